Context: an optimization exercise on an open-source flow, tuned for small area, a short achievable clock period and few clock cycles. The choices shown serve that exercise and are no tape-out recipe.
Where RTL was checked, it was by simulation tests only, not by an equivalence proof against the original.
The runs stand in the order in which they began. Some may have run side by side, so a run need not build on the results above it, and the first need not be the original design.
The series may have gaps, and a smaller design here may also do less where the tests do not look.
The RTL of runs 2 to 8, 10, 12 to 15, 19 to 22, 28, 31 and 34 to 38 was laid out without a check of its function.
No activity file was given, so power comes from the tool's default toggle rates.

### flow/config.mk
export PLATFORM = sky130hd
export DESIGN_NAME = mxenc
export DESIGN_NICKNAME = mxenc
export VERILOG_FILES = /design/flow/design.v
export SDC_FILE = /design/flow/constraint.sdc
export NUM_CORES = 8
export LEC_CHECK = 0
export CAP_MARGIN = 20
export CORE_MARGIN = 2
export CORE_UTILIZATION = 30
export PLACE_DENSITY = 0.42
export SLEW_MARGIN = 20
export SYNTH_HIERARCHICAL = 1
### flow/constraint.sdc
create_clock -name core_clock -period 24.0 [get_ports {clk}]
set_input_delay 4.8000 -clock core_clock [delete_from_list [all_inputs] [get_ports {clk}]]
set_output_delay 4.8000 -clock core_clock [all_outputs]
set_load 0.01 [all_outputs]
### flow/design.v
module mx_elem_enc (
    input  wire [31:0]      x,
    input  wire [2:0]       fsel,
    input  wire             rtz,        
    input  wire             nan_inf,    
    input  wire signed [8:0] es,        
    output reg  [7:0]       code,
    output reg              f_of,
    output reg              f_uf,
    output reg              f_nx
);
    reg [2:0]         mb;         
    reg signed [9:0]  emin;       
    reg [4:0]         bias;
    reg [6:0]         maxcode;    
    reg [2:0]         wm1;        
    reg               is_int;
    always @(*) begin
        is_int = 1'b0;
        case (fsel)
            3'd0: begin mb = 3'd3; emin = -10'sd6;  bias = 5'd7;  maxcode = 7'h7E; wm1 = 3'd7; end
            3'd1: begin mb = 3'd2; emin = -10'sd14; bias = 5'd15; maxcode = 7'h7B; wm1 = 3'd7; end
            3'd2: begin mb = 3'd2; emin = -10'sd2;  bias = 5'd3;  maxcode = 7'h1F; wm1 = 3'd5; end
            3'd3: begin mb = 3'd3; emin = 10'sd0;   bias = 5'd1;  maxcode = 7'h1F; wm1 = 3'd5; end
            3'd4: begin mb = 3'd1; emin = 10'sd0;   bias = 5'd1;  maxcode = 7'h07; wm1 = 3'd3; end
            default: begin mb = 3'd6; emin = 10'sd0; bias = 5'd1; maxcode = 7'h7F; wm1 = 3'd7; is_int = 1'b1; end
        endcase
    end
    wire        s     = x[31];
    wire [7:0]  e     = x[30:23];
    wire [22:0] f     = x[22:0];
    wire        is_nan  = (e == 8'hFF) && (f != 23'd0);
    wire        is_inf  = (e == 8'hFF) && (f == 23'd0);
    wire        is_zero = (e == 8'h00) && (f == 23'd0);
    reg [4:0] lz;
    integer i;
    always @(*) begin
        lz = 5'd23;
        for (i = 0; i < 23; i = i + 1)
            if (f[i]) lz = 5'd22 - i[4:0];
    end
    wire [23:0]       m_sig = (e != 8'h00) ? {1'b1, f} : ({1'b0, f} << (lz + 5'd1));
    wire signed [9:0] ex    = (e != 8'h00) ? ($signed({2'b00, e}) - 10'sd127)
                                           : (-10'sd127 - $signed({5'b0, lz}));
    wire signed [10:0] eq   = $signed({ex[9], ex}) - $signed({{2{es[8]}}, es});
    wire signed [10:0] emin_x = {emin[9], emin};
    wire signed [10:0] eqc  = (eq < emin_x) ? emin_x : eq;
    wire signed [10:0] shs  = 11'sd23 - $signed({8'b0, mb}) + (eqc - eq);
    wire [5:0]         sh   = (shs > 11'sd26) ? 6'd26 : shs[5:0];
    wire [49:0] w    = {m_sig, 26'b0} >> sh;
    wire [23:0] n    = w[49:26];
    wire        g    = w[25];
    wire        st   = |w[24:0];
    wire        inc  = !rtz && g && (st || n[0]);
    wire [8:0]  nr   = n[8:0] + {8'b0, inc};
    wire        inexact = g || st;
    wire signed [10:0] ebase = eqc + $signed({6'b0, bias}) - 11'sd1;
    wire [10:0]        cmag  = ({ebase[10:0]} << mb) + {2'b0, nr};
    wire               ovf   = cmag > {4'b0, maxcode};
    wire [7:0] sgn = {7'b0, s} << wm1;
    wire [7:0] sat = is_int ? (s ? 8'h81 : 8'h7F) : (sgn | {1'b0, maxcode});
    wire [7:0] int_code = s ? (8'd0 - cmag[7:0]) : cmag[7:0];
    always @(*) begin
        code = 8'h00;
        f_of = 1'b0;
        f_uf = 1'b0;
        f_nx = 1'b0;
        if (is_nan) begin
            code = (fsel == 3'd0) ? 8'h7F : (fsel == 3'd1) ? 8'h7E : 8'h00;
        end else if (is_inf) begin
            if (nan_inf && fsel == 3'd1) begin
                code = sgn | 8'h7C;                      
            end else begin
                f_of = 1'b1;
                f_nx = 1'b1;
                code = (nan_inf && fsel == 3'd0) ? (sgn | 8'h7F) : sat;
            end
        end else if (is_zero) begin
            code = is_int ? 8'h00 : sgn;
        end else if (ovf) begin
            f_of = 1'b1;
            f_nx = 1'b1;
            if (nan_inf && !rtz)
                code = (fsel == 3'd0) ? (sgn | 8'h7F) : (sgn | 8'h7C);
            else
                code = sat;
        end else begin
            f_nx = inexact;
            f_uf = (nr == 9'd0);
            code = is_int ? int_code : (sgn | cmag[7:0]);
        end
    end
endmodule
module mxenc (
    input  wire         clk,
    input  wire         rst,           
    input  wire         in_valid,
    output wire         in_ready,
    input  wire [31:0]  in_data,       
    input  wire [3:0]   in_fmt,        
    input  wire [3:0]   in_ctl,        
    output reg          out_valid,
    input  wire         out_ready,
    output reg  [7:0]   out_scale,
    output reg  [255:0] out_data,
    output reg  [3:0]   out_flags,     
    output reg          out_err        
);
    localparam S_COLLECT = 2'd0, S_ENCODE = 2'd1, S_OUT = 2'd2;
    reg [1:0]  state;
    reg [4:0]  cnt;
    reg [31:0] buffer [0:31];
    reg [3:0]  fmt_q;
    reg [3:0]  ctl_q;
    reg               any_fnz;     
    reg signed [9:0]  lead;        
    reg               any_nan;
    reg               any_snan;
    assign in_ready = (state == S_COLLECT);
    wire   in_fire  = in_valid && in_ready;
    wire [7:0]  ie = in_data[30:23];
    wire [22:0] ifr = in_data[22:0];
    wire        i_nan  = (ie == 8'hFF) && (ifr != 23'd0);
    wire        i_snan = i_nan && !ifr[22];
    wire        i_fnz  = (ie != 8'hFF) && !((ie == 8'h00) && (ifr == 23'd0));
    reg  [4:0]  ilz;
    integer k;
    always @(*) begin
        ilz = 5'd23;
        for (k = 0; k < 23; k = k + 1)
            if (ifr[k]) ilz = 5'd22 - k[4:0];
    end
    wire signed [9:0] i_lead = (ie != 8'h00) ? ($signed({2'b00, ie}) - 10'sd127)
                                             : (-10'sd127 - $signed({5'b0, ilz}));
    always @(posedge clk) begin
        if (in_fire)
            buffer[cnt] <= in_data;
    end
    always @(posedge clk) begin
        if (rst) begin
            state    <= S_COLLECT;
            cnt      <= 5'd0;
            any_fnz  <= 1'b0;
            lead     <= 10'sd0;
            any_nan  <= 1'b0;
            any_snan <= 1'b0;
            fmt_q    <= 4'd0;
            ctl_q    <= 4'd0;
        end else begin
            case (state)
                S_COLLECT: if (in_fire) begin
                    if (cnt == 5'd0) begin
                        fmt_q    <= in_fmt;
                        ctl_q    <= in_ctl;
                        any_fnz  <= i_fnz;
                        lead     <= i_lead;
                        any_nan  <= i_nan;
                        any_snan <= i_snan;
                    end else begin
                        if (i_fnz && (!any_fnz || i_lead > lead))
                            lead <= i_lead;
                        any_fnz  <= any_fnz | i_fnz;
                        any_nan  <= any_nan | i_nan;
                        any_snan <= any_snan | i_snan;
                    end
                    cnt <= cnt + 5'd1;
                    if (cnt == 5'd31)
                        state <= S_ENCODE;
                end
                S_ENCODE: state <= S_OUT;
                S_OUT: if (out_ready) state <= S_COLLECT;
                default: state <= S_COLLECT;
            endcase
        end
    end
    reg [2:0]        fsel;
    reg signed [9:0] emax;
    reg              fmt_ok;
    always @(*) begin
        fmt_ok = 1'b1;
        case (fmt_q)
            4'h4: begin fsel = 3'd0; emax = 10'sd8;  end    
            4'h5: begin fsel = 3'd1; emax = 10'sd15; end    
            4'h6: begin fsel = 3'd2; emax = 10'sd4;  end    
            4'h7: begin fsel = 3'd3; emax = 10'sd2;  end    
            4'h8: begin fsel = 3'd4; emax = 10'sd2;  end    
            4'h9: begin fsel = 3'd5; emax = 10'sd0;  end    
            default: begin fsel = 3'd0; emax = 10'sd0; fmt_ok = 1'b0; end
        endcase
    end
    wire cfg_err = !fmt_ok || (ctl_q > 4'd3) || (ctl_q[0] && fsel != 3'd0 && fsel != 3'd1);
    wire rtz     = ctl_q[1];
    wire nan_inf = ctl_q[0];
    wire signed [9:0] es_raw = lead - emax;
    wire signed [8:0] es = !any_fnz ? 9'sd0 :
                           (es_raw < -10'sd127) ? -9'sd127 :
                           (es_raw > 10'sd127)  ?  9'sd127 : es_raw[8:0];
    wire nan_block = any_nan && (fsel != 3'd0) && (fsel != 3'd1);
    wire [7:0] codes [0:31];
    wire [31:0] e_of, e_uf, e_nx;
    genvar gi;
    generate
        for (gi = 0; gi < 32; gi = gi + 1) begin : g_elem
            mx_elem_enc u_enc (
                .x       (buffer[gi]),
                .fsel    (fsel),
                .rtz     (rtz),
                .nan_inf (nan_inf),
                .es      (es),
                .code    (codes[gi]),
                .f_of    (e_of[gi]),
                .f_uf    (e_uf[gi]),
                .f_nx    (e_nx[gi])
            );
        end
    endgenerate
    reg [255:0] packed_data;
    integer j;
    always @(*) begin
        packed_data = 256'd0;
        for (j = 0; j < 32; j = j + 1) begin
            case (fsel)
                3'd2, 3'd3: packed_data[j*6 +: 6] = codes[j][5:0];
                3'd4:       packed_data[j*4 +: 4] = codes[j][3:0];
                default:    packed_data[j*8 +: 8] = codes[j];
            endcase
        end
    end
    always @(posedge clk) begin
        if (rst) begin
            out_valid <= 1'b0;
            out_scale <= 8'd0;
            out_data  <= 256'd0;
            out_flags <= 4'd0;
            out_err   <= 1'b0;
        end else if (state == S_ENCODE) begin
            out_valid <= 1'b1;
            if (cfg_err) begin
                out_scale <= 8'd0;
                out_data  <= 256'd0;
                out_flags <= 4'd0;
                out_err   <= 1'b1;
            end else if (nan_block) begin
                out_scale <= 8'hFF;
                out_data  <= 256'd0;
                out_flags <= {any_snan, 3'b000};
                out_err   <= 1'b0;
            end else begin
                out_scale <= es[7:0] + 8'd127;
                out_data  <= packed_data;
                out_flags <= {any_snan, |e_of, |e_uf, |e_nx};
                out_err   <= 1'b0;
            end
        end else if (state == S_OUT && out_ready) begin
            out_valid <= 1'b0;
        end
    end
endmodule
### flow/run.sh
#!/bin/bash
# synth_recipe.tcl (not shown) runs the flow's synth.tcl, then flattens the netlist and writes it again
# the make line also repeats each setting of config.mk as NAME=value (left out here)
make -C /OpenROAD-flow-scripts/flow DESIGN_CONFIG=/design/flow/config.mk WORK_HOME=/design/flow/orfs CLKGATE_MAP_FILE= SYNTH_SCRIPT=/design/flow/synth_recipe.tcl finish
==> flow_summary.json, run 1 <==
{
  "met1_length_mm": 688,
  "crit_path_top_delay_cell": "fa_1",
  "ant_nets": 0,
  "reg2reg_to": "out_flags[0]",
  "cts.sinks": 1321,
  "endpoint": "out_flags[0]",
  "rsz0062_at_grt": "no",
  "grt_max_degree": 138,
  "crit_path_end_kind": "register",
  "synth_top_area_share_pct": 10.3,
  "root_buffer": "clkbuf_16",
  "wl_per_cell_um": 30.3,
  "wl_met3_mm": 140,
  "max-slew-margin-rel_pct": 7.90,
  "die_h_mm": 1.00,
  "reg2reg_depth": 58,
  "via_per_inst": 6.47,
  "hold_viol_final": 0,
  "grt_usage_pct": 30.4,
  "crit_path_start_kind": "register",
  "arrival_ps": 22260,
  "synthDistinctLibCells": 113,
  "clk_pin_slew_worst_paths_ps": 90,
  "critPathMaxStageDelay_ps": 970,
  "worstSetupPathType": "reg -> reg",
  "status": "complete, no violations",
  "cts_tree": "built",
  "topRoutingLayerUsed": "met5",
  "synth-edff-count": 1024,
  "setup_violations": 0,
  "grt_overflow": 0,
  "grt_pass1_vias": 321813,
  "antenna_found_initial": 188,
  "num_io_pins": 315,
  "holdWs_ps": 454,
  "ys_top_cells_by_count": "3733 x nor2_1, 3590 x nand2_1, 2635 x a21oi_1, 2382 x o21ai_0, 1974 x ha_1",
  "ys_ff_latch": 1321,
  "maxCapViolations": 0,
  "die_area_um2": 1010000,
  "initial_core_util_pct": 30.1,
  "clock_path_buffers": 4,
  "hold_buffers": 0,
  "die_w_mm": 1.00,
  "synth_most_common_cell": "nor2_1",
  "area_growth_pct": 8.08,
  "yosysWarnings": 8,
  "drt_drc_violations_left": 0,
  "nNetsFinal": 42062,
  "hold_class": "reg -> reg",
  "min_from": "out_data[20]",
  "finalSetupTns_ps": 0,
  "cts_buffers": 197,
  "skew_ps": 106,
  "fmax_mhz": 46.7,
  "synth_area_per_cell_um2": 7.29,
  "syn-instance-count": 41090,
  "synth_area_leaders": "edfxtp_1 10%, ha_1 8.2%, mux2i_1 6.3%",
  "fp.coreArea_um2": 997000,
  "period_minus_slack_ps": 21420,
  "synth_flop_cell": "edfxtp_1",
  "synthArstFlopShare_pct": 0,
  "wl_met2_mm": 702,
  "gp_congestion": 0.978,
  "vias": 347881,
  "crit_fanout": 36,
  "wl_mm": 1630,
  "firstDrtPassIters": 10,
  "clk_latency_ps": 980,
  "crit_path_start": "fmt_q[3]",
  "h-tree-depth": 4,
  "grt_pass1_wl_mm": 2320,
  "yosysTopAreaCell": "edfxtp_1",
  "synth_area_um2": 300000,
  "port-buffer-count": 314,
  "drt_iter0_drc": 43870,
  "timing.rr.start": "fmt_q[3]",
  "finalMaxSlewViolations": 0,
  "rows": 367,
  "tightestPinTransition_ps": 1380,
  "critPathMostFrequentCell": "a21oi_1",
  "drive_above_1_share_pct": 8.71,
  "required_ps": 24840,
  "post-cts-setup-buffer-count": 0,
  "cts_resized": 0,
  "synth_nets": 43237,
  "period_share_pct": 89.2,
  "regToRegSetupSlack_ps": 2580,
  "ys_seq_area_share_pct": 12.2,
  "hpwl_mm": 1250
}
-- placed cells by master, fill, tap and decap left out, drive strengths merged, types with 388 or more instances in the layout --
master / netlist / final
buf: 791 / 769
nand3: 1668 / 1668
nand2b: 582 / 582
a21o: 514 / 514
inv: 1753 / 1780
nor3: 1518 / 1518
nor2: 3830 / 3830
a21oi: 2667 / 2667
edfxtp: 1024 / 1024
xor2: 456 / 456
nor4: 388 / 388
mux2i: 1891 / 1891
a211oi: 1003 / 1003
and2: 422 / 422
o21ai: 2674 / 2674
o22ai: 513 / 513
a31oi: 547 / 547
nand2: 3622 / 3622
xnor2: 1035 / 1035
mux2: 608 / 608
or3: 483 / 483
o21a: 454 / 454
ha: 1974 / 1974
nor2b: 616 / 616
and3: 454 / 454
o211ai: 1277 / 1277
-- metrics by stage --
step	util (%)	area, µm²	cells	setup slack, ps
finish	32.5	324000	53742	2580
global route	32.4	323000	53446	1520
detailed placement	31.7	316000	52991	3140
CTS	32.4	323000	53359	3070
floorplan	-	300000	41090	6920
global placement	31.7	316000	52985	2570
-- critical path: cells and delay by family, from the launching register on --
family | cells | cell delay [ps]
buf+inv | 5 | 2060
fa+ha+maj | 8 | 3810
mux | 1 | 630
compound gates | 26 | 7210
simple gates | 17 | 6870
xor+xnor | 1 | 180
flops | 1 | 410
-- per-module statistics from Yosys, one instance, submodules excluded --
| module | cells | area, µm² | flops+latches | copies in the design |
|---|---|---|---|---|
| mxenc | 3138 | 45800 | 1321 | 1 |
| mx_elem_enc | 1186 | 7930 | 0 | 32 |
-- cell families (layout without fill, tap and decap cells) --
kind of cell,Yosys count,in the layout,share of synthesized area [%]
buffers and inverters,4201,3195,5.65
adders and majority gates,2103,2103,9.11
xor gates and xnor gates,1491,1491,4.36
DFF,1321,1321,12.2
AOI/OAI and AO/OA,14414,14414,34.2
and+or+nand+nor,14901,14901,24.8
muxes,2627,2627,9.60
other,32,406,0.0401
-- layer usage --
layer	vias up	track usage [%]
li1	156135	-
met1	169570	40.4
met2	18852	46.2
met3	3278	5.71
met4	46	16.8
met5	-	0
-- registers in the layout, indices dropped and copies added (netlist names) --
name,cells
out_scale,8
any_fnz,1
fmt_q,4
buffer,1024
lead,9
out_err,1
cnt,5
any_snan,1
out_data,256
any_nan,1
state,2
ctl_q,4
out_flags,4
out_valid,1
-- area by class of cell --
class | count | area, µm²
Timing Repair Buffer | 1074 | 9200
Fill cell | 107058 | 673000
Tap cell | 13284 | 16600
Clock inverter | 140 | 1480
Clock buffer | 228 | 5260
Multi-Input combinational cell | 35568 | 247000
Inverter | 1753 | 6610
Antenna cell | 374 | 936
Sequential cell | 1321 | 36700
-- how the worst min path moves through the flow --
stage / to / slack [ps] / depth (start not counted)
2_1_floorplan: ctl_q[3] / 440 / 2
3_3_place_gp: out_data[66] / 450 / 2
3_5_place_dp: out_data[80] / 450 / 2
4_1_cts: out_data[29] / 460 / 2
5_1_grt: out_data[29] / 470 / 2
6_report: out_data[20] / 450 / 2
Testbench counts, summed over its fixed seeds: cycles 13,056.
Power of run 1 is not shown: the default activity estimate is doubtful for this run.
==> run 2, diff against run 1 <==
==> flow/design.v (replaced) <==
module mx_src_pack (
    input  wire [31:0] x,
    output wire [17:0] p,
    output wire        fnz,     
    output wire        nan,
    output wire        snan
);
    wire [7:0]  e = x[30:23];
    wire [22:0] f = x[22:0];
    wire        e_max  = &e;
    wire        e_zero = ~|e;
    wire        f_zero = ~|f;
    wire        z16 = ~|f[22:7];
    wire [22:0] s1  = z16 ? {f[6:0], 16'b0} : f;
    wire        z8  = ~|s1[22:15];
    wire [22:0] s2  = z8 ? {s1[14:0], 8'b0} : s1;
    wire        z4  = ~|s2[22:19];
    wire [22:0] s3  = z4 ? {s2[18:0], 4'b0} : s2;
    wire        z2  = ~|s3[22:21];
    wire [22:0] s4  = z2 ? {s3[20:0], 2'b0} : s3;
    wire        z1  = ~s4[22];
    wire [22:0] s5  = z1 ? {s4[21:0], 1'b0} : s4;
    wire [4:0]  lz  = {z16, z8, z4, z2, z1};
    assign nan  = e_max & ~f_zero;
    assign snan = nan & ~f[22];
    assign fnz  = ~e_max & ~(e_zero & f_zero);
    reg [8:0] xe;
    reg [7:0] fr;
    always @(*) begin
        if (e_max) begin
            xe = f_zero ? 9'h1FF : 9'h1FE;
            fr = {7'b0, ~f[22]};
        end else if (!e_zero) begin
            xe = {1'b0, e} + 9'd23;
            fr = {f[22:16], |f[15:0]};
        end else if (!f_zero) begin
            xe = 9'd23 - {4'b0, lz};
            fr = {s5[21:15], |s5[14:0]};
        end else begin
            xe = 9'd0;
            fr = 8'd0;
        end
    end
    assign p = {x[31], xe, fr};
endmodule
module mx_elem_enc (
    input  wire [17:0] p,
    input  wire [2:0]  fsel,
    input  wire        rtz,
    input  wire        nan_inf,
    input  wire [8:0]  kb,
    output reg  [7:0]  code,
    output reg         f_of,
    output reg         f_uf,
    output reg         f_nx
);
    reg [2:0] mb;
    reg [6:0] maxcode;
    reg [2:0] wm1;
    reg       is_int;
    always @(*) begin
        is_int = 1'b0;
        case (fsel)
            3'd0: begin mb = 3'd3; maxcode = 7'h7E; wm1 = 3'd7; end
            3'd1: begin mb = 3'd2; maxcode = 7'h7B; wm1 = 3'd7; end
            3'd2: begin mb = 3'd2; maxcode = 7'h1F; wm1 = 3'd5; end
            3'd3: begin mb = 3'd3; maxcode = 7'h1F; wm1 = 3'd5; end
            3'd4: begin mb = 3'd1; maxcode = 7'h07; wm1 = 3'd3; end
            default: begin mb = 3'd6; maxcode = 7'h7F; wm1 = 3'd7; is_int = 1'b1; end
        endcase
    end
    wire       s  = p[17];
    wire [8:0] xe = p[16:8];
    wire [7:0] fr = p[7:0];
    wire is_zero = (xe == 9'd0);
    wire is_nan  = (xe == 9'h1FE);
    wire is_inf  = (xe == 9'h1FF);
    wire signed [9:0] d = $signed({1'b0, xe}) - $signed({1'b0, kb});
    wire              dneg = d[9];
    wire [9:0]        dn   = -d;
    wire [3:0]        r    = !dneg ? 4'd0 : (dn > 10'd10) ? 4'd10 : dn[3:0];
    wire [4:0]        t0   = {2'b0, 3'd0 - mb} + {1'b0, r};
    wire [3:0]        t    = (t0 > 5'd10) ? 4'd10 : t0[3:0];
    wire [18:0] w  = {1'b1, fr, 10'b0} >> t;
    wire [8:0]  n  = w[18:10];
    wire        g  = w[9];
    wire        st = |w[8:0];
    wire        inc = !rtz && g && (st || n[0]);
    wire [4:0]  eb  = dneg ? 5'd0 : d[4:0];
    wire [9:0]  cmag = ({5'b0, eb} << mb) + {1'b0, n} + {9'b0, inc};
    wire        ovf  = cmag > {3'b0, maxcode};
    wire        zr   = (n == 9'd0) && !inc;
    wire        inexact = g || st;
    wire [7:0] sgn = {7'b0, s} << wm1;
    wire [7:0] sat = is_int ? (s ? 8'h81 : 8'h7F) : (sgn | {1'b0, maxcode});
    wire [7:0] int_code = s ? (8'd0 - cmag[7:0]) : cmag[7:0];
    always @(*) begin
        code = 8'h00;
        f_of = 1'b0;
        f_uf = 1'b0;
        f_nx = 1'b0;
        if (is_nan) begin
            code = (fsel == 3'd0) ? 8'h7F : (fsel == 3'd1) ? 8'h7E : 8'h00;
        end else if (is_inf) begin
            if (nan_inf && fsel == 3'd1) begin
                code = sgn | 8'h7C;
            end else begin
                f_of = 1'b1;
                f_nx = 1'b1;
                code = (nan_inf && fsel == 3'd0) ? (sgn | 8'h7F) : sat;
            end
        end else if (is_zero) begin
            code = is_int ? 8'h00 : sgn;
        end else if (ovf) begin
            f_of = 1'b1;
            f_nx = 1'b1;
            if (nan_inf && !rtz)
                code = (fsel == 3'd0) ? (sgn | 8'h7F) : (sgn | 8'h7C);
            else
                code = sat;
        end else begin
            f_nx = inexact;
            f_uf = zr;
            code = is_int ? int_code : (sgn | cmag[7:0]);
        end
    end
endmodule
module mxenc (
    input  wire         clk,
    input  wire         rst,           
    input  wire         in_valid,
    output wire         in_ready,
    input  wire [31:0]  in_data,       
    input  wire [3:0]   in_fmt,        
    input  wire [3:0]   in_ctl,        
    output reg          out_valid,
    input  wire         out_ready,
    output reg  [7:0]   out_scale,
    output wire [255:0] out_data,
    output reg  [3:0]   out_flags,     
    output reg          out_err        
);
    reg         in_ready_r;
    assign in_ready = in_ready_r;
    wire in_fire = in_valid && in_ready_r && !rst;
    reg [31:0] i0_d;
    reg [3:0]  i0_fmt, i0_ctl;
    reg        i0_v;
    reg [4:0]  acnt;                
    always @(posedge clk) begin
        i0_d   <= in_data;
        i0_fmt <= in_fmt;
        i0_ctl <= in_ctl;
    end
    wire [17:0] c0;
    wire        c0_fnz, c0_nan, c0_snan;
    mx_src_pack u_pack (.x(i0_d), .p(c0), .fnz(c0_fnz), .nan(c0_nan), .snan(c0_snan));
    reg [5:0] i0_cfg;
    always @(*) begin
        i0_cfg[2:0] = 3'd0;
        i0_cfg[5]   = 1'b0;
        case (i0_fmt)
            4'h4: i0_cfg[2:0] = 3'd0;
            4'h5: i0_cfg[2:0] = 3'd1;
            4'h6: i0_cfg[2:0] = 3'd2;
            4'h7: i0_cfg[2:0] = 3'd3;
            4'h8: i0_cfg[2:0] = 3'd4;
            4'h9: i0_cfg[2:0] = 3'd5;
            default: i0_cfg[5] = 1'b1;
        endcase
        if (i0_ctl > 4'd3) i0_cfg[5] = 1'b1;
        if (i0_ctl[0] && !(i0_fmt == 4'h4 || i0_fmt == 4'h5)) i0_cfg[5] = 1'b1;
        i0_cfg[4] = i0_ctl[1];
        i0_cfg[3] = i0_ctl[0];
    end
    reg [5:0] cfg_in;               
    reg [17:0] s1, s2;
    reg        s1v, s2v;
    reg [4:0]  h;                   
    reg [17:0] ring [0:31];
    reg [4:0]  wcnt;                
    reg [4:0]  dcnt;                
    reg        dpend;               
    wire        cand_v = s1v || i0_v;
    wire [17:0] cand   = s1v ? s1 : c0;
    wire        stall;
    wire        drain  = dpend && (h == dcnt) && !stall;
    wire        free   = !dpend || (wcnt < dcnt) || drain;
    wire        wr     = cand_v && (h == wcnt) && free;
    integer ri;
    always @(posedge clk) begin
        for (ri = 0; ri < 31; ri = ri + 1)
            ring[ri] <= ring[ri + 1];
        ring[31] <= wr ? cand : ring[0];
    end
    wire [8:0] cand_xe  = cand[16:8];
    wire       cand_nan = (cand_xe == 9'h1FE);
    wire       cand_fnz = (cand_xe != 9'd0) && (cand_xe[8:1] != 8'hFF);
    wire [8:0] cand_l   = cand_fnz ? cand_xe : 9'd0;
    reg  [8:0] lead;                
    reg        any_nan, any_snan;
    reg  [5:0] cfg_blk;
    always @(posedge clk) begin
        if (rst) begin
            i0_v       <= 1'b0;
            acnt       <= 5'd0;
            s1v        <= 1'b0;
            s2v        <= 1'b0;
            in_ready_r <= 1'b1;
            h          <= 5'd31;
            wcnt       <= 5'd0;
        end else begin
            i0_v <= in_fire;
            if (i0_v) begin
                acnt <= acnt + 5'd1;
                if (acnt == 5'd0) cfg_in <= i0_cfg;
            end
            h <= h + 5'd1;
            if (wr) wcnt <= wcnt + 5'd1;
            begin : skid
                reg push, pop;
                reg [1:0] ns;
                pop  = wr && s1v;
                push = i0_v && !(wr && !s1v);
                ns   = {1'b0, s1v} + {1'b0, s2v} - {1'b0, pop} + {1'b0, push};
                if (pop) begin
                    if (s2v) begin
                        s1 <= s2;
                        s2 <= c0;
                        s2v <= push;
                    end else begin
                        s1 <= c0;
                        s1v <= push;
                    end
                end else if (push) begin
                    if (!s1v) begin
                        s1 <= c0;
                        s1v <= 1'b1;
                    end else begin
                        s2 <= c0;
                        s2v <= 1'b1;
                    end
                end
                in_ready_r <= ({1'b0, ns} + {2'b0, in_fire}) <= 3'd1;
            end
        end
        if (wr) begin
            if (wcnt == 5'd0) begin
                lead     <= cand_l;
                any_nan  <= cand_nan;
                any_snan <= cand_nan && cand[0];
                cfg_blk  <= s1v ? cfg_in : i0_cfg;
            end else begin
                if (cand_l > lead) lead <= cand_l;
                any_nan  <= any_nan  || cand_nan;
                any_snan <= any_snan || (cand_nan && cand[0]);
            end
        end
    end
    always @(posedge clk) begin
        if (rst) begin
            dpend <= 1'b0;
            dcnt  <= 5'd0;
        end else begin
            if (drain) begin
                dcnt <= dcnt + 5'd1;
                if (dcnt == 5'd31) dpend <= 1'b0;
            end
            if (wr && wcnt == 5'd31) begin
                dpend <= 1'b1;
                dcnt  <= 5'd0;
            end
        end
    end
    wire [2:0] b_fsel = cfg_blk[2:0];
    reg  [4:0] b_emax;
    reg  [4:0] b_memin;             
    reg  [1:0] b_wsel;              
    always @(*) begin
        case (b_fsel)
            3'd0: begin b_emax = 5'd8;  b_memin = 5'd6;  b_wsel = 2'd0; end
            3'd1: begin b_emax = 5'd15; b_memin = 5'd14; b_wsel = 2'd0; end
            3'd2: begin b_emax = 5'd4;  b_memin = 5'd2;  b_wsel = 2'd1; end
            3'd3: begin b_emax = 5'd2;  b_memin = 5'd0;  b_wsel = 2'd1; end
            3'd4: begin b_emax = 5'd2;  b_memin = 5'd0;  b_wsel = 2'd2; end
            default: begin b_emax = 5'd0; b_memin = 5'd0; b_wsel = 2'd0; end
        endcase
    end
    wire [9:0] sc_raw   = {1'b0, lead} - 10'd23 - {5'b0, b_emax};
    wire [7:0] b_scale  = (lead == 9'd0) ? 8'd127 : sc_raw[9] ? 8'd0 : sc_raw[7:0];
    wire [8:0] b_kb     = {1'b0, b_scale} + 9'd23 - {4'b0, b_memin};
    wire       b_err    = cfg_blk[5];
    wire       b_nanblk = any_nan && (b_fsel != 3'd0) && (b_fsel != 3'd1);
    reg  [2:0] e_fsel;
    reg        e_rtz, e_naninf, e_zero, e_err, e_nanblk, e_snan;
    reg  [8:0] e_kb;
    reg  [7:0] e_scale;
    reg  [1:0] e_wsel;
    reg        d1_v;
    reg [17:0] d1_p;
    reg [4:0]  d1_idx;
    always @(posedge clk) begin
        if (drain && dcnt == 5'd0) begin
            e_fsel   <= b_fsel;
            e_rtz    <= cfg_blk[4];
            e_naninf <= cfg_blk[3];
            e_err    <= b_err;
            e_nanblk <= b_nanblk;
            e_zero   <= b_err || b_nanblk;
            e_snan   <= any_snan;
            e_kb     <= b_kb;
            e_scale  <= b_scale;
            e_wsel   <= b_err ? 2'd0 : b_wsel;
        end
    end
    always @(posedge clk) begin
        if (rst) d1_v <= 1'b0;
        else if (!stall) d1_v <= drain;
        if (!stall) begin
            d1_p   <= ring[0];
            d1_idx <= dcnt;
        end
    end
    wire [7:0] e_code;
    wire       e_of, e_uf, e_nx;
    mx_elem_enc u_enc (
        .p(d1_p), .fsel(e_fsel), .rtz(e_rtz), .nan_inf(e_naninf), .kb(e_kb),
        .code(e_code), .f_of(e_of), .f_uf(e_uf), .f_nx(e_nx)
    );
    reg        c_v;
    reg [7:0]  c_code;
    reg [1:0]  c_idx;
    reg        c_last;
    reg [1:0]  c_wsel;
    reg [2:0]  facc;                
    reg [7:0]  rh_scale;
    reg [3:0]  rh_flags;
    reg        rh_err;
    wire [2:0] fl_now = (d1_idx == 5'd0) ? {e_of, e_uf, e_nx}
                                         : (facc | {e_of, e_uf, e_nx});
    always @(posedge clk) begin
        if (rst) c_v <= 1'b0;
        else if (!stall) c_v <= d1_v;
        if (!stall) begin
            c_code <= e_zero ? 8'd0 : e_code;
            c_idx  <= d1_idx[1:0];
            c_last <= (d1_idx == 5'd31);
            c_wsel <= e_wsel;
            if (d1_v) begin
                facc <= fl_now;
                if (d1_idx == 5'd31) begin
                    rh_err   <= e_err;
                    rh_scale <= e_err ? 8'd0 : e_nanblk ? 8'hFF : e_scale;
                    rh_flags <= e_err ? 4'd0 : e_nanblk ? {e_snan, 3'b000} : {e_snan, fl_now};
                end
            end
        end
    end
    assign stall = out_valid && !out_ready;
    reg [255:0] o;
    assign out_data = o;
    reg [5:0] acc;                  
    reg       emit;
    reg [7:0] byte_in;
    always @(*) begin
        emit    = 1'b1;
        byte_in = c_code;
        case (c_wsel)
            2'd1: case (c_idx)
                2'd0: begin emit = 1'b0; byte_in = c_code; end
                2'd1: byte_in = {c_code[1:0], acc[5:0]};
                2'd2: byte_in = {c_code[3:0], acc[3:0]};
                default: byte_in = {c_code[5:0], acc[1:0]};
            endcase
            2'd2: begin
                emit    = c_idx[0];
                byte_in = {c_code[3:0], acc[3:0]};
            end
            default: ;
        endcase
    end
    wire take = c_v && !stall;
    wire shift = take && emit;
    always @(posedge clk) begin
        if (take) begin
            case (c_wsel)
                2'd1: case (c_idx)
                    2'd0: acc <= c_code[5:0];
                    2'd1: acc <= {2'b0, c_code[5:2]};
                    2'd2: acc <= {4'b0, c_code[5:4]};
                    default: ;
                endcase
                2'd2: acc <= {2'b0, c_code[3:0]};
                default: ;
            endcase
        end
        if (shift) begin
            o[247:0]   <= o[255:8];
            o[255:248] <= (c_wsel == 2'd0) ? byte_in : 8'd0;
            if (c_wsel == 2'd1) o[191:184] <= byte_in;
            if (c_wsel == 2'd2) o[127:120] <= byte_in;
        end
    end
    always @(posedge clk) begin
        if (rst) begin
            out_valid <= 1'b0;
        end else begin
            if (out_valid && out_ready) out_valid <= 1'b0;
            if (take && c_last) begin
                out_valid <= 1'b1;
                out_scale <= rh_scale;
                out_flags <= rh_flags;
                out_err   <= rh_err;
            end
        end
    end
endmodule
--- a/flow/config.mk
+++ b/flow/config.mk
@@ -7,7 +7,7 @@
 export LEC_CHECK = 0
 export CAP_MARGIN = 20
 export CORE_MARGIN = 2
-export CORE_UTILIZATION = 30
-export PLACE_DENSITY = 0.42
+export CORE_UTILIZATION = 55
+export PLACE_DENSITY = 0.65
 export SLEW_MARGIN = 20
-export SYNTH_HIERARCHICAL = 1
+export SYNTH_HIERARCHICAL = 0
==> run 2 against run 1 <==
Effect of this change: still clean on timing, DRC and antenna; synthesized cell count is 94% lower; non-clock buffer count is 745 lower; clock skew is 62 ps lower; synthesized area is 89% lower; worst setup slack better by 11000 ps; clock-buffer cell count is 86 lower; register-to-register slack better by 11000 ps; first-iteration DRC count is 98% lower; highest routed layer unchanged.
==> flow_summary.json, run 2 <==
{
  "fin_area_um2": 40700,
  "worstSetupPathType": "reg -> reg",
  "internal_power_w": 0.00278,
  "synth_compound_area_share_pct": 7.73,
  "period_share_pct": 44.8,
  "clock_path_buffers": 3,
  "ys_seq_area_share_pct": 76.0,
  "root_buffer": "clkbuf_16",
  "synth_adder_area_share_pct": 3.61,
  "rows": 90,
  "cts_tree": "built",
  "finalMaxSlewViolations": 0,
  "clk_pin_slew_worst_paths_ps": 60,
  "n_antenna_cell": 0,
  "crit_path_end_kind": "register",
  "via_per_inst": 5.30,
  "syn-instance-count": 2312,
  "p_comb_share_pct": 1.6,
  "crit_path_top_delay_cell": "fa_1",
  "wl_per_cell_um": 20.7,
  "largest_register": "ring",
  "nFillCells": 4153,
  "hold_viol_final": 0,
  "ys_ff_latch": 1058,
  "rsz0062_at_grt": "no",
  "hpwl_mm": 49.8,
  "grt_overflow": 0,
  "area_growth_pct": 22.2,
  "finalWorstSetupSlack_ps": 13240,
  "swShare_pct": 20.3,
  "synth_nets": 2448,
  "ir_drop_mv": 0.0794,
  "final_common_cell": "dfxtp_1",
  "die_w_um": 250,
  "grt_usage_pct": 23.3,
  "max-slew-margin-rel_pct": 28.6,
  "drt_iter0_drc": 1083,
  "initial_core_util_pct": 55.4,
  "reg2reg_to": "rh_flags[1]",
  "vias": 18771,
  "whs_path_depth": 0,
  "leakage_nw": 15.5,
  "synth_flop_cell": "dfxtp_1",
  "nNetsFinal": 2814,
  "pwr-share-seq_pct": 53.6,
  "port-buffer-count": 314,
  "synth_most_common_cell": "dfxtp_1",
  "cts_buffers": 96,
  "gp_congestion": 0.879,
  "hold_buffers": 0,
  "ys_top_cells_by_count": "644 x dfxtp_1, 414 x edfxtp_1, 141 x nand2_1, 132 x nor2_1, 108 x a21oi_1",
  "power_w": 0.00349,
  "synth-simple-area-share_pct": 7.11,
  "cts.sinks": 1058,
  "drive_above_1_share_pct": 9.09,
  "fp.coreArea_um2": 60100,
  "fmax_mhz": 92.9,
  "crit_fanout": 19,
  "synth_area_leaders": "dfxtp_1 39%, edfxtp_1 37%, ha_1 3.2%",
  "num_io_pins": 315,
  "reg2reg_depth": 43,
  "grt_pass1_vias": 18937,
  "tightestPinTransition_ps": 1070,
  "layout_common_cells": "644 x dfxtp_1, 414 x edfxtp_1, 314 x clkdlybuf4s50_1",
  "synth_area_um2": 33300,
  "clk_latency_ps": 670,
  "min_from": "ring[1][9]",
  "synth_top_area_share_pct": 38.7,
  "clkPwrFrac_pct": 44.8,
  "critPathMaxStageDelay_ps": 790,
  "largest_reg_flops": 576,
  "arrival_ps": 11290,
  "synthArstFlopShare_pct": 0,
  "reg_top3": "ring x576, o x256, i0_d x32",
  "power.net_switching_w": 0.000711,
  "die_area_um2": 62600,
  "setup_violations": 0,
  "placed_area_um2": 37400,
  "yosysTopAreaCell": "dfxtp_1",
  "synth_area_per_cell_um2": 14.4,
  "post-place-ws_ps": 13430,
  "required_ps": 24530,
  "timing.rr.start": "d1_p[8]",
  "hold_class": "reg -> reg",
  "powerDensity_nw_per_um2": 85.8,
  "grt_max_degree": 176,
  "regToRegSetupSlack_ps": 13240,
  "synth_xor_area_share_pct": 1.73,
  "cts_resized": 0,
  "skew_ps": 44.2,
  "antenna_found_initial": 2,
  "whs_endpoint": "ring[0][9]",
  "firstDrtPassIters": 5,
  "grt_pass1_wl_mm": 112,
  "drt_drc_violations_left": 0,
  "finish.utilization_pct": 67.7,
  "synth_mux_area_share_pct": 2.02,
  "finalSetupTns_ps": 0,
  "period_minus_slack_ps": 10760,
  "post-cts-setup-buffer-count": 0,
  "yosysWarnings": 4,
  "ant_nets": 0,
  "crit_path_start_kind": "register",
  "maxCapViolations": 0,
  "status": "complete, no violations",
  "synth_comb_area_leader": "compound AO/OA/AOI/OAI gates",
  "synth-edff-count": 414,
  "wl_mm": 73.2,
  "h-tree-depth": 3,
  "synthDistinctLibCells": 92,
  "die_h_um": 250
}
==> run 2: how the worst max path moves through the flow <==
stage / to / start / slack [ps] / cells past startpoint
6_report: rh_flags[1] / d1_p[8] / 13240 / 43
5_1_grt: rh_flags[1] / d1_p[8] / 12420 / 44
4_1_cts: rh_flags[1] / d1_p[8] / 13400 / 42
3_5_place_dp: rh_flags[1] / d1_p[8] / 13430 / 41
3_3_place_gp: rh_flags[1] / d1_p[8] / 13610 / 42
2_1_floorplan: o[0] / out_ready / 4370 / 4
==> run 2: area by class of cell <==
| class | count | area [µm²] | area share (%) |
|---|---|---|---|
| flip-flops and latches | 1058 | 25300 | 62.2 |
| multi-input cells | 1100 | 7440 | 18.3 |
| repair buffers | 329 | 3290 | 8.07 |
| clock buffers | 142 | 2930 | 7.18 |
| well taps | 782 | 978 | 2.40 |
| clock inverters | 38 | 428 | 1.05 |
| inverters | 93 | 349 | 0.857 |
==> run 2: metal layers <==
layer	global-route usage [%]	vias up	wire length, µm	part of all wire (%)
met3	5.02	117	4460	6.1
met1	29.8	9136	31000	42
li1	-	8944	-	-
met4	7.37	2	1750	2.4
met2	39.8	572	36000	49
met5	0	-	13	0.018
==> run 2: power groups by stage <==
stage          registers [W]  logic (W)  clock network, W
2_1_floorplan        0.00191  0.0000386                 0
3_3_place_gp         0.00191  0.0000550                 0
3_5_place_dp         0.00191  0.0000565                 0
4_1_cts              0.00187  0.0000571           0.00160
5_1_grt              0.00187  0.0000629           0.00167
6_report             0.00187  0.0000567           0.00156
==> run 2: per-stage QoR <==
| stage | std cells | hold slack [ps] |
|---|---|---|
| floorplan | 2312 | 310 |
| global placement | 3361 | 310 |
| detailed placement | 3361 | 312 |
| CTS | 3541 | 295 |
| global route | 3542 | 306 |
| finish | 3542 | 298 |
==> run 2: kinds of logic (layout without fill, tap and decap cells) <==
kind of cell	after synthesis	in the layout
adder cells (fa/ha/maj)	92	92
XOR/XNOR	65	65
multiplexers	64	64
AO/OA/AOI/OAI	396	396
buffers and inverters	154	602
flip-flops	1058	1058
other	1	1
AND/OR/NAND/NOR	482	482
==> run 2: worst max-delay path, delay by kind of cell, from the launching register on <==
family,cells,cell delay [ps]
AO/OA/AOI/OAI,18,3470
XOR/XNOR,2,440
adder cells (fa/ha/maj),7,2740
buffers and inverters,5,1160
flip-flops,1,510
AND/OR/NAND/NOR,11,2320
==> run 3, diff against run 2 <==
==> flow/design.v (replaced) <==
module mx_src_pack (
    input  wire [31:0] x,
    output wire [17:0] p
);
    wire [7:0]  e = x[30:23];
    wire [22:0] f = x[22:0];
    wire        e_max  = &e;
    wire        e_zero = ~|e;
    wire        f_zero = ~|f;
    wire        z16 = ~|f[22:7];
    wire [22:0] s1  = z16 ? {f[6:0], 16'b0} : f;
    wire        z8  = ~|s1[22:15];
    wire [22:0] s2  = z8 ? {s1[14:0], 8'b0} : s1;
    wire        z4  = ~|s2[22:19];
    wire [22:0] s3  = z4 ? {s2[18:0], 4'b0} : s2;
    wire        z2  = ~|s3[22:21];
    wire [22:0] s4  = z2 ? {s3[20:0], 2'b0} : s3;
    wire        z1  = ~s4[22];
    wire [22:0] s5  = z1 ? {s4[21:0], 1'b0} : s4;
    wire [4:0]  lz  = {z16, z8, z4, z2, z1};
    reg [8:0] xe;
    reg [7:0] fr;
    always @(*) begin
        if (e_max) begin
            xe = f_zero ? 9'h1FF : 9'h1FE;
            fr = {7'b0, ~f[22]};
        end else if (!e_zero) begin
            xe = {1'b0, e} + 9'd23;
            fr = {f[22:16], |f[15:0]};
        end else if (!f_zero) begin
            xe = 9'd23 - {4'b0, lz};
            fr = {s5[21:15], |s5[14:0]};
        end else begin
            xe = 9'd0;
            fr = 8'd0;
        end
    end
    assign p = {x[31], xe, fr};
endmodule
module mx_enc_align (
    input  wire [17:0] p,
    input  wire [2:0]  fsel,
    input  wire [8:0]  kb,
    output wire        s,
    output wire [1:0]  cls,       
    output wire [7:0]  pre,
    output wire        g,
    output wire        st
);
    reg [2:0] mb;
    always @(*) begin
        case (fsel)
            3'd0: mb = 3'd3;
            3'd1: mb = 3'd2;
            3'd2: mb = 3'd2;
            3'd3: mb = 3'd3;
            3'd4: mb = 3'd1;
            default: mb = 3'd6;
        endcase
    end
    wire [8:0] xe = p[16:8];
    wire [7:0] fr = p[7:0];
    assign s   = p[17];
    assign cls = (xe == 9'd0) ? 2'd1 : (xe[8:1] == 8'hFF) ? {1'b1, ~xe[0]} : 2'd0;
    wire [9:0] d    = {1'b0, xe} - {1'b0, kb};
    wire [9:0] nd   = {1'b0, kb} - {1'b0, xe};
    wire       dneg = d[9];
    wire [3:0] r    = !dneg ? 4'd0 : (nd > 10'd8) ? 4'd8 : nd[3:0];
    wire [4:0] t0   = {2'b0, 3'd0 - mb} + {1'b0, r};
    wire [3:0] t    = (t0 > 5'd10) ? 4'd10 : t0[3:0];
    wire [18:0] w = {1'b1, fr, 10'b0} >> t;
    wire [7:0]  n = w[17:10];
    assign g  = w[9];
    assign st = |w[8:0];
    wire [4:0] eb1  = d[4:0] + 5'd1;
    wire [7:0] mask = ~(8'hFF << mb);
    assign pre = dneg ? n : ((({3'b0, eb1}) << mb) | (n & mask));
endmodule
module mx_enc_round (
    input  wire        s,
    input  wire [1:0]  cls,
    input  wire [7:0]  pre,
    input  wire        g,
    input  wire        st,
    input  wire [2:0]  fsel,
    input  wire        rtz,
    input  wire        nan_inf,
    output reg  [7:0]  code,
    output reg         f_of,
    output reg         f_uf,
    output reg         f_nx
);
    reg [6:0] maxcode;
    reg [2:0] wm1;
    reg       is_int;
    always @(*) begin
        is_int = 1'b0;
        case (fsel)
            3'd0: begin maxcode = 7'h7E; wm1 = 3'd7; end
            3'd1: begin maxcode = 7'h7B; wm1 = 3'd7; end
            3'd2: begin maxcode = 7'h1F; wm1 = 3'd5; end
            3'd3: begin maxcode = 7'h1F; wm1 = 3'd5; end
            3'd4: begin maxcode = 7'h07; wm1 = 3'd3; end
            default: begin maxcode = 7'h7F; wm1 = 3'd7; is_int = 1'b1; end
        endcase
    end
    wire       inc  = !rtz && g && (st || pre[0]);
    wire [7:0] cm   = pre + {7'b0, inc};
    wire       ovf  = cm > {1'b0, maxcode};
    wire       zr   = (cm == 8'd0);
    wire [7:0] sgn = {7'b0, s} << wm1;
    wire [7:0] sat = is_int ? (s ? 8'h81 : 8'h7F) : (sgn | {1'b0, maxcode});
    wire [7:0] int_code = s ? (8'd0 - cm) : cm;
    always @(*) begin
        code = 8'h00;
        f_of = 1'b0;
        f_uf = 1'b0;
        f_nx = 1'b0;
        case (cls)
            2'd3: code = (fsel == 3'd0) ? 8'h7F : (fsel == 3'd1) ? 8'h7E : 8'h00;
            2'd2: begin
                if (nan_inf && fsel == 3'd1) begin
                    code = sgn | 8'h7C;
                end else begin
                    f_of = 1'b1;
                    f_nx = 1'b1;
                    code = (nan_inf && fsel == 3'd0) ? (sgn | 8'h7F) : sat;
                end
            end
            2'd1: code = is_int ? 8'h00 : sgn;
            default: begin
                if (ovf) begin
                    f_of = 1'b1;
                    f_nx = 1'b1;
                    if (nan_inf && !rtz)
                        code = (fsel == 3'd0) ? (sgn | 8'h7F) : (sgn | 8'h7C);
                    else
                        code = sat;
                end else begin
                    f_nx = g || st;
                    f_uf = zr;
                    code = is_int ? int_code : (sgn | cm);
                end
            end
        endcase
    end
endmodule
module mxenc (
    input  wire         clk,
    input  wire         rst,           
    input  wire         in_valid,
    output wire         in_ready,
    input  wire [31:0]  in_data,       
    input  wire [3:0]   in_fmt,        
    input  wire [3:0]   in_ctl,        
    output reg          out_valid,
    input  wire         out_ready,
    output reg  [7:0]   out_scale,
    output wire [255:0] out_data,
    output reg  [3:0]   out_flags,     
    output reg          out_err        
);
    reg         in_ready_r;
    assign in_ready = in_ready_r;
    wire in_fire = in_valid && in_ready_r && !rst;
    reg [31:0] i0_d;
    reg [3:0]  i0_fmt, i0_ctl;
    reg        i0_v;
    reg [4:0]  acnt;                
    always @(posedge clk) begin
        i0_d   <= in_data;
        i0_fmt <= in_fmt;
        i0_ctl <= in_ctl;
    end
    wire [17:0] c0;
    mx_src_pack u_pack (.x(i0_d), .p(c0));
    reg [5:0] i0_cfg;
    always @(*) begin
        i0_cfg[2:0] = 3'd0;
        i0_cfg[5]   = 1'b0;
        case (i0_fmt)
            4'h4: i0_cfg[2:0] = 3'd0;
            4'h5: i0_cfg[2:0] = 3'd1;
            4'h6: i0_cfg[2:0] = 3'd2;
            4'h7: i0_cfg[2:0] = 3'd3;
            4'h8: i0_cfg[2:0] = 3'd4;
            4'h9: i0_cfg[2:0] = 3'd5;
            default: i0_cfg[5] = 1'b1;
        endcase
        if (i0_ctl > 4'd3) i0_cfg[5] = 1'b1;
        if (i0_ctl[0] && !(i0_fmt == 4'h4 || i0_fmt == 4'h5)) i0_cfg[5] = 1'b1;
        i0_cfg[4] = i0_ctl[1];
        i0_cfg[3] = i0_ctl[0];
    end
    reg [5:0] cfg_in;               
    reg [17:0] s1, s2;
    reg        s1v, s2v;
    reg [4:0]  h;                   
    reg [17:0] ring [0:31];
    reg [4:0]  wcnt;                
    reg [4:0]  dcnt;                
    reg        wm;                  
    reg        dm;                  
    reg        dpend;               
    wire        cand_v = s1v || i0_v;
    wire [17:0] cand   = s1v ? s1 : c0;
    wire        stall;
    wire        drain  = dpend && dm && !stall;
    wire        free   = !dpend || (wcnt < dcnt) || drain;
    wire        wr     = cand_v && wm && free;
    wire [4:0]  h1     = h + 5'd1;
    integer ri;
    always @(posedge clk) begin
        for (ri = 0; ri < 31; ri = ri + 1)
            ring[ri] <= ring[ri + 1];
        ring[31] <= wr ? cand : ring[0];
    end
    wire [8:0] cand_xe  = cand[16:8];
    wire       cand_nan = (cand_xe == 9'h1FE);
    wire       cand_fnz = (cand_xe != 9'd0) && (cand_xe[8:1] != 8'hFF);
    wire [8:0] cand_l   = cand_fnz ? cand_xe : 9'd0;
    reg  [8:0] lead;                
    reg        any_nan, any_snan;
    reg  [5:0] cfg_blk;
    always @(posedge clk) begin
        if (rst) begin
            i0_v       <= 1'b0;
            acnt       <= 5'd0;
            s1v        <= 1'b0;
            s2v        <= 1'b0;
            in_ready_r <= 1'b1;
            h          <= 5'd31;
            wcnt       <= 5'd0;
            wm         <= 1'b0;
        end else begin
            i0_v <= in_fire;
            if (i0_v) begin
                acnt <= acnt + 5'd1;
                if (acnt == 5'd0) cfg_in <= i0_cfg;
            end
            h  <= h1;
            wm <= wr || (h1 == wcnt);
            if (wr) wcnt <= wcnt + 5'd1;
            begin : skid
                reg push, pop;
                reg [1:0] ns;
                pop  = wr && s1v;
                push = i0_v && !(wr && !s1v);
                ns   = {1'b0, s1v} + {1'b0, s2v} - {1'b0, pop} + {1'b0, push};
                if (pop) begin
                    if (s2v) begin
                        s1 <= s2;
                        s2 <= c0;
                        s2v <= push;
                    end else begin
                        s1 <= c0;
                        s1v <= push;
                    end
                end else if (push) begin
                    if (!s1v) begin
                        s1 <= c0;
                        s1v <= 1'b1;
                    end else begin
                        s2 <= c0;
                        s2v <= 1'b1;
                    end
                end
                in_ready_r <= ({1'b0, ns} + {2'b0, in_fire}) <= 3'd1;
            end
        end
        if (wr) begin
            if (wcnt == 5'd0) begin
                lead     <= cand_l;
                any_nan  <= cand_nan;
                any_snan <= cand_nan && cand[0];
                cfg_blk  <= s1v ? cfg_in : i0_cfg;
            end else begin
                if (cand_l > lead) lead <= cand_l;
                any_nan  <= any_nan  || cand_nan;
                any_snan <= any_snan || (cand_nan && cand[0]);
            end
        end
    end
    always @(posedge clk) begin
        if (rst) begin
            dpend <= 1'b0;
            dcnt  <= 5'd0;
            dm    <= 1'b0;
        end else begin
            dm <= drain || (h1 == dcnt);
            if (drain) begin
                dcnt <= dcnt + 5'd1;
                if (dcnt == 5'd31) dpend <= 1'b0;
            end
            if (wr && wcnt == 5'd31) begin
                dpend <= 1'b1;
                dcnt  <= 5'd0;
                dm    <= 1'b1;
            end
        end
    end
    wire [2:0] b_fsel = cfg_blk[2:0];
    reg  [4:0] b_emax;
    reg  [4:0] b_memin;             
    always @(*) begin
        case (b_fsel)
            3'd0: begin b_emax = 5'd8;  b_memin = 5'd6;  end
            3'd1: begin b_emax = 5'd15; b_memin = 5'd14; end
            3'd2: begin b_emax = 5'd4;  b_memin = 5'd2;  end
            3'd3: begin b_emax = 5'd2;  b_memin = 5'd0;  end
            3'd4: begin b_emax = 5'd2;  b_memin = 5'd0;  end
            default: begin b_emax = 5'd0; b_memin = 5'd0; end
        endcase
    end
    wire [9:0] sc_raw   = {1'b0, lead} - 10'd23 - {5'b0, b_emax};
    wire [7:0] b_scale  = (lead == 9'd0) ? 8'd127 : sc_raw[9] ? 8'd0 : sc_raw[7:0];
    wire [8:0] b_kb     = {1'b0, b_scale} + 9'd23 - {4'b0, b_memin};
    wire       b_err    = cfg_blk[5];
    wire       b_nanblk = any_nan && (b_fsel != 3'd0) && (b_fsel != 3'd1);
    reg  [2:0] a_fsel;
    reg        a_rtz, a_naninf, a_err, a_nanblk, a_snan;
    reg  [8:0] a_kb;
    reg  [4:0] a_memin;
    reg  [2:0] r_fsel;
    reg        r_rtz, r_naninf, r_zero;
    reg  [1:0] r_wsel;              
    always @(posedge clk) begin
        if (drain && dcnt == 5'd0) begin
            a_fsel   <= b_fsel;
            a_rtz    <= cfg_blk[4];
            a_naninf <= cfg_blk[3];
            a_err    <= b_err;
            a_nanblk <= b_nanblk;
            a_snan   <= any_snan;
            a_kb     <= b_kb;
            a_memin  <= b_memin;
        end
    end
    reg        d1_v;
    reg [17:0] d1_p;
    reg [4:0]  d1_idx;
    always @(posedge clk) begin
        if (rst) d1_v <= 1'b0;
        else if (!stall) d1_v <= drain;
        if (!stall) begin
            d1_p   <= ring[0];
            d1_idx <= dcnt;
        end
    end
    wire       al_s, al_g, al_st;
    wire [1:0] al_cls;
    wire [7:0] al_pre;
    mx_enc_align u_align (
        .p(d1_p), .fsel(a_fsel), .kb(a_kb),
        .s(al_s), .cls(al_cls), .pre(al_pre), .g(al_g), .st(al_st)
    );
    reg        d2_v;
    reg        d2_s, d2_g, d2_st;
    reg [1:0]  d2_cls;
    reg [7:0]  d2_pre;
    reg [1:0]  d2_idx;
    reg        d2_first, d2_last;
    reg [7:0]  rh_scale;
    reg        rh_err, rh_nanblk, rh_snan;
    wire [7:0] a_scale = a_kb[7:0] - 8'd23 + {3'b0, a_memin};
    always @(posedge clk) begin
        if (rst) d2_v <= 1'b0;
        else if (!stall) d2_v <= d1_v;
        if (!stall) begin
            d2_s     <= al_s;
            d2_g     <= al_g;
            d2_st    <= al_st;
            d2_cls   <= al_cls;
            d2_pre   <= al_pre;
            d2_idx   <= d1_idx[1:0];
            d2_first <= (d1_idx == 5'd0);
            d2_last  <= (d1_idx == 5'd31);
            if (d1_v && d1_idx == 5'd0) begin
                r_fsel   <= a_fsel;
                r_rtz    <= a_rtz;
                r_naninf <= a_naninf;
                r_zero   <= a_err || a_nanblk;
                r_wsel   <= a_err ? 2'd0 : (a_fsel == 3'd2 || a_fsel == 3'd3) ? 2'd1 :
                            (a_fsel == 3'd4) ? 2'd2 : 2'd0;
            end
            if (d1_v && d1_idx == 5'd31) begin
                rh_err    <= a_err;
                rh_nanblk <= a_nanblk;
                rh_snan   <= a_snan;
                rh_scale  <= a_err ? 8'd0 : a_nanblk ? 8'hFF : a_scale;
            end
        end
    end
    wire [7:0] e_code;
    wire       e_of, e_uf, e_nx;
    mx_enc_round u_round (
        .s(d2_s), .cls(d2_cls), .pre(d2_pre), .g(d2_g), .st(d2_st),
        .fsel(r_fsel), .rtz(r_rtz), .nan_inf(r_naninf),
        .code(e_code), .f_of(e_of), .f_uf(e_uf), .f_nx(e_nx)
    );
    wire [7:0] code = r_zero ? 8'd0 : e_code;
    reg  [2:0] facc;                
    wire [2:0] fl_now = d2_first ? {e_of, e_uf, e_nx} : (facc | {e_of, e_uf, e_nx});
    assign stall = out_valid && !out_ready;
    reg [255:0] o;
    assign out_data = o;
    reg [5:0] acc;                  
    reg       emit;
    reg [7:0] byte_in;
    always @(*) begin
        emit    = 1'b1;
        byte_in = code;
        case (r_wsel)
            2'd1: case (d2_idx)
                2'd0: begin emit = 1'b0; byte_in = code; end
                2'd1: byte_in = {code[1:0], acc[5:0]};
                2'd2: byte_in = {code[3:0], acc[3:0]};
                default: byte_in = {code[5:0], acc[1:0]};
            endcase
            2'd2: begin
                emit    = d2_idx[0];
                byte_in = {code[3:0], acc[3:0]};
            end
            default: ;
        endcase
    end
    wire take  = d2_v && !stall;
    wire shift = take && emit;
    always @(posedge clk) begin
        if (take) begin
            facc <= fl_now;
            case (r_wsel)
                2'd1: case (d2_idx)
                    2'd0: acc <= code[5:0];
                    2'd1: acc <= {2'b0, code[5:2]};
                    2'd2: acc <= {4'b0, code[5:4]};
                    default: ;
                endcase
                2'd2: acc <= {2'b0, code[3:0]};
                default: ;
            endcase
        end
        if (shift) begin
            o[247:0]   <= o[255:8];
            o[255:248] <= (r_wsel == 2'd0) ? byte_in : 8'd0;
            if (r_wsel == 2'd1) o[191:184] <= byte_in;
            if (r_wsel == 2'd2) o[127:120] <= byte_in;
        end
    end
    always @(posedge clk) begin
        if (rst) begin
            out_valid <= 1'b0;
        end else begin
            if (out_valid && out_ready) out_valid <= 1'b0;
            if (take && d2_last) begin
                out_valid <= 1'b1;
                out_scale <= rh_scale;
                out_flags <= rh_err ? 4'd0 : rh_nanblk ? {rh_snan, 3'b000} : {rh_snan, fl_now};
                out_err   <= rh_err;
            end
        end
    end
endmodule
==> run 3 against run 2 <==
Effect of this change: routed wire length decreased by 5.9%; via count decreased by 0.31%; clock-buffer cell count decreased by 10; final area increased by 0.83%; power increased by 3.6%; non-clock buffer count decreased by 1; cell count about the same; clock power increased by 4%; critical endpoint is now o[234].
==> flow_summary.json, run 3 <==
{
  "status": "complete, no violations",
  "die_h_um": 251,
  "ys_ff_latch": 1062,
  "clkPwrFrac_pct": 44.8,
  "nNetsFinal": 2827,
  "synthDistinctLibCells": 94,
  "grt_util_met2_pct": 37.1,
  "wl_per_cell_um": 19.5,
  "h-tree-depth": 3,
  "synth_area_um2": 33500,
  "final_common_cell": "dfxtp_1",
  "yosysWarnings": 5,
  "placed_area_um2": 37600,
  "synth_area_per_cell_um2": 14.5,
  "fmax_mhz": 116,
  "min_from": "ring[3][7]",
  "tightestPinTransition_ps": 1100,
  "synth_top_area_share_pct": 38.6,
  "power.net_switching_w": 0.000740,
  "drt_drc_violations_left": 0,
  "skew_ps": 43.4,
  "cts_buffers": 99,
  "reg_top3": "ring x576, o x256, i0_d x32",
  "cts.sinks": 1062,
  "clk_pin_slew_worst_paths_ps": 60,
  "use_met3_pct": 4.38,
  "gp_congestion": 0.871,
  "die_w_um": 251,
  "grt_pass1_wl_mm": 106,
  "swShare_pct": 20.4,
  "crit_fanout": 78,
  "internal_power_w": 0.00288,
  "max-slew-margin-rel_pct": 26.9,
  "largest_reg_flops": 576,
  "synth_most_common_cell": "dfxtp_1",
  "area_growth_pct": 22.5,
  "vias": 18712,
  "hold_viol_final": 0,
  "maxCapViolations": 0,
  "ys_seq_area_share_pct": 75.8,
  "finalMaxSlewViolations": 0,
  "n_antenna_cell": 0,
  "period_share_pct": 35.8,
  "ir_drop_mv": 0.101,
  "whs_endpoint": "ring[2][7]",
  "period_minus_slack_ps": 8600,
  "clk_latency_ps": 680,
  "critPathMostFrequentCell": "buf_4",
  "cts_tree": "built",
  "grt_usage_pct": 21.7,
  "rsz0062_at_grt": "no",
  "hpwl_mm": 48.3,
  "die_area_um2": 63000,
  "crit_path_start_kind": "input port",
  "synth_area_leaders": "dfxtp_1 39%, edfxtp_1 37%, ha_1 3.7%",
  "yosysTopAreaCell": "dfxtp_1",
  "num_io_pins": 315,
  "grt_pass1_vias": 18361,
  "firstDrtPassIters": 7,
  "whs_path_depth": 0,
  "cp_top_family": "buffers and inverters",
  "initial_core_util_pct": 55.6,
  "drt_iter0_drc": 1098,
  "hold_buffers": 0,
  "grt_overflow": 0,
  "leakage_nw": 15.8,
  "nFillCells": 4148,
  "finalSetupTns_ps": 0,
  "fp.coreArea_um2": 60400,
  "timing.rr.start": "a_kb[0]",
  "hold_class": "reg -> reg",
  "ant_nets": 0,
  "root_buffer": "clkbuf_16",
  "syn-instance-count": 2306,
  "pwr-share-seq_pct": 52.9,
  "critPathMaxStageDelay_ps": 910,
  "largest_register": "ring",
  "grt-busiest-layer": "met2",
  "ys_top_cells_by_count": "646 x dfxtp_1, 416 x edfxtp_1, 133 x nor2_1, 113 x a21oi_1, 112 x nand2_1",
  "rows": 90,
  "crit_path_end_kind": "register",
  "clock_path_buffers": 3,
  "cts_resized": 0,
  "crit_path_top_delay_cell": "a31oi_4",
  "multi_input_area_um2": 7530,
  "layout_common_cells": "646 x dfxtp_1, 416 x edfxtp_1, 314 x clkdlybuf4s50_1",
  "synth_flop_cell": "dfxtp_1",
  "via_per_inst": 5.28,
  "wl_mm": 68.9,
  "antenna_found_initial": 0,
  "powerDensity_nw_per_um2": 88.1,
  "reg2reg_depth": 22,
  "grt_util_met1_pct": 28.1,
  "port-buffer-count": 314,
  "worstSetupPathType": "in -> reg",
  "p_comb_share_pct": 2.4,
  "crit_buf_inv": 5,
  "regToRegSetupSlack_ps": 17730,
  "required_ps": 24270,
  "drive_above_1_share_pct": 8.37,
  "path_cells": "clkdlybuf4s50_1 > nor2b_1 > inv_1 > buf_4 > nand2_1 > a31oi_4 > buf_4 > buf_4",
  "fin_area_um2": 41100,
  "grt_max_degree": 79,
  "arrival_ps": 8880,
  "reg2reg_to": "d2_st",
  "seqCellArea_um2": 25400,
  "post-cts-setup-buffer-count": 0,
  "synth_nets": 2456,
  "setup_violations": 0,
  "synth-edff-count": 416,
  "synthArstFlopShare_pct": 0
}
run 3: layout make-up:
class	instances	area share [%]
timing repair buffer	328	7.91
tap	782	2.38
sequential	1062	61.9
inverter	101	0.923
multi-input combinational	1085	18.3
clock buffer	132	6.83
clock inverter	51	1.72
run 3: per-layer routing:
metal | vias to the layer above | wire, µm
li1 | 8990 | -
met2 | 603 | 33600
met1 | 9009 | 29500
met5 | - | 0
met4 | 0 | 1400
met3 | 110 | 4390
run 3: worst register-to-register path, delay by kind of cell (launching register included):
family	cells	cell delay, ps
DFF	1	500
AOI/OAI and AO/OA	5	640
muxes	2	760
and+or+nand+nor	8	2190
buffers and inverters	3	220
adders and majority gates	4	1700
run 3: kinds of logic after synthesis:
| logic type | share of synthesized area, % |
|---|---|
| xor+xnor | 1.70 |
| buf+inv | 1.84 |
| fa+ha+maj | 4.11 |
| flops | 75.8 |
| simple gates | 7.05 |
| compound gates | 7.59 |
| mux | 1.90 |
run 3: metrics by stage:
step / util (%) / std cells / power, W / hold WS [ps] / setup WS (ps)
after floorplan: - / 2306 / 0.00200 / 310 / 4270
after global placement: 62.2 / 3358 / 0.00204 / 309 / 14790
after detailed placement: 62.2 / 3358 / 0.00204 / 312 / 14650
after CTS: 68.0 / 3541 / 0.00366 / 322 / 15350
after global routing: 68.0 / 3541 / 0.00374 / 329 / 15050
final: 68.0 / 3541 / 0.00362 / 321 / 15400
run 3: worst max path at each step:
| stage | start | to | slack (ps) | depth (start not counted) |
|---|---|---|---|---|
| finish | out_ready | o[234] | 15400 | 8 |
| global route | out_ready | o[234] | 15050 | 8 |
| CTS | out_ready | o[234] | 15350 | 8 |
| detailed placement | out_ready | o[241] | 14650 | 8 |
| global placement | out_ready | o[217] | 14790 | 8 |
| floorplan | out_ready | o[0] | 4270 | 4 |
run 3: power by group through the flow:
stage,logic [W],clock network [W],registers [W]
global placement,0.0000840,0,0.00195
CTS,0.0000863,0.00166,0.00191
global route,0.0000944,0.00173,0.00192
detailed placement,0.0000855,0,0.00195
finish,0.0000859,0.00162,0.00191
floorplan,0.0000593,0,0.00195
==> run 4, diff against run 3 <==
--- a/flow/config.mk
+++ b/flow/config.mk
@@ -5,9 +5,9 @@
 export SDC_FILE = /design/flow/constraint.sdc
 export NUM_CORES = 8
 export LEC_CHECK = 0
-export CAP_MARGIN = 20
+export CAP_MARGIN = 50
 export CORE_MARGIN = 2
 export CORE_UTILIZATION = 55
 export PLACE_DENSITY = 0.65
-export SLEW_MARGIN = 20
+export SLEW_MARGIN = 80
 export SYNTH_HIERARCHICAL = 0
==> run 4 against run 3 <==
Effect of this change: combinational power grew 19%; clock power is essentially flat; critical path depth grew 7; sequential power is essentially flat; die area is the same; routed wire length grew 1.7%; fmax grew 17%; sequential cell count is the same; largest power group unchanged.
==> flow_summary.json, run 4 <==
{
  "grt_overflow": 0,
  "largest_register": "ring",
  "wl_met2_mm": 33.8,
  "largest_reg_flops": 576,
  "finalMaxSlewViolations": 0,
  "reg_top3": "ring x576, o x256, i0_d x32",
  "fin_area_um2": 42800,
  "rows": 90,
  "n_antenna_cell": 0,
  "syn-instance-count": 2306,
  "synth_nets": 2456,
  "ys_seq_area_share_pct": 75.8,
  "cts_tree": "built",
  "timing.rr.start": "a_kb[0]",
  "finalSetupTns_ps": 0,
  "crit_path_end_kind": "register",
  "clk_pin_slew_worst_paths_ps": 60,
  "rsz0062_at_grt": "no",
  "powerDensity_nw_per_um2": 84.7,
  "path_cells": "clkdlybuf4s50_1 > nor2b_2 > inv_1 > buf_8 > nand3_1 > a31o_2 > buf_8 > inv_6 > nand2_4 > inv_1 > ha_1 > fa_1 > xor2_1 > o21ai_0 > nand2b_1",
  "synth-edff-count": 416,
  "reg2reg_depth": 21,
  "wl_mm": 70.1,
  "cts_buffers": 99,
  "min_from": "ring[1][17]",
  "clock_path_buffers": 3,
  "root_buffer": "clkbuf_16",
  "ys_top_cells_by_count": "646 x dfxtp_1, 416 x edfxtp_1, 133 x nor2_1, 113 x a21oi_1, 112 x nand2_1",
  "crit_fanout": 32,
  "final_common_cell": "dfxtp_1",
  "period_minus_slack_ps": 7340,
  "wl_met3_mm": 5.07,
  "synth_area_um2": 33500,
  "grt_max_degree": 42,
  "grt_usage_pct": 22.1,
  "nFillCells": 4018,
  "port-buffer-count": 314,
  "hold_class": "reg -> reg",
  "stdcell_count": 3648,
  "topRoutingLayerUsed": "met4",
  "power_w": 0.00362,
  "cts.sinks": 1062,
  "synthArstFlopShare_pct": 0,
  "drt_iter0_drc": 1018,
  "die_area_um2": 63000,
  "finalWorstSetupSlack_ps": 16660,
  "setup_violations": 0,
  "synth_flop_cell": "dfxtp_1",
  "die_w_um": 251,
  "vias": 19236,
  "max-slew-margin-rel_pct": 77.0,
  "num_io_pins": 315,
  "critPathMaxStageDelay_ps": 470,
  "hold_viol_final": 0,
  "drive_above_1_share_pct": 14.9,
  "met1_length_mm": 29.0,
  "dp.cells": 3454,
  "tightestPinTransition_ps": 345,
  "arrival_ps": 7860,
  "leakage_nw": 16.3,
  "cts_resized": 0,
  "area_growth_pct": 27.5,
  "firstDrtPassIters": 5,
  "layout_common_cells": "640 x dfxtp_1, 416 x edfxtp_1, 325 x clkdlybuf4s50_1",
  "placed_area_um2": 39000,
  "reg2reg_to": "d2_st",
  "ant_nets": 0,
  "crit_path_start_kind": "input port",
  "gp_congestion": 0.871,
  "regToRegSetupSlack_ps": 18170,
  "die_h_um": 251,
  "synth_top_area_share_pct": 38.6,
  "period_share_pct": 30.6,
  "synthDistinctLibCells": 94,
  "yosysWarnings": 5,
  "status": "complete, no violations",
  "drt_drc_violations_left": 0,
  "nNetsFinal": 2933,
  "worstSetupPathType": "in -> reg",
  "h-tree-depth": 3,
  "whs_path_depth": 0,
  "required_ps": 24520,
  "yosysTopAreaCell": "dfxtp_1",
  "fmax_mhz": 136,
  "post-cts-setup-buffer-count": 0,
  "clk_latency_ps": 670,
  "wl_per_cell_um": 19.2,
  "maxCapViolations": 0,
  "post-place-ws_ps": 15830,
  "grt_pass1_vias": 19078,
  "synth_area_per_cell_um2": 14.5,
  "antenna_found_initial": 0,
  "ys_ff_latch": 1062,
  "crit_path_top_delay_cell": "clkdlybuf4s50_1",
  "fp.coreArea_um2": 60400,
  "ir_drop_mv": 0.0837,
  "hold_buffers": 0,
  "skew_ps": 42.2,
  "whs_endpoint": "ring[0][17]",
  "synth_most_common_cell": "dfxtp_1",
  "via_per_inst": 5.27,
  "synth_area_leaders": "dfxtp_1 39%, edfxtp_1 37%, ha_1 3.7%",
  "initial_core_util_pct": 55.6,
  "hpwl_mm": 49.9,
  "grt_pass1_wl_mm": 108
}
-- run 4: kinds of logic (layout without fill, tap and decap cells) --
group                    after synthesis  count (layout)  share of synthesized area, %
AO/OA/AOI/OAI                        387             387                          7.59
XOR/XNOR                              65              65                          1.70
adder cells (fa/ha/maj)              106             106                          4.11
buffers and inverters                159             719                          1.84
flip-flops                          1062            1062                          75.8
multiplexers                          60              60                          1.90
AND/OR/NAND/NOR                      467             467                          7.05
-- run 4: through the flow --
stage               util [%]  hold WS [ps]
finish                  70.8           305
global route            70.8           309
CTS                     70.4           300
detailed placement      64.6           312
global placement        62.2           309
floorplan                  -           310
-- run 4: worst max path at each step --
stage          startpoint         end  slack (ps)  depth (start not counted)
2_1_floorplan   out_ready        o[0]        4270                          4
3_3_place_gp    out_ready      o[217]       14790                          8
3_5_place_dp    out_ready  in_ready_r       15830                         14
4_1_cts         out_ready  in_ready_r       16470                         15
5_1_grt         out_ready  in_ready_r       16530                         15
6_report        out_ready  in_ready_r       16660                         15
-- run 4: layout make-up --
cell class	instances	area (µm²)	area share (%)
inverters	101	399	0.934
multi-input cells	1085	8380	19.6
flip-flops and latches	1062	25400	59.5
clock inverters	45	566	1.32
clock buffers	139	2910	6.81
repair buffers	434	4090	9.57
well taps	782	978	2.29
-- run 4: worst max-delay path: cells and delay by family --
family	cells	cell delay (ps)
compound gates	2	410
xor+xnor	1	180
fa+ha+maj	2	660
buf+inv	6	1300
simple gates	4	500
-- run 4: routing by layer --
metal,track usage [%],vias to the layer above
li1,-,9204
met1,27.6,9246
met2,37.0,643
met3,5.87,143
met4,8.33,0
met5,0,-
-- run 4: power by group --
part | internal, W | switching [W]
sequential | 0.00190 | 0.0000170
combinational | 0.0000473 | 0.0000548
clock | 0.000934 | 0.000669
==> run 5, diff against run 4 <==
--- a/flow/design.v
+++ b/flow/design.v
@@ -63,9 +63,9 @@
     assign s   = p[17];
     assign cls = (xe == 9'd0) ? 2'd1 : (xe[8:1] == 8'hFF) ? {1'b1, ~xe[0]} : 2'd0;
     wire [9:0] d    = {1'b0, xe} - {1'b0, kb};
-    wire [9:0] nd   = {1'b0, kb} - {1'b0, xe};
     wire       dneg = d[9];
-    wire [3:0] r    = !dneg ? 4'd0 : (nd > 10'd8) ? 4'd8 : nd[3:0];
+    wire [3:0] dn   = 4'd0 - d[3:0];
+    wire [3:0] r    = !dneg ? 4'd0 : (d[9:3] != 7'h7F) ? 4'd8 : dn;
     wire [4:0] t0   = {2'b0, 3'd0 - mb} + {1'b0, r};
     wire [3:0] t    = (t0 > 5'd10) ? 4'd10 : t0[3:0];
     wire [18:0] w = {1'b1, fr, 10'b0} >> t;
@@ -202,19 +202,28 @@
     reg        wm;                  
     reg        dm;                  
     reg        dpend;               
+    reg        pd;                  
     wire        cand_v = s1v || i0_v;
     wire [17:0] cand   = s1v ? s1 : c0;
     wire        stall;
-    wire        drain  = dpend && dm && !stall;
-    wire        free   = !dpend || (wcnt < dcnt) || drain;
-    wire        wr     = cand_v && wm && free;
+    wire        drain  = pd && !stall;
+    wire        wr_a   = cand_v && wm && (!dpend || (wcnt < dcnt));
+    wire        wr_b   = cand_v && wm && pd;
+    wire        wr     = wr_a || (wr_b && !stall);
     wire [4:0]  h1     = h + 5'd1;
+    wire        wlast  = wr && (wcnt == 5'd31);
     integer ri;
     always @(posedge clk) begin
         for (ri = 0; ri < 31; ri = ri + 1)
             ring[ri] <= ring[ri + 1];
         ring[31] <= wr ? cand : ring[0];
     end
+    wire pop    = wr && s1v;
+    wire push   = i0_v && (!wr || s1v);
+    wire s1v_n  = pop ? (s2v || push) : (s1v || push);
+    wire s2v_n  = pop ? (s2v && push) : (s2v || (push && s1v));
+    wire s1_ld  = pop || (push && !s1v);
+    wire s2_ld  = push && (pop ? s2v : s1v);
     wire [8:0] cand_xe  = cand[16:8];
     wire       cand_nan = (cand_xe == 9'h1FE);
     wire       cand_fnz = (cand_xe != 9'd0) && (cand_xe[8:1] != 8'hFF);
@@ -223,6 +232,8 @@
     reg        any_nan, any_snan;
     reg  [5:0] cfg_blk;
     always @(posedge clk) begin
+        if (s1_ld) s1 <= (pop && s2v) ? s2 : c0;
+        if (s2_ld) s2 <= c0;
         if (rst) begin
             i0_v       <= 1'b0;
             acnt       <= 5'd0;
@@ -238,35 +249,12 @@
                 acnt <= acnt + 5'd1;
                 if (acnt == 5'd0) cfg_in <= i0_cfg;
             end
-            h  <= h1;
-            wm <= wr || (h1 == wcnt);
+            h    <= h1;
+            wm   <= wr || (h1 == wcnt);
             if (wr) wcnt <= wcnt + 5'd1;
-            begin : skid
-                reg push, pop;
-                reg [1:0] ns;
-                pop  = wr && s1v;
-                push = i0_v && !(wr && !s1v);
-                ns   = {1'b0, s1v} + {1'b0, s2v} - {1'b0, pop} + {1'b0, push};
-                if (pop) begin
-                    if (s2v) begin
-                        s1 <= s2;
-                        s2 <= c0;
-                        s2v <= push;
-                    end else begin
-                        s1 <= c0;
-                        s1v <= push;
-                    end
-                end else if (push) begin
-                    if (!s1v) begin
-                        s1 <= c0;
-                        s1v <= 1'b1;
-                    end else begin
-                        s2 <= c0;
-                        s2v <= 1'b1;
-                    end
-                end
-                in_ready_r <= ({1'b0, ns} + {2'b0, in_fire}) <= 3'd1;
-            end
+            s1v  <= s1v_n;
+            s2v  <= s2v_n;
+            in_ready_r <= !s2v_n && !(s1v_n && in_fire);
         end
         if (wr) begin
             if (wcnt == 5'd0) begin
@@ -281,22 +269,20 @@
             end
         end
     end
+    wire dpend_n = wlast || (dpend && !(drain && dcnt == 5'd31));
+    wire dm_n    = wlast || drain || (h1 == dcnt);
     always @(posedge clk) begin
         if (rst) begin
             dpend <= 1'b0;
             dcnt  <= 5'd0;
             dm    <= 1'b0;
+            pd    <= 1'b0;
         end else begin
-            dm <= drain || (h1 == dcnt);
-            if (drain) begin
-                dcnt <= dcnt + 5'd1;
-                if (dcnt == 5'd31) dpend <= 1'b0;
-            end
-            if (wr && wcnt == 5'd31) begin
-                dpend <= 1'b1;
-                dcnt  <= 5'd0;
-                dm    <= 1'b1;
-            end
+            dpend <= dpend_n;
+            dm    <= dm_n;
+            pd    <= dpend_n && dm_n;
+            if (wlast) dcnt <= 5'd0;
+            else if (drain) dcnt <= dcnt + 5'd1;
         end
     end
     wire [2:0] b_fsel = cfg_blk[2:0];
@@ -338,14 +324,13 @@
     end
     reg        d1_v;
     reg [17:0] d1_p;
-    reg [4:0]  d1_idx;
+    wire       d1_first = (dcnt == 5'd1);
+    wire       d1_last  = (dcnt == 5'd0);
+    wire [1:0] d1_idx2  = dcnt[1:0] - 2'd1;
     always @(posedge clk) begin
         if (rst) d1_v <= 1'b0;
         else if (!stall) d1_v <= drain;
-        if (!stall) begin
-            d1_p   <= ring[0];
-            d1_idx <= dcnt;
-        end
+        if (!stall) d1_p <= ring[0];
     end
     wire       al_s, al_g, al_st;
     wire [1:0] al_cls;
@@ -372,10 +357,10 @@
             d2_st    <= al_st;
             d2_cls   <= al_cls;
             d2_pre   <= al_pre;
-            d2_idx   <= d1_idx[1:0];
-            d2_first <= (d1_idx == 5'd0);
-            d2_last  <= (d1_idx == 5'd31);
-            if (d1_v && d1_idx == 5'd0) begin
+            d2_idx   <= d1_idx2;
+            d2_first <= d1_first;
+            d2_last  <= d1_last;
+            if (d1_v && d1_first) begin
                 r_fsel   <= a_fsel;
                 r_rtz    <= a_rtz;
                 r_naninf <= a_naninf;
@@ -383,7 +368,7 @@
                 r_wsel   <= a_err ? 2'd0 : (a_fsel == 3'd2 || a_fsel == 3'd3) ? 2'd1 :
                             (a_fsel == 3'd4) ? 2'd2 : 2'd0;
             end
-            if (d1_v && d1_idx == 5'd31) begin
+            if (d1_v && d1_last) begin
                 rh_err    <= a_err;
                 rh_nanblk <= a_nanblk;
                 rh_snan   <= a_snan;
==> run 5 against run 4 <==
Effect of this change: power is 1.9% lower; utilization is 0.64 points higher; sequential power hardly changed; final area is 0.97% lower; synthesized cell count is 0.43% lower; still clean on timing, DRC and antenna; sequential cell count is 5 lower; die area is 1.5% lower; combinational power is 9% lower; non-clock buffer count is 14 lower; via count is 1.4% lower; register-to-register slack worse by 450 ps; clock power is 3% lower.
==> flow_summary.json, run 5 <==
{
  "antenna_found_initial": 0,
  "wl_met2_mm": 33.9,
  "die_h_um": 249,
  "powerDensity_nw_per_um2": 83.9,
  "arrival_ps": 7190,
  "die_w_um": 249,
  "gp_congestion": 0.860,
  "synth_flop_cell": "dfxtp_1",
  "synthDistinctLibCells": 88,
  "fp.coreArea_um2": 59200,
  "cts_tree": "built",
  "synth_nets": 2435,
  "path_cells": "clkdlybuf4s50_1 > nor2b_1 > inv_1 > buf_8 > buf_16 > nand2_1 > a31oi_4 > buf_12 > buf_12 > buf_12 > buf_12",
  "critPathMaxStageDelay_ps": 450,
  "clk_latency_ps": 660,
  "crit_path_end_kind": "register",
  "fmax_mhz": 146,
  "met1_length_mm": 29.3,
  "drt_iter0_drc": 1019,
  "via_per_inst": 5.26,
  "yosysWarnings": 5,
  "synth_area_per_cell_um2": 14.4,
  "area_growth_pct": 28.1,
  "internal_power_w": 0.00281,
  "fin_area_um2": 42300,
  "h-tree-depth": 3,
  "required_ps": 24330,
  "post-cts-setup-buffer-count": 0,
  "cts_buffers": 96,
  "cp_top_family": "buffers and inverters",
  "initial_core_util_pct": 55.8,
  "yosysTopAreaCell": "dfxtp_1",
  "cts_resized": 0,
  "hold_buffers": 0,
  "hold_viol_final": 0,
  "num_io_pins": 315,
  "synthArstFlopShare_pct": 0,
  "finalWorstSetupSlack_ps": 17130,
  "cts.sinks": 1057,
  "ant_nets": 0,
  "layout_common_cells": "639 x dfxtp_1, 411 x edfxtp_1, 318 x clkdlybuf4s50_1",
  "nFillCells": 3897,
  "ys_ff_latch": 1057,
  "hpwl_mm": 49.4,
  "swShare_pct": 20.7,
  "clkPwrFrac_pct": 43.9,
  "clock_path_buffers": 3,
  "drt_drc_violations_left": 0,
  "setup_violations": 0,
  "clk_pin_slew_worst_paths_ps": 60,
  "crit_path_start_kind": "input port",
  "post-place-ws_ps": 16460,
  "firstDrtPassIters": 5,
  "port-buffer-count": 314,
  "topRoutingLayerUsed": "met4",
  "grt_overflow": 0,
  "wl_met3_mm": 4.46,
  "synth_top_area_share_pct": 39.1,
  "die_area_um2": 62100,
  "critPathMostFrequentCell": "buf_12",
  "synth_area_leaders": "dfxtp_1 39%, edfxtp_1 37%, ha_1 3.4%",
  "leakage_nw": 16.0,
  "skew_ps": 33.3,
  "syn-instance-count": 2296,
  "status": "complete, no violations",
  "crit_buf_inv": 8,
  "drive_above_1_share_pct": 15.9,
  "wl_mm": 69.8,
  "grt_max_degree": 41,
  "placed_area_um2": 38700,
  "max-slew-margin-rel_pct": 79.4,
  "finalSetupTns_ps": 0,
  "largest_register": "ring",
  "ir_drop_mv": 0.102,
  "synth_most_common_cell": "dfxtp_1",
  "seqCellArea_um2": 25300,
  "grt_pass1_wl_mm": 108,
  "multi_input_area_um2": 8310,
  "finalMaxSlewViolations": 0,
  "n_antenna_cell": 0,
  "p_comb_share_pct": 2.6,
  "finish.utilization_pct": 71.5,
  "tightestPinTransition_ps": 306,
  "final_common_cell": "dfxtp_1",
  "hold_class": "reg -> reg",
  "pwr-share-seq_pct": 53.5,
  "period_share_pct": 28.6,
  "ys_seq_area_share_pct": 76.5,
  "worstSetupPathType": "in -> reg",
  "grt_pass1_vias": 18886,
  "rsz0062_at_grt": "no",
  "ys_top_cells_by_count": "646 x dfxtp_1, 411 x edfxtp_1, 155 x nor2_1, 146 x nand2_1, 98 x inv_1",
  "nNetsFinal": 2893,
  "synth-edff-count": 411,
  "maxCapViolations": 0,
  "wl_per_cell_um": 19.3,
  "crit_fanout": 40,
  "synth_area_um2": 33000,
  "root_buffer": "clkbuf_16",
  "power.net_switching_w": 0.000736,
  "largest_reg_flops": 576,
  "crit_path_top_delay_cell": "clkdlybuf4s50_1",
  "grt_usage_pct": 22.2,
  "rows": 89,
  "vias": 18975,
  "period_minus_slack_ps": 6870,
  "reg_top3": "ring x576, o x256, i0_d x32"
}
run 5: changes by cell type after synthesis, moves of 11 or more:
cell and change:
a21oi_1 -17, a31oi_1 +12, nand2_1 +34, o21ai_1 -12, mux2i_1 -11, nor2_1 +22
run 5: path summary, 6_finish.rpt:
kind	to	startpoint	slack, ps	cells after the start
setup / recovery	o[30]	out_ready	17130	11
hold / removal	ring[2][1]	ring[3][1]	310	0
setup reg to reg	lead[7]	i0_d[13]	17720	29
hold reg to reg	ring[2][1]	ring[3][1]	310	0
run 5: cell families (layout without fill, tap and decap cells):
logic type / after synthesis / in the layout / synth area share [%]
buffers and inverters: 161 / 700 / 1.87
and+or+nand+nor: 514 / 514 / 7.51
DFF: 1057 / 1057 / 76.5
adders and majority gates: 95 / 95 / 3.71
xor gates and xnor gates: 66 / 66 / 1.75
AOI/OAI and AO/OA: 356 / 356 / 7.20
muxes: 47 / 47 / 1.47
run 5: routing by layer:
| layer | up-vias | track usage (%) |
|---|---|---|
| met5 | - | 0 |
| met4 | 0 | 8.62 |
| met3 | 140 | 5.18 |
| met2 | 616 | 37.3 |
| met1 | 9171 | 28.1 |
| li1 | 9048 | - |
run 5: layout make-up:
cell class	instances	area share, %
flip-flops and latches	1057	59.7
multi-input cells	1078	19.6
repair buffers	420	9.52
clock buffers	136	6.99
well taps	773	2.28
clock inverters	43	0.943
inverters	101	0.907
run 5: power by group through the flow:
stage | combinational, W | sequential, W | clock (W)
after floorplan | 0.0000531 | 0.00193 | 0
after global placement | 0.0000736 | 0.00194 | 0
after detailed placement | 0.0000903 | 0.00194 | 0
after CTS | 0.0000910 | 0.00190 | 0.00159
after global routing | 0.000102 | 0.00190 | 0.00167
final | 0.0000931 | 0.00190 | 0.00156
run 5: through the flow:
stage / hold slack, ps / std cells / total power (W)
after CTS: 316 / 3603 / 0.00358
after global placement: 310 / 3335 / 0.00201
after detailed placement: 312 / 3424 / 0.00203
after global routing: 303 / 3608 / 0.00367
final: 307 / 3608 / 0.00355
after floorplan: 310 / 2296 / 0.00198
==> run 6, diff against run 5 <==
--- a/flow/config.mk
+++ b/flow/config.mk
@@ -8,6 +8,9 @@
 export CAP_MARGIN = 50
 export CORE_MARGIN = 2
 export CORE_UTILIZATION = 55
+export CTS_BUF_LIST = sky130_fd_sc_hd__clkbuf_8
+export CTS_CLUSTER_DIAMETER = 40
+export CTS_CLUSTER_SIZE = 12
 export PLACE_DENSITY = 0.65
 export SLEW_MARGIN = 80
 export SYNTH_HIERARCHICAL = 0
==> run 6 against run 5 <==
Effect of this change: clock-buffer cell count down 8; hold slack better by 8.1 ps; still clean on timing, DRC and antenna; fmax up 1.7%; sequential cell count did not move; via count increased by 0.33%; routed wire length fell by 2.0%; synthesized area unchanged; utilization down 1.6 points; sequential share of layout area increased by 1.4 points; highest routed layer unchanged; critical path depth is the same; combinational power hardly changed.
==> flow_summary.json, run 6 <==
{
  "synthArstFlopShare_pct": 0,
  "yosysWarnings": 5,
  "fmax_mhz": 148,
  "yosysTopAreaCell": "dfxtp_1",
  "layout_common_cells": "639 x dfxtp_1, 411 x edfxtp_1, 318 x clkdlybuf4s50_1",
  "syn-instance-count": 2296,
  "finalSetupTns_ps": 0,
  "via_per_inst": 5.24,
  "internal_power_w": 0.00250,
  "hold_buffers": 0,
  "ir_drop_mv": 0.0758,
  "swShare_pct": 21.5,
  "clock_path_buffers": 3,
  "area_growth_pct": 25.3,
  "antenna_found_initial": 1,
  "fin_area_um2": 41400,
  "wl_mm": 68.4,
  "grt_pass1_wl_mm": 107,
  "placed_area_um2": 38700,
  "wl_per_cell_um": 18.8,
  "h-tree-depth": 3,
  "rows": 89,
  "arrival_ps": 7160,
  "synth_nets": 2435,
  "power_w": 0.00318,
  "ys_seq_area_share_pct": 76.5,
  "stdcell_count": 3633,
  "rsz0062_at_grt": "no",
  "synthDistinctLibCells": 88,
  "crit_path_top_delay_cell": "clkdlybuf4s50_1",
  "hpwl_mm": 49.4,
  "initial_core_util_pct": 55.8,
  "fp.coreArea_um2": 59200,
  "cts_buffers": 119,
  "die_w_um": 249,
  "tightestPinTransition_ps": 280,
  "cts.sinks": 1057,
  "cts_tree": "built",
  "crit_fanout": 40,
  "clk_latency_ps": 740,
  "synth-edff-count": 411,
  "period_minus_slack_ps": 6750,
  "drt_drc_violations_left": 0,
  "dp.cells": 3424,
  "pwr-share-seq_pct": 59.7,
  "largest_reg_flops": 576,
  "ant_nets": 0,
  "grt_pass1_vias": 18952,
  "synth_area_um2": 33000,
  "finalMaxSlewViolations": 0,
  "synth_top_area_share_pct": 39.1,
  "grt_max_degree": 41,
  "synth_area_per_cell_um2": 14.4,
  "ys_top_cells_by_count": "646 x dfxtp_1, 411 x edfxtp_1, 155 x nor2_1, 146 x nand2_1, 98 x inv_1",
  "power.net_switching_w": 0.000684,
  "period_share_pct": 28.1,
  "setup_violations": 0,
  "gp_congestion": 0.860,
  "die_area_um2": 62100,
  "final_common_cell": "dfxtp_1",
  "path_cells": "clkdlybuf4s50_1 > nor2b_1 > inv_1 > buf_8 > buf_16 > nand2_1 > a31oi_4 > buf_12 > buf_12 > buf_12 > buf_12",
  "ys_ff_latch": 1057,
  "max-slew-margin-rel_pct": 80.9,
  "crit_path_start_kind": "input port",
  "largest_register": "ring",
  "clk_pin_slew_worst_paths_ps": 80,
  "vias": 19038,
  "synth_area_leaders": "dfxtp_1 39%, edfxtp_1 37%, ha_1 3.4%",
  "status": "complete, no violations",
  "reg_top3": "ring x576, o x256, i0_d x32",
  "p_comb_share_pct": 2.9,
  "required_ps": 24410,
  "die_h_um": 249,
  "critPathMostFrequentCell": "buf_12",
  "drive_above_1_share_pct": 16.1,
  "critPathMaxStageDelay_ps": 450,
  "drt_iter0_drc": 1098,
  "hold_class": "reg -> reg",
  "port-buffer-count": 314,
  "maxCapViolations": 0,
  "hold_viol_final": 0,
  "nNetsFinal": 2917,
  "root_buffer": "clkbuf_8",
  "skew_ps": 32.5,
  "leakage_nw": 15.6,
  "num_io_pins": 315,
  "clkPwrFrac_pct": 37.4,
  "cts_resized": 0,
  "crit_path_end_kind": "register",
  "worstSetupPathType": "in -> reg",
  "grt_overflow": 0,
  "synth_flop_cell": "dfxtp_1",
  "firstDrtPassIters": 6,
  "grt_usage_pct": 21.9,
  "synth_most_common_cell": "dfxtp_1",
  "powerDensity_nw_per_um2": 76.9,
  "post-cts-setup-buffer-count": 0
}
## run 6: logic make-up after synthesis
logic type | after synthesis | share of synthesized area [%]
fa+ha+maj | 95 | 3.71
simple gates | 514 | 7.51
xor+xnor | 66 | 1.75
mux | 47 | 1.47
flops | 1057 | 76.5
buf+inv | 161 | 1.87
compound gates | 356 | 7.20
## run 6: power by group through the flow
stage	Combinational (W)	Clock [W]	Sequential (W)
after floorplan	0.0000531	0	0.00193
after global placement	0.0000736	0	0.00194
after detailed placement	0.0000903	0	0.00194
after CTS	0.0000908	0.00123	0.00190
after global routing	0.000102	0.00131	0.00190
final	0.0000932	0.00119	0.00190
## run 6: area by class of cell
type,instances,area [µm²]
Antenna cell,2,5.00
Clock buffer,128,1760
Clock inverter,73,622
Fill cell,4032,17900
Inverter,101,384
Multi-Input combinational cell,1078,8330
Sequential cell,1057,25300
Tap cell,773,967
Timing Repair Buffer,421,4040
## run 6: worst paths after layout
path / depth (start not counted) / from / slack [ps] / end
min: 0 / ring[5][3] / 320 / ring[4][3]
min reg2reg: 0 / ring[5][3] / 320 / ring[4][3]
max: 11 / out_ready / 17250 / o[74]
max reg2reg: 31 / i0_d[17] / 17580 / lead[7]
## run 6: stage by stage
| step | hold slack, ps | utilization [%] | worst slack, ps |
|---|---|---|---|
| detailed placement | 312 | 65.3 | 16460 |
| CTS | 300 | 69.3 | 17290 |
| global placement | 310 | 62.5 | 15520 |
| finish | 315 | 69.9 | 17250 |
| floorplan | 310 | - | 4370 |
| global route | 302 | 69.9 | 17110 |
## run 6: layer usage
metal	GRT usage (%)	up-vias	part of all wire, %
li1	-	9084	-
met1	28.3	9232	43
met2	36.7	613	49
met3	4.59	109	5.9
met4	7.90	0	2.5
met5	0	-	0
## run 6: critical path: cells and delay by family
family          cells  cell delay (ps)
compound gates      1              240
simple gates        2              210
buf+inv             8             1850
==> run 7, diff against run 6 <==
==> flow/flow/run.sh (new file) <==
#!/bin/bash
# The standard layout, with the port buffers built from plain buffers
# (buf_2) instead of the cell buffer_ports picks by itself.
set -euo pipefail
export BUFFER_PORTS_ARGS="-buffer_cell sky130_fd_sc_hd__buf_2"
bash standard.sh > standard.log 2>&1
==> flow/standard.sh (new file) <==
#!/bin/bash
# synth_recipe.tcl (not shown) runs the flow's synth.tcl, then flattens the netlist and writes it again
# the make line also repeats each setting of config.mk as NAME=value (left out here)
make -C /OpenROAD-flow-scripts/flow DESIGN_CONFIG=/design/flow/config.mk WORK_HOME=/design/flow/orfs CLKGATE_MAP_FILE= SYNTH_SCRIPT=/design/flow/synth_recipe.tcl "${@:-finish}"
removed: flow/run.sh
==> run 7 against run 6 <==
Effect of this change: critical endpoint is now o[195]; routed wire length down 3.4%; cell count barely moved; sequential share of layout area is 2.2 points higher; hold slack got worse by 8.9 ps; largest cell class unchanged; still clean on timing, DRC and antenna; critical path depth grew 1.
==> flow_summary.json, run 7 <==
{
  "status": "complete, no violations",
  "cts_buffers": 120,
  "leakage_nw": 15.6,
  "path_cells": "buf_2 > nor2b_1 > inv_1 > buf_8 > buf_12 > nand2_1 > a31oi_4 > buf_8 > buf_8 > buf_16 > buf_16 > buf_16",
  "grt_max_degree": 30,
  "port-buffer-count": 314,
  "firstDrtPassIters": 5,
  "ys_ff_latch": 1057,
  "synth_area_leaders": "dfxtp_1 39%, edfxtp_1 37%, ha_1 3.4%",
  "area_growth_pct": 20.9,
  "hold_viol_final": 0,
  "finalSetupTns_ps": 0,
  "largest_register": "ring",
  "clock_path_buffers": 3,
  "ys_seq_area_share_pct": 76.5,
  "arrival_ps": 6830,
  "die_area_um2": 62100,
  "yosysTopAreaCell": "dfxtp_1",
  "gp_congestion": 0.882,
  "fmax_mhz": 156,
  "cts.sinks": 1057,
  "synth_flop_cell": "dfxtp_1",
  "max-slew-margin-rel_pct": 80.0,
  "crit_fanout": 28,
  "worstSetupPathType": "in -> reg",
  "ir_drop_mv": 0.0863,
  "drt_iter0_drc": 1105,
  "crit_path_top_delay_cell": "a31oi_4",
  "synthArstFlopShare_pct": 0,
  "powerDensity_nw_per_um2": 79.8,
  "synth_top_area_share_pct": 39.1,
  "grt_pass1_wl_mm": 104,
  "h-tree-depth": 3,
  "clk_latency_ps": 740,
  "swShare_pct": 21.4,
  "maxCapViolations": 0,
  "vias": 18936,
  "grt_usage_pct": 21.2,
  "post-cts-setup-buffer-count": 0,
  "synth-edff-count": 411,
  "dp.cells": 3427,
  "p_comb_share_pct": 2.9,
  "clkPwrFrac_pct": 37.6,
  "synth_nets": 2435,
  "nFillCells": 4246,
  "rsz0062_at_grt": "no",
  "cts_resized": 0,
  "internal_power_w": 0.00250,
  "clk_pin_slew_worst_paths_ps": 70,
  "wl_per_cell_um": 18.2,
  "cts_tree": "built",
  "root_buffer": "clkbuf_8",
  "reg_top3": "ring x576, o x256, i0_d x32",
  "grt_pass1_vias": 18951,
  "synth_most_common_cell": "dfxtp_1",
  "skew_ps": 38.0,
  "rows": 89,
  "critPathMaxStageDelay_ps": 260,
  "ant_nets": 0,
  "tightestPinTransition_ps": 293,
  "num_io_pins": 315,
  "required_ps": 24440,
  "initial_core_util_pct": 55.8,
  "stdcell_count": 3631,
  "period_minus_slack_ps": 6390,
  "power.net_switching_w": 0.000681,
  "via_per_inst": 5.22,
  "crit_path_end_kind": "register",
  "ys_top_cells_by_count": "646 x dfxtp_1, 411 x edfxtp_1, 155 x nor2_1, 146 x nand2_1, 98 x inv_1",
  "die_h_um": 249,
  "fp.coreArea_um2": 59200,
  "largest_reg_flops": 576,
  "synth_area_per_cell_um2": 14.4,
  "antenna_found_initial": 1,
  "syn-instance-count": 2296,
  "crit_path_start_kind": "input port",
  "final_common_cell": "dfxtp_1",
  "yosysWarnings": 5,
  "drt_drc_violations_left": 0,
  "hold_buffers": 0,
  "synthDistinctLibCells": 88,
  "grt_overflow": 0,
  "wl_mm": 66.1,
  "die_w_um": 249,
  "nNetsFinal": 2920,
  "synth_area_um2": 33000,
  "drive_above_1_share_pct": 27.0,
  "period_share_pct": 26.6,
  "finalMaxSlewViolations": 0,
  "layout_common_cells": "639 x dfxtp_1, 411 x edfxtp_1, 332 x buf_2",
  "hold_class": "reg -> reg",
  "setup_violations": 0,
  "pwr-share-seq_pct": 59.6,
  "hpwl_mm": 47.7
}
-- run 7: path summary, 6_finish.rpt --
| kind | startpoint | end | slack [ps] | depth (start not counted) |
|---|---|---|---|---|
| worst min-delay path | ring[2][4] | ring[1][4] | 310 | 0 |
| worst max-delay path | out_ready | o[195] | 17610 | 12 |
| worst min register to register | ring[2][4] | ring[1][4] | 310 | 0 |
| worst max register to register | i0_d[13] | lead[3] | 17710 | 28 |
-- run 7: through the flow --
step	utilization (%)	worst slack (ps)	hold slack [ps]	area [µm²]	power, W
6_report	67.4	17610	306	39900	0.00319
5_1_grt	67.4	17360	305	39900	0.00331
4_1_cts	66.9	17660	311	39600	0.00322
3_5_place_dp	62.8	16840	312	37200	0.00203
3_3_place_gp	59.9	15870	310	35500	0.00201
2_1_floorplan	-	4370	310	33000	0.00198
-- run 7: power groups by stage --
stage | logic (W) | clock network, W | registers [W]
3_3_place_gp | 0.0000702 | 0 | 0.00194
6_report | 0.0000910 | 0.00120 | 0.00190
3_5_place_dp | 0.0000877 | 0 | 0.00194
4_1_cts | 0.0000883 | 0.00124 | 0.00190
2_1_floorplan | 0.0000531 | 0 | 0.00193
5_1_grt | 0.0000998 | 0.00131 | 0.00190
-- run 7: cell families (layout without fill, tap and decap cells) --
group	count (synthesis)	after routing	synth area share, %
fa+ha+maj	95	95	3.71
xor+xnor	66	66	1.75
other cells	0	2	0
mux	47	47	1.47
buf+inv	161	721	1.87
simple gates	514	514	7.51
flops	1057	1057	76.5
compound gates	356	356	7.20
-- run 7: critical path: cells and delay by family --
kind | cells | cell delay [ps]
AO/OA/AOI/OAI | 1 | 260
buffers and inverters | 9 | 1520
AND/OR/NAND/NOR | 2 | 220
-- run 7: final cells by class --
| class | instances | area, µm² | share of cell area (%) |
|---|---|---|---|
| repair buffers | 423 | 2540 | 6.37 |
| inverters | 101 | 384 | 0.962 |
| clock inverters | 73 | 686 | 1.72 |
| well taps | 773 | 967 | 2.42 |
| multi-input cells | 1078 | 8360 | 20.9 |
| flip-flops and latches | 1057 | 25300 | 63.3 |
| diodes | 2 | 5.00 | 0.0125 |
| clock buffers | 124 | 1710 | 4.27 |
-- run 7: layer usage --
| metal | vias up | GRT usage, % | part of all wire [%] |
|---|---|---|---|
| li1 | 9070 | - | - |
| met1 | 9126 | 27.6 | 43 |
| met3 | 124 | 4.93 | 6.7 |
| met2 | 616 | 34.9 | 48 |
| met4 | 0 | 8.06 | 2.9 |
| met5 | - | 0 | 0 |
==> run 8, diff against run 7 <==
--- a/flow/design.v
+++ b/flow/design.v
@@ -386,29 +386,33 @@
     wire [7:0] code = r_zero ? 8'd0 : e_code;
     reg  [2:0] facc;                
     wire [2:0] fl_now = d2_first ? {e_of, e_uf, e_nx} : (facc | {e_of, e_uf, e_nx});
-    assign stall = out_valid && !out_ready;
-    reg [255:0] o;
-    assign out_data = o;
-    reg [5:0] acc;                  
+    reg [247:0] o;
+    reg [7:0]   t;
+    assign out_data = {t, o};
+    reg [7:0] acc;                  
     reg       emit;
     reg [7:0] byte_in;
     always @(*) begin
-        emit    = 1'b1;
-        byte_in = code;
         case (r_wsel)
-            2'd1: case (d2_idx)
-                2'd0: begin emit = 1'b0; byte_in = code; end
-                2'd1: byte_in = {code[1:0], acc[5:0]};
-                2'd2: byte_in = {code[3:0], acc[3:0]};
-                default: byte_in = {code[5:0], acc[1:0]};
-            endcase
+            2'd1: begin
+                emit = (d2_idx != 2'd0);
+                case (d2_idx)
+                    2'd1: byte_in = {code[1:0], acc[5:0]};
+                    2'd2: byte_in = {code[3:0], acc[3:0]};
+                    default: byte_in = {code[5:0], acc[1:0]};
+                endcase
+            end
             2'd2: begin
                 emit    = d2_idx[0];
                 byte_in = {code[3:0], acc[3:0]};
             end
-            default: ;
+            default: begin
+                emit    = !d2_first;
+                byte_in = acc;
+            end
         endcase
     end
+    assign stall = out_valid && d2_v && emit;
     wire take  = d2_v && !stall;
     wire shift = take && emit;
     always @(posedge clk) begin
@@ -416,18 +420,19 @@
             facc <= fl_now;
             case (r_wsel)
                 2'd1: case (d2_idx)
-                    2'd0: acc <= code[5:0];
-                    2'd1: acc <= {2'b0, code[5:2]};
-                    2'd2: acc <= {4'b0, code[5:4]};
+                    2'd0: acc <= {2'b0, code[5:0]};
+                    2'd1: acc <= {4'b0, code[5:2]};
+                    2'd2: acc <= {6'b0, code[5:4]};
                     default: ;
                 endcase
-                2'd2: acc <= {2'b0, code[3:0]};
-                default: ;
+                2'd2: acc <= {4'b0, code[3:0]};
+                default: acc <= code;
             endcase
+            if (d2_last) t <= (r_wsel == 2'd0) ? code : 8'd0;
         end
         if (shift) begin
-            o[247:0]   <= o[255:8];
-            o[255:248] <= (r_wsel == 2'd0) ? byte_in : 8'd0;
+            o[239:0]   <= o[247:8];
+            o[247:240] <= (r_wsel == 2'd0) ? byte_in : 8'd0;
             if (r_wsel == 2'd1) o[191:184] <= byte_in;
             if (r_wsel == 2'd2) o[127:120] <= byte_in;
         end
==> flow/run.sh (new file) <==
#!/bin/bash
# synth_recipe.tcl (not shown) runs the flow's synth.tcl, then flattens the netlist and writes it again
# the make line also repeats each setting of config.mk as NAME=value (left out here)
make -C /OpenROAD-flow-scripts/flow DESIGN_CONFIG=/design/flow/config.mk WORK_HOME=/design/flow/orfs CLKGATE_MAP_FILE= SYNTH_SCRIPT=/design/flow/synth_recipe.tcl finish
removed: flow/flow/run.sh
removed: flow/standard.sh
==> run 8 against run 7 <==
Effect of this change: still clean on timing, DRC and antenna; fmax down 3.2%; via count decreased by 0.38%; clock power is essentially flat; non-clock buffer count down 9; utilization rose by 2.2 points; routed wire length up 2.9%; highest routed layer unchanged.
==> flow_summary.json, run 8 <==
{
  "nNetsFinal": 2867,
  "hold_viol_final": 0,
  "synthArstFlopShare_pct": 0,
  "drt_iter0_drc": 1086,
  "synth_area_leaders": "dfxtp_1 39%, edfxtp_1 37%, ha_1 3.4%",
  "synth_nets": 2388,
  "ant_nets": 0,
  "pwr-share-seq_pct": 59.4,
  "initial_core_util_pct": 55.2,
  "crit_path_top_delay_cell": "clkdlybuf4s50_1",
  "wl_per_cell_um": 18.9,
  "ir_drop_mv": 0.0694,
  "clk_pin_slew_worst_paths_ps": 80,
  "critPathMaxStageDelay_ps": 580,
  "synth_area_per_cell_um2": 14.7,
  "fp.coreArea_um2": 60000,
  "maxCapViolations": 0,
  "use_met3_pct": 5.01,
  "crit_buf_inv": 1,
  "grt-busiest-layer": "met2",
  "synth_most_common_cell": "dfxtp_1",
  "period_minus_slack_ps": 6600,
  "rsz0062_at_grt": "no",
  "die_w_um": 250,
  "ys_ff_latch": 1059,
  "setup_violations": 0,
  "antenna_found_initial": 1,
  "final_common_cell": "dfxtp_1",
  "area_growth_pct": 26.0,
  "tightestPinTransition_ps": 280,
  "cts_resized": 0,
  "nFillCells": 4018,
  "skew_ps": 28.6,
  "crit_fanout": 2,
  "arrival_ps": 1800,
  "h-tree-depth": 3,
  "internal_power_w": 0.00252,
  "grt_util_met2_pct": 35.0,
  "status": "complete, no violations",
  "worstSetupPathType": "reg -> out",
  "drive_above_1_share_pct": 18.5,
  "clk_latency_ps": 740,
  "grt_usage_pct": 21.6,
  "yosysTopAreaCell": "dfxtp_1",
  "die_h_um": 250,
  "hold_buffers": 0,
  "root_buffer": "clkbuf_8",
  "synth_flop_cell": "dfxtp_1",
  "synth-edff-count": 413,
  "grt_overflow": 0,
  "synthDistinctLibCells": 91,
  "max-slew-margin-rel_pct": 80.9,
  "crit_path_end_kind": "output pin",
  "crit_path_start_kind": "register",
  "required_ps": 19200,
  "grt_pass1_wl_mm": 105,
  "grt_max_degree": 29,
  "path_cells": "clkdlybuf4s50_1",
  "num_io_pins": 315,
  "ys_seq_area_share_pct": 76.4,
  "grt_pass1_vias": 18762,
  "p_comb_share_pct": 3.0,
  "placed_area_um2": 38900,
  "finalSetupTns_ps": 0,
  "via_per_inst": 5.26,
  "reg2reg_depth": 22,
  "wl_mm": 68.0,
  "hold_class": "reg -> reg",
  "drt_drc_violations_left": 0,
  "powerDensity_nw_per_um2": 76.7,
  "clock_path_buffers": 3,
  "reg_top3": "ring x576, o x248, i0_d x32",
  "cts.sinks": 1059,
  "clkPwrFrac_pct": 37.6,
  "vias": 18864,
  "multi_input_area_um2": 8640,
  "hpwl_mm": 49.1,
  "syn-instance-count": 2250,
  "die_area_um2": 62300,
  "largest_register": "ring",
  "cts_tree": "built",
  "whs_path_depth": 0,
  "ys_top_cells_by_count": "646 x dfxtp_1, 413 x edfxtp_1, 136 x nor2_1, 116 x nand2_1, 99 x inv_1",
  "finalMaxSlewViolations": 0,
  "yosysWarnings": 5,
  "rows": 90,
  "synth_area_um2": 33200,
  "layout_common_cells": "636 x dfxtp_1, 413 x edfxtp_1, 315 x clkdlybuf4s50_1",
  "cts_buffers": 119,
  "swShare_pct": 21.4,
  "gp_congestion": 0.867,
  "cp_top_family": "buffers and inverters",
  "largest_reg_flops": 576,
  "fin_area_um2": 41800,
  "fmax_mhz": 152,
  "leakage_nw": 15.5,
  "firstDrtPassIters": 7,
  "power.net_switching_w": 0.000685,
  "synth_top_area_share_pct": 39.0,
  "cp_num_cells": 1,
  "seqCellArea_um2": 25300,
  "port-buffer-count": 314,
  "post-cts-setup-buffer-count": 0,
  "period_share_pct": 27.5,
  "grt_util_met1_pct": 28.6
}
[run 8: cell count changes after synthesis, sizes merged, moves of 13 or more]
cell	delta
nand2	-31
mux2	+23
nor2	-21
a21oi	-16
o21ai	-13
[run 8: power by group through the flow]
stage          sequential, W  clock, W  combinational [W]
6_report             0.00190   0.00121          0.0000951
5_1_grt              0.00191   0.00132           0.000104
4_1_cts              0.00190   0.00124          0.0000913
3_5_place_dp         0.00194         0          0.0000906
3_3_place_gp         0.00194         0          0.0000727
2_1_floorplan        0.00194         0          0.0000517
[run 8: layout make-up]
class / instances / share of cell area [%]
diodes: 1 / 0.00599
repair buffers: 414 / 9.59
multi-input cells: 1033 / 20.7
clock buffers: 123 / 4.05
inverters: 102 / 0.934
flip-flops and latches: 1059 / 60.7
clock inverters: 74 / 1.72
well taps: 782 / 2.34
[run 8: kinds of logic (layout without fill, tap and decap cells)]
group | Yosys count | in the layout | synth area share (%)
other cells | 0 | 1 | 0
xor+xnor | 67 | 67 | 1.77
flops | 1059 | 1059 | 76.4
buf+inv | 158 | 713 | 1.88
simple gates | 459 | 459 | 6.86
compound gates | 345 | 345 | 7.15
fa+ha+maj | 94 | 94 | 3.66
mux | 68 | 68 | 2.27
[run 8: metrics by stage]
step	util [%]	instances	hold slack, ps	total power, W	setup WS, ps
2_1_floorplan	-	2250	310	0.00199	16220
3_3_place_gp	61.8	3298	310	0.00201	17110
3_5_place_dp	64.8	3378	312	0.00203	18050
4_1_cts	68.8	3575	315	0.00324	17260
5_1_grt	69.6	3588	319	0.00333	17350
6_report	69.6	3588	311	0.00320	17400
[run 8: routing by layer]
metal  share of wire (%)  wire, µm
met4                 2.4      1610
met2                  47     32100
met1                  44     29600
met5                   0         0
met3                 6.8      4630
[run 8: path summary, 6_finish.rpt]
kind / to / from / slack, ps
setup / recovery: out_data[132] / o[132] / 17400
hold / removal: ring[15][9] / ring[16][9] / 310
setup reg to reg: d2_st / a_kb[0] / 18210
hold reg to reg: ring[15][9] / ring[16][9] / 310
==> run 9, diff against run 8 <==
--- a/flow/design.v
+++ b/flow/design.v
@@ -166,11 +166,12 @@
     reg [31:0] i0_d;
     reg [3:0]  i0_fmt, i0_ctl;
     reg        i0_v;
-    reg [4:0]  acnt;                
     always @(posedge clk) begin
-        i0_d   <= in_data;
-        i0_fmt <= in_fmt;
-        i0_ctl <= in_ctl;
+        if (in_fire) begin
+            i0_d   <= in_data;
+            i0_fmt <= in_fmt;
+            i0_ctl <= in_ctl;
+        end
     end
     wire [17:0] c0;
     mx_src_pack u_pack (.x(i0_d), .p(c0));
@@ -192,9 +193,6 @@
         i0_cfg[4] = i0_ctl[1];
         i0_cfg[3] = i0_ctl[0];
     end
-    reg [5:0] cfg_in;               
-    reg [17:0] s1, s2;
-    reg        s1v, s2v;
     reg [4:0]  h;                   
     reg [17:0] ring [0:31];
     reg [4:0]  wcnt;                
@@ -203,74 +201,56 @@
     reg        dm;                  
     reg        dpend;               
     reg        pd;                  
-    wire        cand_v = s1v || i0_v;
-    wire [17:0] cand   = s1v ? s1 : c0;
     wire        stall;
+    wire        stall_n;            
     wire        drain  = pd && !stall;
-    wire        wr_a   = cand_v && wm && (!dpend || (wcnt < dcnt));
-    wire        wr_b   = cand_v && wm && pd;
-    wire        wr     = wr_a || (wr_b && !stall);
+    wire        wr     = i0_v && wm && (!dpend || (wcnt < dcnt) || drain);
     wire [4:0]  h1     = h + 5'd1;
     wire        wlast  = wr && (wcnt == 5'd31);
     integer ri;
     always @(posedge clk) begin
         for (ri = 0; ri < 31; ri = ri + 1)
             ring[ri] <= ring[ri + 1];
-        ring[31] <= wr ? cand : ring[0];
+        ring[31] <= wr ? c0 : ring[0];
     end
-    wire pop    = wr && s1v;
-    wire push   = i0_v && (!wr || s1v);
-    wire s1v_n  = pop ? (s2v || push) : (s1v || push);
-    wire s2v_n  = pop ? (s2v && push) : (s2v || (push && s1v));
-    wire s1_ld  = pop || (push && !s1v);
-    wire s2_ld  = push && (pop ? s2v : s1v);
-    wire [8:0] cand_xe  = cand[16:8];
-    wire       cand_nan = (cand_xe == 9'h1FE);
-    wire       cand_fnz = (cand_xe != 9'd0) && (cand_xe[8:1] != 8'hFF);
-    wire [8:0] cand_l   = cand_fnz ? cand_xe : 9'd0;
+    wire [8:0] c0_xe  = c0[16:8];
+    wire       c0_nan = (c0_xe == 9'h1FE);
+    wire       c0_fnz = (c0_xe != 9'd0) && (c0_xe[8:1] != 8'hFF);
+    wire [8:0] c0_l   = c0_fnz ? c0_xe : 9'd0;
     reg  [8:0] lead;                
     reg        any_nan, any_snan;
     reg  [5:0] cfg_blk;
+    wire dpend_n = wlast || (dpend && !(drain && dcnt == 5'd31));
+    wire dm_n    = wlast || drain || (h1 == dcnt);
+    wire wm_n    = wr || (h1 == wcnt);
+    wire i0_v_n  = (i0_v && !wr) || in_fire;
     always @(posedge clk) begin
-        if (s1_ld) s1 <= (pop && s2v) ? s2 : c0;
-        if (s2_ld) s2 <= c0;
         if (rst) begin
             i0_v       <= 1'b0;
-            acnt       <= 5'd0;
-            s1v        <= 1'b0;
-            s2v        <= 1'b0;
             in_ready_r <= 1'b1;
             h          <= 5'd31;
             wcnt       <= 5'd0;
             wm         <= 1'b0;
         end else begin
-            i0_v <= in_fire;
-            if (i0_v) begin
-                acnt <= acnt + 5'd1;
-                if (acnt == 5'd0) cfg_in <= i0_cfg;
-            end
+            i0_v <= i0_v_n;
             h    <= h1;
-            wm   <= wr || (h1 == wcnt);
+            wm   <= wm_n;
             if (wr) wcnt <= wcnt + 5'd1;
-            s1v  <= s1v_n;
-            s2v  <= s2v_n;
-            in_ready_r <= !s2v_n && !(s1v_n && in_fire);
+            in_ready_r <= !i0_v_n || (wm_n && (!dpend_n || (dpend_n && dm_n && !stall_n)));
         end
         if (wr) begin
             if (wcnt == 5'd0) begin
-                lead     <= cand_l;
-                any_nan  <= cand_nan;
-                any_snan <= cand_nan && cand[0];
-                cfg_blk  <= s1v ? cfg_in : i0_cfg;
+                lead     <= c0_l;
+                any_nan  <= c0_nan;
+                any_snan <= c0_nan && c0[0];
+                cfg_blk  <= i0_cfg;
             end else begin
-                if (cand_l > lead) lead <= cand_l;
-                any_nan  <= any_nan  || cand_nan;
-                any_snan <= any_snan || (cand_nan && cand[0]);
+                if (c0_l > lead) lead <= c0_l;
+                any_nan  <= any_nan  || c0_nan;
+                any_snan <= any_snan || (c0_nan && c0[0]);
             end
         end
     end
-    wire dpend_n = wlast || (dpend && !(drain && dcnt == 5'd31));
-    wire dm_n    = wlast || drain || (h1 == dcnt);
     always @(posedge clk) begin
         if (rst) begin
             dpend <= 1'b0;
@@ -306,7 +286,6 @@
     reg  [2:0] a_fsel;
     reg        a_rtz, a_naninf, a_err, a_nanblk, a_snan;
     reg  [8:0] a_kb;
-    reg  [4:0] a_memin;
     reg  [2:0] r_fsel;
     reg        r_rtz, r_naninf, r_zero;
     reg  [1:0] r_wsel;              
@@ -319,7 +298,6 @@
             a_nanblk <= b_nanblk;
             a_snan   <= any_snan;
             a_kb     <= b_kb;
-            a_memin  <= b_memin;
         end
     end
     reg        d1_v;
@@ -347,6 +325,15 @@
     reg        d2_first, d2_last;
     reg [7:0]  rh_scale;
     reg        rh_err, rh_nanblk, rh_snan;
+    reg  [4:0] a_memin;
+    always @(*) begin
+        case (a_fsel)
+            3'd0: a_memin = 5'd6;
+            3'd1: a_memin = 5'd14;
+            3'd2: a_memin = 5'd2;
+            default: a_memin = 5'd0;
+        endcase
+    end
     wire [7:0] a_scale = a_kb[7:0] - 8'd23 + {3'b0, a_memin};
     always @(posedge clk) begin
         if (rst) d2_v <= 1'b0;
@@ -415,6 +402,8 @@
     assign stall = out_valid && d2_v && emit;
     wire take  = d2_v && !stall;
     wire shift = take && emit;
+    wire   out_valid_n = (out_valid && !out_ready) || (take && d2_last);
+    assign stall_n = out_valid_n && (stall ? emit : (d1_v && !d1_first));
     always @(posedge clk) begin
         if (take) begin
             facc <= fl_now;
==> flow/flow/run.sh (new file) <==
#!/bin/bash
# The standard layout, with the port buffers built from plain buffers
# (buf_2) instead of the cell buffer_ports picks by itself.
set -euo pipefail
export BUFFER_PORTS_ARGS="-buffer_cell sky130_fd_sc_hd__buf_2"
bash standard.sh > standard.log 2>&1
==> flow/standard.sh (new file) <==
#!/bin/bash
# synth_recipe.tcl (not shown) runs the flow's synth.tcl, then flattens the netlist and writes it again
# the make line also repeats each setting of config.mk as NAME=value (left out here)
make -C /OpenROAD-flow-scripts/flow DESIGN_CONFIG=/design/flow/config.mk WORK_HOME=/design/flow/orfs CLKGATE_MAP_FILE= SYNTH_SCRIPT=/design/flow/synth_recipe.tcl "${@:-finish}"
removed: flow/run.sh
==> run 9 against run 8 <==
Effect of this change: worst setup slack got worse by 200 ps; critical path depth grew 19; cell count shrank 5.3%; sequential cell count is 52 lower; critical path type is now reg -> reg; largest power group unchanged; highest routed layer unchanged.
==> flow_summary.json, run 9 <==
{
  "synth_nets": 2222,
  "nFillCells": 4056,
  "hold_class": "reg -> reg",
  "ys_ff_latch": 1007,
  "die_area_um2": 58500,
  "synth_most_common_cell": "dfxtp_1",
  "synth_area_um2": 31100,
  "clk_latency_ps": 720,
  "h-tree-depth": 3,
  "drt_drc_violations_left": 0,
  "ir_drop_mv": 0.0605,
  "gp_congestion": 0.886,
  "fp.coreArea_um2": 56200,
  "period_minus_slack_ps": 6800,
  "antenna_found_initial": 1,
  "yosysTopAreaCell": "edfxtp_1",
  "tightestPinTransition_ps": 287,
  "required_ps": 24430,
  "finalSetupTns_ps": 0,
  "vias": 17439,
  "whs_endpoint": "ring[16][14]",
  "drive_above_1_share_pct": 27.6,
  "ys_seq_area_share_pct": 77.9,
  "finish.utilization_pct": 67.2,
  "grt_pass1_wl_mm": 94.8,
  "cts_resized": 0,
  "via_per_inst": 5.13,
  "synth_top_area_share_pct": 39.4,
  "maxCapViolations": 0,
  "synth-edff-count": 408,
  "grt_max_degree": 32,
  "power_w": 0.00300,
  "regToRegSetupSlack_ps": 17200,
  "topRoutingLayerUsed": "met4",
  "rows": 87,
  "powerDensity_nw_per_um2": 79.5,
  "hold_buffers": 0,
  "rsz0062_at_grt": "no",
  "die_w_um": 242,
  "ant_nets": 0,
  "whs_path_depth": 0,
  "grt_usage_pct": 20.4,
  "timing.rr.start": "a_kb[0]",
  "max-slew-margin-rel_pct": 80.3,
  "grt_overflow": 0,
  "ys_top_cells_by_count": "599 x dfxtp_1, 408 x edfxtp_1, 128 x nor2_1, 110 x nand2_1, 100 x inv_1",
  "wl_met2_mm": 28.5,
  "port-buffer-count": 314,
  "wl_mm": 59.6,
  "largest_reg_flops": 576,
  "crit_path_start_kind": "register",
  "reg2reg_depth": 20,
  "firstDrtPassIters": 8,
  "post-cts-setup-buffer-count": 0,
  "wl_per_cell_um": 17.6,
  "clock_path_buffers": 3,
  "drt_iter0_drc": 1071,
  "area_growth_pct": 21.2,
  "clk_pin_slew_worst_paths_ps": 70,
  "crit_fanout": 15,
  "synth_area_leaders": "edfxtp_1 39%, dfxtp_1 39%, ha_1 3.5%",
  "reg_top3": "ring x576, o x248, i0_d x32",
  "hpwl_mm": 42.7,
  "final_common_cell": "dfxtp_1",
  "num_io_pins": 315,
  "multi_input_area_um2": 7430,
  "leakage_nw": 14.7,
  "arrival_ps": 7240,
  "syn-instance-count": 2086,
  "initial_core_util_pct": 55.4,
  "cts.sinks": 1007,
  "nNetsFinal": 2701,
  "cts_tree": "built",
  "fmax_mhz": 147,
  "hold_viol_final": 0,
  "synthDistinctLibCells": 88,
  "seqCellArea_um2": 24200,
  "period_share_pct": 28.3,
  "min_from": "ring[17][14]",
  "worstSetupPathType": "reg -> reg",
  "crit_path_end_kind": "register",
  "synth_area_per_cell_um2": 14.9,
  "finalMaxSlewViolations": 0,
  "grt_pass1_vias": 17562,
  "skew_ps": 39.7,
  "root_buffer": "clkbuf_8",
  "largest_register": "ring",
  "cts_buffers": 110,
  "wl_met3_mm": 3.37,
  "met1_length_mm": 25.8,
  "status": "complete, no violations",
  "yosysWarnings": 5,
  "synthArstFlopShare_pct": 0,
  "synth_flop_cell": "dfxtp_1",
  "die_h_um": 242,
  "setup_violations": 0,
  "layout_common_cells": "598 x dfxtp_1, 408 x edfxtp_1, 333 x buf_2",
  "reg2reg_to": "d2_st"
}
[run 9: cell types whose count changed after synthesis, sizes merged, moves of 10 or more]
cell    previous run  this run
mux2i             31        19
o21ai             60        70
clkbuf            45        33
mux2              36        13
dfxtp            646       599
a21o              32        14
[run 9: metrics by stage]
stage          cells  hold WS (ps)  area (µm²)  setup slack (ps)
3_5_place_dp    3197           312       35000             17440
5_1_grt         3398           329       37700             16870
2_1_floorplan   2086           310       31100             11590
3_3_place_gp    3125           310       33500             17550
6_report        3398           320       37700             17200
4_1_cts         3385           321       37200             17370
[run 9: worst max-delay path by stage]
stage                   start          to  slack (ps)  cells after the start
floorplan           r_wsel[0]        o[0]       11590                      6
global placement          rst  in_ready_r       17550                      5
detailed placement    a_kb[5]       d2_st       17440                     20
CTS                   a_kb[6]       d2_st       17370                     20
global route         d1_p[16]       d2_st       16870                     19
finish                a_kb[0]       d2_st       17200                     20
[run 9: critical path, stage by stage (launching register included)]
cell and delay [ps]:
edfxtp_1 450, ha_2 230, fa_1 460, nand2b_1 200, a21oi_2 250, xor2_4 280, nand3_1 220, nor4_2 190
clkdlybuf4s50_1 560, ha_4 140, inv_1 40, fa_4 880, nor2b_2 100, or4b_2 620, a41o_1 340, or2_2 350
o41ai_2 200, clkdlybuf4s50_1 580, a211oi_4 50, nor3b_1 250, a22oi_1 110
[run 9: layout make-up]
cell class                      count  area share (%)
Sequential cell                  1007            64.3
Multi-Input combinational cell    934            19.7
Timing Repair Buffer              407            6.52
Clock buffer                      118            4.31
Tap cell                          756            2.51
Clock inverter                     70            1.62
Inverter                          105            1.07
Antenna cell                        1         0.00663
[run 9: logic make-up (layout without fill, tap and decap cells)]
family	count (synthesis)	count (layout)	synth area share, %
AO/OA/AOI/OAI	314	314	6.75
other	0	1	0
XOR/XNOR	63	63	1.77
flip-flops	1007	1007	77.9
adder cells (fa/ha/maj)	92	92	3.82
multiplexers	32	32	1.08
buffers and inverters	145	700	1.78
AND/OR/NAND/NOR	433	433	6.86
[run 9: power breakdown]
group	switching [W]	internal, W	leakage (nW)
Combinational	0.0000386	0.0000300	4.77
Sequential	0.0000126	0.00179	8.63
Clock	0.000573	0.000552	1.26
Total	0.000624	0.00238	14.7
[run 9: per-layer routing]
metal	global-route usage [%]	up-vias
li1	-	8393
met1	26.4	8342
met2	33.6	559
met3	4.32	145
met4	8.21	0
met5	0	-
Testbench counts for the RTL of run 9, summed over its fixed seeds: cycles 12,576.
==> run 10, diff against run 9 <==
--- a/flow/design.v
+++ b/flow/design.v
@@ -1,6 +1,7 @@
 module mx_src_pack (
     input  wire [31:0] x,
-    output wire [17:0] p
+    output wire [17:0] p,
+    output wire [4:0]  lz       
 );
     wire [7:0]  e = x[30:23];
     wire [22:0] f = x[22:0];
@@ -17,7 +18,7 @@
     wire [22:0] s4  = z2 ? {s3[20:0], 2'b0} : s3;
     wire        z1  = ~s4[22];
     wire [22:0] s5  = z1 ? {s4[21:0], 1'b0} : s4;
-    wire [4:0]  lz  = {z16, z8, z4, z2, z1};
+    assign      lz  = {z16, z8, z4, z2, z1};
     reg [8:0] xe;
     reg [7:0] fr;
     always @(*) begin
@@ -41,6 +42,7 @@
     input  wire [17:0] p,
     input  wire [2:0]  fsel,
     input  wire [8:0]  kb,
+    input  wire [8:0]  kt,
     output wire        s,
     output wire [1:0]  cls,       
     output wire [7:0]  pre,
@@ -64,10 +66,9 @@
     assign cls = (xe == 9'd0) ? 2'd1 : (xe[8:1] == 8'hFF) ? {1'b1, ~xe[0]} : 2'd0;
     wire [9:0] d    = {1'b0, xe} - {1'b0, kb};
     wire       dneg = d[9];
-    wire [3:0] dn   = 4'd0 - d[3:0];
-    wire [3:0] r    = !dneg ? 4'd0 : (d[9:3] != 7'h7F) ? 4'd8 : dn;
-    wire [4:0] t0   = {2'b0, 3'd0 - mb} + {1'b0, r};
-    wire [3:0] t    = (t0 > 5'd10) ? 4'd10 : t0[3:0];
+    wire [9:0] tr   = {1'b0, kt} - {1'b0, xe};
+    wire [3:0] t    = !dneg ? (4'd8 - {1'b0, mb}) :
+                      (tr[9:4] != 6'd0 || tr[3:0] > 4'd10) ? 4'd10 : tr[3:0];
     wire [18:0] w = {1'b1, fr, 10'b0} >> t;
     wire [7:0]  n = w[17:10];
     assign g  = w[9];
@@ -174,7 +175,8 @@
         end
     end
     wire [17:0] c0;
-    mx_src_pack u_pack (.x(i0_d), .p(c0));
+    wire [4:0]  c0_lz;
+    mx_src_pack u_pack (.x(i0_d), .p(c0), .lz(c0_lz));
     reg [5:0] i0_cfg;
     always @(*) begin
         i0_cfg[2:0] = 3'd0;
@@ -213,11 +215,12 @@
             ring[ri] <= ring[ri + 1];
         ring[31] <= wr ? c0 : ring[0];
     end
-    wire [8:0] c0_xe  = c0[16:8];
-    wire       c0_nan = (c0_xe == 9'h1FE);
-    wire       c0_fnz = (c0_xe != 9'd0) && (c0_xe[8:1] != 8'hFF);
-    wire [8:0] c0_l   = c0_fnz ? c0_xe : 9'd0;
-    reg  [8:0] lead;                
+    wire [7:0] c0_e    = i0_d[30:23];
+    wire       c0_norm = (c0_e != 8'h00) && (c0_e != 8'hFF);
+    wire       c0_sub  = (c0_e == 8'h00) && (i0_d[22:0] != 23'd0);
+    wire       c0_nan  = (c0[16:8] == 9'h1FE);
+    reg  [7:0] lead_e;              
+    reg  [4:0] lead_lz;             
     reg        any_nan, any_snan;
     reg  [5:0] cfg_blk;
     wire dpend_n = wlast || (dpend && !(drain && dcnt == 5'd31));
@@ -240,12 +243,14 @@
         end
         if (wr) begin
             if (wcnt == 5'd0) begin
-                lead     <= c0_l;
+                lead_e   <= c0_norm ? c0_e : 8'd0;
+                lead_lz  <= c0_sub ? c0_lz : 5'd31;
                 any_nan  <= c0_nan;
                 any_snan <= c0_nan && c0[0];
                 cfg_blk  <= i0_cfg;
             end else begin
-                if (c0_l > lead) lead <= c0_l;
+                if (c0_norm && c0_e > lead_e) lead_e <= c0_e;
+                if (c0_sub && c0_lz < lead_lz) lead_lz <= c0_lz;
                 any_nan  <= any_nan  || c0_nan;
                 any_snan <= any_snan || (c0_nan && c0[0]);
             end
@@ -278,14 +283,25 @@
             default: begin b_emax = 5'd0; b_memin = 5'd0; end
         endcase
     end
-    wire [9:0] sc_raw   = {1'b0, lead} - 10'd23 - {5'b0, b_emax};
-    wire [7:0] b_scale  = (lead == 9'd0) ? 8'd127 : sc_raw[9] ? 8'd0 : sc_raw[7:0];
+    wire [8:0] sc_raw   = {1'b0, lead_e} - {4'b0, b_emax};
+    wire [7:0] b_scale  = (lead_e != 8'd0) ? (sc_raw[8] ? 8'd0 : sc_raw[7:0]) :
+                          (lead_lz != 5'd31) ? 8'd0 : 8'd127;
     wire [8:0] b_kb     = {1'b0, b_scale} + 9'd23 - {4'b0, b_memin};
+    reg  [3:0] b_mbc;               
+    always @(*) begin
+        case (b_fsel)
+            3'd0, 3'd3: b_mbc = 4'd5;
+            3'd1, 3'd2: b_mbc = 4'd6;
+            3'd4:       b_mbc = 4'd7;
+            default:    b_mbc = 4'd2;
+        endcase
+    end
+    wire [8:0] b_kt     = b_kb + {5'b0, b_mbc};
     wire       b_err    = cfg_blk[5];
     wire       b_nanblk = any_nan && (b_fsel != 3'd0) && (b_fsel != 3'd1);
     reg  [2:0] a_fsel;
     reg        a_rtz, a_naninf, a_err, a_nanblk, a_snan;
-    reg  [8:0] a_kb;
+    reg  [8:0] a_kb, a_kt;
     reg  [2:0] r_fsel;
     reg        r_rtz, r_naninf, r_zero;
     reg  [1:0] r_wsel;              
@@ -298,6 +314,7 @@
             a_nanblk <= b_nanblk;
             a_snan   <= any_snan;
             a_kb     <= b_kb;
+            a_kt     <= b_kt;
         end
     end
     reg        d1_v;
@@ -314,7 +331,7 @@
     wire [1:0] al_cls;
     wire [7:0] al_pre;
     mx_enc_align u_align (
-        .p(d1_p), .fsel(a_fsel), .kb(a_kb),
+        .p(d1_p), .fsel(a_fsel), .kb(a_kb), .kt(a_kt),
         .s(al_s), .cls(al_cls), .pre(al_pre), .g(al_g), .st(al_st)
     );
     reg        d2_v;
--- a/flow/config.mk
+++ b/flow/config.mk
@@ -5,12 +5,12 @@
 export SDC_FILE = /design/flow/constraint.sdc
 export NUM_CORES = 8
 export LEC_CHECK = 0
-export CAP_MARGIN = 50
+export CAP_MARGIN = 20
 export CORE_MARGIN = 2
 export CORE_UTILIZATION = 55
 export CTS_BUF_LIST = sky130_fd_sc_hd__clkbuf_8
 export CTS_CLUSTER_DIAMETER = 40
 export CTS_CLUSTER_SIZE = 12
 export PLACE_DENSITY = 0.65
-export SLEW_MARGIN = 80
+export SLEW_MARGIN = 20
 export SYNTH_HIERARCHICAL = 0
==> run 10 against run 9 <==
Effect of this change: sequential cell count is 13 higher; worst setup slack better by 640 ps; highest routed layer unchanged; final area decreased by 3.2%; register-to-register slack gained 2000 ps; first-iteration DRC count is 3.4% higher; critical path type is now reg -> out.
==> flow_summary.json, run 10 <==
{
  "setup_violations": 0,
  "synth_nets": 2299,
  "required_ps": 19200,
  "holdWs_ps": 318,
  "grt_pass1_vias": 17135,
  "antenna_found_initial": 1,
  "grt_pass1_wl_mm": 94.2,
  "finalMaxSlewViolations": 0,
  "hold_buffers": 0,
  "grt_util_met1_pct": 26.5,
  "yosysTopAreaCell": "edfxtp_1",
  "die_w_um": 245,
  "crit_buf_inv": 1,
  "crit_path_end_kind": "output pin",
  "root_buffer": "clkbuf_8",
  "firstDrtPassIters": 9,
  "grt_usage_pct": 20.1,
  "h-tree-depth": 3,
  "hold_class": "reg -> reg",
  "hpwl_mm": 42.7,
  "num_io_pins": 315,
  "synth-edff-count": 421,
  "synth_area_per_cell_um2": 14.8,
  "drive_above_1_share_pct": 20.1,
  "critPathMaxStageDelay_ps": 470,
  "finalWorstSetupSlack_ps": 17830,
  "reg_top3": "ring x576, o x248, i0_d x32",
  "crit_fanout": 2,
  "crit_path_start_kind": "register",
  "synth_flop_cell": "dfxtp_1",
  "arrival_ps": 1370,
  "status": "complete, no violations",
  "ant_nets": 0,
  "ys_top_cells_by_count": "599 x dfxtp_1, 421 x edfxtp_1, 128 x nand2_1, 116 x nor2_1, 104 x inv_1",
  "drt_drc_violations_left": 0,
  "clock_path_buffers": 3,
  "largest_reg_flops": 576,
  "yosysWarnings": 5,
  "skew_ps": 47.4,
  "post-cts-setup-buffer-count": 0,
  "min_from": "ring[25][9]",
  "finalSetupTns_ps": 0,
  "crit_path_start": "o[128]",
  "crit_path_top_delay_cell": "edfxtp_1",
  "nFillCells": 4373,
  "wl_per_cell_um": 17.8,
  "vias": 17569,
  "die_area_um2": 60000,
  "path_cells": "buf_2",
  "via_per_inst": 5.18,
  "period_share_pct": 25.7,
  "max-slew-margin-rel_pct": 27.2,
  "layout_common_cells": "599 x dfxtp_1, 421 x edfxtp_1, 314 x buf_2",
  "finish.utilization_pct": 63.5,
  "port-buffer-count": 314,
  "synth_most_common_cell": "dfxtp_1",
  "die_h_um": 245,
  "fp.coreArea_um2": 57500,
  "tightestPinTransition_ps": 1090,
  "grt_util_met2_pct": 33.0,
  "placed_area_um2": 34400,
  "synth_top_area_share_pct": 39.6,
  "largest_register": "ring",
  "rows": 88,
  "synthDistinctLibCells": 87,
  "synthArstFlopShare_pct": 0,
  "cts_tree": "built",
  "fmax_mhz": 162,
  "synth_area_leaders": "edfxtp_1 40%, dfxtp_1 38%, ha_1 3.6%",
  "post-place-ws_ps": 17530,
  "cts_resized": 0,
  "ys_seq_area_share_pct": 77.2,
  "timing.rr.start": "cfg_blk[1]",
  "nNetsFinal": 2695,
  "use_met3_pct": 4.23,
  "clk_pin_slew_worst_paths_ps": 80,
  "ir_drop_mv": 0.0625,
  "syn-instance-count": 2157,
  "grt_max_degree": 193,
  "hold_viol_final": 0,
  "wl_mm": 60.3,
  "leakage_nw": 14.4,
  "drt_iter0_drc": 1107,
  "final_common_cell": "dfxtp_1",
  "cts.sinks": 1020,
  "worstSetupPathType": "reg -> out",
  "initial_core_util_pct": 55.5,
  "grt-busiest-layer": "met2",
  "rsz0062_at_grt": "no",
  "cp_top_family": "flip-flops",
  "period_minus_slack_ps": 6170,
  "synth_area_um2": 31900,
  "gp_congestion": 0.868,
  "clk_latency_ps": 740,
  "maxCapViolations": 0,
  "ys_ff_latch": 1020,
  "cts_buffers": 111,
  "grt_overflow": 0,
  "powerDensity_nw_per_um2": 81.4,
  "fin_area_um2": 36500,
  "area_growth_pct": 14.4
}
## run 10: per-layer routing
| metal | part of all wire (%) | up-vias |
|---|---|---|
| met5 | 0 | - |
| met4 | 2.3 | 0 |
| met3 | 6.6 | 109 |
| met2 | 48 | 571 |
| met1 | 43 | 8405 |
| li1 | - | 8484 |
## run 10: layout make-up
cell class              count  area [µm²]  share of cell area, %
well taps                 765         957                   2.62
flip-flops and latches   1020       24600                   67.5
inverters                 109         409                   1.12
clock inverters            72         564                   1.55
diodes                      1        2.50                0.00685
multi-input cells         986        6710                   18.4
clock buffers             114        1570                   4.30
repair buffers            325        1670                   4.56
## run 10: power by group
| part | switching, W | internal, W | leakage, nW |
|---|---|---|---|
| clock | 0.000588 | 0.000501 | 1.23 |
| sequential | 0.0000126 | 0.00182 | 8.70 |
| combinational | 0.0000309 | 0.0000226 | 4.42 |
| total | 0.000631 | 0.00234 | 14.4 |
## run 10: worst paths after layout
path	slack, ps	cells past startpoint	endpoint
setup / recovery	17830	1	out_data[128]
hold / removal	320	0	ring[24][9]
setup reg to reg	19220	18	a_kt[7]
hold reg to reg	320	0	ring[24][9]
## run 10: cells by family (layout without fill, tap and decap cells)
family	Yosys count	in the layout	synth area share [%]
compound gates	355	355	7.41
xor+xnor	66	66	1.81
fa+ha+maj	98	98	3.98
buf+inv	151	620	1.82
flops	1020	1020	77.2
mux	35	35	1.13
other cells	0	1	0
simple gates	432	432	6.65
## run 10: through the flow
stage          power [W]  std cells
2_1_floorplan    0.00190       2157
3_3_place_gp     0.00192       3205
3_5_place_dp     0.00192       3205
4_1_cts          0.00301       3391
5_1_grt          0.00309       3392
6_report         0.00297       3392
==> run 11, diff against run 10 <==
==> flow/design.v: back to that of run 9 <==
==> run 11 against run 10 <==
Effect of this change: sequential cell count shrank 13; largest power group unchanged; clock-buffer cell count increased by 9; final area shrank 1.9%; highest routed layer unchanged; critical endpoint is now out_data[198]; register-to-register slack worse by 1200 ps; synthesized area down 2.5%; fmax barely moved; sequential share of layout area rose by 0.19 points; power rose by 0.71%; critical path type unchanged; combinational power grew 1%; non-clock buffer count is 1 lower.
==> flow_summary.json, run 11 <==
{
  "cts_resized": 0,
  "cp_top_family": "flip-flops",
  "yosysWarnings": 5,
  "ant_nets": 0,
  "largest_reg_flops": 576,
  "initial_core_util_pct": 55.4,
  "dp.cells": 3125,
  "clock_path_buffers": 3,
  "grt_overflow": 0,
  "rsz0062_at_grt": "no",
  "cts.sinks": 1007,
  "finalSetupTns_ps": 0,
  "finalMaxSlewViolations": 0,
  "reg2reg_to": "d2_st",
  "nNetsFinal": 2620,
  "grt_pass1_vias": 16943,
  "period_minus_slack_ps": 6160,
  "synthDistinctLibCells": 88,
  "synthArstFlopShare_pct": 0,
  "antenna_found_initial": 0,
  "synth_area_um2": 31100,
  "skew_ps": 36.3,
  "worstSetupPathType": "reg -> out",
  "synth_area_leaders": "edfxtp_1 39%, dfxtp_1 39%, ha_1 3.5%",
  "whs_path_depth": 0,
  "leakage_nw": 14.1,
  "synth_nets": 2222,
  "grt_usage_pct": 20.0,
  "gp_congestion": 0.886,
  "crit_path_start": "o[198]",
  "port-buffer-count": 314,
  "grt_pass1_wl_mm": 93.1,
  "rows": 87,
  "synth_most_common_cell": "dfxtp_1",
  "grt_max_degree": 90,
  "critPathMaxStageDelay_ps": 480,
  "area_growth_pct": 15.2,
  "root_buffer": "clkbuf_8",
  "holdWs_ps": 315,
  "crit_path_start_kind": "register",
  "crit_fanout": 2,
  "via_per_inst": 5.14,
  "reg2reg_depth": 17,
  "whs_endpoint": "ring[0][8]",
  "n_antenna_cell": 0,
  "post-cts-setup-buffer-count": 0,
  "reg_top3": "ring x576, o x248, i0_d x32",
  "vias": 17046,
  "arrival_ps": 1360,
  "clk_pin_slew_worst_paths_ps": 70,
  "regToRegSetupSlack_ps": 17990,
  "final_common_cell": "dfxtp_1",
  "die_h_um": 242,
  "max-slew-margin-rel_pct": 28.4,
  "ys_seq_area_share_pct": 77.9,
  "path_cells": "buf_2",
  "syn-instance-count": 2086,
  "setup_violations": 0,
  "drt_drc_violations_left": 0,
  "crit_buf_inv": 1,
  "placed_area_um2": 33500,
  "hold_buffers": 0,
  "die_area_um2": 58500,
  "cts_tree": "built",
  "fmax_mhz": 162,
  "hpwl_mm": 40.7,
  "required_ps": 19200,
  "largest_register": "ring",
  "crit_path_top_delay_cell": "edfxtp_1",
  "ir_drop_mv": 0.0583,
  "die_w_um": 242,
  "clk_latency_ps": 730,
  "h-tree-depth": 3,
  "synth_area_per_cell_um2": 14.9,
  "fin_area_um2": 35800,
  "wl_mm": 58.2,
  "min_from": "ring[1][8]",
  "maxCapViolations": 0,
  "stdcell_count": 3317,
  "hold_viol_final": 0,
  "post-place-ws_ps": 17460,
  "drt_iter0_drc": 1026,
  "fp.coreArea_um2": 56200,
  "ys_top_cells_by_count": "599 x dfxtp_1, 408 x edfxtp_1, 128 x nor2_1, 110 x nand2_1, 100 x inv_1",
  "timing.rr.start": "d1_p[12]",
  "ys_ff_latch": 1007,
  "cts_buffers": 112,
  "synth_flop_cell": "dfxtp_1",
  "layout_common_cells": "599 x dfxtp_1, 408 x edfxtp_1, 314 x buf_2",
  "firstDrtPassIters": 5,
  "synth_top_area_share_pct": 39.4,
  "powerDensity_nw_per_um2": 83.5,
  "crit_path_end_kind": "output pin",
  "tightestPinTransition_ps": 1070,
  "hold_class": "reg -> reg",
  "yosysTopAreaCell": "edfxtp_1",
  "num_io_pins": 315,
  "finalWorstSetupSlack_ps": 17840,
  "nFillCells": 4183,
  "period_share_pct": 25.7,
  "drive_above_1_share_pct": 21.0,
  "status": "complete, no violations",
  "synth-edff-count": 408,
  "wl_per_cell_um": 17.5
}
## run 11: cell count changes after synthesis, moves of 9 or more
cell	previous run	this run
nand2_1	128	110
nor2_1	116	128
edfxtp_1	421	408
a21oi_1	98	86
o21ai_0	79	70
## run 11: cells by family after synthesis
| logic type | share of synthesized area [%] |
|---|---|
| AOI/OAI and AO/OA | 6.75 |
| xor gates and xnor gates | 1.77 |
| adders and majority gates | 3.82 |
| buffers and inverters | 1.78 |
| DFF | 77.9 |
| muxes | 1.08 |
| and+or+nand+nor | 6.86 |
## run 11: where the power goes
| part | total (W) | switching, W | internal [W] |
|---|---|---|---|
| combinational | 0.0000541 | 0.0000318 | 0.0000223 |
| clock | 0.00113 | 0.000583 | 0.000550 |
| sequential | 0.00181 | 0.0000122 | 0.00179 |
| total | 0.00299 | 0.000627 | 0.00237 |
## run 11: layout make-up
cell class	count	area (µm²)	area share [%]
Sequential cell	1007	24200	67.7
Inverter	105	397	1.11
Multi-Input combinational cell	934	6320	17.6
Clock buffer	123	1690	4.72
Tap cell	756	946	2.64
Timing Repair Buffer	324	1660	4.63
Clock inverter	68	574	1.60
## run 11: stage by stage
stage / total power (W) / util (%)
5_1_grt: 0.00311 / 63.8
3_3_place_gp: 0.00190 / 59.7
4_1_cts: 0.00303 / 63.8
3_5_place_dp: 0.00190 / 59.7
2_1_floorplan: 0.00188 / -
6_report: 0.00299 / 63.8
## run 11: layer usage
| layer | track usage, % | vias to the layer above | routed length (µm) |
|---|---|---|---|
| li1 | - | 8224 | - |
| met1 | 26.5 | 8110 | 25800 |
| met2 | 33.0 | 580 | 27500 |
| met3 | 4.46 | 132 | 3430 |
| met4 | 6.66 | 0 | 1520 |
| met5 | 0 | - | 0 |
## run 11: worst max path at each step
stage               endpoint  depth (start not counted)
2_1_floorplan           o[0]                          6
3_3_place_gp      in_ready_r                          5
3_5_place_dp      in_ready_r                          5
4_1_cts        out_data[198]                          1
5_1_grt                d2_st                         18
6_report       out_data[198]                          1
Testbench counts for the RTL of run 11, summed over its fixed seeds: cycles 12,576.
==> run 12, diff against run 11 <==
--- a/flow/design.v
+++ b/flow/design.v
@@ -1,6 +1,7 @@
 module mx_src_pack (
     input  wire [31:0] x,
-    output wire [17:0] p
+    output wire [17:0] p,
+    output wire [4:0]  lz       
 );
     wire [7:0]  e = x[30:23];
     wire [22:0] f = x[22:0];
@@ -17,7 +18,7 @@
     wire [22:0] s4  = z2 ? {s3[20:0], 2'b0} : s3;
     wire        z1  = ~s4[22];
     wire [22:0] s5  = z1 ? {s4[21:0], 1'b0} : s4;
-    wire [4:0]  lz  = {z16, z8, z4, z2, z1};
+    assign      lz  = {z16, z8, z4, z2, z1};
     reg [8:0] xe;
     reg [7:0] fr;
     always @(*) begin
@@ -41,6 +42,7 @@
     input  wire [17:0] p,
     input  wire [2:0]  fsel,
     input  wire [8:0]  kb,
+    input  wire [8:0]  kt,
     output wire        s,
     output wire [1:0]  cls,       
     output wire [7:0]  pre,
@@ -64,10 +66,9 @@
     assign cls = (xe == 9'd0) ? 2'd1 : (xe[8:1] == 8'hFF) ? {1'b1, ~xe[0]} : 2'd0;
     wire [9:0] d    = {1'b0, xe} - {1'b0, kb};
     wire       dneg = d[9];
-    wire [3:0] dn   = 4'd0 - d[3:0];
-    wire [3:0] r    = !dneg ? 4'd0 : (d[9:3] != 7'h7F) ? 4'd8 : dn;
-    wire [4:0] t0   = {2'b0, 3'd0 - mb} + {1'b0, r};
-    wire [3:0] t    = (t0 > 5'd10) ? 4'd10 : t0[3:0];
+    wire [9:0] tr   = {1'b0, kt} - {1'b0, xe};
+    wire [3:0] t    = !dneg ? (4'd8 - {1'b0, mb}) :
+                      (tr[9:4] != 6'd0 || tr[3:0] > 4'd10) ? 4'd10 : tr[3:0];
     wire [18:0] w = {1'b1, fr, 10'b0} >> t;
     wire [7:0]  n = w[17:10];
     assign g  = w[9];
@@ -174,7 +175,8 @@
         end
     end
     wire [17:0] c0;
-    mx_src_pack u_pack (.x(i0_d), .p(c0));
+    wire [4:0]  c0_lz;
+    mx_src_pack u_pack (.x(i0_d), .p(c0), .lz(c0_lz));
     reg [5:0] i0_cfg;
     always @(*) begin
         i0_cfg[2:0] = 3'd0;
@@ -213,11 +215,12 @@
             ring[ri] <= ring[ri + 1];
         ring[31] <= wr ? c0 : ring[0];
     end
-    wire [8:0] c0_xe  = c0[16:8];
-    wire       c0_nan = (c0_xe == 9'h1FE);
-    wire       c0_fnz = (c0_xe != 9'd0) && (c0_xe[8:1] != 8'hFF);
-    wire [8:0] c0_l   = c0_fnz ? c0_xe : 9'd0;
-    reg  [8:0] lead;                
+    wire [7:0] c0_e    = i0_d[30:23];
+    wire       c0_norm = (c0_e != 8'h00) && (c0_e != 8'hFF);
+    wire       c0_sub  = (c0_e == 8'h00) && (i0_d[22:0] != 23'd0);
+    wire       c0_nan  = (c0[16:8] == 9'h1FE);
+    reg  [7:0] lead_e;              
+    reg  [4:0] lead_lz;             
     reg        any_nan, any_snan;
     reg  [5:0] cfg_blk;
     wire dpend_n = wlast || (dpend && !(drain && dcnt == 5'd31));
@@ -240,12 +243,14 @@
         end
         if (wr) begin
             if (wcnt == 5'd0) begin
-                lead     <= c0_l;
+                lead_e   <= c0_norm ? c0_e : 8'd0;
+                lead_lz  <= c0_sub ? c0_lz : 5'd31;
                 any_nan  <= c0_nan;
                 any_snan <= c0_nan && c0[0];
                 cfg_blk  <= i0_cfg;
             end else begin
-                if (c0_l > lead) lead <= c0_l;
+                if (c0_norm && c0_e > lead_e) lead_e <= c0_e;
+                if (c0_sub && c0_lz < lead_lz) lead_lz <= c0_lz;
                 any_nan  <= any_nan  || c0_nan;
                 any_snan <= any_snan || (c0_nan && c0[0]);
             end
@@ -278,14 +283,25 @@
             default: begin b_emax = 5'd0; b_memin = 5'd0; end
         endcase
     end
-    wire [9:0] sc_raw   = {1'b0, lead} - 10'd23 - {5'b0, b_emax};
-    wire [7:0] b_scale  = (lead == 9'd0) ? 8'd127 : sc_raw[9] ? 8'd0 : sc_raw[7:0];
+    wire [8:0] sc_raw   = {1'b0, lead_e} - {4'b0, b_emax};
+    wire [7:0] b_scale  = (lead_e != 8'd0) ? (sc_raw[8] ? 8'd0 : sc_raw[7:0]) :
+                          (lead_lz != 5'd31) ? 8'd0 : 8'd127;
     wire [8:0] b_kb     = {1'b0, b_scale} + 9'd23 - {4'b0, b_memin};
+    reg  [3:0] b_mbc;               
+    always @(*) begin
+        case (b_fsel)
+            3'd0, 3'd3: b_mbc = 4'd5;
+            3'd1, 3'd2: b_mbc = 4'd6;
+            3'd4:       b_mbc = 4'd7;
+            default:    b_mbc = 4'd2;
+        endcase
+    end
+    wire [8:0] b_kt     = b_kb + {5'b0, b_mbc};
     wire       b_err    = cfg_blk[5];
     wire       b_nanblk = any_nan && (b_fsel != 3'd0) && (b_fsel != 3'd1);
     reg  [2:0] a_fsel;
     reg        a_rtz, a_naninf, a_err, a_nanblk, a_snan;
-    reg  [8:0] a_kb;
+    reg  [8:0] a_kb, a_kt;
     reg  [2:0] r_fsel;
     reg        r_rtz, r_naninf, r_zero;
     reg  [1:0] r_wsel;              
@@ -298,6 +314,7 @@
             a_nanblk <= b_nanblk;
             a_snan   <= any_snan;
             a_kb     <= b_kb;
+            a_kt     <= b_kt;
         end
     end
     reg        d1_v;
@@ -314,7 +331,7 @@
     wire [1:0] al_cls;
     wire [7:0] al_pre;
     mx_enc_align u_align (
-        .p(d1_p), .fsel(a_fsel), .kb(a_kb),
+        .p(d1_p), .fsel(a_fsel), .kb(a_kb), .kt(a_kt),
         .s(al_s), .cls(al_cls), .pre(al_pre), .g(al_g), .st(al_st)
     );
     reg        d2_v;
@@ -323,8 +340,6 @@
     reg [7:0]  d2_pre;
     reg [1:0]  d2_idx;
     reg        d2_first, d2_last;
-    reg [7:0]  rh_scale;
-    reg        rh_err, rh_nanblk, rh_snan;
     reg  [4:0] a_memin;
     always @(*) begin
         case (a_fsel)
@@ -355,12 +370,6 @@
                 r_wsel   <= a_err ? 2'd0 : (a_fsel == 3'd2 || a_fsel == 3'd3) ? 2'd1 :
                             (a_fsel == 3'd4) ? 2'd2 : 2'd0;
             end
-            if (d1_v && d1_last) begin
-                rh_err    <= a_err;
-                rh_nanblk <= a_nanblk;
-                rh_snan   <= a_snan;
-                rh_scale  <= a_err ? 8'd0 : a_nanblk ? 8'hFF : a_scale;
-            end
         end
     end
     wire [7:0] e_code;
@@ -432,11 +441,14 @@
         end else begin
             if (out_valid && out_ready) out_valid <= 1'b0;
             if (take && d2_last) begin
-                out_valid <= 1'b1;
-                out_scale <= rh_scale;
-                out_flags <= rh_err ? 4'd0 : rh_nanblk ? {rh_snan, 3'b000} : {rh_snan, fl_now};
-                out_err   <= rh_err;
+                out_valid      <= 1'b1;
+                out_flags[2:0] <= r_zero ? 3'd0 : fl_now;
             end
         end
+        if (take && d2_idx == 2'd1) begin
+            out_scale    <= a_err ? 8'd0 : a_nanblk ? 8'hFF : a_scale;
+            out_err      <= a_err;
+            out_flags[3] <= a_snan && !a_err;
+        end
     end
 endmodule
==> run 12 against run 11 <==
Effect of this change: synthesized area up 2.2%; critical endpoint is now out_data[213]; fmax down 1.1%; largest cell class unchanged; largest power group unchanged; non-clock buffer count up 2; routed wire length up 7.3%; highest routed layer is now met5.
==> flow_summary.json, run 12 <==
{
  "critPathMaxStageDelay_ps": 520,
  "synth_compound_area_share_pct": 7.53,
  "max-slew-margin-rel_pct": 32.5,
  "wl_mm": 62.4,
  "yosysWarnings": 5,
  "yosysTopAreaCell": "edfxtp_1",
  "finish.utilization_pct": 63.6,
  "synth_nets": 2332,
  "required_ps": 19200,
  "maxCapViolations": 0,
  "clock_path_buffers": 3,
  "die_h_um": 244,
  "rows": 88,
  "crit_path_end_kind": "output pin",
  "port-buffer-count": 314,
  "reg_top3": "ring x576, o x248, i0_d x32",
  "synthDistinctLibCells": 90,
  "ys_top_cells_by_count": "599 x dfxtp_1, 410 x edfxtp_1, 143 x nor2_1, 107 x a21oi_1, 107 x nand2_1",
  "rsz0062_at_grt": "no",
  "regToRegSetupSlack_ps": 18900,
  "min_from": "ring[1][13]",
  "reg2reg_depth": 17,
  "h-tree-depth": 3,
  "layout_common_cells": "599 x dfxtp_1, 410 x edfxtp_1, 314 x buf_2",
  "grt_overflow": 0,
  "via_per_inst": 5.22,
  "area_growth_pct": 14.9,
  "powerDensity_nw_per_um2": 82.7,
  "hold_viol_final": 0,
  "synth_area_leaders": "edfxtp_1 39%, dfxtp_1 38%, ha_1 3.5%",
  "die_w_um": 244,
  "synth_top_area_share_pct": 38.7,
  "synth_adder_area_share_pct": 3.96,
  "whs_endpoint": "ring[0][13]",
  "antenna_found_initial": 2,
  "root_buffer": "clkbuf_8",
  "cts_tree": "built",
  "setup_violations": 0,
  "hold_buffers": 0,
  "hpwl_mm": 44.3,
  "synth_area_um2": 31800,
  "grt_pass1_wl_mm": 97.9,
  "synth_xor_area_share_pct": 1.85,
  "skew_ps": 27.1,
  "ir_drop_mv": 0.0616,
  "ant_nets": 0,
  "path_cells": "buf_2",
  "reg2reg_to": "o[187]",
  "cts_resized": 0,
  "fmax_mhz": 160,
  "cts.sinks": 1009,
  "cts_buffers": 114,
  "crit_path_start_kind": "register",
  "syn-instance-count": 2192,
  "period_minus_slack_ps": 6230,
  "drt_iter0_drc": 1125,
  "timing.rr.start": "d2_st",
  "clk_latency_ps": 710,
  "synth_most_common_cell": "dfxtp_1",
  "synth_area_per_cell_um2": 14.5,
  "synth-simple-area-share_pct": 7.09,
  "ys_ff_latch": 1009,
  "largest_reg_flops": 576,
  "crit_path_top_delay_cell": "edfxtp_1",
  "cp_top_family": "flip-flops",
  "arrival_ps": 1430,
  "firstDrtPassIters": 6,
  "synth_flop_cell": "dfxtp_1",
  "ys_seq_area_share_pct": 76.4,
  "grt_pass1_vias": 17768,
  "crit_buf_inv": 1,
  "wl_per_cell_um": 18.2,
  "tightestPinTransition_ps": 1010,
  "period_share_pct": 26.0,
  "drt_drc_violations_left": 0,
  "power_w": 0.00302,
  "final_common_cell": "dfxtp_1",
  "status": "complete, no violations",
  "die_area_um2": 59700,
  "finalSetupTns_ps": 0,
  "clk_pin_slew_worst_paths_ps": 80,
  "worstSetupPathType": "reg -> out",
  "finalMaxSlewViolations": 0,
  "synthArstFlopShare_pct": 0,
  "post-cts-setup-buffer-count": 0,
  "synth_comb_area_leader": "compound AO/OA/AOI/OAI gates",
  "hold_class": "reg -> reg",
  "vias": 17911,
  "gp_congestion": 0.910,
  "fp.coreArea_um2": 57500,
  "leakage_nw": 14.4,
  "drive_above_1_share_pct": 20.3,
  "num_io_pins": 315,
  "grt_max_degree": 95,
  "grt_usage_pct": 20.9,
  "synth-edff-count": 410,
  "synth_mux_area_share_pct": 1.17,
  "whs_path_depth": 0,
  "crit_fanout": 2,
  "initial_core_util_pct": 55.3,
  "largest_register": "ring",
  "nNetsFinal": 2726
}
==> run 12: worst max path at each step <==
stage | from | end | slack, ps | cells after the start
floorplan | r_wsel[1] | o[0] | 11730 | 6
global placement | rst | in_ready_r | 17550 | 5
detailed placement | rst | in_ready_r | 17460 | 5
CTS | o[213] | out_data[213] | 17670 | 1
global route | o[213] | out_data[213] | 17680 | 1
finish | o[213] | out_data[213] | 17770 | 1
==> run 12: report_power, final <==
| group | switching, W | total [W] | internal, W |
|---|---|---|---|
| sequential | 0.0000150 | 0.00182 | 0.00180 |
| clock | 0.000585 | 0.00115 | 0.000563 |
| combinational | 0.0000337 | 0.0000572 | 0.0000235 |
| total | 0.000633 | 0.00302 | 0.00239 |
==> run 12: kinds of logic (layout without fill, tap and decap cells) <==
kind of cell,after synthesis,count (layout)
flops,1009,1009
simple gates,465,465
xor+xnor,67,67
mux,36,36
other cells,0,1
fa+ha+maj,97,97
buf+inv,156,626
compound gates,362,362
==> run 12: cell type report <==
cell class                      count  area [µm²]
Fill cell                        4419       20900
Multi-Input combinational cell   1027        6880
Clock inverter                     69         622
Tap cell                          765         957
Sequential cell                  1009       24300
Timing Repair Buffer              326        1670
Clock buffer                      123        1690
Antenna cell                        1        2.50
Inverter                          108         408
==> run 12: stage by stage <==
step | worst slack, ps | hold WS (ps) | cell area, µm² | std cells
final | 17770 | 317 | 36500 | 3428
after global routing | 17680 | 309 | 36500 | 3428
after CTS | 17670 | 319 | 36500 | 3427
after global placement | 17550 | 310 | 34200 | 3235
after floorplan | 11730 | 310 | 31800 | 2192
after detailed placement | 17460 | 312 | 34200 | 3235
==> run 12: routing by layer <==
layer | GRT usage (%) | wire length, µm | vias up
met1 | 28.2 | 27800 | 8580
met2 | 33.5 | 28700 | 605
li1 | - | - | 8581
met3 | 4.01 | 3700 | 143
met4 | 8.43 | 2180 | 2
met5 | 0 | 16 | -
==> run 13, diff against run 12 <==
--- a/flow/config.mk
+++ b/flow/config.mk
@@ -7,10 +7,10 @@
 export LEC_CHECK = 0
 export CAP_MARGIN = 20
 export CORE_MARGIN = 2
-export CORE_UTILIZATION = 55
+export CORE_UTILIZATION = 70
 export CTS_BUF_LIST = sky130_fd_sc_hd__clkbuf_8
 export CTS_CLUSTER_DIAMETER = 40
 export CTS_CLUSTER_SIZE = 12
-export PLACE_DENSITY = 0.65
+export PLACE_DENSITY = 0.8
 export SLEW_MARGIN = 20
 export SYNTH_HIERARCHICAL = 0
==> run 13 against run 12 <==
Effect of this change: critical endpoint is now out_data[193]; highest routed layer unchanged; largest cell class unchanged; critical path type unchanged; sequential power about the same; critical path depth unchanged; still clean; routed wire length up 13%; die area down 21%.
==> flow_summary.json, run 13 <==
{
  "cts.sinks": 1009,
  "h-tree-depth": 3,
  "ys_ff_latch": 1009,
  "synth_area_per_cell_um2": 14.5,
  "yosysWarnings": 5,
  "finish.utilization_pct": 79.7,
  "pwr-share-seq_pct": 62.2,
  "cts_resized": 0,
  "rows": 78,
  "largest_register": "ring",
  "internal_power_w": 0.00231,
  "synth-edff-count": 410,
  "fin_area_um2": 35900,
  "power.net_switching_w": 0.000616,
  "path_cells": "buf_2",
  "placed_area_um2": 34000,
  "grt_pass1_vias": 18732,
  "via_per_inst": 5.80,
  "nNetsFinal": 2713,
  "cts_tree": "built",
  "status": "complete, no violations",
  "firstDrtPassIters": 8,
  "crit_path_start_kind": "register",
  "crit_path_end_kind": "output pin",
  "crit_buf_inv": 1,
  "crit_fanout": 2,
  "root_buffer": "clkbuf_8",
  "critPathMaxStageDelay_ps": 550,
  "die_area_um2": 47100,
  "die_h_um": 217,
  "ir_drop_mv": 0.0803,
  "crit_path_top_delay_cell": "edfxtp_1",
  "finalMaxSlewViolations": 0,
  "ys_seq_area_share_pct": 76.4,
  "post-cts-setup-buffer-count": 0,
  "fp.coreArea_um2": 45100,
  "grt_pass1_wl_mm": 108,
  "power_w": 0.00292,
  "period_minus_slack_ps": 6290,
  "period_share_pct": 26.2,
  "cts_buffers": 103,
  "vias": 18772,
  "ant_nets": 0,
  "largest_reg_flops": 576,
  "synthArstFlopShare_pct": 0,
  "clkPwrFrac_pct": 35.8,
  "wl_mm": 70.5,
  "hold_buffers": 0,
  "antenna_found_initial": 5,
  "clk_latency_ps": 710,
  "arrival_ps": 1490,
  "final_common_cell": "dfxtp_1",
  "stdcell_count": 3235,
  "max-slew-margin-rel_pct": 28.0,
  "drt_iter0_drc": 1772,
  "clock_path_buffers": 3,
  "grt_usage_pct": 30.3,
  "dp.cells": 3068,
  "swShare_pct": 21.1,
  "yosysTopAreaCell": "edfxtp_1",
  "port-buffer-count": 314,
  "drt_drc_violations_left": 0,
  "finalSetupTns_ps": 0,
  "setup_violations": 0,
  "num_io_pins": 315,
  "gp_congestion": 0.918,
  "ys_top_cells_by_count": "599 x dfxtp_1, 410 x edfxtp_1, 143 x nor2_1, 107 x a21oi_1, 107 x nand2_1",
  "regToRegSetupSlack_ps": 18330,
  "tightestPinTransition_ps": 1080,
  "cp_top_family": "flip-flops",
  "initial_core_util_pct": 70.5,
  "powerDensity_nw_per_um2": 81.4,
  "synth_area_leaders": "edfxtp_1 39%, dfxtp_1 38%, ha_1 3.5%",
  "hold_viol_final": 0,
  "die_w_um": 217,
  "grt_max_degree": 90,
  "worstSetupPathType": "reg -> out",
  "rsz0062_at_grt": "no",
  "synth_area_um2": 31800,
  "synthDistinctLibCells": 90,
  "leakage_nw": 14.2,
  "synth_most_common_cell": "dfxtp_1",
  "p_comb_share_pct": 2.0,
  "synth_flop_cell": "dfxtp_1",
  "fmax_mhz": 159,
  "wl_per_cell_um": 21.8,
  "clk_pin_slew_worst_paths_ps": 80,
  "hpwl_mm": 48.1,
  "area_growth_pct": 13.0,
  "grt_overflow": 0,
  "synth_top_area_share_pct": 38.7,
  "required_ps": 19200,
  "hold_class": "reg -> reg",
  "layout_common_cells": "599 x dfxtp_1, 410 x edfxtp_1, 314 x buf_2",
  "reg_top3": "ring x576, o x248, i0_d x32",
  "drive_above_1_share_pct": 19.0,
  "syn-instance-count": 2192,
  "skew_ps": 34.8,
  "synth_nets": 2332,
  "maxCapViolations": 0
}
[run 13: cell count changes in the layout (fill, tap and decap cells not counted), sizes merged, moves of 2 or more]
cell / before / now
clkbuf: 123 / 107
clkinvlp: 6 / 0
inv: 149 / 146
buf: 326 / 324
clkinv: 15 / 13
diode: 1 / 3
[run 13: path summary, 6_finish.rpt]
path           startpoint            end  cells after the start
max                o[193]  out_data[193]                      1
min          ring[27][13]   ring[26][13]                      0
max reg2reg     r_wsel[0]     in_ready_r                     13
min reg2reg  ring[27][13]   ring[26][13]                      0
[run 13: through the flow]
step                hold WS (ps)  setup slack, ps
global placement             310            17560
detailed placement           312            17490
CTS                          321            17700
finish                       313            17710
floorplan                    310            11730
global route                 317            17680
[run 13: logic make-up (layout without fill, tap and decap cells)]
logic type	count (synthesis)	in the layout	synth area share, %
other cells	0	3	0
xor+xnor	67	67	1.85
mux	36	36	1.17
compound gates	362	362	7.53
simple gates	465	465	7.09
flops	1009	1009	76.4
buf+inv	156	596	1.95
fa+ha+maj	97	97	3.96
[run 13: final cells by class]
type                       count  area (µm²)
sequential                  1009       24300
fill                        2407        9150
multi-input combinational   1027        6880
timing repair buffer         324        1650
clock buffer                 107        1470
tap                          600         751
clock inverter                57         464
inverter                     108         408
antenna                        3        7.51
[run 13: power groups by stage]
stage               Clock [W]  Combinational (W)  Sequential (W)
finish                0.00105          0.0000590         0.00182
global route          0.00113          0.0000647         0.00182
CTS                   0.00106          0.0000581         0.00182
detailed placement          0          0.0000573         0.00186
global placement            0          0.0000555         0.00185
floorplan                   0          0.0000415         0.00185
[run 13: per-layer routing]
metal	global-route usage, %	vias to the layer above	routed length (µm)
met5	0	-	7
met4	13.1	2	3010
met3	6.11	240	5130
met2	52.4	1012	35600
met1	37.2	8974	26800
li1	-	8544	-
==> run 14, diff against run 13 <==
--- a/flow/config.mk
+++ b/flow/config.mk
@@ -8,9 +8,9 @@
 export CAP_MARGIN = 20
 export CORE_MARGIN = 2
 export CORE_UTILIZATION = 70
-export CTS_BUF_LIST = sky130_fd_sc_hd__clkbuf_8
-export CTS_CLUSTER_DIAMETER = 40
-export CTS_CLUSTER_SIZE = 12
+export CTS_BUF_LIST = sky130_fd_sc_hd__clkbuf_16 sky130_fd_sc_hd__clkbuf_8
+export CTS_CLUSTER_DIAMETER = 50
+export CTS_CLUSTER_SIZE = 16
 export PLACE_DENSITY = 0.8
 export SLEW_MARGIN = 20
 export SYNTH_HIERARCHICAL = 0
==> run 14 against run 13 <==
Effect of this change: register-to-register slack worse by 240 ps; worst setup slack better by 130 ps; combinational power is 3% higher; cell count is 1.3% lower; power is 6.3% higher; hold slack hardly changed; sequential share of layout area is 0.79 points lower; clock skew is 9.6 ps lower; non-clock buffer count stayed put; highest routed layer unchanged.
==> flow_summary.json, run 14 <==
{
  "status": "complete, no violations",
  "crit_fanout": 4,
  "crit_buf_inv": 1,
  "nNetsFinal": 2687,
  "clock_path_buffers": 3,
  "gp_congestion": 0.918,
  "synth_area_um2": 31800,
  "clk_pin_slew_worst_paths_ps": 70,
  "grt_pass1_vias": 18956,
  "drt_iter0_drc": 1898,
  "ant_nets": 0,
  "cts.sinks": 1009,
  "vias": 19159,
  "synth_nets": 2332,
  "yosysWarnings": 5,
  "hold_class": "reg -> reg",
  "h-tree-depth": 3,
  "synth_area_leaders": "edfxtp_1 39%, dfxtp_1 38%, ha_1 3.5%",
  "seqCellArea_um2": 24300,
  "grt_max_degree": 90,
  "area_growth_pct": 14.4,
  "fmax_mhz": 162,
  "ir_drop_mv": 0.102,
  "largest_reg_flops": 576,
  "grt_usage_pct": 31.8,
  "die_h_um": 217,
  "max-slew-margin-rel_pct": 25.7,
  "drt_drc_violations_left": 0,
  "leakage_nw": 14.3,
  "p_comb_share_pct": 2.0,
  "holdWs_ps": 313,
  "port-buffer-count": 314,
  "firstDrtPassIters": 6,
  "nFillCells": 2321,
  "synth_flop_cell": "dfxtp_1",
  "fin_area_um2": 36400,
  "cp_top_family": "flip-flops",
  "synthArstFlopShare_pct": 0,
  "finalMaxSlewViolations": 0,
  "via_per_inst": 6.00,
  "num_io_pins": 315,
  "clkPwrFrac_pct": 39.5,
  "internal_power_w": 0.00246,
  "crit_path_start_kind": "register",
  "finalSetupTns_ps": 0,
  "initial_core_util_pct": 70.5,
  "crit_path_end_kind": "output pin",
  "wl_mm": 74.6,
  "root_buffer": "clkbuf_16",
  "hold_viol_final": 0,
  "syn-instance-count": 2192,
  "cts_resized": 0,
  "pwr-share-seq_pct": 58.5,
  "crit_path_top_delay_cell": "dfxtp_1",
  "critPathMaxStageDelay_ps": 530,
  "rows": 78,
  "period_minus_slack_ps": 6160,
  "synth_area_per_cell_um2": 14.5,
  "cts_tree": "built",
  "antenna_found_initial": 4,
  "fp.coreArea_um2": 45100,
  "rsz0062_at_grt": "no",
  "die_area_um2": 47100,
  "ys_ff_latch": 1009,
  "reg_top3": "ring x576, o x248, i0_d x32",
  "period_share_pct": 25.7,
  "tightestPinTransition_ps": 1110,
  "power.net_switching_w": 0.000643,
  "synthDistinctLibCells": 90,
  "synth_top_area_share_pct": 38.7,
  "ys_top_cells_by_count": "599 x dfxtp_1, 410 x edfxtp_1, 143 x nor2_1, 107 x a21oi_1, 107 x nand2_1",
  "stdcell_count": 3192,
  "layout_common_cells": "599 x dfxtp_1, 410 x edfxtp_1, 314 x buf_2",
  "cts_buffers": 77,
  "yosysTopAreaCell": "edfxtp_1",
  "dp.cells": 3068,
  "hold_buffers": 0,
  "final_common_cell": "dfxtp_1",
  "largest_register": "ring",
  "synth-edff-count": 410,
  "swShare_pct": 20.7,
  "worstSetupPathType": "reg -> out",
  "arrival_ps": 1360,
  "grt_overflow": 0,
  "ys_seq_area_share_pct": 76.4,
  "path_cells": "buf_2",
  "powerDensity_nw_per_um2": 85.5,
  "placed_area_um2": 34000,
  "setup_violations": 0,
  "skew_ps": 25.2,
  "synth_most_common_cell": "dfxtp_1",
  "die_w_um": 217,
  "wl_per_cell_um": 23.4,
  "multi_input_area_um2": 6880,
  "grt_pass1_wl_mm": 113,
  "hpwl_mm": 48.1,
  "maxCapViolations": 0,
  "power_w": 0.00311,
  "post-cts-setup-buffer-count": 0,
  "clk_latency_ps": 630,
  "required_ps": 19200,
  "drive_above_1_share_pct": 18.0
}
## run 14: changes by cell type in the layout (fill, tap and decap cells not counted), sizes merged
cell and delta:
clkbuf -23, inv -8, bufinv -5, clkinv -5, diode -2
## run 14: worst paths after layout
path / start / end / slack (ps) / depth (start not counted)
max: out_valid / out_valid / 17840 / 1
max reg2reg: r_wsel[0] / ring[31][5] / 18090 / 13
min: ring[9][7] / ring[8][7] / 310 / 0
min reg2reg: ring[9][7] / ring[8][7] / 310 / 0
## run 14: metal layers
| layer | track usage (%) | vias up | part of all wire (%) |
|---|---|---|---|
| li1 | - | 8495 | - |
| met2 | 56.0 | 1208 | 51 |
| met1 | 38.2 | 9177 | 36 |
| met5 | 0 | - | 0.036 |
| met4 | 13.6 | 4 | 4.9 |
| met3 | 6.21 | 275 | 7.8 |
## run 14: area by class of cell
cell class              instances  area share (%)
flip-flops and latches       1009            66.8
multi-input cells            1027            18.9
clock buffers                  84            5.72
repair buffers                324            4.53
well taps                     600            2.06
inverters                     108            1.12
clock inverters                39           0.791
diodes                          1         0.00688
## run 14: power by group through the flow
stage,clock network (W),logic (W),registers (W)
2_1_floorplan,0,0.0000415,0.00185
3_3_place_gp,0,0.0000555,0.00185
3_5_place_dp,0,0.0000573,0.00186
4_1_cts,0.00124,0.0000594,0.00182
5_1_grt,0.00130,0.0000657,0.00182
6_report,0.00123,0.0000606,0.00182
## run 14: kinds of logic (layout without fill, tap and decap cells)
kind of cell             Yosys count  in the layout  share of synthesized area, %
flip-flops                      1009           1009                          76.4
AO/OA/AOI/OAI                    362            362                          7.53
adder cells (fa/ha/maj)           97             97                          3.96
AND/OR/NAND/NOR                  465            465                          7.09
buffers and inverters            156            555                          1.95
XOR/XNOR                          67             67                          1.85
other                              0              1                             0
multiplexers                      36             36                          1.17
## run 14: per-stage QoR
step                      setup WS, ps  utilization (%)
final                            17840             80.6
after global routing             17810             80.6
after CTS                        17830             80.6
after detailed placement         17490             75.4
after global placement           17560             75.4
after floorplan                  11730                -
==> run 15, diff against run 14 <==
--- a/flow/design.v
+++ b/flow/design.v
@@ -220,9 +220,14 @@
     wire       c0_sub  = (c0_e == 8'h00) && (i0_d[22:0] != 23'd0);
     wire       c0_nan  = (c0[16:8] == 9'h1FE);
     reg  [7:0] lead_e;              
-    reg  [4:0] lead_lz;             
-    reg        any_nan, any_snan;
+    reg        any_sub, any_nan, any_snan;
     reg  [5:0] cfg_blk;
+    wire       wfirst     = (wcnt == 5'd0);
+    wire [7:0] lead_e_w   = (c0_norm && (wfirst || c0_e > lead_e)) ? c0_e :
+                            wfirst ? 8'd0 : lead_e;
+    wire       any_sub_w  = c0_sub || (!wfirst && any_sub);
+    wire       any_nan_w  = c0_nan || (!wfirst && any_nan);
+    wire       any_snan_w = (c0_nan && c0[0]) || (!wfirst && any_snan);
     wire dpend_n = wlast || (dpend && !(drain && dcnt == 5'd31));
     wire dm_n    = wlast || drain || (h1 == dcnt);
     wire wm_n    = wr || (h1 == wcnt);
@@ -242,18 +247,11 @@
             in_ready_r <= !i0_v_n || (wm_n && (!dpend_n || (dpend_n && dm_n && !stall_n)));
         end
         if (wr) begin
-            if (wcnt == 5'd0) begin
-                lead_e   <= c0_norm ? c0_e : 8'd0;
-                lead_lz  <= c0_sub ? c0_lz : 5'd31;
-                any_nan  <= c0_nan;
-                any_snan <= c0_nan && c0[0];
-                cfg_blk  <= i0_cfg;
-            end else begin
-                if (c0_norm && c0_e > lead_e) lead_e <= c0_e;
-                if (c0_sub && c0_lz < lead_lz) lead_lz <= c0_lz;
-                any_nan  <= any_nan  || c0_nan;
-                any_snan <= any_snan || (c0_nan && c0[0]);
-            end
+            lead_e   <= lead_e_w;
+            any_sub  <= any_sub_w;
+            any_nan  <= any_nan_w;
+            any_snan <= any_snan_w;
+            if (wfirst) cfg_blk <= i0_cfg;
         end
     end
     always @(posedge clk) begin
@@ -283,9 +281,9 @@
             default: begin b_emax = 5'd0; b_memin = 5'd0; end
         endcase
     end
-    wire [8:0] sc_raw   = {1'b0, lead_e} - {4'b0, b_emax};
-    wire [7:0] b_scale  = (lead_e != 8'd0) ? (sc_raw[8] ? 8'd0 : sc_raw[7:0]) :
-                          (lead_lz != 5'd31) ? 8'd0 : 8'd127;
+    wire [8:0] sc_raw   = {1'b0, lead_e_w} - {4'b0, b_emax};
+    wire [7:0] b_scale  = (lead_e_w != 8'd0) ? (sc_raw[8] ? 8'd0 : sc_raw[7:0]) :
+                          any_sub_w ? 8'd0 : 8'd127;
     wire [8:0] b_kb     = {1'b0, b_scale} + 9'd23 - {4'b0, b_memin};
     reg  [3:0] b_mbc;               
     always @(*) begin
@@ -298,7 +296,7 @@
     end
     wire [8:0] b_kt     = b_kb + {5'b0, b_mbc};
     wire       b_err    = cfg_blk[5];
-    wire       b_nanblk = any_nan && (b_fsel != 3'd0) && (b_fsel != 3'd1);
+    wire       b_nanblk = any_nan_w && (b_fsel != 3'd0) && (b_fsel != 3'd1);
     reg  [2:0] a_fsel;
     reg        a_rtz, a_naninf, a_err, a_nanblk, a_snan;
     reg  [8:0] a_kb, a_kt;
@@ -306,32 +304,22 @@
     reg        r_rtz, r_naninf, r_zero;
     reg  [1:0] r_wsel;              
     always @(posedge clk) begin
-        if (drain && dcnt == 5'd0) begin
+        if (wlast) begin
             a_fsel   <= b_fsel;
             a_rtz    <= cfg_blk[4];
             a_naninf <= cfg_blk[3];
             a_err    <= b_err;
             a_nanblk <= b_nanblk;
-            a_snan   <= any_snan;
+            a_snan   <= any_snan_w;
             a_kb     <= b_kb;
             a_kt     <= b_kt;
         end
     end
-    reg        d1_v;
-    reg [17:0] d1_p;
-    wire       d1_first = (dcnt == 5'd1);
-    wire       d1_last  = (dcnt == 5'd0);
-    wire [1:0] d1_idx2  = dcnt[1:0] - 2'd1;
-    always @(posedge clk) begin
-        if (rst) d1_v <= 1'b0;
-        else if (!stall) d1_v <= drain;
-        if (!stall) d1_p <= ring[0];
-    end
     wire       al_s, al_g, al_st;
     wire [1:0] al_cls;
     wire [7:0] al_pre;
     mx_enc_align u_align (
-        .p(d1_p), .fsel(a_fsel), .kb(a_kb), .kt(a_kt),
+        .p(ring[0]), .fsel(a_fsel), .kb(a_kb), .kt(a_kt),
         .s(al_s), .cls(al_cls), .pre(al_pre), .g(al_g), .st(al_st)
     );
     reg        d2_v;
@@ -352,17 +340,17 @@
     wire [7:0] a_scale = a_kb[7:0] - 8'd23 + {3'b0, a_memin};
     always @(posedge clk) begin
         if (rst) d2_v <= 1'b0;
-        else if (!stall) d2_v <= d1_v;
+        else if (!stall) d2_v <= drain;
         if (!stall) begin
             d2_s     <= al_s;
             d2_g     <= al_g;
             d2_st    <= al_st;
             d2_cls   <= al_cls;
             d2_pre   <= al_pre;
-            d2_idx   <= d1_idx2;
-            d2_first <= d1_first;
-            d2_last  <= d1_last;
-            if (d1_v && d1_first) begin
+            d2_idx   <= dcnt[1:0];
+            d2_first <= (dcnt == 5'd0);
+            d2_last  <= (dcnt == 5'd31);
+            if (drain && dcnt == 5'd0) begin
                 r_fsel   <= a_fsel;
                 r_rtz    <= a_rtz;
                 r_naninf <= a_naninf;
@@ -412,7 +400,7 @@
     wire take  = d2_v && !stall;
     wire shift = take && emit;
     wire   out_valid_n = (out_valid && !out_ready) || (take && d2_last);
-    assign stall_n = out_valid_n && (stall ? emit : (d1_v && !d1_first));
+    assign stall_n = out_valid_n && (stall ? emit : (drain && dcnt != 5'd0));
     always @(posedge clk) begin
         if (take) begin
             facc <= fl_now;
==> flow/config.mk (replaced) <==
export PLATFORM = sky130hd
export DESIGN_NAME = mxenc
export DESIGN_NICKNAME = mxenc
export VERILOG_FILES = /design/flow/design.v
export SDC_FILE = /design/flow/constraint.sdc
export NUM_CORES = 8
export LEC_CHECK = 0
export CAP_MARGIN = 20
export CORE_MARGIN = 2
export CORE_UTILIZATION = 55
export CTS_BUF_LIST = sky130_fd_sc_hd__clkbuf_8
export CTS_CLUSTER_DIAMETER = 40
export CTS_CLUSTER_SIZE = 12
export PLACE_DENSITY = 0.65
export SLEW_MARGIN = 20
export SYNTH_HIERARCHICAL = 0
==> run 15 against run 14 <==
Effect of this change: sequential cell count decreased by 23; clock power fell by 7%; fmax is 3.8% lower; worst setup slack got worse by 240 ps; hold slack gained 3.7 ps; non-clock buffer count did not move; power fell by 3.5%; utilization shrank 17 points; cell count grew 4.7%; highest routed layer is now met4.
==> flow_summary.json, run 15 <==
{
  "status": "complete, no violations",
  "grt_pass1_vias": 16696,
  "cts_buffers": 115,
  "die_w_um": 241,
  "finish.utilization_pct": 63.7,
  "grt_util_met2_pct": 31.8,
  "synth_most_common_cell": "dfxtp_1",
  "clk_latency_ps": 720,
  "wl_mm": 58.5,
  "rows": 87,
  "grt_usage_pct": 19.8,
  "crit_path_start_kind": "register",
  "crit_path_end_kind": "register",
  "grt_pass1_wl_mm": 90.1,
  "die_area_um2": 58300,
  "drive_above_1_share_pct": 21.1,
  "seqCellArea_um2": 23600,
  "powerDensity_nw_per_um2": 84.0,
  "cts.sinks": 986,
  "wl_per_cell_um": 17.5,
  "via_per_inst": 5.17,
  "hold_class": "reg -> reg",
  "syn-instance-count": 2123,
  "vias": 17276,
  "yosysTopAreaCell": "dfxtp_1",
  "n_antenna_cell": 0,
  "arrival_ps": 6860,
  "synth_nets": 2261,
  "synth_area_um2": 31000,
  "synth_flop_cell": "dfxtp_1",
  "hold_viol_final": 0,
  "hold_buffers": 0,
  "nNetsFinal": 2648,
  "grt_max_degree": 96,
  "synth-edff-count": 388,
  "maxCapViolations": 0,
  "ys_seq_area_share_pct": 76.2,
  "post-cts-setup-buffer-count": 0,
  "num_io_pins": 315,
  "multi_input_area_um2": 6760,
  "finalSetupTns_ps": 0,
  "tightestPinTransition_ps": 1020,
  "finalWorstSetupSlack_ps": 17600,
  "finalMaxSlewViolations": 0,
  "ys_top_cells_by_count": "598 x dfxtp_1, 388 x edfxtp_1, 119 x nor2_1, 104 x inv_1, 99 x nand2_1",
  "largest_register": "ring",
  "synthDistinctLibCells": 92,
  "synth_area_per_cell_um2": 14.6,
  "final_common_cell": "dfxtp_1",
  "clock_path_buffers": 3,
  "largest_reg_flops": 576,
  "hpwl_mm": 40.9,
  "post-place-ws_ps": 17480,
  "use_met3_pct": 4.73,
  "grt-busiest-layer": "met2",
  "rsz0062_at_grt": "no",
  "skew_ps": 27.3,
  "worstSetupPathType": "reg -> reg",
  "period_share_pct": 26.7,
  "required_ps": 24460,
  "antenna_found_initial": 0,
  "cts_resized": 0,
  "yosysWarnings": 6,
  "cts_tree": "built",
  "root_buffer": "clkbuf_8",
  "fp.coreArea_um2": 56100,
  "drt_drc_violations_left": 0,
  "crit_fanout": 9,
  "setup_violations": 0,
  "period_minus_slack_ps": 6400,
  "initial_core_util_pct": 55.3,
  "synthArstFlopShare_pct": 0,
  "gp_congestion": 0.866,
  "nFillCells": 4173,
  "clk_pin_slew_worst_paths_ps": 70,
  "firstDrtPassIters": 7,
  "synth_area_leaders": "dfxtp_1 39%, edfxtp_1 38%, ha_1 3.6%",
  "h-tree-depth": 3,
  "drt_iter0_drc": 1119,
  "ys_ff_latch": 986,
  "fmax_mhz": 156,
  "ant_nets": 0,
  "reg_top3": "ring x576, o x248, i0_d x32",
  "grt_overflow": 0,
  "max-slew-margin-rel_pct": 31.6,
  "grt_util_met1_pct": 26.5,
  "ir_drop_mv": 0.0625,
  "synth_top_area_share_pct": 38.6,
  "layout_common_cells": "598 x dfxtp_1, 388 x edfxtp_1, 314 x buf_2",
  "area_growth_pct": 15.3,
  "port-buffer-count": 314,
  "die_h_um": 241,
  "leakage_nw": 14.1
}
run 15: area by class of cell:
class,instances,area share (%)
Sequential cell,986,66.1
Multi-Input combinational cell,976,18.9
Clock buffer,125,4.82
Timing Repair Buffer,324,4.62
Tap cell,756,2.65
Clock inverter,69,1.72
Inverter,107,1.15
run 15: kinds of logic after synthesis:
kind of cell / count (synthesis) / share of synthesized area [%]
and+or+nand+nor: 397 / 6.29
xor gates and xnor gates: 70 / 2.00
buffers and inverters: 161 / 2.02
AOI/OAI and AO/OA: 369 / 7.98
DFF: 986 / 76.2
adders and majority gates: 94 / 3.94
muxes: 46 / 1.56
run 15: worst max-delay path, cell delays in order, from the launching register on:
cell and delay [ps]:
edfxtp_1 520, ha_1 380, nand4_1 130, nor3_1 640, a211oi_1 190, and2_1 290, a22oi_1 280, ha_1 230
fa_1 210, nor2b_1 50, o21ai_0 140, nand2b_1 110, a211oi_1 700, o21ai_0 230, ha_1 330, ha_1 300
a21o_1 190, a21oi_1 230, inv_1 60, a21oi_1 280, nand2_4 90, or3_1 330, a21oi_2 150, xor2_1 80
run 15: per-layer routing:
metal | vias to the layer above | wire, µm
met4 | 0 | 1480
li1 | 8355 | -
met5 | - | 0
met1 | 8157 | 25700
met3 | 124 | 4170
met2 | 640 | 27100
run 15: path summary, 6_finish.rpt:
| path | cells past startpoint | start | slack, ps | endpoint |
|---|---|---|---|---|
| max | 23 | i0_d[28] | 17600 | a_kt[8] |
| min reg2reg | 0 | ring[3][8] | 320 | ring[2][8] |
| max reg2reg | 23 | i0_d[28] | 17600 | a_kt[8] |
| min | 0 | ring[3][8] | 320 | ring[2][8] |
run 15: per-stage QoR:
stage | area [µm²] | hold slack, ps | instances | power, W
5_1_grt | 35700 | 316 | 3343 | 0.00312
6_report | 35700 | 317 | 3343 | 0.00300
4_1_cts | 35700 | 310 | 3343 | 0.00304
3_5_place_dp | 33400 | 312 | 3149 | 0.00189
2_1_floorplan | 31000 | 310 | 2123 | 0.00187
3_3_place_gp | 33400 | 309 | 3149 | 0.00189
run 15: power breakdown:
group | leakage (nW) | switching, W | internal, W
registers | 8.39 | 0.0000124 | 0.00176
clock network | 1.27 | 0.000577 | 0.000569
logic | 4.43 | 0.0000475 | 0.0000351
==> run 16, diff against run 15 <==
--- a/flow/design.v
+++ b/flow/design.v
@@ -1,7 +1,6 @@
 module mx_src_pack (
     input  wire [31:0] x,
-    output wire [17:0] p,
-    output wire [4:0]  lz       
+    output wire [17:0] p
 );
     wire [7:0]  e = x[30:23];
     wire [22:0] f = x[22:0];
@@ -18,7 +17,7 @@
     wire [22:0] s4  = z2 ? {s3[20:0], 2'b0} : s3;
     wire        z1  = ~s4[22];
     wire [22:0] s5  = z1 ? {s4[21:0], 1'b0} : s4;
-    assign      lz  = {z16, z8, z4, z2, z1};
+    wire [4:0]  lz  = {z16, z8, z4, z2, z1};
     reg [8:0] xe;
     reg [7:0] fr;
     always @(*) begin
@@ -42,7 +41,6 @@
     input  wire [17:0] p,
     input  wire [2:0]  fsel,
     input  wire [8:0]  kb,
-    input  wire [8:0]  kt,
     output wire        s,
     output wire [1:0]  cls,       
     output wire [7:0]  pre,
@@ -66,9 +64,10 @@
     assign cls = (xe == 9'd0) ? 2'd1 : (xe[8:1] == 8'hFF) ? {1'b1, ~xe[0]} : 2'd0;
     wire [9:0] d    = {1'b0, xe} - {1'b0, kb};
     wire       dneg = d[9];
-    wire [9:0] tr   = {1'b0, kt} - {1'b0, xe};
-    wire [3:0] t    = !dneg ? (4'd8 - {1'b0, mb}) :
-                      (tr[9:4] != 6'd0 || tr[3:0] > 4'd10) ? 4'd10 : tr[3:0];
+    wire [3:0] dn   = 4'd0 - d[3:0];
+    wire [3:0] r    = !dneg ? 4'd0 : (d[9:3] != 7'h7F) ? 4'd8 : dn;
+    wire [4:0] t0   = {2'b0, 3'd0 - mb} + {1'b0, r};
+    wire [3:0] t    = (t0 > 5'd10) ? 4'd10 : t0[3:0];
     wire [18:0] w = {1'b1, fr, 10'b0} >> t;
     wire [7:0]  n = w[17:10];
     assign g  = w[9];
@@ -175,8 +174,7 @@
         end
     end
     wire [17:0] c0;
-    wire [4:0]  c0_lz;
-    mx_src_pack u_pack (.x(i0_d), .p(c0), .lz(c0_lz));
+    mx_src_pack u_pack (.x(i0_d), .p(c0));
     reg [5:0] i0_cfg;
     always @(*) begin
         i0_cfg[2:0] = 3'd0;
@@ -285,21 +283,11 @@
     wire [7:0] b_scale  = (lead_e_w != 8'd0) ? (sc_raw[8] ? 8'd0 : sc_raw[7:0]) :
                           any_sub_w ? 8'd0 : 8'd127;
     wire [8:0] b_kb     = {1'b0, b_scale} + 9'd23 - {4'b0, b_memin};
-    reg  [3:0] b_mbc;               
-    always @(*) begin
-        case (b_fsel)
-            3'd0, 3'd3: b_mbc = 4'd5;
-            3'd1, 3'd2: b_mbc = 4'd6;
-            3'd4:       b_mbc = 4'd7;
-            default:    b_mbc = 4'd2;
-        endcase
-    end
-    wire [8:0] b_kt     = b_kb + {5'b0, b_mbc};
     wire       b_err    = cfg_blk[5];
     wire       b_nanblk = any_nan_w && (b_fsel != 3'd0) && (b_fsel != 3'd1);
     reg  [2:0] a_fsel;
     reg        a_rtz, a_naninf, a_err, a_nanblk, a_snan;
-    reg  [8:0] a_kb, a_kt;
+    reg  [8:0] a_kb;
     reg  [2:0] r_fsel;
     reg        r_rtz, r_naninf, r_zero;
     reg  [1:0] r_wsel;              
@@ -312,14 +300,13 @@
             a_nanblk <= b_nanblk;
             a_snan   <= any_snan_w;
             a_kb     <= b_kb;
-            a_kt     <= b_kt;
         end
     end
     wire       al_s, al_g, al_st;
     wire [1:0] al_cls;
     wire [7:0] al_pre;
     mx_enc_align u_align (
-        .p(ring[0]), .fsel(a_fsel), .kb(a_kb), .kt(a_kt),
+        .p(ring[0]), .fsel(a_fsel), .kb(a_kb),
         .s(al_s), .cls(al_cls), .pre(al_pre), .g(al_g), .st(al_st)
     );
     reg        d2_v;
==> run 16 against run 15 <==
Effect of this change: critical path depth decreased by 22; synthesized area decreased by 1.6%; combinational power decreased by 22%; synthesized cell count decreased by 1.4%; fmax increased by 3.7%; sequential cell count decreased by 9; critical path type is now reg -> out; clock-buffer cell count decreased by 3; non-clock buffer count decreased by 7.
==> flow_summary.json, run 16 <==
{
  "max-slew-margin-rel_pct": 31.9,
  "crit_path_top_delay_cell": "edfxtp_1",
  "clock_path_buffers": 3,
  "synthDistinctLibCells": 90,
  "ys_seq_area_share_pct": 76.6,
  "required_ps": 19200,
  "yosysTopAreaCell": "dfxtp_1",
  "rows": 86,
  "grt_max_degree": 94,
  "finalSetupTns_ps": 0,
  "crit_buf_inv": 1,
  "synth_most_common_cell": "dfxtp_1",
  "arrival_ps": 1370,
  "cts_buffers": 115,
  "crit_fanout": 2,
  "tightestPinTransition_ps": 1020,
  "hpwl_mm": 41.9,
  "cts.sinks": 977,
  "root_buffer": "clkbuf_8",
  "reg2reg_to": "a_kb[7]",
  "wl_per_cell_um": 18.1,
  "min_from": "ring[30][2]",
  "antenna_found_initial": 3,
  "cts_tree": "built",
  "ant_nets": 0,
  "die_area_um2": 57300,
  "num_io_pins": 315,
  "critPathMaxStageDelay_ps": 460,
  "syn-instance-count": 2094,
  "fmax_mhz": 162,
  "die_w_um": 239,
  "fin_area_um2": 35100,
  "grt_pass1_wl_mm": 91.7,
  "hold_buffers": 0,
  "reg_top3": "ring x576, o x248, i0_d x32",
  "drive_above_1_share_pct": 21.0,
  "h-tree-depth": 3,
  "ys_top_cells_by_count": "598 x dfxtp_1, 379 x edfxtp_1, 122 x nor2_1, 114 x nand2_1, 96 x inv_1",
  "synth_area_um2": 30500,
  "synth_area_leaders": "dfxtp_1 39%, edfxtp_1 37%, ha_1 3.2%",
  "final_common_cell": "dfxtp_1",
  "port-buffer-count": 314,
  "period_share_pct": 25.7,
  "initial_core_util_pct": 55.5,
  "leakage_nw": 13.9,
  "grt_usage_pct": 20.7,
  "synth_nets": 2222,
  "worstSetupPathType": "reg -> out",
  "synth_top_area_share_pct": 39.3,
  "period_minus_slack_ps": 6170,
  "nNetsFinal": 2606,
  "path_cells": "buf_2",
  "yosysWarnings": 6,
  "clk_latency_ps": 730,
  "whs_endpoint": "ring[29][2]",
  "nFillCells": 4187,
  "status": "complete, no violations",
  "regToRegSetupSlack_ps": 18120,
  "setup_violations": 0,
  "ys_ff_latch": 977,
  "crit_path_start_kind": "register",
  "reg2reg_depth": 22,
  "layout_common_cells": "598 x dfxtp_1, 379 x edfxtp_1, 314 x buf_2",
  "crit_path_end_kind": "output pin",
  "powerDensity_nw_per_um2": 83.3,
  "synth_flop_cell": "dfxtp_1",
  "firstDrtPassIters": 6,
  "hold_viol_final": 0,
  "cp_top_family": "flip-flops",
  "drt_drc_violations_left": 0,
  "grt_overflow": 0,
  "wl_mm": 59.7,
  "gp_congestion": 0.861,
  "post-cts-setup-buffer-count": 0,
  "placed_area_um2": 32800,
  "vias": 17144,
  "rsz0062_at_grt": "no",
  "fp.coreArea_um2": 55000,
  "ir_drop_mv": 0.0806,
  "die_h_um": 239,
  "via_per_inst": 5.20,
  "hold_class": "reg -> reg",
  "finalMaxSlewViolations": 0,
  "whs_path_depth": 0,
  "largest_reg_flops": 576,
  "synthArstFlopShare_pct": 0,
  "synth-edff-count": 379,
  "synth_area_per_cell_um2": 14.6,
  "timing.rr.start": "i0_d[24]",
  "grt_pass1_vias": 16747,
  "largest_register": "ring",
  "area_growth_pct": 15.0,
  "drt_iter0_drc": 977,
  "maxCapViolations": 0,
  "cts_resized": 0,
  "skew_ps": 39.3,
  "clk_pin_slew_worst_paths_ps": 80
}
-- run 16: cell types whose count changed after synthesis, sizes merged, moves of 6 or more --
cell	previous run	this run
nand2	101	115
ha	88	79
nor3	29	22
a2111oi	6	0
o211ai	17	11
a21oi	89	83
inv	105	99
o21ai	84	71
edfxtp	388	379
mux2	18	12
a41oi	3	9
-- run 16: area by class of cell --
| cell class | instances | area [µm²] | share of cell area (%) |
|---|---|---|---|
| antenna | 2 | 5.00 | 0.0143 |
| clock buffer | 122 | 1680 | 4.79 |
| clock inverter | 67 | 566 | 1.61 |
| inverter | 100 | 378 | 1.08 |
| multi-input combinational | 967 | 6550 | 18.7 |
| sequential | 977 | 23400 | 66.6 |
| tap | 748 | 936 | 2.67 |
| timing repair buffer | 317 | 1600 | 4.56 |
-- run 16: worst max-delay path by stage --
stage / from / end / slack (ps) / depth (start not counted)
finish: o[134] / out_data[134] / 17830 / 1
detailed placement: rst / in_ready_r / 17490 / 5
CTS: o[103] / out_data[103] / 17750 / 1
floorplan: r_wsel[0] / o[0] / 11620 / 6
global placement: rst / in_ready_r / 17560 / 5
global route: i0_d[24] / a_kb[7] / 17530 / 22
-- run 16: cells by family after synthesis --
family	share of synthesized area, %
compound gates	7.75
simple gates	6.89
xor+xnor	1.90
flops	76.6
buf+inv	2.00
fa+ha+maj	3.57
mux	1.31
-- run 16: metrics by stage --
stage	worst slack, ps	hold slack, ps	power [W]	instances	utilization, %
after floorplan	11620	310	0.00183	2094	-
after global placement	17560	310	0.00185	3109	59.7
after detailed placement	17490	312	0.00185	3109	59.7
after CTS	17750	289	0.00296	3298	63.7
after global routing	17530	313	0.00304	3299	63.8
final	17830	303	0.00292	3300	63.8
-- run 16: where the power goes --
| group | switching [W] | total (W) | internal [W] |
|---|---|---|---|
| clock network | 0.000585 | 0.00111 | 0.000522 |
| logic | 0.0000370 | 0.0000645 | 0.0000275 |
| registers | 0.0000114 | 0.00175 | 0.00174 |
-- run 16: worst register-to-register path: stages (launching register included) --
cell and delay [ps]:
edfxtp_1 480, ha_1 350, nor2b_1 130, o21a_1 180
o21a_1 180, o21ai_0 360, a31oi_1 380, a22oi_1 340
ha_1 180, inv_1 50, fa_1 400, a21o_1 170
a21oi_1 170, nor2b_1 310, o21a_1 250, o21ai_0 100
ha_1 290, ha_1 210, fa_1 410, a21o_1 170
a21oi_1 200, o21ai_0 140, xor2_1 170
-- run 16: routing by layer --
metal	global-route usage, %	up-vias	part of all wire, %
li1	-	8237	-
met1	27.4	8254	44
met2	33.1	554	46
met3	5.37	97	7.2
met4	7.18	2	2.5
met5	0	-	0.022
Testbench counts for the RTL of run 16, summed over its fixed seeds: cycles 12,568.
==> run 17, diff against run 16 <==
--- a/flow/config.mk
+++ b/flow/config.mk
@@ -9,8 +9,8 @@
 export CORE_MARGIN = 2
 export CORE_UTILIZATION = 55
 export CTS_BUF_LIST = sky130_fd_sc_hd__clkbuf_8
-export CTS_CLUSTER_DIAMETER = 40
-export CTS_CLUSTER_SIZE = 12
+export CTS_CLUSTER_DIAMETER = 50
+export CTS_CLUSTER_SIZE = 16
 export PLACE_DENSITY = 0.65
 export SLEW_MARGIN = 20
 export SYNTH_HIERARCHICAL = 0
==> run 17 against run 16 <==
Effect of this change: synthesized cell count did not move; global-route usage fell by 0.14 points; first-iteration DRC count rose by 6.4%; fmax rose by 0.42%; worst setup slack improved by 26 ps; cell count fell by 1.9%; utilization fell by 1.2 points; register-to-register slack barely moved; die area did not move; combinational power barely moved; clock power fell by 19%.
==> flow_summary.json, run 17 <==
{
  "final_common_cell": "dfxtp_1",
  "status": "complete, no violations",
  "hold_viol_final": 0,
  "synth_flop_cell": "dfxtp_1",
  "ys_seq_area_share_pct": 76.6,
  "wl_mm": 59.3,
  "cts_resized": 0,
  "die_area_um2": 57300,
  "drt_drc_violations_left": 0,
  "crit_buf_inv": 1,
  "required_ps": 19200,
  "hold_buffers": 0,
  "fmax_mhz": 163,
  "largest_register": "ring",
  "synth-edff-count": 379,
  "yosysWarnings": 6,
  "crit_fanout": 2,
  "largest_reg_flops": 576,
  "tightestPinTransition_ps": 990,
  "timing.rr.start": "i0_d[24]",
  "via_per_inst": 5.23,
  "clock_path_buffers": 3,
  "finalSetupTns_ps": 0,
  "reg_top3": "ring x576, o x248, i0_d x32",
  "cts_buffers": 82,
  "maxCapViolations": 0,
  "powerDensity_nw_per_um2": 78.9,
  "synthArstFlopShare_pct": 0,
  "cp_num_cells": 1,
  "yosysTopAreaCell": "dfxtp_1",
  "dp.cells": 3109,
  "power_w": 0.00271,
  "endpoint": "out_data[198]",
  "rsz0062_at_grt": "no",
  "nNetsFinal": 2573,
  "num_io_pins": 315,
  "synth_most_common_cell": "dfxtp_1",
  "synth_top_area_share_pct": 39.3,
  "crit_path_end_kind": "output pin",
  "layout_common_cells": "598 x dfxtp_1, 379 x edfxtp_1, 314 x buf_2",
  "crit_path_start_kind": "register",
  "fp.coreArea_um2": 55000,
  "clk_latency_ps": 700,
  "drt_iter0_drc": 1040,
  "post-place-ws_ps": 17490,
  "root_buffer": "clkbuf_8",
  "crit_path_top_delay_cell": "edfxtp_1",
  "reg2reg_to": "a_kb[7]",
  "antenna_found_initial": 3,
  "stdcell_count": 3238,
  "fin_area_um2": 34400,
  "reg2reg_depth": 22,
  "finalWorstSetupSlack_ps": 17850,
  "grt_overflow": 0,
  "wl_per_cell_um": 18.3,
  "post-cts-setup-buffer-count": 0,
  "critPathMaxStageDelay_ps": 460,
  "firstDrtPassIters": 5,
  "synth_area_leaders": "dfxtp_1 39%, edfxtp_1 37%, ha_1 3.2%",
  "cts_tree": "built",
  "ir_drop_mv": 0.0664,
  "synthDistinctLibCells": 90,
  "cts.sinks": 977,
  "grt_max_degree": 94,
  "syn-instance-count": 2094,
  "gp_congestion": 0.861,
  "port-buffer-count": 314,
  "regToRegSetupSlack_ps": 18110,
  "rows": 86,
  "leakage_nw": 13.5,
  "grt_pass1_wl_mm": 90.8,
  "vias": 16929,
  "ys_top_cells_by_count": "598 x dfxtp_1, 379 x edfxtp_1, 122 x nor2_1, 114 x nand2_1, 96 x inv_1",
  "max-slew-margin-rel_pct": 33.9,
  "arrival_ps": 1350,
  "hpwl_mm": 41.9,
  "die_h_um": 239,
  "period_minus_slack_ps": 6150,
  "synth_area_um2": 30500,
  "synth_area_per_cell_um2": 14.6,
  "ys_ff_latch": 977,
  "placed_area_um2": 32800,
  "hold_class": "reg -> reg",
  "area_growth_pct": 12.8,
  "synth_nets": 2222,
  "cp_top_family": "flip-flops",
  "h-tree-depth": 3,
  "grt_usage_pct": 20.5,
  "period_share_pct": 25.6,
  "finalMaxSlewViolations": 0,
  "skew_ps": 39.4,
  "grt_pass1_vias": 16431,
  "worstSetupPathType": "reg -> out",
  "ant_nets": 0,
  "drive_above_1_share_pct": 19.3,
  "path_cells": "buf_2",
  "initial_core_util_pct": 55.5,
  "setup_violations": 0,
  "crit_path_start": "o[198]",
  "die_w_um": 239,
  "clk_pin_slew_worst_paths_ps": 100
}
run 17: cells by family (layout without fill, tap and decap cells):
group / after synthesis / count (layout) / share of synthesized area (%)
other cells: 0 / 2 / 0
compound gates: 349 / 349 / 7.75
mux: 38 / 38 / 1.31
flops: 977 / 977 / 76.6
fa+ha+maj: 84 / 84 / 3.57
simple gates: 430 / 430 / 6.89
xor+xnor: 66 / 66 / 1.90
buf+inv: 150 / 544 / 2.00
run 17: stage by stage:
stage / hold slack (ps) / util, %
after floorplan: 310 / -
after global routing: 319 / 62.5
after detailed placement: 312 / 59.7
after CTS: 314 / 62.5
after global placement: 310 / 59.7
final: 311 / 62.5
run 17: how the worst min path moves through the flow:
stage,slack (ps),depth (start not counted),to,start
floorplan,310,0,ring[0][0],ring[1][0]
global placement,310,0,ring[8][3],ring[9][3]
detailed placement,310,0,ring[21][15],ring[22][15]
CTS,310,0,ring[22][9],ring[23][9]
global route,320,0,ring[3][17],ring[4][17]
finish,310,0,ring[1][17],ring[2][17]
run 17: metal layers:
metal	up-vias	global-route usage, %	part of all wire [%]	routed length, µm
li1	8133	-	-	-
met1	8169	27.1	44	26000
met2	519	33.2	47	27600
met3	106	5.02	7.0	4130
met4	2	7.29	2.6	1550
met5	-	0	0.022	13
run 17: final cells by class:
class	count	area (µm²)
Inverter	100	378
Timing Repair Buffer	317	1600
Clock inverter	40	380
Multi-Input combinational cell	967	6550
Sequential cell	977	23400
Fill cell	4247	20600
Tap cell	748	936
Antenna cell	2	5.00
Clock buffer	87	1200
run 17: where the power goes:
part,internal [W],switching [W],leakage (nW)
Sequential,0.00174,0.0000115,8.31
Clock,0.000374,0.000528,0.839
Combinational,0.0000275,0.0000370,4.33
Total,0.00214,0.000576,13.5
==> run 18, diff against run 17 <==
--- a/flow/config.mk
+++ b/flow/config.mk
@@ -9,8 +9,8 @@
 export CORE_MARGIN = 2
 export CORE_UTILIZATION = 55
 export CTS_BUF_LIST = sky130_fd_sc_hd__clkbuf_8
-export CTS_CLUSTER_DIAMETER = 50
-export CTS_CLUSTER_SIZE = 16
+export CTS_CLUSTER_DIAMETER = 60
+export CTS_CLUSTER_SIZE = 20
 export PLACE_DENSITY = 0.65
 export SLEW_MARGIN = 20
 export SYNTH_HIERARCHICAL = 0
==> run 18 against run 17 <==
Effect of this change: critical path type unchanged; synthesized cell count is the same; register-to-register slack better by 30 ps; synthesized area is the same; largest power group unchanged; fmax down 0.73%; worst setup slack lost 45 ps; utilization fell by 0.87 points.
==> flow_summary.json, run 18 <==
{
  "die_w_um": 239,
  "largest_reg_flops": 576,
  "timing.rr.start": "i0_d[24]",
  "root_buffer": "clkbuf_8",
  "nNetsFinal": 2550,
  "yosysWarnings": 6,
  "ir_drop_mv": 0.0607,
  "vias": 16822,
  "crit_path_start_kind": "register",
  "die_h_um": 239,
  "period_minus_slack_ps": 6190,
  "grt_overflow": 0,
  "finalSetupTns_ps": 0,
  "via_per_inst": 5.26,
  "ys_ff_latch": 977,
  "required_ps": 19200,
  "rows": 86,
  "synth_flop_cell": "dfxtp_1",
  "cp_num_cells": 1,
  "initial_core_util_pct": 55.5,
  "wl_per_cell_um": 18.3,
  "final_common_cell": "dfxtp_1",
  "clock_path_buffers": 3,
  "synthDistinctLibCells": 90,
  "clk_pin_slew_worst_paths_ps": 110,
  "tightestPinTransition_ps": 995,
  "worstSetupPathType": "reg -> out",
  "cp_top_family": "flip-flops",
  "synth_most_common_cell": "dfxtp_1",
  "synth_area_leaders": "dfxtp_1 39%, edfxtp_1 37%, ha_1 3.2%",
  "wl_mm": 58.7,
  "whs_path_depth": 0,
  "hpwl_mm": 41.9,
  "hold_buffers": 0,
  "drt_drc_violations_left": 0,
  "drt_iter0_drc": 1005,
  "arrival_ps": 1390,
  "crit_fanout": 2,
  "fmax_mhz": 162,
  "post-cts-setup-buffer-count": 0,
  "layout_common_cells": "598 x dfxtp_1, 379 x edfxtp_1, 314 x buf_2",
  "yosysTopAreaCell": "dfxtp_1",
  "synth_nets": 2222,
  "period_share_pct": 25.8,
  "critPathMaxStageDelay_ps": 480,
  "synthArstFlopShare_pct": 0,
  "grt_pass1_vias": 16195,
  "num_io_pins": 315,
  "finalMaxSlewViolations": 0,
  "regToRegSetupSlack_ps": 18140,
  "clk_latency_ps": 720,
  "synth_area_um2": 30500,
  "endpoint": "out_data[132]",
  "crit_path_start": "o[132]",
  "reg_top3": "ring x576, o x248, i0_d x32",
  "fin_area_um2": 33900,
  "cts_resized": 0,
  "max-slew-margin-rel_pct": 33.5,
  "cts_buffers": 59,
  "grt_usage_pct": 20.2,
  "grt_max_degree": 94,
  "synth-edff-count": 379,
  "reg2reg_to": "a_kb[7]",
  "crit_path_top_delay_cell": "edfxtp_1",
  "leakage_nw": 13.2,
  "grt_pass1_wl_mm": 89.9,
  "crit_buf_inv": 1,
  "antenna_found_initial": 2,
  "rsz0062_at_grt": "no",
  "placed_area_um2": 32800,
  "synth_area_per_cell_um2": 14.6,
  "fp.coreArea_um2": 55000,
  "die_area_um2": 57300,
  "ant_nets": 0,
  "status": "complete, no violations",
  "largest_register": "ring",
  "h-tree-depth": 2,
  "hold_viol_final": 0,
  "hold_class": "reg -> reg",
  "gp_congestion": 0.861,
  "firstDrtPassIters": 6,
  "crit_path_end_kind": "output pin",
  "cts_tree": "built",
  "ys_top_cells_by_count": "598 x dfxtp_1, 379 x edfxtp_1, 122 x nor2_1, 114 x nand2_1, 96 x inv_1",
  "path_cells": "buf_2",
  "syn-instance-count": 2094,
  "drive_above_1_share_pct": 18.0,
  "port-buffer-count": 314,
  "ys_seq_area_share_pct": 76.6,
  "synth_top_area_share_pct": 39.3,
  "skew_ps": 45.4,
  "cts.sinks": 977,
  "setup_violations": 0,
  "reg2reg_depth": 22,
  "maxCapViolations": 0,
  "area_growth_pct": 11.2,
  "powerDensity_nw_per_um2": 75.5
}
## run 18: cell counts after synthesis
Identical to the previous run, type by type.
## run 18: final cells by class
type                       instances  area [µm²]
sequential                       977       23400
fill                            4283       21100
multi-input combinational        967        6550
timing repair buffer             317        1600
tap                              748         936
clock buffer                      60         826
inverter                         100         378
clock inverter                    29         274
antenna                            1        2.50
## run 18: worst min-delay path by stage
stage | start | to | slack (ps)
CTS | ring[31][5] | ring[30][5] | 310
global placement | ring[9][3] | ring[8][3] | 310
detailed placement | ring[22][15] | ring[21][15] | 310
floorplan | ring[1][0] | ring[0][0] | 310
global route | ring[31][5] | ring[30][5] | 310
finish | ring[11][6] | ring[10][6] | 300
## run 18: cells by family after synthesis
group / after synthesis / synth area share [%]
flops: 977 / 76.6
simple gates: 430 / 6.89
compound gates: 349 / 7.75
buf+inv: 150 / 2.00
fa+ha+maj: 84 / 3.57
xor+xnor: 66 / 1.90
mux: 38 / 1.31
## run 18: power breakdown
group | switching (W) | internal [W] | total [W] | leakage, nW
combinational | 0.0000370 | 0.0000275 | 0.0000644 | 4.33
clock | 0.000479 | 0.000269 | 0.000748 | 0.601
sequential | 0.0000114 | 0.00174 | 0.00175 | 8.31
total | 0.000527 | 0.00203 | 0.00256 | 13.2
## run 18: metal layers
layer / part of all wire (%) / vias up / GRT usage (%)
li1: - / 8069 / -
met1: 44 / 8154 / 27.2
met2: 46 / 506 / 32.9
met3: 6.9 / 91 / 4.08
met4: 2.6 / 2 / 6.78
met5: 0.022 / - / 0
## run 18: metrics by stage
step | setup slack, ps | utilization [%] | power (W) | instances | hold WS (ps)
6_report | 17810 | 61.7 | 0.00256 | 3199 | 301
5_1_grt | 17560 | 61.7 | 0.00266 | 3198 | 307
4_1_cts | 17740 | 61.7 | 0.00259 | 3198 | 306
3_5_place_dp | 17490 | 59.7 | 0.00185 | 3109 | 312
3_3_place_gp | 17560 | 59.7 | 0.00185 | 3109 | 310
2_1_floorplan | 11620 | - | 0.00183 | 2094 | 310
==> run 19, diff against run 18 <==
--- a/flow/design.v
+++ b/flow/design.v
@@ -241,7 +241,7 @@
             i0_v <= i0_v_n;
             h    <= h1;
             wm   <= wm_n;
-            if (wr) wcnt <= wcnt + 5'd1;
+            if (wr) wcnt <= h1;             
             in_ready_r <= !i0_v_n || (wm_n && (!dpend_n || (dpend_n && dm_n && !stall_n)));
         end
         if (wr) begin
@@ -263,7 +263,7 @@
             dm    <= dm_n;
             pd    <= dpend_n && dm_n;
             if (wlast) dcnt <= 5'd0;
-            else if (drain) dcnt <= dcnt + 5'd1;
+            else if (drain) dcnt <= h1;     
         end
     end
     wire [2:0] b_fsel = cfg_blk[2:0];
--- a/flow/config.mk
+++ b/flow/config.mk
@@ -9,8 +9,8 @@
 export CORE_MARGIN = 2
 export CORE_UTILIZATION = 55
 export CTS_BUF_LIST = sky130_fd_sc_hd__clkbuf_8
-export CTS_CLUSTER_DIAMETER = 60
-export CTS_CLUSTER_SIZE = 20
+export CTS_CLUSTER_DIAMETER = 50
+export CTS_CLUSTER_SIZE = 16
 export PLACE_DENSITY = 0.65
 export SLEW_MARGIN = 20
 export SYNTH_HIERARCHICAL = 0
==> run 19 against run 18 <==
Effect of this change: sequential cell count stayed put; die area is 0.42% lower; combinational power is 23% higher; critical endpoint is now out_data[94]; largest power group unchanged.
==> flow_summary.json, run 19 <==
{
  "area_growth_pct": 13.1,
  "synth_area_per_cell_um2": 14.5,
  "hpwl_mm": 41.7,
  "hold_viol_final": 0,
  "ys_ff_latch": 977,
  "die_w_um": 239,
  "ys_seq_area_share_pct": 76.9,
  "period_share_pct": 25.7,
  "finalMaxSlewViolations": 0,
  "root_buffer": "clkbuf_8",
  "leakage_nw": 13.4,
  "synthDistinctLibCells": 91,
  "cts_buffers": 82,
  "critPathMaxStageDelay_ps": 500,
  "port-buffer-count": 314,
  "worstSetupPathType": "reg -> out",
  "clk_pin_slew_worst_paths_ps": 90,
  "synth_nets": 2215,
  "drt_drc_violations_left": 0,
  "crit_buf_inv": 1,
  "grt_usage_pct": 20.3,
  "arrival_ps": 1380,
  "holdWs_ps": 309,
  "die_area_um2": 57100,
  "synth_area_um2": 30400,
  "crit_path_start_kind": "register",
  "ant_nets": 0,
  "yosysWarnings": 6,
  "fp.coreArea_um2": 54900,
  "synth_most_common_cell": "dfxtp_1",
  "yosysTopAreaCell": "dfxtp_1",
  "status": "complete, no violations",
  "syn-instance-count": 2093,
  "cts.sinks": 977,
  "reg_top3": "ring x576, o x248, i0_d x32",
  "synthArstFlopShare_pct": 0,
  "p_comb_share_pct": 2.9,
  "n_antenna_cell": 0,
  "swShare_pct": 21.1,
  "skew_ps": 32.4,
  "fmax_mhz": 162,
  "maxCapViolations": 0,
  "synth_flop_cell": "dfxtp_1",
  "grt_pass1_vias": 16279,
  "ir_drop_mv": 0.0651,
  "num_io_pins": 315,
  "required_ps": 19200,
  "cp_top_family": "flip-flops",
  "tightestPinTransition_ps": 1070,
  "post-cts-setup-buffer-count": 0,
  "path_cells": "buf_2",
  "hold_class": "reg -> reg",
  "ys_top_cells_by_count": "598 x dfxtp_1, 379 x edfxtp_1, 145 x nor2_1, 104 x nand2_1, 94 x inv_1",
  "drt_iter0_drc": 962,
  "cts_tree": "built",
  "crit_path_end_kind": "output pin",
  "crit_path_top_delay_cell": "edfxtp_1",
  "powerDensity_nw_per_um2": 80.7,
  "initial_core_util_pct": 55.3,
  "pwr-share-seq_pct": 63.3,
  "setup_violations": 0,
  "finish.utilization_pct": 62.6,
  "wl_mm": 58.7,
  "synth_top_area_share_pct": 39.4,
  "grt_pass1_wl_mm": 90.6,
  "synth_area_leaders": "dfxtp_1 39%, edfxtp_1 37%, ha_1 3.0%",
  "power.net_switching_w": 0.000584,
  "finalSetupTns_ps": 0,
  "vias": 16898,
  "largest_register": "ring",
  "hold_buffers": 0,
  "grt_overflow": 0,
  "layout_common_cells": "598 x dfxtp_1, 379 x edfxtp_1, 314 x buf_2",
  "antenna_found_initial": 1,
  "synth-edff-count": 379,
  "rsz0062_at_grt": "no",
  "clk_latency_ps": 690,
  "clock_path_buffers": 3,
  "clkPwrFrac_pct": 33.8,
  "wl_per_cell_um": 18.3,
  "largest_reg_flops": 576,
  "cts_resized": 0,
  "period_minus_slack_ps": 6180,
  "internal_power_w": 0.00219,
  "gp_congestion": 0.873,
  "grt_max_degree": 76,
  "crit_fanout": 2,
  "rows": 86,
  "firstDrtPassIters": 5,
  "drive_above_1_share_pct": 19.4,
  "die_h_um": 239,
  "nNetsFinal": 2569,
  "h-tree-depth": 3,
  "via_per_inst": 5.28,
  "final_common_cell": "dfxtp_1",
  "max-slew-margin-rel_pct": 27.8
}
## run 19: changes by cell type in the layout (fill, tap and decap cells not counted), sizes merged, moves of 5 or more
cell	before	now
xor2	31	22
mux2i	26	15
clkinv	5	10
nand4	16	6
nor2	123	147
and2	27	19
nand2	115	105
a21o	18	24
clkbuf	60	86
nand3	27	40
ha	79	73
a211oi	11	20
a41oi	9	1
## run 19: area by class of cell
type                            instances  area, µm²
Clock buffer                           86       1180
Clock inverter                         46        492
Fill cell                            4215      20500
Inverter                               94        353
Multi-Input combinational cell        972       6470
Sequential cell                       977      23400
Tap cell                              704        881
Timing Repair Buffer                  320       1620
## run 19: power by group through the flow
stage | sequential (W) | clock, W | combinational, W
after CTS | 0.00176 | 0.000970 | 0.0000797
after global placement | 0.00179 | 0 | 0.0000773
final | 0.00176 | 0.000938 | 0.0000791
after floorplan | 0.00179 | 0 | 0.0000596
after detailed placement | 0.00179 | 0 | 0.0000791
after global routing | 0.00176 | 0.00103 | 0.0000891
## run 19: worst reg2reg max path: stages, from the launching register on
cell and delay [ps]:
edfxtp_1 520, ha_1 360, a21o_1 190, a221o_1 360, a221oi_2 370, o21a_1 220, nor2_1 90, a22oi_1 320
ha_1 210, inv_1 60, fa_1 390, a21o_1 170, a21oi_1 310, or2_2 200, and2_1 170, o21ai_0 120
ha_1 310, ha_1 300, a21o_1 160, a21oi_1 220, inv_1 70, a221o_1 370, a21o_1 200, a21oi_2 140
xnor2_1 70
## run 19: path summary, 6_finish.rpt
check,startpoint,end,slack (ps),cells past startpoint
worst max-delay path,o[94],out_data[94],17820,1
worst min-delay path,ring[15][7],ring[14][7],310,0
worst max register to register,i0_d[25],a_kb[8],17870,24
worst min register to register,ring[15][7],ring[14][7],310,0
## run 19: cell families (layout without fill, tap and decap cells)
group | Yosys count | in the layout | synth area share (%)
multiplexers | 27 | 27 | 0.964
XOR/XNOR | 59 | 59 | 1.70
flip-flops | 977 | 977 | 76.9
adder cells (fa/ha/maj) | 78 | 78 | 3.34
AO/OA/AOI/OAI | 352 | 352 | 7.88
AND/OR/NAND/NOR | 456 | 456 | 7.40
buffers and inverters | 144 | 546 | 1.81
## run 19: routing by layer
metal	part of all wire, %	vias to the layer above	GRT usage [%]
li1	-	8149	-
met1	45	8100	28.1
met2	46	554	32.3
met3	6.5	95	4.33
met4	2.5	0	6.46
met5	0	-	0
## run 19: through the flow
step	total power, W	area [µm²]	cells	worst slack, ps
floorplan	0.00185	30400	2093	11630
CTS	0.00281	34300	3199	17770
global route	0.00288	34300	3199	17460
detailed placement	0.00187	32700	3067	17540
global placement	0.00187	32700	3067	17610
finish	0.00277	34300	3199	17820
==> run 20, diff against run 19 <==
--- a/flow/design.v
+++ b/flow/design.v
@@ -38,11 +38,13 @@
     assign p = {x[31], xe, fr};
 endmodule
 module mx_enc_align (
-    input  wire [17:0] p,
+    input  wire [13:0] q,
     input  wire [2:0]  fsel,
-    input  wire [8:0]  kb,
+    input  wire [9:0]  r,
+    input  wire        early,    
     output wire        s,
-    output wire [1:0]  cls,       
+    output wire [2:0]  cls,       
+    output wire [9:0]  d,
     output wire [7:0]  pre,
     output wire        g,
     output wire        st
@@ -58,17 +60,23 @@
             default: mb = 3'd6;
         endcase
     end
-    wire [8:0] xe = p[16:8];
-    wire [7:0] fr = p[7:0];
-    assign s   = p[17];
-    assign cls = (xe == 9'd0) ? 2'd1 : (xe[8:1] == 8'hFF) ? {1'b1, ~xe[0]} : 2'd0;
-    wire [9:0] d    = {1'b0, xe} - {1'b0, kb};
+    wire       is_int = (fsel == 3'd5);
+    assign s = q[13];
+    wire       nm  = q[12];
+    wire [3:0] hi  = q[11:8];
+    wire [7:0] lo  = q[7:0];
+    wire       spc = !nm && (hi == 4'hF);
+    assign cls = spc ? ((lo[7:6] == 2'd3) ? 3'd4 : {1'b0, lo[7:6] + 2'd1}) :
+                 early ? 3'd4 : 3'd0;
+    wire [5:0] dl = is_int ? {2'b0, hi} : {hi, lo[7:6]};
+    wire [8:0] m  = is_int ? {1'b1, lo} : {1'b1, lo[5:2], 3'b000, lo[1]};
+    assign d = nm ? (r + {4'b0, dl}) : (r - {4'b0, dl});
     wire       dneg = d[9];
     wire [3:0] dn   = 4'd0 - d[3:0];
-    wire [3:0] r    = !dneg ? 4'd0 : (d[9:3] != 7'h7F) ? 4'd8 : dn;
-    wire [4:0] t0   = {2'b0, 3'd0 - mb} + {1'b0, r};
+    wire [3:0] rs   = !dneg ? 4'd0 : (d[9:3] != 7'h7F) ? 4'd8 : dn;
+    wire [4:0] t0   = {2'b0, 3'd0 - mb} + {1'b0, rs};
     wire [3:0] t    = (t0 > 5'd10) ? 4'd10 : t0[3:0];
-    wire [18:0] w = {1'b1, fr, 10'b0} >> t;
+    wire [18:0] w = {m, 10'b0} >> t;
     wire [7:0]  n = w[17:10];
     assign g  = w[9];
     assign st = |w[8:0];
@@ -78,7 +86,7 @@
 endmodule
 module mx_enc_round (
     input  wire        s,
-    input  wire [1:0]  cls,
+    input  wire [2:0]  cls,
     input  wire [7:0]  pre,
     input  wire        g,
     input  wire        st,
@@ -117,8 +125,13 @@
         f_uf = 1'b0;
         f_nx = 1'b0;
         case (cls)
-            2'd3: code = (fsel == 3'd0) ? 8'h7F : (fsel == 3'd1) ? 8'h7E : 8'h00;
-            2'd2: begin
+            3'd4: begin
+                f_uf = 1'b1;
+                f_nx = 1'b1;
+                code = is_int ? 8'h00 : sgn;
+            end
+            3'd3: code = (fsel == 3'd0) ? 8'h7F : (fsel == 3'd1) ? 8'h7E : 8'h00;
+            3'd2: begin
                 if (nan_inf && fsel == 3'd1) begin
                     code = sgn | 8'h7C;
                 end else begin
@@ -127,7 +140,7 @@
                     code = (nan_inf && fsel == 3'd0) ? (sgn | 8'h7F) : sat;
                 end
             end
-            2'd1: code = is_int ? 8'h00 : sgn;
+            3'd1: code = is_int ? 8'h00 : sgn;
             default: begin
                 if (ovf) begin
                     f_of = 1'b1;
@@ -194,7 +207,7 @@
         i0_cfg[3] = i0_ctl[0];
     end
     reg [4:0]  h;                   
-    reg [17:0] ring [0:31];
+    reg [13:0] ring [0:31];
     reg [4:0]  wcnt;                
     reg [4:0]  dcnt;                
     reg        wm;                  
@@ -207,25 +220,54 @@
     wire        wr     = i0_v && wm && (!dpend || (wcnt < dcnt) || drain);
     wire [4:0]  h1     = h + 5'd1;
     wire        wlast  = wr && (wcnt == 5'd31);
+    wire        wfirst = (wcnt == 5'd0);
+    reg  [8:0] lead;                
+    reg  [8:0] lc_e;                
+    reg  [4:0] lc;                  
+    reg        any_nan, any_snan;
+    reg  [5:0] cfg_blk;
+    wire [8:0] c0_xe   = c0[16:8];
+    wire [7:0] c0_fr   = c0[7:0];
+    wire       c0_zero = (c0_xe == 9'd0);
+    wire       c0_nan  = (c0_xe == 9'h1FE);
+    wire       c0_inf  = (c0_xe == 9'h1FF);
+    wire       c0_fnz  = !c0_zero && !c0_nan && !c0_inf;
+    wire [5:0] k_cfg   = wfirst ? i0_cfg : cfg_blk;
+    wire       k_int   = (k_cfg[2:0] == 3'd5);
+    reg  [5:0] k_w;                 
+    always @(*) begin
+        case (k_cfg[2:0])
+            3'd0: k_w = 6'd19;
+            3'd1: k_w = 6'd33;
+            3'd2: k_w = 6'd10;
+            3'd3: k_w = 6'd7;
+            3'd4: k_w = 6'd5;
+            default: k_w = 6'd8;
+        endcase
+    end
+    wire       nolead  = wfirst || (lead == 9'd0);
+    wire [9:0] up      = {1'b0, c0_xe} - {1'b0, lead};
+    wire [9:0] dnn     = {1'b0, lead} - {1'b0, c0_xe};
+    wire       newmax  = c0_fnz && (nolead || dnn[9]);
+    wire       restart = newmax && (nolead || (up[9:6] != 4'd0) || (k_int && up[5:4] != 2'd0));
+    wire       tinyw   = c0_fnz && !newmax && ((dnn[9:6] != 4'd0) || (dnn[5:0] >= k_w));
+    wire [5:0] dl      = restart ? 6'd0 : newmax ? up[5:0] : dnn[5:0];
+    reg  [13:0] c0_q;
+    always @(*) begin
+        if (!c0_fnz || tinyw)
+            c0_q = {c0[17], 1'b0, 4'hF, c0_zero ? 2'd0 : c0_inf ? 2'd1 : c0_nan ? 2'd2 : 2'd3,
+                    5'd0, c0_fr[0]};
+        else if (k_int)
+            c0_q = {c0[17], newmax, dl[3:0], c0_fr};
+        else
+            c0_q = {c0[17], newmax, dl, c0_fr[7:4], |c0_fr[3:0], 1'b0};
+    end
     integer ri;
     always @(posedge clk) begin
         for (ri = 0; ri < 31; ri = ri + 1)
             ring[ri] <= ring[ri + 1];
-        ring[31] <= wr ? c0 : ring[0];
+        ring[31] <= wr ? c0_q : ring[0];
     end
-    wire [7:0] c0_e    = i0_d[30:23];
-    wire       c0_norm = (c0_e != 8'h00) && (c0_e != 8'hFF);
-    wire       c0_sub  = (c0_e == 8'h00) && (i0_d[22:0] != 23'd0);
-    wire       c0_nan  = (c0[16:8] == 9'h1FE);
-    reg  [7:0] lead_e;              
-    reg        any_sub, any_nan, any_snan;
-    reg  [5:0] cfg_blk;
-    wire       wfirst     = (wcnt == 5'd0);
-    wire [7:0] lead_e_w   = (c0_norm && (wfirst || c0_e > lead_e)) ? c0_e :
-                            wfirst ? 8'd0 : lead_e;
-    wire       any_sub_w  = c0_sub || (!wfirst && any_sub);
-    wire       any_nan_w  = c0_nan || (!wfirst && any_nan);
-    wire       any_snan_w = (c0_nan && c0[0]) || (!wfirst && any_snan);
     wire dpend_n = wlast || (dpend && !(drain && dcnt == 5'd31));
     wire dm_n    = wlast || drain || (h1 == dcnt);
     wire wm_n    = wr || (h1 == wcnt);
@@ -245,10 +287,14 @@
             in_ready_r <= !i0_v_n || (wm_n && (!dpend_n || (dpend_n && dm_n && !stall_n)));
         end
         if (wr) begin
-            lead_e   <= lead_e_w;
-            any_sub  <= any_sub_w;
-            any_nan  <= any_nan_w;
-            any_snan <= any_snan_w;
+            if (newmax)       lead <= c0_xe;
+            else if (wfirst)  lead <= 9'd0;
+            if (restart) begin
+                lc_e <= c0_xe;
+                lc   <= wcnt;
+            end
+            any_nan  <= c0_nan || (!wfirst && any_nan);
+            any_snan <= (c0_nan && c0_fr[0]) || (!wfirst && any_snan);
             if (wfirst) cfg_blk <= i0_cfg;
         end
     end
@@ -279,65 +325,74 @@
             default: begin b_emax = 5'd0; b_memin = 5'd0; end
         endcase
     end
-    wire [8:0] sc_raw   = {1'b0, lead_e_w} - {4'b0, b_emax};
-    wire [7:0] b_scale  = (lead_e_w != 8'd0) ? (sc_raw[8] ? 8'd0 : sc_raw[7:0]) :
-                          any_sub_w ? 8'd0 : 8'd127;
+    wire [9:0] sc_raw   = {1'b0, lead} - 10'd23 - {5'b0, b_emax};
+    wire [7:0] b_scale  = (lead == 9'd0) ? 8'd127 : sc_raw[9] ? 8'd0 : sc_raw[7:0];
     wire [8:0] b_kb     = {1'b0, b_scale} + 9'd23 - {4'b0, b_memin};
+    wire [9:0] b_r      = {1'b0, lc_e} - {1'b0, b_kb};
     wire       b_err    = cfg_blk[5];
-    wire       b_nanblk = any_nan_w && (b_fsel != 3'd0) && (b_fsel != 3'd1);
+    wire       b_nanblk = any_nan && (b_fsel != 3'd0) && (b_fsel != 3'd1);
     reg  [2:0] a_fsel;
     reg        a_rtz, a_naninf, a_err, a_nanblk, a_snan;
-    reg  [8:0] a_kb;
+    reg  [7:0] a_scale;
+    reg  [4:0] a_lc;
     reg  [2:0] r_fsel;
     reg        r_rtz, r_naninf, r_zero;
     reg  [1:0] r_wsel;              
+    wire drain0 = drain && (dcnt == 5'd0);
     always @(posedge clk) begin
-        if (wlast) begin
+        if (drain0) begin
             a_fsel   <= b_fsel;
             a_rtz    <= cfg_blk[4];
             a_naninf <= cfg_blk[3];
             a_err    <= b_err;
             a_nanblk <= b_nanblk;
-            a_snan   <= any_snan_w;
-            a_kb     <= b_kb;
+            a_snan   <= any_snan;
+            a_scale  <= b_scale;
+            a_lc     <= lc;
         end
     end
+    reg        d1_v;
+    reg [13:0] d1_q;
+    wire       d1_first = (dcnt == 5'd1);
+    wire       d1_last  = (dcnt == 5'd0);
+    wire [4:0] d1_idx   = dcnt - 5'd1;
+    reg  [9:0] rr;                  
+    always @(posedge clk) begin
+        if (rst) d1_v <= 1'b0;
+        else if (!stall) d1_v <= drain;
+        if (!stall) d1_q <= ring[0];
+    end
     wire       al_s, al_g, al_st;
-    wire [1:0] al_cls;
+    wire [2:0] al_cls;
+    wire [9:0] al_d;
     wire [7:0] al_pre;
     mx_enc_align u_align (
-        .p(ring[0]), .fsel(a_fsel), .kb(a_kb),
-        .s(al_s), .cls(al_cls), .pre(al_pre), .g(al_g), .st(al_st)
+        .q(d1_q), .fsel(a_fsel), .r(rr), .early(d1_idx < a_lc),
+        .s(al_s), .cls(al_cls), .d(al_d), .pre(al_pre), .g(al_g), .st(al_st)
     );
+    always @(posedge clk) begin
+        if (drain0) rr <= b_r;
+        else if (d1_v && !stall && al_cls == 3'd0 && d1_q[12]) rr <= al_d;
+    end
     reg        d2_v;
     reg        d2_s, d2_g, d2_st;
-    reg [1:0]  d2_cls;
+    reg [2:0]  d2_cls;
     reg [7:0]  d2_pre;
     reg [1:0]  d2_idx;
     reg        d2_first, d2_last;
-    reg  [4:0] a_memin;
-    always @(*) begin
-        case (a_fsel)
-            3'd0: a_memin = 5'd6;
-            3'd1: a_memin = 5'd14;
-            3'd2: a_memin = 5'd2;
-            default: a_memin = 5'd0;
-        endcase
-    end
-    wire [7:0] a_scale = a_kb[7:0] - 8'd23 + {3'b0, a_memin};
     always @(posedge clk) begin
         if (rst) d2_v <= 1'b0;
-        else if (!stall) d2_v <= drain;
+        else if (!stall) d2_v <= d1_v;
         if (!stall) begin
             d2_s     <= al_s;
             d2_g     <= al_g;
             d2_st    <= al_st;
             d2_cls   <= al_cls;
             d2_pre   <= al_pre;
-            d2_idx   <= dcnt[1:0];
-            d2_first <= (dcnt == 5'd0);
-            d2_last  <= (dcnt == 5'd31);
-            if (drain && dcnt == 5'd0) begin
+            d2_idx   <= d1_idx[1:0];
+            d2_first <= d1_first;
+            d2_last  <= d1_last;
+            if (d1_v && d1_first) begin
                 r_fsel   <= a_fsel;
                 r_rtz    <= a_rtz;
                 r_naninf <= a_naninf;
@@ -387,7 +442,7 @@
     wire take  = d2_v && !stall;
     wire shift = take && emit;
     wire   out_valid_n = (out_valid && !out_ready) || (take && d2_last);
-    assign stall_n = out_valid_n && (stall ? emit : (drain && dcnt != 5'd0));
+    assign stall_n = out_valid_n && (stall ? emit : (d1_v && !d1_first));
     always @(posedge clk) begin
         if (take) begin
             facc <= fl_now;
==> run 20 against run 19 <==
Effect of this change: still clean on timing, DRC and antenna; sequential share of layout area decreased by 4.9 points; synthesized cell count increased by 9.3%; worst setup slack lost 1800 ps; global-route usage up 1.9 points; first-iteration DRC count grew 43%; cell count grew 7.5%; hold slack worse by 4.7 ps; sequential power fell by 8%; largest power group unchanged.
==> flow_summary.json, run 20 <==
{
  "h-tree-depth": 3,
  "cts_tree": "built",
  "ant_nets": 0,
  "wl_mm": 66.4,
  "crit_path_top_delay_cell": "fa_1",
  "antenna_found_initial": 3,
  "drive_above_1_share_pct": 19.1,
  "largest_register": "ring",
  "area_growth_pct": 13.0,
  "synth_flop_cell": "dfxtp_1",
  "initial_core_util_pct": 55.3,
  "die_w_um": 241,
  "maxCapViolations": 0,
  "hpwl_mm": 48.7,
  "wl_per_cell_um": 19.3,
  "cts_buffers": 80,
  "drt_iter0_drc": 1371,
  "rsz0062_at_grt": "no",
  "grt_pass1_vias": 17529,
  "synth_top_area_share_pct": 40.9,
  "grt_overflow": 0,
  "die_h_um": 241,
  "hold_class": "reg -> reg",
  "crit_path_start_kind": "register",
  "regToRegSetupSlack_ps": 15990,
  "yosysWarnings": 5,
  "crit_buf_inv": 3,
  "skew_ps": 52.3,
  "grt_pass1_wl_mm": 98.9,
  "fp.coreArea_um2": 56100,
  "powerDensity_nw_per_um2": 76.3,
  "drt_drc_violations_left": 0,
  "worstSetupPathType": "reg -> reg",
  "finalMaxSlewViolations": 0,
  "status": "complete, no violations",
  "power_w": 0.00267,
  "synth_area_per_cell_um2": 13.6,
  "synth-edff-count": 422,
  "finalSetupTns_ps": 0,
  "post-cts-setup-buffer-count": 0,
  "synthDistinctLibCells": 98,
  "crit_path_end_kind": "register",
  "synth_area_um2": 31000,
  "gp_congestion": 0.876,
  "holdWs_ps": 305,
  "leakage_nw": 13.6,
  "clk_latency_ps": 730,
  "post-place-ws_ps": 16110,
  "clock_path_buffers": 3,
  "final_common_cell": "dfxtp_1",
  "cts.sinks": 893,
  "largest_reg_flops": 448,
  "hold_viol_final": 0,
  "setup_violations": 0,
  "ys_seq_area_share_pct": 71.3,
  "firstDrtPassIters": 5,
  "hold_buffers": 0,
  "layout_common_cells": "471 x dfxtp_1, 422 x edfxtp_1, 314 x buf_2",
  "grt_usage_pct": 22.2,
  "finalWorstSetupSlack_ps": 15990,
  "ys_top_cells_by_count": "471 x dfxtp_1, 422 x edfxtp_1, 162 x nor2_1, 149 x nand2_1, 116 x inv_1",
  "reg_top3": "ring x448, o x248, i0_d x32",
  "max-slew-margin-rel_pct": 26.8,
  "period_share_pct": 33.4,
  "period_minus_slack_ps": 8010,
  "die_area_um2": 58300,
  "num_io_pins": 315,
  "arrival_ps": 8430,
  "synthArstFlopShare_pct": 0,
  "critPathMaxStageDelay_ps": 890,
  "nNetsFinal": 2790,
  "cts_resized": 0,
  "ir_drop_mv": 0.0781,
  "root_buffer": "clkbuf_8",
  "synth_most_common_cell": "dfxtp_1",
  "grt_max_degree": 89,
  "tightestPinTransition_ps": 1090,
  "required_ps": 24420,
  "via_per_inst": 5.38,
  "syn-instance-count": 2287,
  "yosysTopAreaCell": "edfxtp_1",
  "synth_nets": 2444,
  "cp_top_family": "compound AO/OA/AOI/OAI gates",
  "ys_ff_latch": 893,
  "port-buffer-count": 314,
  "crit_fanout": 20,
  "fmax_mhz": 125,
  "rows": 87,
  "vias": 18508,
  "synth_area_leaders": "edfxtp_1 41%, dfxtp_1 30%, ha_1 4.3%",
  "clk_pin_slew_worst_paths_ps": 90
}
run 20: cell types whose count changed in the layout (fill, tap and decap cells not counted), sizes merged, moves of 18 or more:
cell | before | now
dfxtp | 598 | 471
nand2 | 105 | 152
edfxtp | 379 | 422
o21ai | 68 | 110
ha | 73 | 106
inv | 121 | 149
nor3 | 26 | 45
nor2 | 147 | 165
run 20: logic make-up (layout without fill, tap and decap cells):
| group | Yosys count | in the layout | synth area share (%) |
|---|---|---|---|
| DFF | 893 | 893 | 71.3 |
| and+or+nand+nor | 559 | 559 | 8.96 |
| AOI/OAI and AO/OA | 426 | 426 | 9.32 |
| buffers and inverters | 184 | 579 | 2.30 |
| adders and majority gates | 113 | 113 | 4.73 |
| xor gates and xnor gates | 71 | 71 | 2.01 |
| muxes | 41 | 41 | 1.39 |
| other | 0 | 2 | 0 |
run 20: worst reg2reg max path, stage by stage (launching register included):
cell       delay, ps
edfxtp_1         520
nand3b_1         650
mux2i_1          410
ha_1             210
nand2_1           90
nor3_1           370
nor2_1            80
ha_1             390
a2111oi_0        340
o21ai_0          240
a41oi_2          250
xor2_1            90
buf_4            220
nor4_1           300
ha_1             210
inv_1             60
fa_1             890
inv_1            260
nand2_1          190
nand2_1           60
o21ai_0          120
o22a_1           600
a21boi_0         390
o211ai_1         140
a2111oi_0        520
o211ai_1         140
run 20: worst paths after layout:
path / start / to / cells after the start
max: a_fsel[1] / d2_st / 25
min: ring[19][11] / ring[18][11] / 0
max reg2reg: a_fsel[1] / d2_st / 25
min reg2reg: ring[19][11] / ring[18][11] / 0
run 20: routing by layer:
| metal | routed length, µm | vias to the layer above | part of all wire, % | GRT usage (%) |
|---|---|---|---|---|
| met2 | 31900 | 576 | 48 | 36.6 |
| met3 | 4430 | 102 | 6.7 | 4.60 |
| met4 | 1640 | 2 | 2.5 | 7.54 |
| li1 | - | 8918 | - | - |
| met5 | 13 | - | 0.020 | 0 |
| met1 | 28400 | 8910 | 43 | 29.4 |
run 20: layout make-up:
type,count,area [µm²]
tap,756,946
clock inverter,49,518
multi-input combinational,1210,8190
fill,4267,21000
timing repair buffer,326,1680
antenna,2,5.00
clock buffer,82,1130
sequential,893,22100
inverter,122,458
run 20: where the power goes:
part	total, W	switching, W	leakage (nW)	internal (W)
logic	0.000150	0.0000921	4.99	0.0000582
clock network	0.000897	0.000520	0.883	0.000377
registers	0.00162	0.0000149	7.69	0.00161
run 20: stage by stage:
step,cells,instance area (µm²),util [%]
floorplan,2287,31000,-
global placement,3306,33400,59.5
detailed placement,3306,33400,59.5
CTS,3437,35000,62.4
global route,3439,35000,62.5
finish,3440,35000,62.5
==> run 21, diff against run 20 <==
--- a/flow/design.v
+++ b/flow/design.v
@@ -38,12 +38,10 @@
     assign p = {x[31], xe, fr};
 endmodule
 module mx_enc_align (
-    input  wire [13:0] q,
+    input  wire [6:0]  dl,
+    input  wire [7:0]  m,
     input  wire [2:0]  fsel,
     input  wire [9:0]  r,
-    input  wire        early,    
-    output wire        s,
-    output wire [2:0]  cls,       
     output wire [9:0]  d,
     output wire [7:0]  pre,
     output wire        g,
@@ -60,23 +58,13 @@
             default: mb = 3'd6;
         endcase
     end
-    wire       is_int = (fsel == 3'd5);
-    assign s = q[13];
-    wire       nm  = q[12];
-    wire [3:0] hi  = q[11:8];
-    wire [7:0] lo  = q[7:0];
-    wire       spc = !nm && (hi == 4'hF);
-    assign cls = spc ? ((lo[7:6] == 2'd3) ? 3'd4 : {1'b0, lo[7:6] + 2'd1}) :
-                 early ? 3'd4 : 3'd0;
-    wire [5:0] dl = is_int ? {2'b0, hi} : {hi, lo[7:6]};
-    wire [8:0] m  = is_int ? {1'b1, lo} : {1'b1, lo[5:2], 3'b000, lo[1]};
-    assign d = nm ? (r + {4'b0, dl}) : (r - {4'b0, dl});
+    assign d = r - {{3{dl[6]}}, dl};
     wire       dneg = d[9];
     wire [3:0] dn   = 4'd0 - d[3:0];
     wire [3:0] rs   = !dneg ? 4'd0 : (d[9:3] != 7'h7F) ? 4'd8 : dn;
     wire [4:0] t0   = {2'b0, 3'd0 - mb} + {1'b0, rs};
     wire [3:0] t    = (t0 > 5'd10) ? 4'd10 : t0[3:0];
-    wire [18:0] w = {m, 10'b0} >> t;
+    wire [18:0] w = {1'b1, m, 10'b0} >> t;
     wire [7:0]  n = w[17:10];
     assign g  = w[9];
     assign st = |w[8:0];
@@ -207,7 +195,7 @@
         i0_cfg[3] = i0_ctl[0];
     end
     reg [4:0]  h;                   
-    reg [13:0] ring [0:31];
+    reg [12:0] ring [0:31];
     reg [4:0]  wcnt;                
     reg [4:0]  dcnt;                
     reg        wm;                  
@@ -246,21 +234,21 @@
         endcase
     end
     wire       nolead  = wfirst || (lead == 9'd0);
-    wire [9:0] up      = {1'b0, c0_xe} - {1'b0, lead};
-    wire [9:0] dnn     = {1'b0, lead} - {1'b0, c0_xe};
-    wire       newmax  = c0_fnz && (nolead || dnn[9]);
-    wire       restart = newmax && (nolead || (up[9:6] != 4'd0) || (k_int && up[5:4] != 2'd0));
-    wire       tinyw   = c0_fnz && !newmax && ((dnn[9:6] != 4'd0) || (dnn[5:0] >= k_w));
-    wire [5:0] dl      = restart ? 6'd0 : newmax ? up[5:0] : dnn[5:0];
-    reg  [13:0] c0_q;
+    wire [9:0] dlw     = {1'b0, lead} - {1'b0, c0_xe};
+    wire       newmax  = c0_fnz && (nolead || dlw[9]);
+    wire       restart = c0_fnz && (nolead || (dlw[9] && (dlw[8:6] != 3'b111 ||
+                                   (k_int && (dlw[5:3] != 3'b111 || dlw[2:0] == 3'd0)))));
+    wire       tinyw   = c0_fnz && !newmax && ((dlw[8:6] != 3'd0) || (dlw[5:0] >= k_w));
+    wire [6:0] dlq     = restart ? 7'd0 : dlw[6:0];
+    wire [1:0] c0_sc   = c0_zero ? 2'd0 : c0_inf ? 2'd1 : c0_nan ? 2'd2 : 2'd3;
+    reg  [12:0] c0_q;
     always @(*) begin
-        if (!c0_fnz || tinyw)
-            c0_q = {c0[17], 1'b0, 4'hF, c0_zero ? 2'd0 : c0_inf ? 2'd1 : c0_nan ? 2'd2 : 2'd3,
-                    5'd0, c0_fr[0]};
-        else if (k_int)
-            c0_q = {c0[17], newmax, dl[3:0], c0_fr};
+        if (k_int)
+            c0_q = (!c0_fnz || tinyw) ? {c0[17], 4'b1000, c0_sc, 6'd0}
+                                      : {c0[17], dlq[3:0], c0_fr};
         else
-            c0_q = {c0[17], newmax, dl, c0_fr[7:4], |c0_fr[3:0], 1'b0};
+            c0_q = (!c0_fnz || tinyw) ? {c0[17], 7'd63, c0_sc, 3'd0}
+                                      : {c0[17], dlq, c0_fr[7:4], |c0_fr[3:0]};
     end
     integer ri;
     always @(posedge clk) begin
@@ -335,6 +323,7 @@
     reg        a_rtz, a_naninf, a_err, a_nanblk, a_snan;
     reg  [7:0] a_scale;
     reg  [4:0] a_lc;
+    reg        a_int;
     reg  [2:0] r_fsel;
     reg        r_rtz, r_naninf, r_zero;
     reg  [1:0] r_wsel;              
@@ -349,30 +338,43 @@
             a_snan   <= any_snan;
             a_scale  <= b_scale;
             a_lc     <= lc;
+            a_int    <= (b_fsel == 3'd5);
         end
     end
     reg        d1_v;
-    reg [13:0] d1_q;
+    reg        d1_s, d1_spc;
+    reg [6:0]  d1_dl;
+    reg [7:0]  d1_m;
     wire       d1_first = (dcnt == 5'd1);
     wire       d1_last  = (dcnt == 5'd0);
     wire [4:0] d1_idx   = dcnt - 5'd1;
     reg  [9:0] rr;                  
+    wire [12:0] hq    = ring[0];
+    wire        h_int = drain0 ? (b_fsel == 3'd5) : a_int;
     always @(posedge clk) begin
         if (rst) d1_v <= 1'b0;
         else if (!stall) d1_v <= drain;
-        if (!stall) d1_q <= ring[0];
+        if (!stall) begin
+            d1_s   <= hq[12];
+            d1_spc <= h_int ? (hq[11:8] == 4'b1000) : (hq[11:5] == 7'd63);
+            d1_dl  <= h_int ? {{3{hq[11]}}, hq[11:8]} : hq[11:5];
+            d1_m   <= h_int ? hq[7:0] : {hq[4:1], 3'b000, hq[0]};
+        end
     end
-    wire       al_s, al_g, al_st;
-    wire [2:0] al_cls;
+    wire [1:0] d1_sc  = d1_m[7:6];
+    wire       early  = (d1_idx < a_lc);
+    wire [2:0] al_cls = d1_spc ? ((d1_sc == 2'd3) ? 3'd4 : {1'b0, d1_sc + 2'd1}) :
+                        early ? 3'd4 : 3'd0;
+    wire       al_g, al_st;
     wire [9:0] al_d;
     wire [7:0] al_pre;
     mx_enc_align u_align (
-        .q(d1_q), .fsel(a_fsel), .r(rr), .early(d1_idx < a_lc),
-        .s(al_s), .cls(al_cls), .d(al_d), .pre(al_pre), .g(al_g), .st(al_st)
+        .dl(d1_dl), .m(d1_m), .fsel(a_fsel), .r(rr),
+        .d(al_d), .pre(al_pre), .g(al_g), .st(al_st)
     );
     always @(posedge clk) begin
         if (drain0) rr <= b_r;
-        else if (d1_v && !stall && al_cls == 3'd0 && d1_q[12]) rr <= al_d;
+        else if (d1_v && !stall && !d1_spc && !early && d1_dl[6]) rr <= al_d;
     end
     reg        d2_v;
     reg        d2_s, d2_g, d2_st;
@@ -384,7 +386,7 @@
         if (rst) d2_v <= 1'b0;
         else if (!stall) d2_v <= d1_v;
         if (!stall) begin
-            d2_s     <= al_s;
+            d2_s     <= d1_s;
             d2_g     <= al_g;
             d2_st    <= al_st;
             d2_cls   <= al_cls;
==> run 21 against run 20 <==
Effect of this change: fmax up 23%; cell count down 4.2%; synthesized area down 2.8%; hold slack better by 13 ps; critical path depth down 4; largest cell class unchanged; critical path type unchanged; combinational power down 38%; power down 5.1%; still clean.
==> flow_summary.json, run 21 <==
{
  "placed_area_um2": 32400,
  "finalSetupTns_ps": 0,
  "max-slew-margin-rel_pct": 27.3,
  "grt_usage_pct": 23.6,
  "syn-instance-count": 2190,
  "yosysWarnings": 5,
  "p_comb_share_pct": 3.7,
  "initial_core_util_pct": 55.7,
  "crit_fanout": 13,
  "crit_path_top_delay_cell": "nor4_2",
  "hold_buffers": 0,
  "grt_pass1_vias": 17645,
  "maxCapViolations": 0,
  "clk_latency_ps": 690,
  "powerDensity_nw_per_um2": 74.4,
  "swShare_pct": 22.5,
  "timing.rr.start": "i0_d[17]",
  "internal_power_w": 0.00196,
  "fin_area_um2": 34100,
  "cts_tree": "built",
  "largest_register": "ring",
  "worstSetupPathType": "reg -> reg",
  "status": "complete, no violations",
  "regToRegSetupSlack_ps": 17470,
  "vias": 18420,
  "ir_drop_mv": 0.0676,
  "path_cells": "nor4_2 > nand2_1 > a21o_4 > inv_2 > a221oi_2 > a32oi_2 > a21oi_1 > o21ai_1 > inv_1 > ha_1 > fa_1 > xnor2_1 > ha_1 > a21o_1 > a2111o_1 > nand4_1 > nand4_1 > a31oi_4 > and2_1 > a21oi_1 > o31ai_2",
  "synth_top_area_share_pct": 42.4,
  "tightestPinTransition_ps": 1090,
  "power.net_switching_w": 0.000571,
  "grt_overflow": 0,
  "post-cts-setup-buffer-count": 0,
  "root_buffer": "clkbuf_8",
  "grt_max_degree": 194,
  "h-tree-depth": 3,
  "largest_reg_flops": 416,
  "power_w": 0.00254,
  "wl_mm": 67.6,
  "via_per_inst": 5.59,
  "num_io_pins": 315,
  "finalMaxSlewViolations": 0,
  "clock_path_buffers": 3,
  "crit_buf_inv": 2,
  "wl_per_cell_um": 20.5,
  "cts_buffers": 81,
  "clk_pin_slew_worst_paths_ps": 90,
  "die_w_um": 238,
  "critPathMaxStageDelay_ps": 880,
  "fmax_mhz": 153,
  "rows": 85,
  "reg2reg_depth": 21,
  "drt_drc_violations_left": 0,
  "synth_area_per_cell_um2": 13.8,
  "synthDistinctLibCells": 102,
  "grt_pass1_wl_mm": 103,
  "synthArstFlopShare_pct": 0,
  "cp_num_cells": 21,
  "crit_path_start": "i0_d[17]",
  "hpwl_mm": 50.0,
  "final_common_cell": "dfxtp_1",
  "synth_area_leaders": "edfxtp_1 42%, dfxtp_1 29%, ha_1 3.9%",
  "ant_nets": 0,
  "die_h_um": 238,
  "layout_common_cells": "440 x dfxtp_1, 425 x edfxtp_1, 314 x buf_2",
  "arrival_ps": 7120,
  "hold_class": "reg -> reg",
  "cts_resized": 0,
  "antenna_found_initial": 3,
  "crit_path_end_kind": "register",
  "period_share_pct": 27.2,
  "clkPwrFrac_pct": 34.5,
  "nFillCells": 4144,
  "cp_top_family": "compound AO/OA/AOI/OAI gates",
  "skew_ps": 37.6,
  "firstDrtPassIters": 5,
  "whs_path_depth": 0,
  "gp_congestion": 0.946,
  "synth_flop_cell": "dfxtp_1",
  "die_area_um2": 56600,
  "crit_path_start_kind": "register",
  "period_minus_slack_ps": 6530,
  "synth_area_um2": 30100,
  "ys_seq_area_share_pct": 71.6,
  "port-buffer-count": 314,
  "ys_ff_latch": 865,
  "endpoint": "ring[31][11]",
  "required_ps": 24590,
  "fp.coreArea_um2": 54000,
  "drive_above_1_share_pct": 19.8,
  "ys_top_cells_by_count": "440 x dfxtp_1, 425 x edfxtp_1, 145 x nor2_1, 125 x nand2_1, 119 x inv_1",
  "cts.sinks": 865,
  "rsz0062_at_grt": "no",
  "pwr-share-seq_pct": 61.8,
  "synth_nets": 2335,
  "synth-edff-count": 425,
  "reg_top3": "ring x416, o x248, i0_d x32",
  "leakage_nw": 13.2,
  "reg2reg_to": "ring[31][11]",
  "hold_viol_final": 0,
  "min_from": "ring[2][9]",
  "drt_iter0_drc": 1421,
  "synth_most_common_cell": "dfxtp_1",
  "area_growth_pct": 13.1,
  "nNetsFinal": 2691,
  "yosysTopAreaCell": "edfxtp_1",
  "setup_violations": 0
}
==> run 21: cells by family after synthesis <==
family	share of synthesized area, %
mux	1.28
simple gates	8.44
compound gates	10.0
xor+xnor	1.95
flops	71.6
buf+inv	2.33
fa+ha+maj	4.38
==> run 21: power by group through the flow <==
stage | combinational [W] | clock [W] | sequential, W
floorplan | 0.0000683 | 0 | 0.00159
global placement | 0.0000908 | 0 | 0.00160
detailed placement | 0.0000915 | 0 | 0.00160
CTS | 0.0000921 | 0.000906 | 0.00157
global route | 0.000103 | 0.000955 | 0.00157
finish | 0.0000929 | 0.000876 | 0.00157
==> run 21: worst min-delay path by stage <==
| stage | slack, ps | end |
|---|---|---|
| 3_3_place_gp | 310 | ring[18][11] |
| 3_5_place_dp | 310 | ring[29][12] |
| 4_1_cts | 320 | ring[1][9] |
| 2_1_floorplan | 310 | ring[0][0] |
| 5_1_grt | 330 | ring[7][11] |
| 6_report | 320 | ring[1][9] |
==> run 21: layout make-up <==
| cell class | count | area [µm²] | share of cell area (%) |
|---|---|---|---|
| Multi-Input combinational cell | 1147 | 7860 | 23.1 |
| Sequential cell | 865 | 21600 | 63.3 |
| Tap cell | 696 | 871 | 2.56 |
| Clock inverter | 50 | 457 | 1.34 |
| Inverter | 124 | 465 | 1.37 |
| Antenna cell | 1 | 2.50 | 0.00734 |
| Timing Repair Buffer | 327 | 1680 | 4.93 |
| Clock buffer | 85 | 1170 | 3.43 |
==> run 21: metal layers <==
metal | wire, µm | GRT usage (%) | share of wire (%)
met1 | 28400 | 30.7 | 42
met2 | 32700 | 39.6 | 48
met3 | 4360 | 4.71 | 6.5
met4 | 2120 | 8.26 | 3.1
met5 | 12 | 0 | 0.018
==> run 21: stage by stage <==
step / worst slack (ps) / util (%) / hold WS, ps / instances
3_5_place_dp: 17450 / 60.0 / 312 / 3159
6_report: 17470 / 63.1 / 317 / 3295
2_1_floorplan: 11640 / - / 310 / 2190
5_1_grt: 17170 / 63.1 / 325 / 3295
3_3_place_gp: 17540 / 60.0 / 310 / 3159
4_1_cts: 17580 / 63.1 / 320 / 3294
==> run 22, diff against run 21 <==
--- a/flow/design.v
+++ b/flow/design.v
@@ -1,12 +1,23 @@
 module mx_src_pack (
     input  wire [31:0] x,
-    output wire [17:0] p
+    output wire [1:0]  cls,     
+    output wire [8:0]  xs,
+    output reg  [7:0]  fr
 );
     wire [7:0]  e = x[30:23];
     wire [22:0] f = x[22:0];
     wire        e_max  = &e;
     wire        e_zero = ~|e;
     wire        f_zero = ~|f;
+    assign cls = e_max ? (f_zero ? 2'd2 : 2'd3) : (e_zero && f_zero) ? 2'd1 : 2'd0;
+    reg [4:0] lz;
+    integer i;
+    always @(*) begin
+        lz = 5'd22;
+        for (i = 0; i < 23; i = i + 1)
+            if (f[i]) lz = 5'd22 - i[4:0];
+    end
+    assign xs = e_zero ? (9'd0 - {4'b0, lz}) : {1'b0, e};
     wire        z16 = ~|f[22:7];
     wire [22:0] s1  = z16 ? {f[6:0], 16'b0} : f;
     wire        z8  = ~|s1[22:15];
@@ -17,25 +28,12 @@
     wire [22:0] s4  = z2 ? {s3[20:0], 2'b0} : s3;
     wire        z1  = ~s4[22];
     wire [22:0] s5  = z1 ? {s4[21:0], 1'b0} : s4;
-    wire [4:0]  lz  = {z16, z8, z4, z2, z1};
-    reg [8:0] xe;
-    reg [7:0] fr;
     always @(*) begin
-        if (e_max) begin
-            xe = f_zero ? 9'h1FF : 9'h1FE;
-            fr = {7'b0, ~f[22]};
-        end else if (!e_zero) begin
-            xe = {1'b0, e} + 9'd23;
+        if (!e_zero)
             fr = {f[22:16], |f[15:0]};
-        end else if (!f_zero) begin
-            xe = 9'd23 - {4'b0, lz};
+        else
             fr = {s5[21:15], |s5[14:0]};
-        end else begin
-            xe = 9'd0;
-            fr = 8'd0;
-        end
     end
-    assign p = {x[31], xe, fr};
 endmodule
 module mx_enc_align (
     input  wire [6:0]  dl,
@@ -174,8 +172,11 @@
             i0_ctl <= in_ctl;
         end
     end
-    wire [17:0] c0;
-    mx_src_pack u_pack (.x(i0_d), .p(c0));
+    wire [1:0] c0_cls;
+    wire [8:0] c0_xs;
+    wire [7:0] c0_fr;
+    mx_src_pack u_pack (.x(i0_d), .cls(c0_cls), .xs(c0_xs), .fr(c0_fr));
+    wire       c0_s = i0_d[31];
     reg [5:0] i0_cfg;
     always @(*) begin
         i0_cfg[2:0] = 3'd0;
@@ -210,16 +211,15 @@
     wire        wlast  = wr && (wcnt == 5'd31);
     wire        wfirst = (wcnt == 5'd0);
     reg  [8:0] lead;                
+    reg        any_fnz;             
     reg  [8:0] lc_e;                
     reg  [4:0] lc;                  
     reg        any_nan, any_snan;
     reg  [5:0] cfg_blk;
-    wire [8:0] c0_xe   = c0[16:8];
-    wire [7:0] c0_fr   = c0[7:0];
-    wire       c0_zero = (c0_xe == 9'd0);
-    wire       c0_nan  = (c0_xe == 9'h1FE);
-    wire       c0_inf  = (c0_xe == 9'h1FF);
-    wire       c0_fnz  = !c0_zero && !c0_nan && !c0_inf;
+    wire       c0_zero = (c0_cls == 2'd1);
+    wire       c0_inf  = (c0_cls == 2'd2);
+    wire       c0_nan  = (c0_cls == 2'd3);
+    wire       c0_fnz  = (c0_cls == 2'd0);
     wire [5:0] k_cfg   = wfirst ? i0_cfg : cfg_blk;
     wire       k_int   = (k_cfg[2:0] == 3'd5);
     reg  [5:0] k_w;                 
@@ -233,8 +233,8 @@
             default: k_w = 6'd8;
         endcase
     end
-    wire       nolead  = wfirst || (lead == 9'd0);
-    wire [9:0] dlw     = {1'b0, lead} - {1'b0, c0_xe};
+    wire       nolead  = wfirst || !any_fnz;
+    wire [9:0] dlw     = {lead[8], lead} - {c0_xs[8], c0_xs};
     wire       newmax  = c0_fnz && (nolead || dlw[9]);
     wire       restart = c0_fnz && (nolead || (dlw[9] && (dlw[8:6] != 3'b111 ||
                                    (k_int && (dlw[5:3] != 3'b111 || dlw[2:0] == 3'd0)))));
@@ -244,11 +244,11 @@
     reg  [12:0] c0_q;
     always @(*) begin
         if (k_int)
-            c0_q = (!c0_fnz || tinyw) ? {c0[17], 4'b1000, c0_sc, 6'd0}
-                                      : {c0[17], dlq[3:0], c0_fr};
+            c0_q = (!c0_fnz || tinyw) ? {c0_s, 4'b1000, c0_sc, 6'd0}
+                                      : {c0_s, dlq[3:0], c0_fr};
         else
-            c0_q = (!c0_fnz || tinyw) ? {c0[17], 7'd63, c0_sc, 3'd0}
-                                      : {c0[17], dlq, c0_fr[7:4], |c0_fr[3:0]};
+            c0_q = (!c0_fnz || tinyw) ? {c0_s, 7'd63, c0_sc, 3'd0}
+                                      : {c0_s, dlq, c0_fr[7:4], |c0_fr[3:0]};
     end
     integer ri;
     always @(posedge clk) begin
@@ -275,14 +275,14 @@
             in_ready_r <= !i0_v_n || (wm_n && (!dpend_n || (dpend_n && dm_n && !stall_n)));
         end
         if (wr) begin
-            if (newmax)       lead <= c0_xe;
-            else if (wfirst)  lead <= 9'd0;
+            if (newmax) lead <= c0_xs;
+            any_fnz <= c0_fnz || (!wfirst && any_fnz);
             if (restart) begin
-                lc_e <= c0_xe;
+                lc_e <= c0_xs;
                 lc   <= wcnt;
             end
             any_nan  <= c0_nan || (!wfirst && any_nan);
-            any_snan <= (c0_nan && c0_fr[0]) || (!wfirst && any_snan);
+            any_snan <= (c0_nan && !i0_d[22]) || (!wfirst && any_snan);
             if (wfirst) cfg_blk <= i0_cfg;
         end
     end
@@ -313,10 +313,9 @@
             default: begin b_emax = 5'd0; b_memin = 5'd0; end
         endcase
     end
-    wire [9:0] sc_raw   = {1'b0, lead} - 10'd23 - {5'b0, b_emax};
-    wire [7:0] b_scale  = (lead == 9'd0) ? 8'd127 : sc_raw[9] ? 8'd0 : sc_raw[7:0];
-    wire [8:0] b_kb     = {1'b0, b_scale} + 9'd23 - {4'b0, b_memin};
-    wire [9:0] b_r      = {1'b0, lc_e} - {1'b0, b_kb};
+    wire [9:0] sc_raw   = {lead[8], lead} - {5'b0, b_emax};
+    wire [7:0] b_scale  = !any_fnz ? 8'd127 : sc_raw[9] ? 8'd0 : sc_raw[7:0];
+    wire [9:0] b_r      = {lc_e[8], lc_e} - {2'b0, b_scale} + {5'b0, b_memin};
     wire       b_err    = cfg_blk[5];
     wire       b_nanblk = any_nan && (b_fsel != 3'd0) && (b_fsel != 3'd1);
     reg  [2:0] a_fsel;
==> run 22 against run 21 <==
Effect of this change: final area fell by 1.3%; worst setup slack improved by 300 ps; first-iteration DRC count rose by 1.5%; synthesized cell count fell by 0.87%; still clean; die area fell by 1.0%; cell count fell by 1.3%; sequential power barely moved; clock power barely moved; highest routed layer is now met4; clock-buffer cell count fell by 6.
==> flow_summary.json, run 22 <==
{
  "die_w_um": 237,
  "nNetsFinal": 2629,
  "whs_endpoint": "ring[24][9]",
  "yosysTopAreaCell": "edfxtp_1",
  "grt_pass1_vias": 16970,
  "synth_area_um2": 29800,
  "grt_max_degree": 181,
  "reg_top3": "ring x416, o x248, i0_d x32",
  "clock_path_buffers": 3,
  "clk_latency_ps": 700,
  "synth-simple-area-share_pct": 8.54,
  "timing.rr.start": "i0_d[9]",
  "cts_resized": 0,
  "crit_fanout": 7,
  "largest_register": "ring",
  "period_share_pct": 26.0,
  "port-buffer-count": 314,
  "crit_buf_inv": 1,
  "via_per_inst": 5.48,
  "stdcell_count": 3251,
  "layout_common_cells": "440 x dfxtp_1, 426 x edfxtp_1, 314 x buf_2",
  "tightestPinTransition_ps": 994,
  "post-cts-setup-buffer-count": 0,
  "rsz0062_at_grt": "no",
  "wl_mm": 63.3,
  "synth_compound_area_share_pct": 9.76,
  "synth_mux_area_share_pct": 1.15,
  "critPathMaxStageDelay_ps": 510,
  "ys_top_cells_by_count": "440 x dfxtp_1, 426 x edfxtp_1, 139 x nor2_1, 136 x nand2_1, 108 x inv_1",
  "setup_violations": 0,
  "period_minus_slack_ps": 6230,
  "gp_congestion": 0.904,
  "num_io_pins": 315,
  "antenna_found_initial": 2,
  "fp.coreArea_um2": 53700,
  "crit_path_end_kind": "output pin",
  "drive_above_1_share_pct": 19.2,
  "crit_path_start_kind": "register",
  "synthArstFlopShare_pct": 0,
  "synth_area_leaders": "edfxtp_1 43%, dfxtp_1 30%, ha_1 3.3%",
  "finalSetupTns_ps": 0,
  "cp_top_family": "flip-flops",
  "worstSetupPathType": "reg -> out",
  "grt_overflow": 0,
  "crit_path_top_delay_cell": "dfxtp_1",
  "grt_pass1_wl_mm": 97.4,
  "h-tree-depth": 3,
  "rows": 85,
  "synth_area_per_cell_um2": 13.7,
  "leakage_nw": 12.9,
  "vias": 17811,
  "yosysWarnings": 5,
  "synth_flop_cell": "dfxtp_1",
  "clk_pin_slew_worst_paths_ps": 100,
  "cts_buffers": 77,
  "drt_drc_violations_left": 0,
  "ys_ff_latch": 866,
  "hold_viol_final": 0,
  "wl_per_cell_um": 19.5,
  "firstDrtPassIters": 5,
  "root_buffer": "clkbuf_8",
  "max-slew-margin-rel_pct": 33.7,
  "whs_path_depth": 0,
  "finalWorstSetupSlack_ps": 17770,
  "synth_most_common_cell": "dfxtp_1",
  "synth_nets": 2301,
  "regToRegSetupSlack_ps": 17990,
  "grt_usage_pct": 22.3,
  "ys_seq_area_share_pct": 72.5,
  "path_cells": "buf_2",
  "synth-edff-count": 426,
  "ant_nets": 0,
  "cts.sinks": 866,
  "initial_core_util_pct": 55.5,
  "hold_buffers": 0,
  "powerDensity_nw_per_um2": 75.0,
  "die_area_um2": 56100,
  "nFillCells": 4086,
  "arrival_ps": 1430,
  "synth_adder_area_share_pct": 3.81,
  "final_common_cell": "dfxtp_1",
  "min_from": "ring[25][9]",
  "status": "complete, no violations",
  "finalMaxSlewViolations": 0,
  "synth_comb_area_leader": "compound AO/OA/AOI/OAI gates",
  "post-place-ws_ps": 17510,
  "reg2reg_to": "ring[31][6]",
  "required_ps": 19200,
  "hpwl_mm": 45.6,
  "synth_xor_area_share_pct": 1.85,
  "reg2reg_depth": 21,
  "die_h_um": 237,
  "synth_top_area_share_pct": 42.9,
  "fmax_mhz": 160,
  "hold_class": "reg -> reg",
  "maxCapViolations": 0,
  "synthDistinctLibCells": 93,
  "dp.cells": 3116,
  "area_growth_pct": 12.9,
  "skew_ps": 28.8,
  "syn-instance-count": 2171,
  "drt_iter0_drc": 1442,
  "finish.utilization_pct": 62.6,
  "cts_tree": "built",
  "largest_reg_flops": 416,
  "ir_drop_mv": 0.0699
}
-- run 22: cell count changes in the layout (fill, tap and decap cells not counted), moves of 7 or more --
cell     delta
ha_1       -17
or4_1       +7
o21ai_0    +14
and3_1      +7
xor2_1      -8
o22ai_1     -8
nand2_1    +11
inv_1       -8
nor3_1     -20
-- run 22: power breakdown --
part | leakage (nW) | switching, W | internal [W]
combinational | 4.54 | 0.0000459 | 0.0000288
sequential | 7.48 | 0.0000149 | 0.00156
clock | 0.873 | 0.000499 | 0.000374
-- run 22: how the worst max path moves through the flow --
stage,from,endpoint,slack [ps],cells past startpoint
2_1_floorplan,r_wsel[1],o[0],10910,6
3_3_place_gp,rst,i0_d[28],17570,3
3_5_place_dp,rst,in_ready_r,17510,5
4_1_cts,out_valid,out_valid,17720,1
5_1_grt,i0_d[9],ring[31][6],17480,21
6_report,out_valid,out_valid,17770,1
-- run 22: kinds of logic after synthesis --
| kind of cell | after synthesis |
|---|---|
| compound gates | 431 |
| xor+xnor | 63 |
| flops | 866 |
| mux | 32 |
| simple gates | 511 |
| buf+inv | 182 |
| fa+ha+maj | 86 |
-- run 22: metal layers --
metal / share of wire [%] / track usage (%) / up-vias
li1: - / - / 8507
met4: 2.9 / 7.10 / 0
met3: 6.1 / 4.73 / 118
met1: 43 / 29.8 / 8589
met2: 48 / 36.9 / 597
met5: 0 / 0 / -
-- run 22: stage by stage --
step                instance area (µm²)  hold WS (ps)  power (W)
floorplan                         29800           310    0.00166
global placement                  32000           310    0.00168
detailed placement                32000           312    0.00168
CTS                               33600           325    0.00255
global route                      33600           329    0.00262
finish                            33600           324    0.00252
-- run 22: cell type report --
cell class / count / area (µm²) / area share (%)
clock inverter: 54 / 520 / 1.55
tap: 696 / 871 / 2.59
inverter: 110 / 413 / 1.23
multi-input combinational: 1123 / 7510 / 22.3
clock buffer: 79 / 1090 / 3.23
antenna: 2 / 5.00 / 0.0149
timing repair buffer: 321 / 1640 / 4.86
sequential: 866 / 21600 / 64.2
==> run 23, diff against run 22 <==
--- a/flow/design.v
+++ b/flow/design.v
@@ -1,8 +1,9 @@
 module mx_src_pack (
     input  wire [31:0] x,
+    input  wire [4:0]  nsh,
     output wire [1:0]  cls,     
     output wire [8:0]  xs,
-    output reg  [7:0]  fr
+    output wire [7:0]  fr
 );
     wire [7:0]  e = x[30:23];
     wire [22:0] f = x[22:0];
@@ -10,30 +11,8 @@
     wire        e_zero = ~|e;
     wire        f_zero = ~|f;
     assign cls = e_max ? (f_zero ? 2'd2 : 2'd3) : (e_zero && f_zero) ? 2'd1 : 2'd0;
-    reg [4:0] lz;
-    integer i;
-    always @(*) begin
-        lz = 5'd22;
-        for (i = 0; i < 23; i = i + 1)
-            if (f[i]) lz = 5'd22 - i[4:0];
-    end
-    assign xs = e_zero ? (9'd0 - {4'b0, lz}) : {1'b0, e};
-    wire        z16 = ~|f[22:7];
-    wire [22:0] s1  = z16 ? {f[6:0], 16'b0} : f;
-    wire        z8  = ~|s1[22:15];
-    wire [22:0] s2  = z8 ? {s1[14:0], 8'b0} : s1;
-    wire        z4  = ~|s2[22:19];
-    wire [22:0] s3  = z4 ? {s2[18:0], 4'b0} : s2;
-    wire        z2  = ~|s3[22:21];
-    wire [22:0] s4  = z2 ? {s3[20:0], 2'b0} : s3;
-    wire        z1  = ~s4[22];
-    wire [22:0] s5  = z1 ? {s4[21:0], 1'b0} : s4;
-    always @(*) begin
-        if (!e_zero)
-            fr = {f[22:16], |f[15:0]};
-        else
-            fr = {s5[21:15], |s5[14:0]};
-    end
+    assign xs  = e_zero ? (9'd0 - {4'b0, nsh}) : {1'b0, e};
+    assign fr  = e_zero ? {f[21:15], |f[14:0]} : {f[22:16], |f[15:0]};
 endmodule
 module mx_enc_align (
     input  wire [6:0]  dl,
@@ -165,17 +144,25 @@
     reg [31:0] i0_d;
     reg [3:0]  i0_fmt, i0_ctl;
     reg        i0_v;
+    reg [4:0]  nsh;                 
+    wire       i0_un = (i0_d[30:23] == 8'd0) && (i0_d[22:0] != 23'd0) && !i0_d[22];
     always @(posedge clk) begin
         if (in_fire) begin
             i0_d   <= in_data;
             i0_fmt <= in_fmt;
             i0_ctl <= in_ctl;
+            nsh    <= 5'd0;
+        end else if (i0_v && i0_un) begin
+            i0_d[22:0] <= {i0_d[21:0], 1'b0};
+            nsh        <= nsh + 5'd1;
         end
     end
+    wire in_un   = (in_data[30:23] == 8'd0) && (in_data[22:0] != 23'd0) && !in_data[22];
+    wire i0_ok_n = in_fire ? !in_un : (!i0_un || i0_d[21]);
     wire [1:0] c0_cls;
     wire [8:0] c0_xs;
     wire [7:0] c0_fr;
-    mx_src_pack u_pack (.x(i0_d), .cls(c0_cls), .xs(c0_xs), .fr(c0_fr));
+    mx_src_pack u_pack (.x(i0_d), .nsh(nsh), .cls(c0_cls), .xs(c0_xs), .fr(c0_fr));
     wire       c0_s = i0_d[31];
     reg [5:0] i0_cfg;
     always @(*) begin
@@ -206,7 +193,7 @@
     wire        stall;
     wire        stall_n;            
     wire        drain  = pd && !stall;
-    wire        wr     = i0_v && wm && (!dpend || (wcnt < dcnt) || drain);
+    wire        wr     = i0_v && !i0_un && wm && (!dpend || (wcnt < dcnt) || drain);
     wire [4:0]  h1     = h + 5'd1;
     wire        wlast  = wr && (wcnt == 5'd31);
     wire        wfirst = (wcnt == 5'd0);
@@ -272,7 +259,7 @@
             h    <= h1;
             wm   <= wm_n;
             if (wr) wcnt <= h1;             
-            in_ready_r <= !i0_v_n || (wm_n && (!dpend_n || (dpend_n && dm_n && !stall_n)));
+            in_ready_r <= !i0_v_n || (i0_ok_n && wm_n && (!dpend_n || (dpend_n && dm_n && !stall_n)));
         end
         if (wr) begin
             if (newmax) lead <= c0_xs;
==> run 23 against run 22 <==
Effect of this change: register-to-register slack got worse by 100 ps; largest cell class unchanged; still clean; utilization rose by 0.42 points; synthesized cell count fell by 3.1%; combinational power fell by 16%; synthesized area fell by 1.3%; non-clock buffer count rose by 4; cell count fell by 2.1%; power fell by 1.8%; highest routed layer unchanged.
==> flow_summary.json, run 23 <==
{
  "period_share_pct": 25.9,
  "post-cts-setup-buffer-count": 0,
  "critPathMaxStageDelay_ps": 500,
  "synth_area_leaders": "edfxtp_1 44%, dfxtp_1 30%, ha_1 3.4%",
  "gp_congestion": 0.882,
  "drt_drc_violations_left": 0,
  "yosysWarnings": 4,
  "whs_endpoint": "ring[10][10]",
  "finalMaxSlewViolations": 0,
  "initial_core_util_pct": 55.8,
  "internal_power_w": 0.00195,
  "leakage_nw": 12.9,
  "status": "complete, no violations",
  "crit_path_top_delay_cell": "dfxtp_1",
  "skew_ps": 27.3,
  "via_per_inst": 5.33,
  "root_buffer": "clkbuf_8",
  "synthDistinctLibCells": 99,
  "crit_path_end_kind": "output pin",
  "finalSetupTns_ps": 0,
  "required_ps": 19200,
  "n_antenna_cell": 0,
  "syn-instance-count": 2104,
  "fmax_mhz": 161,
  "clk_latency_ps": 680,
  "hpwl_mm": 41.7,
  "wl_mm": 58.0,
  "period_minus_slack_ps": 6200,
  "ys_ff_latch": 871,
  "reg_top3": "ring x416, o x248, i0_d x32",
  "crit_buf_inv": 1,
  "synth-edff-count": 426,
  "yosysTopAreaCell": "edfxtp_1",
  "min_from": "ring[11][10]",
  "timing.rr.start": "d1_dl[0]",
  "power.net_switching_w": 0.000529,
  "p_comb_share_pct": 2.5,
  "cts_resized": 0,
  "h-tree-depth": 3,
  "pwr-share-seq_pct": 63.4,
  "port-buffer-count": 314,
  "power_w": 0.00248,
  "maxCapViolations": 0,
  "hold_class": "reg -> reg",
  "rows": 84,
  "grt_pass1_vias": 16203,
  "grt_usage_pct": 20.5,
  "firstDrtPassIters": 7,
  "hold_viol_final": 0,
  "crit_path_start_kind": "register",
  "largest_register": "ring",
  "vias": 16978,
  "synth_most_common_cell": "dfxtp_1",
  "synth_flop_cell": "dfxtp_1",
  "cp_top_family": "flip-flops",
  "die_w_um": 235,
  "hold_buffers": 0,
  "grt_pass1_wl_mm": 90.2,
  "area_growth_pct": 12.9,
  "powerDensity_nw_per_um2": 74.6,
  "ys_seq_area_share_pct": 73.8,
  "whs_path_depth": 0,
  "ir_drop_mv": 0.0637,
  "path_cells": "buf_2",
  "synthArstFlopShare_pct": 0,
  "crit_fanout": 6,
  "crit_path_start": "out_valid",
  "final_common_cell": "dfxtp_1",
  "synth_top_area_share_pct": 43.5,
  "clkPwrFrac_pct": 34.1,
  "synth_nets": 2237,
  "antenna_found_initial": 0,
  "reg2reg_to": "d2_st",
  "die_h_um": 235,
  "ys_top_cells_by_count": "445 x dfxtp_1, 426 x edfxtp_1, 190 x nand2_1, 140 x nor2_1, 105 x inv_1",
  "worstSetupPathType": "reg -> out",
  "layout_common_cells": "445 x dfxtp_1, 426 x edfxtp_1, 314 x buf_2",
  "cts.sinks": 871,
  "grt_max_degree": 94,
  "max-slew-margin-rel_pct": 31.8,
  "setup_violations": 0,
  "drive_above_1_share_pct": 19.8,
  "tightestPinTransition_ps": 1020,
  "fp.coreArea_um2": 52700,
  "clock_path_buffers": 3,
  "num_io_pins": 315,
  "clk_pin_slew_worst_paths_ps": 90,
  "drt_iter0_drc": 1054,
  "rsz0062_at_grt": "no",
  "cts_tree": "built",
  "regToRegSetupSlack_ps": 17890,
  "swShare_pct": 21.3,
  "synth_area_um2": 29400,
  "nNetsFinal": 2582,
  "grt_overflow": 0,
  "wl_per_cell_um": 18.2,
  "synth_area_per_cell_um2": 14.0,
  "ant_nets": 0,
  "reg2reg_depth": 19,
  "cts_buffers": 74,
  "largest_reg_flops": 416,
  "die_area_um2": 55300,
  "arrival_ps": 1410
}
==> run 23: worst max-delay path by stage <==
| stage | to | slack, ps | cells after the start |
|---|---|---|---|
| floorplan | o[0] | 10940 | 7 |
| finish | out_valid | 17800 | 1 |
| global placement | in_ready_r | 17380 | 6 |
| global route | d2_st | 17460 | 18 |
| detailed placement | in_ready_r | 17210 | 6 |
| CTS | out_valid | 17730 | 1 |
==> run 23: power groups by stage <==
stage / Sequential (W) / Clock (W) / Combinational (W)
floorplan: 0.00160 / 0 / 0.0000458
global placement: 0.00160 / 0 / 0.0000602
detailed placement: 0.00161 / 0 / 0.0000621
CTS: 0.00157 / 0.000876 / 0.0000625
global route: 0.00157 / 0.000929 / 0.0000700
finish: 0.00157 / 0.000844 / 0.0000625
==> run 23: routing by layer <==
metal | GRT usage (%) | wire length (µm) | part of all wire (%) | vias up
met5 | 0 | 0 | 0 | -
met4 | 6.37 | 1500 | 2.6 | 0
met3 | 3.69 | 2940 | 5.1 | 96
met2 | 34.7 | 28500 | 49 | 473
met1 | 27.2 | 25100 | 43 | 8235
li1 | - | - | - | 8174
==> run 23: cells by family after synthesis <==
family	synth area share, %
adder cells (fa/ha/maj)	4.03
flip-flops	73.8
XOR/XNOR	1.82
AND/OR/NAND/NOR	9.17
multiplexers	1.19
AO/OA/AOI/OAI	7.88
buffers and inverters	2.11
==> run 23: per-stage QoR <==
| step | std cells | area [µm²] | util, % | setup slack (ps) | hold slack (ps) |
|---|---|---|---|---|---|
| after global placement | 3061 | 31700 | 60.2 | 17380 | 310 |
| after CTS | 3183 | 33200 | 63.1 | 17730 | 328 |
| after detailed placement | 3061 | 31700 | 60.2 | 17210 | 312 |
| final | 3183 | 33200 | 63.1 | 17800 | 322 |
| after global routing | 3183 | 33200 | 63.1 | 17460 | 328 |
| after floorplan | 2104 | 29400 | - | 10940 | 310 |
==> run 23: area by class of cell <==
| type | instances | area [µm²] |
|---|---|---|
| fillers | 3997 | 19500 |
| clock inverters | 44 | 427 |
| flip-flops and latches | 871 | 21700 |
| clock buffers | 78 | 1070 |
| repair buffers | 325 | 1660 |
| well taps | 688 | 861 |
| multi-input cells | 1071 | 7090 |
| inverters | 106 | 398 |
Testbench counts for the RTL of run 23, summed over its fixed seeds: cycles 12,576.
==> run 24, diff against run 23 <==
--- a/flow/design.v
+++ b/flow/design.v
@@ -39,12 +39,27 @@
     wire       dneg = d[9];
     wire [3:0] dn   = 4'd0 - d[3:0];
     wire [3:0] rs   = !dneg ? 4'd0 : (d[9:3] != 7'h7F) ? 4'd8 : dn;
-    wire [4:0] t0   = {2'b0, 3'd0 - mb} + {1'b0, rs};
-    wire [3:0] t    = (t0 > 5'd10) ? 4'd10 : t0[3:0];
-    wire [18:0] w = {1'b1, m, 10'b0} >> t;
-    wire [7:0]  n = w[17:10];
-    assign g  = w[9];
-    assign st = |w[8:0];
+    wire [8:0] x0 = {1'b1, m};
+    wire [8:0] x1 = rs[0] ? {1'b0, x0[8:1]} : x0;
+    wire       s1 = rs[0] & x0[0];
+    wire [8:0] x2 = rs[1] ? {2'b0, x1[8:2]} : x1;
+    wire       s2 = s1 | (rs[1] & |x1[1:0]);
+    wire [8:0] x3 = rs[2] ? {4'b0, x2[8:4]} : x2;
+    wire       s3 = s2 | (rs[2] & |x2[3:0]);
+    wire [8:0] y  = rs[3] ? 9'd0 : x3;
+    wire       sy = rs[3] | s3;
+    reg  [7:0] n;
+    reg        gg, ss;
+    always @(*) begin
+        case (mb)
+            3'd1: begin n = {1'b0, y[8:7]} ; gg = y[6]; ss = |y[5:0]; end
+            3'd2: begin n = {5'b0, y[8:6]}; gg = y[5]; ss = |y[4:0]; end
+            3'd3: begin n = {4'b0, y[8:5]}; gg = y[4]; ss = |y[3:0]; end
+            default: begin n = {1'b0, y[8:2]}; gg = y[1]; ss = y[0]; end
+        endcase
+    end
+    assign g  = gg;
+    assign st = ss | sy;
     wire [4:0] eb1  = d[4:0] + 5'd1;
     wire [7:0] mask = ~(8'hFF << mb);
     assign pre = dneg ? n : ((({3'b0, eb1}) << mb) | (n & mask));
==> run 24 against run 23 <==
Effect of this change: still clean on timing, DRC and antenna; hold slack lost 9.6 ps; synthesized area shrank 0.62%; non-clock buffer count shrank 5; register-to-register slack gained 540 ps; routed wire length grew 4.4%; clock-buffer cell count shrank 3; cell count is essentially flat; critical path depth is the same; final area shrank 1.0%; sequential share of layout area grew 0.67 points; combinational power shrank 5.8%; clock power shrank 6.3%.
==> flow_summary.json, run 24 <==
{
  "clock_path_buffers": 3,
  "synth_top_area_share_pct": 43.8,
  "power.net_switching_w": 0.000525,
  "grt_overflow": 0,
  "skew_ps": 40.5,
  "via_per_inst": 5.37,
  "root_buffer": "clkbuf_8",
  "synthDistinctLibCells": 82,
  "final_common_cell": "dfxtp_1",
  "fp.coreArea_um2": 52600,
  "drt_iter0_drc": 1033,
  "grt_max_degree": 180,
  "num_io_pins": 315,
  "cp_top_family": "flip-flops",
  "synth_most_common_cell": "dfxtp_1",
  "grt-busiest-layer": "met2",
  "largest_reg_flops": 416,
  "die_w_um": 234,
  "initial_core_util_pct": 55.6,
  "grt_pass1_vias": 16375,
  "synth_area_per_cell_um2": 13.8,
  "regToRegSetupSlack_ps": 18430,
  "synth_area_leaders": "edfxtp_1 44%, dfxtp_1 30%, ha_1 3.2%",
  "nNetsFinal": 2568,
  "finalSetupTns_ps": 0,
  "cts.sinks": 871,
  "synth_nets": 2235,
  "use_met3_pct": 4.07,
  "maxCapViolations": 0,
  "hpwl_mm": 43.8,
  "ant_nets": 0,
  "crit_path_top_delay_cell": "dfxtp_1",
  "layout_common_cells": "445 x dfxtp_1, 426 x edfxtp_1, 314 x buf_2",
  "period_minus_slack_ps": 6200,
  "cts_tree": "built",
  "grt_usage_pct": 21.5,
  "path_cells": "buf_2",
  "pwr-share-seq_pct": 64.9,
  "hold_class": "reg -> reg",
  "hold_viol_final": 0,
  "synth_area_um2": 29200,
  "reg_top3": "ring x416, o x248, i0_d x32",
  "yosysTopAreaCell": "edfxtp_1",
  "clk_pin_slew_worst_paths_ps": 100,
  "vias": 17061,
  "grt_util_met1_pct": 27.9,
  "firstDrtPassIters": 5,
  "cp_num_cells": 1,
  "ys_ff_latch": 871,
  "synthArstFlopShare_pct": 0,
  "swShare_pct": 21.7,
  "rsz0062_at_grt": "no",
  "crit_path_end_kind": "output pin",
  "reg2reg_depth": 11,
  "antenna_found_initial": 1,
  "area_growth_pct": 12.5,
  "grt_pass1_wl_mm": 91.4,
  "cts_resized": 0,
  "setup_violations": 0,
  "fmax_mhz": 161,
  "powerDensity_nw_per_um2": 73.7,
  "port-buffer-count": 314,
  "syn-instance-count": 2110,
  "cts_buffers": 74,
  "crit_buf_inv": 1,
  "post-cts-setup-buffer-count": 0,
  "critPathMaxStageDelay_ps": 490,
  "synth-edff-count": 426,
  "finalMaxSlewViolations": 0,
  "tightestPinTransition_ps": 1120,
  "synth_flop_cell": "dfxtp_1",
  "hold_buffers": 0,
  "arrival_ps": 1400,
  "largest_register": "ring",
  "worstSetupPathType": "reg -> out",
  "crit_fanout": 7,
  "rows": 84,
  "crit_path_start_kind": "register",
  "ys_seq_area_share_pct": 74.3,
  "power_w": 0.00242,
  "p_comb_share_pct": 2.4,
  "wl_mm": 60.6,
  "clk_latency_ps": 680,
  "die_h_um": 234,
  "ir_drop_mv": 0.0538,
  "drive_above_1_share_pct": 18.7,
  "period_share_pct": 25.9,
  "wl_per_cell_um": 19.1,
  "max-slew-margin-rel_pct": 25.3,
  "yosysWarnings": 4,
  "clkPwrFrac_pct": 32.6,
  "status": "complete, no violations",
  "internal_power_w": 0.00190,
  "h-tree-depth": 3,
  "drt_drc_violations_left": 0,
  "whs_path_depth": 0,
  "grt_util_met2_pct": 36.6,
  "gp_congestion": 0.853,
  "die_area_um2": 55000,
  "leakage_nw": 12.7,
  "ys_top_cells_by_count": "445 x dfxtp_1, 426 x edfxtp_1, 190 x nand2_1, 149 x nor2_1, 107 x inv_1",
  "required_ps": 19200
}
## run 24: area by class of cell
type                    count  area (µm²)
flip-flops and latches    871       21700
fillers                  4112       19700
inverters                 110         413
multi-input cells        1066        6880
clock buffers              75        1030
clock inverters            49         348
well taps                 688         861
diodes                      1        2.50
repair buffers            320        1630
## run 24: per-stage QoR
step                      std cells  util (%)  setup slack (ps)  hold WS (ps)  area (µm²)
final                          3180      62.5             17800           312       32900
after global routing           3180      62.5             17690           324       32900
after CTS                      3179      62.5             17720           318       32900
after detailed placement       3055      59.9             17420           312       31500
after global placement         3055      59.9             17530           310       31500
after floorplan                2110         -             10960           310       29200
## run 24: cells by family after synthesis
family | after synthesis | share of synthesized area (%)
mux | 30 | 1.09
buf+inv | 173 | 2.25
fa+ha+maj | 81 | 3.65
compound gates | 340 | 8.06
flops | 871 | 74.3
simple gates | 552 | 8.80
xor+xnor | 63 | 1.89
## run 24: routing by layer
layer  share of wire [%]  vias to the layer above
li1                    -                     8194
met1                  42                     8210
met2                  49                      549
met3                 6.2                      108
met4                 2.6                        0
met5                   0                        -
## run 24: power groups by stage
stage	Combinational [W]	Sequential, W	Clock, W
after floorplan	0.0000421	0.00160	0
final	0.0000589	0.00157	0.000791
after global routing	0.0000666	0.00158	0.000873
after global placement	0.0000562	0.00161	0
after CTS	0.0000586	0.00157	0.000820
after detailed placement	0.0000583	0.00161	0
## run 24: path summary, 6_finish.rpt
kind,startpoint,endpoint
worst max-delay path,out_valid,out_valid
worst min-delay path,ring[7][12],ring[6][12]
worst max register to register,r_wsel[1],lc_e[0]
worst min register to register,ring[7][12],ring[6][12]
Testbench counts for the RTL of run 24, summed over its fixed seeds: cycles 12,576.
==> run 25, diff against run 24 <==
--- a/flow/config.mk
+++ b/flow/config.mk
@@ -7,10 +7,10 @@
 export LEC_CHECK = 0
 export CAP_MARGIN = 20
 export CORE_MARGIN = 2
-export CORE_UTILIZATION = 55
+export CORE_UTILIZATION = 65
 export CTS_BUF_LIST = sky130_fd_sc_hd__clkbuf_8
 export CTS_CLUSTER_DIAMETER = 50
 export CTS_CLUSTER_SIZE = 16
-export PLACE_DENSITY = 0.65
+export PLACE_DENSITY = 0.75
 export SLEW_MARGIN = 20
 export SYNTH_HIERARCHICAL = 0
==> run 25 against run 24 <==
Effect of this change: still clean on timing, DRC and antenna; clock power shrank 2.7%; sequential share of layout area grew 0.35 points; critical path depth is the same; via count grew 0.97%; critical path type unchanged; critical endpoint unchanged; largest power group unchanged; highest routed layer unchanged.
==> flow_summary.json, run 25 <==
{
  "status": "complete, no violations",
  "grt_pass1_wl_mm": 93.8,
  "syn-instance-count": 2110,
  "synthDistinctLibCells": 82,
  "crit_path_end_kind": "output pin",
  "wl_mm": 61.4,
  "leakage_nw": 12.7,
  "ys_seq_area_share_pct": 74.3,
  "crit_buf_inv": 1,
  "hold_class": "reg -> reg",
  "die_h_um": 216,
  "crit_path_start_kind": "register",
  "worstSetupPathType": "reg -> out",
  "post-cts-setup-buffer-count": 0,
  "die_w_um": 216,
  "synth_area_um2": 29200,
  "yosysWarnings": 4,
  "port-buffer-count": 314,
  "drt_drc_violations_left": 0,
  "arrival_ps": 1420,
  "drive_above_1_share_pct": 18.6,
  "max-slew-margin-rel_pct": 24.8,
  "rows": 77,
  "cts_tree": "built",
  "root_buffer": "clkbuf_8",
  "synth_area_per_cell_um2": 13.8,
  "crit_path_top_delay_cell": "dfxtp_1",
  "cts_resized": 0,
  "grt_pass1_vias": 16723,
  "clk_pin_slew_worst_paths_ps": 100,
  "synth-edff-count": 426,
  "critPathMaxStageDelay_ps": 510,
  "setup_violations": 0,
  "final_common_cell": "dfxtp_1",
  "rsz0062_at_grt": "no",
  "path_cells": "buf_2",
  "layout_common_cells": "445 x dfxtp_1, 426 x edfxtp_1, 314 x buf_2",
  "grt_usage_pct": 26.2,
  "hold_viol_final": 0,
  "clock_path_buffers": 3,
  "synthArstFlopShare_pct": 0,
  "num_io_pins": 315,
  "antenna_found_initial": 1,
  "largest_reg_flops": 416,
  "hold_buffers": 0,
  "crit_fanout": 7,
  "vias": 17227,
  "maxCapViolations": 0,
  "synth_flop_cell": "dfxtp_1",
  "cts.sinks": 871,
  "synth_most_common_cell": "dfxtp_1",
  "firstDrtPassIters": 6,
  "grt_overflow": 0,
  "gp_congestion": 0.882,
  "placed_area_um2": 31400,
  "initial_core_util_pct": 65.9,
  "ant_nets": 0,
  "period_share_pct": 25.9,
  "drt_iter0_drc": 1411,
  "grt_max_degree": 154,
  "synth_area_leaders": "edfxtp_1 44%, dfxtp_1 30%, ha_1 3.2%",
  "tightestPinTransition_ps": 1130,
  "via_per_inst": 5.60,
  "reg_top3": "ring x416, o x248, i0_d x32",
  "synth_nets": 2235,
  "largest_register": "ring",
  "fmax_mhz": 161,
  "finalSetupTns_ps": 0,
  "required_ps": 19200,
  "cp_top_family": "flip-flops",
  "yosysTopAreaCell": "edfxtp_1",
  "powerDensity_nw_per_um2": 73.5,
  "ys_top_cells_by_count": "445 x dfxtp_1, 426 x edfxtp_1, 190 x nand2_1, 149 x nor2_1, 107 x inv_1",
  "wl_per_cell_um": 20.0,
  "die_area_um2": 46700,
  "fin_area_um2": 32700,
  "ir_drop_mv": 0.0710,
  "fp.coreArea_um2": 44300,
  "ys_ff_latch": 871,
  "cts_buffers": 70,
  "area_growth_pct": 11.9,
  "clk_latency_ps": 670,
  "power_w": 0.00240,
  "period_minus_slack_ps": 6220,
  "skew_ps": 34.1,
  "synth_top_area_share_pct": 43.8,
  "nNetsFinal": 2565,
  "finalMaxSlewViolations": 0,
  "hpwl_mm": 44.1,
  "h-tree-depth": 3
}
[run 25: power breakdown]
group	total [W]	internal, W	switching [W]
clock network	0.000770	0.000307	0.000463
registers	0.00157	0.00156	0.00000950
logic	0.0000595	0.0000232	0.0000363
[run 25: layout make-up]
type                    count  area [µm²]
flip-flops and latches    871       21700
fillers                  2800       11600
multi-input cells        1066        6880
repair buffers            321        1640
clock buffers              73        1000
well taps                 592         741
inverters                 110         413
clock inverters            41         315
diodes                      1        2.50
[run 25: metrics by stage]
stage | worst slack (ps) | util (%) | hold slack, ps | std cells
floorplan | 10960 | - | 310 | 2110
global placement | 17530 | 70.8 | 310 | 2960
detailed placement | 17440 | 70.8 | 312 | 2960
CTS | 17720 | 73.7 | 303 | 3074
global route | 17690 | 73.8 | 305 | 3075
finish | 17780 | 73.8 | 314 | 3075
[run 25: kinds of logic after synthesis]
logic type	Yosys count	share of synthesized area, %
AO/OA/AOI/OAI	340	8.06
XOR/XNOR	63	1.89
adder cells (fa/ha/maj)	81	3.65
buffers and inverters	173	2.25
flip-flops	871	74.3
multiplexers	30	1.09
AND/OR/NAND/NOR	552	8.80
[run 25: routing by layer]
layer  part of all wire [%]  track usage [%]  up-vias
met4                    2.6             8.08        0
met2                     51             46.6      626
li1                       -                -     8186
met5                      0                0        -
met1                     40             32.9     8314
met3                    5.7             4.59      101
[run 25: final timing paths]
| path | startpoint | end | slack, ps | cells after the start |
|---|---|---|---|---|
| worst min register to register | ring[11][9] | ring[10][9] | 310 | 0 |
| worst max-delay path | out_valid | out_valid | 17780 | 1 |
| worst min-delay path | ring[11][9] | ring[10][9] | 310 | 0 |
| worst max register to register | r_wsel[1] | lc_e[2] | 18330 | 11 |
==> run 26, diff against run 25 <==
--- a/flow/config.mk
+++ b/flow/config.mk
@@ -7,10 +7,11 @@
 export LEC_CHECK = 0
 export CAP_MARGIN = 20
 export CORE_MARGIN = 2
-export CORE_UTILIZATION = 65
+export CORE_UTILIZATION = 55
 export CTS_BUF_LIST = sky130_fd_sc_hd__clkbuf_8
-export CTS_CLUSTER_DIAMETER = 50
-export CTS_CLUSTER_SIZE = 16
-export PLACE_DENSITY = 0.75
+export CTS_CLUSTER_DIAMETER = 55
+export CTS_CLUSTER_SIZE = 18
+export GPL_TIMING_DRIVEN = 0
+export PLACE_DENSITY = 0.65
 export SLEW_MARGIN = 20
 export SYNTH_HIERARCHICAL = 0
==> run 26 against run 25 <==
Effect of this change: still clean; clock-buffer cell count fell by 6; synthesized cell count did not move; first-iteration DRC count fell by 14%; clock power barely moved; critical path type unchanged; largest cell class unchanged; highest routed layer unchanged.
==> flow_summary.json, run 26 <==
{
  "cp_top_family": "flip-flops",
  "die_h_um": 234,
  "grt_usage_pct": 22.1,
  "antenna_found_initial": 2,
  "post-place-ws_ps": 17130,
  "vias": 17269,
  "largest_reg_flops": 416,
  "finalSetupTns_ps": 0,
  "layout_common_cells": "445 x dfxtp_1, 426 x edfxtp_1, 320 x buf_2",
  "die_area_um2": 55000,
  "power_w": 0.00240,
  "synth_comb_area_leader": "simple AND/OR/NAND/NOR gates",
  "hold_buffers": 0,
  "syn-instance-count": 2110,
  "port-buffer-count": 314,
  "h-tree-depth": 3,
  "ys_ff_latch": 871,
  "yosysWarnings": 4,
  "reg_top3": "ring x416, o x248, i0_d x32",
  "period_minus_slack_ps": 6200,
  "tightestPinTransition_ps": 1060,
  "synth_compound_area_share_pct": 8.06,
  "hpwl_mm": 46.4,
  "holdWs_ps": 310,
  "path_cells": "buf_2",
  "maxCapViolations": 0,
  "num_io_pins": 315,
  "root_buffer": "clkbuf_8",
  "yosysTopAreaCell": "edfxtp_1",
  "finalWorstSetupSlack_ps": 17800,
  "status": "complete, no violations",
  "fmax_mhz": 161,
  "nNetsFinal": 2627,
  "powerDensity_nw_per_um2": 72.5,
  "synth-simple-area-share_pct": 8.80,
  "synthArstFlopShare_pct": 0,
  "cts.sinks": 871,
  "drive_above_1_share_pct": 18.6,
  "fp.coreArea_um2": 52600,
  "synth-edff-count": 426,
  "firstDrtPassIters": 6,
  "ir_drop_mv": 0.0655,
  "drt_iter0_drc": 1212,
  "synth_area_leaders": "edfxtp_1 44%, dfxtp_1 30%, ha_1 3.2%",
  "crit_buf_inv": 1,
  "crit_fanout": 7,
  "cts_tree": "built",
  "clk_latency_ps": 710,
  "wl_per_cell_um": 19.2,
  "leakage_nw": 12.8,
  "ant_nets": 0,
  "wl_mm": 62.1,
  "critPathMaxStageDelay_ps": 500,
  "grt_max_degree": 41,
  "max-slew-margin-rel_pct": 28.5,
  "synth_area_per_cell_um2": 13.8,
  "placed_area_um2": 31900,
  "clk_pin_slew_worst_paths_ps": 90,
  "arrival_ps": 1400,
  "clock_path_buffers": 3,
  "crit_path_start_kind": "register",
  "post-cts-setup-buffer-count": 0,
  "finalMaxSlewViolations": 0,
  "grt_pass1_wl_mm": 92.6,
  "period_share_pct": 25.8,
  "rows": 84,
  "required_ps": 19200,
  "crit_path_end_kind": "output pin",
  "final_common_cell": "dfxtp_1",
  "worstSetupPathType": "reg -> out",
  "crit_path_top_delay_cell": "dfxtp_1",
  "synthDistinctLibCells": 82,
  "initial_core_util_pct": 55.6,
  "synth_xor_area_share_pct": 1.89,
  "hold_class": "reg -> reg",
  "synth_most_common_cell": "dfxtp_1",
  "synth_flop_cell": "dfxtp_1",
  "grt_pass1_vias": 16326,
  "die_w_um": 234,
  "fin_area_um2": 33200,
  "synth_adder_area_share_pct": 3.65,
  "drt_drc_violations_left": 0,
  "setup_violations": 0,
  "synth_area_um2": 29200,
  "rsz0062_at_grt": "no",
  "ys_seq_area_share_pct": 74.3,
  "skew_ps": 69.9,
  "cts_buffers": 66,
  "synth_nets": 2235,
  "via_per_inst": 5.35,
  "area_growth_pct": 13.5,
  "gp_congestion": 0.925,
  "largest_register": "ring",
  "ys_top_cells_by_count": "445 x dfxtp_1, 426 x edfxtp_1, 190 x nand2_1, 149 x nor2_1, 107 x inv_1",
  "hold_viol_final": 0,
  "synth_top_area_share_pct": 43.8,
  "grt_overflow": 0,
  "synth_mux_area_share_pct": 1.09,
  "cts_resized": 0
}
[run 26: cell types whose count changed in the layout (fill, tap and decap cells not counted), moves of 3 or more]
cell | before | now
clkbuf_1 | 0 | 54
inv_1 | 128 | 119
buf_2 | 314 | 320
buf_4 | 6 | 0
clkbuf_8 | 73 | 67
buf_12 | 1 | 6
buf_16 | 0 | 3
inv_4 | 0 | 3
[run 26: final cells by class]
type | instances | area [µm²]
Antenna cell | 3 | 7.51
Timing Repair Buffer | 324 | 1790
Fill cell | 4024 | 19400
Tap cell | 688 | 861
Clock buffer | 67 | 922
Buffer | 63 | 245
Sequential cell | 871 | 21700
Clock inverter | 38 | 353
Multi-Input combinational cell | 1066 | 6870
Inverter | 110 | 413
[run 26: power by group]
part | internal [W] | total, W | leakage, nW | switching [W]
registers | 0.00156 | 0.00157 | 7.53 | 0.00000853
clock network | 0.000300 | 0.000770 | 0.698 | 0.000470
logic | 0.0000238 | 0.0000604 | 4.57 | 0.0000366
[run 26: cells by family after synthesis]
family / after synthesis
AO/OA/AOI/OAI: 340
AND/OR/NAND/NOR: 552
adder cells (fa/ha/maj): 81
flip-flops: 871
buffers and inverters: 173
XOR/XNOR: 63
multiplexers: 30
[run 26: routing by layer]
| layer | GRT usage (%) | wire length, µm |
|---|---|---|
| met4 | 7.29 | 1580 |
| met1 | 28.8 | 26100 |
| met3 | 3.50 | 3990 |
| met5 | 0 | 0 |
| met2 | 38.0 | 30500 |
[run 26: final timing paths]
path,end,slack (ps),start,cells past startpoint
worst min-delay path,ring[25][8],310,ring[26][8],0
worst max register to register,ring[31][6],18560,i0_d[28],16
worst min register to register,ring[25][8],310,ring[26][8],0
worst max-delay path,out_valid,17800,out_valid,1
[run 26: metrics by stage]
step	utilization, %	cells
after floorplan	-	2110
after global placement	60.2	3112
after detailed placement	60.7	3122
after CTS	63.1	3227
after global routing	63.1	3228
final	63.1	3230
==> run 27, diff against run 26 <==
--- a/flow/config.mk
+++ b/flow/config.mk
@@ -7,11 +7,10 @@
 export LEC_CHECK = 0
 export CAP_MARGIN = 20
 export CORE_MARGIN = 2
-export CORE_UTILIZATION = 55
+export CORE_UTILIZATION = 65
 export CTS_BUF_LIST = sky130_fd_sc_hd__clkbuf_8
 export CTS_CLUSTER_DIAMETER = 55
 export CTS_CLUSTER_SIZE = 18
-export GPL_TIMING_DRIVEN = 0
-export PLACE_DENSITY = 0.65
+export PLACE_DENSITY = 0.75
 export SLEW_MARGIN = 20
 export SYNTH_HIERARCHICAL = 0
==> run 27 against run 26 <==
Effect of this change: register-to-register slack worse by 130 ps; clock-buffer cell count fell by 6; sequential cell count unchanged; utilization rose by 10 points; clock skew shrank 25 ps; clock power fell by about 10%; worst setup slack worse by 4.4 ps; routed wire length decreased by 3.3%; via count fell by 0.98%; critical path type unchanged; largest cell class unchanged.
==> flow_summary.json, run 27 <==
{
  "fmax_mhz": 161,
  "via_per_inst": 5.59,
  "cts.sinks": 871,
  "clk_latency_ps": 700,
  "cp_top_family": "flip-flops",
  "vias": 17099,
  "layout_common_cells": "445 x dfxtp_1, 426 x edfxtp_1, 314 x buf_2",
  "finalWorstSetupSlack_ps": 17790,
  "grt_pass1_wl_mm": 91.9,
  "critPathMaxStageDelay_ps": 520,
  "path_cells": "buf_2",
  "post-cts-setup-buffer-count": 0,
  "skew_ps": 44.9,
  "drt_iter0_drc": 1325,
  "cts_resized": 0,
  "crit_buf_inv": 1,
  "initial_core_util_pct": 65.9,
  "rows": 77,
  "power_w": 0.00232,
  "fp.coreArea_um2": 44300,
  "setup_violations": 0,
  "gp_congestion": 0.882,
  "arrival_ps": 1410,
  "ys_ff_latch": 871,
  "synth_top_area_share_pct": 43.8,
  "synthArstFlopShare_pct": 0,
  "synth_area_per_cell_um2": 13.8,
  "post-place-ws_ps": 17440,
  "finalSetupTns_ps": 0,
  "ant_nets": 0,
  "reg_top3": "ring x416, o x248, i0_d x32",
  "crit_path_start_kind": "register",
  "crit_path_top_delay_cell": "edfxtp_1",
  "largest_register": "ring",
  "nFillCells": 2847,
  "grt_overflow": 0,
  "die_h_um": 216,
  "grt_max_degree": 154,
  "port-buffer-count": 314,
  "cts_buffers": 58,
  "powerDensity_nw_per_um2": 71.6,
  "period_share_pct": 25.9,
  "ys_top_cells_by_count": "445 x dfxtp_1, 426 x edfxtp_1, 190 x nand2_1, 149 x nor2_1, 107 x inv_1",
  "area_growth_pct": 11.1,
  "cts_tree": "built",
  "leakage_nw": 12.6,
  "finalMaxSlewViolations": 0,
  "rsz0062_at_grt": "no",
  "final_common_cell": "dfxtp_1",
  "seqCellArea_um2": 21700,
  "grt_pass1_vias": 16365,
  "tightestPinTransition_ps": 1100,
  "synth_nets": 2235,
  "crit_path_end_kind": "output pin",
  "drt_drc_violations_left": 0,
  "yosysWarnings": 4,
  "synth_area_leaders": "edfxtp_1 44%, dfxtp_1 30%, ha_1 3.2%",
  "hold_class": "reg -> reg",
  "crit_fanout": 2,
  "status": "complete, no violations",
  "antenna_found_initial": 0,
  "ir_drop_mv": 0.0732,
  "synth_area_um2": 29200,
  "drive_above_1_share_pct": 18.0,
  "wl_mm": 60.0,
  "hpwl_mm": 44.1,
  "yosysTopAreaCell": "edfxtp_1",
  "synth_most_common_cell": "dfxtp_1",
  "root_buffer": "clkbuf_8",
  "max-slew-margin-rel_pct": 26.7,
  "largest_reg_flops": 416,
  "nNetsFinal": 2553,
  "wl_per_cell_um": 19.6,
  "synth-edff-count": 426,
  "syn-instance-count": 2110,
  "fin_area_um2": 32500,
  "maxCapViolations": 0,
  "synthDistinctLibCells": 82,
  "placed_area_um2": 31400,
  "hold_viol_final": 0,
  "num_io_pins": 315,
  "clk_pin_slew_worst_paths_ps": 120,
  "hold_buffers": 0,
  "multi_input_area_um2": 6880,
  "synth_flop_cell": "dfxtp_1",
  "required_ps": 19200,
  "grt_usage_pct": 25.4,
  "worstSetupPathType": "reg -> out",
  "firstDrtPassIters": 6,
  "h-tree-depth": 2,
  "ys_seq_area_share_pct": 74.3,
  "die_w_um": 216,
  "die_area_um2": 46700,
  "clock_path_buffers": 3,
  "period_minus_slack_ps": 6210
}
-- run 27: cell counts after synthesis --
Identical to the previous run, type by type.
-- run 27: cells by family after synthesis --
logic type	synth area share [%]
AND/OR/NAND/NOR	8.80
multiplexers	1.09
flip-flops	74.3
AO/OA/AOI/OAI	8.06
XOR/XNOR	1.89
adder cells (fa/ha/maj)	3.65
buffers and inverters	2.25
-- run 27: cell type report --
| class | instances | share of cell area, % |
|---|---|---|
| repair buffers | 321 | 5.04 |
| well taps | 592 | 2.28 |
| flip-flops and latches | 871 | 66.8 |
| inverters | 110 | 1.27 |
| clock buffers | 61 | 2.59 |
| clock inverters | 38 | 0.778 |
| multi-input cells | 1066 | 21.2 |
| diodes | 1 | 0.00771 |
-- run 27: worst paths after layout --
check                     from             to  slack, ps  cells past startpoint
setup / recovery        o[158]  out_data[158]      17790                      1
hold / removal    ring[10][11]    ring[9][11]        310                      0
hold reg to reg   ring[10][11]    ring[9][11]        310                      0
setup reg to reg     r_wsel[1]        lc_e[0]      18430                     11
-- run 27: report_power, final --
part / switching [W] / leakage (nW) / internal, W
clock: 0.000440 / 0.648 / 0.000252
sequential: 0.00000933 / 7.53 / 0.00156
combinational: 0.0000360 / 4.42 / 0.0000232
-- run 27: per-layer routing --
layer  vias up  GRT usage [%]  part of all wire (%)
met2       594           44.9                    51
met5         -              0                     0
met4         0           7.58                   2.8
met1      8244           32.7                    41
li1       8155              -                     -
met3       106           3.95                   5.8
-- run 27: through the flow --
| step | instances | hold slack [ps] | util, % |
|---|---|---|---|
| floorplan | 2110 | 310 | - |
| global placement | 2960 | 310 | 70.8 |
| detailed placement | 2960 | 312 | 70.8 |
| CTS | 3059 | 322 | 73.2 |
| global route | 3059 | 320 | 73.3 |
| finish | 3060 | 314 | 73.3 |
==> run 28, diff against run 27 <==
--- a/flow/design.v
+++ b/flow/design.v
@@ -153,19 +153,36 @@
     output reg  [3:0]   out_flags,     
     output reg          out_err        
 );
+    reg [5:0] in_cfg;
+    always @(*) begin
+        in_cfg[2:0] = 3'd0;
+        in_cfg[5]   = 1'b0;
+        case (in_fmt)
+            4'h4: in_cfg[2:0] = 3'd0;
+            4'h5: in_cfg[2:0] = 3'd1;
+            4'h6: in_cfg[2:0] = 3'd2;
+            4'h7: in_cfg[2:0] = 3'd3;
+            4'h8: in_cfg[2:0] = 3'd4;
+            4'h9: in_cfg[2:0] = 3'd5;
+            default: in_cfg[5] = 1'b1;
+        endcase
+        if (in_ctl > 4'd3) in_cfg[5] = 1'b1;
+        if (in_ctl[0] && !(in_fmt == 4'h4 || in_fmt == 4'h5)) in_cfg[5] = 1'b1;
+        in_cfg[4] = in_ctl[1];
+        in_cfg[3] = in_ctl[0];
+    end
     reg         in_ready_r;
     assign in_ready = in_ready_r;
     wire in_fire = in_valid && in_ready_r && !rst;
     reg [31:0] i0_d;
-    reg [3:0]  i0_fmt, i0_ctl;
+    reg [5:0]  i0_cfg;
     reg        i0_v;
     reg [4:0]  nsh;                 
     wire       i0_un = (i0_d[30:23] == 8'd0) && (i0_d[22:0] != 23'd0) && !i0_d[22];
     always @(posedge clk) begin
         if (in_fire) begin
             i0_d   <= in_data;
-            i0_fmt <= in_fmt;
-            i0_ctl <= in_ctl;
+            i0_cfg <= in_cfg;
             nsh    <= 5'd0;
         end else if (i0_v && i0_un) begin
             i0_d[22:0] <= {i0_d[21:0], 1'b0};
@@ -179,24 +196,6 @@
     wire [7:0] c0_fr;
     mx_src_pack u_pack (.x(i0_d), .nsh(nsh), .cls(c0_cls), .xs(c0_xs), .fr(c0_fr));
     wire       c0_s = i0_d[31];
-    reg [5:0] i0_cfg;
-    always @(*) begin
-        i0_cfg[2:0] = 3'd0;
-        i0_cfg[5]   = 1'b0;
-        case (i0_fmt)
-            4'h4: i0_cfg[2:0] = 3'd0;
-            4'h5: i0_cfg[2:0] = 3'd1;
-            4'h6: i0_cfg[2:0] = 3'd2;
-            4'h7: i0_cfg[2:0] = 3'd3;
-            4'h8: i0_cfg[2:0] = 3'd4;
-            4'h9: i0_cfg[2:0] = 3'd5;
-            default: i0_cfg[5] = 1'b1;
-        endcase
-        if (i0_ctl > 4'd3) i0_cfg[5] = 1'b1;
-        if (i0_ctl[0] && !(i0_fmt == 4'h4 || i0_fmt == 4'h5)) i0_cfg[5] = 1'b1;
-        i0_cfg[4] = i0_ctl[1];
-        i0_cfg[3] = i0_ctl[0];
-    end
     reg [4:0]  h;                   
     reg [12:0] ring [0:31];
     reg [4:0]  wcnt;                
--- a/flow/config.mk
+++ b/flow/config.mk
@@ -7,10 +7,10 @@
 export LEC_CHECK = 0
 export CAP_MARGIN = 20
 export CORE_MARGIN = 2
-export CORE_UTILIZATION = 65
+export CORE_UTILIZATION = 55
 export CTS_BUF_LIST = sky130_fd_sc_hd__clkbuf_8
 export CTS_CLUSTER_DIAMETER = 55
 export CTS_CLUSTER_SIZE = 18
-export PLACE_DENSITY = 0.75
+export PLACE_DENSITY = 0.65
 export SLEW_MARGIN = 20
 export SYNTH_HIERARCHICAL = 0
==> run 28 against run 27 <==
Effect of this change: combinational power shrank 7.6%; synthesized area grew 0.39%; highest routed layer unchanged; cell count grew 2.9%; critical path depth is the same; critical endpoint is now out_valid; first-iteration DRC count shrank 14%; clock-buffer cell count grew 2; hold slack gained 8.5 ps; worst setup slack lost 130 ps.
==> flow_summary.json, run 28 <==
{
  "status": "complete, no violations",
  "layout_common_cells": "445 x dfxtp_1, 424 x edfxtp_1, 314 x buf_2",
  "crit_buf_inv": 1,
  "synthDistinctLibCells": 97,
  "largest_reg_flops": 416,
  "grt_usage_pct": 20.9,
  "ir_drop_mv": 0.0650,
  "grt_max_degree": 99,
  "crit_path_start_kind": "register",
  "antenna_found_initial": 0,
  "largest_register": "ring",
  "timing.rr.start": "i0_d[26]",
  "finalSetupTns_ps": 0,
  "seqCellArea_um2": 21600,
  "cp_top_family": "flip-flops",
  "reg_top3": "ring x416, o x248, i0_d x32",
  "clk_pin_slew_worst_paths_ps": 110,
  "drt_iter0_drc": 1145,
  "synth_nets": 2222,
  "setup_violations": 0,
  "yosysTopAreaCell": "edfxtp_1",
  "period_share_pct": 26.4,
  "crit_path_end_kind": "output pin",
  "cp_num_cells": 1,
  "drive_above_1_share_pct": 18.8,
  "skew_ps": 39.5,
  "grt_pass1_wl_mm": 91.6,
  "synth_top_area_share_pct": 43.4,
  "synth_most_common_cell": "dfxtp_1",
  "period_minus_slack_ps": 6330,
  "whs_path_depth": 0,
  "cts_tree": "built",
  "ys_seq_area_share_pct": 73.8,
  "yosysWarnings": 4,
  "tightestPinTransition_ps": 1050,
  "die_w_um": 235,
  "num_io_pins": 315,
  "min_from": "ring[1][8]",
  "whs_endpoint": "ring[0][8]",
  "fin_area_um2": 32800,
  "regToRegSetupSlack_ps": 18070,
  "root_buffer": "clkbuf_8",
  "via_per_inst": 5.36,
  "hold_viol_final": 0,
  "hpwl_mm": 42.1,
  "crit_fanout": 8,
  "synth_area_um2": 29300,
  "synth_area_leaders": "edfxtp_1 43%, dfxtp_1 30%, ha_1 3.2%",
  "multi_input_area_um2": 7060,
  "synth_area_per_cell_um2": 14.0,
  "cts.sinks": 869,
  "power_w": 0.00235,
  "cts_resized": 0,
  "area_growth_pct": 11.7,
  "placed_area_um2": 31600,
  "firstDrtPassIters": 5,
  "drt_drc_violations_left": 0,
  "ant_nets": 0,
  "reg2reg_depth": 19,
  "hold_buffers": 0,
  "initial_core_util_pct": 55.7,
  "ys_top_cells_by_count": "445 x dfxtp_1, 424 x edfxtp_1, 175 x nand2_1, 126 x nor2_1, 97 x inv_1",
  "critPathMaxStageDelay_ps": 590,
  "gp_congestion": 0.887,
  "required_ps": 19200,
  "fp.coreArea_um2": 52700,
  "max-slew-margin-rel_pct": 29.8,
  "nFillCells": 4043,
  "vias": 16894,
  "post-cts-setup-buffer-count": 0,
  "clock_path_buffers": 3,
  "hold_class": "reg -> reg",
  "rows": 84,
  "synth_flop_cell": "dfxtp_1",
  "path_cells": "buf_2",
  "leakage_nw": 12.7,
  "grt_pass1_vias": 16158,
  "port-buffer-count": 314,
  "rsz0062_at_grt": "no",
  "wl_per_cell_um": 18.6,
  "die_area_um2": 55200,
  "worstSetupPathType": "reg -> out",
  "powerDensity_nw_per_um2": 71.8,
  "synth-edff-count": 424,
  "finalMaxSlewViolations": 0,
  "grt_overflow": 0,
  "h-tree-depth": 2,
  "arrival_ps": 1530,
  "final_common_cell": "dfxtp_1",
  "synthArstFlopShare_pct": 0,
  "fmax_mhz": 158,
  "die_h_um": 235,
  "clk_latency_ps": 720,
  "n_antenna_cell": 0,
  "syn-instance-count": 2097,
  "wl_mm": 58.6,
  "maxCapViolations": 0,
  "cts_buffers": 60,
  "crit_path_top_delay_cell": "dfxtp_1",
  "reg2reg_to": "ring[31][4]",
  "nNetsFinal": 2547,
  "ys_ff_latch": 869
}
## run 28: cell count changes in the layout (fill, tap and decap cells not counted), sizes merged, moves of 9 or more
cell | previous run | this run
and2 | 15 | 24
inv | 139 | 128
nand2 | 191 | 176
nor2 | 149 | 129
o2111ai | 13 | 3
o221ai | 10 | 1
or4 | 1 | 11
## run 28: worst max-delay path by stage
stage,from,slack [ps],endpoint
3_3_place_gp,rst,17400,in_ready_r
2_1_floorplan,r_wsel[1],10900,o[0]
3_5_place_dp,rst,17310,in_ready_r
6_report,out_valid,17670,out_valid
5_1_grt,out_valid,17560,out_valid
4_1_cts,out_valid,17600,out_valid
## run 28: metal layers
metal	track usage, %	vias to the layer above	part of all wire [%]	wire length, µm
li1	-	8161	-	-
met1	28.3	8100	44	25900
met2	34.5	540	48	28000
met3	3.59	93	5.8	3370
met4	6.33	0	2.4	1390
met5	0	-	0	0
## run 28: final cells by class
type,instances,share of cell area [%]
clock buffer,63,2.65
clock inverter,39,0.977
inverter,99,1.13
multi-input combinational,1068,21.5
sequential,869,66.0
tap,688,2.63
timing repair buffer,324,5.04
## run 28: report_power, final
part / switching [W] / total, W / internal [W]
clock network: 0.000455 / 0.000733 / 0.000278
registers: 0.00000815 / 0.00157 / 0.00156
logic: 0.0000328 / 0.0000547 / 0.0000218
total: 0.000496 / 0.00235 / 0.00186
## run 28: per-stage QoR
step                      util, %  worst slack, ps  hold slack (ps)  cells
final                        62.2            17670              323   3150
after detailed placement     60.0            17310              312   3048
after global routing         62.2            17560              319   3150
after global placement       60.0            17400              310   3048
after floorplan                 -            10900              310   2097
after CTS                    62.2            17600              315   3150
## run 28: kinds of logic (layout without fill, tap and decap cells)
family,after synthesis,in the layout,share of synthesized area (%)
buffers and inverters,160,525,2.19
multiplexers,32,32,1.19
XOR/XNOR,58,58,1.76
flip-flops,869,869,73.8
AND/OR/NAND/NOR,549,549,9.22
adder cells (fa/ha/maj),83,83,3.70
AO/OA/AOI/OAI,346,346,8.16
==> run 29, diff against run 28 <==
--- a/flow/design.v
+++ b/flow/design.v
@@ -153,36 +153,19 @@
     output reg  [3:0]   out_flags,     
     output reg          out_err        
 );
-    reg [5:0] in_cfg;
-    always @(*) begin
-        in_cfg[2:0] = 3'd0;
-        in_cfg[5]   = 1'b0;
-        case (in_fmt)
-            4'h4: in_cfg[2:0] = 3'd0;
-            4'h5: in_cfg[2:0] = 3'd1;
-            4'h6: in_cfg[2:0] = 3'd2;
-            4'h7: in_cfg[2:0] = 3'd3;
-            4'h8: in_cfg[2:0] = 3'd4;
-            4'h9: in_cfg[2:0] = 3'd5;
-            default: in_cfg[5] = 1'b1;
-        endcase
-        if (in_ctl > 4'd3) in_cfg[5] = 1'b1;
-        if (in_ctl[0] && !(in_fmt == 4'h4 || in_fmt == 4'h5)) in_cfg[5] = 1'b1;
-        in_cfg[4] = in_ctl[1];
-        in_cfg[3] = in_ctl[0];
-    end
     reg         in_ready_r;
     assign in_ready = in_ready_r;
     wire in_fire = in_valid && in_ready_r && !rst;
     reg [31:0] i0_d;
-    reg [5:0]  i0_cfg;
+    reg [3:0]  i0_fmt, i0_ctl;
     reg        i0_v;
     reg [4:0]  nsh;                 
     wire       i0_un = (i0_d[30:23] == 8'd0) && (i0_d[22:0] != 23'd0) && !i0_d[22];
     always @(posedge clk) begin
         if (in_fire) begin
             i0_d   <= in_data;
-            i0_cfg <= in_cfg;
+            i0_fmt <= in_fmt;
+            i0_ctl <= in_ctl;
             nsh    <= 5'd0;
         end else if (i0_v && i0_un) begin
             i0_d[22:0] <= {i0_d[21:0], 1'b0};
@@ -196,6 +179,24 @@
     wire [7:0] c0_fr;
     mx_src_pack u_pack (.x(i0_d), .nsh(nsh), .cls(c0_cls), .xs(c0_xs), .fr(c0_fr));
     wire       c0_s = i0_d[31];
+    reg [5:0] i0_cfg;
+    always @(*) begin
+        i0_cfg[2:0] = 3'd0;
+        i0_cfg[5]   = 1'b0;
+        case (i0_fmt)
+            4'h4: i0_cfg[2:0] = 3'd0;
+            4'h5: i0_cfg[2:0] = 3'd1;
+            4'h6: i0_cfg[2:0] = 3'd2;
+            4'h7: i0_cfg[2:0] = 3'd3;
+            4'h8: i0_cfg[2:0] = 3'd4;
+            4'h9: i0_cfg[2:0] = 3'd5;
+            default: i0_cfg[5] = 1'b1;
+        endcase
+        if (i0_ctl > 4'd3) i0_cfg[5] = 1'b1;
+        if (i0_ctl[0] && !(i0_fmt == 4'h4 || i0_fmt == 4'h5)) i0_cfg[5] = 1'b1;
+        i0_cfg[4] = i0_ctl[1];
+        i0_cfg[3] = i0_ctl[0];
+    end
     reg [4:0]  h;                   
     reg [12:0] ring [0:31];
     reg [4:0]  wcnt;                
==> flow/flow/run.sh (replaced) <==
#!/bin/bash
# The standard layout, with the port buffers built from plain buffers
# (buf_1) instead of the cell buffer_ports picks by itself.
set -euo pipefail
export BUFFER_PORTS_ARGS="-buffer_cell sky130_fd_sc_hd__buf_1"
bash standard.sh > standard.log 2>&1
==> run 29 against run 28 <==
Effect of this change: synthesized cell count grew 0.62%; global-route usage rose by 0.060 points; via count increased by 0.28%; critical endpoint is now i0_d[21].
==> flow_summary.json, run 29 <==
{
  "internal_power_w": 0.00188,
  "wl_mm": 59.6,
  "ys_top_cells_by_count": "445 x dfxtp_1, 426 x edfxtp_1, 190 x nand2_1, 149 x nor2_1, 107 x inv_1",
  "via_per_inst": 5.37,
  "yosysTopAreaCell": "edfxtp_1",
  "wl_per_cell_um": 18.9,
  "h-tree-depth": 2,
  "die_h_um": 234,
  "dp.cells": 3055,
  "synthArstFlopShare_pct": 0,
  "synthDistinctLibCells": 82,
  "vias": 16941,
  "fp.coreArea_um2": 52600,
  "post-cts-setup-buffer-count": 0,
  "grt_pass1_wl_mm": 89.4,
  "grt_max_degree": 181,
  "worstSetupPathType": "in -> reg",
  "required_ps": 24490,
  "rsz0062_at_grt": "no",
  "crit_path_end_kind": "register",
  "hold_class": "reg -> reg",
  "skew_ps": 54.0,
  "initial_core_util_pct": 55.6,
  "hold_buffers": 0,
  "crit_fanout": 35,
  "ys_ff_latch": 871,
  "maxCapViolations": 0,
  "post-place-ws_ps": 16920,
  "period_minus_slack_ps": 6380,
  "layout_common_cells": "445 x dfxtp_1, 426 x edfxtp_1, 314 x buf_1",
  "num_io_pins": 315,
  "synth_area_um2": 29200,
  "setup_violations": 0,
  "cts_resized": 0,
  "synth_area_leaders": "edfxtp_1 44%, dfxtp_1 30%, ha_1 3.2%",
  "ys_seq_area_share_pct": 74.3,
  "critPathMaxStageDelay_ps": 710,
  "synth_nets": 2235,
  "arrival_ps": 6870,
  "clock_path_buffers": 3,
  "firstDrtPassIters": 5,
  "synth_most_common_cell": "dfxtp_1",
  "final_common_cell": "dfxtp_1",
  "port-buffer-count": 314,
  "crit_path_top_delay_cell": "buf_1",
  "whs_path_depth": 0,
  "cts.sinks": 871,
  "ir_drop_mv": 0.0656,
  "antenna_found_initial": 1,
  "power.net_switching_w": 0.000502,
  "nNetsFinal": 2554,
  "reg_top3": "ring x416, o x248, i0_d x32",
  "grt_pass1_vias": 15968,
  "hpwl_mm": 42.9,
  "hold_viol_final": 0,
  "finalWorstSetupSlack_ps": 17620,
  "crit_path_start_kind": "input port",
  "clkPwrFrac_pct": 31.5,
  "grt_usage_pct": 20.9,
  "drt_iter0_drc": 1209,
  "swShare_pct": 21.1,
  "critPathMostFrequentCell": "nand2_1",
  "die_w_um": 234,
  "finalSetupTns_ps": 0,
  "period_share_pct": 26.6,
  "path_cells": "buf_1 > or2_2 > inv_1 > buf_4 > nand2_1 > nand2_1",
  "area_growth_pct": 10.6,
  "finalMaxSlewViolations": 0,
  "largest_register": "ring",
  "tightestPinTransition_ps": 1020,
  "regToRegSetupSlack_ps": 18400,
  "drive_above_1_share_pct": 5.39,
  "rows": 84,
  "cts_buffers": 60,
  "clk_pin_slew_worst_paths_ps": 100,
  "synth_top_area_share_pct": 43.8,
  "clk_latency_ps": 730,
  "synth_flop_cell": "dfxtp_1",
  "synth_area_per_cell_um2": 13.8,
  "die_area_um2": 55000,
  "synth-edff-count": 426,
  "grt_overflow": 0,
  "syn-instance-count": 2110,
  "p_comb_share_pct": 2.4,
  "status": "complete, no violations",
  "yosysWarnings": 4,
  "holdWs_ps": 301,
  "leakage_nw": 11.8,
  "stdcell_count": 3157,
  "max-slew-margin-rel_pct": 31.8,
  "drt_drc_violations_left": 0,
  "powerDensity_nw_per_um2": 73.7,
  "pwr-share-seq_pct": 66.1,
  "reg2reg_depth": 10,
  "power_w": 0.00238,
  "ant_nets": 0,
  "gp_congestion": 0.880,
  "root_buffer": "clkbuf_8",
  "fmax_mhz": 157,
  "largest_reg_flops": 416,
  "cts_tree": "built"
}
## run 29: cell types whose count changed in the layout (fill, tap and decap cells not counted), sizes merged, moves of 10 or more
cell	change
o2111ai	+10
inv	+12
nand2	+15
nor2	+20
or4	-10
## run 29: per-layer routing
| metal | global-route usage [%] | up-vias | share of wire (%) |
|---|---|---|---|
| met5 | 0 | - | 0 |
| met4 | 6.56 | 0 | 2.5 |
| met3 | 3.42 | 93 | 6.0 |
| met2 | 35.5 | 536 | 49 |
| met1 | 27.6 | 8149 | 43 |
| li1 | - | 8163 | - |
## run 29: layout make-up
| type | instances | area, µm² |
|---|---|---|
| well taps | 688 | 861 |
| flip-flops and latches | 871 | 21700 |
| clock inverters | 40 | 380 |
| diodes | 2 | 5.00 |
| multi-input cells | 1066 | 6880 |
| fillers | 4064 | 20200 |
| repair buffers | 320 | 1240 |
| inverters | 110 | 413 |
| clock buffers | 60 | 826 |
## run 29: per-stage QoR
| step | utilization [%] | cell area (µm²) |
|---|---|---|
| after floorplan | - | 29200 |
| after global placement | 59.2 | 31100 |
| after detailed placement | 59.2 | 31100 |
| after CTS | 61.4 | 32300 |
| after global routing | 61.5 | 32300 |
| final | 61.5 | 32300 |
## run 29: cell families (layout without fill, tap and decap cells)
group	after synthesis	in the layout	share of synthesized area (%)
AO/OA/AOI/OAI	340	340	8.06
XOR/XNOR	63	63	1.89
adder cells (fa/ha/maj)	81	81	3.65
buffers and inverters	173	530	2.25
flip-flops	871	871	74.3
multiplexers	30	30	1.09
other	0	2	0
AND/OR/NAND/NOR	552	552	8.80
## run 29: path summary, 6_finish.rpt
| path | startpoint | to |
|---|---|---|
| min | ring[24][9] | ring[23][9] |
| max reg2reg | r_wsel[0] | lc_e[5] |
| min reg2reg | ring[24][9] | ring[23][9] |
| max | rst | i0_d[21] |
## run 29: critical path: cells and delay by family
kind	cells	cell delay, ps
AND/OR/NAND/NOR	3	740
buffers and inverters	3	1320
## run 29: power groups by stage
stage	registers (W)	clock network [W]	logic [W]
2_1_floorplan	0.00160	0	0.0000421
3_3_place_gp	0.00161	0	0.0000553
3_5_place_dp	0.00161	0	0.0000568
4_1_cts	0.00157	0.000774	0.0000571
5_1_grt	0.00158	0.000824	0.0000645
6_report	0.00157	0.000749	0.0000572
Testbench counts for the RTL of run 29, summed over its fixed seeds: cycles 12,576.
==> run 30, diff against run 29 <==
==> flow/flow/run.sh (replaced) <==
#!/bin/bash
# The standard layout, with the port buffers built from plain buffers
# (buf_2) instead of the cell buffer_ports picks by itself.
set -euo pipefail
export BUFFER_PORTS_ARGS="-buffer_cell sky130_fd_sc_hd__buf_2"
bash standard.sh > standard.log 2>&1
==> run 30 against run 29 <==
Effect of this change: still clean on timing, DRC and antenna; synthesized cell count did not move; die area unchanged; combinational power increased by 3%; via count up 0.42%; clock skew shrank 15 ps; utilization rose by 0.84 points; fmax is 3.2% higher; routed wire length grew 1.7%; clock power rose by 2%.
==> flow_summary.json, run 30 <==
{
  "tightestPinTransition_ps": 1160,
  "clk_latency_ps": 670,
  "finalWorstSetupSlack_ps": 17820,
  "skew_ps": 39.1,
  "grt_usage_pct": 21.5,
  "internal_power_w": 0.00188,
  "finalSetupTns_ps": 0,
  "p_comb_share_pct": 2.5,
  "maxCapViolations": 0,
  "rsz0062_at_grt": "no",
  "period_minus_slack_ps": 6180,
  "grt_max_degree": 180,
  "final_common_cell": "dfxtp_1",
  "drt_iter0_drc": 1042,
  "port-buffer-count": 314,
  "firstDrtPassIters": 5,
  "post-place-ws_ps": 17420,
  "grt_pass1_wl_mm": 91.5,
  "antenna_found_initial": 0,
  "die_h_um": 234,
  "period_share_pct": 25.7,
  "finish.utilization_pct": 62.3,
  "fmax_mhz": 162,
  "ys_seq_area_share_pct": 74.3,
  "initial_core_util_pct": 55.6,
  "ant_nets": 0,
  "cts_tree": "built",
  "die_w_um": 234,
  "drt_drc_violations_left": 0,
  "status": "complete, no violations",
  "timing.rr.start": "r_wsel[1]",
  "path_cells": "buf_2",
  "wl_per_cell_um": 19.2,
  "gp_congestion": 0.853,
  "synth_area_per_cell_um2": 13.8,
  "grt_overflow": 0,
  "synth-edff-count": 426,
  "leakage_nw": 12.6,
  "swShare_pct": 21.5,
  "post-cts-setup-buffer-count": 0,
  "clkPwrFrac_pct": 31.8,
  "cts_buffers": 66,
  "ir_drop_mv": 0.0653,
  "critPathMaxStageDelay_ps": 500,
  "synth_nets": 2235,
  "syn-instance-count": 2110,
  "powerDensity_nw_per_um2": 73.1,
  "cts.sinks": 871,
  "hold_buffers": 0,
  "crit_fanout": 7,
  "fp.coreArea_um2": 52600,
  "max-slew-margin-rel_pct": 22.6,
  "crit_path_start": "out_valid",
  "largest_reg_flops": 416,
  "yosysTopAreaCell": "edfxtp_1",
  "vias": 17012,
  "largest_register": "ring",
  "synth_flop_cell": "dfxtp_1",
  "worstSetupPathType": "reg -> out",
  "crit_path_top_delay_cell": "dfxtp_1",
  "ys_ff_latch": 871,
  "cts_resized": 0,
  "synthArstFlopShare_pct": 0,
  "drive_above_1_share_pct": 18.6,
  "hpwl_mm": 43.8,
  "hold_class": "reg -> reg",
  "num_io_pins": 315,
  "synth_top_area_share_pct": 43.8,
  "finalMaxSlewViolations": 0,
  "yosysWarnings": 4,
  "n_antenna_cell": 0,
  "clock_path_buffers": 3,
  "die_area_um2": 55000,
  "nNetsFinal": 2560,
  "root_buffer": "clkbuf_8",
  "crit_path_start_kind": "register",
  "min_from": "ring[20][11]",
  "cp_top_family": "flip-flops",
  "wl_mm": 60.6,
  "hold_viol_final": 0,
  "synth_most_common_cell": "dfxtp_1",
  "power_w": 0.00239,
  "pwr-share-seq_pct": 65.8,
  "area_growth_pct": 12.1,
  "via_per_inst": 5.38,
  "crit_buf_inv": 1,
  "synth_area_um2": 29200,
  "synthDistinctLibCells": 82,
  "crit_path_end_kind": "output pin",
  "h-tree-depth": 3,
  "layout_common_cells": "445 x dfxtp_1, 426 x edfxtp_1, 314 x buf_2",
  "required_ps": 19200,
  "arrival_ps": 1380,
  "reg_top3": "ring x416, o x248, i0_d x32",
  "grt_pass1_vias": 16375,
  "setup_violations": 0,
  "clk_pin_slew_worst_paths_ps": 110,
  "synth_area_leaders": "edfxtp_1 44%, dfxtp_1 30%, ha_1 3.2%",
  "rows": 84,
  "power.net_switching_w": 0.000515,
  "ys_top_cells_by_count": "445 x dfxtp_1, 426 x edfxtp_1, 190 x nand2_1, 149 x nor2_1, 107 x inv_1"
}
run 30: cell counts after synthesis:
No cell type changed its count.
run 30: per-stage QoR:
stage / std cells / hold slack (ps) / instance area [µm²]
after global routing: 3162 / 322 / 32700
after global placement: 3055 / 310 / 31500
after detailed placement: 3055 / 312 / 31500
final: 3162 / 310 / 32700
after CTS: 3162 / 321 / 32700
after floorplan: 2110 / 310 / 29200
run 30: worst paths after layout:
| check | to | slack, ps | depth (start not counted) |
|---|---|---|---|
| max | out_valid | 17820 | 1 |
| max reg2reg | lc_e[1] | 18450 | 11 |
| min reg2reg | ring[19][11] | 310 | 0 |
| min | ring[19][11] | 310 | 0 |
run 30: power by group through the flow:
stage | clock (W) | sequential [W] | combinational, W
after floorplan | 0 | 0.00160 | 0.0000421
after global placement | 0 | 0.00161 | 0.0000562
after detailed placement | 0 | 0.00161 | 0.0000583
after CTS | 0.000788 | 0.00157 | 0.0000587
after global routing | 0.000841 | 0.00158 | 0.0000666
final | 0.000761 | 0.00157 | 0.0000587
run 30: kinds of logic after synthesis:
| logic type | after synthesis | share of synthesized area [%] |
|---|---|---|
| AOI/OAI and AO/OA | 340 | 8.06 |
| xor gates and xnor gates | 63 | 1.89 |
| adders and majority gates | 81 | 3.65 |
| buffers and inverters | 173 | 2.25 |
| DFF | 871 | 74.3 |
| muxes | 30 | 1.09 |
| and+or+nand+nor | 552 | 8.80 |
run 30: layout make-up:
class | count | area [µm²]
Sequential cell | 871 | 21700
Fill cell | 4099 | 19800
Multi-Input combinational cell | 1066 | 6880
Timing Repair Buffer | 320 | 1630
Clock buffer | 67 | 922
Tap cell | 688 | 861
Inverter | 110 | 413
Clock inverter | 40 | 339
run 30: routing by layer:
layer,vias up,GRT usage (%),wire (µm)
met3,102,4.35,3760
met2,542,36.7,29900
met4,0,6.74,1530
met5,-,0,0
met1,8210,27.8,25400
li1,8158,-,-
==> run 31, diff against run 30 <==
--- a/flow/design.v
+++ b/flow/design.v
@@ -153,19 +153,36 @@
     output reg  [3:0]   out_flags,     
     output reg          out_err        
 );
+    reg [5:0] in_cfg;
+    always @(*) begin
+        in_cfg[2:0] = 3'd0;
+        in_cfg[5]   = 1'b0;
+        case (in_fmt)
+            4'h4: in_cfg[2:0] = 3'd0;
+            4'h5: in_cfg[2:0] = 3'd1;
+            4'h6: in_cfg[2:0] = 3'd2;
+            4'h7: in_cfg[2:0] = 3'd3;
+            4'h8: in_cfg[2:0] = 3'd4;
+            4'h9: in_cfg[2:0] = 3'd5;
+            default: in_cfg[5] = 1'b1;
+        endcase
+        if (in_ctl > 4'd3) in_cfg[5] = 1'b1;
+        if (in_ctl[0] && !(in_fmt == 4'h4 || in_fmt == 4'h5)) in_cfg[5] = 1'b1;
+        in_cfg[4] = in_ctl[1];
+        in_cfg[3] = in_ctl[0];
+    end
     reg         in_ready_r;
     assign in_ready = in_ready_r;
     wire in_fire = in_valid && in_ready_r && !rst;
     reg [31:0] i0_d;
-    reg [3:0]  i0_fmt, i0_ctl;
+    reg [5:0]  i0_cfg;
     reg        i0_v;
     reg [4:0]  nsh;                 
     wire       i0_un = (i0_d[30:23] == 8'd0) && (i0_d[22:0] != 23'd0) && !i0_d[22];
     always @(posedge clk) begin
         if (in_fire) begin
             i0_d   <= in_data;
-            i0_fmt <= in_fmt;
-            i0_ctl <= in_ctl;
+            i0_cfg <= in_cfg;
             nsh    <= 5'd0;
         end else if (i0_v && i0_un) begin
             i0_d[22:0] <= {i0_d[21:0], 1'b0};
@@ -179,24 +196,6 @@
     wire [7:0] c0_fr;
     mx_src_pack u_pack (.x(i0_d), .nsh(nsh), .cls(c0_cls), .xs(c0_xs), .fr(c0_fr));
     wire       c0_s = i0_d[31];
-    reg [5:0] i0_cfg;
-    always @(*) begin
-        i0_cfg[2:0] = 3'd0;
-        i0_cfg[5]   = 1'b0;
-        case (i0_fmt)
-            4'h4: i0_cfg[2:0] = 3'd0;
-            4'h5: i0_cfg[2:0] = 3'd1;
-            4'h6: i0_cfg[2:0] = 3'd2;
-            4'h7: i0_cfg[2:0] = 3'd3;
-            4'h8: i0_cfg[2:0] = 3'd4;
-            4'h9: i0_cfg[2:0] = 3'd5;
-            default: i0_cfg[5] = 1'b1;
-        endcase
-        if (i0_ctl > 4'd3) i0_cfg[5] = 1'b1;
-        if (i0_ctl[0] && !(i0_fmt == 4'h4 || i0_fmt == 4'h5)) i0_cfg[5] = 1'b1;
-        i0_cfg[4] = i0_ctl[1];
-        i0_cfg[3] = i0_ctl[0];
-    end
     reg [4:0]  h;                   
     reg [12:0] ring [0:31];
     reg [4:0]  wcnt;                
@@ -441,11 +440,21 @@
             end
         endcase
     end
-    assign stall = out_valid && d2_v && emit;
+    reg    stall_r;
+    assign stall = stall_r;
     wire take  = d2_v && !stall;
     wire shift = take && emit;
     wire   out_valid_n = (out_valid && !out_ready) || (take && d2_last);
-    assign stall_n = out_valid_n && (stall ? emit : (d1_v && !d1_first));
+    wire [1:0] d1_wsel = !d1_first ? r_wsel :
+                         a_err ? 2'd0 : (a_fsel == 3'd2 || a_fsel == 3'd3) ? 2'd1 :
+                         (a_fsel == 3'd4) ? 2'd2 : 2'd0;
+    wire   d1_emit = (d1_wsel == 2'd1) ? (d1_idx[1:0] != 2'd0) :
+                     (d1_wsel == 2'd2) ? d1_idx[0] : !d1_first;
+    assign stall_n = out_valid_n && (stall ? emit : (d1_v && d1_emit));
+    always @(posedge clk) begin
+        if (rst) stall_r <= 1'b0;
+        else     stall_r <= stall_n;
+    end
     always @(posedge clk) begin
         if (take) begin
             facc <= fl_now;
==> run 31 against run 30 <==
Effect of this change: largest power group unchanged; power down 1.5%; clock skew grew 34 ps; synthesized area barely moved; still clean on timing, DRC and antenna; sequential power about the same.
==> flow_summary.json, run 31 <==
{
  "hold_class": "reg -> reg",
  "synth_area_leaders": "edfxtp_1 44%, dfxtp_1 31%, ha_1 3.2%",
  "cts_resized": 0,
  "arrival_ps": 7100,
  "ys_top_cells_by_count": "446 x dfxtp_1, 424 x edfxtp_1, 182 x nand2_1, 128 x nor2_1, 104 x inv_1",
  "die_h_um": 234,
  "synth_most_common_cell": "dfxtp_1",
  "drive_above_1_share_pct": 18.9,
  "status": "complete, no violations",
  "synthDistinctLibCells": 89,
  "timing.rr.start": "i0_d[24]",
  "critPathMostFrequentCell": "inv_1",
  "hold_viol_final": 0,
  "ant_nets": 0,
  "finalMaxSlewViolations": 0,
  "rows": 84,
  "finalSetupTns_ps": 0,
  "setup_violations": 0,
  "drt_iter0_drc": 1143,
  "post-place-ws_ps": 16770,
  "nNetsFinal": 2544,
  "vias": 16898,
  "path_cells": "buf_2 > inv_1 > nand3_1 > inv_1 > buf_4 > nand4_1 > o2bb2ai_1 > o31ai_1",
  "die_w_um": 234,
  "area_growth_pct": 11.9,
  "ys_seq_area_share_pct": 74.1,
  "period_minus_slack_ps": 6480,
  "skew_ps": 73.5,
  "fmax_mhz": 154,
  "synth_area_per_cell_um2": 14.0,
  "syn-instance-count": 2092,
  "clock_path_buffers": 3,
  "synth-edff-count": 424,
  "grt_pass1_vias": 15914,
  "clk_latency_ps": 750,
  "yosysWarnings": 4,
  "layout_common_cells": "446 x dfxtp_1, 424 x edfxtp_1, 314 x buf_2",
  "grt_max_degree": 76,
  "cts_buffers": 59,
  "h-tree-depth": 2,
  "grt_usage_pct": 21.0,
  "tightestPinTransition_ps": 978,
  "n_antenna_cell": 0,
  "synth_nets": 2217,
  "gp_congestion": 0.847,
  "synth_flop_cell": "dfxtp_1",
  "required_ps": 24620,
  "grt_pass1_wl_mm": 89.2,
  "reg_top3": "ring x416, o x248, i0_d x32",
  "hold_buffers": 0,
  "crit_path_start_kind": "input port",
  "worstSetupPathType": "in -> reg",
  "powerDensity_nw_per_um2": 72.1,
  "max-slew-margin-rel_pct": 34.7,
  "initial_core_util_pct": 55.6,
  "antenna_found_initial": 1,
  "crit_path_start": "rst",
  "crit_fanout": 46,
  "port-buffer-count": 314,
  "finalWorstSetupSlack_ps": 17520,
  "ys_ff_latch": 870,
  "die_area_um2": 55000,
  "wl_mm": 59.5,
  "min_from": "ring[2][7]",
  "regToRegSetupSlack_ps": 18250,
  "critPathMaxStageDelay_ps": 610,
  "cts_tree": "built",
  "wl_per_cell_um": 18.9,
  "ir_drop_mv": 0.0619,
  "largest_register": "ring",
  "leakage_nw": 12.7,
  "crit_path_end_kind": "register",
  "via_per_inst": 5.38,
  "period_share_pct": 27.0,
  "synthArstFlopShare_pct": 0,
  "maxCapViolations": 0,
  "synth_top_area_share_pct": 43.6,
  "clk_pin_slew_worst_paths_ps": 100,
  "rsz0062_at_grt": "no",
  "hpwl_mm": 42.9,
  "firstDrtPassIters": 5,
  "largest_reg_flops": 416,
  "synth_area_um2": 29200,
  "num_io_pins": 315,
  "yosysTopAreaCell": "edfxtp_1",
  "drt_drc_violations_left": 0,
  "final_common_cell": "dfxtp_1",
  "fp.coreArea_um2": 52600,
  "grt_overflow": 0,
  "root_buffer": "clkbuf_8",
  "cts.sinks": 870,
  "crit_path_top_delay_cell": "nand3_1",
  "post-cts-setup-buffer-count": 0
}
run 31: cells by family after synthesis:
logic type / Yosys count / share of synthesized area [%]
xor gates and xnor gates: 62 / 1.88
and+or+nand+nor: 524 / 8.50
AOI/OAI and AO/OA: 343 / 8.03
muxes: 41 / 1.56
DFF: 870 / 74.1
buffers and inverters: 171 / 2.24
adders and majority gates: 81 / 3.65
run 31: worst max-delay path: cells and delay by family:
family	cells	cell delay, ps
AO/OA/AOI/OAI	2	270
AND/OR/NAND/NOR	2	850
buffers and inverters	4	1140
run 31: cell type report:
type / instances / area [µm²]
clock inverter: 34 / 284
clock buffer: 62 / 853
sequential: 870 / 21700
multi-input combinational: 1051 / 6930
timing repair buffer: 331 / 1700
tap: 688 / 861
fill: 4059 / 19900
inverter: 106 / 398
run 31: path summary, 6_finish.rpt:
| kind | endpoint | depth (start not counted) |
|---|---|---|
| setup / recovery | in_ready_r | 8 |
| hold / removal | ring[1][7] | 0 |
| setup reg to reg | ring[31][5] | 16 |
| hold reg to reg | ring[1][7] | 0 |
run 31: where the power goes:
part / switching (W) / total [W] / internal (W)
Clock: 0.000453 / 0.000720 / 0.000267
Sequential: 0.00000913 / 0.00157 / 0.00156
Combinational: 0.0000392 / 0.0000640 / 0.0000248
Total: 0.000501 / 0.00236 / 0.00185
run 31: metrics by stage:
stage	cells	total power [W]	utilization (%)	instance area [µm²]	hold WS, ps
floorplan	2092	0.00165	-	29200	310
global placement	3046	0.00167	60.0	31500	310
detailed placement	3046	0.00167	60.0	31500	312
CTS	3142	0.00238	62.2	32700	296
global route	3142	0.00244	62.2	32700	306
finish	3142	0.00236	62.2	32700	292
run 31: layer usage:
layer	track usage (%)	wire, µm	share of wire, %	vias to the layer above
li1	-	-	-	8114
met1	28.5	25500	43	8143
met2	35.1	28800	48	540
met3	3.13	3730	6.3	101
met4	6.31	1480	2.5	0
met5	0	0	0	-
==> run 32, diff against run 31 <==
--- a/flow/design.v
+++ b/flow/design.v
@@ -173,7 +173,7 @@
     end
     reg         in_ready_r;
     assign in_ready = in_ready_r;
-    wire in_fire = in_valid && in_ready_r && !rst;
+    wire in_fire = in_valid && in_ready_r;
     reg [31:0] i0_d;
     reg [5:0]  i0_cfg;
     reg        i0_v;
--- a/flow/config.mk
+++ b/flow/config.mk
@@ -5,6 +5,7 @@
 export SDC_FILE = /design/flow/constraint.sdc
 export NUM_CORES = 8
 export LEC_CHECK = 0
+export ABC_AREA = 1
 export CAP_MARGIN = 20
 export CORE_MARGIN = 2
 export CORE_UTILIZATION = 55
==> run 32 against run 31 <==
Effect of this change: sequential cell count unchanged; clock-buffer cell count increased by 1; largest cell class unchanged; routed wire length decreased by 4.2%; utilization decreased by 0.11 points; power increased by 0.86%; die area decreased by 0.88%; hold slack improved by 26 ps; sequential power about the same; register-to-register slack improved by 350 ps; cell count increased by 8.0%; fmax increased by 4.5%; highest routed layer unchanged; largest power group unchanged; global-route usage decreased by 0.39 points.
==> flow_summary.json, run 32 <==
{
  "rsz0062_at_grt": "no",
  "fin_area_um2": 32500,
  "drive_above_1_share_pct": 16.4,
  "power.net_switching_w": 0.000507,
  "path_cells": "buf_2",
  "die_h_um": 233,
  "worstSetupPathType": "reg -> out",
  "tightestPinTransition_ps": 1030,
  "critPathMaxStageDelay_ps": 490,
  "crit_buf_inv": 1,
  "p_comb_share_pct": 3.0,
  "die_area_um2": 54500,
  "nNetsFinal": 2791,
  "crit_path_end_kind": "output pin",
  "cts.sinks": 870,
  "yosysTopAreaCell": "edfxtp_1",
  "reg_top3": "ring x416, o x248, i0_d x32",
  "timing.rr.start": "cfg_blk[2]",
  "status": "complete, no violations",
  "crit_path_start": "o[121]",
  "cp_top_family": "flip-flops",
  "max-slew-margin-rel_pct": 31.4,
  "initial_core_util_pct": 55.3,
  "period_share_pct": 25.8,
  "synth_flop_cell": "dfxtp_1",
  "synth_area_per_cell_um2": 12.5,
  "fmax_mhz": 161,
  "power_w": 0.00238,
  "hold_class": "reg -> reg",
  "post-cts-setup-buffer-count": 0,
  "gp_congestion": 0.869,
  "setup_violations": 0,
  "arrival_ps": 1400,
  "fp.coreArea_um2": 52300,
  "rows": 84,
  "swShare_pct": 21.3,
  "clk_pin_slew_worst_paths_ps": 100,
  "antenna_found_initial": 1,
  "synth_nets": 2437,
  "syn-instance-count": 2312,
  "synth_area_leaders": "edfxtp_1 44%, dfxtp_1 31%, nand2_1 5.2%",
  "yosysWarnings": 4,
  "ir_drop_mv": 0.0566,
  "hold_viol_final": 0,
  "skew_ps": 56.2,
  "internal_power_w": 0.00187,
  "clkPwrFrac_pct": 30.5,
  "largest_register": "ring",
  "finalMaxSlewViolations": 0,
  "whs_path_depth": 0,
  "largest_reg_flops": 416,
  "crit_fanout": 2,
  "ys_ff_latch": 870,
  "synth_top_area_share_pct": 44.0,
  "crit_path_top_delay_cell": "edfxtp_1",
  "via_per_inst": 5.03,
  "min_from": "ring[30][8]",
  "finalWorstSetupSlack_ps": 17800,
  "leakage_nw": 13.5,
  "holdWs_ps": 318,
  "num_io_pins": 315,
  "grt_pass1_wl_mm": 87.8,
  "area_growth_pct": 12.2,
  "required_ps": 19200,
  "layout_common_cells": "446 x dfxtp_1, 424 x edfxtp_1, 403 x nand2_1",
  "die_w_um": 233,
  "hpwl_mm": 42.0,
  "placed_area_um2": 31300,
  "crit_path_start_kind": "register",
  "synthArstFlopShare_pct": 0,
  "cts_tree": "built",
  "cp_num_cells": 1,
  "h-tree-depth": 2,
  "post-place-ws_ps": 17480,
  "synthDistinctLibCells": 58,
  "drt_iter0_drc": 970,
  "ys_seq_area_share_pct": 74.8,
  "nFillCells": 4202,
  "regToRegSetupSlack_ps": 18600,
  "finalSetupTns_ps": 0,
  "wl_mm": 57.0,
  "grt_max_degree": 87,
  "drt_drc_violations_left": 0,
  "period_minus_slack_ps": 6200,
  "final_common_cell": "dfxtp_1",
  "grt_pass1_vias": 16327,
  "maxCapViolations": 0,
  "clock_path_buffers": 3,
  "synth-edff-count": 424,
  "reg2reg_depth": 27,
  "synth_most_common_cell": "dfxtp_1",
  "grt_overflow": 0,
  "firstDrtPassIters": 6,
  "hold_buffers": 0,
  "pwr-share-seq_pct": 66.4,
  "powerDensity_nw_per_um2": 73.1,
  "ys_top_cells_by_count": "446 x dfxtp_1, 424 x edfxtp_1, 403 x nand2_1, 264 x inv_1, 171 x nor2_1",
  "cts_buffers": 59,
  "vias": 17072,
  "root_buffer": "clkbuf_8",
  "wl_per_cell_um": 16.8,
  "ant_nets": 0,
  "cts_resized": 0,
  "grt_usage_pct": 20.6,
  "port-buffer-count": 314,
  "synth_area_um2": 29000,
  "clk_latency_ps": 730
}
run 32: changes by cell type in the layout (fill, tap and decap cells not counted), sizes merged, moves of 16 or more:
| cell | change |
|---|---|
| a21o | -22 |
| a21oi | -19 |
| and2 | -16 |
| inv | +171 |
| mux2 | -16 |
| mux2i | -21 |
| nand2 | +228 |
| nand3 | +70 |
| nand4 | +24 |
| nor2 | +50 |
| nor2b | -26 |
| nor3 | -22 |
| o21ai | +57 |
| xnor2 | -27 |
run 32: final cells by class:
| type | count | area, µm² | area share (%) |
|---|---|---|---|
| Antenna cell | 1 | 2.50 | 0.00770 |
| Sequential cell | 870 | 21700 | 66.7 |
| Tap cell | 688 | 861 | 2.65 |
| Multi-Input combinational cell | 1137 | 6130 | 18.9 |
| Clock buffer | 63 | 867 | 2.67 |
| Inverter | 275 | 1040 | 3.19 |
| Clock inverter | 37 | 293 | 0.901 |
| Timing Repair Buffer | 323 | 1640 | 5.04 |
run 32: cells by family after synthesis:
group | Yosys count | synth area share [%]
AOI/OAI and AO/OA | 229 | 4.44
xor gates and xnor gates | 42 | 1.27
adders and majority gates | 81 | 3.68
buffers and inverters | 305 | 4.04
DFF | 870 | 74.8
muxes | 2 | 0.0691
and+or+nand+nor | 783 | 11.7
run 32: final timing paths:
| kind | endpoint |
|---|---|
| max | out_data[121] |
| min | ring[29][8] |
| max reg2reg | rr[8] |
| min reg2reg | ring[29][8] |
run 32: layer usage:
layer | vias up | global-route usage [%] | wire length [µm]
li1 | 8427 | - | -
met1 | 8071 | 27.7 | 24900
met2 | 489 | 34.8 | 27500
met3 | 85 | 3.72 | 3540
met5 | - | 0 | 0
met4 | 0 | 5.14 | 1080
run 32: through the flow:
stage               utilization [%]  std cells
floorplan                         -       2312
global placement               59.9       3293
detailed placement             59.9       3293
CTS                            62.1       3393
global route                   62.1       3394
finish                         62.1       3394
run 32: power by group through the flow:
stage | logic [W] | registers [W] | clock network [W]
3_5_place_dp | 0.0000722 | 0.00161 | 0
3_3_place_gp | 0.0000707 | 0.00161 | 0
2_1_floorplan | 0.0000520 | 0.00161 | 0
6_report | 0.0000722 | 0.00158 | 0.000725
5_1_grt | 0.0000832 | 0.00158 | 0.000807
4_1_cts | 0.0000725 | 0.00158 | 0.000756
Testbench counts for the RTL of run 32, summed over its fixed seeds: cycles 12,576.
==> run 33, diff against run 32 <==
--- a/flow/config.mk
+++ b/flow/config.mk
@@ -5,7 +5,6 @@
 export SDC_FILE = /design/flow/constraint.sdc
 export NUM_CORES = 8
 export LEC_CHECK = 0
-export ABC_AREA = 1
 export CAP_MARGIN = 20
 export CORE_MARGIN = 2
 export CORE_UTILIZATION = 55
==> run 33 against run 32 <==
Effect of this change: power is essentially flat; sequential share of layout area hardly changed; still clean; non-clock buffer count stayed put; critical path type unchanged; worst setup slack better by 18 ps; critical path depth unchanged; combinational power increased by 3.5%; synthesized cell count fell by 9.8%; first-iteration DRC count fell by 0.82%; sequential power is essentially flat; highest routed layer unchanged; final area hardly changed.
==> flow_summary.json, run 33 <==
{
  "clk_pin_slew_worst_paths_ps": 100,
  "antenna_found_initial": 1,
  "p_comb_share_pct": 3.1,
  "ys_seq_area_share_pct": 74.6,
  "synthArstFlopShare_pct": 0,
  "grt_pass1_vias": 15860,
  "cts_resized": 0,
  "drt_drc_violations_left": 0,
  "leakage_nw": 12.6,
  "firstDrtPassIters": 5,
  "required_ps": 19200,
  "reg2reg_to": "ring[31][8]",
  "skew_ps": 20.3,
  "initial_core_util_pct": 55.5,
  "clkPwrFrac_pct": 30.2,
  "regToRegSetupSlack_ps": 18340,
  "power.net_switching_w": 0.000508,
  "cts_buffers": 59,
  "yosysTopAreaCell": "edfxtp_1",
  "largest_register": "ring",
  "whs_endpoint": "ring[6][9]",
  "crit_buf_inv": 1,
  "largest_reg_flops": 416,
  "ys_top_cells_by_count": "446 x dfxtp_1, 424 x edfxtp_1, 177 x nand2_1, 139 x nor2_1, 100 x inv_1",
  "timing.rr.start": "i0_d[28]",
  "synth-edff-count": 424,
  "syn-instance-count": 2086,
  "finish.utilization_pct": 62.1,
  "ys_ff_latch": 870,
  "pwr-share-seq_pct": 66.7,
  "cts_tree": "built",
  "synth_flop_cell": "dfxtp_1",
  "area_growth_pct": 11.9,
  "crit_path_start_kind": "register",
  "die_h_um": 234,
  "grt_overflow": 0,
  "h-tree-depth": 2,
  "wl_mm": 57.0,
  "reg_top3": "ring x416, o x248, i0_d x32",
  "post-cts-setup-buffer-count": 0,
  "root_buffer": "clkbuf_8",
  "clk_latency_ps": 710,
  "min_from": "ring[7][9]",
  "synthDistinctLibCells": 78,
  "die_area_um2": 54700,
  "grt_max_degree": 87,
  "max-slew-margin-rel_pct": 28.2,
  "worstSetupPathType": "reg -> out",
  "yosysWarnings": 4,
  "finalSetupTns_ps": 0,
  "synth_most_common_cell": "dfxtp_1",
  "swShare_pct": 21.4,
  "clock_path_buffers": 3,
  "hold_class": "reg -> reg",
  "cts.sinks": 870,
  "die_w_um": 234,
  "internal_power_w": 0.00187,
  "holdWs_ps": 321,
  "hold_viol_final": 0,
  "finalMaxSlewViolations": 0,
  "powerDensity_nw_per_um2": 73.1,
  "setup_violations": 0,
  "grt_pass1_wl_mm": 87.8,
  "whs_path_depth": 0,
  "rsz0062_at_grt": "no",
  "grt_usage_pct": 20.5,
  "synth_area_per_cell_um2": 13.9,
  "fp.coreArea_um2": 52300,
  "hpwl_mm": 41.0,
  "path_cells": "buf_2",
  "vias": 16643,
  "wl_per_cell_um": 18.1,
  "drt_iter0_drc": 962,
  "layout_common_cells": "446 x dfxtp_1, 424 x edfxtp_1, 314 x buf_2",
  "status": "complete, no violations",
  "period_share_pct": 25.8,
  "final_common_cell": "dfxtp_1",
  "synth_area_um2": 29000,
  "via_per_inst": 5.29,
  "rows": 84,
  "fmax_mhz": 162,
  "gp_congestion": 0.863,
  "cp_top_family": "flip-flops",
  "hold_buffers": 0,
  "period_minus_slack_ps": 6180,
  "synth_top_area_share_pct": 43.8,
  "crit_fanout": 2,
  "synth_nets": 2211,
  "reg2reg_depth": 19,
  "ir_drop_mv": 0.0671,
  "crit_path_end_kind": "output pin",
  "num_io_pins": 315,
  "maxCapViolations": 0,
  "port-buffer-count": 314,
  "nNetsFinal": 2538,
  "tightestPinTransition_ps": 1080,
  "synth_area_leaders": "edfxtp_1 44%, dfxtp_1 31%, ha_1 3.2%",
  "arrival_ps": 1380,
  "crit_path_top_delay_cell": "edfxtp_1",
  "drive_above_1_share_pct": 17.9,
  "ant_nets": 0,
  "critPathMaxStageDelay_ps": 490
}
## run 33: cell types whose count changed after synthesis, sizes merged, moves of 19 or more
cell,previous run,this run
and2,2,28
nand3,102,38
inv,268,101
nor2,179,140
nand2b,0,23
xnor2,9,36
a21oi,61,80
nand2,411,177
clkbuf,23,55
nand4,42,15
nor2b,0,28
o21ai,123,80
## run 33: cell families (layout without fill, tap and decap cells)
logic type / count (synthesis) / count (layout) / synth area share [%]
AO/OA/AOI/OAI: 331 / 331 / 7.40
XOR/XNOR: 62 / 62 / 1.87
adder cells (fa/ha/maj): 81 / 81 / 3.67
buffers and inverters: 158 / 527 / 2.05
flip-flops: 870 / 870 / 74.6
multiplexers: 37 / 37 / 1.35
other: 0 / 1 / 0
AND/OR/NAND/NOR: 547 / 547 / 9.07
## run 33: worst max-delay path by stage
stage          startpoint             to  slack (ps)  cells after the start
4_1_cts            o[132]  out_data[132]       17740                      1
6_report           o[132]  out_data[132]       17820                      1
3_3_place_gp     in_valid     in_ready_r       17570                      6
2_1_floorplan   r_wsel[0]           o[0]       16500                      6
3_5_place_dp     in_valid     in_ready_r       17480                      6
5_1_grt            o[132]  out_data[132]       17740                      1
## run 33: metrics by stage
stage / worst slack, ps / instances / power (W) / cell area (µm²)
finish: 17820 / 3144 / 0.00238 / 32500
global route: 17740 / 3144 / 0.00247 / 32500
CTS: 17740 / 3143 / 0.00240 / 32500
detailed placement: 17480 / 3040 / 0.00169 / 31300
global placement: 17570 / 3040 / 0.00169 / 31300
floorplan: 16500 / 2086 / 0.00167 / 29000
## run 33: power groups by stage
stage | Combinational [W] | Sequential (W) | Clock, W
finish | 0.0000747 | 0.00158 | 0.000716
global route | 0.0000837 | 0.00159 | 0.000794
CTS | 0.0000745 | 0.00159 | 0.000744
detailed placement | 0.0000739 | 0.00162 | 0
global placement | 0.0000717 | 0.00162 | 0
floorplan | 0.0000545 | 0.00161 | 0
## run 33: routing by layer
| metal | part of all wire [%] | GRT usage [%] |
|---|---|---|
| met5 | 0 | 0 |
| met4 | 3.2 | 7.67 |
| met3 | 6.5 | 3.38 |
| met2 | 46 | 33.0 |
| met1 | 44 | 28.3 |
## run 33: layout make-up
class | instances | area (µm²)
Clock inverter | 43 | 324
Fill cell | 4053 | 19800
Antenna cell | 1 | 2.50
Timing Repair Buffer | 323 | 1640
Clock buffer | 60 | 826
Sequential cell | 870 | 21700
Tap cell | 688 | 861
Multi-Input combinational cell | 1058 | 6800
Inverter | 101 | 379
==> run 34, diff against run 33 <==
--- a/flow/design.v
+++ b/flow/design.v
@@ -93,12 +93,12 @@
         endcase
     end
     wire       inc  = !rtz && g && (st || pre[0]);
-    wire [7:0] cm   = pre + {7'b0, inc};
-    wire       ovf  = cm > {1'b0, maxcode};
-    wire       zr   = (cm == 8'd0);
+    wire       neg  = is_int && s;
+    wire [7:0] v    = (pre ^ {8{neg}}) + {7'b0, inc ^ neg};
+    wire       ovf  = ({1'b0, pre} > {2'b0, maxcode}) || (pre == {1'b0, maxcode} && inc);
+    wire       zr   = (pre == 8'd0) && !inc;
     wire [7:0] sgn = {7'b0, s} << wm1;
     wire [7:0] sat = is_int ? (s ? 8'h81 : 8'h7F) : (sgn | {1'b0, maxcode});
-    wire [7:0] int_code = s ? (8'd0 - cm) : cm;
     always @(*) begin
         code = 8'h00;
         f_of = 1'b0;
@@ -132,7 +132,7 @@
                 end else begin
                     f_nx = g || st;
                     f_uf = zr;
-                    code = is_int ? int_code : (sgn | cm);
+                    code = is_int ? v : (sgn | v);
                 end
             end
         endcase
==> run 34 against run 33 <==
Effect of this change: fmax is 0.27% higher; largest power group unchanged; critical path type unchanged; sequential cell count unchanged; clock power is 4.7% higher; first-iteration DRC count up 51%; synthesized cell count shrank 3.1%; sequential power about the same; final area up 0.37%; via count grew 0.13%; clock skew is 39 ps higher; worst setup slack improved by 17 ps; power increased by 0.71%; largest cell class unchanged.
==> flow_summary.json, run 34 <==
{
  "area_growth_pct": 12.2,
  "layout_common_cells": "446 x dfxtp_1, 424 x edfxtp_1, 314 x buf_2",
  "syn-instance-count": 2021,
  "leakage_nw": 12.5,
  "cts_buffers": 61,
  "vias": 16665,
  "firstDrtPassIters": 5,
  "ant_nets": 0,
  "grt_pass1_wl_mm": 89.4,
  "final_common_cell": "dfxtp_1",
  "rsz0062_at_grt": "no",
  "port-buffer-count": 314,
  "largest_register": "ring",
  "crit_path_end_kind": "output pin",
  "root_buffer": "clkbuf_8",
  "max-slew-margin-rel_pct": 28.8,
  "n_antenna_cell": 0,
  "required_ps": 19200,
  "drt_drc_violations_left": 0,
  "rows": 84,
  "status": "complete, no violations",
  "finalSetupTns_ps": 0,
  "ys_seq_area_share_pct": 74.5,
  "num_io_pins": 315,
  "synth_area_per_cell_um2": 14.4,
  "maxCapViolations": 0,
  "ir_drop_mv": 0.0590,
  "synthArstFlopShare_pct": 0,
  "critPathMaxStageDelay_ps": 460,
  "crit_buf_inv": 1,
  "nFillCells": 4087,
  "gp_congestion": 0.861,
  "drt_iter0_drc": 1451,
  "dp.cells": 2975,
  "clk_latency_ps": 720,
  "skew_ps": 59.6,
  "wl_per_cell_um": 19.1,
  "period_minus_slack_ps": 6170,
  "ys_ff_latch": 870,
  "synth_area_leaders": "edfxtp_1 44%, dfxtp_1 31%, ha_1 3.1%",
  "cts_tree": "built",
  "finalMaxSlewViolations": 0,
  "hold_buffers": 0,
  "initial_core_util_pct": 55.4,
  "crit_path_start_kind": "register",
  "arrival_ps": 1370,
  "period_share_pct": 25.7,
  "synthDistinctLibCells": 81,
  "yosysWarnings": 4,
  "crit_fanout": 2,
  "synth_top_area_share_pct": 43.8,
  "hold_viol_final": 0,
  "grt_max_degree": 85,
  "die_w_um": 234,
  "cp_top_family": "flip-flops",
  "reg_top3": "ring x416, o x248, i0_d x32",
  "drive_above_1_share_pct": 19.8,
  "worstSetupPathType": "reg -> out",
  "crit_path_top_delay_cell": "edfxtp_1",
  "cts.sinks": 870,
  "grt_overflow": 0,
  "synth_area_um2": 29100,
  "die_area_um2": 54700,
  "post-cts-setup-buffer-count": 0,
  "regToRegSetupSlack_ps": 18320,
  "powerDensity_nw_per_um2": 73.4,
  "fmax_mhz": 162,
  "largest_reg_flops": 416,
  "setup_violations": 0,
  "hpwl_mm": 42.9,
  "h-tree-depth": 2,
  "clk_pin_slew_worst_paths_ps": 110,
  "ys_top_cells_by_count": "446 x dfxtp_1, 424 x edfxtp_1, 119 x nor2_1, 112 x nand2_1, 92 x inv_1",
  "clock_path_buffers": 3,
  "tightestPinTransition_ps": 1070,
  "cts_resized": 0,
  "synth_nets": 2145,
  "finish.utilization_pct": 62.2,
  "power_w": 0.00239,
  "synth-edff-count": 424,
  "via_per_inst": 5.41,
  "grt_usage_pct": 20.9,
  "synth_most_common_cell": "dfxtp_1",
  "hold_class": "reg -> reg",
  "yosysTopAreaCell": "edfxtp_1",
  "grt_pass1_vias": 16023,
  "synth_flop_cell": "dfxtp_1",
  "fp.coreArea_um2": 52400,
  "stdcell_count": 3079,
  "wl_mm": 58.9,
  "die_h_um": 234,
  "nNetsFinal": 2475,
  "antenna_found_initial": 1,
  "path_cells": "buf_2"
}
==> run 34: through the flow <==
stage	setup WS (ps)	hold WS [ps]	cell area, µm²
2_1_floorplan	16480	310	29100
3_3_place_gp	17400	310	31400
3_5_place_dp	17320	312	31400
4_1_cts	17780	304	32600
5_1_grt	17740	302	32600
6_report	17830	308	32600
==> run 34: area by class of cell <==
cell class	instances	area, µm²	share of cell area [%]
clock buffers	65	895	2.74
multi-input cells	997	6840	21.0
clock inverters	38	342	1.05
repair buffers	325	1650	5.07
inverters	96	360	1.10
well taps	688	861	2.64
flip-flops and latches	870	21700	66.4
==> run 34: cell families (layout without fill, tap and decap cells) <==
kind of cell | after synthesis | in the layout | share of synthesized area, %
DFF | 870 | 870 | 74.5
AOI/OAI and AO/OA | 347 | 347 | 8.11
xor gates and xnor gates | 57 | 57 | 1.72
and+or+nand+nor | 448 | 448 | 7.62
adders and majority gates | 80 | 80 | 3.62
muxes | 65 | 65 | 2.41
buffers and inverters | 154 | 524 | 2.03
==> run 34: power breakdown <==
part | switching (W) | total, W | internal [W] | leakage [nW]
logic | 0.0000391 | 0.0000669 | 0.0000278 | 4.26
registers | 0.0000105 | 0.00158 | 0.00156 | 7.53
clock network | 0.000463 | 0.000750 | 0.000287 | 0.695
total | 0.000513 | 0.00239 | 0.00188 | 12.5
==> run 34: metal layers <==
layer	track usage, %	wire [µm]	vias up
met4	6.03	1410	0
li1	-	-	7954
met3	3.39	3350	95
met2	36.1	29000	509
met5	0	0	-
met1	27.4	25200	8107
==> run 34: path summary, 6_finish.rpt <==
path,startpoint,end,cells past startpoint
max,o[130],out_data[130],1
min,ring[8][10],ring[7][10],0
min reg2reg,ring[8][10],ring[7][10],0
max reg2reg,i0_d[28],ring[31][9],17
==> run 35, diff against run 34 <==
--- a/flow/config.mk
+++ b/flow/config.mk
@@ -11,6 +11,6 @@
 export CTS_BUF_LIST = sky130_fd_sc_hd__clkbuf_8
 export CTS_CLUSTER_DIAMETER = 55
 export CTS_CLUSTER_SIZE = 18
-export PLACE_DENSITY = 0.65
+export PLACE_DENSITY = 0.8
 export SLEW_MARGIN = 20
 export SYNTH_HIERARCHICAL = 0
==> run 35 against run 34 <==
Effect of this change: combinational power is essentially flat; clock power shrank 2.9%; synthesized area unchanged; worst setup slack lost 67 ps; power is 0.92% lower; sequential share of layout area up 0.087 points; routed wire length fell by 2.3%; via count is essentially flat.
==> flow_summary.json, run 35 <==
{
  "status": "complete, no violations",
  "largest_register": "ring",
  "max-slew-margin-rel_pct": 31.8,
  "synth-edff-count": 424,
  "timing.rr.start": "i0_d[28]",
  "period_minus_slack_ps": 6230,
  "crit_path_start_kind": "register",
  "area_growth_pct": 12.0,
  "path_cells": "buf_2",
  "setup_violations": 0,
  "wl_per_cell_um": 18.7,
  "largest_reg_flops": 416,
  "critPathMaxStageDelay_ps": 530,
  "synth_area_per_cell_um2": 14.4,
  "wl_mm": 57.5,
  "via_per_inst": 5.41,
  "crit_path_end_kind": "output pin",
  "synth_area_um2": 29100,
  "ys_top_cells_by_count": "446 x dfxtp_1, 424 x edfxtp_1, 119 x nor2_1, 112 x nand2_1, 92 x inv_1",
  "period_share_pct": 26.0,
  "cts_tree": "built",
  "reg_top3": "ring x416, o x248, i0_d x32",
  "post-cts-setup-buffer-count": 0,
  "min_from": "ring[21][8]",
  "cts.sinks": 870,
  "crit_buf_inv": 1,
  "synth_nets": 2145,
  "grt_pass1_wl_mm": 87.2,
  "ys_seq_area_share_pct": 74.5,
  "leakage_nw": 12.5,
  "grt_util_met1_pct": 26.8,
  "tightestPinTransition_ps": 1020,
  "drive_above_1_share_pct": 19.8,
  "drt_drc_violations_left": 0,
  "final_common_cell": "dfxtp_1",
  "h-tree-depth": 2,
  "grt-busiest-layer": "met2",
  "ys_ff_latch": 870,
  "synthDistinctLibCells": 81,
  "synth_area_leaders": "edfxtp_1 44%, dfxtp_1 31%, ha_1 3.1%",
  "yosysWarnings": 4,
  "rows": 84,
  "p_comb_share_pct": 2.8,
  "clkPwrFrac_pct": 30.7,
  "cts_resized": 0,
  "worstSetupPathType": "reg -> out",
  "yosysTopAreaCell": "edfxtp_1",
  "hold_class": "reg -> reg",
  "fp.coreArea_um2": 52400,
  "crit_fanout": 2,
  "use_met3_pct": 2.97,
  "drt_iter0_drc": 1273,
  "required_ps": 19200,
  "internal_power_w": 0.00187,
  "die_h_um": 234,
  "finalMaxSlewViolations": 0,
  "clk_pin_slew_worst_paths_ps": 100,
  "firstDrtPassIters": 5,
  "antenna_found_initial": 1,
  "cts_buffers": 61,
  "pwr-share-seq_pct": 66.5,
  "synth_top_area_share_pct": 43.8,
  "powerDensity_nw_per_um2": 72.8,
  "clk_latency_ps": 720,
  "die_area_um2": 54700,
  "root_buffer": "clkbuf_8",
  "vias": 16659,
  "swShare_pct": 21.3,
  "finalSetupTns_ps": 0,
  "arrival_ps": 1430,
  "gp_congestion": 0.888,
  "cp_top_family": "flip-flops",
  "rsz0062_at_grt": "no",
  "layout_common_cells": "446 x dfxtp_1, 424 x edfxtp_1, 314 x buf_2",
  "nNetsFinal": 2474,
  "initial_core_util_pct": 55.4,
  "grt_pass1_vias": 15812,
  "hold_viol_final": 0,
  "port-buffer-count": 314,
  "ir_drop_mv": 0.0721,
  "skew_ps": 42.7,
  "grt_overflow": 0,
  "synthArstFlopShare_pct": 0,
  "crit_path_start": "o[235]",
  "syn-instance-count": 2021,
  "nFillCells": 3769,
  "crit_path_top_delay_cell": "edfxtp_1",
  "grt_util_met2_pct": 34.8,
  "power.net_switching_w": 0.000505,
  "hpwl_mm": 41.6,
  "ant_nets": 0,
  "hold_buffers": 0,
  "maxCapViolations": 0,
  "synth_flop_cell": "dfxtp_1",
  "die_w_um": 234,
  "holdWs_ps": 300,
  "grt_usage_pct": 20.4,
  "clock_path_buffers": 3,
  "grt_max_degree": 84,
  "synth_most_common_cell": "dfxtp_1",
  "num_io_pins": 315,
  "fmax_mhz": 160
}
-- run 35: cell types whose count changed in the layout (fill, tap and decap cells not counted), sizes merged --
| cell | change |
|---|---|
| buf | -1 |
| bufinv | -1 |
| diode | +1 |
| clkbuf | -1 |
| clkinvlp | -1 |
| clkinv | +3 |
-- run 35: power groups by stage --
stage / logic [W] / clock network, W / registers [W]
after floorplan: 0.0000486 / 0 / 0.00160
after global placement: 0.0000627 / 0 / 0.00161
after detailed placement: 0.0000657 / 0 / 0.00161
after CTS: 0.0000660 / 0.000749 / 0.00158
after global routing: 0.0000739 / 0.000804 / 0.00158
final: 0.0000671 / 0.000728 / 0.00158
-- run 35: area by class of cell --
cell class | instances | area (µm²) | share of cell area (%)
Inverter | 96 | 360 | 1.11
Tap cell | 688 | 861 | 2.64
Sequential cell | 870 | 21700 | 66.5
Clock buffer | 64 | 881 | 2.70
Antenna cell | 1 | 2.50 | 0.00768
Timing Repair Buffer | 324 | 1650 | 5.06
Multi-Input combinational cell | 997 | 6840 | 21.0
Clock inverter | 39 | 314 | 0.964
-- run 35: final timing paths --
| check | end | slack [ps] | cells after the start |
|---|---|---|---|
| max | out_data[235] | 17770 | 1 |
| min reg2reg | ring[20][8] | 300 | 0 |
| min | ring[20][8] | 300 | 0 |
| max reg2reg | ring[31][9] | 18320 | 17 |
-- run 35: kinds of logic (layout without fill, tap and decap cells) --
logic type               after synthesis  after routing  share of synthesized area [%]
adder cells (fa/ha/maj)               80             80                           3.62
other                                  0              1                              0
AND/OR/NAND/NOR                      448            448                           7.62
flip-flops                           870            870                           74.5
XOR/XNOR                              57             57                           1.72
buffers and inverters                154            523                           2.03
multiplexers                          65             65                           2.41
AO/OA/AOI/OAI                        347            347                           8.11
-- run 35: metal layers --
metal / part of all wire, % / vias up / wire [µm]
met2: 49 / 603 / 28100
met3: 6.4 / 106 / 3700
met1: 42 / 7979 / 23900
met4: 3.1 / 0 / 1790
li1: - / 7971 / -
met5: 0 / - / 0
-- run 35: through the flow --
| stage | cells | total power, W | setup WS, ps | util, % | instance area, µm² |
|---|---|---|---|---|---|
| after floorplan | 2021 | 0.00165 | 16480 | - | 29100 |
| after global placement | 2975 | 0.00167 | 17410 | 59.8 | 31400 |
| after detailed placement | 2975 | 0.00167 | 17320 | 59.8 | 31400 |
| after CTS | 3078 | 0.00239 | 17710 | 62.1 | 32600 |
| after global routing | 3079 | 0.00246 | 17730 | 62.1 | 32600 |
| final | 3079 | 0.00237 | 17770 | 62.1 | 32600 |
==> run 36, diff against run 35 <==
--- a/flow/config.mk
+++ b/flow/config.mk
@@ -7,10 +7,10 @@
 export LEC_CHECK = 0
 export CAP_MARGIN = 20
 export CORE_MARGIN = 2
-export CORE_UTILIZATION = 55
+export CORE_UTILIZATION = 60
 export CTS_BUF_LIST = sky130_fd_sc_hd__clkbuf_8
 export CTS_CLUSTER_DIAMETER = 55
 export CTS_CLUSTER_SIZE = 18
-export PLACE_DENSITY = 0.8
+export PLACE_DENSITY = 0.7
 export SLEW_MARGIN = 20
 export SYNTH_HIERARCHICAL = 0
==> run 36 against run 35 <==
Effect of this change: non-clock buffer count increased by 1; combinational power decreased by 1%; critical path depth unchanged; sequential share of layout area increased by 0.28 points; worst setup slack improved by 14 ps; final area decreased by 0.43%; critical path type unchanged; clock-buffer cell count decreased by 1; power decreased by 1.1%; sequential power about the same; hold slack improved by 18 ps; highest routed layer unchanged; synthesized area unchanged; utilization increased by 5.8 points.
==> flow_summary.json, run 36 <==
{
  "status": "complete, no violations",
  "crit_buf_inv": 1,
  "crit_path_end_kind": "output pin",
  "clk_pin_slew_worst_paths_ps": 120,
  "ant_nets": 0,
  "finalMaxSlewViolations": 0,
  "vias": 16518,
  "cts_tree": "built",
  "rsz0062_at_grt": "no",
  "nFillCells": 3415,
  "largest_register": "ring",
  "crit_path_start_kind": "register",
  "syn-instance-count": 2021,
  "arrival_ps": 1420,
  "setup_violations": 0,
  "worstSetupPathType": "reg -> out",
  "holdWs_ps": 318,
  "hpwl_mm": 40.7,
  "synth_area_um2": 29100,
  "powerDensity_nw_per_um2": 72.3,
  "synth_area_leaders": "edfxtp_1 44%, dfxtp_1 31%, ha_1 3.1%",
  "grt_usage_pct": 22.4,
  "period_minus_slack_ps": 6220,
  "ir_drop_mv": 0.0670,
  "skew_ps": 79.2,
  "port-buffer-count": 314,
  "drt_iter0_drc": 1188,
  "ys_seq_area_share_pct": 74.5,
  "maxCapViolations": 0,
  "leakage_nw": 12.5,
  "synth-edff-count": 424,
  "cts_resized": 0,
  "die_area_um2": 50200,
  "largest_reg_flops": 416,
  "synth_top_area_share_pct": 43.8,
  "nNetsFinal": 2472,
  "multi_input_area_um2": 6840,
  "cts.sinks": 870,
  "gp_congestion": 0.891,
  "drt_drc_violations_left": 0,
  "crit_fanout": 1,
  "fp.coreArea_um2": 47700,
  "clk_latency_ps": 740,
  "num_io_pins": 315,
  "yosysTopAreaCell": "edfxtp_1",
  "yosysWarnings": 4,
  "clock_path_buffers": 3,
  "required_ps": 19200,
  "grt_pass1_wl_mm": 87.9,
  "drive_above_1_share_pct": 19.6,
  "critPathMaxStageDelay_ps": 490,
  "die_h_um": 224,
  "synthDistinctLibCells": 81,
  "post-cts-setup-buffer-count": 0,
  "grt_max_degree": 91,
  "dp.cells": 2902,
  "synth_nets": 2145,
  "root_buffer": "clkbuf_8",
  "tightestPinTransition_ps": 1060,
  "path_cells": "buf_2",
  "cp_top_family": "flip-flops",
  "die_w_um": 224,
  "cts_buffers": 58,
  "wl_mm": 56.7,
  "antenna_found_initial": 1,
  "hold_viol_final": 0,
  "layout_common_cells": "446 x dfxtp_1, 424 x edfxtp_1, 314 x buf_2",
  "reg_top3": "ring x416, o x248, i0_d x32",
  "fmax_mhz": 161,
  "rows": 80,
  "initial_core_util_pct": 60.9,
  "h-tree-depth": 2,
  "synth_area_per_cell_um2": 14.4,
  "grt_overflow": 0,
  "area_growth_pct": 11.5,
  "hold_class": "reg -> reg",
  "synth_most_common_cell": "dfxtp_1",
  "wl_per_cell_um": 18.9,
  "synth_flop_cell": "dfxtp_1",
  "crit_path_top_delay_cell": "edfxtp_1",
  "regToRegSetupSlack_ps": 18360,
  "grt_pass1_vias": 15661,
  "final_common_cell": "dfxtp_1",
  "hold_buffers": 0,
  "ys_top_cells_by_count": "446 x dfxtp_1, 424 x edfxtp_1, 119 x nor2_1, 112 x nand2_1, 92 x inv_1",
  "seqCellArea_um2": 21700,
  "firstDrtPassIters": 6,
  "ys_ff_latch": 870,
  "stdcell_count": 3003,
  "finalSetupTns_ps": 0,
  "period_share_pct": 25.9,
  "via_per_inst": 5.50,
  "max-slew-margin-rel_pct": 29.0,
  "synthArstFlopShare_pct": 0
}
-- run 36: cell counts after synthesis --
Identical to the previous run, type by type.
-- run 36: metal layers --
metal,vias to the layer above,global-route usage [%],part of all wire (%)
met3,74,4.22,6.4
met2,495,37.9,49
met5,-,0,0
li1,7949,-,-
met4,0,5.42,1.8
met1,8000,30.1,43
-- run 36: area by class of cell --
class                           instances  area share [%]
Antenna cell                            1         0.00772
Clock buffer                           63            2.67
Clock inverter                         36           0.779
Inverter                               96            1.11
Multi-Input combinational cell        997            21.1
Sequential cell                       870            66.8
Tap cell                              615            2.37
Timing Repair Buffer                  325            5.16
-- run 36: power breakdown --
| part | switching, W | internal [W] | total (W) |
|---|---|---|---|
| sequential | 0.0000105 | 0.00156 | 0.00158 |
| clock | 0.000439 | 0.000263 | 0.000702 |
| combinational | 0.0000385 | 0.0000277 | 0.0000662 |
| total | 0.000488 | 0.00186 | 0.00234 |
-- run 36: final timing paths --
| check | to | depth (start not counted) | startpoint |
|---|---|---|---|
| setup / recovery | out_scale[1] | 1 | out_scale[1] |
| hold / removal | ring[1][12] | 0 | ring[2][12] |
| setup reg to reg | ring[31][10] | 17 | i0_d[28] |
| hold reg to reg | ring[1][12] | 0 | ring[2][12] |
-- run 36: cells by family (layout without fill, tap and decap cells) --
family / count (synthesis) / after routing / synth area share (%)
simple gates: 448 / 448 / 7.62
buf+inv: 154 / 520 / 2.03
other cells: 0 / 1 / 0
compound gates: 347 / 347 / 8.11
fa+ha+maj: 80 / 80 / 3.62
flops: 870 / 870 / 74.5
xor+xnor: 57 / 57 / 1.72
mux: 65 / 65 / 2.41
-- run 36: per-stage QoR --
step                      worst slack, ps  total power (W)  utilization, %  cell area [µm²]
after floorplan                     16480          0.00165               -            29100
after global placement              17400          0.00167            65.5            31300
after detailed placement            17320          0.00168            65.5            31300
after CTS                           17750          0.00237            67.9            32400
after global routing                17720          0.00243            67.9            32400
final                               17780          0.00234            67.9            32400
-- run 36: worst register-to-register path, cell delays in order, from the launching register on --
cell,delay [ps]
edfxtp_1,450
or4_1,550
nor4_2,250
nor2b_1,820
a21oi_1,240
ha_1,430
o21ai_0,120
a21oi_1,340
mux2i_1,220
nand2_1,150
ha_1,340
nand2_1,50
o31ai_1,320
a21oi_1,100
a21oi_2,440
nor2_1,260
a22o_1,270
o21ai_0,150
==> run 37, diff against run 36 <==
--- a/flow/config.mk
+++ b/flow/config.mk
@@ -7,10 +7,10 @@
 export LEC_CHECK = 0
 export CAP_MARGIN = 20
 export CORE_MARGIN = 2
-export CORE_UTILIZATION = 60
-export CTS_BUF_LIST = sky130_fd_sc_hd__clkbuf_8
+export CORE_UTILIZATION = 55
+export CTS_BUF_LIST = sky130_fd_sc_hd__clkbuf_16 sky130_fd_sc_hd__clkbuf_8
 export CTS_CLUSTER_DIAMETER = 55
 export CTS_CLUSTER_SIZE = 18
-export PLACE_DENSITY = 0.7
+export PLACE_DENSITY = 0.65
 export SLEW_MARGIN = 20
 export SYNTH_HIERARCHICAL = 0
==> run 37 against run 36 <==
Effect of this change: still clean on timing, DRC and antenna; synthesized cell count is the same; critical path depth is the same; final area grew 2.8%; combinational power grew 0.9%; non-clock buffer count is the same; sequential power is essentially flat; power grew 13%; register-to-register slack is essentially flat; clock skew shrank 7.0 ps; sequential cell count is the same; sequential share of layout area shrank 1.8 points; hold slack lost 17 ps; largest cell class unchanged; largest power group unchanged.
==> flow_summary.json, run 37 <==
{
  "hold_viol_final": 0,
  "ant_nets": 0,
  "n_antenna_cell": 0,
  "drt_drc_violations_left": 0,
  "cts_resized": 0,
  "holdWs_ps": 301,
  "multi_input_area_um2": 6840,
  "clk_pin_slew_worst_paths_ps": 80,
  "grt_overflow": 0,
  "cts.sinks": 870,
  "synth_area_per_cell_um2": 14.4,
  "initial_core_util_pct": 55.4,
  "grt_pass1_wl_mm": 89.9,
  "clk_latency_ps": 660,
  "port-buffer-count": 314,
  "cts_buffers": 61,
  "whs_endpoint": "ring[7][10]",
  "powerDensity_nw_per_um2": 79.4,
  "hold_buffers": 0,
  "synth_top_area_share_pct": 43.8,
  "crit_path_end_kind": "output pin",
  "worstSetupPathType": "reg -> out",
  "grt_usage_pct": 21.1,
  "synthDistinctLibCells": 81,
  "synth_nets": 2145,
  "nFillCells": 3979,
  "ys_ff_latch": 870,
  "fp.coreArea_um2": 52400,
  "area_growth_pct": 14.6,
  "crit_fanout": 2,
  "yosysTopAreaCell": "edfxtp_1",
  "reg2reg_depth": 17,
  "grt_pass1_vias": 16146,
  "clock_path_buffers": 3,
  "synth-edff-count": 424,
  "drive_above_1_share_pct": 19.8,
  "status": "complete, no violations",
  "largest_register": "ring",
  "crit_path_top_delay_cell": "edfxtp_1",
  "vias": 16726,
  "fin_area_um2": 33300,
  "finalMaxSlewViolations": 0,
  "reg_top3": "ring x416, o x248, i0_d x32",
  "reg2reg_to": "ring[31][9]",
  "gp_congestion": 0.861,
  "timing.rr.start": "i0_d[28]",
  "period_share_pct": 25.3,
  "finalSetupTns_ps": 0,
  "regToRegSetupSlack_ps": 18360,
  "num_io_pins": 315,
  "cp_top_family": "flip-flops",
  "root_buffer": "clkbuf_16",
  "setup_violations": 0,
  "final_common_cell": "dfxtp_1",
  "arrival_ps": 1270,
  "syn-instance-count": 2021,
  "h-tree-depth": 2,
  "hold_class": "reg -> reg",
  "cts_tree": "built",
  "via_per_inst": 5.43,
  "synth_area_leaders": "edfxtp_1 44%, dfxtp_1 31%, ha_1 3.1%",
  "whs_path_depth": 0,
  "synth_flop_cell": "dfxtp_1",
  "firstDrtPassIters": 5,
  "crit_buf_inv": 1,
  "synth_most_common_cell": "dfxtp_1",
  "ys_top_cells_by_count": "446 x dfxtp_1, 424 x edfxtp_1, 119 x nor2_1, 112 x nand2_1, 92 x inv_1",
  "post-cts-setup-buffer-count": 0,
  "period_minus_slack_ps": 6070,
  "maxCapViolations": 0,
  "yosysWarnings": 4,
  "ir_drop_mv": 0.0680,
  "nNetsFinal": 2475,
  "rsz0062_at_grt": "no",
  "tightestPinTransition_ps": 1060,
  "rows": 84,
  "fmax_mhz": 165,
  "path_cells": "buf_2",
  "die_h_um": 234,
  "antenna_found_initial": 1,
  "crit_path_start_kind": "register",
  "ys_seq_area_share_pct": 74.5,
  "wl_mm": 59.3,
  "wl_per_cell_um": 19.3,
  "seqCellArea_um2": 21700,
  "placed_area_um2": 31400,
  "skew_ps": 72.1,
  "synthArstFlopShare_pct": 0,
  "layout_common_cells": "446 x dfxtp_1, 424 x edfxtp_1, 314 x buf_2",
  "critPathMaxStageDelay_ps": 440,
  "min_from": "ring[8][10]",
  "max-slew-margin-rel_pct": 29.0,
  "grt_max_degree": 85,
  "synth_area_um2": 29100,
  "required_ps": 19200,
  "hpwl_mm": 42.9,
  "drt_iter0_drc": 1331,
  "leakage_nw": 12.8,
  "die_w_um": 234,
  "die_area_um2": 54700,
  "largest_reg_flops": 416
}
## run 37: cell counts after synthesis
No cell type changed its count.
## run 37: power by group
group / switching [W] / internal, W
Clock: 0.000502 / 0.000500
Combinational: 0.0000391 / 0.0000278
Sequential: 0.0000106 / 0.00157
Total: 0.000552 / 0.00209
## run 37: logic make-up after synthesis
logic type,count (synthesis),share of synthesized area [%]
compound gates,347,8.11
xor+xnor,57,1.72
fa+ha+maj,80,3.62
buf+inv,154,2.03
flops,870,74.5
simple gates,448,7.62
mux,65,2.41
## run 37: area by class of cell
cell class | count | share of cell area (%)
Clock buffer | 67 | 4.90
Sequential cell | 870 | 65.0
Multi-Input combinational cell | 997 | 20.5
Tap cell | 688 | 2.58
Inverter | 96 | 1.08
Timing Repair Buffer | 325 | 4.96
Clock inverter | 36 | 0.957
## run 37: per-stage QoR
stage	std cells	power, W	setup WS, ps	utilization (%)
floorplan	2021	0.00165	16480	-
global placement	2975	0.00167	17400	59.8
detailed placement	2975	0.00168	17320	59.8
CTS	3078	0.00267	17890	63.5
global route	3079	0.00273	17870	63.5
finish	3079	0.00264	17930	63.5
## run 37: layer usage
layer  vias to the layer above  wire length, µm  track usage [%]
li1                       7977                -                -
met1                      8143            25100             27.5
met2                       509            29400             36.6
met3                        97             3410             3.05
met4                         0             1440             6.27
met5                         -                0                0
## run 37: how the worst max path moves through the flow
stage / startpoint / endpoint / slack, ps / cells after the start
4_1_cts: o[130] / out_data[130] / 17890 / 1
6_report: o[130] / out_data[130] / 17930 / 1
3_5_place_dp: in_valid / i0_d[8] / 17320 / 3
3_3_place_gp: in_valid / i0_d[5] / 17400 / 3
5_1_grt: o[195] / out_data[195] / 17870 / 1
2_1_floorplan: r_wsel[1] / o[0] / 16480 / 7
==> run 38, diff against run 37 <==
--- a/flow/design.v
+++ b/flow/design.v
@@ -1,6 +1,6 @@
 module mx_src_pack (
     input  wire [31:0] x,
-    input  wire [4:0]  nsh,
+    input  wire [5:0]  nsh,     
     output wire [1:0]  cls,     
     output wire [8:0]  xs,
     output wire [7:0]  fr
@@ -11,7 +11,7 @@
     wire        e_zero = ~|e;
     wire        f_zero = ~|f;
     assign cls = e_max ? (f_zero ? 2'd2 : 2'd3) : (e_zero && f_zero) ? 2'd1 : 2'd0;
-    assign xs  = e_zero ? (9'd0 - {4'b0, nsh}) : {1'b0, e};
+    assign xs  = e_zero ? {{3{nsh[5]}}, nsh} : {1'b0, e};
     assign fr  = e_zero ? {f[21:15], |f[14:0]} : {f[22:16], |f[15:0]};
 endmodule
 module mx_enc_align (
@@ -177,16 +177,16 @@
     reg [31:0] i0_d;
     reg [5:0]  i0_cfg;
     reg        i0_v;
-    reg [4:0]  nsh;                 
+    reg [5:0]  nsh;                 
     wire       i0_un = (i0_d[30:23] == 8'd0) && (i0_d[22:0] != 23'd0) && !i0_d[22];
     always @(posedge clk) begin
         if (in_fire) begin
             i0_d   <= in_data;
             i0_cfg <= in_cfg;
-            nsh    <= 5'd0;
+            nsh    <= 6'd0;
         end else if (i0_v && i0_un) begin
             i0_d[22:0] <= {i0_d[21:0], 1'b0};
-            nsh        <= nsh + 5'd1;
+            nsh        <= nsh - 6'd1;
         end
     end
     wire in_un   = (in_data[30:23] == 8'd0) && (in_data[22:0] != 23'd0) && !in_data[22];
@@ -347,7 +347,7 @@
     reg [7:0]  d1_m;
     wire       d1_first = (dcnt == 5'd1);
     wire       d1_last  = (dcnt == 5'd0);
-    wire [4:0] d1_idx   = dcnt - 5'd1;
+    wire [1:0] d1_idx   = dcnt[1:0] - 2'd1;    
     reg  [9:0] rr;                  
     wire [12:0] hq    = ring[0];
     wire        h_int = drain0 ? (b_fsel == 3'd5) : a_int;
@@ -362,7 +362,7 @@
         end
     end
     wire [1:0] d1_sc  = d1_m[7:6];
-    wire       early  = (d1_idx < a_lc);
+    wire       early  = (dcnt != 5'd0) && (dcnt <= a_lc);    
     wire [2:0] al_cls = d1_spc ? ((d1_sc == 2'd3) ? 3'd4 : {1'b0, d1_sc + 2'd1}) :
                         early ? 3'd4 : 3'd0;
     wire       al_g, al_st;
@@ -391,7 +391,7 @@
             d2_st    <= al_st;
             d2_cls   <= al_cls;
             d2_pre   <= al_pre;
-            d2_idx   <= d1_idx[1:0];
+            d2_idx   <= d1_idx;
             d2_first <= d1_first;
             d2_last  <= d1_last;
             if (d1_v && d1_first) begin
@@ -448,7 +448,7 @@
     wire [1:0] d1_wsel = !d1_first ? r_wsel :
                          a_err ? 2'd0 : (a_fsel == 3'd2 || a_fsel == 3'd3) ? 2'd1 :
                          (a_fsel == 3'd4) ? 2'd2 : 2'd0;
-    wire   d1_emit = (d1_wsel == 2'd1) ? (d1_idx[1:0] != 2'd0) :
+    wire   d1_emit = (d1_wsel == 2'd1) ? (d1_idx != 2'd0) :
                      (d1_wsel == 2'd2) ? d1_idx[0] : !d1_first;
     assign stall_n = out_valid_n && (stall ? emit : (d1_v && d1_emit));
     always @(posedge clk) begin
--- a/flow/config.mk
+++ b/flow/config.mk
@@ -8,7 +8,7 @@
 export CAP_MARGIN = 20
 export CORE_MARGIN = 2
 export CORE_UTILIZATION = 55
-export CTS_BUF_LIST = sky130_fd_sc_hd__clkbuf_16 sky130_fd_sc_hd__clkbuf_8
+export CTS_BUF_LIST = sky130_fd_sc_hd__clkbuf_8
 export CTS_CLUSTER_DIAMETER = 55
 export CTS_CLUSTER_SIZE = 18
 export PLACE_DENSITY = 0.65
==> run 38 against run 37 <==
Effect of this change: final area decreased by 2.2%; via count increased by 0.45%; critical endpoint is now out_data[134]; fmax shrank 2.3%; die area rose by 0.15%; utilization decreased by 1.4 points; highest routed layer unchanged; non-clock buffer count down 2; global-route usage down 0.17 points; sequential power hardly changed; clock skew shrank 2.9 ps; synthesized area grew 0.15%; sequential cell count increased by 1; largest cell class unchanged; cell count is 2.1% higher.
==> flow_summary.json, run 38 <==
{
  "status": "complete, no violations",
  "cts_resized": 0,
  "reg_top3": "ring x416, o x248, i0_d x32",
  "firstDrtPassIters": 5,
  "clock_path_buffers": 3,
  "synthArstFlopShare_pct": 0,
  "swShare_pct": 21.6,
  "nNetsFinal": 2534,
  "internal_power_w": 0.00187,
  "drt_iter0_drc": 985,
  "synth_compound_area_share_pct": 7.58,
  "synthDistinctLibCells": 85,
  "die_h_um": 234,
  "synth_mux_area_share_pct": 1.24,
  "cts_buffers": 61,
  "period_minus_slack_ps": 6210,
  "crit_buf_inv": 1,
  "skew_ps": 69.2,
  "synth_comb_area_leader": "simple AND/OR/NAND/NOR gates",
  "setup_violations": 0,
  "grt_pass1_wl_mm": 89.1,
  "synth-edff-count": 424,
  "hold_buffers": 0,
  "antenna_found_initial": 1,
  "pwr-share-seq_pct": 66.2,
  "largest_register": "ring",
  "power.net_switching_w": 0.000515,
  "root_buffer": "clkbuf_8",
  "ant_nets": 0,
  "synth_area_per_cell_um2": 14.0,
  "h-tree-depth": 2,
  "synth_area_um2": 29100,
  "required_ps": 19200,
  "gp_congestion": 0.873,
  "initial_core_util_pct": 55.5,
  "rsz0062_at_grt": "no",
  "area_growth_pct": 12.0,
  "fmax_mhz": 161,
  "max-slew-margin-rel_pct": 26.9,
  "grt_overflow": 0,
  "yosysTopAreaCell": "edfxtp_1",
  "ir_drop_mv": 0.0713,
  "drive_above_1_share_pct": 18.3,
  "stdcell_count": 3143,
  "cts_tree": "built",
  "synth_nets": 2208,
  "grt_max_degree": 88,
  "layout_common_cells": "447 x dfxtp_1, 424 x edfxtp_1, 314 x buf_2",
  "synth_flop_cell": "dfxtp_1",
  "die_area_um2": 54800,
  "powerDensity_nw_per_um2": 73.0,
  "post-cts-setup-buffer-count": 0,
  "port-buffer-count": 314,
  "hold_class": "reg -> reg",
  "period_share_pct": 25.9,
  "crit_path_top_delay_cell": "edfxtp_1",
  "clkPwrFrac_pct": 31.0,
  "cp_top_family": "flip-flops",
  "crit_path_end_kind": "output pin",
  "path_cells": "buf_2",
  "ys_ff_latch": 871,
  "critPathMaxStageDelay_ps": 490,
  "maxCapViolations": 0,
  "largest_reg_flops": 416,
  "syn-instance-count": 2084,
  "drt_drc_violations_left": 0,
  "ys_top_cells_by_count": "447 x dfxtp_1, 424 x edfxtp_1, 175 x nand2_1, 121 x nor2_1, 95 x inv_1",
  "tightestPinTransition_ps": 1100,
  "p_comb_share_pct": 2.8,
  "dp.cells": 3035,
  "worstSetupPathType": "reg -> out",
  "clk_latency_ps": 750,
  "synth_most_common_cell": "dfxtp_1",
  "synth-simple-area-share_pct": 9.28,
  "synth_top_area_share_pct": 43.7,
  "crit_fanout": 2,
  "ys_seq_area_share_pct": 74.4,
  "yosysWarnings": 4,
  "hold_viol_final": 0,
  "crit_path_start_kind": "register",
  "vias": 16801,
  "wl_mm": 58.3,
  "via_per_inst": 5.35,
  "final_common_cell": "dfxtp_1",
  "synth_xor_area_share_pct": 1.77,
  "num_io_pins": 315,
  "finalMaxSlewViolations": 0,
  "grt_pass1_vias": 16051,
  "rows": 84,
  "cts.sinks": 871,
  "wl_per_cell_um": 18.6,
  "fp.coreArea_um2": 52400,
  "synth_area_leaders": "edfxtp_1 44%, dfxtp_1 31%, ha_1 3.1%",
  "arrival_ps": 1410,
  "grt_usage_pct": 20.9,
  "leakage_nw": 12.7,
  "synth_adder_area_share_pct": 3.62,
  "die_w_um": 234,
  "clk_pin_slew_worst_paths_ps": 110,
  "hpwl_mm": 41.8,
  "finalSetupTns_ps": 0
}
run 38: power by group through the flow:
stage / clock (W) / sequential [W] / combinational (W)
6_report: 0.000738 / 0.00158 / 0.0000657
3_3_place_gp: 0 / 0.00161 / 0.0000632
5_1_grt: 0.000821 / 0.00158 / 0.0000747
2_1_floorplan: 0 / 0.00161 / 0.0000481
4_1_cts: 0.000768 / 0.00158 / 0.0000658
3_5_place_dp: 0 / 0.00161 / 0.0000654
run 38: path summary, 6_finish.rpt:
kind | endpoint | depth (start not counted) | slack (ps) | startpoint
setup / recovery | out_data[134] | 1 | 17790 | o[134]
hold / removal | ring[1][1] | 0 | 300 | ring[2][1]
hold reg to reg | ring[1][1] | 0 | 300 | ring[2][1]
setup reg to reg | ring[31][9] | 16 | 18400 | i0_d[28]
run 38: through the flow:
| step | hold WS (ps) | worst slack, ps | power [W] | util [%] | instance area, µm² |
|---|---|---|---|---|---|
| finish | 301 | 17790 | 0.00238 | 62.2 | 32600 |
| floorplan | 310 | 16440 | 0.00165 | - | 29100 |
| global route | 315 | 17710 | 0.00247 | 62.2 | 32600 |
| detailed placement | 312 | 17220 | 0.00168 | 59.9 | 31400 |
| global placement | 310 | 17300 | 0.00167 | 59.9 | 31400 |
| CTS | 312 | 17720 | 0.00241 | 62.1 | 32600 |
run 38: cell type report:
type	count	area, µm²
Tap cell	688	861
Multi-Input combinational cell	1058	6860
Antenna cell	2	5.00
Inverter	95	357
Fill cell	4040	19800
Timing Repair Buffer	323	1640
Clock inverter	42	319
Clock buffer	64	881
Sequential cell	871	21700
run 38: layer usage:
layer / wire length (µm) / vias up / track usage [%]
li1: - / 8081 / -
met1: 25300 / 8137 / 28.2
met5: 0 / - / 0
met4: 1440 / 0 / 7.14
met3: 3860 / 88 / 3.77
met2: 27700 / 495 / 34.3
run 38: logic make-up (layout without fill, tap and decap cells):
kind of cell	count (synthesis)	after routing
other cells	0	2
mux	33	33
buf+inv	155	524
simple gates	551	551
xor+xnor	59	59
fa+ha+maj	80	80
flops	871	871
compound gates	335	335

==> what the ideal ports hide <==
The flow's constraints put no driver on any port. The routed layouts listed below were extracted and timed again, unchanged, in two steps. Step 1 assumes that a clkbuf_16 drives the clock port and a buf_2 every other input. Step 2 moves the port delays by t, midway between the first and last clock arrival at a register: inputs arrive t later, outputs are due t later. That takes back most of the time a late clock gives input paths. a / b / c = ideal / step 1 / step 2; a / b = the first two.
run	shift t [ns]	setup slack, ns	latest minus earliest clock arrival (ns)	cell pins on the clock port's net
run 1	1.093	2.584 / 2.584 / 2.584	0.110 / 0.109	1
run 2	0.711	13.238 / 13.238 / 13.238	0.047 / 0.047	1
run 3	0.715	15.398 / 15.396 / 14.681	0.045 / 0.046	1
run 4	0.711	16.657 / 16.662 / 15.951	0.042 / 0.042	1
run 5	0.707	17.135 / 17.118 / 16.411	0.035 / 0.036	1
run 6	0.782	17.247 / 17.237 / 16.455	0.033 / 0.033	1
run 7	0.776	17.610 / 17.602 / 16.827	0.050 / 0.049	1
run 8	0.788	17.400 / 17.341 / 18.075	0.035 / 0.035	1
run 9	0.752	17.196 / 17.196 / 17.196	0.040 / 0.040	1
run 10	0.764	17.835 / 17.782 / 17.508	0.047 / 0.048	1
run 11	0.763	17.835 / 17.781 / 17.438	0.040 / 0.040	1
run 12	0.751	17.768 / 17.712 / 17.462	0.030 / 0.030	1
run 13	0.758	17.713 / 17.657 / 17.449	0.049 / 0.049	1
run 14	0.679	17.844 / 17.783 / 17.429	0.025 / 0.025	1
run 15	0.759	17.600 / 17.600 / 17.471	0.032 / 0.032	1
run 16	0.769	17.828 / 17.768 / 17.510	0.040 / 0.040	1
run 17	0.734	17.854 / 17.797 / 17.516	0.040 / 0.040	1
run 18	0.756	17.809 / 17.756 / 17.497	0.066 / 0.066	1
run 19	0.726	17.824 / 17.770 / 17.541	0.038 / 0.039	1
run 20	0.755	15.992 / 15.992 / 15.992	0.055 / 0.056	1
run 21	0.731	17.466 / 17.466 / 17.426	0.042 / 0.042	1
run 22	0.748	17.768 / 17.709 / 17.479	0.030 / 0.029	1
run 23	0.730	17.795 / 17.738 / 17.242	0.043 / 0.042	1
run 24	0.720	17.795 / 17.740 / 17.396	0.041 / 0.040	1
run 25	0.712	17.782 / 17.723 / 17.467	0.038 / 0.038	1
run 26	0.729	17.799 / 17.740 / 17.376	0.083 / 0.082	1
run 27	0.728	17.795 / 17.743 / 17.466	0.051 / 0.051	1
run 28	0.758	17.669 / 17.614 / 17.330	0.040 / 0.040	1
run 29	0.763	17.622 / 17.646 / 16.891	0.054 / 0.054	1
run 30	0.705	17.822 / 17.771 / 17.366	0.040 / 0.040	1
run 31	0.766	17.519 / 17.534 / 16.767	0.081 / 0.081	1
run 32	0.758	17.798 / 17.740 / 17.547	0.058 / 0.058	1
run 33	0.754	17.816 / 17.764 / 17.484	0.023 / 0.023	1
run 34	0.744	17.833 / 17.781 / 17.362	0.064 / 0.064	1
run 35	0.748	17.766 / 17.714 / 17.323	0.052 / 0.052	1
run 36	0.758	17.779 / 17.725 / 17.345	0.079 / 0.079	1
run 37	0.684	17.927 / 17.871 / 17.370	0.080 / 0.079	1
run 38	0.776	17.787 / 17.728 / 17.249	0.070 / 0.069	1
After both steps setup and hold are still met in every run listed. For run 6, which loses most, drivers alone change the setup slack by -0.010 ns; drivers and shift together by -0.792 ns.
